This design comes from an exercise in tuning for small area and a short achievable clock period on the open sky130 flow, not from production work.
Only simulation tests tie the RTL to the original design; equivalence was not proved.
Order is by start time. A run may have started before the one above it ended, and the first run may already hold edits.
Not every run is shown, and edits may drop behaviour that the tests do not exercise.

==> design/flow/design.v <==
module epi_scale (
    input  wire [31:0] y,       
    input  wire [15:0] s_c,     
    input  wire [15:0] s_x,     
    output reg  [31:0] v        
);
    wire        y_sign = y[31];
    wire [31:0] y_mag  = y_sign ? (~y + 32'd1) : y;
    wire        y_zero = (y == 32'd0);
    reg  [5:0]  y_lz;
    integer i;
    always @* begin
        y_lz = 6'd32;
        for (i = 0; i < 32; i = i + 1)
            if (y_mag[i]) y_lz = 6'd31 - i[5:0];
    end
    wire [31:0] y_norm = y_mag << y_lz[4:0];
    wire        y_g    = y_norm[7];
    wire        y_st   = |y_norm[6:0];
    wire        y_rup  = y_g & (y_st | y_norm[8]);
    wire [24:0] y_rnd  = {1'b0, y_norm[31:8]} + {24'd0, y_rup};
    wire [23:0] y_sig  = y_rnd[24] ? 24'h800000 : y_rnd[23:0];
    wire [5:0]  y_exp  = (6'd31 - y_lz) + {5'd0, y_rnd[24]};
    wire        c_sign = s_c[15];
    wire [4:0]  c_e    = s_c[14:10];
    wire [9:0]  c_m    = s_c[9:0];
    wire        c_inf  = (c_e == 5'h1f) && (c_m == 10'd0);
    wire        c_nan  = (c_e == 5'h1f) && (c_m != 10'd0);
    wire        c_zero = (c_e == 5'd0) && (c_m == 10'd0);
    wire [10:0] c_sig  = {(c_e != 5'd0), c_m};
    wire signed [6:0] c_exp = (c_e == 5'd0) ? -7'sd14 : ($signed({2'b00, c_e}) - 7'sd15);
    wire        x_sign = s_x[15];
    wire [4:0]  x_e    = s_x[14:10];
    wire [9:0]  x_m    = s_x[9:0];
    wire        x_inf  = (x_e == 5'h1f) && (x_m == 10'd0);
    wire        x_nan  = (x_e == 5'h1f) && (x_m != 10'd0);
    wire        x_zero = (x_e == 5'd0) && (x_m == 10'd0);
    wire [10:0] x_sig  = {(x_e != 5'd0), x_m};
    wire signed [6:0] x_exp = (x_e == 5'd0) ? -7'sd14 : ($signed({2'b00, x_e}) - 7'sd15);
    wire [21:0] p_sig  = c_sig * x_sig;    
    wire [45:0] prod   = y_sig * p_sig;    
    reg  [5:0]  m_lz;
    integer j;
    always @* begin
        m_lz = 6'd46;
        for (j = 0; j < 46; j = j + 1)
            if (prod[j]) m_lz = 6'd45 - j[5:0];
    end
    wire [45:0] m_norm = prod << m_lz;
    wire        m_g    = m_norm[21];
    wire        m_st   = |m_norm[20:0];
    wire        m_rup  = m_g & (m_st | m_norm[22]);
    wire [24:0] m_rnd  = {1'b0, m_norm[45:22]} + {24'd0, m_rup};
    wire [22:0] m_frac = m_rnd[24] ? 23'd0 : m_rnd[22:0];
    wire signed [9:0] m_ebias = 10'sd129 + $signed({4'd0, y_exp}) + c_exp + x_exp
                                - $signed({4'd0, m_lz}) + $signed({9'd0, m_rnd[24]});
    wire v_sign = y_sign ^ c_sign ^ x_sign;
    wire any_inf  = c_inf | x_inf;
    wire any_zero = y_zero | c_zero | x_zero;
    wire v_nan  = c_nan | x_nan | (any_inf & any_zero);
    always @* begin
        if (v_nan)
            v = 32'h7fc00000;
        else if (any_inf)
            v = {v_sign, 8'hff, 23'd0};
        else if (any_zero)
            v = {v_sign, 31'd0};
        else
            v = {v_sign, m_ebias[7:0], m_frac};
    end
endmodule
module epi_fadd (
    input  wire [31:0] a,
    input  wire [31:0] b,
    output reg  [31:0] z
);
    wire        a_s = a[31];
    wire [7:0]  a_e = a[30:23];
    wire [22:0] a_f = a[22:0];
    wire        b_s = b[31];
    wire [7:0]  b_e = b[30:23];
    wire [22:0] b_f = b[22:0];
    wire a_nan = (a_e == 8'hff) && (a_f != 23'd0);
    wire b_nan = (b_e == 8'hff) && (b_f != 23'd0);
    wire a_inf = (a_e == 8'hff) && (a_f == 23'd0);
    wire b_inf = (b_e == 8'hff) && (b_f == 23'd0);
    wire [7:0]  a_ee = (a_e == 8'd0) ? 8'd1 : a_e;
    wire [7:0]  b_ee = (b_e == 8'd0) ? 8'd1 : b_e;
    wire [23:0] a_m  = {(a_e != 8'd0), a_f};
    wire [23:0] b_m  = {(b_e != 8'd0), b_f};
    wire swap = {b_ee, b_m} > {a_ee, a_m};
    wire        l_s = swap ? b_s  : a_s;
    wire [7:0]  l_e = swap ? b_ee : a_ee;
    wire [23:0] l_m = swap ? b_m  : a_m;
    wire        s_s = swap ? a_s  : b_s;
    wire [7:0]  s_e = swap ? a_ee : b_ee;
    wire [23:0] s_m = swap ? a_m  : b_m;
    wire        eff_sub = l_s ^ s_s;
    wire [7:0]  d = l_e - s_e;
    wire [49:0] s_wide = {s_m, 26'd0} >> ((d > 8'd26) ? 8'd26 : d);
    wire        s_lost = (d > 8'd26) ? (s_m != 24'd0) : 1'b0;
    wire [26:0] s_al = {s_wide[49:24], (|s_wide[23:0]) | s_lost};
    wire [26:0] l_al = {l_m, 3'b000};
    wire [27:0] sum = eff_sub ? ({1'b0, l_al} - {1'b0, s_al})
                              : ({1'b0, l_al} + {1'b0, s_al});
    reg  [4:0]  lz;
    integer i;
    always @* begin
        lz = 5'd27;
        for (i = 0; i < 27; i = i + 1)
            if (sum[i]) lz = 5'd26 - i[4:0];
    end
    wire [7:0]  lmax = l_e - 8'd1;    
    wire [7:0]  sh   = ({3'd0, lz} > lmax) ? lmax : {3'd0, lz};
    reg  [26:0] n;
    reg  [8:0]  n_e;
    always @* begin
        if (sum[27]) begin
            n   = {sum[27:2], sum[1] | sum[0]};
            n_e = {1'b0, l_e} + 9'd1;
        end else begin
            n   = sum[26:0] << sh;
            n_e = {1'b0, l_e} - {1'b0, sh};
        end
    end
    wire        g   = n[2];
    wire        st  = n[1] | n[0];
    wire        rup = g & (st | n[3]);
    wire [24:0] r   = {1'b0, n[26:3]} + {24'd0, rup};
    reg  [8:0]  f_e;
    reg  [22:0] f_f;
    always @* begin
        if (r[24]) begin
            f_e = n_e + 9'd1;
            f_f = 23'd0;
        end else if (r[23]) begin
            f_e = n_e;
            f_f = r[22:0];
        end else begin
            f_e = 9'd0;
            f_f = r[22:0];
        end
    end
    always @* begin
        if (a_nan | b_nan | (a_inf & b_inf & (a_s != b_s)))
            z = 32'h7fc00000;
        else if (a_inf)
            z = a;
        else if (b_inf)
            z = b;
        else if (sum == 28'd0)
            z = {(eff_sub ? 1'b0 : a_s), 31'd0};
        else if (f_e >= 9'd255)
            z = {l_s, 8'hff, 23'd0};
        else
            z = {l_s, f_e[7:0], f_f};
    end
endmodule
module epi_fp_narrow #(
    parameter EB   = 5,
    parameter MB   = 10,
    parameter BIAS = 15,
    parameter [31:0] THR = 32'h477ff000,
    parameter SAT  = 0,
    parameter [EB+MB-1:0] MAXF = 0
) (
    input  wire [31:0]      x,
    output reg  [EB+MB:0]   q,
    output reg              sat
);
    wire        s   = x[31];
    wire [7:0]  e8  = x[30:23];
    wire [23:0] sig = {1'b1, x[22:0]};
    wire signed [9:0] e    = $signed({2'b00, e8}) - 10'sd127;
    wire signed [9:0] emin = 10'sd1 - BIAS;
    wire              sub  = e < emin;
    wire signed [9:0] rsh_s = (23 - MB) + (sub ? (emin - e) : 10'sd0);
    wire [5:0]        rsh  = (rsh_s > 10'sd26) ? 6'd26 : rsh_s[5:0];
    wire [49:0] wide = {sig, 26'd0} >> rsh;
    wire [23:0] kept = wide[49:26];
    wire        g    = wide[25];
    wire        st   = |wide[24:0];
    wire        rup  = g & (st | kept[0]);
    wire [MB+1:0] qr = kept[MB+1:0] + {{(MB+1){1'b0}}, rup};
    wire signed [9:0] fe_n = e + BIAS;
    always @* begin
        sat = 1'b0;
        if (x[30:0] >= THR[30:0]) begin
            if (SAT != 0) begin
                q   = {s, MAXF};
                sat = 1'b1;
            end else begin
                q   = {s, {EB{1'b1}}, {MB{1'b0}}};
            end
        end else if (e8 == 8'd0) begin
            q = {s, {(EB+MB){1'b0}}};
        end else if (!sub) begin
            if (qr[MB+1])
                q = {s, fe_n[EB-1:0] + {{(EB-1){1'b0}}, 1'b1}, {MB{1'b0}}};
            else
                q = {s, fe_n[EB-1:0], qr[MB-1:0]};
        end else begin
            q = {s, {(EB-1){1'b0}}, qr[MB], qr[MB-1:0]};
        end
    end
endmodule
module epi_int_narrow (
    input  wire [31:0] x,
    input  wire [3:0]  fmt,     
    output reg  [31:0] q,
    output reg         sat
);
    wire        s   = x[31];
    wire [7:0]  e8  = x[30:23];
    wire [23:0] sig = {1'b1, x[22:0]};
    reg  [32:0] mag;
    reg         huge;
    reg  [49:0] wide;
    reg  [23:0] kept;
    reg         g, st;
    always @* begin
        huge = 1'b0;
        mag  = 33'd0;
        wide = 50'd0;
        kept = 24'd0;
        g    = 1'b0;
        st   = 1'b0;
        if (e8 >= 8'd159) begin                  
            huge = 1'b1;
        end else if (e8 >= 8'd150) begin         
            mag = {9'd0, sig} << (e8 - 8'd150);
        end else if (e8 >= 8'd126) begin         
            wide = {sig, 26'd0} >> (8'd150 - e8);
            kept = wide[49:26];
            g    = wide[25];
            st   = |wide[24:0];
            mag  = {9'd0, kept} + {32'd0, g & (st | kept[0])};
        end
    end
    reg [31:0] hi, lo_mag, mask;
    always @* begin
        case (fmt)
            4'h0:    begin hi = 32'd255;        lo_mag = 32'd0;          mask = 32'h000000ff; end
            4'h2:    begin hi = 32'd7;          lo_mag = 32'd8;          mask = 32'h0000000f; end
            4'h3:    begin hi = 32'd127;        lo_mag = 32'd128;        mask = 32'h000000ff; end
            4'h4:    begin hi = 32'd32767;      lo_mag = 32'd32768;      mask = 32'h0000ffff; end
            default: begin hi = 32'h7fffffff;   lo_mag = 32'h80000000;   mask = 32'hffffffff; end
        endcase
    end
    reg [32:0] val;
    always @* begin
        sat = 1'b0;
        if (!s) begin
            if (huge || mag > {1'b0, hi}) begin
                sat = 1'b1;
                val = {1'b0, hi};
            end else
                val = mag;
        end else begin
            if (huge || mag > {1'b0, lo_mag}) begin
                sat = 1'b1;
                val = -{1'b0, lo_mag};
            end else
                val = -mag;
        end
        q = val[31:0] & mask;
    end
endmodule
module epilogue_unit (
    input  wire        clk,
    input  wire        rst,           
    input  wire        in_valid,
    input  wire [31:0] in_y,          
    input  wire [15:0] in_sc,         
    input  wire [15:0] in_sx,         
    input  wire [31:0] in_bias,       
    input  wire        in_bias_fp16,  
    input  wire        in_null,       
    input  wire        in_relu,       
    input  wire [3:0]  in_fmt,        
    output reg         out_valid,
    output reg  [31:0] out_data,      
    output reg  [2:0]  out_flags      
);
    wire [31:0] v;
    epi_scale u_scale (.y(in_y), .s_c(in_sc), .s_x(in_sx), .v(v));
    wire [4:0]  hb_e = in_bias[14:10];
    wire [9:0]  hb_m = in_bias[9:0];
    reg  [3:0]  hb_lz;
    integer i;
    always @* begin
        hb_lz = 4'd10;
        for (i = 0; i < 10; i = i + 1)
            if (hb_m[i]) hb_lz = 4'd9 - i[3:0];
    end
    wire [9:0]  hb_sub = hb_m << (hb_lz + 4'd1);
    reg  [31:0] b32;
    always @* begin
        if (!in_bias_fp16)
            b32 = in_bias;
        else if (hb_e == 5'h1f)
            b32 = {in_bias[15], 8'hff, hb_m, 13'd0};
        else if (hb_e != 5'd0)
            b32 = {in_bias[15], {3'd0, hb_e} + 8'd112, hb_m, 13'd0};
        else if (hb_m == 10'd0)
            b32 = {in_bias[15], 31'd0};
        else
            b32 = {in_bias[15], 8'd112 - {4'd0, hb_lz}, hb_sub, 13'd0};
    end
    wire sx_nan  = (in_sx[14:10] == 5'h1f) && (in_sx[9:0] != 10'd0);
    wire sx_zero = (in_sx == 16'h0000);
    reg         s1_valid;
    reg  [31:0] s1_v;
    reg  [31:0] s1_b;
    reg  [1:0]  s1_mode;    
    reg         s1_relu;
    reg  [3:0]  s1_fmt;
    always @(posedge clk) begin
        if (rst)
            s1_valid <= 1'b0;
        else
            s1_valid <= in_valid;
        s1_v    <= v;
        s1_b    <= b32;
        s1_relu <= in_relu;
        s1_fmt  <= in_fmt;
        if (sx_nan)
            s1_mode <= 2'd3;
        else if (in_null)
            s1_mode <= 2'd1;
        else if (sx_zero)
            s1_mode <= 2'd2;
        else
            s1_mode <= 2'd0;
    end
    wire [31:0] add_a = (s1_mode == 2'd1) ? 32'd0 : s1_v;
    wire [31:0] sum;
    epi_fadd u_add (.a(add_a), .b(s1_b), .z(sum));
    reg [31:0] z;
    always @* begin
        case (s1_mode)
            2'd2:    z = s1_b;
            2'd3:    z = 32'h7fc00000;
            default: z = sum;
        endcase
    end
    wire z_nan = (z[30:23] == 8'hff) && (z[22:0] != 23'd0);
    wire [31:0] a = (s1_relu && z[31] && !z_nan) ? 32'd0 : z;
    wire [15:0] q_fp16;
    wire        sat_fp16;
    epi_fp_narrow #(.EB(5), .MB(10), .BIAS(15), .THR(32'h477ff000), .SAT(0), .MAXF(15'h7bff))
        u_fp16 (.x(a), .q(q_fp16), .sat(sat_fp16));
    wire [7:0]  q_e4m3;
    wire        sat_e4m3;
    epi_fp_narrow #(.EB(4), .MB(3), .BIAS(7), .THR(32'h43e80000), .SAT(1), .MAXF(7'h7e))
        u_e4m3 (.x(a), .q(q_e4m3), .sat(sat_e4m3));
    wire [7:0]  q_e5m2;
    wire        sat_e5m2;
    epi_fp_narrow #(.EB(5), .MB(2), .BIAS(15), .THR(32'h47700000), .SAT(0), .MAXF(7'h7b))
        u_e5m2 (.x(a), .q(q_e5m2), .sat(sat_e5m2));
    wire [31:0] q_int;
    wire        sat_int;
    epi_int_narrow u_int (.x(a), .fmt(s1_fmt), .q(q_int), .sat(sat_int));
    wire        bf_rup = a[15] & ((|a[14:0]) | a[16]);
    wire [15:0] q_bf16 = a[31:16] + {15'd0, bf_rup};
    reg [31:0] res;
    reg [2:0]  flg;
    always @* begin
        res = 32'd0;
        flg = 3'd0;
        case (s1_fmt)
            4'h0, 4'h2, 4'h3, 4'h4, 4'h5: begin
                if (z_nan) flg[0] = 1'b1;
                else begin res = q_int; flg[1] = sat_int; end
            end
            4'h6: begin
                if (z_nan) begin res = 32'h00007e00; flg[0] = 1'b1; end
                else res = {16'd0, q_fp16};
            end
            4'h7: begin
                if (z_nan) begin res = 32'h00007fc0; flg[0] = 1'b1; end
                else res = {16'd0, q_bf16};
            end
            4'h8: begin
                if (z_nan) begin res = 32'h7fc00000; flg[0] = 1'b1; end
                else res = a;
            end
            4'h9: begin
                if (z_nan) begin res = 32'h0000007f; flg[0] = 1'b1; end
                else begin res = {24'd0, q_e4m3}; flg[2] = sat_e4m3; end
            end
            4'ha: begin
                if (z_nan) begin res = 32'h0000007e; flg[0] = 1'b1; end
                else res = {24'd0, q_e5m2};
            end
            default: ;
        endcase
    end
    always @(posedge clk) begin
        if (rst)
            out_valid <= 1'b0;
        else
            out_valid <= s1_valid;
        out_data  <= res;
        out_flags <= flg;
    end
endmodule
==> design/flow/run.sh <==
#!/bin/bash
# synth_recipe.tcl (not shown) runs the flow's synth.tcl, then flattens the netlist and writes it again
# the make line also repeats each setting of config.mk as NAME=value (left out here)
make -C /OpenROAD-flow-scripts/flow DESIGN_CONFIG=/design/flow/config.mk WORK_HOME=/design/flow/orfs CLKGATE_MAP_FILE= SYNTH_SCRIPT=/design/flow/synth_recipe.tcl finish
==> design/flow/config.mk <==
export PLATFORM = sky130hd
export DESIGN_NAME = epilogue_unit
export DESIGN_NICKNAME = epilogue_unit
export VERILOG_FILES = /design/flow/design.v
export SDC_FILE = /design/flow/constraint.sdc
export NUM_CORES = 4
export LEC_CHECK = 0
export CAP_MARGIN = 20
export CORE_MARGIN = 2
export CORE_UTILIZATION = 40
export SLEW_MARGIN = 20
==> design/flow/constraint.sdc <==
create_clock -name core_clock -period 30.0 [get_ports {clk}]
set_input_delay 6.0000 -clock core_clock [delete_from_list [all_inputs] [get_ports {clk}]]
set_output_delay 6.0000 -clock core_clock [all_outputs]
set_load 0.01 [all_outputs]
==> metrics.md, run 1 <==
| Metric | Value |
|---|---|
| Post-route minimum period | approximately 29 ns |
| 1st-iter DRT viols | 8,547 |
| Layout Utilization | 0.478 |
| Post-Route WL | 280,000 um |
| Largest net degree at the start of global routing | 77 |
| Sequential area share after synthesis | 0.0360 |
| GR peak layer | met2 |
| Buffers on Ports | 141 |
| Via density | 6.27 |
| Die H | 391 um |
| Overall routing resource usage | 0.356 |
| Top cell type's share of synthesized area | 0.178 |
| Fin Setup TNS | 0 ns |
| FFs w/ async S/R, synth | 0 |
| Detailed placer's ending HPWL | between 200,000 and 250,000 um |
| Leading area contributor after synthesis | fa_1 |
| FILL cells | 15,200 |
| Root buffer cell | clkbuf_16 |
| Final period utilization | 0.955 |
| M2 GR Usage | 0.560 |
| TritonRoute pass-1 iters | 6 |
| Core box area | 149,000 um2 |
| Synth Flop Type | dfxtp_1 |
| Reg2reg start | s1_mode[1] |
| Final setup viols | 0 |
| Crit Path Class | in2reg |
| Net count, final | between 10,000 and 15,000 |
| Antenna violations before repair | 1 |
| Most common cell after layout, fill and taps aside | nand2_1 |
| Vias in the first global route | 68,600 |
| R2R Setup Slk | 1.74 ns |
| M1 GR Usage | 0.472 |
| Top cell by count, worst path | o21ai_0 |
| Hold WC Path Type | reg2reg |
| Crit. End Element | register |
| Slew Limit Fails | 0 |
| Reg clk slew, reported paths | 0.08 ns |
| H-tree depth | 3 |
| Skew-Pair Late Insertion Delay | 0.44 ns |
| FF-to-FF path depth | 112 |
| Sequential cell area | around 2200 um2 |
| Post-synth EDFFs | 0 |
| Synth Warn # | 7 |
| CP Data Required Time | 30.34 ns |
| Mean Syn Cell Area | slightly above 7 um2 |
| Placed cell areas | 70,800 um2 |
| Worst setup endpoint | s1_v[29] |
| Unique cell type count in the Yosys netlist | 127 |
| Via Count | 70,700 |
| Worst-margin pin slew | 1.25 ns |
| Worst endpoint data arrival time | 28.99 ns |
| F_max | about 0.035 GHz |
| Flop and latch count out of synthesis | 108 |
| Area contributors post-synth | fa_1 18%, ha_1 8.3%, nand2_1 7.3% |
| Syn Std Cell Area | approximately 60,000 um2 |
| Remaining DRCs | 0 |
| Die area | around 150,000 um2 |
| Initial Utilization | 0.401 |
| Critical Path Max Stage Delay | 0.54 ns |
| Hold-critical path depth | 1 |
| Routed Antenna Nets | 0 |
| Design Area, Final | 71,500 um2 |
| Slew headroom | 0.162 |
| Routed WL per cell | approximately 25 um |
| Row count | ~140 |
| Reg-to-Reg End | out_data[6] |
| Setup crit start kind | primary input |
| CTS tree | done |
| Global placer's final weighted congestion | 1.06 |
| Clock Skews | ~0.017 ns |
| Post-synth net total | 9,515 |
| CP max-delay cell | fa_1 |
| Overflow after GRT | 0 |
| Multi-input gate area | 53,400 um2 |
| Syn-to-layout area delta | 19.1% |
| GR Util met3 | 0.0507 |
| Maximum clock path buffer count | 2 |
| Worst hold slack | 0.442 ns |
| First-pass GRT wire length | 424,000 um |
| Most frequent cells in the layout | 1,161 x nand2_1, 1,132 x buf_4, 761 x inv_1 |
| Max-cap violations | 0 |
| Die X | 391 um |
| Status | no timing/DRC/antenna violations |
| Synthesized instance count | 8,478 |
| CTS Buf Count | 9 |
| Share of layout cells above drive strength 1 | 0.162 |
| Worst setup path startpoint | in_y[4] |
| Final Hold Fails | 0 |
| TritonCTS Sinks | 108 |
| # IOs | between 100 and 150 |
| Worst-path fanout max | 25 |
-- worst min path at each step --
stage                     slack, ns     start        end
after global placement         0.42  s1_valid  out_valid
after detailed placement       0.42  s1_valid  out_valid
final                          0.44  s1_valid  out_valid
after CTS                      0.44  s1_valid  out_valid
after floorplan                0.41  s1_valid  out_valid
after global routing           0.46  s1_valid  out_valid
-- critical path: cells and delay by family --
family          cells  cell delay [ns]
compound gates     36             7.00
fa+ha+maj          12             5.79
simple gates       22             5.61
mux                 7             2.29
buf+inv            11             1.78
xor+xnor            2             0.45
-- kinds of logic after synthesis --
group	after synthesis	synth area share
XOR/XNOR	288	0.0421
buffers and inverters	1284	0.0826
AND/OR/NAND/NOR	3237	0.256
multiplexers	339	0.0623
adder cells (fa/ha/maj)	931	0.261
flip-flops	108	0.0360
AO/OA/AOI/OAI	2291	0.260
-- flip-flops by register name, indices dropped and copies added, names as in the netlist, 2 cells and up --
| signal | cells |
|---|---|
| s1_fmt | 4 |
| s1_b | 32 |
| out_data | 32 |
| out_flags | 3 |
| s1_mode | 2 |
| s1_v | 32 |
-- cell type report --
type	count	area share
timing repair buffer	1282	0.141
inverter	775	0.0408
multi-input combinational	7086	0.748
clock inverter	7	0.00131
tap	2016	0.0353
clock buffer	9	0.00315
sequential	108	0.0303
antenna	2	0.0000700
timing repair inverter	1	0.0000700
-- cell usage after synthesis, drive strengths merged (109+ instances only) --
cell,count
inv,769
nor2,713
nor4,117
mux2i,239
buf,109
nor3,261
fa,533
xnor2,195
nand2,1163
a211oi,143
and2,188
a21oi,490
o21ai,475
nand3,245
ha,398
o211ai,114
clkbuf,400
-- through the flow --
step / worst slack, ns / std cells
floorplan: 2.45 / 8478
global placement: 0.438 / 11300
detailed placement: -0.142 / 11300
CTS: 0.272 / 11300
global route: -0.00198 / 11300
finish: 1.36 / 11300
-- routing by layer --
layer	up-vias	wire length (um)
met5	-	13
li1	31800	-
met4	2	17200
met1	34100	114000
met2	3928	123000
met3	826	25500
-- what timing repair did --
action,CTS,global route
setup endpoints to repair,0,8
gates resized for setup,0,61
hold buffers,0,0
endpoints found under the hold margin,0,0
setup buffers,0,3
Power of run 1 is not shown: default switching activity piles up to over one toggle a cycle in this logic, so the estimate is an artifact.
==> inputs of run 2 (changes only) <==
==> design/flow/design.v (replaced) <==
module epi_f16_norm (
    input  wire [15:0] h,
    output wire [10:0] n,       
    output wire [4:0]  me,      
    output wire [3:0]  lz,      
    output wire        zero,
    output wire        inf,
    output wire        nan
);
    wire [4:0] e  = h[14:10];
    wire       ez = (e == 5'd0);
    wire       e1 = (e == 5'h1f);
    wire       mz = (h[9:0] == 10'd0);
    assign me   = ez ? 5'd1 : e;
    assign zero = ez & mz;
    assign inf  = e1 & mz;
    assign nan  = e1 & ~mz;
    epi_lzshift #(.W(11), .LW(4)) u_n (.x({~ez, h[9:0]}), .en(1'b1), .y(n), .lz(lz));
endmodule
module epi_bias_widen (
    input  wire [31:0] bias,
    input  wire        fp16,
    output reg  [31:0] b
);
    wire [10:0] n;
    wire [4:0]  me;
    wire [3:0]  lz;
    wire        zero, inf, nan;
    epi_f16_norm u_h (.h(bias[15:0]), .n(n), .me(me), .lz(lz), .zero(zero), .inf(inf), .nan(nan));
    wire [7:0] e = {3'd0, me} + 8'd112 - {4'd0, lz};
    always @* begin
        if (!fp16)
            b = bias;
        else if (inf | nan)
            b = {bias[15], 8'hff, bias[9:0], 13'd0};
        else if (zero)
            b = {bias[15], 31'd0};
        else
            b = {bias[15], e, n[9:0], 13'd0};
    end
endmodule
module epi_align (
    input  wire [23:0] m,
    input  wire [4:0]  d,
    output wire [26:0] y
);
    wire [26:0] sh = {m, 3'b000} >> d;
    wire [23:0] so;
    genvar i;
    generate
        assign so[0] = m[0];
        for (i = 1; i < 24; i = i + 1) begin : g_so
            assign so[i] = so[i-1] | m[i];
        end
    endgenerate
    wire [4:0] dm4 = d - 5'd4;
    wire       st  = (d >= 5'd4) ? so[dm4] : 1'b0;
    assign y = {sh[26:1], sh[0] | st};
endmodule
module epi_pipe #(
    parameter W  = 1,
    parameter EN = 1
) (
    input  wire         clk,
    input  wire [W-1:0] d,
    output wire [W-1:0] q
);
    generate
        if (EN != 0) begin : g_r
            reg [W-1:0] r;
            always @(posedge clk) r <= d;
            assign q = r;
        end else begin : g_w
            assign q = d;
        end
    endgenerate
endmodule
module epi_lzshift #(
    parameter W  = 32,
    parameter LW = 5
) (
    input  wire [W-1:0]  x,
    input  wire          en,
    output wire [W-1:0]  y,
    output wire [LW-1:0] lz
);
    wire [W-1:0] s [0:LW];
    assign s[LW] = x;
    genvar k;
    generate
        for (k = LW - 1; k >= 0; k = k - 1) begin : g_s
            assign lz[k]  = en & ~|s[k+1][W-1 -: (1 << k)];
            assign s[k]   = lz[k] ? (s[k+1] << (1 << k)) : s[k+1];
        end
    endgenerate
    assign y = s[0];
endmodule
module epi_nar0 (
    input  wire [7:0] e,
    input  wire [3:0] fmt,
    output wire [5:0] r
);
    reg [7:0] k;
    reg [5:0] base;
    always @* begin
        case (fmt)
            4'h6:    begin k = 8'd134; base = 6'd21; end    
            4'h9:    begin k = 8'd149; base = 6'd28; end    
            4'ha:    begin k = 8'd142; base = 6'd29; end    
            default: begin k = 8'd158; base = 6'd0;  end    
        endcase
    end
    wire [8:0] t  = {1'b0, k} - {1'b0, e};
    wire       tn = t[8];                                    
    wire [5:0] tc = (t[7:0] > 8'd33) ? 6'd33 : t[5:0];
    assign r = (tn || tc < base) ? base : tc;
endmodule
module epi_nar1 (
    input  wire [31:0] a,
    input  wire        nan,
    input  wire [3:0]  fmt,
    input  wire [5:0]  r,
    output reg  [31:0] inc,
    output reg         cin,
    output reg  [2:0]  sel,      
    output reg  [2:0]  flg
);
    wire        s   = a[31];
    wire [7:0]  e   = a[30:23];
    wire [31:0] w   = {(e != 8'd0), a[22:0], 8'd0};
    wire [33:0] ext = {w, 2'b00} >> r;
    wire [31:0] kept = ext[33:2];
    wire        g    = ext[1];
    wire [31:0] so;
    genvar i;
    generate
        assign so[0] = w[0];
        for (i = 1; i < 32; i = i + 1) begin : g_so
            assign so[i] = so[i-1] | w[i];
        end
    endgenerate
    wire [5:0]  rm2 = r - 6'd2;
    wire        st  = (r >= 6'd2) ? so[rm2[4:0]] : 1'b0;
    wire        rup = g & (st | kept[0]);
    wire huge = (e >= 8'd159);
    reg  over;
    always @* begin
        case (fmt)
            4'h0:    over = s ? ((|kept) | rup)
                              : ((|kept[31:8]) | ((&kept[7:0]) & rup));
            4'h2:    over = s ? ((|kept[31:4]) | (kept[3] & ((|kept[2:0]) | rup)))
                              : ((|kept[31:3]) | ((&kept[2:0]) & rup));
            4'h3:    over = s ? ((|kept[31:8]) | (kept[7] & ((|kept[6:0]) | rup)))
                              : ((|kept[31:7]) | ((&kept[6:0]) & rup));
            4'h4:    over = s ? ((|kept[31:16]) | (kept[15] & ((|kept[14:0]) | rup)))
                              : ((|kept[31:15]) | ((&kept[14:0]) & rup));
            default: over = s ? (kept[31] & ((|kept[30:0]) | rup))
                              : (kept[31] | ((&kept[30:0]) & rup));
        endcase
    end
    wire [7:0] e112 = e - 8'd112;
    wire [7:0] e120 = e - 8'd120;
    wire       bf_rup = a[15] & ((|a[14:0]) | a[16]);
    wire       e4_sat = (e > 8'd135) || ((e == 8'd135) && (a[22:19] >= 4'b1101));
    always @* begin
        inc = 32'd0;
        cin = 1'b0;
        sel = 3'd0;
        flg = 3'd0;
        case (fmt)
            4'h0, 4'h2, 4'h3, 4'h4, 4'h5: begin
                inc = s ? ~kept : kept;
                cin = s ? ~rup : rup;
                if (nan) begin
                    sel = 3'd0; flg = 3'b001;
                end else if (huge | over) begin
                    sel = 3'd2; flg = 3'b010;
                end else
                    sel = 3'd1;
            end
            4'h6: begin
                if (e > 8'd142)
                    inc = 32'h00007c00;
                else begin
                    inc = {17'd0, (e >= 8'd113) ? e112[4:0] : 5'd0, kept[9:0]};
                    cin = rup;
                end
                sel = nan ? 3'd3 : 3'd1;
                flg = {2'b00, nan};
            end
            4'h7: begin
                inc = {17'd0, a[30:16]};
                cin = bf_rup;
                sel = nan ? 3'd3 : 3'd1;
                flg = {2'b00, nan};
            end
            4'h8: begin
                inc = {1'b0, a[30:0]};
                sel = nan ? 3'd3 : 3'd1;
                flg = {2'b00, nan};
            end
            4'h9: begin
                inc = {25'd0, (e >= 8'd121) ? e120[3:0] : 4'd0, kept[2:0]};
                cin = rup;
                if (nan) begin
                    sel = 3'd3; flg = 3'b001;
                end else if (e4_sat) begin
                    sel = 3'd2; flg = 3'b100;
                end else
                    sel = 3'd1;
            end
            4'ha: begin
                if (e > 8'd142)
                    inc = 32'h0000007c;
                else begin
                    inc = {25'd0, (e >= 8'd113) ? e112[4:0] : 5'd0, kept[1:0]};
                    cin = rup;
                end
                sel = nan ? 3'd3 : 3'd1;
                flg = {2'b00, nan};
            end
            default: ;
        endcase
    end
endmodule
module epi_nar2 (
    input  wire [31:0] inc,
    input  wire        cin,
    input  wire [2:0]  sel,
    input  wire        s,
    input  wire [3:0]  fmt,
    output reg  [31:0] q
);
    wire [31:0] sum = inc + {31'd0, cin};
    reg  [31:0] mask, satv, nanv;
    reg  [31:0] val;
    always @* begin
        case (fmt)
            4'h0:    begin mask = 32'h000000ff; satv = s ? 32'h00000000 : 32'h000000ff; end
            4'h2:    begin mask = 32'h0000000f; satv = s ? 32'h00000008 : 32'h00000007; end
            4'h3:    begin mask = 32'h000000ff; satv = s ? 32'h00000080 : 32'h0000007f; end
            4'h4:    begin mask = 32'h0000ffff; satv = s ? 32'h00008000 : 32'h00007fff; end
            4'h5:    begin mask = 32'hffffffff; satv = s ? 32'h80000000 : 32'h7fffffff; end
            4'h6, 4'h7:
                     begin mask = 32'h00007fff; satv = 32'd0; end
            4'h9:    begin mask = 32'h0000007f; satv = {24'd0, s, 7'h7e}; end
            4'ha:    begin mask = 32'h0000007f; satv = 32'd0; end
            default: begin mask = 32'h7fffffff; satv = 32'd0; end
        endcase
        case (fmt)
            4'h6:    nanv = 32'h00007e00;
            4'h7:    nanv = 32'h00007fc0;
            4'h9:    nanv = 32'h0000007f;
            4'ha:    nanv = 32'h0000007e;
            default: nanv = 32'h7fc00000;
        endcase
        case (fmt)
            4'h6, 4'h7: val = {16'd0, s, sum[14:0]};
            4'h8:       val = {s, sum[30:0]};
            4'h9, 4'ha: val = {24'd0, s, sum[6:0]};
            default:    val = sum & mask;
        endcase
        case (sel)
            3'd1:    q = val;
            3'd2:    q = satv;
            3'd3:    q = nanv;
            default: q = 32'd0;
        endcase
    end
endmodule
module epilogue_unit (
    input  wire        clk,
    input  wire        rst,           
    input  wire        in_valid,
    input  wire [31:0] in_y,          
    input  wire [15:0] in_sc,         
    input  wire [15:0] in_sx,         
    input  wire [31:0] in_bias,       
    input  wire        in_bias_fp16,  
    input  wire        in_null,       
    input  wire        in_relu,       
    input  wire [3:0]  in_fmt,        
    output wire        out_valid,
    output wire [31:0] out_data,      
    output wire [2:0]  out_flags      
);
    localparam C0 = 1;    
    localparam CA = 0;
    localparam CB = 1;
    localparam CC = 1;
    localparam CD = 0;
    localparam CE = 1;
    localparam CF = 1;
    localparam CG = 0;
    localparam CH = 1;
    localparam CI = 0;
    localparam LAT = C0 + CA + CB + CC + CD + CE + CF + CG + CH + CI + 1;
    reg [LAT-1:0] vld;
    always @(posedge clk) begin
        if (rst)
            vld <= {LAT{1'b0}};
        else
            vld <= {vld[LAT-2:0], in_valid};
    end
    assign out_valid = vld[LAT-1];
    wire [31:0] y, bias;
    wire [15:0] sc, sx;
    wire        b16, nul, relu0;
    wire [3:0]  fmt0;
    epi_pipe #(.W(103), .EN(C0)) p0 (.clk(clk),
        .d({in_y, in_sc, in_sx, in_bias, in_bias_fp16, in_null, in_relu, in_fmt}),
        .q({y, sc, sx, bias, b16, nul, relu0, fmt0}));
    wire        ys   = y[31];
    wire [31:0] ymag = ys ? (32'd0 - y) : y;
    wire        yz   = (y == 32'd0);
    wire [10:0] cn, xn;
    wire [4:0]  cme, xme;
    wire [3:0]  clz, xlz;
    wire        cz, cinf, cnan, xz, xinf, xnan;
    epi_f16_norm u_c (.h(sc), .n(cn), .me(cme), .lz(clz), .zero(cz), .inf(cinf), .nan(cnan));
    epi_f16_norm u_x (.h(sx), .n(xn), .me(xme), .lz(xlz), .zero(xz), .inf(xinf), .nan(xnan));
    wire [31:0] b_a;
    epi_bias_widen u_b (.bias(bias), .fp16(b16), .b(b_a));
    wire vsign_a = ys ^ sc[15] ^ sx[15];
    wire anyinf  = cinf | xinf;
    wire anyzero = yz | cz | xz;
    reg  [3:0] vsp_a;    
    always @* begin
        if (xnan)                          vsp_a = 4'b1011;
        else if (nul)                      vsp_a = 4'b1000;
        else if (sx == 16'h0000)           vsp_a = 4'b1100;
        else if (cnan | (anyinf & anyzero)) vsp_a = 4'b1011;
        else if (anyinf)                   vsp_a = {1'b1, vsign_a, 2'b10};
        else if (anyzero)                  vsp_a = {1'b1, vsign_a, 2'b00};
        else                               vsp_a = {1'b0, vsign_a, 2'b00};
    end
    wire [31:0] ymag_b;
    wire [10:0] cn_b, xn_b;
    wire [4:0]  cme_b, xme_b;
    wire [3:0]  clz_b, xlz_b;
    wire [3:0]  vsp_b;
    wire [31:0] b_b;
    wire        relu_b;
    wire [3:0]  fmt_b;
    epi_pipe #(.W(32+22+10+8+4+32+5), .EN(CA)) pa (.clk(clk),
        .d({ymag,   cn,   xn,   cme,   xme,   clz,   xlz,   vsp_a, b_a, relu0,  fmt0}),
        .q({ymag_b, cn_b, xn_b, cme_b, xme_b, clz_b, xlz_b, vsp_b, b_b, relu_b, fmt_b}));
    wire [31:0] yn;
    wire [4:0]  ylz;
    epi_lzshift #(.W(32), .LW(5)) u_yn (.x(ymag_b), .en(1'b1), .y(yn), .lz(ylz));
    wire [21:0] p = cn_b * xn_b;
    wire [7:0]  pe = {3'd0, cme_b} + {3'd0, xme_b} - {4'd0, clz_b} - {4'd0, xlz_b};
    wire [23:0] yt_c;       
    wire        yst_c;
    wire [4:0]  ylz_c;
    wire [21:0] p_c;
    wire [7:0]  pe_c;
    wire [3:0]  vsp_c;
    wire [31:0] b_c;
    wire        relu_c;
    wire [3:0]  fmt_c;
    epi_pipe #(.W(24+1+5+22+8+4+32+5), .EN(CB)) pb (.clk(clk),
        .d({yn[30:7], |yn[6:0], ylz,   p,   pe,   vsp_b, b_b, relu_b, fmt_b}),
        .q({yt_c,     yst_c,    ylz_c, p_c, pe_c, vsp_c, b_c, relu_c, fmt_c}));
    wire        yrup = yt_c[0] & (yst_c | yt_c[1]);
    wire [45:0] prod = {1'b1, yt_c[23:1]} * p_c + (yrup ? {24'd0, p_c} : 46'd0);
    wire [8:0]  ev0  = 9'd128 - {4'd0, ylz_c} + {pe_c[7], pe_c};
    wire [26:0] pr_d;       
    wire        pst_d;      
    wire [8:0]  ev0_d;
    wire [3:0]  vsp_d;
    wire [31:0] b_d;
    wire        relu_d;
    wire [3:0]  fmt_d;
    epi_pipe #(.W(27+1+9+4+32+5), .EN(CC)) pc (.clk(clk),
        .d({prod[45:19], |prod[18:0], ev0,   vsp_c, b_c, relu_c, fmt_c}),
        .q({pr_d,        pst_d,       ev0_d, vsp_d, b_d, relu_d, fmt_d}));
    wire        l45 = pr_d[26];
    wire        l44 = ~pr_d[26] & pr_d[25];
    wire [23:0] m   = l45 ? pr_d[26:3] : l44 ? pr_d[25:2] : pr_d[24:1];
    wire        mg  = l45 ? pr_d[2] : l44 ? pr_d[1] : pr_d[0];
    wire        mst = pst_d | ((l45 | l44) & pr_d[0]) | (l45 & pr_d[1]);
    wire        mrup = mg & (mst | m[0]);
    wire [24:0] mr  = {1'b0, m} + {24'd0, mrup};
    wire [8:0]  ev  = ev0_d + {7'd0, l45, l44} + {8'd0, mr[24]};
    wire [31:0] v   = vsp_d[3] ? {vsp_d[2], {8{vsp_d[1]}}, vsp_d[0], 22'd0}
                               : {vsp_d[2], ev[7:0], mr[22:0]};
    wire [31:0] v_e, b_e;
    wire        relu_e;
    wire [3:0]  fmt_e;
    epi_pipe #(.W(32+32+5), .EN(CD)) pd (.clk(clk),
        .d({v,   b_d, relu_d, fmt_d}),
        .q({v_e, b_e, relu_e, fmt_e}));
    wire [7:0]  va_e = v_e[30:23];
    wire [7:0]  vb_e = b_e[30:23];
    wire        a_nan = (va_e == 8'hff) & (v_e[22:0] != 23'd0);
    wire        b_nan = (vb_e == 8'hff) & (b_e[22:0] != 23'd0);
    wire        a_inf = (va_e == 8'hff) & (v_e[22:0] == 23'd0);
    wire        b_inf = (vb_e == 8'hff) & (b_e[22:0] == 23'd0);
    wire        eff_sub = v_e[31] ^ b_e[31];
    wire        znan = a_nan | b_nan | (a_inf & b_inf & eff_sub);
    wire        swap = b_e[30:0] > v_e[30:0];
    wire [7:0]  a_ee = (va_e == 8'd0) ? 8'd1 : va_e;
    wire [7:0]  b_ee = (vb_e == 8'd0) ? 8'd1 : vb_e;
    wire [7:0]  d8   = swap ? (b_ee - a_ee) : (a_ee - b_ee);
    wire [4:0]  d    = (d8 > 8'd27) ? 5'd27 : d8[4:0];
    wire [31:0] l    = swap ? b_e : v_e;
    wire [31:0] s    = swap ? v_e : b_e;
    wire        l_inf = (l[30:23] == 8'hff);
    wire [23:0] s_m  = l_inf ? 24'd0 : {(s[30:23] != 8'd0), s[22:0]};
    wire [31:0] l_f;
    wire [23:0] s_m_f;
    wire [4:0]  d_f;
    wire        sub_f, nan_f, relu_f;
    wire [3:0]  fmt_f;
    epi_pipe #(.W(32+24+5+3+4), .EN(CE)) pe_ (.clk(clk),
        .d({l,   s_m,   d,   eff_sub, znan,  relu_e, fmt_e}),
        .q({l_f, s_m_f, d_f, sub_f,   nan_f, relu_f, fmt_f}));
    wire [26:0] s_al;
    epi_align u_al (.m(s_m_f), .d(d_f), .y(s_al));
    wire [26:0] l_al = {(l_f[30:23] != 8'd0), l_f[22:0], 3'b000};
    wire [27:0] sum  = {1'b0, l_al} + ({1'b0, s_al} ^ {28{sub_f}}) + {27'd0, sub_f};
    wire [27:0] sum_g;
    wire [8:0]  le_g;       
    wire        sub_g, nan_g, relu_g;
    wire [3:0]  fmt_g;
    epi_pipe #(.W(28+9+3+4), .EN(CF)) pf (.clk(clk),
        .d({sum,   l_f[31:23], sub_f, nan_f, relu_f, fmt_f}),
        .q({sum_g, le_g,       sub_g, nan_g, relu_g, fmt_g}));
    wire        l_sub = (le_g[7:0] == 8'd0);
    wire [26:0] nn;
    wire [4:0]  nlz;
    epi_lzshift #(.W(27), .LW(5)) u_nz (.x(sum_g[26:0]), .en(~l_sub), .y(nn), .lz(nlz));
    wire [26:0] n  = sum_g[27] ? {sum_g[27:2], |sum_g[1:0]} : nn;
    wire [8:0]  ne = sum_g[27] ? ({1'b0, le_g[7:0]} + 9'd1) : ({1'b0, le_g[7:0]} - {4'd0, nlz});
    wire        zz = (sum_g == 28'd0);
    wire [26:0] n_h;
    wire [8:0]  ne_h;
    wire        zz_h, ls_h, sub_h, nan_h, relu_h;
    wire [3:0]  fmt_h;
    epi_pipe #(.W(27+9+5+4), .EN(CG)) pg (.clk(clk),
        .d({n,   ne,   zz,   le_g[8], sub_g, nan_g, relu_g, fmt_g}),
        .q({n_h, ne_h, zz_h, ls_h,    sub_h, nan_h, relu_h, fmt_h}));
    wire        nrup = n_h[2] & (n_h[1] | n_h[0] | n_h[3]);
    wire [24:0] rr   = {1'b0, n_h[26:3]} + {24'd0, nrup};
    wire [8:0]  fe   = ne_h + {8'd0, rr[24]};
    reg  [31:0] z;
    always @* begin
        if (nan_h)
            z = 32'h7fc00000;
        else if (zz_h)
            z = {ls_h & ~sub_h, 31'd0};
        else if (fe >= 9'd255)
            z = {ls_h, 8'hff, 23'd0};
        else
            z = {ls_h, fe[7:0], rr[22:0]};
    end
    wire [31:0] act = (relu_h & z[31] & ~nan_h) ? 32'd0 : z;
    wire [5:0]  r;
    epi_nar0 u_n0 (.e(act[30:23]), .fmt(fmt_h), .r(r));
    wire [31:0] a_i;
    wire        nan_i;
    wire [3:0]  fmt_i;
    wire [5:0]  r_i;
    epi_pipe #(.W(32+1+4+6), .EN(CH)) ph (.clk(clk),
        .d({act, nan_h, fmt_h, r}),
        .q({a_i, nan_i, fmt_i, r_i}));
    wire [31:0] inc;
    wire        cin;
    wire [2:0]  sel, flg;
    epi_nar1 u_n1 (.a(a_i), .nan(nan_i), .fmt(fmt_i), .r(r_i),
                   .inc(inc), .cin(cin), .sel(sel), .flg(flg));
    wire [31:0] inc_j;
    wire        cin_j, s_j;
    wire [2:0]  sel_j, flg_j;
    wire [3:0]  fmt_j;
    epi_pipe #(.W(32+1+1+3+3+4), .EN(CI)) pi (.clk(clk),
        .d({inc,   cin,   a_i[31], sel,   flg,   fmt_i}),
        .q({inc_j, cin_j, s_j,     sel_j, flg_j, fmt_j}));
    wire [31:0] q;
    epi_nar2 u_n2 (.inc(inc_j), .cin(cin_j), .sel(sel_j), .s(s_j), .fmt(fmt_j), .q(q));
    epi_pipe #(.W(35), .EN(1)) po (.clk(clk), .d({q, flg_j}), .q({out_data, out_flags}));
endmodule
--- a/design/flow/config.mk
+++ b/design/flow/config.mk
@@ -5,6 +5,7 @@
 export SDC_FILE = /design/flow/constraint.sdc
 export NUM_CORES = 4
 export LEC_CHECK = 0
+export ABC_AREA = 1
 export CAP_MARGIN = 20
 export CORE_MARGIN = 2
 export CORE_UTILIZATION = 40
==> run 2 against run 1 <==
Compared with the run above:
- still clean on timing, DRC and antenna
- flip-flop and latch count up 370
- cell count down 20%
- first-iteration DRC count down 63%
- synthesized cell count down 14%
- critical path depth down 33
==> metrics.md, run 2 <==
| Metric | Value |
|---|---|
| Status | no timing/DRC/antenna violations (unchanged) |
| Post-Route WL | 151,000 um (was 280,000 um) |
| TritonRoute pass-1 iters | 7 (was 6) |
| Slew Limit Fails | 0 (unchanged) |
| Syn Std Cell Area | 51,600 um2 (was 60,000 um2) |
| Hold path start | p0.g_r.r[4] (was s1_valid) |
| Via Count | 45,800 (was 70,700) |
| H-tree depth | 2 (was 3) |
| FILL cells | 13,200 (was 15,200) |
| Post-synth EDFFs | 0 (unchanged) |
| Unique cell type count in the Yosys netlist | 72 (was 127) |
| Slew headroom | 0.181 (was 0.162) |
| Die area | 132,000 um2 (was 153,000 um2) |
| CTS tree | done (unchanged) |
| Worst-path fanout max | 31 (was 25) |
| Final period utilization | 0.312 (was 0.955) |
| Delay-heaviest family, CP | simple AND/OR/NAND/NOR gates (was compound AO/OA/AOI/OAI gates) |
| Overflow after GRT | 0 (unchanged) |
| FF-to-FF path depth | 57 (was 112) |
| Routed WL per cell | 16.8 um (was 24.8 um) |
| Reg with most FFs | p0.g_r.r |
| Syn-to-layout area delta | 9.39% (was 19.1%) |
| Post_cts resized | 0 (unchanged) |
| Top cell type's share of synthesized area | 0.214 (was 0.178) |
| CTS Buf Count | 55 (was 9) |
| Sequential cell area | 9580 um2 (was 2160 um2) |
| Synthesized instance count | 7,263 (was 8,478) |
| Core box area | 128,000 um2 (was 149,000 um2) |
| Vias in the first global route | 46,100 (was 68,600) |
| Top cell by count, worst path | nand2_1 (was o21ai_0) |
| Max-cap violations | 0 (unchanged) |
| Sequential area share after synthesis | 0.186 (was 0.0360) |
| Detailed placer's ending HPWL | 123,000 um (was 228,000 um) |
| GR Util met3 | 0.0228 (was 0.0507) |
| Max FFs per register | 103 |
| Hold worst-path end | pb.g_r.r[4] (was out_valid) |
| Most frequent cells in the layout | 1,835 x nand2_1, 1,365 x inv_1, 560 x nor2_1 (was 1,161 x nand2_1, 1,132 x buf_4, 761 x inv_1) |
| Share of layout cells above drive strength 1 | 0.0427 (was 0.162) |
| Via density | 5.10 (was 6.27) |
| Initial Utilization | 0.404 (was 0.401) |
| Maximum clock path buffer count | 3 (was 2) |
| Post-synth net total | 8,283 (was 9,515) |
| M2 GR Usage | 0.407 (was 0.560) |
| Crit Path Class | reg2reg (was in2reg) |
| Reg-to-Reg End | ph.g_r.r[2] (was out_data[6]) |
| Area contributors post-synth | fa_1 21%, dfxtp_1 19%, nand2_1 13% (was fa_1 18%, ha_1 8.3%, nand2_1 7.3%) |
| 1st-iter DRT viols | 3,199 (was 8,547) |
| Overall routing resource usage | 0.230 (was 0.356) |
| Die H | 363 um (was 391 um) |
| Crit. End Element | register (unchanged) |
| Critical Path Max Stage Delay | 0.45 ns (was 0.54 ns) |
| # IOs | 142 (unchanged) |
| Net count, final | 8,287 (was 10,300) |
| CP max-delay cell | nand3_2 (was fa_1) |
| Synth cell count leaders | 1,836 x nand2_1, 1,365 x inv_1, 560 x nor2_1, 551 x fa_1, 478 x dfxtp_1 (was 1,162 x nand2_1, 761 x inv_1, 711 x nor2_1, 533 x fa_1, 487 x a21oi_1) |
| Reg2reg start | pf.g_r.r[8] (was s1_mode[1]) |
| Global placer's final weighted congestion | 0.975 (was 1.06) |
| Unrepaired setup endpoints after global routing | no |
| CP Data Required Time | 30.62 ns (was 30.34 ns) |
| Largest net degree at the start of global routing | 71 (was 77) |
| FFs w/ async S/R, synth | 0 (unchanged) |
| M1 GR Usage | 0.291 (was 0.472) |
| Final Hold Fails | 0 (unchanged) |
| Most common cell in the netlist | nand2_1 (unchanged) |
| Most common cell after layout, fill and taps aside | nand2_1 (unchanged) |
| Root buffer cell | clkbuf_16 (unchanged) |
| Worst endpoint data arrival time | 9.97 ns (was 28.99 ns) |
| Post-route minimum period | 9.35 ns (was 28.64 ns) |
| First-pass GRT wire length | 245,000 um (was 424,000 um) |
| Mean Syn Cell Area | 7.10 um2 (was 7.07 um2) |
| Clock Skews | 0.0866 ns (was 0.0174 ns) |
| Setup crit start kind | register (was primary input) |
| Flop and latch count out of synthesis | 478 (was 108) |
| Skew-Pair Late Insertion Delay | 0.69 ns (was 0.44 ns) |
| Worst-margin pin slew | 1.23 ns (was 1.25 ns) |
| Fin Setup TNS | 0 ns (unchanged) |
| Final setup viols | 0 (unchanged) |
| WP buf/inv | 5 (was 11) |
| Buffers on Ports | 141 (unchanged) |
| F_max | 0.107 GHz (was 0.0349 GHz) |
| Routed Antenna Nets | 0 (unchanged) |
| Hold-critical path depth | 0 (was 1) |
| Reg clk slew, reported paths | 0.06 ns (was 0.08 ns) |
| Multi-input gate area | 35,600 um2 (was 53,400 um2) |
| Largest regs | p0.g_r.r: 103 flops, pb.g_r.r: 101 flops, pc.g_r.r: 77 flops (was out_data: 32 flops, s1_b: 32 flops, s1_v: 32 flops) |
| Synth Warn # | 15 (was 7) |
| Synth Flop Type | dfxtp_1 (unchanged) |
| GR peak layer | met2 (unchanged) |
| Remaining DRCs | 0 (unchanged) |
| Die X | 363 um (was 391 um) |
| Leading area contributor after synthesis | fa_1 (unchanged) |
| R2R Setup Slk | 20.65 ns (was 1.74 ns) |
| Row count | 131 (was 142) |
| TritonCTS Sinks | 478 (was 108) |
| Setup bufs post-CTS | 0 (unchanged) |
| Antenna violations before repair | 3 (was 1) |
| Hold WC Path Type | reg2reg (unchanged) |
| Hold_buf cts | 0 (unchanged) |
## run 2: layout make-up
cell class / count / area share
Timing Repair Buffer: 201 / 0.0331
Inverter: 1394 / 0.0928
Clock inverter: 35 / 0.00900
Antenna cell: 1 / 0.0000444
Tap cell: 1662 / 0.0369
Clock buffer: 68 / 0.0265
Multi-Input combinational cell: 5137 / 0.632
Sequential cell: 478 / 0.170
## run 2: cells by family after synthesis
logic type | share of synthesized area
XOR/XNOR | 0.0333
adder cells (fa/ha/maj) | 0.302
AO/OA/AOI/OAI | 0.0993
multiplexers | 0.00252
AND/OR/NAND/NOR | 0.254
buffers and inverters | 0.124
flip-flops | 0.186
## run 2: worst max path at each step
stage | start | end | depth (start not counted)
after floorplan | p0.g_r.r[58] | pb.g_r.r[70] | 37
after CTS | pf.g_r.r[8] | ph.g_r.r[4] | 57
after detailed placement | pf.g_r.r[8] | ph.g_r.r[4] | 57
final | pf.g_r.r[8] | ph.g_r.r[2] | 57
after global placement | pf.g_r.r[39] | ph.g_r.r[2] | 58
after global routing | pf.g_r.r[39] | ph.g_r.r[2] | 60
## run 2: layer usage
metal	part of all wire	vias to the layer above
met5	0	-
met4	0.036	0
met3	0.049	293
met2	0.48	1280
met1	0.43	21700
li1	-	22500
## run 2: per-stage QoR
step / cell area [um2] / setup WS [ns] / hold slack [ns] / instances / utilization
after global placement: 54400 / 20.67 / 0.312 / 8871 / 0.426
after detailed placement: 54400 / 20.41 / 0.312 / 8872 / 0.426
final: 56400 / 20.65 / 0.295 / 8976 / 0.442
after floorplan: 51600 / 22.55 / 0.310 / 7263 / -
after global routing: 56400 / 19.37 / 0.301 / 8976 / 0.442
after CTS: 56400 / 20.42 / 0.292 / 8975 / 0.442
Power of run 2 is left out for the same reason.
==> inputs of run 3 (changes only) <==
--- a/design/flow/design.v
+++ b/design/flow/design.v
@@ -1,8 +1,8 @@
 module epi_f16_norm (
     input  wire [15:0] h,
-    output wire [10:0] n,       
+    output wire [10:0] sig,
     output wire [4:0]  me,      
-    output wire [3:0]  lz,      
+    output reg  [3:0]  lz,      
     output wire        zero,
     output wire        inf,
     output wire        nan
@@ -15,18 +15,25 @@
     assign zero = ez & mz;
     assign inf  = e1 & mz;
     assign nan  = e1 & ~mz;
-    epi_lzshift #(.W(11), .LW(4)) u_n (.x({~ez, h[9:0]}), .en(1'b1), .y(n), .lz(lz));
+    assign sig  = {~ez, h[9:0]};
+    integer i;
+    always @* begin
+        lz = 4'd0;
+        for (i = 0; i < 11; i = i + 1)
+            if (sig[i]) lz = 4'd10 - i[3:0];
+    end
 endmodule
 module epi_bias_widen (
     input  wire [31:0] bias,
     input  wire        fp16,
     output reg  [31:0] b
 );
-    wire [10:0] n;
+    wire [10:0] sig, n;
     wire [4:0]  me;
     wire [3:0]  lz;
     wire        zero, inf, nan;
-    epi_f16_norm u_h (.h(bias[15:0]), .n(n), .me(me), .lz(lz), .zero(zero), .inf(inf), .nan(nan));
+    epi_f16_norm u_h (.h(bias[15:0]), .sig(sig), .me(me), .lz(lz), .zero(zero), .inf(inf), .nan(nan));
+    assign n = sig << lz;
     wire [7:0] e = {3'd0, me} + 8'd112 - {4'd0, lz};
     always @* begin
         if (!fp16)
@@ -39,6 +46,661 @@
             b = {bias[15], e, n[9:0], 13'd0};
     end
 endmodule
+module epi_bmul (
+    input  wire [23:0] y,
+    input  wire [21:0] p,
+    input  wire        rup,
+    output wire [45:0] prod
+);
+    wire [24:0] pe = {2'b00, p, 1'b0};    
+    wire [24:0] yy = {1'b0, y};
+    wire [24:0] y2 = {y, 1'b0};
+    wire one0 = pe[1] ^ pe[0];
+    wire two0 = (pe[2] & ~pe[1] & ~pe[0]) | (~pe[2] & pe[1] & pe[0]);
+    wire neg0 = pe[2] & ~(pe[1] & pe[0]);
+    wire [24:0] pp0 = (({25{one0}} & yy) | ({25{two0}} & y2)) ^ {25{neg0}};
+    wire one1 = pe[3] ^ pe[2];
+    wire two1 = (pe[4] & ~pe[3] & ~pe[2]) | (~pe[4] & pe[3] & pe[2]);
+    wire neg1 = pe[4] & ~(pe[3] & pe[2]);
+    wire [24:0] pp1 = (({25{one1}} & yy) | ({25{two1}} & y2)) ^ {25{neg1}};
+    wire one2 = pe[5] ^ pe[4];
+    wire two2 = (pe[6] & ~pe[5] & ~pe[4]) | (~pe[6] & pe[5] & pe[4]);
+    wire neg2 = pe[6] & ~(pe[5] & pe[4]);
+    wire [24:0] pp2 = (({25{one2}} & yy) | ({25{two2}} & y2)) ^ {25{neg2}};
+    wire one3 = pe[7] ^ pe[6];
+    wire two3 = (pe[8] & ~pe[7] & ~pe[6]) | (~pe[8] & pe[7] & pe[6]);
+    wire neg3 = pe[8] & ~(pe[7] & pe[6]);
+    wire [24:0] pp3 = (({25{one3}} & yy) | ({25{two3}} & y2)) ^ {25{neg3}};
+    wire one4 = pe[9] ^ pe[8];
+    wire two4 = (pe[10] & ~pe[9] & ~pe[8]) | (~pe[10] & pe[9] & pe[8]);
+    wire neg4 = pe[10] & ~(pe[9] & pe[8]);
+    wire [24:0] pp4 = (({25{one4}} & yy) | ({25{two4}} & y2)) ^ {25{neg4}};
+    wire one5 = pe[11] ^ pe[10];
+    wire two5 = (pe[12] & ~pe[11] & ~pe[10]) | (~pe[12] & pe[11] & pe[10]);
+    wire neg5 = pe[12] & ~(pe[11] & pe[10]);
+    wire [24:0] pp5 = (({25{one5}} & yy) | ({25{two5}} & y2)) ^ {25{neg5}};
+    wire one6 = pe[13] ^ pe[12];
+    wire two6 = (pe[14] & ~pe[13] & ~pe[12]) | (~pe[14] & pe[13] & pe[12]);
+    wire neg6 = pe[14] & ~(pe[13] & pe[12]);
+    wire [24:0] pp6 = (({25{one6}} & yy) | ({25{two6}} & y2)) ^ {25{neg6}};
+    wire one7 = pe[15] ^ pe[14];
+    wire two7 = (pe[16] & ~pe[15] & ~pe[14]) | (~pe[16] & pe[15] & pe[14]);
+    wire neg7 = pe[16] & ~(pe[15] & pe[14]);
+    wire [24:0] pp7 = (({25{one7}} & yy) | ({25{two7}} & y2)) ^ {25{neg7}};
+    wire one8 = pe[17] ^ pe[16];
+    wire two8 = (pe[18] & ~pe[17] & ~pe[16]) | (~pe[18] & pe[17] & pe[16]);
+    wire neg8 = pe[18] & ~(pe[17] & pe[16]);
+    wire [24:0] pp8 = (({25{one8}} & yy) | ({25{two8}} & y2)) ^ {25{neg8}};
+    wire one9 = pe[19] ^ pe[18];
+    wire two9 = (pe[20] & ~pe[19] & ~pe[18]) | (~pe[20] & pe[19] & pe[18]);
+    wire neg9 = pe[20] & ~(pe[19] & pe[18]);
+    wire [24:0] pp9 = (({25{one9}} & yy) | ({25{two9}} & y2)) ^ {25{neg9}};
+    wire one10 = pe[21] ^ pe[20];
+    wire two10 = (pe[22] & ~pe[21] & ~pe[20]) | (~pe[22] & pe[21] & pe[20]);
+    wire neg10 = pe[22] & ~(pe[21] & pe[20]);
+    wire [24:0] pp10 = (({25{one10}} & yy) | ({25{two10}} & y2)) ^ {25{neg10}};
+    wire one11 = pe[23] ^ pe[22];
+    wire two11 = (pe[24] & ~pe[23] & ~pe[22]) | (~pe[24] & pe[23] & pe[22]);
+    wire neg11 = pe[24] & ~(pe[23] & pe[22]);
+    wire [24:0] pp11 = (({25{one11}} & yy) | ({25{two11}} & y2)) ^ {25{neg11}};
+    wire t1 = pp0[14] ^ pp1[12];
+    wire t2 = pp0[14] & pp1[12];
+    wire t3 = pp0[15] ^ pp1[13];
+    wire t4 = pp0[15] & pp1[13];
+    wire t5 = pp0[16] ^ pp1[14] ^ pp2[12];
+    wire t6 = (pp0[16] & pp1[14]) | (pp0[16] & pp2[12]) | (pp1[14] & pp2[12]);
+    wire t7 = pp3[10] ^ pp4[8];
+    wire t8 = pp3[10] & pp4[8];
+    wire t9 = pp0[17] ^ pp1[15] ^ pp2[13];
+    wire t10 = (pp0[17] & pp1[15]) | (pp0[17] & pp2[13]) | (pp1[15] & pp2[13]);
+    wire t11 = pp3[11] ^ pp4[9];
+    wire t12 = pp3[11] & pp4[9];
+    wire t13 = pp0[18] ^ pp1[16] ^ pp2[14];
+    wire t14 = (pp0[18] & pp1[16]) | (pp0[18] & pp2[14]) | (pp1[16] & pp2[14]);
+    wire t15 = pp3[12] ^ pp4[10] ^ pp5[8];
+    wire t16 = (pp3[12] & pp4[10]) | (pp3[12] & pp5[8]) | (pp4[10] & pp5[8]);
+    wire t17 = pp6[6] ^ pp7[4];
+    wire t18 = pp6[6] & pp7[4];
+    wire t19 = pp0[19] ^ pp1[17] ^ pp2[15];
+    wire t20 = (pp0[19] & pp1[17]) | (pp0[19] & pp2[15]) | (pp1[17] & pp2[15]);
+    wire t21 = pp3[13] ^ pp4[11] ^ pp5[9];
+    wire t22 = (pp3[13] & pp4[11]) | (pp3[13] & pp5[9]) | (pp4[11] & pp5[9]);
+    wire t23 = pp6[7] ^ pp7[5];
+    wire t24 = pp6[7] & pp7[5];
+    wire t25 = pp0[20] ^ pp1[18] ^ pp2[16];
+    wire t26 = (pp0[20] & pp1[18]) | (pp0[20] & pp2[16]) | (pp1[18] & pp2[16]);
+    wire t27 = pp3[14] ^ pp4[12] ^ pp5[10];
+    wire t28 = (pp3[14] & pp4[12]) | (pp3[14] & pp5[10]) | (pp4[12] & pp5[10]);
+    wire t29 = pp6[8] ^ pp7[6] ^ pp8[4];
+    wire t30 = (pp6[8] & pp7[6]) | (pp6[8] & pp8[4]) | (pp7[6] & pp8[4]);
+    wire t31 = pp9[2] ^ pp10[0];
+    wire t32 = pp9[2] & pp10[0];
+    wire t33 = pp0[21] ^ pp1[19] ^ pp2[17];
+    wire t34 = (pp0[21] & pp1[19]) | (pp0[21] & pp2[17]) | (pp1[19] & pp2[17]);
+    wire t35 = pp3[15] ^ pp4[13] ^ pp5[11];
+    wire t36 = (pp3[15] & pp4[13]) | (pp3[15] & pp5[11]) | (pp4[13] & pp5[11]);
+    wire t37 = pp6[9] ^ pp7[7] ^ pp8[5];
+    wire t38 = (pp6[9] & pp7[7]) | (pp6[9] & pp8[5]) | (pp7[7] & pp8[5]);
+    wire t39 = pp9[3] ^ pp10[1];
+    wire t40 = pp9[3] & pp10[1];
+    wire t41 = pp0[22] ^ pp1[20] ^ pp2[18];
+    wire t42 = (pp0[22] & pp1[20]) | (pp0[22] & pp2[18]) | (pp1[20] & pp2[18]);
+    wire t43 = pp3[16] ^ pp4[14] ^ pp5[12];
+    wire t44 = (pp3[16] & pp4[14]) | (pp3[16] & pp5[12]) | (pp4[14] & pp5[12]);
+    wire t45 = pp6[10] ^ pp7[8] ^ pp8[6];
+    wire t46 = (pp6[10] & pp7[8]) | (pp6[10] & pp8[6]) | (pp7[8] & pp8[6]);
+    wire t47 = pp9[4] ^ pp10[2];
+    wire t48 = pp9[4] & pp10[2];
+    wire t49 = pp0[23] ^ pp1[21] ^ pp2[19];
+    wire t50 = (pp0[23] & pp1[21]) | (pp0[23] & pp2[19]) | (pp1[21] & pp2[19]);
+    wire t51 = pp3[17] ^ pp4[15] ^ pp5[13];
+    wire t52 = (pp3[17] & pp4[15]) | (pp3[17] & pp5[13]) | (pp4[15] & pp5[13]);
+    wire t53 = pp6[11] ^ pp7[9] ^ pp8[7];
+    wire t54 = (pp6[11] & pp7[9]) | (pp6[11] & pp8[7]) | (pp7[9] & pp8[7]);
+    wire t55 = pp9[5] ^ pp10[3];
+    wire t56 = pp9[5] & pp10[3];
+    wire t57 = pp0[24] ^ pp1[22] ^ pp2[20];
+    wire t58 = (pp0[24] & pp1[22]) | (pp0[24] & pp2[20]) | (pp1[22] & pp2[20]);
+    wire t59 = pp3[18] ^ pp4[16] ^ pp5[14];
+    wire t60 = (pp3[18] & pp4[16]) | (pp3[18] & pp5[14]) | (pp4[16] & pp5[14]);
+    wire t61 = pp6[12] ^ pp7[10] ^ pp8[8];
+    wire t62 = (pp6[12] & pp7[10]) | (pp6[12] & pp8[8]) | (pp7[10] & pp8[8]);
+    wire t63 = pp9[6] ^ pp10[4];
+    wire t64 = pp9[6] & pp10[4];
+    wire t65 = neg0 ^ pp1[23] ^ pp2[21];
+    wire t66 = (neg0 & pp1[23]) | (neg0 & pp2[21]) | (pp1[23] & pp2[21]);
+    wire t67 = pp3[19] ^ pp4[17] ^ pp5[15];
+    wire t68 = (pp3[19] & pp4[17]) | (pp3[19] & pp5[15]) | (pp4[17] & pp5[15]);
+    wire t69 = pp6[13] ^ pp7[11] ^ pp8[9];
+    wire t70 = (pp6[13] & pp7[11]) | (pp6[13] & pp8[9]) | (pp7[11] & pp8[9]);
+    wire t71 = pp9[7] ^ pp10[5];
+    wire t72 = pp9[7] & pp10[5];
+    wire t73 = neg0 ^ pp1[24] ^ pp2[22];
+    wire t74 = (neg0 & pp1[24]) | (neg0 & pp2[22]) | (pp1[24] & pp2[22]);
+    wire t75 = pp3[20] ^ pp4[18] ^ pp5[16];
+    wire t76 = (pp3[20] & pp4[18]) | (pp3[20] & pp5[16]) | (pp4[18] & pp5[16]);
+    wire t77 = pp6[14] ^ pp7[12] ^ pp8[10];
+    wire t78 = (pp6[14] & pp7[12]) | (pp6[14] & pp8[10]) | (pp7[12] & pp8[10]);
+    wire t79 = pp9[8] ^ pp10[6];
+    wire t80 = pp9[8] & pp10[6];
+    wire t81 = ~neg0 ^ ~neg1 ^ pp2[23];
+    wire t82 = (~neg0 & ~neg1) | (~neg0 & pp2[23]) | (~neg1 & pp2[23]);
+    wire t83 = pp3[21] ^ pp4[19] ^ pp5[17];
+    wire t84 = (pp3[21] & pp4[19]) | (pp3[21] & pp5[17]) | (pp4[19] & pp5[17]);
+    wire t85 = pp6[15] ^ pp7[13] ^ pp8[11];
+    wire t86 = (pp6[15] & pp7[13]) | (pp6[15] & pp8[11]) | (pp7[13] & pp8[11]);
+    wire t87 = pp9[9] ^ pp10[7];
+    wire t88 = pp9[9] & pp10[7];
+    wire t89 = 1'b1 ^ pp2[24] ^ pp3[22];
+    wire t90 = (1'b1 & pp2[24]) | (1'b1 & pp3[22]) | (pp2[24] & pp3[22]);
+    wire t91 = pp4[20] ^ pp5[18] ^ pp6[16];
+    wire t92 = (pp4[20] & pp5[18]) | (pp4[20] & pp6[16]) | (pp5[18] & pp6[16]);
+    wire t93 = pp7[14] ^ pp8[12] ^ pp9[10];
+    wire t94 = (pp7[14] & pp8[12]) | (pp7[14] & pp9[10]) | (pp8[12] & pp9[10]);
+    wire t95 = ~neg2 ^ pp3[23] ^ pp4[21];
+    wire t96 = (~neg2 & pp3[23]) | (~neg2 & pp4[21]) | (pp3[23] & pp4[21]);
+    wire t97 = pp5[19] ^ pp6[17] ^ pp7[15];
+    wire t98 = (pp5[19] & pp6[17]) | (pp5[19] & pp7[15]) | (pp6[17] & pp7[15]);
+    wire t99 = 1'b1 ^ pp3[24] ^ pp4[22];
+    wire t100 = (1'b1 & pp3[24]) | (1'b1 & pp4[22]) | (pp3[24] & pp4[22]);
+    wire t101 = pp5[20] ^ pp6[18];
+    wire t102 = pp5[20] & pp6[18];
+    wire t103 = ~neg3 ^ pp4[23] ^ pp5[21];
+    wire t104 = (~neg3 & pp4[23]) | (~neg3 & pp5[21]) | (pp4[23] & pp5[21]);
+    wire t105 = 1'b1 ^ pp4[24];
+    wire t106 = 1'b1 & pp4[24];
+    wire t107 = pp0[8] ^ pp1[6];
+    wire t108 = pp0[8] & pp1[6];
+    wire t109 = pp0[9] ^ pp1[7];
+    wire t110 = pp0[9] & pp1[7];
+    wire t111 = pp0[10] ^ pp1[8] ^ pp2[6];
+    wire t112 = (pp0[10] & pp1[8]) | (pp0[10] & pp2[6]) | (pp1[8] & pp2[6]);
+    wire t113 = pp3[4] ^ pp4[2];
+    wire t114 = pp3[4] & pp4[2];
+    wire t115 = pp0[11] ^ pp1[9] ^ pp2[7];
+    wire t116 = (pp0[11] & pp1[9]) | (pp0[11] & pp2[7]) | (pp1[9] & pp2[7]);
+    wire t117 = pp3[5] ^ pp4[3];
+    wire t118 = pp3[5] & pp4[3];
+    wire t119 = pp0[12] ^ pp1[10] ^ pp2[8];
+    wire t120 = (pp0[12] & pp1[10]) | (pp0[12] & pp2[8]) | (pp1[10] & pp2[8]);
+    wire t121 = pp3[6] ^ pp4[4] ^ pp5[2];
+    wire t122 = (pp3[6] & pp4[4]) | (pp3[6] & pp5[2]) | (pp4[4] & pp5[2]);
+    wire t123 = pp6[0] ^ neg6;
+    wire t124 = pp6[0] & neg6;
+    wire t125 = pp0[13] ^ pp1[11] ^ pp2[9];
+    wire t126 = (pp0[13] & pp1[11]) | (pp0[13] & pp2[9]) | (pp1[11] & pp2[9]);
+    wire t127 = pp3[7] ^ pp4[5] ^ pp5[3];
+    wire t128 = (pp3[7] & pp4[5]) | (pp3[7] & pp5[3]) | (pp4[5] & pp5[3]);
+    wire t129 = pp6[1] ^ (rup & p[13]);
+    wire t130 = pp6[1] & (rup & p[13]);
+    wire t131 = t1 ^ pp2[10] ^ pp3[8];
+    wire t132 = (t1 & pp2[10]) | (t1 & pp3[8]) | (pp2[10] & pp3[8]);
+    wire t133 = pp4[6] ^ pp5[4] ^ pp6[2];
+    wire t134 = (pp4[6] & pp5[4]) | (pp4[6] & pp6[2]) | (pp5[4] & pp6[2]);
+    wire t135 = pp7[0] ^ neg7 ^ (rup & p[14]);
+    wire t136 = (pp7[0] & neg7) | (pp7[0] & (rup & p[14])) | (neg7 & (rup & p[14]));
+    wire t137 = t2 ^ t3 ^ pp2[11];
+    wire t138 = (t2 & t3) | (t2 & pp2[11]) | (t3 & pp2[11]);
+    wire t139 = pp3[9] ^ pp4[7] ^ pp5[5];
+    wire t140 = (pp3[9] & pp4[7]) | (pp3[9] & pp5[5]) | (pp4[7] & pp5[5]);
+    wire t141 = pp6[3] ^ pp7[1] ^ (rup & p[15]);
+    wire t142 = (pp6[3] & pp7[1]) | (pp6[3] & (rup & p[15])) | (pp7[1] & (rup & p[15]));
+    wire t143 = t4 ^ t5 ^ t7;
+    wire t144 = (t4 & t5) | (t4 & t7) | (t5 & t7);
+    wire t145 = pp5[6] ^ pp6[4] ^ pp7[2];
+    wire t146 = (pp5[6] & pp6[4]) | (pp5[6] & pp7[2]) | (pp6[4] & pp7[2]);
+    wire t147 = pp8[0] ^ neg8 ^ (rup & p[16]);
+    wire t148 = (pp8[0] & neg8) | (pp8[0] & (rup & p[16])) | (neg8 & (rup & p[16]));
+    wire t149 = t6 ^ t8 ^ t9;
+    wire t150 = (t6 & t8) | (t6 & t9) | (t8 & t9);
+    wire t151 = t11 ^ pp5[7] ^ pp6[5];
+    wire t152 = (t11 & pp5[7]) | (t11 & pp6[5]) | (pp5[7] & pp6[5]);
+    wire t153 = pp7[3] ^ pp8[1] ^ (rup & p[17]);
+    wire t154 = (pp7[3] & pp8[1]) | (pp7[3] & (rup & p[17])) | (pp8[1] & (rup & p[17]));
+    wire t155 = t10 ^ t12 ^ t13;
+    wire t156 = (t10 & t12) | (t10 & t13) | (t12 & t13);
+    wire t157 = t15 ^ t17 ^ pp8[2];
+    wire t158 = (t15 & t17) | (t15 & pp8[2]) | (t17 & pp8[2]);
+    wire t159 = pp9[0] ^ neg9 ^ (rup & p[18]);
+    wire t160 = (pp9[0] & neg9) | (pp9[0] & (rup & p[18])) | (neg9 & (rup & p[18]));
+    wire t161 = t14 ^ t16 ^ t18;
+    wire t162 = (t14 & t16) | (t14 & t18) | (t16 & t18);
+    wire t163 = t19 ^ t21 ^ t23;
+    wire t164 = (t19 & t21) | (t19 & t23) | (t21 & t23);
+    wire t165 = pp8[3] ^ pp9[1] ^ (rup & p[19]);
+    wire t166 = (pp8[3] & pp9[1]) | (pp8[3] & (rup & p[19])) | (pp9[1] & (rup & p[19]));
+    wire t167 = t20 ^ t22 ^ t24;
+    wire t168 = (t20 & t22) | (t20 & t24) | (t22 & t24);
+    wire t169 = t25 ^ t27 ^ t29;
+    wire t170 = (t25 & t27) | (t25 & t29) | (t27 & t29);
+    wire t171 = t31 ^ neg10 ^ (rup & p[20]);
+    wire t172 = (t31 & neg10) | (t31 & (rup & p[20])) | (neg10 & (rup & p[20]));
+    wire t173 = t26 ^ t28 ^ t30;
+    wire t174 = (t26 & t28) | (t26 & t30) | (t28 & t30);
+    wire t175 = t32 ^ t33 ^ t35;
+    wire t176 = (t32 & t33) | (t32 & t35) | (t33 & t35);
+    wire t177 = t37 ^ t39 ^ (rup & p[21]);
+    wire t178 = (t37 & t39) | (t37 & (rup & p[21])) | (t39 & (rup & p[21]));
+    wire t179 = t34 ^ t36 ^ t38;
+    wire t180 = (t34 & t36) | (t34 & t38) | (t36 & t38);
+    wire t181 = t40 ^ t41 ^ t43;
+    wire t182 = (t40 & t41) | (t40 & t43) | (t41 & t43);
+    wire t183 = t45 ^ t47 ^ pp11[0];
+    wire t184 = (t45 & t47) | (t45 & pp11[0]) | (t47 & pp11[0]);
+    wire t185 = t42 ^ t44 ^ t46;
+    wire t186 = (t42 & t44) | (t42 & t46) | (t44 & t46);
+    wire t187 = t48 ^ t49 ^ t51;
+    wire t188 = (t48 & t49) | (t48 & t51) | (t49 & t51);
+    wire t189 = t53 ^ t55 ^ pp11[1];
+    wire t190 = (t53 & t55) | (t53 & pp11[1]) | (t55 & pp11[1]);
+    wire t191 = t50 ^ t52 ^ t54;
+    wire t192 = (t50 & t52) | (t50 & t54) | (t52 & t54);
+    wire t193 = t56 ^ t57 ^ t59;
+    wire t194 = (t56 & t57) | (t56 & t59) | (t57 & t59);
+    wire t195 = t61 ^ t63 ^ pp11[2];
+    wire t196 = (t61 & t63) | (t61 & pp11[2]) | (t63 & pp11[2]);
+    wire t197 = t58 ^ t60 ^ t62;
+    wire t198 = (t58 & t60) | (t58 & t62) | (t60 & t62);
+    wire t199 = t64 ^ t65 ^ t67;
+    wire t200 = (t64 & t65) | (t64 & t67) | (t65 & t67);
+    wire t201 = t69 ^ t71 ^ pp11[3];
+    wire t202 = (t69 & t71) | (t69 & pp11[3]) | (t71 & pp11[3]);
+    wire t203 = t66 ^ t68 ^ t70;
+    wire t204 = (t66 & t68) | (t66 & t70) | (t68 & t70);
+    wire t205 = t72 ^ t73 ^ t75;
+    wire t206 = (t72 & t73) | (t72 & t75) | (t73 & t75);
+    wire t207 = t77 ^ t79 ^ pp11[4];
+    wire t208 = (t77 & t79) | (t77 & pp11[4]) | (t79 & pp11[4]);
+    wire t209 = t74 ^ t76 ^ t78;
+    wire t210 = (t74 & t76) | (t74 & t78) | (t76 & t78);
+    wire t211 = t80 ^ t81 ^ t83;
+    wire t212 = (t80 & t81) | (t80 & t83) | (t81 & t83);
+    wire t213 = t85 ^ t87 ^ pp11[5];
+    wire t214 = (t85 & t87) | (t85 & pp11[5]) | (t87 & pp11[5]);
+    wire t215 = t82 ^ t84 ^ t86;
+    wire t216 = (t82 & t84) | (t82 & t86) | (t84 & t86);
+    wire t217 = t88 ^ t89 ^ t91;
+    wire t218 = (t88 & t89) | (t88 & t91) | (t89 & t91);
+    wire t219 = t93 ^ pp10[8] ^ pp11[6];
+    wire t220 = (t93 & pp10[8]) | (t93 & pp11[6]) | (pp10[8] & pp11[6]);
+    wire t221 = t90 ^ t92 ^ t94;
+    wire t222 = (t90 & t92) | (t90 & t94) | (t92 & t94);
+    wire t223 = t95 ^ t97 ^ pp8[13];
+    wire t224 = (t95 & t97) | (t95 & pp8[13]) | (t97 & pp8[13]);
+    wire t225 = pp9[11] ^ pp10[9] ^ pp11[7];
+    wire t226 = (pp9[11] & pp10[9]) | (pp9[11] & pp11[7]) | (pp10[9] & pp11[7]);
+    wire t227 = t96 ^ t98 ^ t99;
+    wire t228 = (t96 & t98) | (t96 & t99) | (t98 & t99);
+    wire t229 = t101 ^ pp7[16] ^ pp8[14];
+    wire t230 = (t101 & pp7[16]) | (t101 & pp8[14]) | (pp7[16] & pp8[14]);
+    wire t231 = pp9[12] ^ pp10[10] ^ pp11[8];
+    wire t232 = (pp9[12] & pp10[10]) | (pp9[12] & pp11[8]) | (pp10[10] & pp11[8]);
+    wire t233 = t100 ^ t102 ^ t103;
+    wire t234 = (t100 & t102) | (t100 & t103) | (t102 & t103);
+    wire t235 = pp6[19] ^ pp7[17] ^ pp8[15];
+    wire t236 = (pp6[19] & pp7[17]) | (pp6[19] & pp8[15]) | (pp7[17] & pp8[15]);
+    wire t237 = pp9[13] ^ pp10[11] ^ pp11[9];
+    wire t238 = (pp9[13] & pp10[11]) | (pp9[13] & pp11[9]) | (pp10[11] & pp11[9]);
+    wire t239 = t104 ^ t105 ^ pp5[22];
+    wire t240 = (t104 & t105) | (t104 & pp5[22]) | (t105 & pp5[22]);
+    wire t241 = pp6[20] ^ pp7[18] ^ pp8[16];
+    wire t242 = (pp6[20] & pp7[18]) | (pp6[20] & pp8[16]) | (pp7[18] & pp8[16]);
+    wire t243 = pp9[14] ^ pp10[12] ^ pp11[10];
+    wire t244 = (pp9[14] & pp10[12]) | (pp9[14] & pp11[10]) | (pp10[12] & pp11[10]);
+    wire t245 = t106 ^ ~neg4 ^ pp5[23];
+    wire t246 = (t106 & ~neg4) | (t106 & pp5[23]) | (~neg4 & pp5[23]);
+    wire t247 = pp6[21] ^ pp7[19] ^ pp8[17];
+    wire t248 = (pp6[21] & pp7[19]) | (pp6[21] & pp8[17]) | (pp7[19] & pp8[17]);
+    wire t249 = pp9[15] ^ pp10[13] ^ pp11[11];
+    wire t250 = (pp9[15] & pp10[13]) | (pp9[15] & pp11[11]) | (pp10[13] & pp11[11]);
+    wire t251 = 1'b1 ^ pp5[24] ^ pp6[22];
+    wire t252 = (1'b1 & pp5[24]) | (1'b1 & pp6[22]) | (pp5[24] & pp6[22]);
+    wire t253 = pp7[20] ^ pp8[18] ^ pp9[16];
+    wire t254 = (pp7[20] & pp8[18]) | (pp7[20] & pp9[16]) | (pp8[18] & pp9[16]);
+    wire t255 = pp10[14] ^ pp11[12];
+    wire t256 = pp10[14] & pp11[12];
+    wire t257 = ~neg5 ^ pp6[23] ^ pp7[21];
+    wire t258 = (~neg5 & pp6[23]) | (~neg5 & pp7[21]) | (pp6[23] & pp7[21]);
+    wire t259 = pp8[19] ^ pp9[17] ^ pp10[15];
+    wire t260 = (pp8[19] & pp9[17]) | (pp8[19] & pp10[15]) | (pp9[17] & pp10[15]);
+    wire t261 = 1'b1 ^ pp6[24] ^ pp7[22];
+    wire t262 = (1'b1 & pp6[24]) | (1'b1 & pp7[22]) | (pp6[24] & pp7[22]);
+    wire t263 = pp8[20] ^ pp9[18];
+    wire t264 = pp8[20] & pp9[18];
+    wire t265 = ~neg6 ^ pp7[23] ^ pp8[21];
+    wire t266 = (~neg6 & pp7[23]) | (~neg6 & pp8[21]) | (pp7[23] & pp8[21]);
+    wire t267 = 1'b1 ^ pp7[24];
+    wire t268 = 1'b1 & pp7[24];
+    wire t269 = pp0[4] ^ pp1[2];
+    wire t270 = pp0[4] & pp1[2];
+    wire t271 = pp0[5] ^ pp1[3];
+    wire t272 = pp0[5] & pp1[3];
+    wire t273 = pp0[6] ^ pp1[4] ^ pp2[2];
+    wire t274 = (pp0[6] & pp1[4]) | (pp0[6] & pp2[2]) | (pp1[4] & pp2[2]);
+    wire t275 = pp3[0] ^ neg3;
+    wire t276 = pp3[0] & neg3;
+    wire t277 = pp0[7] ^ pp1[5] ^ pp2[3];
+    wire t278 = (pp0[7] & pp1[5]) | (pp0[7] & pp2[3]) | (pp1[5] & pp2[3]);
+    wire t279 = pp3[1] ^ (rup & p[7]);
+    wire t280 = pp3[1] & (rup & p[7]);
+    wire t281 = t107 ^ pp2[4] ^ pp3[2];
+    wire t282 = (t107 & pp2[4]) | (t107 & pp3[2]) | (pp2[4] & pp3[2]);
+    wire t283 = pp4[0] ^ neg4 ^ (rup & p[8]);
+    wire t284 = (pp4[0] & neg4) | (pp4[0] & (rup & p[8])) | (neg4 & (rup & p[8]));
+    wire t285 = t108 ^ t109 ^ pp2[5];
+    wire t286 = (t108 & t109) | (t108 & pp2[5]) | (t109 & pp2[5]);
+    wire t287 = pp3[3] ^ pp4[1] ^ (rup & p[9]);
+    wire t288 = (pp3[3] & pp4[1]) | (pp3[3] & (rup & p[9])) | (pp4[1] & (rup & p[9]));
+    wire t289 = t110 ^ t111 ^ t113;
+    wire t290 = (t110 & t111) | (t110 & t113) | (t111 & t113);
+    wire t291 = pp5[0] ^ neg5 ^ (rup & p[10]);
+    wire t292 = (pp5[0] & neg5) | (pp5[0] & (rup & p[10])) | (neg5 & (rup & p[10]));
+    wire t293 = t112 ^ t114 ^ t115;
+    wire t294 = (t112 & t114) | (t112 & t115) | (t114 & t115);
+    wire t295 = t117 ^ pp5[1] ^ (rup & p[11]);
+    wire t296 = (t117 & pp5[1]) | (t117 & (rup & p[11])) | (pp5[1] & (rup & p[11]));
+    wire t297 = t116 ^ t118 ^ t119;
+    wire t298 = (t116 & t118) | (t116 & t119) | (t118 & t119);
+    wire t299 = t121 ^ t123 ^ (rup & p[12]);
+    wire t300 = (t121 & t123) | (t121 & (rup & p[12])) | (t123 & (rup & p[12]));
+    wire t301 = t120 ^ t122 ^ t124;
+    wire t302 = (t120 & t122) | (t120 & t124) | (t122 & t124);
+    wire t303 = t125 ^ t127 ^ t129;
+    wire t304 = (t125 & t127) | (t125 & t129) | (t127 & t129);
+    wire t305 = t126 ^ t128 ^ t130;
+    wire t306 = (t126 & t128) | (t126 & t130) | (t128 & t130);
+    wire t307 = t131 ^ t133 ^ t135;
+    wire t308 = (t131 & t133) | (t131 & t135) | (t133 & t135);
+    wire t309 = t132 ^ t134 ^ t136;
+    wire t310 = (t132 & t134) | (t132 & t136) | (t134 & t136);
+    wire t311 = t137 ^ t139 ^ t141;
+    wire t312 = (t137 & t139) | (t137 & t141) | (t139 & t141);
+    wire t313 = t138 ^ t140 ^ t142;
+    wire t314 = (t138 & t140) | (t138 & t142) | (t140 & t142);
+    wire t315 = t143 ^ t145 ^ t147;
+    wire t316 = (t143 & t145) | (t143 & t147) | (t145 & t147);
+    wire t317 = t144 ^ t146 ^ t148;
+    wire t318 = (t144 & t146) | (t144 & t148) | (t146 & t148);
+    wire t319 = t149 ^ t151 ^ t153;
+    wire t320 = (t149 & t151) | (t149 & t153) | (t151 & t153);
+    wire t321 = t150 ^ t152 ^ t154;
+    wire t322 = (t150 & t152) | (t150 & t154) | (t152 & t154);
+    wire t323 = t155 ^ t157 ^ t159;
+    wire t324 = (t155 & t157) | (t155 & t159) | (t157 & t159);
+    wire t325 = t156 ^ t158 ^ t160;
+    wire t326 = (t156 & t158) | (t156 & t160) | (t158 & t160);
+    wire t327 = t161 ^ t163 ^ t165;
+    wire t328 = (t161 & t163) | (t161 & t165) | (t163 & t165);
+    wire t329 = t162 ^ t164 ^ t166;
+    wire t330 = (t162 & t164) | (t162 & t166) | (t164 & t166);
+    wire t331 = t167 ^ t169 ^ t171;
+    wire t332 = (t167 & t169) | (t167 & t171) | (t169 & t171);
+    wire t333 = t168 ^ t170 ^ t172;
+    wire t334 = (t168 & t170) | (t168 & t172) | (t170 & t172);
+    wire t335 = t173 ^ t175 ^ t177;
+    wire t336 = (t173 & t175) | (t173 & t177) | (t175 & t177);
+    wire t337 = t174 ^ t176 ^ t178;
+    wire t338 = (t174 & t176) | (t174 & t178) | (t176 & t178);
+    wire t339 = t179 ^ t181 ^ t183;
+    wire t340 = (t179 & t181) | (t179 & t183) | (t181 & t183);
+    wire t341 = t180 ^ t182 ^ t184;
+    wire t342 = (t180 & t182) | (t180 & t184) | (t182 & t184);
+    wire t343 = t185 ^ t187 ^ t189;
+    wire t344 = (t185 & t187) | (t185 & t189) | (t187 & t189);
+    wire t345 = t186 ^ t188 ^ t190;
+    wire t346 = (t186 & t188) | (t186 & t190) | (t188 & t190);
+    wire t347 = t191 ^ t193 ^ t195;
+    wire t348 = (t191 & t193) | (t191 & t195) | (t193 & t195);
+    wire t349 = t192 ^ t194 ^ t196;
+    wire t350 = (t192 & t194) | (t192 & t196) | (t194 & t196);
+    wire t351 = t197 ^ t199 ^ t201;
+    wire t352 = (t197 & t199) | (t197 & t201) | (t199 & t201);
+    wire t353 = t198 ^ t200 ^ t202;
+    wire t354 = (t198 & t200) | (t198 & t202) | (t200 & t202);
+    wire t355 = t203 ^ t205 ^ t207;
+    wire t356 = (t203 & t205) | (t203 & t207) | (t205 & t207);
+    wire t357 = t204 ^ t206 ^ t208;
+    wire t358 = (t204 & t206) | (t204 & t208) | (t206 & t208);
+    wire t359 = t209 ^ t211 ^ t213;
+    wire t360 = (t209 & t211) | (t209 & t213) | (t211 & t213);
+    wire t361 = t210 ^ t212 ^ t214;
+    wire t362 = (t210 & t212) | (t210 & t214) | (t212 & t214);
+    wire t363 = t215 ^ t217 ^ t219;
+    wire t364 = (t215 & t217) | (t215 & t219) | (t217 & t219);
+    wire t365 = t216 ^ t218 ^ t220;
+    wire t366 = (t216 & t218) | (t216 & t220) | (t218 & t220);
+    wire t367 = t221 ^ t223 ^ t225;
+    wire t368 = (t221 & t223) | (t221 & t225) | (t223 & t225);
+    wire t369 = t222 ^ t224 ^ t226;
+    wire t370 = (t222 & t224) | (t222 & t226) | (t224 & t226);
+    wire t371 = t227 ^ t229 ^ t231;
+    wire t372 = (t227 & t229) | (t227 & t231) | (t229 & t231);
+    wire t373 = t228 ^ t230 ^ t232;
+    wire t374 = (t228 & t230) | (t228 & t232) | (t230 & t232);
+    wire t375 = t233 ^ t235 ^ t237;
+    wire t376 = (t233 & t235) | (t233 & t237) | (t235 & t237);
+    wire t377 = t234 ^ t236 ^ t238;
+    wire t378 = (t234 & t236) | (t234 & t238) | (t236 & t238);
+    wire t379 = t239 ^ t241 ^ t243;
+    wire t380 = (t239 & t241) | (t239 & t243) | (t241 & t243);
+    wire t381 = t240 ^ t242 ^ t244;
+    wire t382 = (t240 & t242) | (t240 & t244) | (t242 & t244);
+    wire t383 = t245 ^ t247 ^ t249;
+    wire t384 = (t245 & t247) | (t245 & t249) | (t247 & t249);
+    wire t385 = t246 ^ t248 ^ t250;
+    wire t386 = (t246 & t248) | (t246 & t250) | (t248 & t250);
+    wire t387 = t251 ^ t253 ^ t255;
+    wire t388 = (t251 & t253) | (t251 & t255) | (t253 & t255);
+    wire t389 = t252 ^ t254 ^ t256;
+    wire t390 = (t252 & t254) | (t252 & t256) | (t254 & t256);
+    wire t391 = t257 ^ t259 ^ pp11[13];
+    wire t392 = (t257 & t259) | (t257 & pp11[13]) | (t259 & pp11[13]);
+    wire t393 = t258 ^ t260 ^ t261;
+    wire t394 = (t258 & t260) | (t258 & t261) | (t260 & t261);
+    wire t395 = t263 ^ pp10[16] ^ pp11[14];
+    wire t396 = (t263 & pp10[16]) | (t263 & pp11[14]) | (pp10[16] & pp11[14]);
+    wire t397 = t262 ^ t264 ^ t265;
+    wire t398 = (t262 & t264) | (t262 & t265) | (t264 & t265);
+    wire t399 = pp9[19] ^ pp10[17] ^ pp11[15];
+    wire t400 = (pp9[19] & pp10[17]) | (pp9[19] & pp11[15]) | (pp10[17] & pp11[15]);
+    wire t401 = t266 ^ t267 ^ pp8[22];
+    wire t402 = (t266 & t267) | (t266 & pp8[22]) | (t267 & pp8[22]);
+    wire t403 = pp9[20] ^ pp10[18] ^ pp11[16];
+    wire t404 = (pp9[20] & pp10[18]) | (pp9[20] & pp11[16]) | (pp10[18] & pp11[16]);
+    wire t405 = t268 ^ ~neg7 ^ pp8[23];
+    wire t406 = (t268 & ~neg7) | (t268 & pp8[23]) | (~neg7 & pp8[23]);
+    wire t407 = pp9[21] ^ pp10[19] ^ pp11[17];
+    wire t408 = (pp9[21] & pp10[19]) | (pp9[21] & pp11[17]) | (pp10[19] & pp11[17]);
+    wire t409 = 1'b1 ^ pp8[24] ^ pp9[22];
+    wire t410 = (1'b1 & pp8[24]) | (1'b1 & pp9[22]) | (pp8[24] & pp9[22]);
+    wire t411 = pp10[20] ^ pp11[18];
+    wire t412 = pp10[20] & pp11[18];
+    wire t413 = ~neg8 ^ pp9[23] ^ pp10[21];
+    wire t414 = (~neg8 & pp9[23]) | (~neg8 & pp10[21]) | (pp9[23] & pp10[21]);
+    wire t415 = 1'b1 ^ pp9[24];
+    wire t416 = 1'b1 & pp9[24];
+    wire t417 = pp0[2] ^ pp1[0];
+    wire t418 = pp0[2] & pp1[0];
+    wire t419 = pp0[3] ^ pp1[1];
+    wire t420 = pp0[3] & pp1[1];
+    wire t421 = t269 ^ pp2[0] ^ neg2;
+    wire t422 = (t269 & pp2[0]) | (t269 & neg2) | (pp2[0] & neg2);
+    wire t423 = t270 ^ t271 ^ pp2[1];
+    wire t424 = (t270 & t271) | (t270 & pp2[1]) | (t271 & pp2[1]);
+    wire t425 = t272 ^ t273 ^ t275;
+    wire t426 = (t272 & t273) | (t272 & t275) | (t273 & t275);
+    wire t427 = t274 ^ t276 ^ t277;
+    wire t428 = (t274 & t276) | (t274 & t277) | (t276 & t277);
+    wire t429 = t278 ^ t280 ^ t281;
+    wire t430 = (t278 & t280) | (t278 & t281) | (t280 & t281);
+    wire t431 = t282 ^ t284 ^ t285;
+    wire t432 = (t282 & t284) | (t282 & t285) | (t284 & t285);
+    wire t433 = t286 ^ t288 ^ t289;
+    wire t434 = (t286 & t288) | (t286 & t289) | (t288 & t289);
+    wire t435 = t290 ^ t292 ^ t293;
+    wire t436 = (t290 & t292) | (t290 & t293) | (t292 & t293);
+    wire t437 = t294 ^ t296 ^ t297;
+    wire t438 = (t294 & t296) | (t294 & t297) | (t296 & t297);
+    wire t439 = t298 ^ t300 ^ t301;
+    wire t440 = (t298 & t300) | (t298 & t301) | (t300 & t301);
+    wire t441 = t302 ^ t304 ^ t305;
+    wire t442 = (t302 & t304) | (t302 & t305) | (t304 & t305);
+    wire t443 = t306 ^ t308 ^ t309;
+    wire t444 = (t306 & t308) | (t306 & t309) | (t308 & t309);
+    wire t445 = t310 ^ t312 ^ t313;
+    wire t446 = (t310 & t312) | (t310 & t313) | (t312 & t313);
+    wire t447 = t314 ^ t316 ^ t317;
+    wire t448 = (t314 & t316) | (t314 & t317) | (t316 & t317);
+    wire t449 = t318 ^ t320 ^ t321;
+    wire t450 = (t318 & t320) | (t318 & t321) | (t320 & t321);
+    wire t451 = t322 ^ t324 ^ t325;
+    wire t452 = (t322 & t324) | (t322 & t325) | (t324 & t325);
+    wire t453 = t326 ^ t328 ^ t329;
+    wire t454 = (t326 & t328) | (t326 & t329) | (t328 & t329);
+    wire t455 = t330 ^ t332 ^ t333;
+    wire t456 = (t330 & t332) | (t330 & t333) | (t332 & t333);
+    wire t457 = t334 ^ t336 ^ t337;
+    wire t458 = (t334 & t336) | (t334 & t337) | (t336 & t337);
+    wire t459 = t338 ^ t340 ^ t341;
+    wire t460 = (t338 & t340) | (t338 & t341) | (t340 & t341);
+    wire t461 = t342 ^ t344 ^ t345;
+    wire t462 = (t342 & t344) | (t342 & t345) | (t344 & t345);
+    wire t463 = t346 ^ t348 ^ t349;
+    wire t464 = (t346 & t348) | (t346 & t349) | (t348 & t349);
+    wire t465 = t350 ^ t352 ^ t353;
+    wire t466 = (t350 & t352) | (t350 & t353) | (t352 & t353);
+    wire t467 = t354 ^ t356 ^ t357;
+    wire t468 = (t354 & t356) | (t354 & t357) | (t356 & t357);
+    wire t469 = t358 ^ t360 ^ t361;
+    wire t470 = (t358 & t360) | (t358 & t361) | (t360 & t361);
+    wire t471 = t362 ^ t364 ^ t365;
+    wire t472 = (t362 & t364) | (t362 & t365) | (t364 & t365);
+    wire t473 = t366 ^ t368 ^ t369;
+    wire t474 = (t366 & t368) | (t366 & t369) | (t368 & t369);
+    wire t475 = t370 ^ t372 ^ t373;
+    wire t476 = (t370 & t372) | (t370 & t373) | (t372 & t373);
+    wire t477 = t374 ^ t376 ^ t377;
+    wire t478 = (t374 & t376) | (t374 & t377) | (t376 & t377);
+    wire t479 = t378 ^ t380 ^ t381;
+    wire t480 = (t378 & t380) | (t378 & t381) | (t380 & t381);
+    wire t481 = t382 ^ t384 ^ t385;
+    wire t482 = (t382 & t384) | (t382 & t385) | (t384 & t385);
+    wire t483 = t386 ^ t388 ^ t389;
+    wire t484 = (t386 & t388) | (t386 & t389) | (t388 & t389);
+    wire t485 = t390 ^ t392 ^ t393;
+    wire t486 = (t390 & t392) | (t390 & t393) | (t392 & t393);
+    wire t487 = t394 ^ t396 ^ t397;
+    wire t488 = (t394 & t396) | (t394 & t397) | (t396 & t397);
+    wire t489 = t398 ^ t400 ^ t401;
+    wire t490 = (t398 & t400) | (t398 & t401) | (t400 & t401);
+    wire t491 = t402 ^ t404 ^ t405;
+    wire t492 = (t402 & t404) | (t402 & t405) | (t404 & t405);
+    wire t493 = t406 ^ t408 ^ t409;
+    wire t494 = (t406 & t408) | (t406 & t409) | (t408 & t409);
+    wire t495 = t410 ^ t412 ^ t413;
+    wire t496 = (t410 & t412) | (t410 & t413) | (t412 & t413);
+    wire t497 = t414 ^ t415 ^ pp10[22];
+    wire t498 = (t414 & t415) | (t414 & pp10[22]) | (t415 & pp10[22]);
+    wire t499 = t416 ^ ~neg9 ^ pp10[23];
+    wire t500 = (t416 & ~neg9) | (t416 & pp10[23]) | (~neg9 & pp10[23]);
+    wire t501 = 1'b1 ^ pp10[24];
+    wire t502 = 1'b1 & pp10[24];
+    wire t503 = pp0[0] ^ neg0;
+    wire t504 = pp0[0] & neg0;
+    wire t505 = pp0[1] ^ (rup & p[1]);
+    wire t506 = pp0[1] & (rup & p[1]);
+    wire t507 = t417 ^ neg1 ^ (rup & p[2]);
+    wire t508 = (t417 & neg1) | (t417 & (rup & p[2])) | (neg1 & (rup & p[2]));
+    wire t509 = t418 ^ t419 ^ (rup & p[3]);
+    wire t510 = (t418 & t419) | (t418 & (rup & p[3])) | (t419 & (rup & p[3]));
+    wire t511 = t420 ^ t421 ^ (rup & p[4]);
+    wire t512 = (t420 & t421) | (t420 & (rup & p[4])) | (t421 & (rup & p[4]));
+    wire t513 = t422 ^ t423 ^ (rup & p[5]);
+    wire t514 = (t422 & t423) | (t422 & (rup & p[5])) | (t423 & (rup & p[5]));
+    wire t515 = t424 ^ t425 ^ (rup & p[6]);
+    wire t516 = (t424 & t425) | (t424 & (rup & p[6])) | (t425 & (rup & p[6]));
+    wire t517 = t426 ^ t427 ^ t279;
+    wire t518 = (t426 & t427) | (t426 & t279) | (t427 & t279);
+    wire t519 = t428 ^ t429 ^ t283;
+    wire t520 = (t428 & t429) | (t428 & t283) | (t429 & t283);
+    wire t521 = t430 ^ t431 ^ t287;
+    wire t522 = (t430 & t431) | (t430 & t287) | (t431 & t287);
+    wire t523 = t432 ^ t433 ^ t291;
+    wire t524 = (t432 & t433) | (t432 & t291) | (t433 & t291);
+    wire t525 = t434 ^ t435 ^ t295;
+    wire t526 = (t434 & t435) | (t434 & t295) | (t435 & t295);
+    wire t527 = t436 ^ t437 ^ t299;
+    wire t528 = (t436 & t437) | (t436 & t299) | (t437 & t299);
+    wire t529 = t438 ^ t439 ^ t303;
+    wire t530 = (t438 & t439) | (t438 & t303) | (t439 & t303);
+    wire t531 = t440 ^ t441 ^ t307;
+    wire t532 = (t440 & t441) | (t440 & t307) | (t441 & t307);
+    wire t533 = t442 ^ t443 ^ t311;
+    wire t534 = (t442 & t443) | (t442 & t311) | (t443 & t311);
+    wire t535 = t444 ^ t445 ^ t315;
+    wire t536 = (t444 & t445) | (t444 & t315) | (t445 & t315);
+    wire t537 = t446 ^ t447 ^ t319;
+    wire t538 = (t446 & t447) | (t446 & t319) | (t447 & t319);
+    wire t539 = t448 ^ t449 ^ t323;
+    wire t540 = (t448 & t449) | (t448 & t323) | (t449 & t323);
+    wire t541 = t450 ^ t451 ^ t327;
+    wire t542 = (t450 & t451) | (t450 & t327) | (t451 & t327);
+    wire t543 = t452 ^ t453 ^ t331;
+    wire t544 = (t452 & t453) | (t452 & t331) | (t453 & t331);
+    wire t545 = t454 ^ t455 ^ t335;
+    wire t546 = (t454 & t455) | (t454 & t335) | (t455 & t335);
+    wire t547 = t456 ^ t457 ^ t339;
+    wire t548 = (t456 & t457) | (t456 & t339) | (t457 & t339);
+    wire t549 = t458 ^ t459 ^ t343;
+    wire t550 = (t458 & t459) | (t458 & t343) | (t459 & t343);
+    wire t551 = t460 ^ t461 ^ t347;
+    wire t552 = (t460 & t461) | (t460 & t347) | (t461 & t347);
+    wire t553 = t462 ^ t463 ^ t351;
+    wire t554 = (t462 & t463) | (t462 & t351) | (t463 & t351);
+    wire t555 = t464 ^ t465 ^ t355;
+    wire t556 = (t464 & t465) | (t464 & t355) | (t465 & t355);
+    wire t557 = t466 ^ t467 ^ t359;
+    wire t558 = (t466 & t467) | (t466 & t359) | (t467 & t359);
+    wire t559 = t468 ^ t469 ^ t363;
+    wire t560 = (t468 & t469) | (t468 & t363) | (t469 & t363);
+    wire t561 = t470 ^ t471 ^ t367;
+    wire t562 = (t470 & t471) | (t470 & t367) | (t471 & t367);
+    wire t563 = t472 ^ t473 ^ t371;
+    wire t564 = (t472 & t473) | (t472 & t371) | (t473 & t371);
+    wire t565 = t474 ^ t475 ^ t375;
+    wire t566 = (t474 & t475) | (t474 & t375) | (t475 & t375);
+    wire t567 = t476 ^ t477 ^ t379;
+    wire t568 = (t476 & t477) | (t476 & t379) | (t477 & t379);
+    wire t569 = t478 ^ t479 ^ t383;
+    wire t570 = (t478 & t479) | (t478 & t383) | (t479 & t383);
+    wire t571 = t480 ^ t481 ^ t387;
+    wire t572 = (t480 & t481) | (t480 & t387) | (t481 & t387);
+    wire t573 = t482 ^ t483 ^ t391;
+    wire t574 = (t482 & t483) | (t482 & t391) | (t483 & t391);
+    wire t575 = t484 ^ t485 ^ t395;
+    wire t576 = (t484 & t485) | (t484 & t395) | (t485 & t395);
+    wire t577 = t486 ^ t487 ^ t399;
+    wire t578 = (t486 & t487) | (t486 & t399) | (t487 & t399);
+    wire t579 = t488 ^ t489 ^ t403;
+    wire t580 = (t488 & t489) | (t488 & t403) | (t489 & t403);
+    wire t581 = t490 ^ t491 ^ t407;
+    wire t582 = (t490 & t491) | (t490 & t407) | (t491 & t407);
+    wire t583 = t492 ^ t493 ^ t411;
+    wire t584 = (t492 & t493) | (t492 & t411) | (t493 & t411);
+    wire t585 = t494 ^ t495 ^ pp11[19];
+    wire t586 = (t494 & t495) | (t494 & pp11[19]) | (t495 & pp11[19]);
+    wire t587 = t496 ^ t497 ^ pp11[20];
+    wire t588 = (t496 & t497) | (t496 & pp11[20]) | (t497 & pp11[20]);
+    wire t589 = t498 ^ t499 ^ pp11[21];
+    wire t590 = (t498 & t499) | (t498 & pp11[21]) | (t499 & pp11[21]);
+    wire t591 = t500 ^ t501 ^ pp11[22];
+    wire t592 = (t500 & t501) | (t500 & pp11[22]) | (t501 & pp11[22]);
+    wire t593 = t502 ^ ~neg10 ^ pp11[23];
+    wire t594 = (t502 & ~neg10) | (t502 & pp11[23]) | (~neg10 & pp11[23]);
+    wire [45:0] ra = {t592, t590, t588, t586, t584, t582, t580, t578, t576, t574, t572, t570, t568, t566, t564, t562, t560, t558, t556, t554, t552, t550, t548, t546, t544, t542, t540, t538, t536, t534, t532, t530, t528, t526, t524, t522, t520, t518, t516, t514, t512, t510, t508, t506, t504, t503};
+    wire [45:0] rb = {t593, t591, t589, t587, t585, t583, t581, t579, t577, t575, t573, t571, t569, t567, t565, t563, t561, t559, t557, t555, t553, t551, t549, t547, t545, t543, t541, t539, t537, t535, t533, t531, t529, t527, t525, t523, t521, t519, t517, t515, t513, t511, t509, t507, t505, (rup & p[0])};
+    assign prod = ra + rb;
+endmodule
 module epi_align (
     input  wire [23:0] m,
     input  wire [4:0]  d,
@@ -313,12 +975,16 @@
     wire        ys   = y[31];
     wire [31:0] ymag = ys ? (32'd0 - y) : y;
     wire        yz   = (y == 32'd0);
-    wire [10:0] cn, xn;
+    wire [10:0] cs, xs;
     wire [4:0]  cme, xme;
     wire [3:0]  clz, xlz;
     wire        cz, cinf, cnan, xz, xinf, xnan;
-    epi_f16_norm u_c (.h(sc), .n(cn), .me(cme), .lz(clz), .zero(cz), .inf(cinf), .nan(cnan));
-    epi_f16_norm u_x (.h(sx), .n(xn), .me(xme), .lz(xlz), .zero(xz), .inf(xinf), .nan(xnan));
+    epi_f16_norm u_c (.h(sc), .sig(cs), .me(cme), .lz(clz), .zero(cz), .inf(cinf), .nan(cnan));
+    epi_f16_norm u_x (.h(sx), .sig(xs), .me(xme), .lz(xlz), .zero(xz), .inf(xinf), .nan(xnan));
+    wire [21:0] praw = cs * xs;
+    wire [4:0]  plz  = {1'b0, clz} + {1'b0, xlz};
+    wire [21:0] p_a  = praw << plz;
+    wire [7:0]  pe_a = {3'd0, cme} + {3'd0, xme} - {3'd0, plz};
     wire [31:0] b_a;
     epi_bias_widen u_b (.bias(bias), .fp16(b16), .b(b_a));
     wire vsign_a = ys ^ sc[15] ^ sx[15];
@@ -335,21 +1001,18 @@
         else                               vsp_a = {1'b0, vsign_a, 2'b00};
     end
     wire [31:0] ymag_b;
-    wire [10:0] cn_b, xn_b;
-    wire [4:0]  cme_b, xme_b;
-    wire [3:0]  clz_b, xlz_b;
+    wire [21:0] p;
+    wire [7:0]  pe;
     wire [3:0]  vsp_b;
     wire [31:0] b_b;
     wire        relu_b;
     wire [3:0]  fmt_b;
-    epi_pipe #(.W(32+22+10+8+4+32+5), .EN(CA)) pa (.clk(clk),
-        .d({ymag,   cn,   xn,   cme,   xme,   clz,   xlz,   vsp_a, b_a, relu0,  fmt0}),
-        .q({ymag_b, cn_b, xn_b, cme_b, xme_b, clz_b, xlz_b, vsp_b, b_b, relu_b, fmt_b}));
+    epi_pipe #(.W(32+22+8+4+32+5), .EN(CA)) pa (.clk(clk),
+        .d({ymag,   p_a, pe_a, vsp_a, b_a, relu0,  fmt0}),
+        .q({ymag_b, p,   pe,   vsp_b, b_b, relu_b, fmt_b}));
     wire [31:0] yn;
     wire [4:0]  ylz;
     epi_lzshift #(.W(32), .LW(5)) u_yn (.x(ymag_b), .en(1'b1), .y(yn), .lz(ylz));
-    wire [21:0] p = cn_b * xn_b;
-    wire [7:0]  pe = {3'd0, cme_b} + {3'd0, xme_b} - {4'd0, clz_b} - {4'd0, xlz_b};
     wire [23:0] yt_c;       
     wire        yst_c;
     wire [4:0]  ylz_c;
@@ -363,7 +1026,8 @@
         .d({yn[30:7], |yn[6:0], ylz,   p,   pe,   vsp_b, b_b, relu_b, fmt_b}),
         .q({yt_c,     yst_c,    ylz_c, p_c, pe_c, vsp_c, b_c, relu_c, fmt_c}));
     wire        yrup = yt_c[0] & (yst_c | yt_c[1]);
-    wire [45:0] prod = {1'b1, yt_c[23:1]} * p_c + (yrup ? {24'd0, p_c} : 46'd0);
+    wire [45:0] prod;
+    epi_bmul u_mul (.y({1'b1, yt_c[23:1]}), .p(p_c), .rup(yrup), .prod(prod));
     wire [8:0]  ev0  = 9'd128 - {4'd0, ylz_c} + {pe_c[7], pe_c};
     wire [26:0] pr_d;       
     wire        pst_d;      
@@ -400,22 +1064,20 @@
     wire        eff_sub = v_e[31] ^ b_e[31];
     wire        znan = a_nan | b_nan | (a_inf & b_inf & eff_sub);
     wire        swap = b_e[30:0] > v_e[30:0];
-    wire [7:0]  a_ee = (va_e == 8'd0) ? 8'd1 : va_e;
-    wire [7:0]  b_ee = (vb_e == 8'd0) ? 8'd1 : vb_e;
-    wire [7:0]  d8   = swap ? (b_ee - a_ee) : (a_ee - b_ee);
-    wire [4:0]  d    = (d8 > 8'd27) ? 5'd27 : d8[4:0];
-    wire [31:0] l    = swap ? b_e : v_e;
-    wire [31:0] s    = swap ? v_e : b_e;
-    wire        l_inf = (l[30:23] == 8'hff);
-    wire [23:0] s_m  = l_inf ? 24'd0 : {(s[30:23] != 8'd0), s[22:0]};
-    wire [31:0] l_f;
-    wire [23:0] s_m_f;
-    wire [4:0]  d_f;
-    wire        sub_f, nan_f, relu_f;
+    wire [31:0] v_f, b_f;
+    wire        swap_f, sub_f, nan_f, relu_f;
     wire [3:0]  fmt_f;
-    epi_pipe #(.W(32+24+5+3+4), .EN(CE)) pe_ (.clk(clk),
-        .d({l,   s_m,   d,   eff_sub, znan,  relu_e, fmt_e}),
-        .q({l_f, s_m_f, d_f, sub_f,   nan_f, relu_f, fmt_f}));
+    epi_pipe #(.W(32+32+4+4), .EN(CE)) pe_ (.clk(clk),
+        .d({v_e, b_e, swap,   eff_sub, znan,  relu_e, fmt_e}),
+        .q({v_f, b_f, swap_f, sub_f,   nan_f, relu_f, fmt_f}));
+    wire [7:0]  a_ee = (v_f[30:23] == 8'd0) ? 8'd1 : v_f[30:23];
+    wire [7:0]  b_ee = (b_f[30:23] == 8'd0) ? 8'd1 : b_f[30:23];
+    wire [7:0]  d8   = swap_f ? (b_ee - a_ee) : (a_ee - b_ee);
+    wire [4:0]  d_f  = (d8 > 8'd27) ? 5'd27 : d8[4:0];
+    wire [31:0] l_f  = swap_f ? b_f : v_f;
+    wire [31:0] s    = swap_f ? v_f : b_f;
+    wire        l_inf = (l_f[30:23] == 8'hff);
+    wire [23:0] s_m_f = l_inf ? 24'd0 : {(s[30:23] != 8'd0), s[22:0]};
     wire [26:0] s_al;
     epi_align u_al (.m(s_m_f), .d(d_f), .y(s_al));
     wire [26:0] l_al = {(l_f[30:23] != 8'd0), l_f[22:0], 3'b000};
@@ -456,15 +1118,14 @@
             z = {ls_h, fe[7:0], rr[22:0]};
     end
     wire [31:0] act = (relu_h & z[31] & ~nan_h) ? 32'd0 : z;
-    wire [5:0]  r;
-    epi_nar0 u_n0 (.e(act[30:23]), .fmt(fmt_h), .r(r));
     wire [31:0] a_i;
     wire        nan_i;
     wire [3:0]  fmt_i;
+    epi_pipe #(.W(32+1+4), .EN(CH)) ph (.clk(clk),
+        .d({act, nan_h, fmt_h}),
+        .q({a_i, nan_i, fmt_i}));
     wire [5:0]  r_i;
-    epi_pipe #(.W(32+1+4+6), .EN(CH)) ph (.clk(clk),
-        .d({act, nan_h, fmt_h, r}),
-        .q({a_i, nan_i, fmt_i, r_i}));
+    epi_nar0 u_n0 (.e(a_i[30:23]), .fmt(fmt_i), .r(r_i));
     wire [31:0] inc;
     wire        cin;
     wire [2:0]  sel, flg;
==> run 3 against run 2 <==
Compared with the run above:
- cell count down 3.5%
- register-to-register slack improved by 0.88 ns
- clock skew is 0.059 ns lower
- area after synthesis fell by 5.3%
- setup slack improved by 0.88 ns
- global-route usage rose by 1.9 points
- utilization shrank 0.22 points
- worst hold slack improved by 0.029 ns
- clock-buffer cell count shrank 4
- synthesized cell count down 3.0%
- die area fell by 5.3%
- critical endpoint is now ph.g_r.r[7]
- largest cell class unchanged
==> metrics.md, run 3 <==
| Metric | Value |
|---|---|
| Status | no timing/DRC/antenna violations (unchanged) |
| Hold-critical path depth | 0 (unchanged) |
| Largest net degree at the start of global routing | 95 (was 71) |
| Post-synthesis mux area share | 0.00295 (was 0.00252) |
| CTS Buf Count | 53 (was 55) |
| H-tree depth | 2 (unchanged) |
| Synth Warn # | 15 (unchanged) |
| Core box area | 121,000 um2 (was 128,000 um2) |
| Reg with most FFs | p0.g_r.r (unchanged) |
| Most common cell in the netlist | nand2_1 (unchanged) |
| Top cell type's share of synthesized area | 0.195 (was 0.214) |
| TritonCTS Sinks | 475 (was 478) |
| Initial Utilization | 0.402 (was 0.404) |
| CP max-delay cell | nand3_2 (unchanged) |
| Final setup viols | 0 (unchanged) |
| Crit Path Class | reg2reg (unchanged) |
| M2 GR Usage | 0.439 (was 0.407) |
| FILL cells | 12,800 (was 13,200) |
| Fin Setup TNS | 0 ns (unchanged) |
| M1 GR Usage | 0.311 (was 0.291) |
| Syn-to-layout area delta | 9.31% (was 9.39%) |
| CP Data Required Time | 30.56 ns (was 30.62 ns) |
| Post-synth EDFFs | 0 (unchanged) |
| Post_cts resized | 0 (unchanged) |
| Sequential cell area | 9510 um2 (was 9580 um2) |
| Vias in the first global route | 45,900 (was 46,100) |
| Largest family of logic cells by synthesized area | simple AND/OR/NAND/NOR gates (was adder cells) |
| Flop and latch count out of synthesis | 475 (was 478) |
| Routed WL per cell | 18.3 um (was 16.8 um) |
| Post-Route WL | 158,000 um (was 151,000 um) |
| Overall routing resource usage | 0.249 (was 0.230) |
| Reg clk slew, reported paths | 0.07 ns (was 0.06 ns) |
| Die X | 353 um (was 363 um) |
| Via density | 5.34 (was 5.10) |
| Die area | 125,000 um2 (was 132,000 um2) |
| Most frequent cells in the layout | 1,470 x nand2_1, 1,074 x inv_1, 559 x nand3_1 (was 1,835 x nand2_1, 1,365 x inv_1, 560 x nor2_1) |
| Slew headroom | 0.313 (was 0.181) |
| Area share of and/or/nand/nor cells after synthesis | 0.256 (was 0.254) |
| Buffers on Ports | 141 (unchanged) |
| Adder-Cell Fraction of Synth Area | 0.210 (was 0.302) |
| R2R Setup Slk | 21.53 ns (was 20.65 ns) |
| CTS tree | done (unchanged) |
| GR peak layer | met2 (unchanged) |
| Routed Antenna Nets | 0 (unchanged) |
| Via Count | 46,300 (was 45,800) |
| Global placer's final weighted congestion | 0.970 (was 0.975) |
| Mean Syn Cell Area | 6.93 um2 (was 7.10 um2) |
| Antenna violations before repair | 2 (was 3) |
| Multi-input gate area | 33,700 um2 (was 35,600 um2) |
| Unique cell type count in the Yosys netlist | 72 (unchanged) |
| Remaining DRCs | 0 (unchanged) |
| Worst-path fanout max | 33 (was 31) |
| Row count | 128 (was 131) |
| GR Util met3 | 0.0254 (was 0.0228) |
| Detailed placer's ending HPWL | 124,000 um (was 123,000 um) |
| Maximum clock path buffer count | 3 (unchanged) |
| Worst-margin pin slew | 1.03 ns (was 1.23 ns) |
| Synth cell count leaders | 1,470 x nand2_1, 1,074 x inv_1, 559 x nand3_1, 517 x nor2_1, 475 x dfxtp_1 (was 1,836 x nand2_1, 1,365 x inv_1, 560 x nor2_1, 551 x fa_1, 478 x dfxtp_1) |
| Share of layout cells above drive strength 1 | 0.0487 (was 0.0427) |
| Antenna cells | 0 (was 1) |
| # IOs | 142 (unchanged) |
| Post-route minimum period | 8.47 ns (was 9.35 ns) |
| Unrepaired setup endpoints after global routing | no (unchanged) |
| Post-synth net total | 7,769 (was 8,283) |
| Max-cap violations | 0 (unchanged) |
| Critical Path Max Stage Delay | 0.45 ns (about the same) |
| Die H | 353 um (was 363 um) |
| Syn Std Cell Area | 48,800 um2 (was 51,600 um2) |
| Hold WC Path Type | reg2reg (unchanged) |
| Net count, final | 7,714 (was 8,287) |
| Top cell by count, worst path | nand2_1 (unchanged) |
| Setup crit start kind | register (unchanged) |
| TritonRoute pass-1 iters | 8 (was 7) |
| Setup bufs post-CTS | 0 (unchanged) |
| Skew-Pair Late Insertion Delay | 0.64 ns (was 0.69 ns) |
| First-pass GRT wire length | 251,000 um (was 245,000 um) |
| FFs w/ async S/R, synth | 0 (unchanged) |
| Crit. End Element | register (unchanged) |
| Leading area contributor after synthesis | dfxtp_1 (was fa_1) |
| Final period utilization | 0.282 (was 0.312) |
| Slew Limit Fails | 0 (unchanged) |
| Compound-Gate Fraction of Synth Area | 0.139 (was 0.0993) |
| Synthesized instance count | 7,047 (was 7,263) |
| Root buffer cell | clkbuf_16 (unchanged) |
| Overflow after GRT | 0 (unchanged) |
| Largest regs | p0.g_r.r: 103 flops, pb.g_r.r: 100 flops, pc.g_r.r: 77 flops (was p0.g_r.r: 103 flops, pb.g_r.r: 101 flops, pc.g_r.r: 77 flops) |
| Clock Skews | 0.0280 ns (was 0.0866 ns) |
| Worst endpoint data arrival time | 9.04 ns (was 9.97 ns) |
| Sequential area share after synthesis | 0.195 (was 0.186) |
| Most common cell after layout, fill and taps aside | nand2_1 (unchanged) |
| Area contributors post-synth | dfxtp_1 19%, fa_1 14%, nand2_1 11% (was fa_1 21%, dfxtp_1 19%, nand2_1 13%) |
| Synth Flop Type | dfxtp_1 (unchanged) |
| Max FFs per register | 103 (unchanged) |
| XOR/XNOR Fraction of Synth Area | 0.0813 (was 0.0333) |
| Final Hold Fails | 0 (unchanged) |
| 1st-iter DRT viols | 3,952 (was 3,199) |
| FF-to-FF path depth | 42 (was 57) |
| F_max | 0.118 GHz (was 0.107 GHz) |
| Hold_buf cts | 0 (unchanged) |
==> run 3: final timing paths <==
kind | end | startpoint
worst max-delay path | ph.g_r.r[7] | pf.g_r.r[27]
worst max register to register | ph.g_r.r[7] | pf.g_r.r[27]
worst min-delay path | pf.g_r.r[3] | pe_.g_r.r[3]
worst min register to register | pf.g_r.r[3] | pe_.g_r.r[3]
==> run 3: cell families (layout without fill, tap and decap cells) <==
kind of cell    after synthesis  count (layout)
simple gates               2878            2878
buf+inv                    1447            1436
compound gates             1163            1163
fa+ha+maj                   616             616
flops                       475             475
xor+xnor                    453             453
mux                          14              14
other cells                   1               1
==> run 3: final cells by class <==
cell class              instances  area share
flip-flops and latches        475       0.178
well taps                    1625      0.0381
multi-input cells            5125       0.632
repair buffers                212      0.0364
clock inverters                35     0.00903
clock buffers                  64      0.0271
inverters                    1125      0.0792
==> run 3: per-stage QoR <==
stage	setup slack (ns)	util	hold WS (ns)	area, um2	instances
floorplan	23.53	-	0.310	48800	7047
global placement	21.59	0.424	0.310	51400	8562
detailed placement	21.55	0.424	0.312	51400	8562
CTS	21.51	0.440	0.325	53400	8661
global route	20.20	0.440	0.330	53400	8661
finish	21.53	0.440	0.323	53400	8661
==> run 3: per-layer routing <==
layer  wire, um  vias up
met2      76700     1556
met5          0        -
met3       8590      375
met4       6990        0
met1      66000    21700
li1           -    22600
==> run 3: critical path, delay by kind of cell, from the launching register on <==
family                     cells  cell delay (ns)
AOI/OAI and AO/OA              6             1.10
DFF                            1             0.32
adders and majority gates      3             0.60
and+or+nand+nor               27             4.94
xor gates and xnor gates       1             0.29
buffers and inverters          5             1.11
Power of run 3 is left out for the same reason.
==> inputs of run 4 (changes only) <==
==> design/flow/design.v (replaced) <==
module epi_f16_norm (
    input  wire [15:0] h,
    output wire [10:0] sig,
    output wire [4:0]  me,      
    output reg  [3:0]  lz,      
    output wire        zero,
    output wire        inf,
    output wire        nan
);
    wire [4:0] e  = h[14:10];
    wire       ez = (e == 5'd0);
    wire       e1 = (e == 5'h1f);
    wire       mz = (h[9:0] == 10'd0);
    assign me   = ez ? 5'd1 : e;
    assign zero = ez & mz;
    assign inf  = e1 & mz;
    assign nan  = e1 & ~mz;
    assign sig  = {~ez, h[9:0]};
    integer i;
    always @* begin
        lz = 4'd0;
        for (i = 0; i < 11; i = i + 1)
            if (sig[i]) lz = 4'd10 - i[3:0];
    end
endmodule
module epi_bias_widen (
    input  wire [31:0] bias,
    input  wire        fp16,
    output reg  [31:0] b
);
    wire [10:0] sig, n;
    wire [4:0]  me;
    wire [3:0]  lz;
    wire        zero, inf, nan;
    epi_f16_norm u_h (.h(bias[15:0]), .sig(sig), .me(me), .lz(lz), .zero(zero), .inf(inf), .nan(nan));
    assign n = sig << lz;
    wire [7:0] e = {3'd0, me} + 8'd112 - {4'd0, lz};
    always @* begin
        if (!fp16)
            b = bias;
        else if (inf | nan)
            b = {bias[15], 8'hff, bias[9:0], 13'd0};
        else if (zero)
            b = {bias[15], 31'd0};
        else
            b = {bias[15], e, n[9:0], 13'd0};
    end
endmodule
module epi_bmul (
    input  wire [21:0] p,
    input  wire [11:0] bone,    
    input  wire [11:0] btwo,
    input  wire [11:0] bneg,
    input  wire        rup,
    output wire [45:0] prod
);
    wire [22:0] px = {1'b0, p};
    wire [22:0] p2 = {p, 1'b0};
    wire [22:0] pp0 = (({23{bone[0]}} & px) | ({23{btwo[0]}} & p2)) ^ {23{bneg[0]}};
    wire [22:0] pp1 = (({23{bone[1]}} & px) | ({23{btwo[1]}} & p2)) ^ {23{bneg[1]}};
    wire [22:0] pp2 = (({23{bone[2]}} & px) | ({23{btwo[2]}} & p2)) ^ {23{bneg[2]}};
    wire [22:0] pp3 = (({23{bone[3]}} & px) | ({23{btwo[3]}} & p2)) ^ {23{bneg[3]}};
    wire [22:0] pp4 = (({23{bone[4]}} & px) | ({23{btwo[4]}} & p2)) ^ {23{bneg[4]}};
    wire [22:0] pp5 = (({23{bone[5]}} & px) | ({23{btwo[5]}} & p2)) ^ {23{bneg[5]}};
    wire [22:0] pp6 = (({23{bone[6]}} & px) | ({23{btwo[6]}} & p2)) ^ {23{bneg[6]}};
    wire [22:0] pp7 = (({23{bone[7]}} & px) | ({23{btwo[7]}} & p2)) ^ {23{bneg[7]}};
    wire [22:0] pp8 = (({23{bone[8]}} & px) | ({23{btwo[8]}} & p2)) ^ {23{bneg[8]}};
    wire [22:0] pp9 = (({23{bone[9]}} & px) | ({23{btwo[9]}} & p2)) ^ {23{bneg[9]}};
    wire [22:0] pp10 = (({23{bone[10]}} & px) | ({23{btwo[10]}} & p2)) ^ {23{bneg[10]}};
    wire [22:0] pp11 = (({23{bone[11]}} & px) | ({23{btwo[11]}} & p2)) ^ {23{bneg[11]}};
    wire t1 = pp0[14] ^ pp1[12];
    wire t2 = pp0[14] & pp1[12];
    wire t3 = pp0[15] ^ pp1[13];
    wire t4 = pp0[15] & pp1[13];
    wire t5 = pp0[16] ^ pp1[14] ^ pp2[12];
    wire t6 = (pp0[16] & pp1[14]) | (pp0[16] & pp2[12]) | (pp1[14] & pp2[12]);
    wire t7 = pp3[10] ^ pp4[8];
    wire t8 = pp3[10] & pp4[8];
    wire t9 = pp0[17] ^ pp1[15] ^ pp2[13];
    wire t10 = (pp0[17] & pp1[15]) | (pp0[17] & pp2[13]) | (pp1[15] & pp2[13]);
    wire t11 = pp3[11] ^ pp4[9];
    wire t12 = pp3[11] & pp4[9];
    wire t13 = pp0[18] ^ pp1[16] ^ pp2[14];
    wire t14 = (pp0[18] & pp1[16]) | (pp0[18] & pp2[14]) | (pp1[16] & pp2[14]);
    wire t15 = pp3[12] ^ pp4[10] ^ pp5[8];
    wire t16 = (pp3[12] & pp4[10]) | (pp3[12] & pp5[8]) | (pp4[10] & pp5[8]);
    wire t17 = pp6[6] ^ pp7[4];
    wire t18 = pp6[6] & pp7[4];
    wire t19 = pp0[19] ^ pp1[17] ^ pp2[15];
    wire t20 = (pp0[19] & pp1[17]) | (pp0[19] & pp2[15]) | (pp1[17] & pp2[15]);
    wire t21 = pp3[13] ^ pp4[11] ^ pp5[9];
    wire t22 = (pp3[13] & pp4[11]) | (pp3[13] & pp5[9]) | (pp4[11] & pp5[9]);
    wire t23 = pp6[7] ^ pp7[5];
    wire t24 = pp6[7] & pp7[5];
    wire t25 = pp0[20] ^ pp1[18] ^ pp2[16];
    wire t26 = (pp0[20] & pp1[18]) | (pp0[20] & pp2[16]) | (pp1[18] & pp2[16]);
    wire t27 = pp3[14] ^ pp4[12] ^ pp5[10];
    wire t28 = (pp3[14] & pp4[12]) | (pp3[14] & pp5[10]) | (pp4[12] & pp5[10]);
    wire t29 = pp6[8] ^ pp7[6] ^ pp8[4];
    wire t30 = (pp6[8] & pp7[6]) | (pp6[8] & pp8[4]) | (pp7[6] & pp8[4]);
    wire t31 = pp9[2] ^ pp10[0];
    wire t32 = pp9[2] & pp10[0];
    wire t33 = pp0[21] ^ pp1[19] ^ pp2[17];
    wire t34 = (pp0[21] & pp1[19]) | (pp0[21] & pp2[17]) | (pp1[19] & pp2[17]);
    wire t35 = pp3[15] ^ pp4[13] ^ pp5[11];
    wire t36 = (pp3[15] & pp4[13]) | (pp3[15] & pp5[11]) | (pp4[13] & pp5[11]);
    wire t37 = pp6[9] ^ pp7[7] ^ pp8[5];
    wire t38 = (pp6[9] & pp7[7]) | (pp6[9] & pp8[5]) | (pp7[7] & pp8[5]);
    wire t39 = pp9[3] ^ pp10[1];
    wire t40 = pp9[3] & pp10[1];
    wire t41 = pp0[22] ^ pp1[20] ^ pp2[18];
    wire t42 = (pp0[22] & pp1[20]) | (pp0[22] & pp2[18]) | (pp1[20] & pp2[18]);
    wire t43 = pp3[16] ^ pp4[14] ^ pp5[12];
    wire t44 = (pp3[16] & pp4[14]) | (pp3[16] & pp5[12]) | (pp4[14] & pp5[12]);
    wire t45 = pp6[10] ^ pp7[8] ^ pp8[6];
    wire t46 = (pp6[10] & pp7[8]) | (pp6[10] & pp8[6]) | (pp7[8] & pp8[6]);
    wire t47 = pp9[4] ^ pp10[2] ^ pp11[0];
    wire t48 = (pp9[4] & pp10[2]) | (pp9[4] & pp11[0]) | (pp10[2] & pp11[0]);
    wire t49 = bneg[0] ^ pp1[21] ^ pp2[19];
    wire t50 = (bneg[0] & pp1[21]) | (bneg[0] & pp2[19]) | (pp1[21] & pp2[19]);
    wire t51 = pp3[17] ^ pp4[15] ^ pp5[13];
    wire t52 = (pp3[17] & pp4[15]) | (pp3[17] & pp5[13]) | (pp4[15] & pp5[13]);
    wire t53 = pp6[11] ^ pp7[9] ^ pp8[7];
    wire t54 = (pp6[11] & pp7[9]) | (pp6[11] & pp8[7]) | (pp7[9] & pp8[7]);
    wire t55 = pp9[5] ^ pp10[3];
    wire t56 = pp9[5] & pp10[3];
    wire t57 = bneg[0] ^ pp1[22] ^ pp2[20];
    wire t58 = (bneg[0] & pp1[22]) | (bneg[0] & pp2[20]) | (pp1[22] & pp2[20]);
    wire t59 = pp3[18] ^ pp4[16] ^ pp5[14];
    wire t60 = (pp3[18] & pp4[16]) | (pp3[18] & pp5[14]) | (pp4[16] & pp5[14]);
    wire t61 = pp6[12] ^ pp7[10] ^ pp8[8];
    wire t62 = (pp6[12] & pp7[10]) | (pp6[12] & pp8[8]) | (pp7[10] & pp8[8]);
    wire t63 = pp9[6] ^ pp10[4] ^ pp11[2];
    wire t64 = (pp9[6] & pp10[4]) | (pp9[6] & pp11[2]) | (pp10[4] & pp11[2]);
    wire t65 = ~bneg[0] ^ ~bneg[1] ^ pp2[21];
    wire t66 = (~bneg[0] & ~bneg[1]) | (~bneg[0] & pp2[21]) | (~bneg[1] & pp2[21]);
    wire t67 = pp3[19] ^ pp4[17] ^ pp5[15];
    wire t68 = (pp3[19] & pp4[17]) | (pp3[19] & pp5[15]) | (pp4[17] & pp5[15]);
    wire t69 = pp6[13] ^ pp7[11] ^ pp8[9];
    wire t70 = (pp6[13] & pp7[11]) | (pp6[13] & pp8[9]) | (pp7[11] & pp8[9]);
    wire t71 = pp9[7] ^ pp10[5] ^ pp11[3];
    wire t72 = (pp9[7] & pp10[5]) | (pp9[7] & pp11[3]) | (pp10[5] & pp11[3]);
    wire t73 = 1'b1 ^ pp2[22] ^ pp3[20];
    wire t74 = (1'b1 & pp2[22]) | (1'b1 & pp3[20]) | (pp2[22] & pp3[20]);
    wire t75 = pp4[18] ^ pp5[16] ^ pp6[14];
    wire t76 = (pp4[18] & pp5[16]) | (pp4[18] & pp6[14]) | (pp5[16] & pp6[14]);
    wire t77 = pp7[12] ^ pp8[10] ^ pp9[8];
    wire t78 = (pp7[12] & pp8[10]) | (pp7[12] & pp9[8]) | (pp8[10] & pp9[8]);
    wire t79 = pp10[6] ^ pp11[4];
    wire t80 = pp10[6] & pp11[4];
    wire t81 = ~bneg[2] ^ pp3[21] ^ pp4[19];
    wire t82 = (~bneg[2] & pp3[21]) | (~bneg[2] & pp4[19]) | (pp3[21] & pp4[19]);
    wire t83 = pp5[17] ^ pp6[15] ^ pp7[13];
    wire t84 = (pp5[17] & pp6[15]) | (pp5[17] & pp7[13]) | (pp6[15] & pp7[13]);
    wire t85 = pp8[11] ^ pp9[9] ^ pp10[7];
    wire t86 = (pp8[11] & pp9[9]) | (pp8[11] & pp10[7]) | (pp9[9] & pp10[7]);
    wire t87 = 1'b1 ^ pp3[22] ^ pp4[20];
    wire t88 = (1'b1 & pp3[22]) | (1'b1 & pp4[20]) | (pp3[22] & pp4[20]);
    wire t89 = pp5[18] ^ pp6[16] ^ pp7[14];
    wire t90 = (pp5[18] & pp6[16]) | (pp5[18] & pp7[14]) | (pp6[16] & pp7[14]);
    wire t91 = pp8[12] ^ pp9[10];
    wire t92 = pp8[12] & pp9[10];
    wire t93 = ~bneg[3] ^ pp4[21] ^ pp5[19];
    wire t94 = (~bneg[3] & pp4[21]) | (~bneg[3] & pp5[19]) | (pp4[21] & pp5[19]);
    wire t95 = pp6[17] ^ pp7[15] ^ pp8[13];
    wire t96 = (pp6[17] & pp7[15]) | (pp6[17] & pp8[13]) | (pp7[15] & pp8[13]);
    wire t97 = 1'b1 ^ pp4[22] ^ pp5[20];
    wire t98 = (1'b1 & pp4[22]) | (1'b1 & pp5[20]) | (pp4[22] & pp5[20]);
    wire t99 = pp6[18] ^ pp7[16];
    wire t100 = pp6[18] & pp7[16];
    wire t101 = ~bneg[4] ^ pp5[21] ^ pp6[19];
    wire t102 = (~bneg[4] & pp5[21]) | (~bneg[4] & pp6[19]) | (pp5[21] & pp6[19]);
    wire t103 = 1'b1 ^ pp5[22];
    wire t104 = 1'b1 & pp5[22];
    wire t105 = pp0[8] ^ pp1[6];
    wire t106 = pp0[8] & pp1[6];
    wire t107 = pp0[9] ^ pp1[7];
    wire t108 = pp0[9] & pp1[7];
    wire t109 = pp0[10] ^ pp1[8] ^ pp2[6];
    wire t110 = (pp0[10] & pp1[8]) | (pp0[10] & pp2[6]) | (pp1[8] & pp2[6]);
    wire t111 = pp3[4] ^ pp4[2];
    wire t112 = pp3[4] & pp4[2];
    wire t113 = pp0[11] ^ pp1[9] ^ pp2[7];
    wire t114 = (pp0[11] & pp1[9]) | (pp0[11] & pp2[7]) | (pp1[9] & pp2[7]);
    wire t115 = pp3[5] ^ pp4[3];
    wire t116 = pp3[5] & pp4[3];
    wire t117 = pp0[12] ^ pp1[10] ^ pp2[8];
    wire t118 = (pp0[12] & pp1[10]) | (pp0[12] & pp2[8]) | (pp1[10] & pp2[8]);
    wire t119 = pp3[6] ^ pp4[4] ^ pp5[2];
    wire t120 = (pp3[6] & pp4[4]) | (pp3[6] & pp5[2]) | (pp4[4] & pp5[2]);
    wire t121 = pp6[0] ^ bneg[6];
    wire t122 = pp6[0] & bneg[6];
    wire t123 = pp0[13] ^ pp1[11] ^ pp2[9];
    wire t124 = (pp0[13] & pp1[11]) | (pp0[13] & pp2[9]) | (pp1[11] & pp2[9]);
    wire t125 = pp3[7] ^ pp4[5] ^ pp5[3];
    wire t126 = (pp3[7] & pp4[5]) | (pp3[7] & pp5[3]) | (pp4[5] & pp5[3]);
    wire t127 = pp6[1] ^ (rup & p[13]);
    wire t128 = pp6[1] & (rup & p[13]);
    wire t129 = t1 ^ pp2[10] ^ pp3[8];
    wire t130 = (t1 & pp2[10]) | (t1 & pp3[8]) | (pp2[10] & pp3[8]);
    wire t131 = pp4[6] ^ pp5[4] ^ pp6[2];
    wire t132 = (pp4[6] & pp5[4]) | (pp4[6] & pp6[2]) | (pp5[4] & pp6[2]);
    wire t133 = pp7[0] ^ bneg[7] ^ (rup & p[14]);
    wire t134 = (pp7[0] & bneg[7]) | (pp7[0] & (rup & p[14])) | (bneg[7] & (rup & p[14]));
    wire t135 = t2 ^ t3 ^ pp2[11];
    wire t136 = (t2 & t3) | (t2 & pp2[11]) | (t3 & pp2[11]);
    wire t137 = pp3[9] ^ pp4[7] ^ pp5[5];
    wire t138 = (pp3[9] & pp4[7]) | (pp3[9] & pp5[5]) | (pp4[7] & pp5[5]);
    wire t139 = pp6[3] ^ pp7[1] ^ (rup & p[15]);
    wire t140 = (pp6[3] & pp7[1]) | (pp6[3] & (rup & p[15])) | (pp7[1] & (rup & p[15]));
    wire t141 = t4 ^ t5 ^ t7;
    wire t142 = (t4 & t5) | (t4 & t7) | (t5 & t7);
    wire t143 = pp5[6] ^ pp6[4] ^ pp7[2];
    wire t144 = (pp5[6] & pp6[4]) | (pp5[6] & pp7[2]) | (pp6[4] & pp7[2]);
    wire t145 = pp8[0] ^ bneg[8] ^ (rup & p[16]);
    wire t146 = (pp8[0] & bneg[8]) | (pp8[0] & (rup & p[16])) | (bneg[8] & (rup & p[16]));
    wire t147 = t6 ^ t8 ^ t9;
    wire t148 = (t6 & t8) | (t6 & t9) | (t8 & t9);
    wire t149 = t11 ^ pp5[7] ^ pp6[5];
    wire t150 = (t11 & pp5[7]) | (t11 & pp6[5]) | (pp5[7] & pp6[5]);
    wire t151 = pp7[3] ^ pp8[1] ^ (rup & p[17]);
    wire t152 = (pp7[3] & pp8[1]) | (pp7[3] & (rup & p[17])) | (pp8[1] & (rup & p[17]));
    wire t153 = t10 ^ t12 ^ t13;
    wire t154 = (t10 & t12) | (t10 & t13) | (t12 & t13);
    wire t155 = t15 ^ t17 ^ pp8[2];
    wire t156 = (t15 & t17) | (t15 & pp8[2]) | (t17 & pp8[2]);
    wire t157 = pp9[0] ^ bneg[9] ^ (rup & p[18]);
    wire t158 = (pp9[0] & bneg[9]) | (pp9[0] & (rup & p[18])) | (bneg[9] & (rup & p[18]));
    wire t159 = t14 ^ t16 ^ t18;
    wire t160 = (t14 & t16) | (t14 & t18) | (t16 & t18);
    wire t161 = t19 ^ t21 ^ t23;
    wire t162 = (t19 & t21) | (t19 & t23) | (t21 & t23);
    wire t163 = pp8[3] ^ pp9[1] ^ (rup & p[19]);
    wire t164 = (pp8[3] & pp9[1]) | (pp8[3] & (rup & p[19])) | (pp9[1] & (rup & p[19]));
    wire t165 = t20 ^ t22 ^ t24;
    wire t166 = (t20 & t22) | (t20 & t24) | (t22 & t24);
    wire t167 = t25 ^ t27 ^ t29;
    wire t168 = (t25 & t27) | (t25 & t29) | (t27 & t29);
    wire t169 = t31 ^ bneg[10] ^ (rup & p[20]);
    wire t170 = (t31 & bneg[10]) | (t31 & (rup & p[20])) | (bneg[10] & (rup & p[20]));
    wire t171 = t26 ^ t28 ^ t30;
    wire t172 = (t26 & t28) | (t26 & t30) | (t28 & t30);
    wire t173 = t32 ^ t33 ^ t35;
    wire t174 = (t32 & t33) | (t32 & t35) | (t33 & t35);
    wire t175 = t37 ^ t39 ^ (rup & p[21]);
    wire t176 = (t37 & t39) | (t37 & (rup & p[21])) | (t39 & (rup & p[21]));
    wire t177 = t34 ^ t36 ^ t38;
    wire t178 = (t34 & t36) | (t34 & t38) | (t36 & t38);
    wire t179 = t40 ^ t41 ^ t43;
    wire t180 = (t40 & t41) | (t40 & t43) | (t41 & t43);
    wire t181 = t45 ^ t47 ^ bneg[11];
    wire t182 = (t45 & t47) | (t45 & bneg[11]) | (t47 & bneg[11]);
    wire t183 = t42 ^ t44 ^ t46;
    wire t184 = (t42 & t44) | (t42 & t46) | (t44 & t46);
    wire t185 = t48 ^ t49 ^ t51;
    wire t186 = (t48 & t49) | (t48 & t51) | (t49 & t51);
    wire t187 = t53 ^ t55 ^ pp11[1];
    wire t188 = (t53 & t55) | (t53 & pp11[1]) | (t55 & pp11[1]);
    wire t189 = t50 ^ t52 ^ t54;
    wire t190 = (t50 & t52) | (t50 & t54) | (t52 & t54);
    wire t191 = t56 ^ t57 ^ t59;
    wire t192 = (t56 & t57) | (t56 & t59) | (t57 & t59);
    wire t193 = t61 ^ t63 ^ p[0];
    wire t194 = (t61 & t63) | (t61 & p[0]) | (t63 & p[0]);
    wire t195 = t58 ^ t60 ^ t62;
    wire t196 = (t58 & t60) | (t58 & t62) | (t60 & t62);
    wire t197 = t64 ^ t65 ^ t67;
    wire t198 = (t64 & t65) | (t64 & t67) | (t65 & t67);
    wire t199 = t69 ^ t71 ^ p[1];
    wire t200 = (t69 & t71) | (t69 & p[1]) | (t71 & p[1]);
    wire t201 = t66 ^ t68 ^ t70;
    wire t202 = (t66 & t68) | (t66 & t70) | (t68 & t70);
    wire t203 = t72 ^ t73 ^ t75;
    wire t204 = (t72 & t73) | (t72 & t75) | (t73 & t75);
    wire t205 = t77 ^ t79 ^ p[2];
    wire t206 = (t77 & t79) | (t77 & p[2]) | (t79 & p[2]);
    wire t207 = t74 ^ t76 ^ t78;
    wire t208 = (t74 & t76) | (t74 & t78) | (t76 & t78);
    wire t209 = t80 ^ t81 ^ t83;
    wire t210 = (t80 & t81) | (t80 & t83) | (t81 & t83);
    wire t211 = t85 ^ pp11[5] ^ p[3];
    wire t212 = (t85 & pp11[5]) | (t85 & p[3]) | (pp11[5] & p[3]);
    wire t213 = t82 ^ t84 ^ t86;
    wire t214 = (t82 & t84) | (t82 & t86) | (t84 & t86);
    wire t215 = t87 ^ t89 ^ t91;
    wire t216 = (t87 & t89) | (t87 & t91) | (t89 & t91);
    wire t217 = pp10[8] ^ pp11[6] ^ p[4];
    wire t218 = (pp10[8] & pp11[6]) | (pp10[8] & p[4]) | (pp11[6] & p[4]);
    wire t219 = t88 ^ t90 ^ t92;
    wire t220 = (t88 & t90) | (t88 & t92) | (t90 & t92);
    wire t221 = t93 ^ t95 ^ pp9[11];
    wire t222 = (t93 & t95) | (t93 & pp9[11]) | (t95 & pp9[11]);
    wire t223 = pp10[9] ^ pp11[7] ^ p[5];
    wire t224 = (pp10[9] & pp11[7]) | (pp10[9] & p[5]) | (pp11[7] & p[5]);
    wire t225 = t94 ^ t96 ^ t97;
    wire t226 = (t94 & t96) | (t94 & t97) | (t96 & t97);
    wire t227 = t99 ^ pp8[14] ^ pp9[12];
    wire t228 = (t99 & pp8[14]) | (t99 & pp9[12]) | (pp8[14] & pp9[12]);
    wire t229 = pp10[10] ^ pp11[8] ^ p[6];
    wire t230 = (pp10[10] & pp11[8]) | (pp10[10] & p[6]) | (pp11[8] & p[6]);
    wire t231 = t98 ^ t100 ^ t101;
    wire t232 = (t98 & t100) | (t98 & t101) | (t100 & t101);
    wire t233 = pp7[17] ^ pp8[15] ^ pp9[13];
    wire t234 = (pp7[17] & pp8[15]) | (pp7[17] & pp9[13]) | (pp8[15] & pp9[13]);
    wire t235 = pp10[11] ^ pp11[9] ^ p[7];
    wire t236 = (pp10[11] & pp11[9]) | (pp10[11] & p[7]) | (pp11[9] & p[7]);
    wire t237 = t102 ^ t103 ^ pp6[20];
    wire t238 = (t102 & t103) | (t102 & pp6[20]) | (t103 & pp6[20]);
    wire t239 = pp7[18] ^ pp8[16] ^ pp9[14];
    wire t240 = (pp7[18] & pp8[16]) | (pp7[18] & pp9[14]) | (pp8[16] & pp9[14]);
    wire t241 = pp10[12] ^ pp11[10] ^ p[8];
    wire t242 = (pp10[12] & pp11[10]) | (pp10[12] & p[8]) | (pp11[10] & p[8]);
    wire t243 = t104 ^ ~bneg[5] ^ pp6[21];
    wire t244 = (t104 & ~bneg[5]) | (t104 & pp6[21]) | (~bneg[5] & pp6[21]);
    wire t245 = pp7[19] ^ pp8[17] ^ pp9[15];
    wire t246 = (pp7[19] & pp8[17]) | (pp7[19] & pp9[15]) | (pp8[17] & pp9[15]);
    wire t247 = pp10[13] ^ pp11[11] ^ p[9];
    wire t248 = (pp10[13] & pp11[11]) | (pp10[13] & p[9]) | (pp11[11] & p[9]);
    wire t249 = 1'b1 ^ pp6[22] ^ pp7[20];
    wire t250 = (1'b1 & pp6[22]) | (1'b1 & pp7[20]) | (pp6[22] & pp7[20]);
    wire t251 = pp8[18] ^ pp9[16] ^ pp10[14];
    wire t252 = (pp8[18] & pp9[16]) | (pp8[18] & pp10[14]) | (pp9[16] & pp10[14]);
    wire t253 = pp11[12] ^ p[10];
    wire t254 = pp11[12] & p[10];
    wire t255 = ~bneg[6] ^ pp7[21] ^ pp8[19];
    wire t256 = (~bneg[6] & pp7[21]) | (~bneg[6] & pp8[19]) | (pp7[21] & pp8[19]);
    wire t257 = pp9[17] ^ pp10[15] ^ pp11[13];
    wire t258 = (pp9[17] & pp10[15]) | (pp9[17] & pp11[13]) | (pp10[15] & pp11[13]);
    wire t259 = 1'b1 ^ pp7[22] ^ pp8[20];
    wire t260 = (1'b1 & pp7[22]) | (1'b1 & pp8[20]) | (pp7[22] & pp8[20]);
    wire t261 = pp9[18] ^ pp10[16];
    wire t262 = pp9[18] & pp10[16];
    wire t263 = ~bneg[7] ^ pp8[21] ^ pp9[19];
    wire t264 = (~bneg[7] & pp8[21]) | (~bneg[7] & pp9[19]) | (pp8[21] & pp9[19]);
    wire t265 = 1'b1 ^ pp8[22];
    wire t266 = 1'b1 & pp8[22];
    wire t267 = pp0[4] ^ pp1[2];
    wire t268 = pp0[4] & pp1[2];
    wire t269 = pp0[5] ^ pp1[3];
    wire t270 = pp0[5] & pp1[3];
    wire t271 = pp0[6] ^ pp1[4] ^ pp2[2];
    wire t272 = (pp0[6] & pp1[4]) | (pp0[6] & pp2[2]) | (pp1[4] & pp2[2]);
    wire t273 = pp3[0] ^ bneg[3];
    wire t274 = pp3[0] & bneg[3];
    wire t275 = pp0[7] ^ pp1[5] ^ pp2[3];
    wire t276 = (pp0[7] & pp1[5]) | (pp0[7] & pp2[3]) | (pp1[5] & pp2[3]);
    wire t277 = pp3[1] ^ (rup & p[7]);
    wire t278 = pp3[1] & (rup & p[7]);
    wire t279 = t105 ^ pp2[4] ^ pp3[2];
    wire t280 = (t105 & pp2[4]) | (t105 & pp3[2]) | (pp2[4] & pp3[2]);
    wire t281 = pp4[0] ^ bneg[4] ^ (rup & p[8]);
    wire t282 = (pp4[0] & bneg[4]) | (pp4[0] & (rup & p[8])) | (bneg[4] & (rup & p[8]));
    wire t283 = t106 ^ t107 ^ pp2[5];
    wire t284 = (t106 & t107) | (t106 & pp2[5]) | (t107 & pp2[5]);
    wire t285 = pp3[3] ^ pp4[1] ^ (rup & p[9]);
    wire t286 = (pp3[3] & pp4[1]) | (pp3[3] & (rup & p[9])) | (pp4[1] & (rup & p[9]));
    wire t287 = t108 ^ t109 ^ t111;
    wire t288 = (t108 & t109) | (t108 & t111) | (t109 & t111);
    wire t289 = pp5[0] ^ bneg[5] ^ (rup & p[10]);
    wire t290 = (pp5[0] & bneg[5]) | (pp5[0] & (rup & p[10])) | (bneg[5] & (rup & p[10]));
    wire t291 = t110 ^ t112 ^ t113;
    wire t292 = (t110 & t112) | (t110 & t113) | (t112 & t113);
    wire t293 = t115 ^ pp5[1] ^ (rup & p[11]);
    wire t294 = (t115 & pp5[1]) | (t115 & (rup & p[11])) | (pp5[1] & (rup & p[11]));
    wire t295 = t114 ^ t116 ^ t117;
    wire t296 = (t114 & t116) | (t114 & t117) | (t116 & t117);
    wire t297 = t119 ^ t121 ^ (rup & p[12]);
    wire t298 = (t119 & t121) | (t119 & (rup & p[12])) | (t121 & (rup & p[12]));
    wire t299 = t118 ^ t120 ^ t122;
    wire t300 = (t118 & t120) | (t118 & t122) | (t120 & t122);
    wire t301 = t123 ^ t125 ^ t127;
    wire t302 = (t123 & t125) | (t123 & t127) | (t125 & t127);
    wire t303 = t124 ^ t126 ^ t128;
    wire t304 = (t124 & t126) | (t124 & t128) | (t126 & t128);
    wire t305 = t129 ^ t131 ^ t133;
    wire t306 = (t129 & t131) | (t129 & t133) | (t131 & t133);
    wire t307 = t130 ^ t132 ^ t134;
    wire t308 = (t130 & t132) | (t130 & t134) | (t132 & t134);
    wire t309 = t135 ^ t137 ^ t139;
    wire t310 = (t135 & t137) | (t135 & t139) | (t137 & t139);
    wire t311 = t136 ^ t138 ^ t140;
    wire t312 = (t136 & t138) | (t136 & t140) | (t138 & t140);
    wire t313 = t141 ^ t143 ^ t145;
    wire t314 = (t141 & t143) | (t141 & t145) | (t143 & t145);
    wire t315 = t142 ^ t144 ^ t146;
    wire t316 = (t142 & t144) | (t142 & t146) | (t144 & t146);
    wire t317 = t147 ^ t149 ^ t151;
    wire t318 = (t147 & t149) | (t147 & t151) | (t149 & t151);
    wire t319 = t148 ^ t150 ^ t152;
    wire t320 = (t148 & t150) | (t148 & t152) | (t150 & t152);
    wire t321 = t153 ^ t155 ^ t157;
    wire t322 = (t153 & t155) | (t153 & t157) | (t155 & t157);
    wire t323 = t154 ^ t156 ^ t158;
    wire t324 = (t154 & t156) | (t154 & t158) | (t156 & t158);
    wire t325 = t159 ^ t161 ^ t163;
    wire t326 = (t159 & t161) | (t159 & t163) | (t161 & t163);
    wire t327 = t160 ^ t162 ^ t164;
    wire t328 = (t160 & t162) | (t160 & t164) | (t162 & t164);
    wire t329 = t165 ^ t167 ^ t169;
    wire t330 = (t165 & t167) | (t165 & t169) | (t167 & t169);
    wire t331 = t166 ^ t168 ^ t170;
    wire t332 = (t166 & t168) | (t166 & t170) | (t168 & t170);
    wire t333 = t171 ^ t173 ^ t175;
    wire t334 = (t171 & t173) | (t171 & t175) | (t173 & t175);
    wire t335 = t172 ^ t174 ^ t176;
    wire t336 = (t172 & t174) | (t172 & t176) | (t174 & t176);
    wire t337 = t177 ^ t179 ^ t181;
    wire t338 = (t177 & t179) | (t177 & t181) | (t179 & t181);
    wire t339 = t178 ^ t180 ^ t182;
    wire t340 = (t178 & t180) | (t178 & t182) | (t180 & t182);
    wire t341 = t183 ^ t185 ^ t187;
    wire t342 = (t183 & t185) | (t183 & t187) | (t185 & t187);
    wire t343 = t184 ^ t186 ^ t188;
    wire t344 = (t184 & t186) | (t184 & t188) | (t186 & t188);
    wire t345 = t189 ^ t191 ^ t193;
    wire t346 = (t189 & t191) | (t189 & t193) | (t191 & t193);
    wire t347 = t190 ^ t192 ^ t194;
    wire t348 = (t190 & t192) | (t190 & t194) | (t192 & t194);
    wire t349 = t195 ^ t197 ^ t199;
    wire t350 = (t195 & t197) | (t195 & t199) | (t197 & t199);
    wire t351 = t196 ^ t198 ^ t200;
    wire t352 = (t196 & t198) | (t196 & t200) | (t198 & t200);
    wire t353 = t201 ^ t203 ^ t205;
    wire t354 = (t201 & t203) | (t201 & t205) | (t203 & t205);
    wire t355 = t202 ^ t204 ^ t206;
    wire t356 = (t202 & t204) | (t202 & t206) | (t204 & t206);
    wire t357 = t207 ^ t209 ^ t211;
    wire t358 = (t207 & t209) | (t207 & t211) | (t209 & t211);
    wire t359 = t208 ^ t210 ^ t212;
    wire t360 = (t208 & t210) | (t208 & t212) | (t210 & t212);
    wire t361 = t213 ^ t215 ^ t217;
    wire t362 = (t213 & t215) | (t213 & t217) | (t215 & t217);
    wire t363 = t214 ^ t216 ^ t218;
    wire t364 = (t214 & t216) | (t214 & t218) | (t216 & t218);
    wire t365 = t219 ^ t221 ^ t223;
    wire t366 = (t219 & t221) | (t219 & t223) | (t221 & t223);
    wire t367 = t220 ^ t222 ^ t224;
    wire t368 = (t220 & t222) | (t220 & t224) | (t222 & t224);
    wire t369 = t225 ^ t227 ^ t229;
    wire t370 = (t225 & t227) | (t225 & t229) | (t227 & t229);
    wire t371 = t226 ^ t228 ^ t230;
    wire t372 = (t226 & t228) | (t226 & t230) | (t228 & t230);
    wire t373 = t231 ^ t233 ^ t235;
    wire t374 = (t231 & t233) | (t231 & t235) | (t233 & t235);
    wire t375 = t232 ^ t234 ^ t236;
    wire t376 = (t232 & t234) | (t232 & t236) | (t234 & t236);
    wire t377 = t237 ^ t239 ^ t241;
    wire t378 = (t237 & t239) | (t237 & t241) | (t239 & t241);
    wire t379 = t238 ^ t240 ^ t242;
    wire t380 = (t238 & t240) | (t238 & t242) | (t240 & t242);
    wire t381 = t243 ^ t245 ^ t247;
    wire t382 = (t243 & t245) | (t243 & t247) | (t245 & t247);
    wire t383 = t244 ^ t246 ^ t248;
    wire t384 = (t244 & t246) | (t244 & t248) | (t246 & t248);
    wire t385 = t249 ^ t251 ^ t253;
    wire t386 = (t249 & t251) | (t249 & t253) | (t251 & t253);
    wire t387 = t250 ^ t252 ^ t254;
    wire t388 = (t250 & t252) | (t250 & t254) | (t252 & t254);
    wire t389 = t255 ^ t257 ^ p[11];
    wire t390 = (t255 & t257) | (t255 & p[11]) | (t257 & p[11]);
    wire t391 = t256 ^ t258 ^ t259;
    wire t392 = (t256 & t258) | (t256 & t259) | (t258 & t259);
    wire t393 = t261 ^ pp11[14] ^ p[12];
    wire t394 = (t261 & pp11[14]) | (t261 & p[12]) | (pp11[14] & p[12]);
    wire t395 = t260 ^ t262 ^ t263;
    wire t396 = (t260 & t262) | (t260 & t263) | (t262 & t263);
    wire t397 = pp10[17] ^ pp11[15] ^ p[13];
    wire t398 = (pp10[17] & pp11[15]) | (pp10[17] & p[13]) | (pp11[15] & p[13]);
    wire t399 = t264 ^ t265 ^ pp9[20];
    wire t400 = (t264 & t265) | (t264 & pp9[20]) | (t265 & pp9[20]);
    wire t401 = pp10[18] ^ pp11[16] ^ p[14];
    wire t402 = (pp10[18] & pp11[16]) | (pp10[18] & p[14]) | (pp11[16] & p[14]);
    wire t403 = t266 ^ ~bneg[8] ^ pp9[21];
    wire t404 = (t266 & ~bneg[8]) | (t266 & pp9[21]) | (~bneg[8] & pp9[21]);
    wire t405 = pp10[19] ^ pp11[17] ^ p[15];
    wire t406 = (pp10[19] & pp11[17]) | (pp10[19] & p[15]) | (pp11[17] & p[15]);
    wire t407 = 1'b1 ^ pp9[22] ^ pp10[20];
    wire t408 = (1'b1 & pp9[22]) | (1'b1 & pp10[20]) | (pp9[22] & pp10[20]);
    wire t409 = pp11[18] ^ p[16];
    wire t410 = pp11[18] & p[16];
    wire t411 = ~bneg[9] ^ pp10[21] ^ pp11[19];
    wire t412 = (~bneg[9] & pp10[21]) | (~bneg[9] & pp11[19]) | (pp10[21] & pp11[19]);
    wire t413 = 1'b1 ^ pp10[22];
    wire t414 = 1'b1 & pp10[22];
    wire t415 = pp0[2] ^ pp1[0];
    wire t416 = pp0[2] & pp1[0];
    wire t417 = pp0[3] ^ pp1[1];
    wire t418 = pp0[3] & pp1[1];
    wire t419 = t267 ^ pp2[0] ^ bneg[2];
    wire t420 = (t267 & pp2[0]) | (t267 & bneg[2]) | (pp2[0] & bneg[2]);
    wire t421 = t268 ^ t269 ^ pp2[1];
    wire t422 = (t268 & t269) | (t268 & pp2[1]) | (t269 & pp2[1]);
    wire t423 = t270 ^ t271 ^ t273;
    wire t424 = (t270 & t271) | (t270 & t273) | (t271 & t273);
    wire t425 = t272 ^ t274 ^ t275;
    wire t426 = (t272 & t274) | (t272 & t275) | (t274 & t275);
    wire t427 = t276 ^ t278 ^ t279;
    wire t428 = (t276 & t278) | (t276 & t279) | (t278 & t279);
    wire t429 = t280 ^ t282 ^ t283;
    wire t430 = (t280 & t282) | (t280 & t283) | (t282 & t283);
    wire t431 = t284 ^ t286 ^ t287;
    wire t432 = (t284 & t286) | (t284 & t287) | (t286 & t287);
    wire t433 = t288 ^ t290 ^ t291;
    wire t434 = (t288 & t290) | (t288 & t291) | (t290 & t291);
    wire t435 = t292 ^ t294 ^ t295;
    wire t436 = (t292 & t294) | (t292 & t295) | (t294 & t295);
    wire t437 = t296 ^ t298 ^ t299;
    wire t438 = (t296 & t298) | (t296 & t299) | (t298 & t299);
    wire t439 = t300 ^ t302 ^ t303;
    wire t440 = (t300 & t302) | (t300 & t303) | (t302 & t303);
    wire t441 = t304 ^ t306 ^ t307;
    wire t442 = (t304 & t306) | (t304 & t307) | (t306 & t307);
    wire t443 = t308 ^ t310 ^ t311;
    wire t444 = (t308 & t310) | (t308 & t311) | (t310 & t311);
    wire t445 = t312 ^ t314 ^ t315;
    wire t446 = (t312 & t314) | (t312 & t315) | (t314 & t315);
    wire t447 = t316 ^ t318 ^ t319;
    wire t448 = (t316 & t318) | (t316 & t319) | (t318 & t319);
    wire t449 = t320 ^ t322 ^ t323;
    wire t450 = (t320 & t322) | (t320 & t323) | (t322 & t323);
    wire t451 = t324 ^ t326 ^ t327;
    wire t452 = (t324 & t326) | (t324 & t327) | (t326 & t327);
    wire t453 = t328 ^ t330 ^ t331;
    wire t454 = (t328 & t330) | (t328 & t331) | (t330 & t331);
    wire t455 = t332 ^ t334 ^ t335;
    wire t456 = (t332 & t334) | (t332 & t335) | (t334 & t335);
    wire t457 = t336 ^ t338 ^ t339;
    wire t458 = (t336 & t338) | (t336 & t339) | (t338 & t339);
    wire t459 = t340 ^ t342 ^ t343;
    wire t460 = (t340 & t342) | (t340 & t343) | (t342 & t343);
    wire t461 = t344 ^ t346 ^ t347;
    wire t462 = (t344 & t346) | (t344 & t347) | (t346 & t347);
    wire t463 = t348 ^ t350 ^ t351;
    wire t464 = (t348 & t350) | (t348 & t351) | (t350 & t351);
    wire t465 = t352 ^ t354 ^ t355;
    wire t466 = (t352 & t354) | (t352 & t355) | (t354 & t355);
    wire t467 = t356 ^ t358 ^ t359;
    wire t468 = (t356 & t358) | (t356 & t359) | (t358 & t359);
    wire t469 = t360 ^ t362 ^ t363;
    wire t470 = (t360 & t362) | (t360 & t363) | (t362 & t363);
    wire t471 = t364 ^ t366 ^ t367;
    wire t472 = (t364 & t366) | (t364 & t367) | (t366 & t367);
    wire t473 = t368 ^ t370 ^ t371;
    wire t474 = (t368 & t370) | (t368 & t371) | (t370 & t371);
    wire t475 = t372 ^ t374 ^ t375;
    wire t476 = (t372 & t374) | (t372 & t375) | (t374 & t375);
    wire t477 = t376 ^ t378 ^ t379;
    wire t478 = (t376 & t378) | (t376 & t379) | (t378 & t379);
    wire t479 = t380 ^ t382 ^ t383;
    wire t480 = (t380 & t382) | (t380 & t383) | (t382 & t383);
    wire t481 = t384 ^ t386 ^ t387;
    wire t482 = (t384 & t386) | (t384 & t387) | (t386 & t387);
    wire t483 = t388 ^ t390 ^ t391;
    wire t484 = (t388 & t390) | (t388 & t391) | (t390 & t391);
    wire t485 = t392 ^ t394 ^ t395;
    wire t486 = (t392 & t394) | (t392 & t395) | (t394 & t395);
    wire t487 = t396 ^ t398 ^ t399;
    wire t488 = (t396 & t398) | (t396 & t399) | (t398 & t399);
    wire t489 = t400 ^ t402 ^ t403;
    wire t490 = (t400 & t402) | (t400 & t403) | (t402 & t403);
    wire t491 = t404 ^ t406 ^ t407;
    wire t492 = (t404 & t406) | (t404 & t407) | (t406 & t407);
    wire t493 = t408 ^ t410 ^ t411;
    wire t494 = (t408 & t410) | (t408 & t411) | (t410 & t411);
    wire t495 = t412 ^ t413 ^ pp11[20];
    wire t496 = (t412 & t413) | (t412 & pp11[20]) | (t413 & pp11[20]);
    wire t497 = t414 ^ ~bneg[10] ^ pp11[21];
    wire t498 = (t414 & ~bneg[10]) | (t414 & pp11[21]) | (~bneg[10] & pp11[21]);
    wire t499 = 1'b1 ^ pp11[22];
    wire t500 = 1'b1 & pp11[22];
    wire t501 = pp0[0] ^ bneg[0];
    wire t502 = pp0[0] & bneg[0];
    wire t503 = pp0[1] ^ (rup & p[1]);
    wire t504 = pp0[1] & (rup & p[1]);
    wire t505 = t415 ^ bneg[1] ^ (rup & p[2]);
    wire t506 = (t415 & bneg[1]) | (t415 & (rup & p[2])) | (bneg[1] & (rup & p[2]));
    wire t507 = t416 ^ t417 ^ (rup & p[3]);
    wire t508 = (t416 & t417) | (t416 & (rup & p[3])) | (t417 & (rup & p[3]));
    wire t509 = t418 ^ t419 ^ (rup & p[4]);
    wire t510 = (t418 & t419) | (t418 & (rup & p[4])) | (t419 & (rup & p[4]));
    wire t511 = t420 ^ t421 ^ (rup & p[5]);
    wire t512 = (t420 & t421) | (t420 & (rup & p[5])) | (t421 & (rup & p[5]));
    wire t513 = t422 ^ t423 ^ (rup & p[6]);
    wire t514 = (t422 & t423) | (t422 & (rup & p[6])) | (t423 & (rup & p[6]));
    wire t515 = t424 ^ t425 ^ t277;
    wire t516 = (t424 & t425) | (t424 & t277) | (t425 & t277);
    wire t517 = t426 ^ t427 ^ t281;
    wire t518 = (t426 & t427) | (t426 & t281) | (t427 & t281);
    wire t519 = t428 ^ t429 ^ t285;
    wire t520 = (t428 & t429) | (t428 & t285) | (t429 & t285);
    wire t521 = t430 ^ t431 ^ t289;
    wire t522 = (t430 & t431) | (t430 & t289) | (t431 & t289);
    wire t523 = t432 ^ t433 ^ t293;
    wire t524 = (t432 & t433) | (t432 & t293) | (t433 & t293);
    wire t525 = t434 ^ t435 ^ t297;
    wire t526 = (t434 & t435) | (t434 & t297) | (t435 & t297);
    wire t527 = t436 ^ t437 ^ t301;
    wire t528 = (t436 & t437) | (t436 & t301) | (t437 & t301);
    wire t529 = t438 ^ t439 ^ t305;
    wire t530 = (t438 & t439) | (t438 & t305) | (t439 & t305);
    wire t531 = t440 ^ t441 ^ t309;
    wire t532 = (t440 & t441) | (t440 & t309) | (t441 & t309);
    wire t533 = t442 ^ t443 ^ t313;
    wire t534 = (t442 & t443) | (t442 & t313) | (t443 & t313);
    wire t535 = t444 ^ t445 ^ t317;
    wire t536 = (t444 & t445) | (t444 & t317) | (t445 & t317);
    wire t537 = t446 ^ t447 ^ t321;
    wire t538 = (t446 & t447) | (t446 & t321) | (t447 & t321);
    wire t539 = t448 ^ t449 ^ t325;
    wire t540 = (t448 & t449) | (t448 & t325) | (t449 & t325);
    wire t541 = t450 ^ t451 ^ t329;
    wire t542 = (t450 & t451) | (t450 & t329) | (t451 & t329);
    wire t543 = t452 ^ t453 ^ t333;
    wire t544 = (t452 & t453) | (t452 & t333) | (t453 & t333);
    wire t545 = t454 ^ t455 ^ t337;
    wire t546 = (t454 & t455) | (t454 & t337) | (t455 & t337);
    wire t547 = t456 ^ t457 ^ t341;
    wire t548 = (t456 & t457) | (t456 & t341) | (t457 & t341);
    wire t549 = t458 ^ t459 ^ t345;
    wire t550 = (t458 & t459) | (t458 & t345) | (t459 & t345);
    wire t551 = t460 ^ t461 ^ t349;
    wire t552 = (t460 & t461) | (t460 & t349) | (t461 & t349);
    wire t553 = t462 ^ t463 ^ t353;
    wire t554 = (t462 & t463) | (t462 & t353) | (t463 & t353);
    wire t555 = t464 ^ t465 ^ t357;
    wire t556 = (t464 & t465) | (t464 & t357) | (t465 & t357);
    wire t557 = t466 ^ t467 ^ t361;
    wire t558 = (t466 & t467) | (t466 & t361) | (t467 & t361);
    wire t559 = t468 ^ t469 ^ t365;
    wire t560 = (t468 & t469) | (t468 & t365) | (t469 & t365);
    wire t561 = t470 ^ t471 ^ t369;
    wire t562 = (t470 & t471) | (t470 & t369) | (t471 & t369);
    wire t563 = t472 ^ t473 ^ t373;
    wire t564 = (t472 & t473) | (t472 & t373) | (t473 & t373);
    wire t565 = t474 ^ t475 ^ t377;
    wire t566 = (t474 & t475) | (t474 & t377) | (t475 & t377);
    wire t567 = t476 ^ t477 ^ t381;
    wire t568 = (t476 & t477) | (t476 & t381) | (t477 & t381);
    wire t569 = t478 ^ t479 ^ t385;
    wire t570 = (t478 & t479) | (t478 & t385) | (t479 & t385);
    wire t571 = t480 ^ t481 ^ t389;
    wire t572 = (t480 & t481) | (t480 & t389) | (t481 & t389);
    wire t573 = t482 ^ t483 ^ t393;
    wire t574 = (t482 & t483) | (t482 & t393) | (t483 & t393);
    wire t575 = t484 ^ t485 ^ t397;
    wire t576 = (t484 & t485) | (t484 & t397) | (t485 & t397);
    wire t577 = t486 ^ t487 ^ t401;
    wire t578 = (t486 & t487) | (t486 & t401) | (t487 & t401);
    wire t579 = t488 ^ t489 ^ t405;
    wire t580 = (t488 & t489) | (t488 & t405) | (t489 & t405);
    wire t581 = t490 ^ t491 ^ t409;
    wire t582 = (t490 & t491) | (t490 & t409) | (t491 & t409);
    wire t583 = t492 ^ t493 ^ p[17];
    wire t584 = (t492 & t493) | (t492 & p[17]) | (t493 & p[17]);
    wire t585 = t494 ^ t495 ^ p[18];
    wire t586 = (t494 & t495) | (t494 & p[18]) | (t495 & p[18]);
    wire t587 = t496 ^ t497 ^ p[19];
    wire t588 = (t496 & t497) | (t496 & p[19]) | (t497 & p[19]);
    wire t589 = t498 ^ t499 ^ p[20];
    wire t590 = (t498 & t499) | (t498 & p[20]) | (t499 & p[20]);
    wire t591 = t500 ^ ~bneg[11] ^ p[21];
    wire t592 = (t500 & ~bneg[11]) | (t500 & p[21]) | (~bneg[11] & p[21]);
    wire [45:0] ra = {t590, t588, t586, t584, t582, t580, t578, t576, t574, t572, t570, t568, t566, t564, t562, t560, t558, t556, t554, t552, t550, t548, t546, t544, t542, t540, t538, t536, t534, t532, t530, t528, t526, t524, t522, t520, t518, t516, t514, t512, t510, t508, t506, t504, t502, t501};
    wire [45:0] rb = {t591, t589, t587, t585, t583, t581, t579, t577, t575, t573, t571, t569, t567, t565, t563, t561, t559, t557, t555, t553, t551, t549, t547, t545, t543, t541, t539, t537, t535, t533, t531, t529, t527, t525, t523, t521, t519, t517, t515, t513, t511, t509, t507, t505, t503, (rup & p[0])};
    assign prod = ra + rb;
endmodule
module epi_benc (
    input  wire [23:0] y,
    output wire [11:0] bone,
    output wire [11:0] btwo,
    output wire [11:0] bneg
);
    wire [24:0] ye = {y, 1'b0};    
    genvar i;
    generate
        for (i = 0; i < 12; i = i + 1) begin : g_d
            assign bone[i] = ye[2*i+1] ^ ye[2*i];
            assign btwo[i] = (ye[2*i+2] & ~ye[2*i+1] & ~ye[2*i]) | (~ye[2*i+2] & ye[2*i+1] & ye[2*i]);
            assign bneg[i] = ye[2*i+2] & ~(ye[2*i+1] & ye[2*i]);
        end
    endgenerate
endmodule
module epi_align (
    input  wire [23:0] m,
    input  wire [4:0]  d,
    output wire [26:0] y
);
    wire [26:0] sh = {m, 3'b000} >> d;
    wire [23:0] so;
    genvar i;
    generate
        assign so[0] = m[0];
        for (i = 1; i < 24; i = i + 1) begin : g_so
            assign so[i] = so[i-1] | m[i];
        end
    endgenerate
    wire [4:0] dm4 = d - 5'd4;
    wire       st  = (d >= 5'd4) ? so[dm4] : 1'b0;
    assign y = {sh[26:1], sh[0] | st};
endmodule
module epi_pipe #(
    parameter W  = 1,
    parameter EN = 1
) (
    input  wire         clk,
    input  wire [W-1:0] d,
    output wire [W-1:0] q
);
    generate
        if (EN != 0) begin : g_r
            reg [W-1:0] r;
            always @(posedge clk) r <= d;
            assign q = r;
        end else begin : g_w
            assign q = d;
        end
    endgenerate
endmodule
module epi_lzshift #(
    parameter W  = 32,
    parameter LW = 5
) (
    input  wire [W-1:0]  x,
    input  wire          en,
    output wire [W-1:0]  y,
    output wire [LW-1:0] lz
);
    wire [W-1:0] s [0:LW];
    assign s[LW] = x;
    genvar k;
    generate
        for (k = LW - 1; k >= 0; k = k - 1) begin : g_s
            assign lz[k]  = en & ~|s[k+1][W-1 -: (1 << k)];
            assign s[k]   = lz[k] ? (s[k+1] << (1 << k)) : s[k+1];
        end
    endgenerate
    assign y = s[0];
endmodule
module epi_nar0 (
    input  wire [7:0] e,
    input  wire [3:0] fmt,
    output reg  [5:0] r
);
    always @* begin
        case (fmt)
            4'h6:    r = (e >= 8'd113) ? 6'd21 : (e <= 8'd101) ? 6'd33 : (6'd6  - e[5:0]);   
            4'h9:    r = (e >= 8'd121) ? 6'd28 : (e <= 8'd116) ? 6'd33 : (6'd21 - e[5:0]);   
            4'ha:    r = (e >= 8'd113) ? 6'd29 : (e <= 8'd109) ? 6'd33 : (6'd14 - e[5:0]);   
            default: r = (e >= 8'd158) ? 6'd0  : (e <= 8'd125) ? 6'd33 : (6'd30 - e[5:0]);   
        endcase
    end
endmodule
module epi_nar1 (
    input  wire [31:0] a,
    input  wire        nan,
    input  wire [3:0]  fmt,
    input  wire [5:0]  r,
    output reg  [31:0] inc,
    output reg         cin,
    output reg  [2:0]  sel,      
    output reg  [2:0]  flg
);
    wire        s   = a[31];
    wire [7:0]  e   = a[30:23];
    wire [31:0] w   = {(e != 8'd0), a[22:0], 8'd0};
    wire [33:0] ext = {w, 2'b00} >> r;
    wire [31:0] kept = ext[33:2];
    wire        g    = ext[1];
    wire [31:0] so;
    genvar i;
    generate
        assign so[0] = w[0];
        for (i = 1; i < 32; i = i + 1) begin : g_so
            assign so[i] = so[i-1] | w[i];
        end
    endgenerate
    wire [5:0]  rm2 = r - 6'd2;
    wire        st  = (r >= 6'd2) ? so[rm2[4:0]] : 1'b0;
    wire        rup = g & (st | kept[0]);
    wire huge = (e >= 8'd159);
    reg  over;
    always @* begin
        case (fmt)
            4'h0:    over = s ? ((|kept) | rup)
                              : ((|kept[31:8]) | ((&kept[7:0]) & rup));
            4'h2:    over = s ? ((|kept[31:4]) | (kept[3] & ((|kept[2:0]) | rup)))
                              : ((|kept[31:3]) | ((&kept[2:0]) & rup));
            4'h3:    over = s ? ((|kept[31:8]) | (kept[7] & ((|kept[6:0]) | rup)))
                              : ((|kept[31:7]) | ((&kept[6:0]) & rup));
            4'h4:    over = s ? ((|kept[31:16]) | (kept[15] & ((|kept[14:0]) | rup)))
                              : ((|kept[31:15]) | ((&kept[14:0]) & rup));
            default: over = s ? (kept[31] & ((|kept[30:0]) | rup))
                              : (kept[31] | ((&kept[30:0]) & rup));
        endcase
    end
    wire [7:0] e112 = e - 8'd112;
    wire [7:0] e120 = e - 8'd120;
    wire       bf_rup = a[15] & ((|a[14:0]) | a[16]);
    wire       e4_sat = (e > 8'd135) || ((e == 8'd135) && (a[22:19] >= 4'b1101));
    always @* begin
        inc = 32'd0;
        cin = 1'b0;
        sel = 3'd0;
        flg = 3'd0;
        case (fmt)
            4'h0, 4'h2, 4'h3, 4'h4, 4'h5: begin
                inc = s ? ~kept : kept;
                cin = s ? ~rup : rup;
                if (nan) begin
                    sel = 3'd0; flg = 3'b001;
                end else if (huge | over) begin
                    sel = 3'd2; flg = 3'b010;
                end else
                    sel = 3'd1;
            end
            4'h6: begin
                if (e > 8'd142)
                    inc = 32'h00007c00;
                else begin
                    inc = {17'd0, (e >= 8'd113) ? e112[4:0] : 5'd0, kept[9:0]};
                    cin = rup;
                end
                sel = nan ? 3'd3 : 3'd1;
                flg = {2'b00, nan};
            end
            4'h7: begin
                inc = {17'd0, a[30:16]};
                cin = bf_rup;
                sel = nan ? 3'd3 : 3'd1;
                flg = {2'b00, nan};
            end
            4'h8: begin
                inc = {1'b0, a[30:0]};
                sel = nan ? 3'd3 : 3'd1;
                flg = {2'b00, nan};
            end
            4'h9: begin
                inc = {25'd0, (e >= 8'd121) ? e120[3:0] : 4'd0, kept[2:0]};
                cin = rup;
                if (nan) begin
                    sel = 3'd3; flg = 3'b001;
                end else if (e4_sat) begin
                    sel = 3'd2; flg = 3'b100;
                end else
                    sel = 3'd1;
            end
            4'ha: begin
                if (e > 8'd142)
                    inc = 32'h0000007c;
                else begin
                    inc = {25'd0, (e >= 8'd113) ? e112[4:0] : 5'd0, kept[1:0]};
                    cin = rup;
                end
                sel = nan ? 3'd3 : 3'd1;
                flg = {2'b00, nan};
            end
            default: ;
        endcase
    end
endmodule
module epi_nar2 (
    input  wire [31:0] inc,
    input  wire        cin,
    input  wire [2:0]  sel,
    input  wire        s,
    input  wire [3:0]  fmt,
    output reg  [31:0] q
);
    wire [31:0] sum = inc + {31'd0, cin};
    reg  [31:0] mask, satv, nanv;
    reg  [31:0] val;
    always @* begin
        case (fmt)
            4'h0:    begin mask = 32'h000000ff; satv = s ? 32'h00000000 : 32'h000000ff; end
            4'h2:    begin mask = 32'h0000000f; satv = s ? 32'h00000008 : 32'h00000007; end
            4'h3:    begin mask = 32'h000000ff; satv = s ? 32'h00000080 : 32'h0000007f; end
            4'h4:    begin mask = 32'h0000ffff; satv = s ? 32'h00008000 : 32'h00007fff; end
            4'h5:    begin mask = 32'hffffffff; satv = s ? 32'h80000000 : 32'h7fffffff; end
            4'h6, 4'h7:
                     begin mask = 32'h00007fff; satv = 32'd0; end
            4'h9:    begin mask = 32'h0000007f; satv = {24'd0, s, 7'h7e}; end
            4'ha:    begin mask = 32'h0000007f; satv = 32'd0; end
            default: begin mask = 32'h7fffffff; satv = 32'd0; end
        endcase
        case (fmt)
            4'h6:    nanv = 32'h00007e00;
            4'h7:    nanv = 32'h00007fc0;
            4'h9:    nanv = 32'h0000007f;
            4'ha:    nanv = 32'h0000007e;
            default: nanv = 32'h7fc00000;
        endcase
        case (fmt)
            4'h6, 4'h7: val = {16'd0, s, sum[14:0]};
            4'h8:       val = {s, sum[30:0]};
            4'h9, 4'ha: val = {24'd0, s, sum[6:0]};
            default:    val = sum & mask;
        endcase
        case (sel)
            3'd1:    q = val;
            3'd2:    q = satv;
            3'd3:    q = nanv;
            default: q = 32'd0;
        endcase
    end
endmodule
module epilogue_unit (
    input  wire        clk,
    input  wire        rst,           
    input  wire        in_valid,
    input  wire [31:0] in_y,          
    input  wire [15:0] in_sc,         
    input  wire [15:0] in_sx,         
    input  wire [31:0] in_bias,       
    input  wire        in_bias_fp16,  
    input  wire        in_null,       
    input  wire        in_relu,       
    input  wire [3:0]  in_fmt,        
    output wire        out_valid,
    output wire [31:0] out_data,      
    output wire [2:0]  out_flags      
);
    localparam C0 = 1;    
    localparam CA = 0;
    localparam CB = 1;
    localparam CC = 1;
    localparam CD = 0;
    localparam CE = 1;
    localparam CF = 1;
    localparam CG = 0;
    localparam CH = 1;
    localparam CI = 0;
    localparam LAT = C0 + CA + CB + CC + CD + CE + CF + CG + CH + CI + 1;
    reg [LAT-1:0] vld;
    always @(posedge clk) begin
        if (rst)
            vld <= {LAT{1'b0}};
        else
            vld <= {vld[LAT-2:0], in_valid};
    end
    assign out_valid = vld[LAT-1];
    wire [31:0] y, bias;
    wire [15:0] sc, sx;
    wire        b16, nul, relu0;
    wire [3:0]  fmt0;
    epi_pipe #(.W(103), .EN(C0)) p0 (.clk(clk),
        .d({in_y, in_sc, in_sx, in_bias, in_bias_fp16, in_null, in_relu, in_fmt}),
        .q({y, sc, sx, bias, b16, nul, relu0, fmt0}));
    wire        ys   = y[31];
    wire [31:0] ymag = ys ? (32'd0 - y) : y;
    wire        yz   = (y == 32'd0);
    wire [10:0] cs, xs;
    wire [4:0]  cme, xme;
    wire [3:0]  clz, xlz;
    wire        cz, cinf, cnan, xz, xinf, xnan;
    epi_f16_norm u_c (.h(sc), .sig(cs), .me(cme), .lz(clz), .zero(cz), .inf(cinf), .nan(cnan));
    epi_f16_norm u_x (.h(sx), .sig(xs), .me(xme), .lz(xlz), .zero(xz), .inf(xinf), .nan(xnan));
    wire [21:0] praw = cs * xs;
    wire [4:0]  plz  = {1'b0, clz} + {1'b0, xlz};
    wire [21:0] p_a  = praw << plz;
    wire [7:0]  pe_a = {3'd0, cme} + {3'd0, xme} - {3'd0, plz};
    wire [31:0] b_a;
    epi_bias_widen u_b (.bias(bias), .fp16(b16), .b(b_a));
    wire vsign_a = ys ^ sc[15] ^ sx[15];
    wire anyinf  = cinf | xinf;
    wire anyzero = yz | cz | xz;
    reg  [3:0] vsp_a;    
    always @* begin
        if (xnan)                          vsp_a = 4'b1011;
        else if (nul)                      vsp_a = 4'b1000;
        else if (sx == 16'h0000)           vsp_a = 4'b1100;
        else if (cnan | (anyinf & anyzero)) vsp_a = 4'b1011;
        else if (anyinf)                   vsp_a = {1'b1, vsign_a, 2'b10};
        else if (anyzero)                  vsp_a = {1'b1, vsign_a, 2'b00};
        else                               vsp_a = {1'b0, vsign_a, 2'b00};
    end
    wire [31:0] ymag_b;
    wire [21:0] p;
    wire [7:0]  pe;
    wire [3:0]  vsp_b;
    wire [31:0] b_b;
    wire        relu_b;
    wire [3:0]  fmt_b;
    epi_pipe #(.W(32+22+8+4+32+5), .EN(CA)) pa (.clk(clk),
        .d({ymag,   p_a, pe_a, vsp_a, b_a, relu0,  fmt0}),
        .q({ymag_b, p,   pe,   vsp_b, b_b, relu_b, fmt_b}));
    wire [31:0] yn;
    wire [4:0]  ylz;
    epi_lzshift #(.W(32), .LW(5)) u_yn (.x(ymag_b), .en(1'b1), .y(yn), .lz(ylz));
    wire        yrup = yn[7] & ((|yn[6:0]) | yn[8]);
    wire [11:0] bone, btwo, bneg;
    epi_benc u_benc (.y(yn[31:8] | 24'h800000), .bone(bone), .btwo(btwo), .bneg(bneg));
    wire        yrup_c;
    wire [11:0] bone_c, btwo_c, bneg_c;
    wire [4:0]  ylz_c;
    wire [21:0] p_c;
    wire [7:0]  pe_c;
    wire [3:0]  vsp_c;
    wire [31:0] b_c;
    wire        relu_c;
    wire [3:0]  fmt_c;
    epi_pipe #(.W(1+36+5+22+8+4+32+5), .EN(CB)) pb (.clk(clk),
        .d({yrup,   bone,   btwo,   bneg,   ylz,   p,   pe,   vsp_b, b_b, relu_b, fmt_b}),
        .q({yrup_c, bone_c, btwo_c, bneg_c, ylz_c, p_c, pe_c, vsp_c, b_c, relu_c, fmt_c}));
    wire [45:0] prod;
    epi_bmul u_mul (.p(p_c), .bone(bone_c), .btwo(btwo_c), .bneg(bneg_c),
                    .rup(yrup_c), .prod(prod));
    wire [8:0]  ev0  = 9'd128 - {4'd0, ylz_c} + {pe_c[7], pe_c};
    wire [26:0] pr_d;       
    wire        pst_d;      
    wire [8:0]  ev0_d;
    wire [3:0]  vsp_d;
    wire [31:0] b_d;
    wire        relu_d;
    wire [3:0]  fmt_d;
    epi_pipe #(.W(27+1+9+4+32+5), .EN(CC)) pc (.clk(clk),
        .d({prod[45:19], |prod[18:0], ev0,   vsp_c, b_c, relu_c, fmt_c}),
        .q({pr_d,        pst_d,       ev0_d, vsp_d, b_d, relu_d, fmt_d}));
    wire        l45 = pr_d[26];
    wire        l44 = ~pr_d[26] & pr_d[25];
    wire [23:0] m   = l45 ? pr_d[26:3] : l44 ? pr_d[25:2] : pr_d[24:1];
    wire        mg  = l45 ? pr_d[2] : l44 ? pr_d[1] : pr_d[0];
    wire        mst = pst_d | ((l45 | l44) & pr_d[0]) | (l45 & pr_d[1]);
    wire        mrup = mg & (mst | m[0]);
    wire [24:0] mr  = {1'b0, m} + {24'd0, mrup};
    wire [8:0]  ev  = ev0_d + {7'd0, l45, l44} + {8'd0, mr[24]};
    wire [31:0] v   = vsp_d[3] ? {vsp_d[2], {8{vsp_d[1]}}, vsp_d[0], 22'd0}
                               : {vsp_d[2], ev[7:0], mr[22:0]};
    wire [31:0] v_e, b_e;
    wire        relu_e;
    wire [3:0]  fmt_e;
    epi_pipe #(.W(32+32+5), .EN(CD)) pd (.clk(clk),
        .d({v,   b_d, relu_d, fmt_d}),
        .q({v_e, b_e, relu_e, fmt_e}));
    wire [7:0]  va_e = v_e[30:23];
    wire [7:0]  vb_e = b_e[30:23];
    wire        a_nan = (va_e == 8'hff) & (v_e[22:0] != 23'd0);
    wire        b_nan = (vb_e == 8'hff) & (b_e[22:0] != 23'd0);
    wire        a_inf = (va_e == 8'hff) & (v_e[22:0] == 23'd0);
    wire        b_inf = (vb_e == 8'hff) & (b_e[22:0] == 23'd0);
    wire        eff_sub = v_e[31] ^ b_e[31];
    wire        znan = a_nan | b_nan | (a_inf & b_inf & eff_sub);
    wire        swap = b_e[30:0] > v_e[30:0];
    wire [31:0] v_f, b_f;
    wire        swap_f, sub_f, nan_f, relu_f;
    wire [3:0]  fmt_f;
    epi_pipe #(.W(32+32+4+4), .EN(CE)) pe_ (.clk(clk),
        .d({v_e, b_e, swap,   eff_sub, znan,  relu_e, fmt_e}),
        .q({v_f, b_f, swap_f, sub_f,   nan_f, relu_f, fmt_f}));
    wire [7:0]  a_ee = (v_f[30:23] == 8'd0) ? 8'd1 : v_f[30:23];
    wire [7:0]  b_ee = (b_f[30:23] == 8'd0) ? 8'd1 : b_f[30:23];
    wire [7:0]  d8   = swap_f ? (b_ee - a_ee) : (a_ee - b_ee);
    wire [4:0]  d_f  = (d8 > 8'd27) ? 5'd27 : d8[4:0];
    wire [31:0] l_f  = swap_f ? b_f : v_f;
    wire [31:0] s    = swap_f ? v_f : b_f;
    wire        l_inf = (l_f[30:23] == 8'hff);
    wire [23:0] s_m_f = l_inf ? 24'd0 : {(s[30:23] != 8'd0), s[22:0]};
    wire [26:0] s_al;
    epi_align u_al (.m(s_m_f), .d(d_f), .y(s_al));
    wire [26:0] l_al = {(l_f[30:23] != 8'd0), l_f[22:0], 3'b000};
    wire [27:0] sum  = {1'b0, l_al} + ({1'b0, s_al} ^ {28{sub_f}}) + {27'd0, sub_f};
    wire [27:0] sum_g;
    wire [8:0]  le_g;       
    wire        sub_g, nan_g, relu_g;
    wire [3:0]  fmt_g;
    epi_pipe #(.W(28+9+3+4), .EN(CF)) pf (.clk(clk),
        .d({sum,   l_f[31:23], sub_f, nan_f, relu_f, fmt_f}),
        .q({sum_g, le_g,       sub_g, nan_g, relu_g, fmt_g}));
    wire        l_sub = (le_g[7:0] == 8'd0);
    wire [26:0] nn;
    wire [4:0]  nlz;
    epi_lzshift #(.W(27), .LW(5)) u_nz (.x(sum_g[26:0]), .en(~l_sub), .y(nn), .lz(nlz));
    wire [26:0] n  = sum_g[27] ? {sum_g[27:2], |sum_g[1:0]} : nn;
    wire [8:0]  ne = sum_g[27] ? ({1'b0, le_g[7:0]} + 9'd1) : ({1'b0, le_g[7:0]} - {4'd0, nlz});
    wire        zz = (sum_g == 28'd0);
    wire [26:0] n_h;
    wire [8:0]  ne_h;
    wire        zz_h, ls_h, sub_h, nan_h, relu_h;
    wire [3:0]  fmt_h;
    epi_pipe #(.W(27+9+5+4), .EN(CG)) pg (.clk(clk),
        .d({n,   ne,   zz,   le_g[8], sub_g, nan_g, relu_g, fmt_g}),
        .q({n_h, ne_h, zz_h, ls_h,    sub_h, nan_h, relu_h, fmt_h}));
    wire        nrup = n_h[2] & (n_h[1] | n_h[0] | n_h[3]);
    wire [24:0] rr   = {1'b0, n_h[26:3]} + {24'd0, nrup};
    wire [8:0]  fe   = ne_h + {8'd0, rr[24]};
    reg  [31:0] z;
    always @* begin
        if (nan_h)
            z = 32'h7fc00000;
        else if (zz_h)
            z = {ls_h & ~sub_h, 31'd0};
        else if (fe >= 9'd255)
            z = {ls_h, 8'hff, 23'd0};
        else
            z = {ls_h, fe[7:0], rr[22:0]};
    end
    wire [31:0] act = (relu_h & z[31] & ~nan_h) ? 32'd0 : z;
    wire [31:0] a_i;
    wire        nan_i;
    wire [3:0]  fmt_i;
    epi_pipe #(.W(32+1+4), .EN(CH)) ph (.clk(clk),
        .d({act, nan_h, fmt_h}),
        .q({a_i, nan_i, fmt_i}));
    wire [5:0]  r_i;
    epi_nar0 u_n0 (.e(a_i[30:23]), .fmt(fmt_i), .r(r_i));
    wire [31:0] inc;
    wire        cin;
    wire [2:0]  sel, flg;
    epi_nar1 u_n1 (.a(a_i), .nan(nan_i), .fmt(fmt_i), .r(r_i),
                   .inc(inc), .cin(cin), .sel(sel), .flg(flg));
    wire [31:0] inc_j;
    wire        cin_j, s_j;
    wire [2:0]  sel_j, flg_j;
    wire [3:0]  fmt_j;
    epi_pipe #(.W(32+1+1+3+3+4), .EN(CI)) pi (.clk(clk),
        .d({inc,   cin,   a_i[31], sel,   flg,   fmt_i}),
        .q({inc_j, cin_j, s_j,     sel_j, flg_j, fmt_j}));
    wire [31:0] q;
    epi_nar2 u_n2 (.inc(inc_j), .cin(cin_j), .sel(sel_j), .s(s_j), .fmt(fmt_j), .q(q));
    epi_pipe #(.W(35), .EN(1)) po (.clk(clk), .d({q, flg_j}), .q({out_data, out_flags}));
endmodule
==> run 4 against run 3 <==
Compared with the run above:
- still clean
- area after synthesis increased by 3.7%
- clock skew grew 0.025 ns
- via count grew 5.3%
- cell count rose by 4.9%
- non-clock buffer count shrank 14
- register-to-register slack got worse by 0.78 ns
- first-iteration DRC count rose by 7.0%
- global-route usage up 0.84 points
- utilization shrank 0.29 points
- final area up 2.8%
- routed wire length is 7.8% higher
- critical endpoint is now ph.g_r.r[14]
==> metrics.md, run 4 <==
| Metric | Value |
|---|---|
| Routed Antenna Nets | 0 (unchanged) |
| Skew-Pair Late Insertion Delay | 0.67 ns (was 0.64 ns) |
| Antenna violations before repair | 1 (was 2) |
| Core box area | 126,000 um2 (was 121,000 um2) |
| Post-Route WL | 171,000 um (was 158,000 um) |
| Crit. End Element | register (unchanged) |
| Syn Std Cell Area | 50,600 um2 (was 48,800 um2) |
| Antenna cells | 0 (unchanged) |
| Global placer's final weighted congestion | 0.975 (was 0.970) |
| Sequential cell area | 9750 um2 (was 9510 um2) |
| Crit Path Class | reg2reg (unchanged) |
| Setup crit start kind | register (unchanged) |
| Multi-input gate area | 34,800 um2 (was 33,700 um2) |
| Design Area, Final | 54,800 um2 (was 53,400 um2) |
| Worst-margin pin slew | 1.11 ns (was 1.03 ns) |
| Slew headroom | 0.255 (was 0.313) |
| Routed WL per cell | 18.8 um (was 18.3 um) |
| Overall routing resource usage | 0.258 (was 0.249) |
| Reg clk slew, reported paths | 0.06 ns (was 0.07 ns) |
| Reg2reg start | pf.g_r.r[8] (was pf.g_r.r[27]) |
| Hold path start | pc.g_r.r[0] (was pe_.g_r.r[3]) |
| Unrepaired setup endpoints after global routing | no (unchanged) |
| Setup bufs post-CTS | 0 (unchanged) |
| Worst-path fanout max | 48 (was 33) |
| Leading area contributor after synthesis | dfxtp_1 (unchanged) |
| Buffers on Ports | 141 (unchanged) |
| # IOs | 142 (unchanged) |
| Initial Utilization | 0.403 (was 0.402) |
| Flop and latch count out of synthesis | 487 (was 475) |
| Hold-critical path depth | 0 (unchanged) |
| Overflow after GRT | 0 (unchanged) |
| Hold WC Path Type | reg2reg (unchanged) |
| FFs w/ async S/R, synth | 0 (unchanged) |
| Worst setup path startpoint | pf.g_r.r[8] (was pf.g_r.r[27]) |
| Largest regs | pb.g_r.r: 112 flops, p0.g_r.r: 103 flops, pc.g_r.r: 77 flops (was p0.g_r.r: 103 flops, pb.g_r.r: 100 flops, pc.g_r.r: 77 flops) |
| Most common cell in the netlist | nand2_1 (unchanged) |
| Die area | 129,000 um2 (was 125,000 um2) |
| 1st-iter DRT viols | 4,227 (was 3,952) |
| TritonRoute pass-1 iters | 7 (was 8) |
| Fin Setup TNS | 0 ns (unchanged) |
| Top cell by count, worst path | nor2_1 (was nand2_1) |
| Unique cell type count in the Yosys netlist | 67 (was 72) |
| Syn-to-layout area delta | 8.36% (was 9.31%) |
| Post-route minimum period | 9.25 ns (was 8.47 ns) |
| Detailed placer's ending HPWL | 135,000 um (was 124,000 um) |
| Reg with most FFs | pb.g_r.r (was p0.g_r.r) |
| CP Data Required Time | 30.58 ns (was 30.56 ns) |
| Top cell type's share of synthesized area | 0.193 (was 0.195) |
| Placed cell areas | 53,000 um2 (was 51,400 um2) |
| Critical Path Max Stage Delay | 0.83 ns (was 0.45 ns) |
| Layout Utilization | 0.437 (was 0.440) |
| Root buffer cell | clkbuf_16 (unchanged) |
| Synth cell count leaders | 1,726 x nand2_1, 1,153 x inv_1, 641 x nand3_1, 554 x nor2_1, 487 x dfxtp_1 (was 1,470 x nand2_1, 1,074 x inv_1, 559 x nand3_1, 517 x nor2_1, 475 x dfxtp_1) |
| Die X | 360 um (was 353 um) |
| Largest net degree at the start of global routing | 106 (was 95) |
| Share of layout cells above drive strength 1 | 0.0401 (was 0.0487) |
| CTS tree | done (unchanged) |
| CP max-delay cell | a21oi_2 (was nand3_2) |
| Synth Warn # | 15 (unchanged) |
| Maximum clock path buffer count | 3 (unchanged) |
| Via Count | 48,700 (was 46,300) |
| Max FFs per register | 112 (was 103) |
| Status | no timing/DRC/antenna violations (unchanged) |
| Sequential area share after synthesis | 0.193 (was 0.195) |
| Post_cts resized | 0 (unchanged) |
| Area contributors post-synth | dfxtp_1 19%, fa_1 13%, nand2_1 13% (was dfxtp_1 19%, fa_1 14%, nand2_1 11%) |
| Most frequent cells in the layout | 1,726 x nand2_1, 1,153 x inv_1, 641 x nand3_1 (was 1,470 x nand2_1, 1,074 x inv_1, 559 x nand3_1) |
| Row count | 130 (was 128) |
| Hold_buf cts | 0 (unchanged) |
| Mean Syn Cell Area | 6.76 um2 (was 6.93 um2) |
| First-pass GRT wire length | 267,000 um (was 251,000 um) |
| Worst endpoint data arrival time | 9.83 ns (was 9.04 ns) |
| H-tree depth | 2 (unchanged) |
| FF-to-FF path depth | 38 (was 42) |
| Final Hold Fails | 0 (unchanged) |
| Synthesized instance count | 7,491 (was 7,047) |
| Via density | 5.36 (was 5.34) |
| Die H | 360 um (was 353 um) |
| CTS Buf Count | 53 (unchanged) |
| Slew Limit Fails | 0 (unchanged) |
| Post-synth net total | 8,215 (was 7,769) |
| Synth Flop Type | dfxtp_1 (unchanged) |
| F_max | 0.108 GHz (was 0.118 GHz) |
| TritonCTS Sinks | 487 (was 475) |
| Vias in the first global route | 47,700 (was 45,900) |
| Post-synth EDFFs | 0 (unchanged) |
| Final period utilization | 0.308 (was 0.282) |
| Remaining DRCs | 0 (unchanged) |
| Most common cell after layout, fill and taps aside | nand2_1 (unchanged) |
| FILL cells | 13,200 (was 12,800) |
| Clock Skews | 0.0530 ns (was 0.0280 ns) |
| Final setup viols | 0 (unchanged) |
| Net count, final | 8,114 (was 7,714) |
| Max-cap violations | 0 (unchanged) |
## run 4: worst max-delay path: cells and delay by family, from the launching register on
kind | cells | cell delay, ns
fa+ha+maj | 2 | 0.41
xor+xnor | 1 | 0.18
compound gates | 8 | 2.47
simple gates | 24 | 5.15
flops | 1 | 0.39
buf+inv | 3 | 0.57
## run 4: per-stage QoR
| stage | cells | hold slack [ns] | worst slack [ns] |
|---|---|---|---|
| after floorplan | 7491 | 0.310 | 23.67 |
| after global placement | 8985 | 0.311 | 20.76 |
| after detailed placement | 8985 | 0.312 | 20.80 |
| after CTS | 9083 | 0.286 | 20.76 |
| after global routing | 9083 | 0.300 | 19.68 |
| final | 9083 | 0.296 | 20.75 |
## run 4: cell families (layout without fill, tap and decap cells)
logic type               after synthesis  in the layout  share of synthesized area
multiplexers                          10             10                    0.00205
adder cells (fa/ha/maj)              618            618                      0.203
XOR/XNOR                             462            462                     0.0799
flip-flops                           487            487                      0.193
AND/OR/NAND/NOR                     3238           3238                      0.274
other                                  1              1                  0.0000741
buffers and inverters               1550           1492                      0.119
AO/OA/AOI/OAI                       1125           1125                      0.129
## run 4: area by class of cell
cell class	instances	area share
Clock inverter	33	0.00735
Tap cell	1650	0.0376
Timing Repair Buffer	198	0.0335
Clock buffer	65	0.0265
Multi-Input combinational cell	5454	0.635
Inverter	1196	0.0820
Sequential cell	487	0.178
## run 4: worst paths after layout
kind,end,slack (ns)
setup / recovery,ph.g_r.r[14],20.75
hold / removal,pe_.g_r.r[0],0.30
setup reg to reg,ph.g_r.r[14],20.75
hold reg to reg,pe_.g_r.r[0],0.30
## run 4: metal layers
metal | track usage | part of all wire
met4 | 0.102 | 0.043
met5 | 0 | 0.000082
met2 | 0.454 | 0.48
met1 | 0.313 | 0.41
met3 | 0.0410 | 0.065
Power of run 4 is left out for the same reason.
==> inputs of run 5 (changes only) <==
--- a/design/flow/config.mk
+++ b/design/flow/config.mk
@@ -6,7 +6,7 @@
 export NUM_CORES = 4
 export LEC_CHECK = 0
 export ABC_AREA = 1
-export CAP_MARGIN = 20
+export CAP_MARGIN = 60
 export CORE_MARGIN = 2
 export CORE_UTILIZATION = 40
-export SLEW_MARGIN = 20
+export SLEW_MARGIN = 80
==> run 5 against run 4 <==
Compared with the run above:
- global-route usage up 0.27 points
- register-to-register slack better by 2.1 ns
- die area unchanged
- final area up 5.1%
- fmax up 23%
- area after synthesis unchanged
- still clean
- clock skew up 0.025 ns
- utilization up 2.2 points
- via count up 1.0%
==> metrics.md, run 5 <==
| Metric | Value |
|---|---|
| Overflow after GRT | 0 (unchanged) |
| Sequential area share after synthesis | 0.193 (unchanged) |
| Skew-Pair Late Insertion Delay | 0.70 ns (was 0.67 ns) |
| CP max-delay cell | clkdlybuf4s50_1 (was a21oi_2) |
| Final Hold Fails | 0 (unchanged) |
| Worst endpoint data arrival time | 1.53 ns (was 9.83 ns) |
| Buffers on Ports | 141 (unchanged) |
| Top cell type's share of synthesized area | 0.193 (unchanged) |
| CP Data Required Time | 24.00 ns (was 30.58 ns) |
| Antenna cells | 0 (unchanged) |
| Most common cell in the netlist | nand2_1 (unchanged) |
| Row count | 130 (unchanged) |
| Final period utilization | 0.251 (was 0.308) |
| Synth cell count leaders | 1,726 x nand2_1, 1,153 x inv_1, 641 x nand3_1, 554 x nor2_1, 487 x dfxtp_1 (unchanged) |
| Clock Skews | 0.0783 ns (was 0.0530 ns) |
| Setup crit start kind | register (unchanged) |
| Crit Path Class | reg2out (was reg2reg) |
| 1st-iter DRT viols | 4,324 (was 4,227) |
| CTS tree | done (unchanged) |
| Post-Route WL | 172,000 um (was 171,000 um) |
| FFs w/ async S/R, synth | 0 (unchanged) |
| Flop and latch count out of synthesis | 487 (unchanged) |
| TritonRoute pass-1 iters | 9 (was 7) |
| Leading area contributor after synthesis | dfxtp_1 (unchanged) |
| Detailed placer's ending HPWL | 136,000 um (was 135,000 um) |
| Remaining DRCs | 0 (unchanged) |
| CP Cell Sequence | clkdlybuf4s50_1 |
| Largest regs | pb.g_r.r: 112 flops, p0.g_r.r: 103 flops, pc.g_r.r: 77 flops (unchanged) |
| Max FFs per register | 112 (unchanged) |
| Die X | 360 um (unchanged) |
| Hold WC Path Type | reg2reg (unchanged) |
| Slew Limit Fails | 0 (unchanged) |
| Net count, final | 8,200 (was 8,114) |
| Most common cell after layout, fill and taps aside | nand2_1 (unchanged) |
| Routed Antenna Nets | 0 (unchanged) |
| Delay-heaviest family, CP | buffers and inverters (was simple AND/OR/NAND/NOR gates) |
| Via Count | 49,200 (was 48,700) |
| Post-route minimum period | 7.53 ns (was 9.25 ns) |
| First-pass GRT wire length | 270,000 um (was 267,000 um) |
| Dpl cells | 9,061 (was 8,985) |
| WP buf/inv | 1 (was 3) |
| Status | no timing/DRC/antenna violations (unchanged) |
| Routed WL per cell | 18.7 um (was 18.8 um) |
| Final worst slack | 22.47 ns (was 20.75 ns) |
| F_max | 0.133 GHz (was 0.108 GHz) |
| Initial Utilization | 0.403 (unchanged) |
| Crit. End Element | primary output (was register) |
| Overall routing resource usage | 0.261 (was 0.258) |
| Largest net degree at the start of global routing | 46 (was 106) |
| Most frequent cells in the layout | 1,711 x nand2_1, 1,099 x inv_1, 631 x nand3_1 (was 1,726 x nand2_1, 1,153 x inv_1, 641 x nand3_1) |
| Synthesized instance count | 7,491 (unchanged) |
| H-tree depth | 2 (unchanged) |
| Syn Std Cell Area | 50,600 um2 (unchanged) |
| Layout Utilization | 0.459 (was 0.437) |
| Post-Layout Cell Count | 9,169 (was 9,083) |
| Fin Setup TNS | 0 ns (unchanged) |
| Hold_buf cts | 0 (unchanged) |
| Share of layout cells above drive strength 1 | 0.0956 (was 0.0401) |
| Post_cts resized | 0 (unchanged) |
| Via density | 5.37 (was 5.36) |
| Setup bufs post-CTS | 0 (unchanged) |
| Reg clk slew, reported paths | 0.06 ns (about the same) |
| Die H | 360 um (unchanged) |
| Unique cell type count in the Yosys netlist | 67 (unchanged) |
| Synth Flop Type | dfxtp_1 (unchanged) |
| Worst-path fanout max | 1 (was 48) |
| Maximum clock path buffer count | 3 (unchanged) |
| Critical Path Max Stage Delay | 0.54 ns (was 0.83 ns) |
| TritonCTS Sinks | 487 (unchanged) |
| Final setup viols | 0 (unchanged) |
| FILL cells | 12,900 (was 13,200) |
| Core box area | 126,000 um2 (unchanged) |
| Root buffer cell | clkbuf_16 (unchanged) |
| Post-synth EDFFs | 0 (unchanged) |
| Global placer's final weighted congestion | 0.975 (unchanged) |
| Max-cap violations | 0 (unchanged) |
| Synth Warn # | 15 (unchanged) |
| Syn-to-layout area delta | 13.8% (was 8.36%) |
| Unrepaired setup endpoints after global routing | no (unchanged) |
| # IOs | 142 (unchanged) |
| Post-synth net total | 8,215 (unchanged) |
| DP Worst Slack | 22.73 ns (was 20.80 ns) |
| Reg with most FFs | pb.g_r.r (unchanged) |
| Die area | 129,000 um2 (unchanged) |
| CTS Buf Count | 52 (was 53) |
| Area contributors post-synth | dfxtp_1 19%, fa_1 13%, nand2_1 13% (unchanged) |
| Antenna violations before repair | 0 (was 1) |
| Vias in the first global route | 48,700 (was 47,700) |
| Mean Syn Cell Area | 6.76 um2 (unchanged) |
[run 5: cell count changes in the layout (fill, tap and decap cells not counted), moves of 28 or more]
cell	before	now
dfxtp_4	1	29
dfxtp_1	486	420
nor2_2	21	49
buf_6	0	42
dfxtp_2	0	38
o21ai_2	4	43
buf_1	0	28
inv_4	3	32
o21ai_1	19	112
inv_1	1153	1099
nor2_1	551	510
o21ai_0	335	195
[run 5: routing by layer]
metal	vias up	track usage	routed length [um]	share of wire
met5	-	0	0	0
li1	24000	-	-	-
met3	381	0.0379	10700	0.062
met1	23100	0.318	70700	0.41
met2	1691	0.459	83200	0.49
met4	0	0.103	7060	0.041
[run 5: path summary, 6_finish.rpt]
check	endpoint	depth (start not counted)	startpoint	slack, ns
worst min register to register	pf.g_r.r[1]	0	pe_.g_r.r[1]	0.32
worst min-delay path	pf.g_r.r[1]	0	pe_.g_r.r[1]	0.32
worst max-delay path	out_data[14]	1	po.g_r.r[17]	22.47
worst max register to register	ph.g_r.r[14]	45	pf.g_r.r[8]	22.88
[run 5: cell families (layout without fill, tap and decap cells)]
logic type | count (synthesis) | after routing | synth area share
xor gates and xnor gates | 462 | 462 | 0.0799
muxes | 10 | 10 | 0.00205
and+or+nand+nor | 3238 | 3238 | 0.274
DFF | 487 | 487 | 0.193
adders and majority gates | 618 | 618 | 0.203
AOI/OAI and AO/OA | 1125 | 1125 | 0.129
buffers and inverters | 1550 | 1578 | 0.119
other | 1 | 1 | 0.0000741
[run 5: per-stage QoR]
stage | cell area (um2) | hold WS [ns]
6_report | 57600 | 0.323
5_1_grt | 57600 | 0.329
4_1_cts | 57100 | 0.325
3_5_place_dp | 55300 | 0.312
3_3_place_gp | 53000 | 0.311
2_1_floorplan | 50600 | 0.310
[run 5: area by class of cell]
| type | count | area [um2] | area share |
|---|---|---|---|
| multi-input combinational | 5454 | 36500 | 0.634 |
| timing repair buffer | 285 | 2660 | 0.0461 |
| tap | 1650 | 2060 | 0.0358 |
| sequential | 487 | 9910 | 0.172 |
| inverter | 1196 | 4700 | 0.0816 |
| clock inverter | 26 | 285 | 0.00495 |
| clock buffer | 71 | 1480 | 0.0257 |
Power of run 5 is left out for the same reason.
==> inputs of run 6 (changes only) <==
--- a/design/flow/design.v
+++ b/design/flow/design.v
@@ -725,16 +725,34 @@
     output wire [W-1:0]  y,
     output wire [LW-1:0] lz
 );
-    wire [W-1:0] s [0:LW];
-    assign s[LW] = x;
-    genvar k;
+    wire [31:0] xp = {x, {(32-W){1'b0}}};
+    wire [15:0] v1;  wire [15:0] c1;
+    wire [7:0]  v2;  wire [15:0] c2;
+    wire [3:0]  v3;  wire [11:0] c3;
+    wire [1:0]  v4;  wire [7:0]  c4;
+    wire [4:0]  c5;
+    genvar g;
     generate
-        for (k = LW - 1; k >= 0; k = k - 1) begin : g_s
-            assign lz[k]  = en & ~|s[k+1][W-1 -: (1 << k)];
-            assign s[k]   = lz[k] ? (s[k+1] << (1 << k)) : s[k+1];
+        for (g = 0; g < 16; g = g + 1) begin : g_l1
+            assign v1[g] = xp[2*g+1] | xp[2*g];
+            assign c1[g] = ~xp[2*g+1];
+        end
+        for (g = 0; g < 8; g = g + 1) begin : g_l2
+            assign v2[g] = v1[2*g+1] | v1[2*g];
+            assign c2[2*g+1:2*g] = v1[2*g+1] ? {1'b0, c1[2*g+1]} : {1'b1, c1[2*g]};
+        end
+        for (g = 0; g < 4; g = g + 1) begin : g_l3
+            assign v3[g] = v2[2*g+1] | v2[2*g];
+            assign c3[3*g+2:3*g] = v2[2*g+1] ? {1'b0, c2[4*g+3:4*g+2]} : {1'b1, c2[4*g+1:4*g]};
+        end
+        for (g = 0; g < 2; g = g + 1) begin : g_l4
+            assign v4[g] = v3[2*g+1] | v3[2*g];
+            assign c4[4*g+3:4*g] = v3[2*g+1] ? {1'b0, c3[6*g+5:6*g+3]} : {1'b1, c3[6*g+2:6*g]};
         end
     endgenerate
-    assign y = s[0];
+    assign c5 = v4[1] ? {1'b0, c4[7:4]} : {1'b1, c4[3:0]};
+    assign lz = en ? c5[LW-1:0] : {LW{1'b0}};
+    assign y  = x << lz;
 endmodule
 module epi_nar0 (
     input  wire [7:0] e,
==> run 6 against run 5 <==
Compared with the run above:
- non-clock buffer count rose by 17
- highest routed layer unchanged
- still clean on timing, DRC and antenna
- worst hold slack lost 0.00056 ns
- fmax is 0.16% higher
- cell count down 2.7%
- critical path depth is the same
- final area up 0.25%
- global-route usage up 0.46 points
- synthesized cell count is 3.6% lower
==> metrics.md, run 6 <==
| Metric | Value |
|---|---|
| Status | no timing/DRC/antenna violations (unchanged) |
| Routed WL per cell | 19.2 um (was 18.7 um) |
| Sequential cell area | 9910 um2 (about the same) |
| Maximum clock path buffer count | 3 (unchanged) |
| Overflow after GRT | 0 (unchanged) |
| Hold_buf cts | 0 (unchanged) |
| Most common cell in the netlist | nand2_1 (unchanged) |
| Unique cell type count in the Yosys netlist | 66 (was 67) |
| Vias in the first global route | 47,600 (was 48,700) |
| TritonRoute pass-1 iters | 8 (was 9) |
| Syn Std Cell Area | 49,700 um2 (was 50,600 um2) |
| Post-Route WL | 171,000 um (was 172,000 um) |
| FILL cells | 12,500 (was 12,900) |
| Unrepaired setup endpoints after global routing | no (unchanged) |
| Crit. End Element | primary output (unchanged) |
| Final period utilization | 0.251 (about the same) |
| Overall routing resource usage | 0.265 (was 0.261) |
| Core box area | 123,000 um2 (was 126,000 um2) |
| Final setup viols | 0 (unchanged) |
| Routed Antenna Nets | 0 (unchanged) |
| CTS Buf Count | 55 (was 52) |
| Synth Flop Type | dfxtp_1 (unchanged) |
| Largest net degree at the start of global routing | 37 (was 46) |
| Sequential area share after synthesis | 0.196 (was 0.193) |
| CP Cell Sequence | clkdlybuf4s50_1 (unchanged) |
| Clock Skews | 0.0420 ns (was 0.0783 ns) |
| Final Hold Fails | 0 (unchanged) |
| H-tree depth | 2 (unchanged) |
| Fin Setup TNS | 0 ns (unchanged) |
| Detailed placer's ending HPWL | 135,000 um (was 136,000 um) |
| Synth Warn # | 13 (was 15) |
| Critical Path Max Stage Delay | 0.55 ns (was 0.54 ns) |
| Skew-Pair Late Insertion Delay | 0.68 ns (was 0.70 ns) |
| Die H | 357 um (was 360 um) |
| Multi-input gate area | 36,600 um2 (was 36,500 um2) |
| Leading area contributor after synthesis | dfxtp_1 (unchanged) |
| Max-cap violations | 0 (unchanged) |
| Reg clk slew, reported paths | 0.06 ns (about the same) |
| Largest regs | pb.g_r.r: 112 flops, p0.g_r.r: 103 flops, pc.g_r.r: 77 flops (unchanged) |
| Most frequent cells in the layout | 1,474 x nand2_1, 1,005 x inv_1, 626 x nand3_1 (was 1,711 x nand2_1, 1,099 x inv_1, 631 x nand3_1) |
| Most common cell after layout, fill and taps aside | nand2_1 (unchanged) |
| Worst endpoint data arrival time | 1.52 ns (was 1.53 ns) |
| Setup bufs post-CTS | 0 (unchanged) |
| Remaining DRCs | 0 (unchanged) |
| Antenna violations before repair | 1 (was 0) |
| Setup crit start kind | register (unchanged) |
| CP Data Required Time | 24.00 ns (about the same) |
| # IOs | 142 (unchanged) |
| Delay-heaviest family, CP | buffers and inverters (unchanged) |
| Global placer's final weighted congestion | 0.985 (was 0.975) |
| Max FFs per register | 112 (unchanged) |
| Worst-path fanout max | 1 (unchanged) |
| Die area | 127,000 um2 (was 129,000 um2) |
| Via Count | 48,600 (was 49,200) |
| WP buf/inv | 1 (unchanged) |
| Die X | 357 um (was 360 um) |
| 1st-iter DRT viols | 4,348 (was 4,324) |
| Net count, final | 7,967 (was 8,200) |
| Via density | 5.45 (was 5.37) |
| Hold WC Path Type | reg2reg (unchanged) |
| CP max-delay cell | clkdlybuf4s50_1 (unchanged) |
| Post-synth EDFFs | 0 (unchanged) |
| Initial Utilization | 0.403 (about the same) |
| Root buffer cell | clkbuf_16 (unchanged) |
| Post-synth net total | 7,947 (was 8,215) |
| Crit Path Class | reg2out (unchanged) |
| Reg with most FFs | pb.g_r.r (unchanged) |
| F_max | 0.133 GHz (about the same) |
| Post_cts resized | 0 (unchanged) |
| Flop and latch count out of synthesis | 487 (unchanged) |
| TritonCTS Sinks | 487 (unchanged) |
| Synthesized instance count | 7,223 (was 7,491) |
| Row count | 129 (was 130) |
| FFs w/ async S/R, synth | 0 (unchanged) |
| Share of layout cells above drive strength 1 | 0.111 (was 0.0956) |
| CTS tree | done (unchanged) |
| Synth cell count leaders | 1,489 x nand2_1, 1,070 x inv_1, 632 x nand3_1, 540 x nor2_1, 487 x dfxtp_1 (was 1,726 x nand2_1, 1,153 x inv_1, 641 x nand3_1, 554 x nor2_1, 487 x dfxtp_1) |
| Top cell type's share of synthesized area | 0.196 (was 0.193) |
| Area contributors post-synth | dfxtp_1 20%, fa_1 14%, nand2_1 11% (was dfxtp_1 19%, fa_1 13%, nand2_1 13%) |
| Post-route minimum period | 7.52 ns (was 7.53 ns) |
| Slew Limit Fails | 0 (unchanged) |
| Mean Syn Cell Area | 6.88 um2 (was 6.76 um2) |
| Syn-to-layout area delta | 16.2% (was 13.8%) |
| Buffers on Ports | 141 (unchanged) |
| First-pass GRT wire length | 268,000 um (was 270,000 um) |
## run 6: cell count changes in the layout (fill, tap and decap cells not counted), sizes merged, moves of 16 or more
| cell | change |
|---|---|
| nand2 | -242 |
| nand4 | +16 |
| inv | -91 |
| o22ai | +17 |
| o21ai | +16 |
| nand3 | -16 |
## run 6: cells by family after synthesis
family / share of synthesized area
simple gates: 0.258
buf+inv: 0.112
compound gates: 0.142
fa+ha+maj: 0.207
flops: 0.196
xor+xnor: 0.0819
mux: 0.00269
other cells: 0.0000754
## run 6: per-layer routing
| layer | up-vias | global-route usage | wire length, um |
|---|---|---|---|
| li1 | 23500 | - | - |
| met1 | 22900 | 0.332 | 70000 |
| met2 | 1846 | 0.449 | 80500 |
| met3 | 376 | 0.0456 | 12800 |
| met4 | 0 | 0.111 | 7740 |
| met5 | - | 0 | 0 |
## run 6: layout make-up
type	instances	share of cell area
flip-flops and latches	487	0.172
multi-input cells	5286	0.634
clock buffers	74	0.0272
repair buffers	302	0.0474
diodes	1	0.0000433
well taps	1637	0.0355
clock inverters	28	0.00734
inverters	1111	0.0767
## run 6: stage by stage
step | utilization | hold WS, ns | std cells | setup WS (ns) | instance area, um2
4_1_cts | 0.462 | 0.325 | 8913 | 22.42 | 57100
3_5_place_dp | 0.446 | 0.312 | 8811 | 23.16 | 55100
5_1_grt | 0.468 | 0.330 | 8925 | 22.11 | 57800
6_report | 0.468 | 0.323 | 8926 | 22.48 | 57800
3_3_place_gp | 0.423 | 0.312 | 8716 | 22.69 | 52200
2_1_floorplan | - | 0.310 | 7223 | 23.67 | 49700
## run 6: path summary, 6_finish.rpt
| check | start | endpoint | slack, ns | cells past startpoint |
|---|---|---|---|---|
| setup / recovery | po.g_r.r[11] | out_data[8] | 22.48 | 1 |
| hold / removal | pb.g_r.r[40] | pc.g_r.r[40] | 0.32 | 0 |
| setup reg to reg | p0.g_r.r[53] | pb.g_r.r[69] | 23.22 | 32 |
| hold reg to reg | pb.g_r.r[40] | pc.g_r.r[40] | 0.32 | 0 |
Power of run 6 is left out for the same reason.
==> inputs of run 7 (changes only) <==
--- a/design/flow/config.mk
+++ b/design/flow/config.mk
@@ -6,7 +6,7 @@
 export NUM_CORES = 4
 export LEC_CHECK = 0
 export ABC_AREA = 1
-export CAP_MARGIN = 60
+export CAP_MARGIN = 80
 export CORE_MARGIN = 2
 export CORE_UTILIZATION = 40
-export SLEW_MARGIN = 80
+export SLEW_MARGIN = 90
==> run 7 against run 6 <==
Compared with the run above:
- the run now fails in global routing (5_1_grt)
- area after synthesis unchanged
- synthesized cell count unchanged
==> metrics.md, run 7 <==
| Metric | Value |
|---|---|
| Most common cell in the netlist | nand2_1 (unchanged) |
| Last stage | global routing (5_1_grt) |
| Die X | 357 um (unchanged) |
| Vias in the first global route | 90,500 |
| Die H | 357 um (unchanged) |
| Overflow after GRT | approximately 370 |
| Post-synth net total | 7,947 (unchanged) |
| Flop and latch count out of synthesis | 487 (unchanged) |
| Synth Flop Type | dfxtp_1 (unchanged) |
| Row count | 129 (unchanged) |
| Post_cts resized | 0 (unchanged) |
| Hold_buf cts | 0 (unchanged) |
| Buffers on Ports | 141 (unchanged) |
| Status | stopped before the end (was no timing/DRC/antenna violations) |
| Synthesized instance count | 7,223 (unchanged) |
| TritonCTS Sinks | 487 (unchanged) |
| H-tree depth | 2 (unchanged) |
| Leading area contributor after synthesis | dfxtp_1 (unchanged) |
| Top cell type's share of synthesized area | 0.196 (unchanged) |
| Initial Utilization | 0.403 (unchanged) |
| Syn Std Cell Area | 49,700 um2 (unchanged) |
| Area contributors post-synth | dfxtp_1 20%, fa_1 14%, nand2_1 11% (unchanged) |
| Sequential area share after synthesis | 0.196 (unchanged) |
| CTS Buf Count | 55 (unchanged) |
| Overall routing resource usage | 0.714 |
| Mean Syn Cell Area | 6.88 um2 (unchanged) |
| FFs w/ async S/R, synth | 0 (unchanged) |
| # IOs | 142 (unchanged) |
| Maximum clock path buffer count | 3 (unchanged) |
| Largest net degree at the start of global routing | 18 |
| First error | [ERROR GRT-0116] Global routing finished with congestion. Check the congestion regions in the DRC Viewer. |
| Root buffer cell | clkbuf_16 (unchanged) |
| Unique cell type count in the Yosys netlist | 66 (unchanged) |
| Setup bufs post-CTS | 0 (unchanged) |
| Global placer's final weighted congestion | 0.985 (unchanged) |
| Synth Warn # | 13 (unchanged) |
| Synth cell count leaders | 1,489 x nand2_1, 1,070 x inv_1, 632 x nand3_1, 540 x nor2_1, 487 x dfxtp_1 (unchanged) |
| Post-synth EDFFs | 0 (unchanged) |
| First-pass GRT wire length | 665,000 um |
| Detailed placer's ending HPWL | 261,000 um (was 135,000 um) |
==> run 7: cell counts after synthesis <==
No cell type changed its count.
==> run 7: kinds of logic after synthesis <==
logic type,after synthesis,share of synthesized area
other,1,0.0000754
and+or+nand+nor,2983,0.258
AOI/OAI and AO/OA,1206,0.142
xor gates and xnor gates,465,0.0819
adders and majority gates,618,0.207
buffers and inverters,1450,0.112
DFF,487,0.196
muxes,13,0.00269
==> run 7: how the worst max path moves through the flow <==
| stage | depth (start not counted) | slack (ns) | from | end |
|---|---|---|---|---|
| 2_1_floorplan | 0 | 23.67 | po.g_r.r[3] | out_data[0] |
| 3_3_place_gp | 39 | 22.69 | pf.g_r.r[41] | ph.g_r.r[16] |
| 3_5_place_dp | 74 | 5.99 | pe_.g_r.r[7] | pf.g_r.r[36] |
| 4_1_cts | 74 | 5.77 | pe_.g_r.r[7] | pf.g_r.r[36] |
==> run 7: per-stage QoR <==
stage               std cells   util  cell area, um2  worst slack [ns]  hold slack (ns)
floorplan                7223      -           49700             23.67            0.310
detailed placement      11200  0.809           99900              5.99            0.312
CTS                     11300  0.824          102000              5.77            0.290
global placement         8716  0.423           52200             22.69            0.312
==> run 7: metal layers <==
metal / global-route usage / GRT overflow
met1: 0.685 / 11
met2: 0.877 / 194
met3: 0.594 / 24
met4: 0.711 / 144
met5: 0.357 / 1
==> inputs of run 8 (changes only) <==
--- a/design/flow/design.v
+++ b/design/flow/design.v
@@ -960,9 +960,17 @@
     wire [15:0] sc, sx;
     wire        b16, nul, relu0;
     wire [3:0]  fmt0;
-    epi_pipe #(.W(103), .EN(C0)) p0 (.clk(clk),
-        .d({in_y, in_sc, in_sx, in_bias, in_bias_fp16, in_null, in_relu, in_fmt}),
-        .q({y, sc, sx, bias, b16, nul, relu0, fmt0}));
+    wire [10:0] ics, ixs;
+    wire [4:0]  icme, ixme;
+    wire [3:0]  iclz, ixlz;
+    wire        icz, icinf, icnan, ixz, ixinf, ixnan;
+    epi_f16_norm u_ic (.h(in_sc), .sig(ics), .me(icme), .lz(iclz), .zero(icz), .inf(icinf), .nan(icnan));
+    epi_f16_norm u_ix (.h(in_sx), .sig(ixs), .me(ixme), .lz(ixlz), .zero(ixz), .inf(ixinf), .nan(ixnan));
+    wire [3:0]  rclz, rxlz;
+    epi_pipe #(.W(111), .EN(C0)) p0 (.clk(clk),
+        .d({in_y, in_sc, in_sx, in_bias, in_bias_fp16, in_null, in_relu, in_fmt, iclz, ixlz}),
+        .q({y, sc, sx, bias, b16, nul, relu0, fmt0, rclz, rxlz}));
+    wire [4:0]  plz = {1'b0, rclz} + {1'b0, rxlz};
     wire        ys   = y[31];
     wire [31:0] ymag = ys ? (32'd0 - y) : y;
     wire        yz   = (y == 32'd0);
@@ -973,7 +981,6 @@
     epi_f16_norm u_c (.h(sc), .sig(cs), .me(cme), .lz(clz), .zero(cz), .inf(cinf), .nan(cnan));
     epi_f16_norm u_x (.h(sx), .sig(xs), .me(xme), .lz(xlz), .zero(xz), .inf(xinf), .nan(xnan));
     wire [21:0] praw = cs * xs;
-    wire [4:0]  plz  = {1'b0, clz} + {1'b0, xlz};
     wire [21:0] p_a  = praw << plz;
     wire [7:0]  pe_a = {3'd0, cme} + {3'd0, xme} - {3'd0, plz};
     wire [31:0] b_a;
==> design/flow/flow/run.sh (new file) <==
#!/bin/bash
# The standard layout (standard.sh: standard synthesis, floorplan, place,
# CTS, route) with one change: the port buffers that buffer_ports inserts
# are sky130_fd_sc_hd__buf_2 cells instead of the tool's default pick.
set -euo pipefail
export BUFFER_PORTS_ARGS="-buffer_cell sky130_fd_sc_hd__buf_2"
bash standard.sh > standard.log 2>&1
==> design/flow/standard.sh (new file) <==
#!/bin/bash
# synth_recipe.tcl (not shown) runs the flow's synth.tcl, then flattens the netlist and writes it again
# the make line also repeats each setting of config.mk as NAME=value (left out here)
make -C /OpenROAD-flow-scripts/flow DESIGN_CONFIG=/design/flow/config.mk WORK_HOME=/design/flow/orfs CLKGATE_MAP_FILE= SYNTH_SCRIPT=/design/flow/synth_recipe.tcl "${@:-finish}"
--- a/design/flow/config.mk
+++ b/design/flow/config.mk
@@ -6,7 +6,7 @@
 export NUM_CORES = 4
 export LEC_CHECK = 0
 export ABC_AREA = 1
-export CAP_MARGIN = 80
+export CAP_MARGIN = 60
 export CORE_MARGIN = 2
 export CORE_UTILIZATION = 40
-export SLEW_MARGIN = 90
+export SLEW_MARGIN = 80
removed: design/flow/run.sh
==> run 8 against run 7 <==
Compared with the run above:
- now clean on timing, DRC and antenna
- area after synthesis up 0.52%
- synthesized cell count increased by 0.28%
==> metrics.md, run 8 <==
| Metric | Value |
|---|---|
| Overflow after GRT | 0 |
| Share of layout cells above drive strength 1 | 0.123 |
| Most common cell after layout, fill and taps aside | nand2_1 |
| Die area | ~130,000 um2 |
| Max-cap violations | 0 |
| Synthesized instance count | 7,243 (was 7,223) |
| Largest net degree at the start of global routing | 40 |
| Via Count | 48,600 |
| CP max-delay cell | clkdlybuf4s50_1 |
| Synth Warn # | 13 (unchanged) |
| Sequential area share after synthesis | 0.198 (was 0.196) |
| Net count, final | 7,929 |
| Setup bufs post-CTS | 0 (unchanged) |
| Vias in the first global route | 47,500 |
| Overall routing resource usage | 0.263 |
| Detailed placer's ending HPWL | 135,000 um (was 261,000 um) |
| Dpl cells | 8,778 (was 11,200) |
| Final Hold Fails | 0 |
| Reg2reg start | pf.g_r.r[11] |
| Crit Path Class | reg2reg |
| Initial Utilization | 0.404 (was 0.403) |
| # IOs | 142 (unchanged) |
| FILL cells | 12,500 |
| Synth cell count leaders | 1,462 x nand2_1, 1,091 x inv_1, 649 x nand3_1, 521 x nor2_1, 495 x dfxtp_1 (was 1,489 x nand2_1, 1,070 x inv_1, 632 x nand3_1, 540 x nor2_1, 487 x dfxtp_1) |
| Syn Std Cell Area | 50,000 um2 (was 49,700 um2) |
| Most common cell in the netlist | nand2_1 (unchanged) |
| Remaining DRCs | 0 |
| Slew Limit Fails | 0 |
| Final worst slack | 22.67 ns |
| Unrepaired setup endpoints after global routing | no |
| Setup crit start kind | register |
| Critical Path Max Stage Delay | 0.53 ns |
| TritonRoute pass-1 iters | 6 |
| Buffers on Ports | 141 (unchanged) |
| Post-Route WL | around 170,000 um |
| Mean Syn Cell Area | 6.90 um2 (was 6.88 um2) |
| H-tree depth | 2 (unchanged) |
| Antenna violations before repair | 4 |
| Status | no timing/DRC/antenna violations (was stopped before the end) |
| Maximum clock path buffer count | 3 (unchanged) |
| Unique cell type count in the Yosys netlist | 77 (was 66) |
| Post-synth EDFFs | 0 (unchanged) |
| Synth Flop Type | dfxtp_1 (unchanged) |
| Skew-Pair Late Insertion Delay | 0.67 ns |
| Post-route minimum period | 7.33 ns |
| Post_cts resized | 0 (unchanged) |
| Largest regs | pb.g_r.r: 112 flops, p0.g_r.r: 111 flops, pc.g_r.r: 77 flops |
| Max FFs per register | 112 |
| First-pass GRT wire length | 266,000 um |
| 1st-iter DRT viols | 4,162 |
| Reg with most FFs | pb.g_r.r |
| DP Worst Slack | 22.71 ns (was 5.99 ns) |
| Root buffer cell | clkbuf_16 (unchanged) |
| Die H | 357 um (about the same) |
| Hold path start | pf.g_r.r[0] |
| Hold WC Path Type | reg2reg |
| Flop and latch count out of synthesis | 495 (was 487) |
| CTS tree | done |
| TritonCTS Sinks | 495 (was 487) |
| Die X | 357 um (about the same) |
| Worst setup path startpoint | pf.g_r.r[11] |
| Reg clk slew, reported paths | 0.06 ns |
| Most frequent cells in the layout | 1,442 x nand2_1, 1,015 x inv_1, 643 x nand3_1 |
| Clock Skews | 0.0561 ns |
| FFs w/ async S/R, synth | 0 (unchanged) |
| Area contributors post-synth | dfxtp_1 20%, fa_1 14%, nand2_1 11% (unchanged) |
| Worst endpoint data arrival time | 7.92 ns |
| CP Data Required Time | 30.59 ns |
| Top cell type's share of synthesized area | 0.198 (was 0.196) |
| Leading area contributor after synthesis | dfxtp_1 (unchanged) |
| Final period utilization | 0.244 |
| Global placer's final weighted congestion | 0.973 (was 0.985) |
| Routed WL per cell | 19.2 um |
| Crit. End Element | register |
| Top cell by count, worst path | nor2_1 |
| Fin Setup TNS | 0 ns |
| F_max | 0.136 GHz |
| Hold_buf cts | 0 (unchanged) |
| Via density | ~5.5 |
| Final setup viols | 0 |
| Worst-path fanout max | 36 |
| Row count | 129 (unchanged) |
| CTS Buf Count | 52 (was 55) |
| Syn-to-layout area delta | 13.3% |
| Post-synth net total | 7,967 (was 7,947) |
| Core box area | between 100,000 and 150,000 um2 |
| Routed Antenna Nets | 0 |
| Post-Layout Cell Count | 8,884 |
==> run 8: worst max-delay path: cells and delay by family, from the launching register on <==
kind / cells / cell delay [ns]
xor gates and xnor gates: 1 / 0.19
adders and majority gates: 3 / 0.55
AOI/OAI and AO/OA: 5 / 1.00
DFF: 1 / 0.32
buffers and inverters: 11 / 2.24
and+or+nand+nor: 21 / 2.97
==> run 8: through the flow <==
step / area [um2] / utilization / hold slack, ns
finish: 56600 / 0.457 / 0.278
floorplan: 50000 / - / 0.310
CTS: 55900 / 0.451 / 0.270
global route: 56600 / 0.457 / 0.283
detailed placement: 54000 / 0.436 / 0.312
global placement: 51600 / 0.417 / 0.311
==> run 8: worst paths after layout <==
| path | to | slack [ns] | depth (start not counted) |
|---|---|---|---|
| worst min-delay path | ph.g_r.r[0] | 0.28 | 0 |
| worst min register to register | ph.g_r.r[0] | 0.28 | 0 |
| worst max register to register | ph.g_r.r[11] | 22.67 | 41 |
| worst max-delay path | ph.g_r.r[11] | 22.67 | 41 |
==> run 8: cell families after synthesis <==
logic type	synth area share
and+or+nand+nor	0.259
buffers and inverters	0.116
AOI/OAI and AO/OA	0.138
adders and majority gates	0.206
DFF	0.198
xor gates and xnor gates	0.0808
muxes	0.00228
other	0.0000750
==> run 8: layout make-up <==
cell class | instances | area, um2 | area share
Multi-Input combinational cell | 5264 | 36300 | 0.640
Sequential cell | 495 | 10100 | 0.178
Inverter | 1136 | 4560 | 0.0804
Tap cell | 1637 | 2050 | 0.0362
Timing Repair Buffer | 256 | 1800 | 0.0318
Clock buffer | 68 | 1470 | 0.0260
Clock inverter | 27 | 413 | 0.00729
Antenna cell | 1 | 2.50 | 0.0000442
==> run 8: layer usage <==
| layer | wire length (um) | GRT usage | vias up | part of all wire |
|---|---|---|---|---|
| met5 | 46 | 0 | - | 0.00027 |
| met4 | 8290 | 0.114 | 6 | 0.049 |
| met3 | 12300 | 0.0477 | 419 | 0.072 |
| met2 | 80300 | 0.448 | 1848 | 0.47 |
| met1 | 69700 | 0.324 | 22900 | 0.41 |
| li1 | - | - | 23400 | - |
Power of run 8 is left out for the same reason.
==> inputs of run 9 (changes only) <==
--- a/design/flow/config.mk
+++ b/design/flow/config.mk
@@ -9,4 +9,5 @@
 export CAP_MARGIN = 60
 export CORE_MARGIN = 2
 export CORE_UTILIZATION = 40
+export CTS_BUF_LIST = sky130_fd_sc_hd__clkbuf_8
 export SLEW_MARGIN = 80
==> run 9 against run 8 <==
Compared with the run above:
- sequential share of layout area barely moved
- area after synthesis did not move
- global-route usage increased by 0.20 points
- fmax fell by 0.51%
==> metrics.md, run 9 <==
| Metric | Value |
|---|---|
| Leading area contributor after synthesis | dfxtp_1 (unchanged) |
| Worst endpoint data arrival time | 8.09 ns (was 7.92 ns) |
| Synth Warn # | 13 (unchanged) |
| CP Data Required Time | 30.72 ns (was 30.59 ns) |
| Die H | 357 um (unchanged) |
| Share of layout cells above drive strength 1 | 0.128 (was 0.123) |
| Mean Syn Cell Area | 6.90 um2 (unchanged) |
| Synth cell count leaders | 1,462 x nand2_1, 1,091 x inv_1, 649 x nand3_1, 521 x nor2_1, 495 x dfxtp_1 (unchanged) |
| Syn Std Cell Area | 50,000 um2 (unchanged) |
| Hold_buf cts | 0 (unchanged) |
| Final period utilization | 0.246 (was 0.244) |
| CTS Buf Count | 85 (was 52) |
| Flop and latch count out of synthesis | 495 (unchanged) |
| Crit Path Class | reg2reg (unchanged) |
| Area contributors post-synth | dfxtp_1 20%, fa_1 14%, nand2_1 11% (unchanged) |
| Via Count | 48,700 (was 48,600) |
| Unrepaired setup endpoints after global routing | no (unchanged) |
| Final setup viols | 0 (unchanged) |
| Post-synth net total | 7,967 (unchanged) |
| Met3 WL | 12,400 um (was 12,300 um) |
| Overall routing resource usage | 0.265 (was 0.263) |
| Wire length on met1 | 69,700 um (about the same) |
| Skew-Pair Late Insertion Delay | 0.82 ns (was 0.67 ns) |
| FFs w/ async S/R, synth | 0 (unchanged) |
| Worst setup endpoint | ph.g_r.r[8] (was ph.g_r.r[11]) |
| Unique cell type count in the Yosys netlist | 77 (unchanged) |
| Maximum clock path buffer count | 3 (unchanged) |
| Synth Flop Type | dfxtp_1 (unchanged) |
| Reg with most FFs | pb.g_r.r (unchanged) |
| Net count, final | 7,959 (was 7,929) |
| Reg2reg start | pf.g_r.r[11] (unchanged) |
| Remaining DRCs | 0 (unchanged) |
| Post-route minimum period | 7.37 ns (was 7.33 ns) |
| Worst setup path startpoint | pf.g_r.r[11] (unchanged) |
| CTS tree | done (unchanged) |
| Syn-to-layout area delta | 13.6% (was 13.3%) |
| Row count | 129 (unchanged) |
| Fin Setup TNS | 0 ns (unchanged) |
| Slew Limit Fails | 0 (unchanged) |
| Final Hold Fails | 0 (unchanged) |
| Setup bufs post-CTS | 0 (unchanged) |
| TritonCTS Sinks | 495 (unchanged) |
| Top cell type's share of synthesized area | 0.198 (unchanged) |
| Largest net degree at the start of global routing | 40 (unchanged) |
| F_max | 0.136 GHz (about the same) |
| Core box area | 124,000 um2 (unchanged) |
| Clock Skews | 0.0708 ns (was 0.0561 ns) |
| Status | no timing/DRC/antenna violations (unchanged) |
| Via density | 5.45 (was 5.48) |
| Overflow after GRT | 0 (unchanged) |
| FF-to-FF path depth | 41 (unchanged) |
| # IOs | 142 (unchanged) |
| 1st-iter DRT viols | 4,304 (was 4,162) |
| Highest routing layer actually used | met5 (unchanged) |
| CP max-delay cell | clkdlybuf4s50_1 (unchanged) |
| Max FFs per register | 112 (unchanged) |
| R2R Setup Slk | 22.63 ns (was 22.67 ns) |
| Most common cell in the netlist | nand2_1 (unchanged) |
| Post-Route WL | 171,000 um (about the same) |
| Most frequent cells in the layout | 1,443 x nand2_1, 1,031 x inv_1, 643 x nand3_1 (was 1,442 x nand2_1, 1,015 x inv_1, 643 x nand3_1) |
| Detailed placer's ending HPWL | 135,000 um (unchanged) |
| Buffers on Ports | 141 (unchanged) |
| Critical Path Max Stage Delay | 0.53 ns (about the same) |
| Crit. End Element | register (unchanged) |
| Setup crit start kind | register (unchanged) |
| Die X | 357 um (unchanged) |
| Root buffer cell | clkbuf_8 (was clkbuf_16) |
| Vias in the first global route | 47,900 (was 47,500) |
| First-pass GRT wire length | 267,000 um (was 266,000 um) |
| Post-synth EDFFs | 0 (unchanged) |
| Hold WC Path Type | reg2reg (unchanged) |
| Most common cell after layout, fill and taps aside | nand2_1 (unchanged) |
| Top cell by count, worst path | nor2_1 (unchanged) |
| Worst-path fanout max | 36 (unchanged) |
| Routed WL per cell | 19.1 um (was 19.2 um) |
| Antenna violations before repair | 2 (was 4) |
| Largest regs | pb.g_r.r: 112 flops, p0.g_r.r: 111 flops, pc.g_r.r: 77 flops (unchanged) |
| Sequential area share after synthesis | 0.198 (unchanged) |
| Post_cts resized | 0 (unchanged) |
| Synthesized instance count | 7,243 (unchanged) |
| H-tree depth | 3 (was 2) |
| Die area | 128,000 um2 (unchanged) |
| Reg-to-Reg End | ph.g_r.r[8] (was ph.g_r.r[11]) |
| Initial Utilization | 0.404 (unchanged) |
| Max-cap violations | 0 (unchanged) |
| Routed Antenna Nets | 0 (unchanged) |
| Global placer's final weighted congestion | 0.973 (unchanged) |
| Reg clk slew, reported paths | 0.07 ns (was 0.06 ns) |
| TritonRoute pass-1 iters | 7 (was 6) |
| Met2 wire len | 80,200 um (was 80,300 um) |
[run 9: cell counts after synthesis]
Identical to the previous run, type by type.
[run 9: layout make-up]
| class | count | area, um2 |
|---|---|---|
| fillers | 12500 | 67000 |
| multi-input cells | 5264 | 36300 |
| flip-flops and latches | 495 | 10100 |
| inverters | 1136 | 4560 |
| well taps | 1637 | 2050 |
| repair buffers | 253 | 1760 |
| clock buffers | 108 | 1490 |
| clock inverters | 49 | 568 |
| diodes | 1 | 2.50 |
[run 9: cell families after synthesis]
| logic type | count (synthesis) | synth area share |
|---|---|---|
| XOR/XNOR | 461 | 0.0808 |
| buffers and inverters | 1484 | 0.116 |
| AND/OR/NAND/NOR | 2989 | 0.259 |
| adder cells (fa/ha/maj) | 618 | 0.206 |
| multiplexers | 11 | 0.00228 |
| other | 1 | 0.0000750 |
| AO/OA/AOI/OAI | 1184 | 0.138 |
| flip-flops | 495 | 0.198 |
[run 9: layer usage]
| layer | global-route usage | vias to the layer above |
|---|---|---|
| met2 | 0.446 | 1850 |
| li1 | - | 23500 |
| met3 | 0.0511 | 431 |
| met5 | 0 | - |
| met4 | 0.126 | 2 |
| met1 | 0.324 | 22900 |
[run 9: worst max-delay path, delay by kind of cell (launching register included)]
| family | cells | cell delay (ns) |
|---|---|---|
| AO/OA/AOI/OAI | 5 | 0.99 |
| XOR/XNOR | 1 | 0.19 |
| adder cells (fa/ha/maj) | 3 | 0.55 |
| buffers and inverters | 11 | 2.23 |
| flip-flops | 1 | 0.32 |
| AND/OR/NAND/NOR | 21 | 2.97 |
[run 9: worst min path at each step]
stage                       startpoint           end  slack, ns  cells past startpoint
after global routing      pb.g_r.r[15]  pc.g_r.r[15]       0.32                      0
after floorplan            p0.g_r.r[8]   pb.g_r.r[0]       0.31                      0
final                     pb.g_r.r[15]  pc.g_r.r[15]       0.31                      0
after detailed placement   pb.g_r.r[1]   pc.g_r.r[1]       0.31                      0
after CTS                 pb.g_r.r[15]  pc.g_r.r[15]       0.32                      0
after global placement    pb.g_r.r[19]  pc.g_r.r[19]       0.31                      0
[run 9: per-stage QoR]
step | cell area, um2 | std cells | setup WS [ns] | utilization | hold WS (ns)
2_1_floorplan | 50000 | 7243 | 23.30 | - | 0.310
3_5_place_dp | 54000 | 8778 | 22.71 | 0.436 | 0.312
3_3_place_gp | 51600 | 8722 | 22.79 | 0.417 | 0.311
4_1_cts | 56000 | 8935 | 22.67 | 0.453 | 0.322
5_1_grt | 56800 | 8943 | 21.77 | 0.458 | 0.318
6_report | 56800 | 8943 | 22.63 | 0.458 | 0.313
Power of run 9 is left out for the same reason.
==> inputs of run 10 (changes only) <==
--- a/design/flow/design.v
+++ b/design/flow/design.v
@@ -1107,24 +1107,26 @@
     wire        nrup = n_h[2] & (n_h[1] | n_h[0] | n_h[3]);
     wire [24:0] rr   = {1'b0, n_h[26:3]} + {24'd0, nrup};
     wire [8:0]  fe   = ne_h + {8'd0, rr[24]};
+    wire        zs_h = zz_h ? (ls_h & ~sub_h) : ls_h;
+    wire [22:0] zf_i;
+    wire [8:0]  fe_i;
+    wire        zz_i, zs_i, nan_i, relu_i;
+    wire [3:0]  fmt_i;
+    epi_pipe #(.W(23+9+4+4), .EN(CH)) ph (.clk(clk),
+        .d({rr[22:0], fe,   zz_h, zs_h,     nan_h, relu_h, fmt_h}),
+        .q({zf_i,     fe_i, zz_i, zs_i,     nan_i, relu_i, fmt_i}));
     reg  [31:0] z;
     always @* begin
-        if (nan_h)
+        if (nan_i)
             z = 32'h7fc00000;
-        else if (zz_h)
-            z = {ls_h & ~sub_h, 31'd0};
-        else if (fe >= 9'd255)
-            z = {ls_h, 8'hff, 23'd0};
+        else if (zz_i)
+            z = {zs_i, 31'd0};
+        else if (fe_i >= 9'd255)
+            z = {zs_i, 8'hff, 23'd0};
         else
-            z = {ls_h, fe[7:0], rr[22:0]};
+            z = {zs_i, fe_i[7:0], zf_i};
     end
-    wire [31:0] act = (relu_h & z[31] & ~nan_h) ? 32'd0 : z;
-    wire [31:0] a_i;
-    wire        nan_i;
-    wire [3:0]  fmt_i;
-    epi_pipe #(.W(32+1+4), .EN(CH)) ph (.clk(clk),
-        .d({act, nan_h, fmt_h}),
-        .q({a_i, nan_i, fmt_i}));
+    wire [31:0] a_i = (relu_i & z[31] & ~nan_i) ? 32'd0 : z;
     wire [5:0]  r_i;
     epi_nar0 u_n0 (.e(a_i[30:23]), .fmt(fmt_i), .r(r_i));
     wire [31:0] inc;
==> design/flow/flow/run.sh (replaced) <==
#!/bin/bash
# The standard layout (standard.sh) with two changes after the standard,
# unchanged synthesis:
#  - buffer_ports inserts sky130_fd_sc_hd__buf_2 port buffers instead of the
#    tool's default pick (a slow delay buffer);
#  - placement, CTS and routing repairs may not use the delay cells
#    (clkdlybuf4s*, dlygate4sd*, dlymetal6s*) as wire or slew buffers.
set -euo pipefail
bash standard.sh synth > synth.log 2>&1
export BUFFER_PORTS_ARGS="-buffer_cell sky130_fd_sc_hd__buf_2"
DLY=""
for c in clkdlybuf4s15_1 clkdlybuf4s15_2 clkdlybuf4s18_1 clkdlybuf4s18_2 clkdlybuf4s25_1 \
         clkdlybuf4s25_2 clkdlybuf4s50_1 clkdlybuf4s50_2 dlygate4sd1_1 dlygate4sd2_1 \
         dlygate4sd3_1 dlymetal6s2s_1 dlymetal6s4s_1 dlymetal6s6s_1; do
    DLY="$DLY sky130_fd_sc_hd__$c"
done
export DONT_USE_CELLS="${DLY# }"
bash standard.sh > layout.log 2>&1
--- a/design/flow/config.mk
+++ b/design/flow/config.mk
@@ -9,5 +9,4 @@
 export CAP_MARGIN = 60
 export CORE_MARGIN = 2
 export CORE_UTILIZATION = 40
-export CTS_BUF_LIST = sky130_fd_sc_hd__clkbuf_8
 export SLEW_MARGIN = 80
==> run 10 against run 9 <==
Compared with the run above:
- utilization up 0.24 points
- die area down 0.80%
- critical path depth down 40
- worst hold slack better by 0.0096 ns
- area after synthesis down 0.81%
==> metrics.md, run 10 <==
| Metric | Value |
|---|---|
| Status | no timing/DRC/antenna violations (unchanged) |
| DP Worst Slack | 22.81 ns (was 22.71 ns) |
| Flop and latch count out of synthesis | 498 (was 495) |
| Via Count | 47,600 (was 48,700) |
| Max FFs per register | 112 (unchanged) |
| Wire length on met1 | 66,300 um (was 69,700 um) |
| Highest routing layer actually used | met5 (unchanged) |
| Share of layout cells above drive strength 1 | 0.129 (was 0.128) |
| Antenna cells | 0 (was 1) |
| Reg clk slew, reported paths | 0.06 ns (was 0.07 ns) |
| Crit Path Class | reg2out (was reg2reg) |
| Die X | 356 um (was 357 um) |
| Crit. End Element | primary output (was register) |
| Synth cell count leaders | 1,431 x nand2_1, 1,108 x inv_1, 574 x nand3_1, 498 x dfxtp_1, 492 x nor2_1 (was 1,462 x nand2_1, 1,091 x inv_1, 649 x nand3_1, 521 x nor2_1, 495 x dfxtp_1) |
| Syn-to-layout area delta | 14.6% (was 13.6%) |
| Most frequent cells in the layout | 1,418 x nand2_1, 1,044 x inv_1, 548 x nand3_1 (was 1,443 x nand2_1, 1,031 x inv_1, 643 x nand3_1) |
| FFs w/ async S/R, synth | 0 (unchanged) |
| Unrepaired setup endpoints after global routing | no (unchanged) |
| Largest regs | pb.g_r.r: 112 flops, p0.g_r.r: 111 flops, pc.g_r.r: 77 flops (unchanged) |
| Synth Flop Type | dfxtp_1 (unchanged) |
| Routed Antenna Nets | 0 (unchanged) |
| H-tree depth | 2 (was 3) |
| Overflow after GRT | 0 (unchanged) |
| Hold WC Path Type | reg2reg (unchanged) |
| CP Cell Sequence | buf_2 |
| Synth Warn # | 13 (unchanged) |
| TritonRoute pass-1 iters | 6 (was 7) |
| CP Data Required Time | 24.00 ns (was 30.72 ns) |
| First-pass GRT wire length | 259,000 um (was 267,000 um) |
| Final worst slack | 22.88 ns (was 22.63 ns) |
| Worst endpoint data arrival time | 1.12 ns (was 8.09 ns) |
| Critical Path Max Stage Delay | 0.36 ns (was 0.53 ns) |
| Met3 WL | 10,400 um (was 12,400 um) |
| Final Hold Fails | 0 (unchanged) |
| Post-synth net total | 7,838 (was 7,967) |
| Global placer's final weighted congestion | 1.00 (was 0.973) |
| Slew Limit Fails | 0 (unchanged) |
| Die H | 356 um (was 357 um) |
| 1st-iter DRT viols | 3,900 (was 4,304) |
| Post-route minimum period | 7.12 ns (was 7.37 ns) |
| Largest net degree at the start of global routing | 50 (was 40) |
| Routed WL per cell | 18.7 um (was 19.1 um) |
| Top cell type's share of synthesized area | 0.201 (was 0.198) |
| Overall routing resource usage | 0.256 (was 0.265) |
| Hold_buf cts | 0 (unchanged) |
| CTS tree | done (unchanged) |
| F_max | 0.140 GHz (was 0.136 GHz) |
| CTS Buf Count | 55 (was 85) |
| Row count | 129 (unchanged) |
| Final setup viols | 0 (unchanged) |
| Vias in the first global route | 46,900 (was 47,900) |
| Mean Syn Cell Area | 6.97 um2 (was 6.90 um2) |
| Net count, final | 7,854 (was 7,959) |
| Core box area | 123,000 um2 (was 124,000 um2) |
| Most common cell after layout, fill and taps aside | nand2_1 (unchanged) |
| Reg with most FFs | pb.g_r.r (unchanged) |
| Area contributors post-synth | dfxtp_1 20%, fa_1 14%, nand2_1 11% (unchanged) |
| Initial Utilization | 0.402 (was 0.404) |
| Antenna violations before repair | 1 (was 2) |
| Setup bufs post-CTS | 0 (unchanged) |
| Leading area contributor after synthesis | dfxtp_1 (unchanged) |
| Post-Route WL | 165,000 um (was 171,000 um) |
| Most common cell in the netlist | nand2_1 (unchanged) |
| Detailed placer's ending HPWL | 131,000 um (was 135,000 um) |
| Post_cts resized | 0 (unchanged) |
| Final period utilization | 0.237 (was 0.246) |
| WP buf/inv | 1 (was 11) |
| # IOs | 142 (unchanged) |
| Post-synth EDFFs | 0 (unchanged) |
| Clock Skews | 0.0721 ns (was 0.0708 ns) |
| Skew-Pair Late Insertion Delay | 0.68 ns (was 0.82 ns) |
| Root buffer cell | clkbuf_16 (was clkbuf_8) |
| Remaining DRCs | 0 (unchanged) |
| TritonCTS Sinks | 498 (was 495) |
| Sequential area share after synthesis | 0.201 (was 0.198) |
| Unique cell type count in the Yosys netlist | 76 (was 77) |
| Buffers on Ports | 141 (unchanged) |
| Synthesized instance count | 7,114 (was 7,243) |
| Syn Std Cell Area | 49,600 um2 (was 50,000 um2) |
| Maximum clock path buffer count | 3 (unchanged) |
| Via density | 5.40 (was 5.45) |
| Delay-heaviest family, CP | flip-flops (was simple AND/OR/NAND/NOR gates) |
| Die area | 127,000 um2 (was 128,000 um2) |
| Worst-path fanout max | 1 (was 36) |
| Setup crit start kind | register (unchanged) |
| Max-cap violations | 0 (unchanged) |
| Fin Setup TNS | 0 ns (unchanged) |
| Met2 wire len | 79,600 um (was 80,200 um) |
| CP max-delay cell | dfxtp_1 (was clkdlybuf4s50_1) |
## run 10: changes by cell type after synthesis, moves of 16 or more
cell | before | now
a21oi_1 | 289 | 266
a31oi_1 | 49 | 31
nand3_1 | 649 | 574
nor3_1 | 91 | 75
xor2_1 | 401 | 439
nand4_1 | 118 | 74
o22ai_1 | 273 | 294
buf_2 | 55 | 34
nand2_1 | 1462 | 1431
nor2_1 | 521 | 492
o21ai_0 | 375 | 391
inv_1 | 1091 | 1108
## run 10: worst paths after layout
path	startpoint	endpoint	slack [ns]	cells after the start
max	po.g_r.r[3]	out_data[0]	22.88	1
max reg2reg	pb.g_r.r[56]	pc.g_r.r[50]	23.35	24
min	pb.g_r.r[15]	pc.g_r.r[15]	0.32	0
min reg2reg	pb.g_r.r[15]	pc.g_r.r[15]	0.32	0
## run 10: cell families (layout without fill, tap and decap cells)
logic type	Yosys count	count (layout)	synth area share
AO/OA/AOI/OAI	1196	1196	0.140
flip-flops	498	498	0.201
AND/OR/NAND/NOR	2811	2811	0.246
multiplexers	15	15	0.00313
XOR/XNOR	484	484	0.0855
other	1	1	0.0000757
adder cells (fa/ha/maj)	618	618	0.208
buffers and inverters	1491	1551	0.116
## run 10: stage by stage
| stage | hold WS (ns) | instances | util | cell area [um2] |
|---|---|---|---|---|
| finish | 0.323 | 8811 | 0.461 | 56800 |
| global route | 0.327 | 8811 | 0.461 | 56800 |
| CTS | 0.324 | 8797 | 0.455 | 56200 |
| detailed placement | 0.312 | 8696 | 0.439 | 54200 |
| global placement | 0.311 | 8613 | 0.416 | 51300 |
| floorplan | 0.310 | 7114 | - | 49600 |
## run 10: layout make-up
class | instances | area (um2)
fillers | 12600 | 66500
multi-input cells | 5125 | 36000
flip-flops and latches | 498 | 10100
inverters | 1154 | 4610
repair buffers | 296 | 2080
well taps | 1637 | 2050
clock buffers | 72 | 1490
clock inverters | 29 | 483
## run 10: routing by layer
layer	vias up	GRT usage
met5	-	0
met4	2	0.114
met3	443	0.0324
met2	1766	0.451
met1	22400	0.311
li1	23000	-
Power of run 10 is left out for the same reason.
==> inputs of run 11 (changes only) <==
--- a/design/flow/config.mk
+++ b/design/flow/config.mk
@@ -8,5 +8,5 @@
 export ABC_AREA = 1
 export CAP_MARGIN = 60
 export CORE_MARGIN = 2
-export CORE_UTILIZATION = 40
+export CORE_UTILIZATION = 55
 export SLEW_MARGIN = 80
==> run 11 against run 10 <==
Compared with the run above:
- worst hold slack got worse by 0.048 ns
- fmax shrank 0.20%
- cell count fell by 5.3%
- critical path type unchanged
- critical endpoint is now out_data[6]
==> metrics.md, run 11 <==
| Metric | Value |
|---|---|
| DP Worst Slack | 23.09 ns (was 22.81 ns) |
| Skew-Pair Late Insertion Delay | 0.68 ns (about the same) |
| Clock Skews | 0.0826 ns (was 0.0721 ns) |
| Syn Std Cell Area | 49,600 um2 (unchanged) |
| Largest net degree at the start of global routing | 50 (unchanged) |
| Post-Route WL | 168,000 um (was 165,000 um) |
| CP max-delay cell | dfxtp_1 (unchanged) |
| Max-cap violations | 0 (unchanged) |
| Die area | 92,500 um2 (was 127,000 um2) |
| Post-synth net total | 7,838 (unchanged) |
| Antenna violations before repair | 1 (unchanged) |
| 1st-iter DRT viols | 4,198 (was 3,900) |
| Slew Limit Fails | 0 (unchanged) |
| Worst endpoint data arrival time | 1.14 ns (was 1.12 ns) |
| Via density | 5.77 (was 5.40) |
| Unique cell type count in the Yosys netlist | 76 (unchanged) |
| Overall routing resource usage | 0.357 (was 0.256) |
| CTS Buf Count | 57 (was 55) |
| Vias in the first global route | 47,100 (was 46,900) |
| Hold_buf cts | 0 (unchanged) |
| Reg with most FFs | pb.g_r.r (unchanged) |
| # IOs | 142 (unchanged) |
| Row count | 110 (was 129) |
| Detailed placer's ending HPWL | 132,000 um (was 131,000 um) |
| Mean Syn Cell Area | 6.97 um2 (unchanged) |
| H-tree depth | 2 (unchanged) |
| Final period utilization | 0.238 (was 0.237) |
| Share of layout cells above drive strength 1 | 0.130 (was 0.129) |
| Hold-critical path depth | 0 (unchanged) |
| CTS tree | done (unchanged) |
| Routed Antenna Nets | 0 (unchanged) |
| Remaining DRCs | 0 (unchanged) |
| Worst-path fanout max | 1 (unchanged) |
| FFs w/ async S/R, synth | 0 (unchanged) |
| Via Count | 48,200 (was 47,600) |
| CP Data Required Time | 24.00 ns (about the same) |
| Reg clk slew, reported paths | 0.07 ns (was 0.06 ns) |
| Routed WL per cell | 20.1 um (was 18.7 um) |
| Status | no timing/DRC/antenna violations (unchanged) |
| Delay-heaviest family, CP | flip-flops (unchanged) |
| Post_cts resized | 0 (unchanged) |
| Die H | 304 um (was 356 um) |
| Final setup viols | 0 (unchanged) |
| Antenna cells | 0 (unchanged) |
| Final Hold Fails | 0 (unchanged) |
| Fin Setup TNS | 0 ns (unchanged) |
| TritonRoute pass-1 iters | 7 (was 6) |
| Critical Path Max Stage Delay | 0.37 ns (was 0.36 ns) |
| Sequential cell area | 10,100 um2 (about the same) |
| Synth cell count leaders | 1,431 x nand2_1, 1,108 x inv_1, 574 x nand3_1, 498 x dfxtp_1, 492 x nor2_1 (unchanged) |
| Global placer's final weighted congestion | 1.02 (was 1.00) |
| FILL cells | 8,263 (was 12,600) |
| Maximum clock path buffer count | 3 (unchanged) |
| Area contributors post-synth | dfxtp_1 20%, fa_1 14%, nand2_1 11% (unchanged) |
| Sequential area share after synthesis | 0.201 (unchanged) |
| Post-synth EDFFs | 0 (unchanged) |
| Syn-to-layout area delta | 13.5% (was 14.6%) |
| Top cell type's share of synthesized area | 0.201 (unchanged) |
| Synthesized instance count | 7,114 (unchanged) |
| Multi-input gate area | 36,100 um2 (was 36,000 um2) |
| Most common cell in the netlist | nand2_1 (unchanged) |
| Cell count along the critical path | 1 (unchanged) |
| Largest regs | pb.g_r.r: 112 flops, p0.g_r.r: 111 flops, pc.g_r.r: 77 flops (unchanged) |
| Final worst slack | 22.86 ns (was 22.88 ns) |
| Setup bufs post-CTS | 0 (unchanged) |
| Crit Path Class | reg2out (unchanged) |
| Overflow after GRT | 0 (unchanged) |
| Hold WC Path Type | reg2reg (unchanged) |
| FF-to-FF path depth | 31 (was 24) |
| Initial Utilization | 0.553 (was 0.402) |
| Core box area | 89,600 um2 (was 123,000 um2) |
| Crit. End Element | primary output (unchanged) |
| WP buf/inv | 1 (unchanged) |
| TritonCTS Sinks | 498 (unchanged) |
| Synth Flop Type | dfxtp_1 (unchanged) |
| Leading area contributor after synthesis | dfxtp_1 (unchanged) |
| First-pass GRT wire length | 262,000 um (was 259,000 um) |
| Unrepaired setup endpoints after global routing | no (unchanged) |
| Flop and latch count out of synthesis | 498 (unchanged) |
| Post-route minimum period | 7.14 ns (was 7.12 ns) |
| Buffers on Ports | 141 (unchanged) |
| Setup crit start kind | register (unchanged) |
| Die X | 304 um (was 356 um) |
| Net count, final | 7,846 (was 7,854) |
| CP Cell Sequence | buf_2 (unchanged) |
| Max FFs per register | 112 (unchanged) |
| F_max | 0.140 GHz (about the same) |
| Synth Warn # | 13 (unchanged) |
| Layout Utilization | 0.628 (was 0.461) |
| Most frequent cells in the layout | 1,412 x nand2_1, 1,048 x inv_1, 549 x nand3_1 (was 1,418 x nand2_1, 1,044 x inv_1, 548 x nand3_1) |
| Root buffer cell | clkbuf_16 (unchanged) |
| Most common cell after layout, fill and taps aside | nand2_1 (unchanged) |
run 11: changes by cell type in the layout (fill, tap and decap cells not counted), moves of 7 or more:
cell,previous run,this run
o21ai_1,176,147
o21ai_0,189,213
inv_4,26,35
buf_6,36,28
nand2_2,24,32
a21oi_2,28,21
buf_2,160,153
nor3_1,45,38
run 11: layer usage:
layer / routed length, um / global-route usage / vias to the layer above
met5: 11 / 0 / -
met4: 10600 / 0.199 / 2
met3: 13000 / 0.0604 / 566
met2: 78100 / 0.600 / 2121
met1: 66100 / 0.437 / 22500
li1: - / - / 23000
run 11: final timing paths:
| path | from | end | slack, ns |
|---|---|---|---|
| worst max-delay path | po.g_r.r[9] | out_data[6] | 22.86 |
| worst min-delay path | pc.g_r.r[1] | pe_.g_r.r[1] | 0.28 |
| worst max register to register | pb.g_r.r[63] | pc.g_r.r[72] | 23.38 |
| worst min register to register | pc.g_r.r[1] | pe_.g_r.r[1] | 0.28 |
run 11: stage by stage:
step / hold slack [ns] / instances / cell area (um2)
finish: 0.275 / 8347 / 56200
floorplan: 0.310 / 7114 / 49600
global route: 0.274 / 8347 / 56200
global placement: 0.310 / 8159 / 50800
CTS: 0.263 / 8334 / 55600
detailed placement: 0.312 / 8226 / 53600
run 11: final cells by class:
| cell class | count | share of cell area |
|---|---|---|
| multi-input combinational | 5125 | 0.642 |
| sequential | 498 | 0.180 |
| inverter | 1154 | 0.0816 |
| timing repair buffer | 286 | 0.0345 |
| clock buffer | 71 | 0.0279 |
| tap | 1176 | 0.0262 |
| clock inverter | 37 | 0.00788 |
run 11: kinds of logic after synthesis:
| group | share of synthesized area |
|---|---|
| adder cells (fa/ha/maj) | 0.208 |
| AO/OA/AOI/OAI | 0.140 |
| other | 0.0000757 |
| AND/OR/NAND/NOR | 0.246 |
| multiplexers | 0.00313 |
| XOR/XNOR | 0.0855 |
| flip-flops | 0.201 |
| buffers and inverters | 0.116 |
Power of run 11 is left out for the same reason.
==> inputs of run 12 (changes only) <==
--- a/design/flow/config.mk
+++ b/design/flow/config.mk
@@ -6,7 +6,7 @@
 export NUM_CORES = 4
 export LEC_CHECK = 0
 export ABC_AREA = 1
-export CAP_MARGIN = 60
+export CAP_MARGIN = 20
 export CORE_MARGIN = 2
-export CORE_UTILIZATION = 55
-export SLEW_MARGIN = 80
+export CORE_UTILIZATION = 40
+export SLEW_MARGIN = 70
==> run 12 against run 11 <==
Compared with the run above:
- setup slack better by 0.0082 ns
- final area is 4.2% lower
- register-to-register slack worse by 0.08 ns
- utilization is 19 points lower
- clock skew is 0.0043 ns higher
- routed wire length is 2.8% lower
==> metrics.md, run 12 <==
| Metric | Value |
|---|---|
| Via density | 5.38 (was 5.77) |
| Layout Utilization | 0.437 (was 0.628) |
| Max-cap violations | 0 (unchanged) |
| Root buffer cell | clkbuf_16 (unchanged) |
| Flop and latch count out of synthesis | 498 (unchanged) |
| Worst setup endpoint | out_data[0] (was out_data[6]) |
| Synthesized instance count | 7,114 (unchanged) |
| Area contributors post-synth | dfxtp_1 20%, fa_1 14%, nand2_1 11% (unchanged) |
| Multi-input gate area | 34,300 um2 (was 36,100 um2) |
| Worst endpoint data arrival time | 1.13 ns (was 1.14 ns) |
| Maximum clock path buffer count | 3 (unchanged) |
| Crit. End Element | primary output (unchanged) |
| FFs w/ async S/R, synth | 0 (unchanged) |
| TritonCTS Sinks | 498 (unchanged) |
| Initial Utilization | 0.402 (was 0.553) |
| Overflow after GRT | 0 (unchanged) |
| CP Cell Sequence | buf_2 (unchanged) |
| Wire length on met1 | 66,400 um (was 66,100 um) |
| Sequential cell area | 10,000 um2 (was 10,100 um2) |
| Highest routing layer actually used | met5 (unchanged) |
| Most common cell after layout, fill and taps aside | nand2_1 (unchanged) |
| Row count | 129 (was 110) |
| Synth cell count leaders | 1,431 x nand2_1, 1,108 x inv_1, 574 x nand3_1, 498 x dfxtp_1, 492 x nor2_1 (unchanged) |
| CTS Buf Count | 54 (was 57) |
| Slew headroom | 0.655 |
| Routed WL per cell | 18.7 um (was 20.1 um) |
| Overall routing resource usage | 0.254 (was 0.357) |
| Max FFs per register | 112 (unchanged) |
| Global placer's final weighted congestion | 1.00 (was 1.02) |
| Unique cell type count in the Yosys netlist | 76 (unchanged) |
| Mean Syn Cell Area | 6.97 um2 (unchanged) |
| Final period utilization | 0.238 (about the same) |
| Die X | 356 um (was 304 um) |
| Synth Warn # | 13 (unchanged) |
| Setup crit start kind | register (unchanged) |
| Buffers on Ports | 141 (unchanged) |
| Post_cts resized | 0 (unchanged) |
| Unrepaired setup endpoints after global routing | no (unchanged) |
| Routed Antenna Nets | 0 (unchanged) |
| Skew-Pair Late Insertion Delay | 0.68 ns (about the same) |
| Post-Route WL | 163,000 um (was 168,000 um) |
| Via Count | 47,000 (was 48,200) |
| Hold_buf cts | 0 (unchanged) |
| Synth Flop Type | dfxtp_1 (unchanged) |
| Status | no timing/DRC/antenna violations (unchanged) |
| CP max-delay cell | dfxtp_1 (unchanged) |
| Worst setup path startpoint | po.g_r.r[3] (was po.g_r.r[9]) |
| FILL cells | 12,900 (was 8,263) |
| Reg with most FFs | pb.g_r.r (unchanged) |
| Largest net degree at the start of global routing | 94 (was 50) |
| Fin Setup TNS | 0 ns (unchanged) |
| TritonRoute pass-1 iters | 6 (was 7) |
| Reg2reg start | pb.g_r.r[55] (was pb.g_r.r[63]) |
| Post-synth EDFFs | 0 (unchanged) |
| WP buf/inv | 1 (unchanged) |
| Leading area contributor after synthesis | dfxtp_1 (unchanged) |
| Syn Std Cell Area | 49,600 um2 (unchanged) |
| # IOs | 142 (unchanged) |
| Top cell type's share of synthesized area | 0.201 (unchanged) |
| Hold WC Path Type | reg2reg (unchanged) |
| Hold-critical path depth | 0 (unchanged) |
| Vias in the first global route | 46,600 (was 47,100) |
| R2R Setup Slk | 23.30 ns (was 23.38 ns) |
| Detailed placer's ending HPWL | 129,000 um (was 132,000 um) |
| Post-Layout Cell Count | 8,735 (was 8,347) |
| Most frequent cells in the layout | 1,423 x nand2_1, 1,061 x inv_1, 566 x nand3_1 (was 1,412 x nand2_1, 1,048 x inv_1, 549 x nand3_1) |
| Reg clk slew, reported paths | 0.06 ns (was 0.07 ns) |
| H-tree depth | 2 (unchanged) |
| Setup bufs post-CTS | 0 (unchanged) |
| Worst-margin pin slew | 0.512 ns |
| Largest regs | pb.g_r.r: 112 flops, p0.g_r.r: 111 flops, pc.g_r.r: 77 flops (unchanged) |
| Syn-to-layout area delta | 8.75% (was 13.5%) |
| Antenna cells | 0 (unchanged) |
| Post-route minimum period | 7.13 ns (was 7.14 ns) |
| F_max | 0.140 GHz (about the same) |
| Net count, final | 7,779 (was 7,846) |
| Share of layout cells above drive strength 1 | 0.0866 (was 0.130) |
| 1st-iter DRT viols | 4,044 (was 4,198) |
| Delay-heaviest family, CP | flip-flops (unchanged) |
| Dpl cells | 8,634 (was 8,226) |
| Met2 wire len | 78,400 um (was 78,100 um) |
| FF-to-FF path depth | 29 (was 31) |
| Slew Limit Fails | 0 (unchanged) |
| Critical Path Max Stage Delay | 0.38 ns (was 0.37 ns) |
| First-pass GRT wire length | 256,000 um (was 262,000 um) |
| Crit Path Class | reg2out (unchanged) |
| CTS tree | done (unchanged) |
| Clock Skews | 0.0868 ns (was 0.0826 ns) |
| Worst hold slack | 0.323 ns (was 0.275 ns) |
| Die area | 127,000 um2 (was 92,500 um2) |
| Reg-to-Reg End | pc.g_r.r[72] (unchanged) |
| Met3 WL | 10,300 um (was 13,000 um) |
| Sequential area share after synthesis | 0.201 (unchanged) |
| CP Data Required Time | 24.00 ns (about the same) |
| Core box area | 123,000 um2 (was 89,600 um2) |
| Most common cell in the netlist | nand2_1 (unchanged) |
| Post-synth net total | 7,838 (unchanged) |
| Final setup viols | 0 (unchanged) |
| Worst-path fanout max | 1 (unchanged) |
| Remaining DRCs | 0 (unchanged) |
| Die H | 356 um (was 304 um) |
| Final Hold Fails | 0 (unchanged) |
| Antenna violations before repair | 1 (unchanged) |
| Cell count along the critical path | 1 (unchanged) |
==> run 12: final cells by class <==
| type | instances | area share |
|---|---|---|
| clock buffer | 68 | 0.0268 |
| inverter | 1154 | 0.0822 |
| timing repair buffer | 222 | 0.0241 |
| clock inverter | 31 | 0.00729 |
| sequential | 498 | 0.186 |
| tap | 1637 | 0.0380 |
| multi-input combinational | 5125 | 0.636 |
==> run 12: metal layers <==
| metal | vias to the layer above | global-route usage |
|---|---|---|
| met2 | 1723 | 0.446 |
| met5 | - | 0 |
| met4 | 2 | 0.114 |
| met3 | 418 | 0.0349 |
| li1 | 22800 | - |
| met1 | 22000 | 0.306 |
==> run 12: kinds of logic (layout without fill, tap and decap cells) <==
kind of cell	count (synthesis)	count (layout)	synth area share
simple gates	2811	2811	0.246
buf+inv	1491	1475	0.116
compound gates	1196	1196	0.140
fa+ha+maj	618	618	0.208
flops	498	498	0.201
xor+xnor	484	484	0.0855
mux	15	15	0.00313
other cells	1	1	0.0000757
==> run 12: worst min-delay path by stage <==
stage | from | endpoint | slack [ns]
floorplan | p0.g_r.r[8] | pb.g_r.r[0] | 0.31
global placement | pb.g_r.r[16] | pc.g_r.r[16] | 0.31
detailed placement | pb.g_r.r[15] | pc.g_r.r[15] | 0.31
CTS | pb.g_r.r[21] | pc.g_r.r[21] | 0.33
global route | p0.g_r.r[8] | pb.g_r.r[0] | 0.33
finish | p0.g_r.r[8] | pb.g_r.r[0] | 0.32
==> run 12: through the flow <==
stage | worst slack, ns | instance area (um2)
6_report | 22.87 | 53900
5_1_grt | 22.74 | 53900
4_1_cts | 22.82 | 53800
3_5_place_dp | 22.96 | 51900
3_3_place_gp | 22.52 | 51300
2_1_floorplan | 23.30 | 49600
Power of run 12 is left out for the same reason.
==> inputs of run 13 (changes only) <==
--- a/design/flow/config.mk
+++ b/design/flow/config.mk
@@ -6,7 +6,7 @@
 export NUM_CORES = 4
 export LEC_CHECK = 0
 export ABC_AREA = 1
-export CAP_MARGIN = 20
+export CAP_MARGIN = 40
 export CORE_MARGIN = 2
 export CORE_UTILIZATION = 40
-export SLEW_MARGIN = 70
+export SLEW_MARGIN = 60
==> run 13 against run 12 <==
Compared with the run above:
- fmax down 0.85%
- utilization is 0.43 points lower
- critical path type unchanged
- routed wire length up 0.14%
- highest routed layer is now met4
- non-clock buffer count fell by 20
- clock skew down 0.034 ns
- cell count down 0.22%
- area after synthesis is the same
- still clean
- final area is 0.99% lower
- setup slack lost 0.061 ns
==> metrics.md, run 13 <==
| Metric | Value |
|---|---|
| CTS tree | done (unchanged) |
| TritonRoute pass-1 iters | 9 (was 6) |
| Area contributors post-synth | dfxtp_1 20%, fa_1 14%, nand2_1 11% (unchanged) |
| Setup bufs post-CTS | 0 (unchanged) |
| Crit. End Element | primary output (unchanged) |
| Worst endpoint data arrival time | 1.19 ns (was 1.13 ns) |
| 1st-iter DRT viols | 3,853 (was 4,044) |
| Delay-heaviest family, CP | flip-flops (unchanged) |
| Post-Route WL | 163,000 um (about the same) |
| Worst-path fanout max | 1 (unchanged) |
| Hold WC Path Type | reg2reg (unchanged) |
| Wire length on met1 | 66,400 um (about the same) |
| Crit Path Class | reg2out (unchanged) |
| Slew Limit Fails | 0 (unchanged) |
| Die area | 127,000 um2 (unchanged) |
| Hold_buf cts | 0 (unchanged) |
| Final period utilization | 0.240 (was 0.238) |
| First-pass GRT wire length | 256,000 um (about the same) |
| Syn-to-layout area delta | 7.67% (was 8.75%) |
| Largest regs | pb.g_r.r: 112 flops, p0.g_r.r: 111 flops, pc.g_r.r: 77 flops (unchanged) |
| Routed WL per cell | 18.7 um (about the same) |
| Routed Antenna Nets | 0 (unchanged) |
| Most common cell after layout, fill and taps aside | nand2_1 (unchanged) |
| Vias in the first global route | 46,200 (was 46,600) |
| Largest net degree at the start of global routing | 94 (unchanged) |
| Post_cts resized | 0 (unchanged) |
| Maximum clock path buffer count | 3 (unchanged) |
| Leading area contributor after synthesis | dfxtp_1 (unchanged) |
| Critical Path Max Stage Delay | 0.37 ns (was 0.38 ns) |
| Post-route minimum period | 7.19 ns (was 7.13 ns) |
| Overall routing resource usage | 0.254 (about the same) |
| Synth cell count leaders | 1,431 x nand2_1, 1,108 x inv_1, 574 x nand3_1, 498 x dfxtp_1, 492 x nor2_1 (unchanged) |
| Unrepaired setup endpoints after global routing | no (unchanged) |
| Die X | 356 um (unchanged) |
| CP Data Required Time | 24.00 ns (about the same) |
| Post-synth EDFFs | 0 (unchanged) |
| TritonCTS Sinks | 498 (unchanged) |
| Initial Utilization | 0.402 (unchanged) |
| Adder-Cell Fraction of Synth Area | 0.208 (unchanged) |
| FILL cells | 13,000 (was 12,900) |
| Skew-Pair Late Insertion Delay | 0.68 ns (about the same) |
| Sequential area share after synthesis | 0.201 (unchanged) |
| Worst-margin pin slew | 0.604 ns (was 0.512 ns) |
| # IOs | 142 (unchanged) |
| F_max | 0.139 GHz (was 0.140 GHz) |
| Mean Syn Cell Area | 6.97 um2 (unchanged) |
| CTS Buf Count | 55 (was 54) |
| Reg clk slew, reported paths | 0.06 ns (about the same) |
| FFs w/ async S/R, synth | 0 (unchanged) |
| Highest routing layer actually used | met4 (was met5) |
| WP buf/inv | 1 (unchanged) |
| Detailed placer's ending HPWL | 129,000 um (about the same) |
| Via Count | 47,100 (was 47,000) |
| Global placer's final weighted congestion | 1.00 (unchanged) |
| Fin Setup TNS | 0 ns (unchanged) |
| Row count | 129 (unchanged) |
| Reg with most FFs | pb.g_r.r (unchanged) |
| H-tree depth | 2 (unchanged) |
| Compound-Gate Fraction of Synth Area | 0.140 (unchanged) |
| Post-synthesis mux area share | 0.00313 (unchanged) |
| Area share of and/or/nand/nor cells after synthesis | 0.246 (unchanged) |
| Clock Skews | 0.0527 ns (was 0.0868 ns) |
| Syn Std Cell Area | 49,600 um2 (unchanged) |
| Remaining DRCs | 0 (unchanged) |
| Synth Flop Type | dfxtp_1 (unchanged) |
| Met3 WL | 10,800 um (was 10,300 um) |
| Most frequent cells in the layout | 1,427 x nand2_1, 1,069 x inv_1, 573 x nand3_1 (was 1,423 x nand2_1, 1,061 x inv_1, 566 x nand3_1) |
| CP max-delay cell | dfxtp_1 (unchanged) |
| Share of layout cells above drive strength 1 | 0.0750 (was 0.0866) |
| Synthesized instance count | 7,114 (unchanged) |
| Status | no timing/DRC/antenna violations (unchanged) |
| Most common cell in the netlist | nand2_1 (unchanged) |
| R2R Setup Slk | 23.22 ns (was 23.30 ns) |
| Root buffer cell | clkbuf_16 (unchanged) |
| Largest family of logic cells by synthesized area | simple AND/OR/NAND/NOR gates (unchanged) |
| Core box area | 123,000 um2 (unchanged) |
| Unique cell type count in the Yosys netlist | 76 (unchanged) |
| Synth Warn # | 13 (unchanged) |
| Die H | 356 um (unchanged) |
| XOR/XNOR Fraction of Synth Area | 0.0855 (unchanged) |
| Final Hold Fails | 0 (unchanged) |
| Net count, final | 7,760 (was 7,779) |
| Antenna cells | 0 (unchanged) |
| Top cell type's share of synthesized area | 0.201 (unchanged) |
| Met2 wire len | 78,500 um (was 78,400 um) |
| Post-synth net total | 7,838 (unchanged) |
| Final setup viols | 0 (unchanged) |
| Via density | 5.41 (was 5.38) |
| Overflow after GRT | 0 (unchanged) |
| Buffers on Ports | 141 (unchanged) |
| Antenna violations before repair | 0 (was 1) |
| Slew headroom | 0.597 (was 0.655) |
| Setup crit start kind | register (unchanged) |
| Max FFs per register | 112 (unchanged) |
| Flop and latch count out of synthesis | 498 (unchanged) |
| Max-cap violations | 0 (unchanged) |
| CP Cell Sequence | buf_2 (unchanged) |
[run 13: logic make-up after synthesis]
| group | after synthesis |
|---|---|
| multiplexers | 15 |
| adder cells (fa/ha/maj) | 618 |
| AND/OR/NAND/NOR | 2811 |
| buffers and inverters | 1491 |
| XOR/XNOR | 484 |
| other | 1 |
| AO/OA/AOI/OAI | 1196 |
| flip-flops | 498 |
[run 13: path summary, 6_finish.rpt]
path	endpoint	cells past startpoint	startpoint
worst max-delay path	out_data[0]	1	po.g_r.r[3]
worst min-delay path	pb.g_r.r[0]	0	p0.g_r.r[8]
worst max register to register	pc.g_r.r[72]	30	pb.g_r.r[63]
worst min register to register	pb.g_r.r[0]	0	p0.g_r.r[8]
[run 13: stage by stage]
stage / cell area, um2 / worst slack (ns) / cells / utilization / hold slack, ns
finish: 53400 / 22.81 / 8716 / 0.433 / 0.324
global route: 53400 / 22.58 / 8716 / 0.433 / 0.331
CTS: 53300 / 22.76 / 8716 / 0.432 / 0.325
detailed placement: 51500 / 22.83 / 8616 / 0.418 / 0.312
global placement: 51300 / 22.52 / 8613 / 0.416 / 0.311
floorplan: 49600 / 23.30 / 7114 / - / 0.310
[run 13: routing by layer]
metal	up-vias	GRT usage
li1	22800	-
met1	22300	0.309
met2	1694	0.444
met3	387	0.0365
met4	0	0.111
met5	-	0
[run 13: final cells by class]
class                           count  area (um2)  area share
Clock buffer                       74        1510      0.0283
Clock inverter                     26         318     0.00595
Inverter                         1154        4350      0.0815
Timing Repair Buffer              202        1160      0.0218
Multi-Input combinational cell   5125       34000       0.637
Tap cell                         1637        2050      0.0384
Sequential cell                   498       10000       0.187
Power of run 13 is left out for the same reason.
==> inputs of run 14 (changes only) <==
--- a/design/flow/config.mk
+++ b/design/flow/config.mk
@@ -6,7 +6,7 @@
 export NUM_CORES = 4
 export LEC_CHECK = 0
 export ABC_AREA = 1
-export CAP_MARGIN = 40
+export CAP_MARGIN = 20
 export CORE_MARGIN = 2
 export CORE_UTILIZATION = 40
-export SLEW_MARGIN = 60
+export SLEW_MARGIN = 20
==> run 14 against run 13 <==
Compared with the run above:
- synthesized cell count unchanged
- highest routed layer is now met5
- first-iteration DRC count up 0.73%
- die area stayed put
- largest cell class unchanged
- clock skew up 0.013 ns
- still clean
==> metrics.md, run 14 <==
| Metric | Value |
|---|---|
| Status | no timing/DRC/antenna violations (unchanged) |
| Clock Skews | 0.0654 ns (was 0.0527 ns) |
| FF-to-FF path depth | 27 (was 30) |
| Final Hold Fails | 0 (unchanged) |
| Fin Setup TNS | 0 ns (unchanged) |
| Slew Limit Fails | 0 (unchanged) |
| Mean Syn Cell Area | 6.97 um2 (unchanged) |
| Net count, final | 7,756 (was 7,760) |
| Via Count | 47,000 (was 47,100) |
| First-pass GRT wire length | 255,000 um (was 256,000 um) |
| Synth Flop Type | dfxtp_1 (unchanged) |
| Unrepaired setup endpoints after global routing | no (unchanged) |
| F_max | 0.138 GHz (was 0.139 GHz) |
| R2R Setup Slk | 22.75 ns (was 23.22 ns) |
| Maximum clock path buffer count | 3 (unchanged) |
| Hold WC Path Type | reg2reg (unchanged) |
| Syn Std Cell Area | 49,600 um2 (unchanged) |
| Crit Path Class | reg2reg (was reg2out) |
| Most common cell after layout, fill and taps aside | nand2_1 (unchanged) |
| Final period utilization | 0.242 (was 0.240) |
| Initial Utilization | 0.402 (unchanged) |
| TritonCTS Sinks | 498 (unchanged) |
| CP Data Required Time | 30.54 ns (was 24.00 ns) |
| Overflow after GRT | 0 (unchanged) |
| Vias in the first global route | 45,900 (was 46,200) |
| Antenna cells | 0 (unchanged) |
| Skew-Pair Late Insertion Delay | 0.67 ns (was 0.68 ns) |
| Synth cell count leaders | 1,431 x nand2_1, 1,108 x inv_1, 574 x nand3_1, 498 x dfxtp_1, 492 x nor2_1 (unchanged) |
| Sequential area share after synthesis | 0.201 (unchanged) |
| Buffers on Ports | 141 (unchanged) |
| Routed WL per cell | 18.7 um (about the same) |
| Hold path start | p0.g_r.r[8] (unchanged) |
| Row count | 129 (unchanged) |
| Largest regs | pb.g_r.r: 112 flops, p0.g_r.r: 111 flops, pc.g_r.r: 77 flops (unchanged) |
| Worst-margin pin slew | 1.07 ns (was 0.604 ns) |
| Top cell by count, worst path | nand2_1 |
| TritonRoute pass-1 iters | 6 (was 9) |
| Placed cell areas | 51,300 um2 (was 51,500 um2) |
| Share of layout cells above drive strength 1 | 0.0630 (was 0.0750) |
| Final setup viols | 0 (unchanged) |
| Routed Antenna Nets | 0 (unchanged) |
| Post-route minimum period | 7.25 ns (was 7.19 ns) |
| Syn-to-layout area delta | 7.47% (was 7.67%) |
| Most common cell in the netlist | nand2_1 (unchanged) |
| Post_cts resized | 0 (unchanged) |
| Multi-input gate area | 33,800 um2 (was 34,000 um2) |
| Setup crit start kind | register (unchanged) |
| Die area | 127,000 um2 (unchanged) |
| Crit. End Element | register (was primary output) |
| Via density | 5.39 (was 5.41) |
| Largest net degree at the start of global routing | 94 (unchanged) |
| Worst-path fanout max | 16 (was 1) |
| Synthesized instance count | 7,114 (unchanged) |
| Most frequent cells in the layout | 1,430 x nand2_1, 1,108 x inv_1, 574 x nand3_1 (was 1,427 x nand2_1, 1,069 x inv_1, 573 x nand3_1) |
| Global placer's final weighted congestion | 1.00 (unchanged) |
| Flop and latch count out of synthesis | 498 (unchanged) |
| 1st-iter DRT viols | 3,881 (was 3,853) |
| Remaining DRCs | 0 (unchanged) |
| Hold-critical path depth | 0 (unchanged) |
| Sequential cell area | 9970 um2 (was 10000 um2) |
| Die X | 356 um (unchanged) |
| Core box area | 123,000 um2 (unchanged) |
| Top cell type's share of synthesized area | 0.201 (unchanged) |
| Post-synth EDFFs | 0 (unchanged) |
| Antenna violations before repair | 4 (was 0) |
| Root buffer cell | clkbuf_16 (unchanged) |
| CTS Buf Count | 54 (was 55) |
| Max FFs per register | 112 (unchanged) |
| Post-Route WL | 163,000 um (about the same) |
| Synth Warn # | 13 (unchanged) |
| Reg clk slew, reported paths | 0.06 ns (about the same) |
| Reg-to-Reg End | pc.g_r.r[72] (unchanged) |
| Slew headroom | 0.279 (was 0.597) |
| Hold worst-path end | pb.g_r.r[0] (unchanged) |
| # IOs | 142 (unchanged) |
| FILL cells | 12,900 (was 13,000) |
| Worst endpoint data arrival time | 7.79 ns (was 1.19 ns) |
| Setup bufs post-CTS | 0 (unchanged) |
| Max-cap violations | 0 (unchanged) |
| Area contributors post-synth | dfxtp_1 20%, fa_1 14%, nand2_1 11% (unchanged) |
| FFs w/ async S/R, synth | 0 (unchanged) |
| Critical Path Max Stage Delay | 0.87 ns (was 0.37 ns) |
| CP max-delay cell | clkinv_1 (was dfxtp_1) |
| Reg with most FFs | pb.g_r.r (unchanged) |
| Post-synth net total | 7,838 (unchanged) |
| Die H | 356 um (unchanged) |
| Overall routing resource usage | 0.253 (was 0.254) |
| Leading area contributor after synthesis | dfxtp_1 (unchanged) |
| CTS tree | done (unchanged) |
| Detailed placer's ending HPWL | 129,000 um (about the same) |
| Design Area, Final | 53,300 um2 (was 53,400 um2) |
| Unique cell type count in the Yosys netlist | 76 (unchanged) |
| H-tree depth | 2 (unchanged) |
| Hold_buf cts | 0 (unchanged) |
| Reg2reg start | pb.g_r.r[76] (was pb.g_r.r[63]) |
[run 14: kinds of logic after synthesis]
family	count (synthesis)	synth area share
compound gates	1196	0.140
flops	498	0.201
xor+xnor	484	0.0855
buf+inv	1491	0.116
mux	15	0.00313
other cells	1	0.0000757
fa+ha+maj	618	0.208
simple gates	2811	0.246
[run 14: stage by stage]
step / utilization / setup slack, ns / cells / hold WS (ns)
6_report: 0.432 / 22.75 / 8712 / 0.324
4_1_cts: 0.432 / 22.71 / 8712 / 0.326
3_3_place_gp: 0.416 / 22.52 / 8613 / 0.311
2_1_floorplan: - / 23.30 / 7114 / 0.310
3_5_place_dp: 0.416 / 22.51 / 8613 / 0.312
5_1_grt: 0.432 / 22.17 / 8712 / 0.329
[run 14: worst max-delay path by stage]
stage	start	endpoint	slack (ns)	depth (start not counted)
finish	pb.g_r.r[76]	pc.g_r.r[72]	22.75	27
CTS	pb.g_r.r[76]	pc.g_r.r[72]	22.71	27
detailed placement	in_sx[13]	p0.g_r.r[3]	22.51	5
floorplan	in_sx[13]	p0.g_r.r[1]	23.30	4
global placement	in_sx[13]	p0.g_r.r[2]	22.52	5
global route	ph.g_r.r[9]	po.g_r.r[27]	22.17	42
[run 14: metal layers]
layer | GRT usage | routed length [um] | vias to the layer above
met5 | 0 | 46 | -
met4 | 0.113 | 7860 | 8
met3 | 0.0343 | 10500 | 413
met2 | 0.444 | 78500 | 1707
met1 | 0.305 | 66000 | 22100
li1 | - | - | 22800
[run 14: critical path, delay by kind of cell, from the launching register on]
| kind | cells | cell delay [ns] |
|---|---|---|
| adders and majority gates | 5 | 2.29 |
| AOI/OAI and AO/OA | 7 | 1.47 |
| DFF | 1 | 0.73 |
| and+or+nand+nor | 10 | 1.01 |
| xor gates and xnor gates | 2 | 0.62 |
| buffers and inverters | 3 | 0.98 |
[run 14: layout make-up]
class | instances | area share
multi-input combinational | 5125 | 0.635
clock inverter | 33 | 0.00907
timing repair buffer | 199 | 0.0214
tap | 1637 | 0.0384
sequential | 498 | 0.187
clock buffer | 66 | 0.0272
inverter | 1154 | 0.0813
Power of run 14 is left out for the same reason.
==> inputs of run 15 (changes only) <==
--- a/design/flow/config.mk
+++ b/design/flow/config.mk
@@ -9,4 +9,4 @@
 export CAP_MARGIN = 20
 export CORE_MARGIN = 2
 export CORE_UTILIZATION = 40
-export SLEW_MARGIN = 20
+export SLEW_MARGIN = 40
==> run 15 against run 14 <==
Compared with the run above:
- worst hold slack about the same
- flip-flop and latch count did not move
- highest routed layer is now met4
- final area up 0.43%
- clock-buffer cell count grew 6
- synthesized cell count is the same
- routed wire length about the same
==> metrics.md, run 15 <==
| Metric | Value |
|---|---|
| Status | no timing/DRC/antenna violations (unchanged) |
| Multi-input gate area | 33,900 um2 (was 33,800 um2) |
| Max-cap violations | 0 (unchanged) |
| Routed Antenna Nets | 0 (unchanged) |
| Top cell type's share of synthesized area | 0.201 (unchanged) |
| Area contributors post-synth | dfxtp_1 20%, fa_1 14%, nand2_1 11% (unchanged) |
| Routed WL per cell | 18.7 um (about the same) |
| Core box area | 123,000 um2 (unchanged) |
| Maximum clock path buffer count | 3 (unchanged) |
| Setup crit start kind | register (unchanged) |
| DP Worst Slack | 22.50 ns (was 22.51 ns) |
| Remaining DRCs | 0 (unchanged) |
| Global placer's final weighted congestion | 1.00 (unchanged) |
| Setup bufs post-CTS | 0 (unchanged) |
| Antenna cells | 0 (unchanged) |
| FILL cells | 12,900 (about the same) |
| Root buffer cell | clkbuf_16 (unchanged) |
| Row count | 129 (unchanged) |
| Largest net degree at the start of global routing | 94 (unchanged) |
| Hold WC Path Type | reg2reg (unchanged) |
| Final period utilization | 0.241 (was 0.242) |
| Reg with most FFs | pb.g_r.r (unchanged) |
| Synth Warn # | 13 (unchanged) |
| Crit Path Class | reg2reg (unchanged) |
| Synthesized instance count | 7,114 (unchanged) |
| Initial Utilization | 0.402 (unchanged) |
| Unique cell type count in the Yosys netlist | 76 (unchanged) |
| Largest regs | pb.g_r.r: 112 flops, p0.g_r.r: 111 flops, pc.g_r.r: 77 flops (unchanged) |
| Mean Syn Cell Area | 6.97 um2 (unchanged) |
| Unrepaired setup endpoints after global routing | no (unchanged) |
| Buffers on Ports | 141 (unchanged) |
| Sequential area share after synthesis | 0.201 (unchanged) |
| Most common cell in the netlist | nand2_1 (unchanged) |
| Skew-Pair Late Insertion Delay | 0.69 ns (was 0.67 ns) |
| Overall routing resource usage | 0.254 (was 0.253) |
| Worst endpoint data arrival time | 7.82 ns (was 7.79 ns) |
| Syn Std Cell Area | 49,600 um2 (unchanged) |
| F_max | 0.138 GHz (about the same) |
| Final worst slack | 22.77 ns (was 22.75 ns) |
| CTS tree | done (unchanged) |
| Hold_buf cts | 0 (unchanged) |
| Via Count | 47,000 (about the same) |
| Antenna violations before repair | 0 (was 4) |
| Final setup viols | 0 (unchanged) |
| Overflow after GRT | 0 (unchanged) |
| Most frequent cells in the layout | 1,430 x nand2_1, 1,091 x inv_1, 574 x nand3_1 (was 1,430 x nand2_1, 1,108 x inv_1, 574 x nand3_1) |
| Via density | 5.39 (about the same) |
| Reg clk slew, reported paths | 0.06 ns (about the same) |
| Worst-margin pin slew | 0.901 ns (was 1.07 ns) |
| Vias in the first global route | 46,200 (was 45,900) |
| Most common cell after layout, fill and taps aside | nand2_1 (unchanged) |
| Die area | 127,000 um2 (unchanged) |
| TritonRoute pass-1 iters | 6 (unchanged) |
| Post-Route WL | 163,000 um (about the same) |
| Post-route minimum period | 7.23 ns (was 7.25 ns) |
| CTS Buf Count | 57 (was 54) |
| Die X | 356 um (unchanged) |
| First-pass GRT wire length | 256,000 um (was 255,000 um) |
| 1st-iter DRT viols | 3,852 (was 3,881) |
| Crit. End Element | register (unchanged) |
| Post_cts resized | 0 (unchanged) |
| Die H | 356 um (unchanged) |
| TritonCTS Sinks | 498 (unchanged) |
| # IOs | 142 (unchanged) |
| Clock Skews | 0.0403 ns (was 0.0654 ns) |
| Leading area contributor after synthesis | dfxtp_1 (unchanged) |
| Fin Setup TNS | 0 ns (unchanged) |
| Slew headroom | 0.395 (was 0.279) |
| Net count, final | 7,759 (was 7,756) |
| Max FFs per register | 112 (unchanged) |
| Syn-to-layout area delta | 7.93% (was 7.47%) |
| Detailed placer's ending HPWL | 129,000 um (about the same) |
| H-tree depth | 2 (unchanged) |
| Synth Flop Type | dfxtp_1 (unchanged) |
| Worst-path fanout max | 16 (unchanged) |
| CP Data Required Time | 30.59 ns (was 30.54 ns) |
| Sequential cell area | 9980 um2 (was 9970 um2) |
| FFs w/ async S/R, synth | 0 (unchanged) |
| Final Hold Fails | 0 (unchanged) |
| Post-synth EDFFs | 0 (unchanged) |
| Slew Limit Fails | 0 (unchanged) |
| Share of layout cells above drive strength 1 | 0.0673 (was 0.0630) |
| Flop and latch count out of synthesis | 498 (unchanged) |
| Synth cell count leaders | 1,431 x nand2_1, 1,108 x inv_1, 574 x nand3_1, 498 x dfxtp_1, 492 x nor2_1 (unchanged) |
| Post-synth net total | 7,838 (unchanged) |
[run 15: cell types whose count changed in the layout (fill, tap and decap cells not counted), sizes merged]
cell      before   now
bufinv         9    10
clkbuf        66    72
clkinv        28    29
clkinvlp       3     4
inv         1147  1146
[run 15: kinds of logic after synthesis]
| family | Yosys count | synth area share |
|---|---|---|
| DFF | 498 | 0.201 |
| muxes | 15 | 0.00313 |
| adders and majority gates | 618 | 0.208 |
| AOI/OAI and AO/OA | 1196 | 0.140 |
| other | 1 | 0.0000757 |
| xor gates and xnor gates | 484 | 0.0855 |
| buffers and inverters | 1491 | 0.116 |
| and+or+nand+nor | 2811 | 0.246 |
[run 15: layout make-up]
cell class	instances	share of cell area
Clock buffer	72	0.0300
Clock inverter	35	0.0101
Inverter	1154	0.0810
Multi-Input combinational cell	5125	0.633
Sequential cell	498	0.186
Tap cell	1637	0.0383
Timing Repair Buffer	199	0.0213
[run 15: per-stage QoR]
| step | hold slack (ns) | cells | area [um2] | utilization |
|---|---|---|---|---|
| 2_1_floorplan | 0.310 | 7114 | 49600 | - |
| 3_3_place_gp | 0.311 | 8613 | 51300 | 0.416 |
| 3_5_place_dp | 0.312 | 8613 | 51300 | 0.416 |
| 4_1_cts | 0.326 | 8720 | 53500 | 0.434 |
| 5_1_grt | 0.330 | 8720 | 53500 | 0.434 |
| 6_report | 0.325 | 8720 | 53500 | 0.434 |
[run 15: worst max-delay path: stages (launching register included)]
cell and delay, ns:
dfxtp_1 0.73, clkinv_1 0.86, xor2_1 0.48, fa_1 0.47
fa_1 0.52, inv_1 0.05, fa_1 0.45, fa_1 0.47
ha_1 0.38, nand2_1 0.09, o211ai_1 0.27, a21oi_1 0.15
o21ai_0 0.28, nand3_1 0.12, nand2_1 0.11, nand2_1 0.09
nand2_1 0.13, a21oi_1 0.11, o21ai_0 0.26, nand2_1 0.08
nand2_1 0.09, nand2_1 0.07, a21oi_1 0.13, inv_1 0.07
a31oi_1 0.28, nand4_1 0.14, nand2_1 0.10, xor2_1 0.13
[run 15: final timing paths]
| kind | slack, ns | cells after the start | start | end |
|---|---|---|---|---|
| max | 22.77 | 27 | pb.g_r.r[76] | pc.g_r.r[72] |
| min | 0.32 | 0 | pf.g_r.r[5] | ph.g_r.r[5] |
| max reg2reg | 22.77 | 27 | pb.g_r.r[76] | pc.g_r.r[72] |
| min reg2reg | 0.32 | 0 | pf.g_r.r[5] | ph.g_r.r[5] |
[run 15: routing by layer]
layer	up-vias	part of all wire	GRT usage
met5	-	0	0
met1	22200	0.41	0.306
met4	0	0.047	0.108
li1	22800	-	-
met3	406	0.064	0.0359
met2	1658	0.48	0.448
Power of run 15 is left out for the same reason.
==> inputs of run 16 (changes only) <==
--- a/design/flow/config.mk
+++ b/design/flow/config.mk
@@ -6,7 +6,7 @@
 export NUM_CORES = 4
 export LEC_CHECK = 0
 export ABC_AREA = 1
-export CAP_MARGIN = 20
+export CAP_MARGIN = 30
 export CORE_MARGIN = 2
 export CORE_UTILIZATION = 40
-export SLEW_MARGIN = 40
+export SLEW_MARGIN = 65
==> run 16 against run 15 <==
Compared with the run above:
- still clean
- setup slack improved by 0.093 ns
- first-iteration DRC count rose by 7.5%
- sequential share of layout area about the same
- utilization is 0.17 points higher
- worst hold slack got worse by 0.0033 ns
- largest cell class unchanged
==> metrics.md, run 16 <==
| Metric | Value |
|---|---|
| Syn-to-layout area delta | 8.35% (was 7.93%) |
| CP Cell Sequence | buf_2 |
| Final period utilization | 0.238 (was 0.241) |
| # IOs | 142 (unchanged) |
| Flop and latch count out of synthesis | 498 (unchanged) |
| Core box area | 123,000 um2 (unchanged) |
| Row count | 129 (unchanged) |
| Status | no timing/DRC/antenna violations (unchanged) |
| Worst endpoint data arrival time | 1.14 ns (was 7.82 ns) |
| Detailed placer's ending HPWL | 129,000 um (about the same) |
| Setup crit start kind | register (unchanged) |
| Delay-heaviest family, CP | flip-flops (was adder cells) |
| Clock Skews | 0.0635 ns (was 0.0403 ns) |
| Routed Antenna Nets | 0 (unchanged) |
| F_max | 0.140 GHz (was 0.138 GHz) |
| TritonRoute pass-1 iters | 7 (was 6) |
| Unique cell type count in the Yosys netlist | 76 (unchanged) |
| Overflow after GRT | 0 (unchanged) |
| Worst-margin pin slew | 0.534 ns (was 0.901 ns) |
| Syn Std Cell Area | 49,600 um2 (unchanged) |
| CTS tree | done (unchanged) |
| First-pass GRT wire length | 256,000 um (about the same) |
| CP Data Required Time | 24.00 ns (was 30.59 ns) |
| Crit. End Element | primary output (was register) |
| CTS Buf Count | 57 (unchanged) |
| Post-Route WL | 163,000 um (about the same) |
| Maximum clock path buffer count | 3 (unchanged) |
| 1st-iter DRT viols | 4,141 (was 3,852) |
| Routed WL per cell | 18.7 um (about the same) |
| Max FFs per register | 112 (unchanged) |
| Antenna violations before repair | 1 (was 0) |
| Synth Warn # | 13 (unchanged) |
| Sequential area share after synthesis | 0.201 (unchanged) |
| Most frequent cells in the layout | 1,425 x nand2_1, 1,064 x inv_1, 572 x nand3_1 (was 1,430 x nand2_1, 1,091 x inv_1, 574 x nand3_1) |
| Die X | 356 um (unchanged) |
| Largest regs | pb.g_r.r: 112 flops, p0.g_r.r: 111 flops, pc.g_r.r: 77 flops (unchanged) |
| Max-cap violations | 0 (unchanged) |
| Vias in the first global route | 46,200 (about the same) |
| Die area | 127,000 um2 (unchanged) |
| Remaining DRCs | 0 (unchanged) |
| Top cell type's share of synthesized area | 0.201 (unchanged) |
| Final Hold Fails | 0 (unchanged) |
| Synthesized instance count | 7,114 (unchanged) |
| TritonCTS Sinks | 498 (unchanged) |
| Slew Limit Fails | 0 (unchanged) |
| Largest net degree at the start of global routing | 94 (unchanged) |
| Slew headroom | 0.642 (was 0.395) |
| Reg clk slew, reported paths | 0.06 ns (about the same) |
| Unrepaired setup endpoints after global routing | no (unchanged) |
| Share of layout cells above drive strength 1 | 0.0808 (was 0.0673) |
| Worst-path fanout max | 1 (was 16) |
| Post-synth net total | 7,838 (unchanged) |
| Crit Path Class | reg2out (was reg2reg) |
| Most common cell after layout, fill and taps aside | nand2_1 (unchanged) |
| Reg with most FFs | pb.g_r.r (unchanged) |
| Via density | 5.39 (about the same) |
| FFs w/ async S/R, synth | 0 (unchanged) |
| H-tree depth | 2 (unchanged) |
| Leading area contributor after synthesis | dfxtp_1 (unchanged) |
| Synth cell count leaders | 1,431 x nand2_1, 1,108 x inv_1, 574 x nand3_1, 498 x dfxtp_1, 492 x nor2_1 (unchanged) |
| Final setup viols | 0 (unchanged) |
| Net count, final | 7,767 (was 7,759) |
| CP max-delay cell | dfxtp_1 (was clkinv_1) |
| Die H | 356 um (unchanged) |
| Area contributors post-synth | dfxtp_1 20%, fa_1 14%, nand2_1 11% (unchanged) |
| Setup bufs post-CTS | 0 (unchanged) |
| WP buf/inv | 1 (was 3) |
| Synth Flop Type | dfxtp_1 (unchanged) |
| Post_cts resized | 0 (unchanged) |
| Post-route minimum period | 7.14 ns (was 7.23 ns) |
| Global placer's final weighted congestion | 1.00 (unchanged) |
| Initial Utilization | 0.402 (unchanged) |
| Hold_buf cts | 0 (unchanged) |
| Post-synth EDFFs | 0 (unchanged) |
| Overall routing resource usage | 0.253 (was 0.254) |
| Fin Setup TNS | 0 ns (unchanged) |
| Mean Syn Cell Area | 6.97 um2 (unchanged) |
| Root buffer cell | clkbuf_16 (unchanged) |
| Via Count | 47,000 (unchanged) |
| Skew-Pair Late Insertion Delay | 0.67 ns (was 0.69 ns) |
| Antenna cells | 0 (unchanged) |
| Buffers on Ports | 141 (unchanged) |
| Most common cell in the netlist | nand2_1 (unchanged) |
| Critical Path Max Stage Delay | 0.37 ns (was 0.86 ns) |
| Hold WC Path Type | reg2reg (unchanged) |
## run 16: cell counts after synthesis
No cell type changed its count.
## run 16: per-layer routing
| layer | part of all wire | up-vias | wire length, um | track usage |
|---|---|---|---|---|
| met2 | 0.48 | 1673 | 78600 | 0.445 |
| met1 | 0.41 | 22100 | 66200 | 0.307 |
| met4 | 0.047 | 0 | 7640 | 0.111 |
| met5 | 0 | - | 0 | 0 |
| li1 | - | 22800 | - | - |
| met3 | 0.065 | 399 | 10500 | 0.0359 |
## run 16: through the flow
| step | instance area, um2 | hold WS [ns] | std cells | worst slack (ns) | util |
|---|---|---|---|---|---|
| 2_1_floorplan | 49600 | 0.310 | 7114 | 23.30 | - |
| 3_3_place_gp | 51300 | 0.311 | 8613 | 22.52 | 0.416 |
| 3_5_place_dp | 51600 | 0.312 | 8620 | 22.84 | 0.419 |
| 4_1_cts | 53600 | 0.320 | 8727 | 22.80 | 0.435 |
| 5_1_grt | 53700 | 0.325 | 8728 | 22.44 | 0.436 |
| 6_report | 53700 | 0.321 | 8728 | 22.86 | 0.436 |
## run 16: kinds of logic after synthesis
logic type,synth area share
AO/OA/AOI/OAI,0.140
multiplexers,0.00313
other,0.0000757
buffers and inverters,0.116
XOR/XNOR,0.0855
flip-flops,0.201
AND/OR/NAND/NOR,0.246
adder cells (fa/ha/maj),0.208
## run 16: path summary, 6_finish.rpt
path         slack (ns)  cells past startpoint           from            to
max reg2reg       23.13                     37  pe_.g_r.r[32]  pf.g_r.r[40]
min                0.32                      0    pc.g_r.r[2]  pe_.g_r.r[2]
min reg2reg        0.32                      0    pc.g_r.r[2]  pe_.g_r.r[2]
max               22.86                      1    po.g_r.r[3]   out_data[0]
## run 16: area by class of cell
cell class / instances / area [um2]
clock inverter: 27 / 368
fill: 12900 / 69600
tap: 1637 / 2050
inverter: 1154 / 4380
timing repair buffer: 207 / 1210
sequential: 498 / 10000
multi-input combinational: 5125 / 34100
clock buffer: 80 / 1600
Power of run 16 is left out for the same reason.
==> inputs of run 17 (changes only) <==
--- a/design/flow/config.mk
+++ b/design/flow/config.mk
@@ -9,4 +9,6 @@
 export CAP_MARGIN = 30
 export CORE_MARGIN = 2
 export CORE_UTILIZATION = 40
+export CTS_CLUSTER_DIAMETER = 150
+export CTS_CLUSTER_SIZE = 22
 export SLEW_MARGIN = 65
==> run 17 against run 16 <==
Compared with the run above:
- utilization decreased by 0.97 points
- still clean on timing, DRC and antenna
- routed wire length decreased by 0.18%
- synthesized cell count unchanged
- die area unchanged
- highest routed layer unchanged
- via count decreased by 0.61%
- area after synthesis unchanged
- critical path type unchanged
- fmax decreased by 0.53%
- clock skew decreased by 0.035 ns
- global-route usage decreased by 0.14 points
- clock-buffer cell count decreased by 50
- worst hold slack improved by 0.0066 ns
==> metrics.md, run 17 <==
| Metric | Value |
|---|---|
| Reg clk slew, reported paths | 0.09 ns (was 0.06 ns) |
| Top cell type's share of synthesized area | 0.201 (unchanged) |
| Synth Flop Type | dfxtp_1 (unchanged) |
| Flop and latch count out of synthesis | 498 (unchanged) |
| Antenna violations before repair | 0 (was 1) |
| Routed Antenna Nets | 0 (unchanged) |
| 1st-iter DRT viols | 4,031 (was 4,141) |
| F_max | 0.139 GHz (was 0.140 GHz) |
| Antenna cells | 0 (unchanged) |
| Overflow after GRT | 0 (unchanged) |
| Dpl cells | 8,620 (unchanged) |
| Final period utilization | 0.239 (was 0.238) |
| CP max-delay cell | dfxtp_1 (unchanged) |
| Critical Path Max Stage Delay | 0.38 ns (was 0.37 ns) |
| Unrepaired setup endpoints after global routing | no (unchanged) |
| Crit Path Class | reg2out (unchanged) |
| Buffers on Ports | 141 (unchanged) |
| Delay-heaviest family, CP | flip-flops (unchanged) |
| Synth Warn # | 13 (unchanged) |
| Setup bufs post-CTS | 0 (unchanged) |
| Most common cell after layout, fill and taps aside | nand2_1 (unchanged) |
| Unique cell type count in the Yosys netlist | 76 (unchanged) |
| Die X | 356 um (unchanged) |
| Leading area contributor after synthesis | dfxtp_1 (unchanged) |
| Worst-path fanout max | 1 (unchanged) |
| Die area | 127,000 um2 (unchanged) |
| Routed WL per cell | 18.8 um (was 18.7 um) |
| Die H | 356 um (unchanged) |
| Initial Utilization | 0.402 (unchanged) |
| H-tree depth | 1 (was 2) |
| Syn Std Cell Area | 49,600 um2 (unchanged) |
| First-pass GRT wire length | 255,000 um (was 256,000 um) |
| CTS tree | done (unchanged) |
| CP Data Required Time | 24.00 ns (about the same) |
| Hold WC Path Type | reg2reg (unchanged) |
| TritonRoute pass-1 iters | 9 (was 7) |
| Detailed placer's ending HPWL | 129,000 um (unchanged) |
| Setup crit start kind | register (unchanged) |
| CP Cell Sequence | buf_2 (unchanged) |
| Via Count | 46,800 (was 47,000) |
| Post_cts resized | 0 (unchanged) |
| Worst endpoint data arrival time | 1.18 ns (was 1.14 ns) |
| Area contributors post-synth | dfxtp_1 20%, fa_1 14%, nand2_1 11% (unchanged) |
| Largest net degree at the start of global routing | 94 (unchanged) |
| Worst-margin pin slew | 0.533 ns (was 0.534 ns) |
| FFs w/ async S/R, synth | 0 (unchanged) |
| Slew headroom | 0.643 (was 0.642) |
| Overall routing resource usage | 0.252 (was 0.253) |
| Post-synth EDFFs | 0 (unchanged) |
| Sequential area share after synthesis | 0.201 (unchanged) |
| Vias in the first global route | 45,900 (was 46,200) |
| Post-Route WL | 163,000 um (about the same) |
| Row count | 129 (unchanged) |
| Syn-to-layout area delta | 5.94% (was 8.35%) |
| TritonCTS Sinks | 498 (unchanged) |
| Post-synth net total | 7,838 (unchanged) |
| Slew Limit Fails | 0 (unchanged) |
| Clock Skews | 0.0280 ns (was 0.0635 ns) |
| Crit. End Element | primary output (unchanged) |
| Synth cell count leaders | 1,431 x nand2_1, 1,108 x inv_1, 574 x nand3_1, 498 x dfxtp_1, 492 x nor2_1 (unchanged) |
| CTS Buf Count | 27 (was 57) |
| Most common cell in the netlist | nand2_1 (unchanged) |
| Mean Syn Cell Area | 6.97 um2 (unchanged) |
| Most frequent cells in the layout | 1,425 x nand2_1, 1,064 x inv_1, 572 x nand3_1 (unchanged) |
| Final Hold Fails | 0 (unchanged) |
| Post-Layout Cell Count | 8,656 (was 8,728) |
| Reg with most FFs | pb.g_r.r (unchanged) |
| Via density | 5.40 (was 5.39) |
| Layout Utilization | 0.426 (was 0.436) |
| Global placer's final weighted congestion | 1.00 (unchanged) |
| Core box area | 123,000 um2 (unchanged) |
| Largest regs | pb.g_r.r: 112 flops, p0.g_r.r: 111 flops, pc.g_r.r: 77 flops (unchanged) |
| Status | no timing/DRC/antenna violations (unchanged) |
| Root buffer cell | clkbuf_16 (unchanged) |
| Share of layout cells above drive strength 1 | 0.0731 (was 0.0808) |
| Placed cell areas | 51,600 um2 (unchanged) |
| Net count, final | 7,737 (was 7,767) |
| Design Area, Final | 52,500 um2 (was 53,700 um2) |
| Skew-Pair Late Insertion Delay | 0.65 ns (was 0.67 ns) |
| Max FFs per register | 112 (unchanged) |
| Hold_buf cts | 0 (unchanged) |
| Max-cap violations | 0 (unchanged) |
| # IOs | 142 (unchanged) |
| Fin Setup TNS | 0 ns (unchanged) |
| Remaining DRCs | 0 (unchanged) |
| Post-route minimum period | 7.18 ns (was 7.14 ns) |
| Final setup viols | 0 (unchanged) |
| Maximum clock path buffer count | 3 (unchanged) |
| Synthesized instance count | 7,114 (unchanged) |
| WP buf/inv | 1 (unchanged) |
-- run 17: cell counts after synthesis --
No cell type changed its count.
-- run 17: worst paths after layout --
check / depth (start not counted) / slack [ns] / from / endpoint
max: 1 / 22.82 / po.g_r.r[3] / out_data[0]
min: 0 / 0.33 / pc.g_r.r[3] / pe_.g_r.r[3]
max reg2reg: 36 / 23.08 / pe_.g_r.r[32] / pf.g_r.r[37]
min reg2reg: 0 / 0.33 / pc.g_r.r[3] / pe_.g_r.r[3]
-- run 17: cells by family (layout without fill, tap and decap cells) --
group | after synthesis | after routing | share of synthesized area
flip-flops | 498 | 498 | 0.201
XOR/XNOR | 484 | 484 | 0.0855
multiplexers | 15 | 15 | 0.00313
AO/OA/AOI/OAI | 1196 | 1196 | 0.140
other | 1 | 1 | 0.0000757
adder cells (fa/ha/maj) | 618 | 618 | 0.208
buffers and inverters | 1491 | 1396 | 0.116
AND/OR/NAND/NOR | 2811 | 2811 | 0.246
-- run 17: layer usage --
metal / part of all wire / up-vias / GRT usage
met2: 0.48 / 1644 / 0.445
met5: 0 / - / 0
met1: 0.41 / 22000 / 0.306
met3: 0.066 / 372 / 0.0347
li1: - / 22700 / -
met4: 0.045 / 0 / 0.104
-- run 17: cell type report --
type | count | area [um2]
tap | 1637 | 2050
timing repair buffer | 207 | 1210
clock buffer | 30 | 687
multi-input combinational | 5125 | 34100
fill | 13000 | 70800
inverter | 1154 | 4380
clock inverter | 5 | 82.6
sequential | 498 | 10000
-- run 17: per-stage QoR --
step                setup WS [ns]  hold slack [ns]
floorplan                   23.30            0.310
global placement            22.52            0.311
detailed placement          22.84            0.312
CTS                         22.77            0.333
global route                22.41            0.339
finish                      22.82            0.328
Power of run 17 is left out for the same reason.
==> inputs of run 18 (changes only) <==
--- a/design/flow/config.mk
+++ b/design/flow/config.mk
@@ -9,6 +9,6 @@
 export CAP_MARGIN = 30
 export CORE_MARGIN = 2
 export CORE_UTILIZATION = 40
-export CTS_CLUSTER_DIAMETER = 150
-export CTS_CLUSTER_SIZE = 22
+export CTS_CLUSTER_DIAMETER = 170
+export CTS_CLUSTER_SIZE = 26
 export SLEW_MARGIN = 65
==> run 18 against run 17 <==
Compared with the run above:
- global-route usage is essentially flat
- largest cell class unchanged
- highest routed layer unchanged
- worst hold slack better by 0.0056 ns
- still clean on timing, DRC and antenna
- critical path depth unchanged
==> metrics.md, run 18 <==
| Metric | Value |
|---|---|
| CTS Buf Count | 24 (was 27) |
| Top cell type's share of synthesized area | 0.201 (unchanged) |
| Synth cell count leaders | 1,431 x nand2_1, 1,108 x inv_1, 574 x nand3_1, 498 x dfxtp_1, 492 x nor2_1 (unchanged) |
| # IOs | 142 (unchanged) |
| Leading area contributor after synthesis | dfxtp_1 (unchanged) |
| Die H | 356 um (unchanged) |
| Status | no timing/DRC/antenna violations (unchanged) |
| Setup crit start kind | register (unchanged) |
| 1st-iter DRT viols | 4,043 (was 4,031) |
| Worst endpoint data arrival time | 1.18 ns (about the same) |
| Largest net degree at the start of global routing | 94 (unchanged) |
| Critical Path Max Stage Delay | 0.39 ns (was 0.38 ns) |
| Crit Path Class | reg2out (unchanged) |
| Unique cell type count in the Yosys netlist | 76 (unchanged) |
| Final setup viols | 0 (unchanged) |
| Flop and latch count out of synthesis | 498 (unchanged) |
| Global placer's final weighted congestion | 1.00 (unchanged) |
| Worst setup path startpoint | po.g_r.r[3] (unchanged) |
| Die X | 356 um (unchanged) |
| CP Data Required Time | 24.00 ns (about the same) |
| Core box area | 123,000 um2 (unchanged) |
| Hold WC Path Type | reg2reg (unchanged) |
| Fin Setup TNS | 0 ns (unchanged) |
| Slew Limit Fails | 0 (unchanged) |
| Post-synth EDFFs | 0 (unchanged) |
| Max FFs per register | 112 (unchanged) |
| TritonCTS Sinks | 498 (unchanged) |
| Synthesized instance count | 7,114 (unchanged) |
| Slew headroom | 0.647 (was 0.643) |
| Most common cell in the netlist | nand2_1 (unchanged) |
| M1 GR Usage | 0.308 (was 0.306) |
| Antenna violations before repair | 0 (unchanged) |
| Setup bufs post-CTS | 0 (unchanged) |
| Crit. End Element | primary output (unchanged) |
| CTS tree | done (unchanged) |
| GR peak layer | met2 (unchanged) |
| Area contributors post-synth | dfxtp_1 20%, fa_1 14%, nand2_1 11% (unchanged) |
| M2 GR Usage | 0.443 (was 0.445) |
| Reg clk slew, reported paths | 0.11 ns (was 0.09 ns) |
| Routed WL per cell | 18.8 um (about the same) |
| Hold_buf cts | 0 (unchanged) |
| Final period utilization | 0.239 (about the same) |
| Worst-margin pin slew | 0.528 ns (was 0.533 ns) |
| FFs w/ async S/R, synth | 0 (unchanged) |
| WP buf/inv | 1 (unchanged) |
| Vias in the first global route | 45,800 (was 45,900) |
| Post-synth net total | 7,838 (unchanged) |
| Detailed placer's ending HPWL | 129,000 um (unchanged) |
| Initial Utilization | 0.402 (unchanged) |
| Row count | 129 (unchanged) |
| R2R Setup Slk | 23.11 ns (was 23.08 ns) |
| Buffers on Ports | 141 (unchanged) |
| CP Cell Sequence | buf_2 (unchanged) |
| FF-to-FF path depth | 36 (unchanged) |
| GR Util met3 | 0.0309 (was 0.0347) |
| First-pass GRT wire length | 255,000 um (about the same) |
| Delay-heaviest family, CP | flip-flops (unchanged) |
| Via Count | 46,900 (was 46,800) |
| Cell count along the critical path | 1 (unchanged) |
| Root buffer cell | clkbuf_16 (unchanged) |
| Largest regs | pb.g_r.r: 112 flops, p0.g_r.r: 111 flops, pc.g_r.r: 77 flops (unchanged) |
| Overall routing resource usage | 0.251 (was 0.252) |
| Overflow after GRT | 0 (unchanged) |
| TritonRoute pass-1 iters | 6 (was 9) |
| Reg-to-Reg End | pf.g_r.r[37] (unchanged) |
| Worst-path fanout max | 1 (unchanged) |
| Synth Flop Type | dfxtp_1 (unchanged) |
| Post-Route WL | 163,000 um (about the same) |
| Share of layout cells above drive strength 1 | 0.0724 (was 0.0731) |
| Most common cell after layout, fill and taps aside | nand2_1 (unchanged) |
| Synth Warn # | 13 (unchanged) |
| Unrepaired setup endpoints after global routing | no (unchanged) |
| Post_cts resized | 0 (unchanged) |
| Clock Skews | 0.0330 ns (was 0.0280 ns) |
| Post-route minimum period | 7.18 ns (about the same) |
| Reg with most FFs | pb.g_r.r (unchanged) |
| Skew-Pair Late Insertion Delay | 0.65 ns (about the same) |
| Reg2reg start | pe_.g_r.r[32] (unchanged) |
| CP max-delay cell | dfxtp_1 (unchanged) |
| Mean Syn Cell Area | 6.97 um2 (unchanged) |
| Antenna cells | 0 (unchanged) |
| Via density | 5.42 (was 5.40) |
| Final Hold Fails | 0 (unchanged) |
| Max-cap violations | 0 (unchanged) |
| Worst setup endpoint | out_data[0] (unchanged) |
| H-tree depth | 1 (unchanged) |
| Maximum clock path buffer count | 3 (unchanged) |
| Most frequent cells in the layout | 1,425 x nand2_1, 1,064 x inv_1, 572 x nand3_1 (unchanged) |
| Sequential area share after synthesis | 0.201 (unchanged) |
| Remaining DRCs | 0 (unchanged) |
| F_max | 0.139 GHz (about the same) |
| Routed Antenna Nets | 0 (unchanged) |
| Syn Std Cell Area | 49,600 um2 (unchanged) |
| Syn-to-layout area delta | 5.73% (was 5.94%) |
| Die area | 127,000 um2 (unchanged) |
| Net count, final | 7,733 (was 7,737) |
run 18: changes by cell type in the layout (fill, tap and decap cells not counted):
cell	delta
clkinv_16	+1
clkinvlp_4	-1
bufinv_16	-1
inv_8	+2
clkbuf_16	-3
o21ai_2	-1
buf_16	-1
clkbuf_1	-1
o21ai_1	+1
inv_6	-1
run 18: final cells by class:
class	count	area [um2]
clock buffers	26	608
clock inverters	5	88.8
inverters	1154	4380
fillers	13100	70900
well taps	1637	2050
flip-flops and latches	498	10000
multi-input cells	5125	34100
repair buffers	206	1190
run 18: through the flow:
stage | utilization | instances | hold slack (ns) | worst slack, ns | area, um2
6_report | 0.425 | 8651 | 0.333 | 22.82 | 52400
5_1_grt | 0.425 | 8651 | 0.341 | 22.42 | 52400
4_1_cts | 0.424 | 8651 | 0.318 | 22.77 | 52300
3_5_place_dp | 0.419 | 8620 | 0.312 | 22.84 | 51600
3_3_place_gp | 0.416 | 8613 | 0.311 | 22.52 | 51300
2_1_floorplan | - | 7114 | 0.310 | 23.30 | 49600
run 18: routing by layer:
layer	wire (um)	part of all wire
met4	7800	0.048
met5	0	0
met3	10200	0.063
met2	78200	0.48
met1	66500	0.41
run 18: how the worst min path moves through the flow:
| stage | start | to | slack [ns] | cells past startpoint |
|---|---|---|---|---|
| 2_1_floorplan | p0.g_r.r[8] | pb.g_r.r[0] | 0.31 | 0 |
| 3_3_place_gp | pb.g_r.r[16] | pc.g_r.r[16] | 0.31 | 0 |
| 6_report | p0.g_r.r[8] | pb.g_r.r[0] | 0.33 | 0 |
| 3_5_place_dp | pb.g_r.r[19] | pc.g_r.r[19] | 0.31 | 0 |
| 4_1_cts | pb.g_r.r[33] | pc.g_r.r[33] | 0.32 | 0 |
| 5_1_grt | pb.g_r.r[6] | pc.g_r.r[6] | 0.34 | 0 |
run 18: cell families (layout without fill, tap and decap cells):
group	Yosys count	count (layout)	share of synthesized area
AO/OA/AOI/OAI	1196	1196	0.140
flip-flops	498	498	0.201
XOR/XNOR	484	484	0.0855
other	1	1	0.0000757
multiplexers	15	15	0.00313
adder cells (fa/ha/maj)	618	618	0.208
buffers and inverters	1491	1391	0.116
AND/OR/NAND/NOR	2811	2811	0.246
Power of run 18 is left out for the same reason.

==> afterwards: timing with drivers on the ports <==
Ports are ideal in the flow. The routed layouts listed here were re-timed in OpenROAD. Step 1 sets driving cells, clkbuf_16 on the clock port and buf_2 on the other inputs (assumed; they add their load-dependent delay and slew). Step 2 times the ports against the registers' clock, not the clock port: input delays grow and output delays shrink by t, the midpoint of the rising clock arrivals with the driver on. a / b / c = no drivers / after step 1 / after step 2; a / b = the first two.
run | t (ns) | setup WS [ns] | worst data-port slew with drivers (ns) | cell pins on the clock port's net
run 1 | 0.504 | 1.358 / 1.388 / 0.883 | 0.06 | 1
run 2 | 0.716 | 20.646 / 20.646 / 20.646 | 0.07 | 1
run 3 | 0.709 | 21.528 / 21.528 / 21.528 | 0.08 | 1
run 4 | 0.713 | 20.751 / 20.751 / 20.751 | 0.08 | 1
run 5 | 0.727 | 22.467 / 22.398 / 22.883 | 0.07 | 1
run 6 | 0.731 | 22.479 / 22.404 / 23.135 | 0.07 | 1
run 8 | 0.722 | 22.668 / 22.668 / 22.668 | 0.07 | 1
run 9 | 0.859 | 22.631 / 22.631 / 22.631 | 0.06 | 1
run 10 | 0.718 | 22.877 / 22.803 / 22.844 | 0.05 | 1
run 11 | 0.719 | 22.863 / 22.786 / 23.065 | 0.09 | 1
run 12 | 0.711 | 22.871 / 22.798 / 22.988 | 0.05 | 1
run 13 | 0.720 | 22.810 / 22.743 / 22.881 | 0.05 | 1
run 14 | 0.707 | 22.746 / 22.746 / 22.554 | 0.05 | 1
run 15 | 0.742 | 22.768 / 22.734 / 22.607 | 0.05 | 1
run 16 | 0.714 | 22.860 / 22.785 / 22.879 | 0.05 | 1
run 17 | 0.714 | 22.822 / 22.749 / 22.858 | 0.06 | 1
run 18 | 0.703 | 22.821 / 22.747 / 22.858 | 0.05 | 1
After both steps every run listed still meets setup and hold. The setup slack of run 1, which loses most, moves by +0.030 ns with the drivers and by -0.475 ns with both steps.
